From an optimization exercise on the open Yosys and OpenROAD flow, aimed at small area and a short achievable clock period; shortcuts taken in it are not production practice.
At most, simulation tests tie the RTL to the original design; equivalence was not proved.
Runs are listed by start time; runs that overlapped did not see each other's results, and the first one shown may already differ from the original design.
Not every run is shown, and edits may drop behaviour that the tests do not exercise.
For runs 1, 2, 5 to 10, 14, 16, 18 to 20 and 28, only the layout was checked, not whether the RTL still works.
No activity file was given, so power comes from the tool's default toggle rates.

==> design.v <==
module cvt_lane (
    input  wire        clk,
    input  wire        rst,
    input  wire        in_valid,
    input  wire [31:0] in_src,       
    input  wire [7:0]  in_e,         
    input  wire [3:0]  in_fmt,       
    input  wire [1:0]  in_rm,        
    input  wire        in_sat,       
    input  wire [23:0] in_u,         
    output reg         out_valid,
    output reg  [31:0] out_res,      
    output reg         out_invalid,
    output reg         out_overflow
);
    localparam [3:0] FMT_FP32  = 4'h0;
    localparam [3:0] FMT_BF16  = 4'h1;
    localparam [3:0] FMT_FP16  = 4'h2;
    localparam [3:0] FMT_E4M3  = 4'h3;
    localparam [3:0] FMT_E5M2  = 4'h4;
    localparam [3:0] FMT_INT8  = 4'hB;
    localparam [3:0] FMT_INT32 = 4'hC;
    localparam [1:0] RM_RNE = 2'd0;
    localparam [1:0] RM_SR  = 2'd1;
    wire        src_sign = in_src[31];
    wire [7:0]  src_exp  = in_src[30:23];
    wire [22:0] src_frac = in_src[22:0];
    wire is_nan  = (src_exp == 8'hFF) && (src_frac != 23'd0);
    wire is_inf  = (src_exp == 8'hFF) && (src_frac == 23'd0);
    wire is_zero = (src_exp == 8'h00) && (src_frac == 23'd0);
    wire is_snan = is_nan && !src_frac[22];
    reg [4:0] lz;
    integer k;
    always @(*) begin
        lz = 5'd0;
        for (k = 0; k < 23; k = k + 1)
            if (src_frac[k]) lz = 5'd23 - k[4:0];
    end
    wire [23:0]       sig  = (src_exp == 8'h00) ? ({1'b0, src_frac} << lz)
                                                : {1'b1, src_frac};
    wire signed [9:0] uexp = (src_exp == 8'h00) ? (10'sd0 - 10'sd126 - $signed({5'd0, lz}))
                                                : ($signed({2'b00, src_exp}) - 10'sd127);
    wire signed [9:0] sexp = uexp - {{2{in_e[7]}}, in_e};
    reg               r1_valid;
    reg               r1_sign, r1_nan, r1_snan, r1_inf, r1_zero;
    reg  [23:0]       r1_sig;
    reg  signed [9:0] r1_sexp;
    reg  [3:0]        r1_fmt;
    reg  [1:0]        r1_rm;
    reg               r1_sat;
    reg  [23:0]       r1_u;
    always @(posedge clk) begin
        if (rst)
            r1_valid <= 1'b0;
        else
            r1_valid <= in_valid;
        r1_sign <= src_sign;
        r1_nan  <= is_nan;
        r1_snan <= is_snan;
        r1_inf  <= is_inf;
        r1_zero <= is_zero;
        r1_sig  <= sig;
        r1_sexp <= sexp;
        r1_fmt  <= in_fmt;
        r1_rm   <= in_rm;
        r1_sat  <= in_sat;
        r1_u    <= in_u;
    end
    reg  [4:0]        fb;          
    reg  signed [9:0] emin;        
    reg  signed [9:0] bias;
    reg  [31:0]       max_mag;     
    reg  [31:0]       inf_mag;     
    reg  [31:0]       qnan;        
    reg  [4:0]        sign_pos;
    reg               ieee;        
    always @(*) begin
        case (r1_fmt)
            FMT_BF16: begin fb = 5'd7;  emin = -10'sd126; bias = 10'sd127; max_mag = 32'h0000_7F7F; inf_mag = 32'h0000_7F80; qnan = 32'h0000_7FC0; sign_pos = 5'd15; ieee = 1'b1; end
            FMT_FP16: begin fb = 5'd10; emin = -10'sd14;  bias = 10'sd15;  max_mag = 32'h0000_7BFF; inf_mag = 32'h0000_7C00; qnan = 32'h0000_7E00; sign_pos = 5'd15; ieee = 1'b1; end
            FMT_E4M3: begin fb = 5'd3;  emin = -10'sd6;   bias = 10'sd7;   max_mag = 32'h0000_007E; inf_mag = 32'h0000_007F; qnan = 32'h0000_007F; sign_pos = 5'd7;  ieee = 1'b0; end
            FMT_E5M2: begin fb = 5'd2;  emin = -10'sd14;  bias = 10'sd15;  max_mag = 32'h0000_007B; inf_mag = 32'h0000_007C; qnan = 32'h0000_007E; sign_pos = 5'd7;  ieee = 1'b1; end
            default:  begin fb = 5'd23; emin = -10'sd126; bias = 10'sd127; max_mag = 32'h7F7F_FFFF; inf_mag = 32'h7F80_0000; qnan = 32'h7FC0_0000; sign_pos = 5'd31; ieee = 1'b1; end
        endcase
    end
    wire is_int = (r1_fmt == FMT_INT8) || (r1_fmt == FMT_INT32);
    wire               sub      = (r1_sexp < emin);
    wire signed [10:0] sub_by   = sub ? ({emin[9], emin} - {r1_sexp[9], r1_sexp}) : 11'sd0;
    wire signed [10:0] int_rsh  = 11'sd23 - {r1_sexp[9], r1_sexp};
    wire        [10:0] rshift   = is_int ? (int_rsh[10] ? 11'd0 : int_rsh)
                                         : ({6'd0, 5'd23 - fb} + sub_by);
    wire               far      = (rshift > 11'd48);
    wire        [6:0]  rsh      = (rshift > 11'd72) ? 7'd72 : rshift[6:0];
    wire [71:0] ext    = {r1_sig, 48'd0} >> rsh;
    wire [23:0] kept   = ext[71:48];      
    wire [23:0] frac24 = ext[47:24];      
    wire        sticky = far | (|ext[23:0]);
    reg round_up;
    always @(*) begin
        if (r1_rm == RM_RNE)
            round_up = frac24[23] && ((|frac24[22:0]) || sticky || kept[0]);
        else if (r1_rm == RM_SR)
            round_up = (r1_u < frac24);
        else
            round_up = 1'b0;
    end
    wire [24:0] q = {1'b0, kept} + {24'd0, round_up};
    wire signed [10:0] efield = sub ? 11'sd0 : ({r1_sexp[9], r1_sexp} + {bias[9], bias} - 11'sd1);
    wire [40:0]        mag    = ({30'd0, efield[10:0]} << fb) + {16'd0, q};
    wire               ovf    = (mag > {9'd0, max_mag});
    wire               int_left = int_rsh[10];                       
    wire        [8:0]  lsh      = r1_sexp[8:0] - 9'd23;
    wire        [31:0] int_lo   = int_left ? ((lsh > 9'd31) ? 32'd0 : ({8'd0, r1_sig} << lsh[4:0]))
                                           : {7'd0, q};
    wire               int_big  = int_left && (r1_sexp >= 10'sd32);    
    wire        [31:0] int_neg  = 32'd0 - int_lo;
    wire        [31:0] int_wrap = r1_sign ? int_neg : int_lo;
    reg                int_ovf;
    reg         [31:0] int_bound;
    always @(*) begin
        if (r1_fmt == FMT_INT8) begin
            int_ovf   = int_big || (r1_sign ? (int_lo > 32'd128) : (int_lo > 32'd127));
            int_bound = r1_sign ? 32'h0000_0080 : 32'h0000_007F;
        end else begin
            int_ovf   = int_big || (r1_sign ? (int_lo > 32'h8000_0000) : (int_lo > 32'h7FFF_FFFF));
            int_bound = r1_sign ? 32'h8000_0000 : 32'h7FFF_FFFF;
        end
    end
    wire [31:0] int_mask = (r1_fmt == FMT_INT8) ? 32'h0000_00FF : 32'hFFFF_FFFF;
    reg [31:0] res;
    reg        inv;
    reg        ovf_flag;
    always @(*) begin
        res      = 32'd0;
        inv      = 1'b0;
        ovf_flag = 1'b0;
        if (is_int) begin
            if (r1_nan) begin
                inv = 1'b1;
            end else if (r1_inf) begin
                inv = 1'b1;
                if (r1_sat) res = int_bound;
            end else if (r1_zero) begin
                res = 32'd0;
            end else if (r1_sat && int_ovf) begin
                res      = int_bound;
                ovf_flag = 1'b1;
            end else begin
                res = int_wrap & int_mask;
            end
        end else if (r1_nan) begin
            res = qnan;
            inv = r1_snan;
        end else if (r1_inf) begin
            res = inf_mag;
            res[sign_pos] = r1_sign;
            inv = !ieee;
        end else if (r1_zero) begin
            res[sign_pos] = r1_sign;
        end else if (ovf) begin
            res = max_mag;
            res[sign_pos] = r1_sign;
            ovf_flag = 1'b1;
        end else begin
            res = mag[31:0];
            res[sign_pos] = r1_sign;
        end
    end
    always @(posedge clk) begin
        if (rst)
            out_valid <= 1'b0;
        else
            out_valid <= r1_valid;
        out_res      <= res;
        out_invalid  <= inv;
        out_overflow <= ovf_flag;
    end
endmodule
==> run.sh <==
#!/bin/bash
# synth_recipe.tcl (not shown) runs the flow's synth.tcl, then flattens the netlist and writes it again
# the make line also repeats each setting of config.mk as NAME=value (left out here)
make -C /OpenROAD-flow-scripts/flow DESIGN_CONFIG=/design/flow/config.mk WORK_HOME=/design/flow/orfs CLKGATE_MAP_FILE= SYNTH_SCRIPT=/design/flow/synth_recipe.tcl finish
==> config.mk <==
export PLATFORM = sky130hd
export DESIGN_NAME = cvt_lane
export DESIGN_NICKNAME = cvt_lane
export VERILOG_FILES = /design/flow/design.v
export SDC_FILE = /design/flow/constraint.sdc
export NUM_CORES = 4
export LEC_CHECK = 0
export CAP_MARGIN = 20
export CORE_MARGIN = 2
export CORE_UTILIZATION = 40
export PLACE_DENSITY = 0.6
export SETUP_SLACK_MARGIN = 0.5
export SLEW_MARGIN = 20
==> constraint.sdc <==
create_clock -name core_clock -period 15.0 [get_ports {clk}]
set_input_delay 3.0000 -clock core_clock [delete_from_list [all_inputs] [get_ports {clk}]]
set_output_delay 3.0000 -clock core_clock [all_outputs]
set_load 0.01 [all_outputs]
==> results of run 1 <==
## worst reg2reg max path: cells and delay by family, from the launching register on
family | cells | cell delay [ns]
compound gates | 48 | 7.97
simple gates | 13 | 2.05
fa+ha+maj | 8 | 1.94
buf+inv | 5 | 0.84
mux | 2 | 0.50
flops | 1 | 0.37
## per-layer routing
| layer | vias to the layer above | part of all wire, % |
|---|---|---|
| li1 | 8555 | - |
| met1 | 8596 | 41 |
| met2 | 913 | 45 |
| met3 | 193 | 7.6 |
| met4 | 0 | 6.0 |
| met5 | - | 0 |
## final cells by class
| class | instances | area (µm²) |
|---|---|---|
| multi-input cells | 1904 | 13300 |
| flip-flops and latches | 106 | 2130 |
| well taps | 525 | 657 |
| inverters | 89 | 334 |
| repair buffers | 229 | 2090 |
| fillers | 4004 | 20700 |
| clock inverters | 6 | 76.3 |
| clock buffers | 10 | 229 |
## worst max-delay path by stage
stage | startpoint | endpoint | slack, ns | cells past startpoint
final | r1_fmt[0] | out_res[9] | 1.18 | 76
after global routing | r1_fmt[2] | out_res[9] | 0.47 | 74
after CTS | r1_fmt[1] | out_res[9] | 0.53 | 73
after detailed placement | r1_fmt[1] | out_res[9] | -0.24 | 69
after global placement | r1_fmt[2] | out_res[9] | -0.04 | 68
after floorplan | r1_fmt[3] | out_res[4] | 1.06 | 70
## repair_timing
action,4_1_cts,5_1_grt
endpoints found under the setup margin,32,32
pin swaps,2,9
cloned,1,1
gates resized for setup,22,63
setup buffers,2,6
## report_power, final
group	internal [W]	leakage [nW]	switching [W]	total, W
sequential	0.000346	0.892	0.0000380	0.000384
clock	0.000133	0.150	0.000120	0.000253
combinational	0.00111	6.75	0.00187	0.00298
## layout by cell type (no fill, tap or decap), types with 64 or more instances in the layout
master	n
xnor2_1	64
clkdlybuf4s50_1	108
nand3_1	64
buf_4	114
o21ai_0	144
ha_1	107
nor2_1	216
a21oi_1	144
dfxtp_1	103
inv_1	84
mux2i_1	102
nand2_1	256
## metrics by stage
step / util, % / TNS, ns / instance area [µm²]
global placement: 45.6 / -0.0387 / 18000
global route: 47.6 / 0 / 18800
CTS: 46.7 / 0 / 18500
floorplan: - / 0 / 16000
detailed placement: 45.6 / -1.35 / 18000
finish: 47.6 / 0 / 18800
## sequential cells by signal, indices dropped and copies added, names as in the netlist
signal        flops
out_invalid       1
out_overflow      1
out_res          32
out_valid         1
r1_fmt            4
r1_inf            1
r1_nan            1
r1_rm             2
r1_sat            1
r1_sexp          10
r1_sig           24
r1_sign           1
r1_snan           1
r1_u             24
r1_valid          1
r1_zero           1
## kinds of logic after synthesis
family | share of synthesized area (%)
adder cells (fa/ha/maj) | 9.02
XOR/XNOR | 5.65
flip-flops | 13.3
other | 0.0235
AND/OR/NAND/NOR | 23.8
multiplexers | 10.3
buffers and inverters | 5.91
AO/OA/AOI/OAI | 32.0
==> results by group, run 1 <==
Setup path
  – Crit-path slowest cell: or3_1
  – Cell mode on critical path: a21oi_2
  – Top Family by Delay on Critical Path: compound AO/OA/AOI/OAI gates
  – CP required: 15.23 ns
  – Maximum net fanout on the critical path: 17
  – CP bufs+invs: 5
  – CP arrival: 14.05 ns
  – Max incr delay on CP: 0.41 ns
  – Worst setup path class: flop to flop
  – Crit. End Element: flop
  – FF-to-FF setup slack: 1.18 ns
  – Reg2reg start: r1_fmt[0]
  – Startpoint types: flop
  – Reg2reg end: out_res[9]
  – Worst r2r path cells: 76

CTS
  – Register clock-pin slew on the reported worst setup and hold paths: 0.08 ns
  – H-tree depth: 3
  – Post-CTS Hold Buffers: 0
  – CTS tree: done
  – CTS sink cnt: 106
  – Clock latency (worst-skew pair): 0.39 ns
  – Total CTS buffers: 9
  – Clk Tree Root Cell: clkbuf_16
  – Clock Tree Buf Depth: 2

Timing
  – Slack of the critical path: 1.18 ns
  – Worst Tran Pin Value: 1.12 ns
  – Tcrit/Tclk final: 92.1%
  – Final min period: 13.82 ns
  – Setup violators final: 0
  – Hold WS: 0.444 ns
  – Max-slew headroom at the worst pin: 25.2%
  – Count of pins over their slew limit: 0
  – Max Fclk: 72.4 MHz
  – Fin. Hold Viols: 0
  – RSZ-0062 raised after global routing: false
  – Final Skew: 0.0156 ns

Final layout
  – Layout cell share with drive strength beyond 1: 13.1%
  – Syn-to-layout area delta: 17.9%
  – Ant diodes: 0
  – Fin cells: 2869
  – Nets@finish: 2527

Route
  – Average wire per standard cell: 23.9 µm
  – Iteration-0 DRC Markers: 1965
  – WL final: 68.6 mm
  – Via-per-instance ratio: 6.36
  – Number of iterations in the first detailed-routing pass: 6
  – Post-route ant nets: 0
  – DR vias: 18257
  – DRC: 0

Yosys
  – Seq cells post-synth: 106
  – Synth Area per Inst: 7.13 µm²
  – Area contributors post-synth: dfxtp_1, ha_1, mux2i_1, nand2_1, nor2_1
  – Yosys top cell area share: 13.3%
  – EDFF count, synth: 0
  – Count leader, synth: nand2_1
  – Top cells by count, synth: nand2_1, nor2_1, a21oi_1
  – Asr flop ratio synth: 0%
  – Synth Instances: 2241
  – Mapped Area: 16000 µm²
  – YS warnings: 1
  – Synth cell types: 109
  – Sequential area share after synthesis: 13.3%
  – Synth Flop Type: dfxtp_1
  – Synth area leader: dfxtp_1

GRT
  – Grt peak-use layer: met2
  – Largest net degree at the start of global routing: 40
  – M3 GR Usage: 4.59%
  – Vias in the first global route: 17342
  – Initial antenna violation count: 1
  – GRT Total Usage: 32.5%
  – Met2 GRT Util: 52.4%
  – First-pass GRT wire length: 104 mm
  – Met1 Usage GRT: 41.9%
  – Overflow after GRT: 0

Pwr
  – Leakage power: 7.80 nW
  – PnR Total Power: 0.00362 W
  – Pwr per Cell Area: 192 nW/µm²
  – VDD IR max: 0.0722 mV

Die
  – Cell Rows: 73
  – IO Count: 109
  – Die Wd: 204 µm
  – Core Region: 39500 µm²
  – Die area: 41600 µm²
  – Initial Util: 40.4%
  – DIE HEIGHT: 204 µm

Status
  – Status: no timing/DRC/antenna violations

Place
  – IO buf count: 108
  – Gpl congestion: 1.01
  – DP HPWL: 54.1 mm
  – Placed Cells: 2843
  – Dpl ws: -0.241 ns

Job
  – Max_cap viols: 0

Min path
  – Worst hold path depth: 1
  – Hold Crit Class: flop to flop
  – HP Start: r1_valid
  – Worst hold endpoint: out_valid
==> inputs of run 2 (changes only) <==
==> design.v (replaced) <==
module cvt_pipe #(parameter integer W = 1, parameter integer EN = 1) (
    input  wire         clk,
    input  wire [W-1:0] d,
    output wire [W-1:0] q
);
    generate
        if (EN) begin : g_reg
            reg [W-1:0] r;
            always @(posedge clk) r <= d;
            assign q = r;
        end else begin : g_wire
            assign q = d;
        end
    endgenerate
endmodule
module cvt_lane (
    input  wire        clk,
    input  wire        rst,
    input  wire        in_valid,
    input  wire [31:0] in_src,       
    input  wire [7:0]  in_e,         
    input  wire [3:0]  in_fmt,       
    input  wire [1:0]  in_rm,        
    input  wire        in_sat,       
    input  wire [23:0] in_u,         
    output wire        out_valid,
    output wire [31:0] out_res,      
    output wire        out_invalid,
    output wire        out_overflow
);
    localparam integer RA = 1;
    localparam integer RB = 1;
    localparam integer RC = 1;
    localparam integer RD = 1;
    localparam integer NR = RA + RB + RC + RD;
    reg [NR-1:0] vld;
    integer vi;
    always @(posedge clk) begin
        if (rst) vld <= {NR{1'b0}};
        else begin
            vld[0] <= in_valid;
            for (vi = 1; vi < NR; vi = vi + 1) vld[vi] <= vld[vi-1];
        end
    end
    assign out_valid = vld[NR-1];
    wire        s0   = in_src[31];
    wire [7:0]  E0   = in_src[30:23];
    wire [22:0] F0   = in_src[22:0];
    wire        Ez0  = ~|E0;
    wire        Emx0 = &E0;
    wire        Fz0  = ~|F0;
    wire f_int0  = in_fmt[3];
    wire f_i8_0  = in_fmt[3] & ~in_fmt[2];
    wire f_e5_0  = ~in_fmt[3] & in_fmt[2];
    wire f_e4_0  = ~in_fmt[3] & ~in_fmt[2] & in_fmt[1] & in_fmt[0];
    wire f_h_0   = ~in_fmt[3] & ~in_fmt[2] & in_fmt[1] & ~in_fmt[0];
    wire f_bf_0  = ~in_fmt[3] & ~in_fmt[2] & ~in_fmt[1] & in_fmt[0];
    wire f_sp_0  = ~in_fmt[3] & ~in_fmt[2] & ~in_fmt[1] & ~in_fmt[0];
    reg [4:0] clz0;
    integer k;
    always @(*) begin
        clz0 = 5'd24;
        for (k = 0; k < 23; k = k + 1)
            if (F0[k]) clz0 = 5'd23 - k[4:0];
    end
    wire [4:0] lz0 = Ez0 ? clz0 : 5'd0;
    wire signed [9:0] X0 = $signed({2'b00, E0[7:1], E0[0] | Ez0}) - $signed({{2{in_e[7]}}, in_e});
    wire signed [9:0] Y0 = X0 - $signed({5'd0, lz0});
    wire nan0  = Emx0 & ~Fz0;
    wire snan0 = nan0 & ~F0[22];
    wire inf0  = Emx0 & Fz0;
    wire zero0 = Ez0 & Fz0;
    localparam integer WA = 1+24+10+10+5+7+2+1+24+4;
    wire [WA-1:0] a_d = {s0, Ez0 ? 1'b0 : 1'b1, F0, X0, Y0, lz0,
                         f_int0, f_i8_0, f_e5_0, f_e4_0, f_h_0, f_bf_0, f_sp_0,
                         in_rm, in_sat, in_u, nan0, snan0, inf0, zero0};
    wire [WA-1:0] a_q;
    cvt_pipe #(.W(WA), .EN(RA)) u_ra (.clk(clk), .d(a_d), .q(a_q));
    wire               s1, nan1, snan1, inf1, zero1, sat1;
    wire        [23:0] M1;
    wire signed [9:0]  X1, Y1;
    wire        [4:0]  lz1;
    wire f_int1, f_i8_1, f_e5_1, f_e4_1, f_h_1, f_bf_1, f_sp_1;
    wire [1:0]  rm1;
    wire [23:0] u1;
    assign {s1, M1, X1, Y1, lz1, f_int1, f_i8_1, f_e5_1, f_e4_1, f_h_1, f_bf_1, f_sp_1,
            rm1, sat1, u1, nan1, snan1, inf1, zero1} = a_q;
    reg signed [9:0] Cn, Ymin, Ymax;
    reg        [4:0] nn;      
    always @(*) begin
        if (f_int1)      begin Cn = 10'sd150; nn = 5'd0;  Ymin = 10'sd0;   Ymax = 10'sd0;   end
        else if (f_e5_1) begin Cn = 10'sd134; nn = 5'd21; Ymin = 10'sd113; Ymax = 10'sd142; end
        else if (f_e4_1) begin Cn = 10'sd141; nn = 5'd20; Ymin = 10'sd121; Ymax = 10'sd135; end
        else if (f_h_1)  begin Cn = 10'sd126; nn = 5'd13; Ymin = 10'sd113; Ymax = 10'sd142; end
        else if (f_bf_1) begin Cn = 10'sd17;  nn = 5'd16; Ymin = 10'sd1;   Ymax = 10'sd254; end
        else             begin Cn = 10'sd1;   nn = 5'd0;  Ymin = 10'sd1;   Ymax = 10'sd254; end
    end
    wire               normal1 = ~f_int1 & ~zero1 & (Y1 >= Ymin);
    wire signed [9:0]  nsub1   = Cn - X1;
    wire signed [9:0]  nnrm1   = $signed({5'd0, nn}) - $signed({5'd0, lz1});
    wire signed [9:0]  n1      = normal1 ? nnrm1 : nsub1;
    wire signed [9:0]  n32     = n1 + 10'sd32;
    wire        [6:0]  sh1     = n32[9] ? 7'd0 : (|n32[8:7]) ? 7'd127 : n32[6:0];
    wire signed [9:0]  nst     = n1 - 10'sd24;
    wire        [4:0]  stk_k   = nst[9] ? 5'd0 : (nst > 10'sd24) ? 5'd24 : nst[4:0];
    wire        [23:0] stk_m   = ~(24'hFF_FFFF << stk_k);
    wire               sticky1 = |(M1 & stk_m);
    wire               big1    = (n1 <= -10'sd9);           
    wire               ygt1    = (Y1 > Ymax);
    wire               yeq1    = (Y1 == Ymax);
    wire        [7:0]  ef1     = ~normal1 ? 8'd0 :
                                 (f_sp_1 | f_bf_1) ? Y1[7:0] :
                                 f_e4_1 ? {4'd0, ~Y1[3], Y1[2:0]} :
                                          {3'd0, ~Y1[4], Y1[3:0]};
    localparam integer WB = 1+24+7+1+1+1+1+8+7+2+1+24+4;
    wire [WB-1:0] b_d = {s1, M1, sh1, sticky1, big1, ygt1, yeq1, ef1,
                         f_int1, f_i8_1, f_e5_1, f_e4_1, f_h_1, f_bf_1, f_sp_1,
                         rm1, sat1, u1, nan1, snan1, inf1, zero1};
    wire [WB-1:0] b_q;
    cvt_pipe #(.W(WB), .EN(RB)) u_rb (.clk(clk), .d(b_d), .q(b_q));
    wire        s2, sticky2, big2, ygt2, yeq2, sat2, nan2, snan2, inf2, zero2;
    wire [23:0] M2, u2;
    wire [6:0]  sh2;
    wire [7:0]  ef2;
    wire [1:0]  rm2;
    wire f_int2, f_i8_2, f_e5_2, f_e4_2, f_h_2, f_bf_2, f_sp_2;
    assign {s2, M2, sh2, sticky2, big2, ygt2, yeq2, ef2,
            f_int2, f_i8_2, f_e5_2, f_e4_2, f_h_2, f_bf_2, f_sp_2,
            rm2, sat2, u2, nan2, snan2, inf2, zero2} = b_q;
    wire [79:0] win2  = {M2, 56'd0} >> sh2;
    wire [31:0] kept2 = win2[55:24];
    wire [23:0] frac2 = win2[23:0];
    reg ru2;
    always @(*) begin
        case (rm2)
            2'd0:    ru2 = frac2[23] & ((|frac2[22:0]) | sticky2 | kept2[0]);
            2'd1:    ru2 = (frac2 > u2);
            default: ru2 = 1'b0;
        endcase
    end
    localparam integer WC = 1+32+1+1+1+1+8+7+1+4;
    wire [WC-1:0] c_d = {s2, kept2, ru2, big2, ygt2, yeq2, ef2,
                         f_int2, f_i8_2, f_e5_2, f_e4_2, f_h_2, f_bf_2, f_sp_2,
                         sat2, nan2, snan2, inf2, zero2};
    wire [WC-1:0] c_q;
    cvt_pipe #(.W(WC), .EN(RC)) u_rc (.clk(clk), .d(c_d), .q(c_q));
    wire        s3, ru3, big3, ygt3, yeq3, sat3, nan3, snan3, inf3, zero3;
    wire [31:0] kept3;
    wire [7:0]  ef3;
    wire f_int3, f_i8_3, f_e5_3, f_e4_3, f_h_3, f_bf_3, f_sp_3;
    assign {s3, kept3, ru3, big3, ygt3, yeq3, ef3,
            f_int3, f_i8_3, f_e5_3, f_e4_3, f_h_3, f_bf_3, f_sp_3,
            sat3, nan3, snan3, inf3, zero3} = c_q;
    reg [30:0] pk3;
    always @(*) begin
        if (f_e5_3)      pk3 = {24'd0, ef3[4:0], kept3[1:0]};
        else if (f_e4_3) pk3 = {24'd0, ef3[3:0], kept3[2:0]};
        else if (f_h_3)  pk3 = {16'd0, ef3[4:0], kept3[9:0]};
        else if (f_bf_3) pk3 = {16'd0, ef3[7:0], kept3[6:0]};
        else             pk3 = {ef3[7:0], kept3[22:0]};
    end
    wire [31:0] inc_a = f_int3 ? (kept3 ^ {32{s3}}) : {1'b0, pk3};
    wire        inc_c = f_int3 ? (s3 ^ ru3) : ru3;
    wire [31:0] inc3  = inc_a + {31'd0, inc_c};
    wire m_ones3 = f_e5_3 ? (&kept3[1:0]) :
                   f_e4_3 ? (&kept3[2:0]) :
                   f_h_3  ? (&kept3[9:0]) :
                   f_bf_3 ? (&kept3[6:0]) : (&kept3[22:0]);
    wire e4_six3 = (kept3[2:0] == 3'b110);
    wire fovf3   = ygt3 | (yeq3 & (f_e4_3 ? (m_ones3 | (e4_six3 & ru3)) : (m_ones3 & ru3)));
    wire hi8_3   = |kept3[31:8];
    wire iovf8   = big3 | hi8_3 | (s3 ? (kept3[7] & ((|kept3[6:0]) | ru3))
                                       : (kept3[7] | ((&kept3[6:0]) & ru3)));
    wire iovf32  = big3 | (kept3[31] & (~s3 | (|kept3[30:0])));
    wire iovf3   = f_i8_3 ? iovf8 : iovf32;
    reg [31:0] res3;
    reg        inv3, ovf3;
    always @(*) begin
        res3 = 32'd0;
        inv3 = 1'b0;
        ovf3 = 1'b0;
        if (f_int3) begin
            if (nan3) begin
                inv3 = 1'b1;
            end else if (inf3) begin
                inv3 = 1'b1;
                if (sat3) res3 = f_i8_3 ? (s3 ? 32'h80 : 32'h7F) : (s3 ? 32'h8000_0000 : 32'h7FFF_FFFF);
            end else if (sat3 & iovf3 & ~zero3) begin
                ovf3 = 1'b1;
                res3 = f_i8_3 ? (s3 ? 32'h80 : 32'h7F) : (s3 ? 32'h8000_0000 : 32'h7FFF_FFFF);
            end else begin
                res3 = f_i8_3 ? {24'd0, inc3[7:0]} : inc3;
            end
        end else begin
            if (nan3) begin
                inv3 = snan3;
                res3 = f_e5_3 ? 32'h7E : f_e4_3 ? 32'h7F : f_h_3 ? 32'h7E00 : f_bf_3 ? 32'h7FC0 : 32'h7FC0_0000;
            end else if (inf3) begin
                inv3 = f_e4_3;
                res3 = f_e5_3 ? {24'd0, s3, 7'h7C} : f_e4_3 ? {24'd0, s3, 7'h7F} :
                       f_h_3  ? {16'd0, s3, 15'h7C00} : f_bf_3 ? {16'd0, s3, 15'h7F80} : {s3, 31'h7F80_0000};
            end else if (fovf3 & ~zero3) begin
                ovf3 = 1'b1;
                res3 = f_e5_3 ? {24'd0, s3, 7'h7B} : f_e4_3 ? {24'd0, s3, 7'h7E} :
                       f_h_3  ? {16'd0, s3, 15'h7BFF} : f_bf_3 ? {16'd0, s3, 15'h7F7F} : {s3, 31'h7F7F_FFFF};
            end else begin
                res3 = (f_e5_3 | f_e4_3) ? {24'd0, s3, inc3[6:0]} :
                       (f_h_3 | f_bf_3)  ? {16'd0, s3, inc3[14:0]} : {s3, inc3[30:0]};
            end
        end
    end
    wire [33:0] d_q;
    cvt_pipe #(.W(34), .EN(RD)) u_rd (.clk(clk), .d({inv3, ovf3, res3}), .q(d_q));
    assign {out_invalid, out_overflow, out_res} = d_q;
endmodule
==> run 2 against run 1 <==
Utilization up 0.17 points. Combinational power down 54%. Setup slack better by 7.7 ns. Hold slack worse by 0.12 ns. Total power down 16%. Register-to-register slack better by 8.5 ns. Highest routed layer unchanged. Synthesized cell count down 31%. Sequential cell count up 157. Fmax up 130%. Via count down 38%. Global-route usage down 13 points. Clock power rose to 2.8 times the previous value. Still clean on timing, DRC and antenna.
==> results by group, run 2 <==
Status
  – Status: no timing/DRC/antenna violations (unchanged)

Yosys
  – Synth cell types: 85 (was 109)
  – Area contributors post-synth: dfxtp_1, ha_1, nor2_1, mux2i_1, o21ai_0 (was dfxtp_1, ha_1, mux2i_1, nand2_1, nor2_1)
  – Synth area leader: dfxtp_1 (unchanged)
  – Seq cells post-synth: 263 (was 106)
  – Mapped Area: 13600 µm² (was 16000 µm²)
  – Asr flop ratio synth: 0% (unchanged)
  – Largest family of logic cells by synthesized area: simple AND/OR/NAND/NOR gates (was compound AO/OA/AOI/OAI gates)
  – Synth Flop Type: dfxtp_1 (unchanged)
  – EDFF count, synth: 0 (unchanged)
  – Synthesized-area fraction occupied by adder cells: 6.86% (was 9.02%)
  – Yosys top cell area share: 38.6% (was 13.3%)
  – Synth Instances: 1538 (was 2241)
  – Multiplexer share of the synthesized area: 8.08% (was 10.3%)
  – Sequential area share after synthesis: 38.6% (was 13.3%)
  – YS warnings: 5 (was 1)
  – Xor and xnor fraction of the mapped netlist area: 5.39% (was 5.65%)
  – Post-synthesis compound-gate area fraction: 18.0% (was 32.0%)
  – Count leader, synth: dfxtp_1 (was nand2_1)
  – Post-synthesis simple-gate area fraction: 18.5% (was 23.8%)
  – Top cells by count, synth: dfxtp_1, nor2_1, nand2_1 (was nand2_1, nor2_1, a21oi_1)
  – Synth Area per Inst: 8.87 µm² (was 7.13 µm²)

Setup path
  – Critical Path, Cell by Cell: clkdlybuf4s50_1 -> nor4_1 -> a21oi_1 -> ha_1 -> fa_1 -> inv_1 -> ha_1 -> nor2b_1 -> o21ai_0 -> nand2b_1 -> a21o_1 -> a21o_1 -> nor3_1 -> nand3_1 -> xnor2_1
  – CP bufs+invs: 2 (was 5)
  – Maximum net fanout on the critical path: 4 (was 17)
  – Top Family by Delay on Critical Path: simple AND/OR/NAND/NOR gates (was compound AO/OA/AOI/OAI gates)
  – Max incr delay on CP: 0.54 ns (was 0.41 ns)
  – CP arrival: 6.51 ns (was 14.05 ns)
  – Crit. End Element: flop (unchanged)
  – Startpoint types: input port (was flop)
  – Worst setup path class: input port to flop (was flop to flop)
  – Worst r2r path cells: 19 (was 76)
  – CP required: 15.44 ns (was 15.23 ns)
  – Crit-path slowest cell: fa_1 (was or3_1)
  – WP depth: 15 (was 76)

Pwr
  – Leakage power: 6.58 nW (was 7.80 nW)
  – VDD IR max: 0.104 mV (was 0.0722 mV)
  – Pwr per Cell Area: 190 nW/µm² (was 192 nW/µm²)

Route
  – DRC: 0 (unchanged)
  – Number of iterations in the first detailed-routing pass: 7 (was 6)
  – Post-route ant nets: 0 (unchanged)
  – Iteration-0 DRC Markers: 647 (was 1965)
  – Via-per-instance ratio: 5.44 (was 6.36)
  – WL final: 35.3 mm (was 68.6 mm)
  – Average wire per standard cell: 16.9 µm (was 23.9 µm)
  – DR vias: 11380 (was 18257)

CTS
  – CTS sink cnt: 263 (was 106)
  – Post CTS Setup Buffer Count: 0 (was 2)
  – H-tree depth: 1 (was 3)
  – Clock latency (worst-skew pair): 0.57 ns (was 0.39 ns)
  – Register clock-pin slew on the reported worst setup and hold paths: 0.06 ns (was 0.08 ns)
  – CTS tree: done (unchanged)
  – Post-cts repair resize count: 0 (was 22)
  – Total CTS buffers: 29 (was 9)
  – Post-CTS Hold Buffers: 0 (unchanged)
  – Clk Tree Root Cell: clkbuf_16 (unchanged)
  – Clock Tree Buf Depth: 3 (was 2)

GRT
  – Vias in the first global route: 10781 (was 17342)
  – Initial antenna violation count: 0 (was 1)
  – Overflow after GRT: 0 (unchanged)
  – First-pass GRT wire length: 56.2 mm (was 104 mm)
  – Largest net degree at the start of global routing: 44 (was 40)
  – GRT Total Usage: 19.4% (was 32.5%)

Min path
  – Worst hold path depth: 0 (was 1)
  – Hold Crit Class: flop to flop (unchanged)

Final layout
  – Most common cell after layout, fill and taps aside: dfxtp_1 (was nand2_1)
  – Most frequent cells in the layout: dfxtp_1, nor2_1, nand2_1 (was nand2_1, nor2_1, o21ai_0, a21oi_1, buf_4)
  – Largest register FFs: 88 (was 32)
  – Syn-to-layout area delta: 17.5% (was 17.9%)
  – Fill count: 3267 (was 4004)
  – Layout cell share with drive strength beyond 1: 7.55% (was 13.1%)
  – Final core utilization: 47.8% (was 47.6%)
  – Biggest regs: u_ra.g_reg.r (88), u_rb.g_reg.r (81), u_rc.g_reg.r (56) (was out_res (32), r1_sig (24), r1_u (24))
  – Nets@finish: 1766 (was 2527)
  – Ant diodes: 0 (unchanged)
  – Most flops, register: u_ra.g_reg.r (was out_res)

Timing
  – Setup violators final: 0 (unchanged)
  – Fin. Hold Viols: 0 (unchanged)
  – RSZ-0062 raised after global routing: false (unchanged)
  – Max Fclk: 165 MHz (was 72.4 MHz)
  – Tcrit/Tclk final: 40.5% (was 92.1%)
  – Slack of the critical path: 8.93 ns (was 1.18 ns)
  – Final Skew: 0.0238 ns (was 0.0156 ns)
  – Worst Tran Pin Value: 1.07 ns (was 1.12 ns)
  – Count of pins over their slew limit: 0 (unchanged)
  – Final min period: 6.07 ns (was 13.82 ns)
  – TNS Setup: 0 ns (unchanged)
  – Max-slew headroom at the worst pin: 28.5% (was 25.2%)

Die
  – DIE HEIGHT: 189 µm (was 204 µm)
  – Core Region: 33500 µm² (was 39500 µm²)
  – Die Wd: 189 µm (was 204 µm)
  – Die area: 35600 µm² (was 41600 µm²)
  – Cell Rows: 67 (was 73)
  – IO Count: 109 (unchanged)
  – Initial Util: 40.7% (was 40.4%)

Job
  – Max_cap viols: 0 (unchanged)

Place
  – Gpl congestion: 0.877 (was 1.01)
  – Dpl ws: 8.30 ns (was -0.241 ns)
  – DP HPWL: 27.2 mm (was 54.1 mm)
  – IO buf count: 108 (unchanged)
-- run 2: kinds of logic after synthesis --
kind of cell,count (synthesis)
AND/OR/NAND/NOR,502
multiplexers,84
AO/OA/AOI/OAI,376
adder cells (fa/ha/maj),73
buffers and inverters,156
XOR/XNOR,84
flip-flops,263
-- run 2: report_power, final --
group	leakage, nW	switching [W]	internal [W]
combinational	3.91	0.000788	0.000584
clock	0.479	0.000292	0.000421
sequential	2.19	0.000139	0.000829
-- run 2: layout make-up --
type,instances,area (µm²),area share (%)
tap,448,561,3.50
clock buffer,35,768,4.79
clock inverter,19,208,1.30
multi-input combinational,1119,7740,48.3
inverter,88,330,2.06
timing repair buffer,118,1160,7.21
sequential,263,5270,32.8
-- run 2: final timing paths --
check	from	to	slack [ns]
worst max-delay path	in_src[30]	u_ra.g_reg.r[52]	8.93
worst min-delay path	u_ra.g_reg.r[10]	u_rb.g_reg.r[10]	0.32
worst max register to register	u_ra.g_reg.r[34]	u_rb.g_reg.r[49]	9.71
worst min register to register	u_ra.g_reg.r[10]	u_rb.g_reg.r[10]	0.32
-- run 2: routing by layer --
layer	track usage [%]	up-vias	routed length, µm
met4	7.15	0	1110
met3	2.42	74	1740
li1	-	5666	-
met5	0	-	0
met1	25.4	5292	15900
met2	32.9	348	16500
-- run 2: through the flow --
step | cells | power, W | hold WS, ns | instance area, µm²
after global routing | 2090 | 0.00326 | 0.330 | 16000
after detailed placement | 2036 | 0.00234 | 0.312 | 15100
after CTS | 2090 | 0.00306 | 0.325 | 16000
final | 2090 | 0.00305 | 0.323 | 16000
after global placement | 2036 | 0.00233 | 0.312 | 15100
after floorplan | 1538 | 0.00192 | 0.310 | 13600
==> inputs of run 3 (changes only) <==
==> design.v (replaced) <==
module cvt_lane (
    input  wire        clk,
    input  wire        rst,
    input  wire        in_valid,
    input  wire [31:0] in_src,       
    input  wire [7:0]  in_e,         
    input  wire [3:0]  in_fmt,       
    input  wire [1:0]  in_rm,        
    input  wire        in_sat,       
    input  wire [23:0] in_u,         
    output reg         out_valid,
    output reg  [31:0] out_res,      
    output reg         out_invalid,
    output reg         out_overflow
);
    reg va, vb, vc;
    always @(posedge clk) begin
        if (rst) begin
            va <= 1'b0; vb <= 1'b0; vc <= 1'b0; out_valid <= 1'b0;
        end else begin
            va <= in_valid; vb <= va; vc <= vb; out_valid <= vc;
        end
    end
    reg [31:0] a_src;
    reg [7:0]  a_e;
    reg [3:0]  a_fmt;
    reg [1:0]  a_rm;
    reg        a_sat;
    reg [23:0] a_u;
    always @(posedge clk) begin
        a_src <= in_src;
        a_e   <= in_e;
        a_fmt <= in_fmt;
        a_rm  <= in_rm;
        a_sat <= in_sat;
        a_u   <= in_u;
    end
    wire [7:0]  E1  = a_src[30:23];
    wire [22:0] F1  = a_src[22:0];
    wire        Ez1 = ~|E1;
    wire        Ex1 = &E1;
    wire        Fz1 = ~|F1;
    wire [23:0] M1  = {~Ez1, F1};
    wire nan1  = Ex1 & ~Fz1;
    wire snan1 = nan1 & ~F1[22];
    wire inf1  = Ex1 & Fz1;
    wire zero1 = Ez1 & Fz1;
    wire i_int1 = a_fmt[3];
    wire i_e5_1 = ~a_fmt[3] & a_fmt[2];
    wire i_e4_1 = ~a_fmt[3] & ~a_fmt[2] & a_fmt[1] & a_fmt[0];
    wire i_h_1  = ~a_fmt[3] & ~a_fmt[2] & a_fmt[1] & ~a_fmt[0];
    wire i_bf_1 = ~a_fmt[3] & ~a_fmt[2] & ~a_fmt[1] & a_fmt[0];
    reg [4:0] clz1;
    integer k;
    always @(*) begin
        clz1 = 5'd24;
        for (k = 0; k < 23; k = k + 1)
            if (F1[k]) clz1 = 5'd23 - k[4:0];
    end
    wire [4:0] lz1 = Ez1 ? clz1 : 5'd0;
    reg [8:0] C1;
    reg [4:0] nn1;
    reg [8:0] Ymax1, Ymin1;
    always @(*) begin
        if (i_int1)      begin C1 = 9'd150; nn1 = 5'd0;  Ymax1 = 9'd0;   Ymin1 = 9'd0;   end
        else if (i_e5_1) begin C1 = 9'd134; nn1 = 5'd21; Ymax1 = 9'd142; Ymin1 = 9'd113; end
        else if (i_e4_1) begin C1 = 9'd141; nn1 = 5'd20; Ymax1 = 9'd135; Ymin1 = 9'd121; end
        else if (i_h_1)  begin C1 = 9'd126; nn1 = 5'd13; Ymax1 = 9'd142; Ymin1 = 9'd113; end
        else if (i_bf_1) begin C1 = 9'd17;  nn1 = 5'd16; Ymax1 = 9'd254; Ymin1 = 9'd1;   end
        else             begin C1 = 9'd1;   nn1 = 5'd0;  Ymax1 = 9'd254; Ymin1 = 9'd1;   end
    end
    reg [4:0] ctz1;
    always @(*) begin
        ctz1 = 5'd24;
        for (k = 23; k >= 0; k = k - 1)
            if (M1[k]) ctz1 = k[4:0];
    end
    wire signed [10:0] es1    = {{3{a_e[7]}}, a_e};
    wire signed [10:0] Ee1    = {3'd0, E1[7:1], E1[0] | Ez1};
    wire signed [10:0] X1     = Ee1 - es1;
    wire signed [10:0] Y1     = X1 - $signed({6'd0, lz1});                   
    wire signed [10:0] nsub32 = $signed({2'd0, C1} + 11'd32) - Ee1 + es1;
    wire        [6:0]  nnrm32 = {2'd0, nn1} + 7'd32 - {2'd0, lz1};
    wire signed [10:0] Xm1    = X1 - $signed({2'd0, Ymin1});
    wire               normal1 = ~i_int1 & ~zero1 & ~Xm1[10] & ((|Xm1[9:5]) | (Xm1[4:0] >= lz1));
    wire        [6:0]  shs1   = nsub32[10] ? 7'd0 : (|nsub32[9:7]) ? 7'd127 : nsub32[6:0];
    wire        [6:0]  sh1    = normal1 ? nnrm32 : shs1;
    wire               sticky1 = (nsub32 > $signed({4'd0, 7'd56 + {2'd0, ctz1}}));
    wire               big1    = i_int1 ? (nsub32 <= 11'sd23) : (~Ez1 & (X1 > $signed({2'd0, Ymax1})));
    wire               yeq1    = ~Ez1 & (X1 == $signed({2'd0, Ymax1}));
    wire        [7:0]  ef1     = ~normal1 ? 8'd0 :
                                 i_e4_1 ? {4'd0, ~Y1[3], Y1[2:0]} :
                                 (i_h_1 | i_e5_1) ? {3'd0, ~Y1[4], Y1[3:0]} : Y1[7:0];
    reg        b_s, b_sticky, b_big, b_yeq, b_sat, b_nan, b_snan, b_inf;
    reg [23:0] b_M, b_u;
    reg [6:0]  b_sh;
    reg [7:0]  b_ef;
    reg [3:0]  b_fmt;
    reg [1:0]  b_rm;
    always @(posedge clk) begin
        b_s      <= a_src[31];
        b_M      <= M1;
        b_sh     <= sh1;
        b_sticky <= sticky1;
        b_big    <= big1;
        b_yeq    <= yeq1;
        b_ef     <= ef1;
        b_fmt    <= a_fmt;
        b_rm     <= a_rm;
        b_sat    <= a_sat;
        b_u      <= a_u;
        b_nan    <= nan1;
        b_snan   <= snan1;
        b_inf    <= inf1;
    end
    wire [79:0] win2  = {b_M, 56'd0} >> b_sh;
    wire [31:0] kept2 = win2[55:24];
    wire [23:0] frac2 = win2[23:0];
    reg ru2;
    always @(*) begin
        case (b_rm)
            2'd0:    ru2 = frac2[23] & ((|frac2[22:0]) | b_sticky | kept2[0]);
            2'd1:    ru2 = (frac2 > b_u);
            default: ru2 = 1'b0;
        endcase
    end
    reg        c_s, c_ru, c_big, c_yeq, c_sat, c_nan, c_snan, c_inf;
    reg [31:0] c_kept;
    reg [7:0]  c_ef;
    reg [3:0]  c_fmt;
    always @(posedge clk) begin
        c_s    <= b_s;
        c_kept <= kept2;
        c_ru   <= ru2;
        c_big  <= b_big;
        c_yeq  <= b_yeq;
        c_ef   <= b_ef;
        c_fmt  <= b_fmt;
        c_sat  <= b_sat;
        c_nan  <= b_nan;
        c_snan <= b_snan;
        c_inf  <= b_inf;
    end
    wire i_int3 = c_fmt[3];
    wire i_i8_3 = c_fmt[3] & ~c_fmt[2];
    wire i_e5_3 = ~c_fmt[3] & c_fmt[2];
    wire i_e4_3 = ~c_fmt[3] & ~c_fmt[2] & c_fmt[1] & c_fmt[0];
    wire i_h_3  = ~c_fmt[3] & ~c_fmt[2] & c_fmt[1] & ~c_fmt[0];
    wire i_bf_3 = ~c_fmt[3] & ~c_fmt[2] & ~c_fmt[1] & c_fmt[0];
    reg [30:0] pk3;
    always @(*) begin
        if (i_e5_3)      pk3 = {24'd0, c_ef[4:0], c_kept[1:0]};
        else if (i_e4_3) pk3 = {24'd0, c_ef[3:0], c_kept[2:0]};
        else if (i_h_3)  pk3 = {16'd0, c_ef[4:0], c_kept[9:0]};
        else if (i_bf_3) pk3 = {16'd0, c_ef[7:0], c_kept[6:0]};
        else             pk3 = {c_ef[7:0], c_kept[22:0]};
    end
    wire [31:0] inc_a = i_int3 ? (c_kept ^ {32{c_s}}) : {1'b0, pk3};
    wire        inc_c = i_int3 ? (c_s ^ c_ru) : c_ru;
    wire [31:0] inc3  = inc_a + {31'd0, inc_c};
    wire m_ones3 = i_e5_3 ? (&c_kept[1:0]) :
                   i_e4_3 ? (&c_kept[2:0]) :
                   i_h_3  ? (&c_kept[9:0]) :
                   i_bf_3 ? (&c_kept[6:0]) : (&c_kept[22:0]);
    wire e4_six3 = (c_kept[2:0] == 3'b110);
    wire fovf3   = c_big | (c_yeq & (i_e4_3 ? (m_ones3 | (e4_six3 & c_ru)) : (m_ones3 & c_ru)));
    wire iovf8   = c_big | (|c_kept[31:8]) |
                   (c_s ? (c_kept[7] & ((|c_kept[6:0]) | c_ru))
                        : (c_kept[7] | ((&c_kept[6:0]) & c_ru)));
    wire iovf32  = c_big | (c_kept[31] & (~c_s | (|c_kept[30:0])));
    wire iovf3   = i_i8_3 ? iovf8 : iovf32;
    reg [31:0] res3;
    reg        inv3, ovf3;
    always @(*) begin
        res3 = 32'd0;
        inv3 = 1'b0;
        ovf3 = 1'b0;
        if (i_int3) begin
            if (c_nan) begin
                inv3 = 1'b1;
            end else if (c_inf) begin
                inv3 = 1'b1;
                if (c_sat) res3 = i_i8_3 ? (c_s ? 32'h80 : 32'h7F) : (c_s ? 32'h8000_0000 : 32'h7FFF_FFFF);
            end else if (c_sat & iovf3) begin
                ovf3 = 1'b1;
                res3 = i_i8_3 ? (c_s ? 32'h80 : 32'h7F) : (c_s ? 32'h8000_0000 : 32'h7FFF_FFFF);
            end else begin
                res3 = i_i8_3 ? {24'd0, inc3[7:0]} : inc3;
            end
        end else begin
            if (c_nan) begin
                inv3 = c_snan;
                res3 = i_e5_3 ? 32'h7E : i_e4_3 ? 32'h7F : i_h_3 ? 32'h7E00 : i_bf_3 ? 32'h7FC0 : 32'h7FC0_0000;
            end else if (c_inf) begin
                inv3 = i_e4_3;
                res3 = i_e5_3 ? {24'd0, c_s, 7'h7C} : i_e4_3 ? {24'd0, c_s, 7'h7F} :
                       i_h_3  ? {16'd0, c_s, 15'h7C00} : i_bf_3 ? {16'd0, c_s, 15'h7F80} : {c_s, 31'h7F80_0000};
            end else if (fovf3) begin
                ovf3 = 1'b1;
                res3 = i_e5_3 ? {24'd0, c_s, 7'h7B} : i_e4_3 ? {24'd0, c_s, 7'h7E} :
                       i_h_3  ? {16'd0, c_s, 15'h7BFF} : i_bf_3 ? {16'd0, c_s, 15'h7F7F} : {c_s, 31'h7F7F_FFFF};
            end else begin
                res3 = (i_e5_3 | i_e4_3) ? {24'd0, c_s, inc3[6:0]} :
                       (i_h_3 | i_bf_3)  ? {16'd0, c_s, inc3[14:0]} : {c_s, inc3[30:0]};
            end
        end
    end
    always @(posedge clk) begin
        out_res      <= res3;
        out_invalid  <= inv3;
        out_overflow <= ovf3;
    end
endmodule
--- a/config.mk
+++ b/config.mk
@@ -5,9 +5,10 @@
 export SDC_FILE = /design/flow/constraint.sdc
 export NUM_CORES = 4
 export LEC_CHECK = 0
+export ABC_AREA = 1
 export CAP_MARGIN = 20
 export CORE_MARGIN = 2
-export CORE_UTILIZATION = 40
-export PLACE_DENSITY = 0.6
+export CORE_UTILIZATION = 65
+export PLACE_DENSITY = 0.75
 export SETUP_SLACK_MARGIN = 0.5
 export SLEW_MARGIN = 20
==> run 3 against run 2 <==
Sequential cell count down 25. Combinational power down about 30%. Still clean on timing, DRC and antenna. Global-route usage up 14 points.
==> results by group, run 3 <==
Timing
  – Tcrit/Tclk final: 30.7% (was 40.5%)
  – Final min period: 4.60 ns (was 6.07 ns)
  – Setup violators final: 0 (unchanged)
  – Final Skew: 0.0131 ns (was 0.0238 ns)
  – TNS Setup: 0 ns (unchanged)
  – Fin. Hold Viols: 0 (unchanged)
  – Count of pins over their slew limit: 0 (unchanged)
  – RSZ-0062 raised after global routing: false (unchanged)
  – Worst Tran Pin Value: 1.05 ns (was 1.07 ns)
  – Max-slew headroom at the worst pin: 29.7% (was 28.5%)
  – Max Fclk: 217 MHz (was 165 MHz)

Setup path
  – CP required: 15.39 ns (was 15.44 ns)
  – Max incr delay on CP: 0.50 ns (was 0.54 ns)
  – Startpoint types: flop (was input port)
  – Worst setup path class: flop to flop (was input port to flop)
  – CP arrival: 4.99 ns (was 6.51 ns)
  – Crit. End Element: flop (unchanged)
  – Crit-path slowest cell: dfxtp_1 (was fa_1)
  – Maximum net fanout on the critical path: 9 (was 4)
  – Critical Path, Cell by Cell: clkinv_1 -> nand2_1 -> nand2_1 -> inv_1 -> nand2_1 -> fa_1 -> ha_1 -> inv_1 -> fa_1 -> o31ai_1 -> a21oi_1 -> o21bai_1 -> and2_1 -> o21ai_0 -> nand3_1 -> nand3_1 -> nor2_1 -> inv_1 -> nor2_1 -> o21ai_0 (was clkdlybuf4s50_1 -> nor4_1 -> a21oi_1 -> ha_1 -> fa_1 -> inv_1 -> ha_1 -> nor2b_1 -> o21ai_0 -> nand2b_1 -> a21o_1 -> a21o_1 -> nor3_1 -> nand3_1 -> xnor2_1)

GRT
  – GRT Total Usage: 33.1% (was 19.4%)
  – First-pass GRT wire length: 59.3 mm (was 56.2 mm)
  – Initial antenna violation count: 0 (unchanged)
  – Largest net degree at the start of global routing: 40 (was 44)
  – Overflow after GRT: 0 (unchanged)
  – Vias in the first global route: 12262 (was 10781)

Final layout
  – Most frequent cells in the layout: nand2_1, inv_1, dfxtp_1 (was dfxtp_1, nor2_1, nand2_1)
  – FF/Latch Area: 4760 µm² (was 5270 µm²)
  – Most common cell after layout, fill and taps aside: nand2_1 (was dfxtp_1)
  – Layout cell share with drive strength beyond 1: 6.00% (was 7.55%)
  – Ant diodes: 0 (unchanged)
  – Fill count: 1581 (was 3267)
  – Multi-input combinational cell area: 7440 µm² (was 7740 µm²)
  – Nets@finish: 2125 (was 1766)
  – Biggest regs: a_src (32), c_kept (32), out_res (32) (was u_ra.g_reg.r (88), u_rb.g_reg.r (81), u_rc.g_reg.r (56))
  – Syn-to-layout area delta: 15.0% (was 17.5%)

Yosys
  – YS warnings: 1 (was 5)
  – Post-synthesis simple-gate area fraction: 23.8% (was 18.5%)
  – Synth Area per Inst: 7.25 µm² (was 8.87 µm²)
  – Sequential area share after synthesis: 35.3% (was 38.6%)
  – Synth Instances: 1862 (was 1538)
  – Yosys top cell area share: 35.3% (was 38.6%)
  – Count leader, synth: nand2_1 (was dfxtp_1)
  – Seq cells post-synth: 238 (was 263)
  – Top cells by count, synth: nand2_1, inv_1, dfxtp_1 (was dfxtp_1, nor2_1, nand2_1)
  – Area contributors post-synth: dfxtp_1, nand2_1, ha_1, inv_1, o21ai_0 (was dfxtp_1, ha_1, nor2_1, mux2i_1, o21ai_0)
  – Synth Flop Type: dfxtp_1 (unchanged)
  – Multiplexer share of the synthesized area: 0.445% (was 8.08%)
  – Mapped Area: 13500 µm² (was 13600 µm²)
  – Xor and xnor fraction of the mapped netlist area: 4.09% (was 5.39%)
  – Synth cell types: 63 (was 85)
  – Synthesized-area fraction occupied by adder cells: 10.0% (was 6.86%)
  – Largest family of logic cells by synthesized area: simple AND/OR/NAND/NOR gates (unchanged)
  – EDFF count, synth: 0 (unchanged)
  – Synth area leader: dfxtp_1 (unchanged)
  – Post-synthesis compound-gate area fraction: 16.8% (was 18.0%)
  – Asr flop ratio synth: 0% (unchanged)

CTS
  – Total CTS buffers: 25 (was 29)
  – Post CTS Setup Buffer Count: 0 (unchanged)
  – Post-cts repair resize count: 0 (unchanged)
  – CTS tree: done (unchanged)
  – Clk Tree Root Cell: clkbuf_16 (unchanged)
  – CTS sink cnt: 238 (was 263)
  – H-tree depth: 1 (unchanged)
  – Clock latency (worst-skew pair): 0.53 ns (was 0.57 ns)
  – Register clock-pin slew on the reported worst setup and hold paths: 0.06 ns (about the same)
  – Clock Tree Buf Depth: 3 (unchanged)
  – Post-CTS Hold Buffers: 0 (unchanged)

Min path
  – Hold Crit Class: flop to flop (unchanged)

Place
  – IO buf count: 108 (unchanged)
  – DP HPWL: 27.7 mm (was 27.2 mm)
  – Gpl congestion: 0.978 (was 0.877)

Route
  – Post-route ant nets: 0 (unchanged)
  – DRC: 0 (unchanged)
  – Iteration-0 DRC Markers: 1160 (was 647)
  – Number of iterations in the first detailed-routing pass: 6 (was 7)
  – Via-per-instance ratio: 5.70 (was 5.44)
  – Average wire per standard cell: 16.3 µm (was 16.9 µm)
  – WL final: 36.6 mm (was 35.3 mm)
  – DR vias: 12756 (was 11380)

Die
  – Initial Util: 66.5% (was 40.7%)
  – DIE HEIGHT: 148 µm (was 189 µm)
  – Die Wd: 148 µm (was 189 µm)
  – Core Region: 20300 µm² (was 33500 µm²)
  – IO Count: 109 (unchanged)
  – Cell Rows: 52 (was 67)
  – Die area: 21900 µm² (was 35600 µm²)

Pwr
  – VDD IR max: 0.0958 mV (was 0.104 mV)
  – Leakage power: 7.20 nW (was 6.58 nW)
  – Pwr per Cell Area: 153 nW/µm² (was 190 nW/µm²)
  – PnR Total Power: 0.00238 W (was 0.00305 W)

Job
  – Max_cap viols: 0 (unchanged)

Status
  – Status: no timing/DRC/antenna violations (unchanged)
run 3: changes by cell type in the layout (fill, tap and decap cells not counted), sizes merged, moves of 29 or more:
cell and delta:
inv +176, mux2i -40, nand2 +293, nand3 +32, nor2b -33, o21ai +82, xnor2 -29
run 3: critical path, delay by kind of cell (launching register included):
family                     cells  cell delay [ns]
adders and majority gates      3             1.21
and+or+nand+nor                8             1.09
AOI/OAI and AO/OA              5             0.97
buffers and inverters          4             0.71
DFF                            1             0.50
run 3: worst paths after layout:
kind                            slack [ns]  depth (start not counted)       to     start
worst max-delay path                 10.40                         20  b_sh[5]  a_fmt[3]
worst min-delay path                  0.32                          0  c_ef[6]   b_ef[6]
worst max register to register       10.40                         20  b_sh[5]  a_fmt[3]
worst min register to register        0.32                          0  c_ef[6]   b_ef[6]
run 3: report_power, final:
| part | switching, W | leakage, nW | internal, W |
|---|---|---|---|
| Sequential | 0.0000800 | 1.99 | 0.000727 |
| Clock | 0.000247 | 0.405 | 0.000367 |
| Combinational | 0.000609 | 4.81 | 0.000350 |
run 3: per-layer routing:
metal  share of wire, %  GRT usage (%)  routed length [µm]
met5                  0              0                   0
met1                 40           40.6               14700
met3                7.7           5.12                2800
met2                 48           58.5               17700
met4                3.7           12.6                1340
run 3: through the flow:
step / instance area [µm²] / instances / setup WS [ns] / hold WS (ns) / utilization (%)
2_1_floorplan: 13500 / 1862 / 11.23 / 0.310 / -
3_3_place_gp: 14700 / 2192 / 10.72 / 0.310 / 72.4
3_5_place_dp: 14700 / 2192 / 10.54 / 0.312 / 72.4
4_1_cts: 15500 / 2238 / 10.50 / 0.326 / 76.5
5_1_grt: 15500 / 2238 / 10.17 / 0.329 / 76.5
6_report: 15500 / 2238 / 10.40 / 0.324 / 76.5
run 3: cell families (layout without fill, tap and decap cells):
logic type,after synthesis,after routing
DFF,238,238
adders and majority gates,102,102
muxes,6,6
and+or+nand+nor,741,741
buffers and inverters,326,432
xor gates and xnor gates,63,63
AOI/OAI and AO/OA,386,386
run 3: layout make-up:
cell class	instances	area share [%]
flip-flops and latches	238	30.7
well taps	270	2.18
inverters	272	6.60
clock buffers	37	4.64
multi-input cells	1298	47.9
clock inverters	9	0.677
repair buffers	114	7.26
==> inputs of run 4 (changes only) <==
--- a/config.mk
+++ b/config.mk
@@ -8,7 +8,7 @@
 export ABC_AREA = 1
 export CAP_MARGIN = 20
 export CORE_MARGIN = 2
-export CORE_UTILIZATION = 65
-export PLACE_DENSITY = 0.75
+export CORE_UTILIZATION = 40
+export PLACE_DENSITY = 0.6
 export SETUP_SLACK_MARGIN = 0.5
 export SLEW_MARGIN = 20
==> run 4 against run 3 <==
Still clean on timing, DRC and antenna. Die area grew 61%. Non-clock buffer count grew 1. Synthesized area stayed put. Global-route usage down 12 points. Utilization down 29 points. Synthesized cell count stayed put. Fmax is 0.32% higher. Design area rose by 2.0%. Register-to-register slack hardly changed. Critical path depth grew 2. Combinational power fell by 0.9%. Sequential cell count stayed put. Critical endpoint is now b_sh[3].
==> results by group, run 4 <==
Status
  – Status: no timing/DRC/antenna violations (unchanged)

Place
  – Placed cell area: 14900 µm² (was 14700 µm²)
  – Gpl congestion: 0.917 (was 0.978)
  – Placed Cells: 2371 (was 2192)
  – IO buf count: 108 (unchanged)
  – DP HPWL: 29.9 mm (was 27.7 mm)

CTS
  – Total CTS buffers: 27 (was 25)
  – Clock latency (worst-skew pair): 0.57 ns (was 0.53 ns)
  – H-tree depth: 1 (unchanged)
  – Post-cts repair resize count: 0 (unchanged)
  – Register clock-pin slew on the reported worst setup and hold paths: 0.06 ns (about the same)
  – Clock Tree Buf Depth: 3 (unchanged)
  – CTS tree: done (unchanged)
  – Post CTS Setup Buffer Count: 0 (unchanged)
  – CTS sink cnt: 238 (unchanged)
  – Clk Tree Root Cell: clkbuf_16 (unchanged)
  – Post-CTS Hold Buffers: 0 (unchanged)

Setup path
  – Startpoint types: flop (unchanged)
  – Worst setup path class: flop to flop (unchanged)
  – Maximum net fanout on the critical path: 8 (was 9)
  – Crit. End Element: flop (unchanged)
  – CP arrival: 5.07 ns (was 4.99 ns)
  – CP required: 15.48 ns (was 15.39 ns)

Yosys
  – Asr flop ratio synth: 0% (unchanged)
  – Synth area leader: dfxtp_1 (unchanged)
  – Top cells by count, synth: nand2_1, inv_1, dfxtp_1 (unchanged)
  – Synth cell types: 63 (unchanged)
  – YS warnings: 1 (unchanged)
  – Synth Area per Inst: 7.25 µm² (unchanged)
  – Area contributors post-synth: dfxtp_1, nand2_1, ha_1, inv_1, o21ai_0 (unchanged)
  – Seq cells post-synth: 238 (unchanged)
  – Yosys top cell area share: 35.3% (unchanged)
  – Sequential area share after synthesis: 35.3% (unchanged)
  – Synth Flop Type: dfxtp_1 (unchanged)
  – EDFF count, synth: 0 (unchanged)
  – Count leader, synth: nand2_1 (unchanged)
  – Mapped Area: 13500 µm² (unchanged)
  – Synth Instances: 1862 (unchanged)

Timing
  – Max Fclk: 218 MHz (was 217 MHz)
  – Final min period: 4.58 ns (was 4.60 ns)
  – Count of pins over their slew limit: 0 (unchanged)
  – Setup violators final: 0 (unchanged)
  – Tcrit/Tclk final: 30.6% (was 30.7%)
  – TNS Setup: 0 ns (unchanged)
  – Final Skew: 0.0170 ns (was 0.0131 ns)
  – Worst Tran Pin Value: 1.02 ns (was 1.05 ns)
  – Fin. Hold Viols: 0 (unchanged)
  – Max-slew headroom at the worst pin: 32.1% (was 29.7%)
  – RSZ-0062 raised after global routing: false (unchanged)

Route
  – Number of iterations in the first detailed-routing pass: 6 (unchanged)
  – Iteration-0 DRC Markers: 850 (was 1160)
  – WL final: 37.2 mm (was 36.6 mm)
  – Via-per-instance ratio: 5.06 (was 5.70)
  – DRC: 0 (unchanged)
  – Post-route ant nets: 0 (unchanged)
  – DR vias: 12247 (was 12756)
  – Average wire per standard cell: 15.4 µm (was 16.3 µm)

Final layout
  – Nets@finish: 2128 (was 2125)
  – Fill count: 3413 (was 1581)
  – Layout cell share with drive strength beyond 1: 6.44% (was 6.00%)
  – Syn-to-layout area delta: 17.4% (was 15.0%)
  – Fin cells: 2419 (was 2238)
  – Multi-input combinational cell area: 7440 µm² (unchanged)
  – Biggest regs: a_src (32), c_kept (32), out_res (32) (unchanged)
  – Design area: 15800 µm² (was 15500 µm²)
  – Most common cell after layout, fill and taps aside: nand2_1 (unchanged)
  – Most frequent cells in the layout: nand2_1, inv_1, dfxtp_1 (unchanged)
  – FF/Latch Area: 4760 µm² (unchanged)
  – Ant diodes: 0 (unchanged)
  – Final core utilization: 47.5% (was 76.5%)

Pwr
  – Pwr per Cell Area: 153 nW/µm² (about the same)
  – VDD IR max: 0.0959 mV (was 0.0958 mV)
  – Leakage power: 7.25 nW (was 7.20 nW)

Die
  – Cell Rows: 67 (was 52)
  – IO Count: 109 (unchanged)
  – Core Region: 33400 µm² (was 20300 µm²)
  – Die area: 35200 µm² (was 21900 µm²)
  – Initial Util: 40.4% (was 66.5%)
  – Die Wd: 188 µm (was 148 µm)
  – DIE HEIGHT: 188 µm (was 148 µm)

GRT
  – Grt peak-use layer: met2 (unchanged)
  – M3 GR Usage: 2.92% (was 5.12%)
  – Met1 Usage GRT: 26.1% (was 40.6%)
  – Met2 GRT Util: 36.9% (was 58.5%)
  – GRT Total Usage: 21.0% (was 33.1%)
  – First-pass GRT wire length: 60.1 mm (was 59.3 mm)
  – Vias in the first global route: 11789 (was 12262)
  – Overflow after GRT: 0 (unchanged)
  – Largest net degree at the start of global routing: 40 (unchanged)
  – Initial antenna violation count: 0 (unchanged)

Min path
  – Hold Crit Class: flop to flop (unchanged)

Job
  – Max_cap viols: 0 (unchanged)
-- run 4: cell counts after synthesis --
No cell type changed its count.
-- run 4: final timing paths --
| kind | from | endpoint | cells after the start | slack [ns] |
|---|---|---|---|---|
| worst max register to register | a_fmt[3] | b_sh[3] | 22 | 10.42 |
| worst min-delay path | a_u[12] | b_u[12] | 0 | 0.32 |
| worst min register to register | a_u[12] | b_u[12] | 0 | 0.32 |
| worst max-delay path | a_fmt[3] | b_sh[3] | 22 | 10.42 |
-- run 4: through the flow --
stage               hold WS [ns]  setup slack (ns)  total power (W)
floorplan                  0.310             11.23          0.00147
global placement           0.311             10.48          0.00175
detailed placement         0.312             10.45          0.00176
CTS                        0.318             10.41          0.00243
global route               0.327              9.99          0.00260
finish                     0.315             10.42          0.00242
-- run 4: report_power, final --
| group | switching (W) | internal (W) | leakage, nW |
|---|---|---|---|
| logic | 0.000601 | 0.000349 | 4.81 |
| clock network | 0.000270 | 0.000392 | 0.445 |
| registers | 0.0000791 | 0.000727 | 1.99 |
| total | 0.000950 | 0.00147 | 7.25 |
-- run 4: worst max-delay path: stages (launching register included) --
cell and delay, ns:
dfxtp_1 0.42, nor2_1 0.34, nand2_1 0.25, nor2_1 0.22
inv_1 0.19, nand2_1 0.12, fa_1 0.44, ha_1 0.30
ha_1 0.14, inv_1 0.06, fa_1 0.41, o31ai_1 0.39
a21oi_1 0.11, o21bai_1 0.20, and2_1 0.16, o21ai_0 0.10
nand2_1 0.07, nand3_1 0.06, nand3_1 0.07, nor2_1 0.05
inv_1 0.17, nor2_1 0.08, o21ai_0 0.16
-- run 4: cell families (layout without fill, tap and decap cells) --
group / count (synthesis) / count (layout) / synth area share [%]
buf+inv: 326 / 435 / 9.53
mux: 6 / 6 / 0.445
flops: 238 / 238 / 35.3
compound gates: 386 / 386 / 16.8
simple gates: 741 / 741 / 23.8
xor+xnor: 63 / 63 / 4.09
fa+ha+maj: 102 / 102 / 10.0
-- run 4: layout make-up --
class,count,share of cell area (%)
inverters,272,6.47
well taps,448,3.54
flip-flops and latches,238,30.1
repair buffers,115,7.16
clock buffers,33,4.73
clock inverters,15,1.03
multi-input cells,1298,47.0
-- run 4: metal layers --
layer | up-vias | wire, µm
li1 | 6259 | -
met1 | 5583 | 16500
met2 | 324 | 17700
met3 | 81 | 1760
met4 | 0 | 1240
met5 | - | 0
==> inputs of run 5 (changes only) <==
==> design.v (replaced) <==
module cvt_lane (
    input  wire        clk,
    input  wire        rst,
    input  wire        in_valid,
    input  wire [31:0] in_src,       
    input  wire [7:0]  in_e,         
    input  wire [3:0]  in_fmt,       
    input  wire [1:0]  in_rm,        
    input  wire        in_sat,       
    input  wire [23:0] in_u,         
    output reg         out_valid,
    output reg  [31:0] out_res,      
    output reg         out_invalid,
    output reg         out_overflow
);
    function automatic [10:0] add11(input [10:0] a, input [10:0] b, input cin);
        reg [10:0] g, p, G, P;
        integer i;
        begin
            g = a & b;
            p = a ^ b;
            G = g;
            P = p;
            for (i = 10; i >= 1; i = i - 1) begin G[i] = G[i] | (P[i] & G[i-1]); P[i] = P[i] & P[i-1]; end
            for (i = 10; i >= 2; i = i - 1) begin G[i] = G[i] | (P[i] & G[i-2]); P[i] = P[i] & P[i-2]; end
            for (i = 10; i >= 4; i = i - 1) begin G[i] = G[i] | (P[i] & G[i-4]); P[i] = P[i] & P[i-4]; end
            for (i = 10; i >= 8; i = i - 1) begin G[i] = G[i] | (P[i] & G[i-8]); P[i] = P[i] & P[i-8]; end
            add11[0] = p[0] ^ cin;
            for (i = 1; i <= 10; i = i + 1)
                add11[i] = p[i] ^ (G[i-1] | (P[i-1] & cin));
        end
    endfunction
    reg va, vb, vc;
    always @(posedge clk) begin
        if (rst) begin
            va <= 1'b0; vb <= 1'b0; vc <= 1'b0; out_valid <= 1'b0;
        end else begin
            va <= in_valid; vb <= va; vc <= vb; out_valid <= vc;
        end
    end
    wire [7:0] E0 = in_src[30:23];
    reg        a_s, a_Ez, a_Ex, a_sat;
    reg [22:0] a_F;
    reg [9:0]  a_X;
    reg        a_int, a_i32, a_e5, a_e4, a_h, a_bf, a_sp;
    reg [1:0]  a_rm;
    reg [23:0] a_u;
    always @(posedge clk) begin
        a_s   <= in_src[31];
        a_F   <= in_src[22:0];
        a_Ez  <= ~|E0;
        a_Ex  <= &E0;
        a_X   <= add11({3'b000, E0}, ~{{3{in_e[7]}}, in_e}, 1'b1);
        a_int <= in_fmt[3];
        a_i32 <= in_fmt[3] & in_fmt[2];
        a_e5  <= ~in_fmt[3] & in_fmt[2];
        a_e4  <= ~in_fmt[3] & ~in_fmt[2] & in_fmt[1] & in_fmt[0];
        a_h   <= ~in_fmt[3] & ~in_fmt[2] & in_fmt[1] & ~in_fmt[0];
        a_bf  <= ~in_fmt[3] & ~in_fmt[2] & ~in_fmt[1] & in_fmt[0];
        a_sp  <= ~in_fmt[3] & ~in_fmt[2] & ~in_fmt[1] & ~in_fmt[0];
        a_rm  <= in_rm;
        a_sat <= in_sat;
        a_u   <= in_u;
    end
    wire               Ez1 = a_Ez;
    wire        [22:0] F1  = a_F;
    wire               Fz1 = ~|F1;
    wire signed [10:0] X1  = {a_X[9], a_X};       
    wire nan1  = a_Ex & ~Fz1;
    wire snan1 = nan1 & ~F1[22];
    wire inf1  = a_Ex & Fz1;
    wire zero1 = Ez1 & Fz1;
    wire i_int1 = a_int;
    wire i_e5_1 = a_e5;
    wire i_e4_1 = a_e4;
    wire i_h_1  = a_h;
    wire i_bf_1 = a_bf;
    wire i_sp_1 = a_sp;
    wire [2:0] fc1 = {a_e5 | a_int, a_int | a_h | a_e4, a_bf | a_e4 | (a_int & a_i32)};
    reg [4:0] clz1;
    integer k;
    always @(*) begin
        clz1 = 5'd23;
        for (k = 0; k < 23; k = k + 1)
            if (F1[k]) clz1 = 5'd22 - k[4:0];
    end
    wire [4:0] lzf1 = Ez1 ? clz1 : 5'd0;
    wire [23:0] M1 = {~Ez1, F1};
    reg  [4:0]  ctz1;
    always @(*) begin
        ctz1 = 5'd24;
        for (k = 23; k >= 0; k = k - 1)
            if (M1[k]) ctz1 = k[4:0];
    end
    reg [8:0] C1;
    reg [4:0] nn1;
    reg [8:0] Ymax1, Ymin1;
    always @(*) begin
        C1    = ({9{i_int1}} & 9'd150) | ({9{i_e5_1}} & 9'd134) | ({9{i_e4_1}} & 9'd141) |
                ({9{i_h_1}}  & 9'd126) | ({9{i_bf_1}} & 9'd17)  | ({9{i_sp_1}} & 9'd1);
        nn1   = ({5{i_e5_1}} & 5'd21)  | ({5{i_e4_1}} & 5'd20)  | ({5{i_h_1}}  & 5'd13) |
                ({5{i_bf_1}} & 5'd16);
        Ymax1 = ({9{i_e5_1 | i_h_1}} & 9'd142) | ({9{i_e4_1}} & 9'd135) |
                ({9{i_bf_1 | i_sp_1}} & 9'd254);
        Ymin1 = ({9{i_e5_1 | i_h_1}} & 9'd113) | ({9{i_e4_1}} & 9'd121) |
                ({9{i_bf_1 | i_sp_1}} & 9'd1);
    end
    wire signed [10:0] nsub32 = add11({2'd0, C1} + 11'd32, ~X1, ~Ez1);
    wire        [6:0]  nnrm32 = {2'd0, nn1} + 7'd32 - {2'd0, lzf1} - {6'd0, Ez1};
    wire signed [10:0] Y1     = add11(X1, ~{6'd0, lzf1}, 1'b1);           
    wire signed [10:0] Xm1    = add11(X1, ~{2'd0, Ymin1}, 1'b1);
    wire               normal1 = ~i_int1 & ~zero1 & ~Xm1[10] & ((|Xm1[9:5]) | (Xm1[4:0] >= lzf1));
    wire        [6:0]  shs1   = nsub32[10] ? 7'd0 : (|nsub32[9:7]) ? 7'd127 : nsub32[6:0];
    wire        [6:0]  sh1    = normal1 ? nnrm32 : shs1;
    wire        [6:0]  ctz33  = {2'd0, ctz1} + 7'd33;
    wire               blw_s1 = (nsub32 > $signed({4'd0, ctz33}));
    wire               blw_n1 = (nnrm32 > ctz33);
    wire               below1 = normal1 ? blw_n1 : blw_s1;
    wire               yeq1    = ~Ez1 & (X1 == $signed({2'd0, Ymax1}));
    wire               fbig1   = ~Ez1 & ((X1 > $signed({2'd0, Ymax1})) | (i_e4_1 & yeq1 & (&F1[22:20])));
    wire               ibig1   = (nsub32 <= 11'sd23);
    wire               spec1   = nan1 | inf1;
    reg [23:0] Mx1;
    reg [7:0]  efx1;
    always @(*) begin
        if (i_int1) begin
            Mx1  = 24'd0;
            efx1 = 8'd0;
        end else if (nan1 | (inf1 & i_e4_1)) begin
            Mx1  = i_e4_1 ? 24'hF0_0000 : 24'hC0_0000;
            efx1 = i_e4_1 ? 8'h0F : (i_h_1 | i_e5_1) ? 8'h1F : 8'hFF;
        end else if (inf1) begin
            Mx1  = 24'h80_0000;
            efx1 = (i_h_1 | i_e5_1) ? 8'h1F : 8'hFF;
        end else begin
            Mx1  = i_sp_1 ? 24'hFF_FFFF : i_bf_1 ? 24'hFF_0000 : i_h_1 ? 24'hFF_E000 : 24'hE0_0000;
            efx1 = i_e4_1 ? 8'h0F : (i_h_1 | i_e5_1) ? 8'h1E : 8'hFE;
        end
    end
    wire        force1 = spec1 | (~i_int1 & fbig1);
    wire [23:0] Mb1    = force1 ? Mx1 : M1;
    wire [7:0]  ef1    = force1 ? efx1 :
                         ~normal1 ? 8'd0 :
                         i_e4_1 ? {4'd0, ~Y1[3], Y1[2:0]} :
                         (i_h_1 | i_e5_1) ? {3'd0, ~Y1[4], Y1[3:0]} : Y1[7:0];
    wire        big1   = i_int1 ? (~nan1 & (ibig1 | inf1)) : (fbig1 & ~spec1);
    wire        inv1   = i_int1 ? spec1 : (snan1 | (inf1 & i_e4_1));
    wire        s1     = a_s & ~nan1;
    reg        b_s, b_below, b_big, b_yeq, b_sat, b_inv;
    reg [23:0] b_M, b_u;
    reg [6:0]  b_sh;
    reg [7:0]  b_ef;
    reg [2:0]  b_fmt;
    reg [1:0]  b_rm;
    always @(posedge clk) begin
        b_s     <= s1;
        b_M     <= Mb1;
        b_sh    <= sh1;
        b_below <= below1;
        b_big   <= big1;
        b_yeq   <= yeq1 & ~spec1;
        b_ef    <= ef1;
        b_fmt   <= fc1;
        b_rm    <= a_rm;
        b_sat   <= a_sat;
        b_u     <= a_u;
        b_inv   <= inv1;
    end
    wire [79:0] win2  = {b_M, 56'd0} >> b_sh;
    wire [31:0] kept2 = win2[55:24];
    wire [23:0] frac2 = win2[23:0];
    reg ru2;
    always @(*) begin
        case (b_rm)
            2'd0:    ru2 = frac2[23] & (b_below | kept2[0]);
            2'd1:    ru2 = (frac2 > b_u);
            default: ru2 = 1'b0;
        endcase
    end
    reg        c_s, c_ru, c_big, c_yeq, c_sat, c_inv;
    reg [31:0] c_kept;
    reg [7:0]  c_ef;
    reg [2:0]  c_fmt;
    always @(posedge clk) begin
        c_s    <= b_s;
        c_kept <= kept2;
        c_ru   <= ru2;
        c_big  <= b_big;
        c_yeq  <= b_yeq;
        c_ef   <= b_ef;
        c_fmt  <= b_fmt;
        c_sat  <= b_sat;
        c_inv  <= b_inv;
    end
    wire i_int3 = c_fmt[2] & c_fmt[1];
    wire i_i8_3 = c_fmt[2] & c_fmt[1] & ~c_fmt[0];
    wire i_e5_3 = c_fmt[2] & ~c_fmt[1];
    wire i_e4_3 = ~c_fmt[2] & c_fmt[1] & c_fmt[0];
    wire i_h_3  = ~c_fmt[2] & c_fmt[1] & ~c_fmt[0];
    wire i_bf_3 = ~c_fmt[2] & ~c_fmt[1] & c_fmt[0];
    reg [30:0] pk3;
    always @(*) begin
        if (i_e5_3)      pk3 = {24'd0, c_ef[4:0], c_kept[1:0]};
        else if (i_e4_3) pk3 = {24'd0, c_ef[3:0], c_kept[2:0]};
        else if (i_h_3)  pk3 = {16'd0, c_ef[4:0], c_kept[9:0]};
        else if (i_bf_3) pk3 = {16'd0, c_ef[7:0], c_kept[6:0]};
        else             pk3 = {c_ef[7:0], c_kept[22:0]};
    end
    wire m_ones3 = i_e5_3 ? (&c_kept[1:0]) :
                   i_e4_3 ? (c_kept[2:0] == 3'b110) :
                   i_h_3  ? (&c_kept[9:0]) :
                   i_bf_3 ? (&c_kept[6:0]) : (&c_kept[22:0]);
    wire late3   = c_yeq & m_ones3;
    wire [31:0] inc_a = i_int3 ? (c_kept ^ {32{c_s}}) : {1'b0, pk3};
    wire        inc_c = i_int3 ? (c_s ^ c_ru) : (c_ru & ~late3);
    wire [31:0] inc3  = inc_a + {31'd0, inc_c};
    wire iovf8   = c_big | (|c_kept[31:8]) |
                   (c_s ? (c_kept[7] & ((|c_kept[6:0]) | c_ru))
                        : (c_kept[7] | ((&c_kept[6:0]) & c_ru)));
    wire iovf32  = c_big | (c_kept[31] & (~c_s | (|c_kept[30:0])));
    wire isat3   = c_sat & (i_i8_3 ? iovf8 : iovf32);
    wire [31:0] sgn3 = i_int3 ? 32'd0 :
                       (i_e5_3 | i_e4_3) ? {24'd0, c_s, 7'd0} :
                       (i_h_3 | i_bf_3)  ? {16'd0, c_s, 15'd0} : {c_s, 31'd0};
    wire [31:0] bnd3 = i_i8_3 ? {24'd0, c_s, {7{~c_s}}} : {c_s, {31{~c_s}}};
    wire [31:0] res3 = (i_int3 & isat3) ? bnd3 :
                       ((i_i8_3 ? {24'd0, inc3[7:0]} : inc3) | sgn3);
    wire        ovf3 = i_int3 ? (isat3 & ~c_inv) : (c_big | (late3 & c_ru));
    always @(posedge clk) begin
        out_res      <= res3;
        out_invalid  <= c_inv;
        out_overflow <= ovf3;
    end
endmodule
==> run 5 against run 4 <==
Via count down 6.1%. Global-route usage down 0.73 points. First-iteration DRC count down 23%. Critical path depth down 9. Design area down 4.7%. Cell count down 5.7%. Clock skew up 0.0022 ns. Utilization up 0.37 points. Clock power down 3.2%. Critical endpoint is now a_X[8]. Highest routed layer unchanged.
==> results by group, run 5 <==
CTS
  – Clock Tree Buf Depth: 3 (unchanged)
  – Post-CTS Hold Buffers: 0 (unchanged)
  – Post CTS Setup Buffer Count: 0 (unchanged)
  – Clk Tree Root Cell: clkbuf_16 (unchanged)
  – Post-cts repair resize count: 0 (unchanged)
  – Register clock-pin slew on the reported worst setup and hold paths: 0.06 ns (about the same)
  – Total CTS buffers: 26 (was 27)
  – Clock latency (worst-skew pair): 0.54 ns (was 0.57 ns)
  – H-tree depth: 1 (unchanged)
  – CTS sink cnt: 231 (was 238)
  – CTS tree: done (unchanged)

Setup path
  – Cell mode on critical path: nor2_1 (unchanged)
  – Maximum net fanout on the critical path: 3 (was 8)
  – Critical Path, Cell by Cell: clkdlybuf4s50_1 -> inv_1 -> ha_1 -> o21a_1 -> nor2_1 -> o21bai_1 -> a21oi_1 -> o21bai_1 -> a21oi_1 -> nor2_1 -> nor2_1 -> o21ai_0 -> xor2_1 (was nor2_1 -> nand2_1 -> nor2_1 -> inv_1 -> nand2_1 -> fa_1 -> ha_1 -> ha_1 -> inv_1 -> fa_1 -> o31ai_1 -> a21oi_1 -> o21bai_1 -> and2_1 -> o21ai_0 -> nand2_1 -> nand3_1 -> nand3_1 -> nor2_1 -> inv_1 -> nor2_1 -> o21ai_0)
  – Max incr delay on CP: 0.51 ns (was 0.44 ns)
  – Reg2reg start: b_sh[1] (was a_fmt[3])
  – Reg2reg end: c_ru (was b_sh[3])
  – CP bufs+invs: 2 (was 3)
  – Crit. End Element: flop (unchanged)
  – Startpoint types: input port (was flop)
  – Crit-path slowest cell: clkdlybuf4s50_1 (was fa_1)
  – CP required: 15.40 ns (was 15.48 ns)
  – Worst r2r path cells: 15 (was 22)
  – FF-to-FF setup slack: 10.26 ns (was 10.42 ns)
  – Top Family by Delay on Critical Path: compound AO/OA/AOI/OAI gates (was simple AND/OR/NAND/NOR gates)
  – CP arrival: 5.38 ns (was 5.07 ns)
  – Worst setup path class: input port to flop (was flop to flop)

GRT
  – Largest net degree at the start of global routing: 41 (was 40)
  – Initial antenna violation count: 0 (unchanged)
  – Overflow after GRT: 0 (unchanged)
  – Vias in the first global route: 10852 (was 11789)
  – GRT Total Usage: 20.2% (was 21.0%)
  – First-pass GRT wire length: 54.9 mm (was 60.1 mm)

Final layout
  – Most common cell after layout, fill and taps aside: nand2_1 (unchanged)
  – Most frequent cells in the layout: nand2_1, dfxtp_1, inv_1 (was nand2_1, inv_1, dfxtp_1)
  – Ant diodes: 0 (unchanged)
  – Layout cell share with drive strength beyond 1: 6.49% (was 6.44%)
  – Fill count: 3243 (was 3413)
  – Syn-to-layout area delta: 17.6% (was 17.4%)
  – Biggest regs: c_kept (32), out_res (32) (was a_src (32), c_kept (32), out_res (32))
  – Nets@finish: 2028 (was 2128)

Timing
  – TNS Setup: 0 ns (unchanged)
  – Final Skew: 0.0191 ns (was 0.0170 ns)
  – Final min period: 4.98 ns (was 4.58 ns)
  – Max-slew headroom at the worst pin: 36.2% (was 32.1%)
  – Count of pins over their slew limit: 0 (unchanged)
  – RSZ-0062 raised after global routing: false (unchanged)
  – Tcrit/Tclk final: 33.2% (was 30.6%)
  – Setup violators final: 0 (unchanged)
  – Fin. Hold Viols: 0 (unchanged)
  – Max Fclk: 201 MHz (was 218 MHz)
  – Worst Tran Pin Value: 0.951 ns (was 1.02 ns)

Yosys
  – Synth Instances: 1774 (was 1862)
  – Seq cells post-synth: 231 (was 238)
  – Area contributors post-synth: dfxtp_1, nand2_1, ha_1, inv_1, o21ai_0 (unchanged)
  – Sequential area share after synthesis: 36.0% (was 35.3%)
  – Synth cell types: 65 (was 63)
  – Yosys top cell area share: 36.0% (was 35.3%)
  – Synth Area per Inst: 7.24 µm² (was 7.25 µm²)
  – Mapped Area: 12800 µm² (was 13500 µm²)
  – Count leader, synth: nand2_1 (unchanged)
  – Synth Flop Type: dfxtp_1 (unchanged)
  – YS warnings: 1 (unchanged)
  – Asr flop ratio synth: 0% (unchanged)
  – Top cells by count, synth: nand2_1, dfxtp_1, inv_1 (was nand2_1, inv_1, dfxtp_1)
  – EDFF count, synth: 0 (unchanged)
  – Synth area leader: dfxtp_1 (unchanged)

Place
  – Gpl congestion: 0.919 (was 0.917)
  – IO buf count: 108 (unchanged)
  – DP HPWL: 27.2 mm (was 29.9 mm)

Die
  – Die area: 33500 µm² (was 35200 µm²)
  – DIE HEIGHT: 183 µm (was 188 µm)
  – Cell Rows: 65 (was 67)
  – Die Wd: 183 µm (was 188 µm)
  – Core Region: 31600 µm² (was 33400 µm²)
  – Initial Util: 40.7% (was 40.4%)
  – IO Count: 109 (unchanged)

Min path
  – Hold Crit Class: flop to flop (unchanged)
  – Worst hold endpoint: c_sat (was b_u[12])
  – Worst hold path depth: 0 (unchanged)
  – HP Start: b_sat (was a_u[12])

Status
  – Status: no timing/DRC/antenna violations (unchanged)

Route
  – Iteration-0 DRC Markers: 655 (was 850)
  – DR vias: 11494 (was 12247)
  – Average wire per standard cell: 14.9 µm (was 15.4 µm)
  – Post-route ant nets: 0 (unchanged)
  – WL final: 34.1 mm (was 37.2 mm)
  – Met1 Routed Length: 15.6 mm (was 16.5 mm)
  – Top Layer Used: met4 (unchanged)
  – Routed wl met3: 1.53 mm (was 1.76 mm)
  – Met2 wire length: 16.2 mm (was 17.7 mm)
  – DRC: 0 (unchanged)
  – Via-per-instance ratio: 5.04 (was 5.06)
  – Number of iterations in the first detailed-routing pass: 5 (was 6)

Job
  – Max_cap viols: 0 (unchanged)

Pwr
  – VDD IR max: 0.0934 mV (was 0.0959 mV)
  – Pwr per Cell Area: 159 nW/µm² (was 153 nW/µm²)
  – PnR Total Power: 0.00240 W (was 0.00242 W)
  – Leakage power: 6.91 nW (was 7.25 nW)
run 5: changes by cell type in the layout (fill, tap and decap cells not counted), sizes merged, moves of 9 or more:
cell | previous run | this run
nor2 | 183 | 174
nand4 | 18 | 27
inv | 269 | 234
a21oi | 94 | 72
fa | 10 | 1
nand2 | 408 | 389
run 5: where the power goes:
group	internal (W)	total [W]	leakage [nW]	switching, W
logic	0.000348	0.000939	4.54	0.000592
registers	0.000722	0.000815	1.93	0.0000926
clock network	0.000392	0.000641	0.443	0.000249
run 5: per-stage QoR:
step           cell area (µm²)  std cells  setup slack, ns  utilization, %  hold slack (ns)
6_report                 15100       2281            10.02            47.8            0.322
5_1_grt                  15100       2281             9.68            47.8            0.329
4_1_cts                  15100       2281            10.04            47.8            0.313
3_5_place_dp             14200       2233             9.49            45.0            0.312
3_3_place_gp             14200       2233             9.54            45.0            0.312
2_1_floorplan            12800       1776            10.21               -            0.310
run 5: cell type report:
type	instances	area [µm²]	area share (%)
multi-input combinational	1249	7050	46.7
sequential	231	4620	30.6
timing repair buffer	113	1120	7.41
inverter	238	896	5.94
clock buffer	35	766	5.07
tap	402	503	3.33
clock inverter	13	131	0.870
run 5: worst max path at each step:
stage                          start  cells past startpoint  endpoint
after floorplan           in_src[23]                     12    a_X[8]
after global placement    in_src[23]                     13    a_X[8]
after detailed placement  in_src[23]                     13    a_X[8]
after CTS                 in_src[23]                     13    a_X[8]
after global routing         b_sh[1]                     15      c_ru
final                     in_src[23]                     13    a_X[8]
run 5: metal layers:
| layer | vias to the layer above | GRT usage (%) |
|---|---|---|
| met5 | - | 0 |
| met4 | 0 | 5.02 |
| met3 | 47 | 2.16 |
| met2 | 290 | 36.2 |
| met1 | 5157 | 26.0 |
| li1 | 6000 | - |
run 5: kinds of logic after synthesis:
kind of cell	count (synthesis)	synth area share, %
compound gates	352	16.0
xor+xnor	66	4.50
fa+ha+maj	95	9.32
buf+inv	296	9.07
flops	231	36.0
mux	4	0.312
other cells	2	0.0585
simple gates	728	24.7
run 5: worst reg2reg max path: stages (launching register included):
cell and delay, ns:
dfxtp_1 0.81, clkinv_1 0.78, o21ai_0 0.53, o21ai_0 0.24
o21ai_0 0.29, nor2_1 0.07, a31oi_1 0.30, nor2_1 0.08
ha_1 0.28, inv_1 0.04, nor4_1 0.54, inv_1 0.09
nor4_1 0.28, a221o_1 0.21, nand4_1 0.08, o31ai_1 0.07
==> inputs of run 6 (changes only) <==
--- a/design.v
+++ b/design.v
@@ -41,7 +41,7 @@
     wire [7:0] E0 = in_src[30:23];
     reg        a_s, a_Ez, a_Ex, a_sat;
     reg [22:0] a_F;
-    reg [9:0]  a_X;
+    reg [7:0]  a_E, a_e;
     reg        a_int, a_i32, a_e5, a_e4, a_h, a_bf, a_sp;
     reg [1:0]  a_rm;
     reg [23:0] a_u;
@@ -50,7 +50,8 @@
         a_F   <= in_src[22:0];
         a_Ez  <= ~|E0;
         a_Ex  <= &E0;
-        a_X   <= add11({3'b000, E0}, ~{{3{in_e[7]}}, in_e}, 1'b1);
+        a_E   <= E0;
+        a_e   <= in_e;
         a_int <= in_fmt[3];
         a_i32 <= in_fmt[3] & in_fmt[2];
         a_e5  <= ~in_fmt[3] & in_fmt[2];
@@ -65,7 +66,7 @@
     wire               Ez1 = a_Ez;
     wire        [22:0] F1  = a_F;
     wire               Fz1 = ~|F1;
-    wire signed [10:0] X1  = {a_X[9], a_X};       
+    wire signed [10:0] X1  = add11({3'b000, a_E}, ~{{3{a_e[7]}}, a_e}, 1'b1);   
     wire nan1  = a_Ex & ~Fz1;
     wire snan1 = nan1 & ~F1[22];
     wire inf1  = a_Ex & Fz1;
@@ -179,15 +180,13 @@
     end
     reg        c_s, c_ru, c_big, c_yeq, c_sat, c_inv;
     reg [31:0] c_kept;
-    reg [7:0]  c_ef;
     reg [2:0]  c_fmt;
     always @(posedge clk) begin
         c_s    <= b_s;
-        c_kept <= kept2;
+        c_kept <= {kept2[31:24] | b_ef, kept2[23:0]};
         c_ru   <= ru2;
         c_big  <= b_big;
         c_yeq  <= b_yeq;
-        c_ef   <= b_ef;
         c_fmt  <= b_fmt;
         c_sat  <= b_sat;
         c_inv  <= b_inv;
@@ -198,6 +197,7 @@
     wire i_e4_3 = ~c_fmt[2] & c_fmt[1] & c_fmt[0];
     wire i_h_3  = ~c_fmt[2] & c_fmt[1] & ~c_fmt[0];
     wire i_bf_3 = ~c_fmt[2] & ~c_fmt[1] & c_fmt[0];
+    wire [7:0] c_ef = c_kept[31:24];
     reg [30:0] pk3;
     always @(*) begin
         if (i_e5_3)      pk3 = {24'd0, c_ef[4:0], c_kept[1:0]};
==> run 6 against run 5 <==
Sequential share of layout area down 0.39 points. First-iteration DRC count rose by 24%. Critical endpoint is now c_ru. Sequential power down 4.0%.
==> results by group, run 6 <==
Timing
  – Max Fclk: 221 MHz (was 201 MHz)
  – Worst Tran Pin Value: 0.894 ns (was 0.951 ns)
  – Tcrit/Tclk final: 30.2% (was 33.2%)
  – RSZ-0062 raised after global routing: false (unchanged)
  – Setup violators final: 0 (unchanged)
  – Max-slew headroom at the worst pin: 39.8% (was 36.2%)
  – TNS Setup: 0 ns (unchanged)
  – Final min period: 4.53 ns (was 4.98 ns)
  – Count of pins over their slew limit: 0 (unchanged)
  – Fin. Hold Viols: 0 (unchanged)
  – Final Skew: 0.0194 ns (was 0.0191 ns)

Setup path
  – CP required: 15.45 ns (was 15.40 ns)
  – Critical Path, Cell by Cell: inv_1 -> nand2_1 -> nand2_1 -> o21ai_0 -> o21ai_0 -> o21ai_0 -> nor2_1 -> a31oi_1 -> nor2_1 -> ha_1 -> inv_1 -> nor4_1 -> nand2_1 -> o2111ai_1 -> a21oi_1 -> a21oi_1 -> nor2_1 -> a211oi_1 (was clkdlybuf4s50_1 -> inv_1 -> ha_1 -> o21a_1 -> nor2_1 -> o21bai_1 -> a21oi_1 -> o21bai_1 -> a21oi_1 -> nor2_1 -> nor2_1 -> o21ai_0 -> xor2_1)
  – Crit-path slowest cell: dfxtp_1 (was clkdlybuf4s50_1)
  – Max incr delay on CP: 0.86 ns (was 0.51 ns)
  – Top Family by Delay on Critical Path: compound AO/OA/AOI/OAI gates (unchanged)
  – Crit path from: b_sh[0] (was in_src[23])
  – Crit. End Element: flop (unchanged)
  – CP arrival: 4.98 ns (was 5.38 ns)
  – Reg2reg start: b_sh[0] (was b_sh[1])
  – Startpoint types: flop (was input port)
  – Maximum net fanout on the critical path: 27 (was 3)
  – Worst setup path class: flop to flop (was input port to flop)
  – CP bufs+invs: 2 (unchanged)

GRT
  – Overflow after GRT: 0 (unchanged)
  – GRT Total Usage: 21.6% (was 20.2%)
  – Initial antenna violation count: 0 (unchanged)
  – First-pass GRT wire length: 57.6 mm (was 54.9 mm)
  – Vias in the first global route: 10826 (was 10852)
  – Largest net degree at the start of global routing: 41 (unchanged)

Die
  – Die area: 33500 µm² (about the same)
  – Cell Rows: 65 (unchanged)
  – Die Wd: 183 µm (about the same)
  – IO Count: 109 (unchanged)
  – Core Region: 31600 µm² (unchanged)
  – Initial Util: 40.7% (about the same)
  – DIE HEIGHT: 183 µm (about the same)

Job
  – Max_cap viols: 0 (unchanged)

Route
  – Top Layer Used: met4 (unchanged)
  – DRC: 0 (unchanged)
  – Post-route ant nets: 0 (unchanged)
  – Routed wl met3: 1.64 mm (was 1.53 mm)
  – DR vias: 11633 (was 11494)
  – Number of iterations in the first detailed-routing pass: 7 (was 5)
  – Met2 wire length: 16.7 mm (was 16.2 mm)
  – WL final: 36.2 mm (was 34.1 mm)
  – Met1 Routed Length: 16.5 mm (was 15.6 mm)
  – Via-per-instance ratio: 5.11 (was 5.04)
  – Iteration-0 DRC Markers: 810 (was 655)
  – Average wire per standard cell: 15.9 µm (was 14.9 µm)

Final layout
  – Most frequent cells in the layout: nand2_1, dfxtp_1, inv_1 (unchanged)
  – Most common cell after layout, fill and taps aside: nand2_1 (unchanged)
  – Nets@finish: 2026 (was 2028)
  – Biggest regs: c_kept (32), out_res (32) (unchanged)
  – Layout cell share with drive strength beyond 1: 6.93% (was 6.49%)
  – Design area: 15200 µm² (was 15100 µm²)
  – Syn-to-layout area delta: 18.1% (was 17.6%)
  – Fill count: 3162 (was 3243)
  – Ant diodes: 0 (unchanged)
  – Final core utilization: 48.0% (was 47.8%)

Yosys
  – Yosys top cell area share: 35.7% (was 36.0%)
  – Synth cell types: 63 (was 65)
  – Mapped Area: 12800 µm² (about the same)
  – Asr flop ratio synth: 0% (unchanged)
  – Area contributors post-synth: dfxtp_1, nand2_1, ha_1, inv_1, o21ai_0 (unchanged)
  – Sequential area share after synthesis: 35.7% (was 36.0%)
  – Seq cells post-synth: 229 (was 231)
  – EDFF count, synth: 0 (unchanged)
  – Synth Area per Inst: 7.25 µm² (was 7.24 µm²)
  – Synth Flop Type: dfxtp_1 (unchanged)
  – Synth area leader: dfxtp_1 (unchanged)
  – Count leader, synth: nand2_1 (unchanged)
  – YS warnings: 1 (unchanged)
  – Top cells by count, synth: nand2_1, dfxtp_1, inv_1 (unchanged)
  – Synth Instances: 1770 (was 1774)

Pwr
  – VDD IR max: 0.0856 mV (was 0.0934 mV)
  – Leakage power: 6.93 nW (was 6.91 nW)
  – Pwr per Cell Area: 150 nW/µm² (was 159 nW/µm²)

CTS
  – Post-cts repair resize count: 0 (unchanged)
  – Clock latency (worst-skew pair): 0.55 ns (was 0.54 ns)
  – Total CTS buffers: 26 (unchanged)
  – Clk Tree Root Cell: clkbuf_16 (unchanged)
  – Clock Tree Buf Depth: 3 (unchanged)
  – CTS tree: done (unchanged)
  – Register clock-pin slew on the reported worst setup and hold paths: 0.06 ns (about the same)
  – Post CTS Setup Buffer Count: 0 (unchanged)
  – H-tree depth: 1 (unchanged)
  – CTS sink cnt: 229 (was 231)
  – Post-CTS Hold Buffers: 0 (unchanged)

Place
  – IO buf count: 108 (unchanged)
  – DP HPWL: 29.0 mm (was 27.2 mm)
  – Gpl congestion: 0.928 (was 0.919)
  – Placed cell area: 14200 µm² (about the same)

Min path
  – HP Start: b_fmt[0] (was b_sat)
  – Hold Crit Class: flop to flop (unchanged)

Status
  – Status: no timing/DRC/antenna violations (unchanged)
[run 6: cell count changes after synthesis, sizes merged, moves of 11 or more]
cell   before  now
nand3      71   87
nand2     389  411
nor2      174  162
inv       235  218
a21oi      72   61
[run 6: power breakdown]
part | internal, W | switching, W | total, W
combinational | 0.000303 | 0.000514 | 0.000817
clock | 0.000421 | 0.000249 | 0.000670
sequential | 0.000703 | 0.0000788 | 0.000782
[run 6: logic make-up (layout without fill, tap and decap cells)]
group / count (synthesis) / count (layout) / share of synthesized area, %
and+or+nand+nor: 752 / 752 / 25.9
muxes: 4 / 4 / 0.312
AOI/OAI and AO/OA: 352 / 352 / 16.2
DFF: 229 / 229 / 35.7
adders and majority gates: 95 / 95 / 9.32
xor gates and xnor gates: 60 / 60 / 4.15
buffers and inverters: 276 / 380 / 8.41
other: 2 / 4 / 0.0585
[run 6: area by class of cell]
type | instances | area (µm²) | area share, %
inverter | 220 | 826 | 5.45
clock buffer | 36 | 759 | 5.01
sequential | 229 | 4580 | 30.3
tap | 402 | 503 | 3.32
timing repair buffer | 113 | 1140 | 7.51
multi-input combinational | 1267 | 7180 | 47.4
clock inverter | 11 | 164 | 1.08
[run 6: metrics by stage]
step	total power, W	std cells	setup slack [ns]	hold WS [ns]
after floorplan	0.00133	1772	11.56	0.310
after global placement	0.00159	2230	10.78	0.314
after detailed placement	0.00160	2230	10.59	0.312
after CTS	0.00228	2277	10.55	0.325
after global routing	0.00242	2278	10.0	0.330
final	0.00227	2278	10.47	0.324
[run 6: final timing paths]
kind              endpoint  slack [ns]  cells past startpoint
setup / recovery      c_ru       10.47                     18
hold / removal    c_fmt[0]        0.32                      0
setup reg to reg      c_ru       10.47                     18
hold reg to reg   c_fmt[0]        0.32                      0
[run 6: per-layer routing]
layer	vias up	GRT usage [%]
met5	-	0
met4	0	7.62
met1	5253	28.2
li1	6022	-
met2	291	36.5
met3	67	2.94
==> inputs of run 7 (changes only) <==
--- a/config.mk
+++ b/config.mk
@@ -11,4 +11,4 @@
 export CORE_UTILIZATION = 40
 export PLACE_DENSITY = 0.6
 export SETUP_SLACK_MARGIN = 0.5
-export SLEW_MARGIN = 20
+export SLEW_MARGIN = 60
==> run 7 against run 6 <==
Critical path type is now flop to output pin. Clock power shrank 3.7%. Largest cell class unchanged. Still clean. Routed wire length decreased by 0.23%. Highest routed layer unchanged. Cell count is 0.13% lower. Register-to-register slack gained 0.26 ns. Utilization about the same. Synthesized cell count is the same. Hold slack improved by 0.0035 ns.
==> results by group, run 7 <==
Pwr
  – Switching pwr: 0.000847 W (was 0.000842 W)
  – Sequential share of power: 34.8% (was 34.4%)
  – Clk network pwr share: 28.8% (was 29.5%)
  – Sw frac: 37.8% (was 37.1%)
  – Pwr per Cell Area: 148 nW/µm² (was 150 nW/µm²)
  – Power share of the combinational group: 36.4% (was 36.0%)
  – VDD IR max: 0.0824 mV (was 0.0856 mV)
  – Int Power: 0.00140 W (was 0.00143 W)
  – Leakage power: 6.90 nW (was 6.93 nW)

Setup path
  – Critical Path, Cell by Cell: clkdlybuf4s50_1 (was inv_1 -> nand2_1 -> nand2_1 -> o21ai_0 -> o21ai_0 -> o21ai_0 -> nor2_1 -> a31oi_1 -> nor2_1 -> ha_1 -> inv_1 -> nor4_1 -> nand2_1 -> o2111ai_1 -> a21oi_1 -> a21oi_1 -> nor2_1 -> a211oi_1)
  – Startpoint types: flop (unchanged)
  – CP arrival: 1.39 ns (was 4.98 ns)
  – Top Family by Delay on Critical Path: buffers and inverters (was compound AO/OA/AOI/OAI gates)
  – Maximum net fanout on the critical path: 1 (was 27)
  – Crit-path slowest cell: clkdlybuf4s50_1 (was dfxtp_1)
  – CP required: 12.00 ns (was 15.45 ns)
  – CP bufs+invs: 1 (was 2)
  – Crit. End Element: output pin (was flop)
  – Max incr delay on CP: 0.54 ns (was 0.86 ns)
  – Worst setup path class: flop to output pin (was flop to flop)

CTS
  – Post CTS Setup Buffer Count: 0 (unchanged)
  – Clk Tree Root Cell: clkbuf_16 (unchanged)
  – Clock latency (worst-skew pair): 0.53 ns (was 0.55 ns)
  – Post-cts repair resize count: 0 (unchanged)
  – CTS tree: done (unchanged)
  – H-tree depth: 1 (unchanged)
  – Total CTS buffers: 25 (was 26)
  – Clock Tree Buf Depth: 3 (unchanged)
  – CTS sink cnt: 229 (unchanged)
  – Post-CTS Hold Buffers: 0 (unchanged)
  – Register clock-pin slew on the reported worst setup and hold paths: 0.06 ns (about the same)

Yosys
  – Synthesized-area fraction occupied by adder cells: 9.32% (unchanged)
  – Multiplexer share of the synthesized area: 0.312% (unchanged)
  – Synth Instances: 1770 (unchanged)
  – Synth cell types: 63 (unchanged)
  – Xor and xnor fraction of the mapped netlist area: 4.15% (unchanged)
  – Seq cells post-synth: 229 (unchanged)
  – Post-synthesis compound-gate area fraction: 16.2% (unchanged)
  – EDFF count, synth: 0 (unchanged)
  – YS warnings: 1 (unchanged)
  – Top cells by count, synth: nand2_1, dfxtp_1, inv_1 (unchanged)
  – Post-synthesis simple-gate area fraction: 25.9% (unchanged)
  – Synth Flop Type: dfxtp_1 (unchanged)
  – Synth area leader: dfxtp_1 (unchanged)
  – Largest family of logic cells by synthesized area: simple AND/OR/NAND/NOR gates (unchanged)
  – Count leader, synth: nand2_1 (unchanged)
  – Mapped Area: 12800 µm² (unchanged)
  – Synth Area per Inst: 7.25 µm² (unchanged)
  – Sequential area share after synthesis: 35.7% (unchanged)
  – Asr flop ratio synth: 0% (unchanged)
  – Yosys top cell area share: 35.7% (unchanged)
  – Area contributors post-synth: dfxtp_1, nand2_1, ha_1, inv_1, o21ai_0 (unchanged)

Timing
  – Final min period: 4.39 ns (was 4.53 ns)
  – Count of pins over their slew limit: 0 (unchanged)
  – Setup violators final: 0 (unchanged)
  – Max-slew headroom at the worst pin: 63.5% (was 39.8%)
  – Worst Tran Pin Value: 0.546 ns (was 0.894 ns)
  – Final Skew: 0.00833 ns (was 0.0194 ns)
  – Fin. Hold Viols: 0 (unchanged)
  – Slack of the critical path: 10.61 ns (was 10.47 ns)
  – TNS Setup: 0 ns (unchanged)
  – Max Fclk: 228 MHz (was 221 MHz)
  – Tcrit/Tclk final: 29.3% (was 30.2%)
  – RSZ-0062 raised after global routing: false (unchanged)

Route
  – Via-per-instance ratio: 5.08 (was 5.11)
  – Iteration-0 DRC Markers: 802 (was 810)
  – Number of iterations in the first detailed-routing pass: 5 (was 7)
  – DRC: 0 (unchanged)
  – WL final: 36.1 mm (was 36.2 mm)
  – Average wire per standard cell: 15.9 µm (about the same)
  – Post-route ant nets: 0 (unchanged)
  – DR vias: 11553 (was 11633)

Place
  – Gpl congestion: 0.928 (unchanged)
  – IO buf count: 108 (unchanged)
  – Dpl ws: 10.83 ns (was 10.59 ns)
  – DP HPWL: 29.0 mm (about the same)

Final layout
  – Layout cell share with drive strength beyond 1: 8.01% (was 6.93%)
  – Biggest regs: c_kept (32), out_res (32) (unchanged)
  – Most common cell after layout, fill and taps aside: nand2_1 (unchanged)
  – Ant diodes: 0 (unchanged)
  – Nets@finish: 2024 (was 2026)
  – Syn-to-layout area delta: 18.0% (was 18.1%)
  – Most frequent cells in the layout: nand2_1, dfxtp_1, inv_1 (unchanged)

GRT
  – GRT Total Usage: 21.4% (was 21.6%)
  – Vias in the first global route: 10705 (was 10826)
  – First-pass GRT wire length: 57.0 mm (was 57.6 mm)
  – Largest net degree at the start of global routing: 41 (unchanged)
  – Initial antenna violation count: 0 (unchanged)
  – Overflow after GRT: 0 (unchanged)

Die
  – Core Region: 31600 µm² (unchanged)
  – Initial Util: 40.7% (unchanged)
  – Die area: 33500 µm² (unchanged)
  – IO Count: 109 (unchanged)
  – DIE HEIGHT: 183 µm (unchanged)
  – Cell Rows: 65 (unchanged)
  – Die Wd: 183 µm (unchanged)

Min path
  – Hold Crit Class: flop to flop (unchanged)

Job
  – Max_cap viols: 0 (unchanged)

Status
  – Status: no timing/DRC/antenna violations (unchanged)
## run 7: logic make-up (layout without fill, tap and decap cells)
family	count (synthesis)	after routing
compound gates	352	352
xor+xnor	60	60
fa+ha+maj	95	95
buf+inv	276	377
flops	229	229
mux	4	4
other cells	2	4
simple gates	752	752
## run 7: worst paths after layout
kind / startpoint / endpoint / slack, ns / cells after the start
worst min register to register: b_sat / c_sat / 0.33 / 0
worst min-delay path: b_sat / c_sat / 0.33 / 0
worst max register to register: a_F[0] / b_ef[7] / 10.73 / 33
worst max-delay path: out_res[2] / out_res[2] / 10.61 / 1
## run 7: metrics by stage
step	total power, W	cells	utilization [%]	instance area, µm²	hold WS [ns]
floorplan	0.00133	1772	-	12800	0.310
global placement	0.00159	2230	45.0	14200	0.314
detailed placement	0.00160	2230	45.1	14200	0.312
CTS	0.00226	2275	47.9	15100	0.327
global route	0.00240	2275	48.0	15100	0.331
finish	0.00224	2275	48.0	15100	0.328
## run 7: final cells by class
cell class                      instances  area [µm²]
Multi-Input combinational cell       1267        7230
Clock buffer                           29         671
Fill cell                            3188       16400
Sequential cell                       229        4590
Timing Repair Buffer                  112        1110
Clock inverter                         16         211
Tap cell                              402         503
Inverter                              220         830
## run 7: per-layer routing
layer | GRT usage [%] | up-vias | wire length [µm]
li1 | - | 6008 | -
met1 | 27.9 | 5166 | 16500
met2 | 35.8 | 317 | 16600
met3 | 3.46 | 62 | 1780
met4 | 7.74 | 0 | 1280
met5 | 0 | - | 0
## run 7: power groups by stage
stage | clock network, W | logic [W] | registers, W
2_1_floorplan | 0 | 0.000556 | 0.000773
3_3_place_gp | 0 | 0.000800 | 0.000794
3_5_place_dp | 0 | 0.000807 | 0.000795
4_1_cts | 0.000664 | 0.000811 | 0.000782
5_1_grt | 0.000690 | 0.000918 | 0.000793
6_report | 0.000645 | 0.000817 | 0.000781
==> inputs of run 8 (changes only) <==
==> flow/run.sh (new file) <==
#!/bin/bash
# Own flow: the standard layout, with one change to synthesis -- the
# combinational logic is mapped for area (flow/abc_area.script, no buffering
# or sizing) and without Yosys's full/half-adder extraction.  Registers,
# their names and their cells are exactly as in the standard synthesis.
set -euo pipefail
W=$PWD
rm -rf "$W/scripts_own"
cp -r "$FLOW_HOME/scripts" "$W/scripts_own"
sed -i -e 's/^  extract_fa .*$/  # extract_fa skipped/' \
       -e 's/^  techmap -map \$::env(ADDER_MAP_FILE)$/  # adder map skipped/' \
       "$W/scripts_own/synth.tcl"
grep -q "extract_fa skipped" "$W/scripts_own/synth.tcl"
cp "$W/flow/abc_area.script" "$W/scripts_own/abc_area.script"
bash "$W/standard.sh" SCRIPTS_DIR="$W/scripts_own" finish > "$W/standard.log" 2>&1
==> flow/abc_area.script (new file) <==
strash
&get -n
&st
&dch
&nf -a
&put
strash
dch
map -a
topo
stime -c
==> standard.sh (new file) <==
#!/bin/bash
# synth_recipe.tcl (not shown) runs the flow's synth.tcl, then flattens the netlist and writes it again
# the make line also repeats each setting of config.mk as NAME=value (left out here)
make -C /OpenROAD-flow-scripts/flow DESIGN_CONFIG=/design/flow/config.mk WORK_HOME=/design/flow/orfs CLKGATE_MAP_FILE= SYNTH_SCRIPT=/design/flow/synth_recipe.tcl "${@:-finish}"
removed: run.sh
==> run 8 against run 7 <==
Utilization up 2.2 points. Via count down 7.0%. First-iteration DRC count down 12%. Largest cell class unchanged.
==> results by group, run 8 <==
Status
  – Status: no timing/DRC/antenna violations (unchanged)

Final layout
  – Fin cells: 2093 (was 2275)
  – Most common cell after layout, fill and taps aside: nand2_1 (unchanged)
  – Syn-to-layout area delta: 22.8% (was 18.0%)
  – Final core utilization: 50.2% (was 48.0%)
  – Fill count: 2772 (was 3188)
  – Biggest regs: c_kept (32), out_res (32) (unchanged)
  – Most frequent cells in the layout: nand2_1, clkinv_1, nor2_1 (was nand2_1, dfxtp_1, inv_1)
  – Ant diodes: 0 (unchanged)
  – Multi-input combinational cell area: 5560 µm² (was 7230 µm²)
  – FF/Latch Area: 4590 µm² (unchanged)
  – Layout cell share with drive strength beyond 1: 5.19% (was 8.01%)
  – Nets@finish: 1806 (was 2024)

Job
  – Max_cap viols: 0 (unchanged)

Route
  – Number of iterations in the first detailed-routing pass: 5 (unchanged)
  – Average wire per standard cell: 15.8 µm (was 15.9 µm)
  – DR vias: 10745 (was 11553)
  – Via-per-instance ratio: 5.13 (was 5.08)
  – Post-route ant nets: 0 (unchanged)
  – Iteration-0 DRC Markers: 707 (was 802)
  – DRC: 0 (unchanged)
  – WL final: 33.2 mm (was 36.1 mm)

CTS
  – CTS tree: done (unchanged)
  – Clock latency (worst-skew pair): 0.53 ns (about the same)
  – Clk Tree Root Cell: clkbuf_16 (unchanged)
  – Total CTS buffers: 26 (was 25)
  – CTS sink cnt: 229 (unchanged)
  – H-tree depth: 1 (unchanged)
  – Post CTS Setup Buffer Count: 0 (unchanged)
  – Register clock-pin slew on the reported worst setup and hold paths: 0.06 ns (about the same)
  – Post-cts repair resize count: 0 (unchanged)
  – Clock Tree Buf Depth: 3 (unchanged)
  – Post-CTS Hold Buffers: 0 (unchanged)

Yosys
  – YS warnings: 1 (unchanged)
  – Synth Area per Inst: 6.94 µm² (was 7.25 µm²)
  – Top cells by count, synth: nand2_1, clkinv_1, nor2_1 (was nand2_1, dfxtp_1, inv_1)
  – Yosys top cell area share: 41.5% (was 35.7%)
  – Seq cells post-synth: 229 (unchanged)
  – Multiplexer share of the synthesized area: 0.917% (was 0.312%)
  – Count leader, synth: nand2_1 (unchanged)
  – Largest family of logic cells by synthesized area: simple AND/OR/NAND/NOR gates (unchanged)
  – Synth area leader: dfxtp_1 (unchanged)
  – Synth cell types: 42 (was 63)
  – Synth Instances: 1591 (was 1770)
  – Post-synthesis simple-gate area fraction: 23.9% (was 25.9%)
  – Synthesized-area fraction occupied by adder cells: 0% (was 9.32%)
  – Mapped Area: 11000 µm² (was 12800 µm²)
  – Xor and xnor fraction of the mapped netlist area: 3.25% (was 4.15%)
  – Sequential area share after synthesis: 41.5% (was 35.7%)
  – Post-synthesis compound-gate area fraction: 21.9% (was 16.2%)
  – Synth Flop Type: dfxtp_1 (unchanged)
  – EDFF count, synth: 0 (unchanged)
  – Area contributors post-synth: dfxtp_1, nand2_1, o21ai_0, clkinv_1, nor2_1 (was dfxtp_1, nand2_1, ha_1, inv_1, o21ai_0)
  – Asr flop ratio synth: 0% (unchanged)

Timing
  – Final Skew: 0.0113 ns (was 0.00833 ns)
  – Setup violators final: 0 (unchanged)
  – Fin. Hold Viols: 0 (unchanged)
  – Max Fclk: 188 MHz (was 228 MHz)
  – Count of pins over their slew limit: 0 (unchanged)
  – TNS Setup: 0 ns (unchanged)
  – Max-slew headroom at the worst pin: 60.0% (was 63.5%)
  – RSZ-0062 raised after global routing: false (unchanged)
  – Tcrit/Tclk final: 35.5% (was 29.3%)
  – Final min period: 5.32 ns (was 4.39 ns)
  – Worst Tran Pin Value: 0.597 ns (was 0.546 ns)

GRT
  – Vias in the first global route: 9995 (was 10705)
  – GRT Total Usage: 22.8% (was 21.4%)
  – Largest net degree at the start of global routing: 43 (was 41)
  – Initial antenna violation count: 0 (unchanged)
  – Overflow after GRT: 0 (unchanged)
  – First-pass GRT wire length: 52.2 mm (was 57.0 mm)

Die
  – Core Region: 27000 µm² (was 31600 µm²)
  – DIE HEIGHT: 170 µm (was 183 µm)
  – Initial Util: 40.9% (was 40.7%)
  – Die Wd: 170 µm (was 183 µm)
  – Die area: 29000 µm² (was 33500 µm²)
  – IO Count: 109 (unchanged)
  – Cell Rows: 60 (was 65)

Setup path
  – Worst setup path class: flop to flop (was flop to output pin)
  – Startpoint types: flop (unchanged)
  – Maximum net fanout on the critical path: 16 (was 1)
  – CP arrival: 5.78 ns (was 1.39 ns)
  – CP required: 15.46 ns (was 12.00 ns)
  – Crit. End Element: flop (was output pin)

Place
  – DP HPWL: 27.1 mm (was 29.0 mm)
  – IO buf count: 108 (unchanged)
  – Placed Cells: 2045 (was 2230)
  – Gpl congestion: 0.943 (was 0.928)

Pwr
  – Leakage power: 5.24 nW (was 6.90 nW)
  – Pwr per Cell Area: 163 nW/µm² (was 148 nW/µm²)
  – PnR Total Power: 0.00222 W (was 0.00224 W)
  – VDD IR max: 0.0917 mV (was 0.0824 mV)

Min path
  – Hold Crit Class: flop to flop (unchanged)
## run 8: changes by cell type after synthesis, sizes merged, moves of 21 or more
cell / delta
buf: -21
clkbuf: -35
clkinv: +251
ha: -94
inv: -218
nand2: -133
nand3: -55
nor2: +89
## run 8: worst max-delay path: stages, from the launching register on
cell      delay (ns)
dfxtp_1         0.46
clkinv_1        0.15
nor2_1          0.23
clkinv_1        0.30
nor2_2          0.44
buf_4           0.32
clkinv_1        0.29
nor2_1          0.16
a21oi_1         0.05
o31ai_1         0.13
clkinv_1        0.14
nor2_1          0.15
clkinv_1        0.11
nor2_1          0.16
clkinv_1        0.08
nor4_1          0.26
nand3_1         0.15
nor3_1          0.21
nand4_1         0.14
nor2_1          0.23
nand3_1         0.14
nor2_1          0.26
nand2_1         0.14
nor2_1          0.16
o21ai_0         0.09
a21o_2          0.19
a21oi_1         0.12
## run 8: final timing paths
path	startpoint	end	slack, ns	cells past startpoint
max	c_fmt[2]	out_res[31]	9.68	26
min	a_u[3]	b_u[3]	0.32	0
max reg2reg	c_fmt[2]	out_res[31]	9.68	26
min reg2reg	a_u[3]	b_u[3]	0.32	0
## run 8: logic make-up after synthesis
logic type / Yosys count
compound gates: 412
xor+xnor: 41
buf+inv: 253
flops: 229
mux: 10
simple gates: 646
## run 8: report_power, final
| group | leakage, nW | switching, W | internal (W) |
|---|---|---|---|
| Sequential | 1.91 | 0.0000865 | 0.000708 |
| Combinational | 2.87 | 0.000492 | 0.000269 |
| Clock | 0.456 | 0.000260 | 0.000403 |
## run 8: cell type report
type | instances | area share (%)
clock buffers | 31 | 5.38
clock inverters | 17 | 1.43
inverters | 253 | 7.02
multi-input cells | 1109 | 41.0
flip-flops and latches | 229 | 33.8
well taps | 341 | 3.14
repair buffers | 113 | 8.24
## run 8: per-layer routing
layer,vias up,wire [µm],global-route usage (%)
met2,276,16400,41.6
met5,-,0,0
met1,4757,14000,26.9
li1,5625,-,-
met4,0,1580,10.1
met3,87,1150,2.47
## run 8: metrics by stage
step                hold WS [ns]  instance area (µm²)  setup WS [ns]
floorplan                  0.310                11000           9.90
global placement           0.312                12600           9.65
detailed placement         0.313                12600           9.75
CTS                        0.321                13500           9.71
global route               0.330                13600           8.88
finish                     0.318                13600           9.68
==> inputs of run 9 (changes only) <==
--- a/design.v
+++ b/design.v
@@ -39,7 +39,7 @@
         end
     end
     wire [7:0] E0 = in_src[30:23];
-    reg        a_s, a_Ez, a_Ex, a_sat;
+    reg        a_s, a_sat;
     reg [22:0] a_F;
     reg [7:0]  a_E, a_e;
     reg        a_int, a_i32, a_e5, a_e4, a_h, a_bf, a_sp;
@@ -48,8 +48,6 @@
     always @(posedge clk) begin
         a_s   <= in_src[31];
         a_F   <= in_src[22:0];
-        a_Ez  <= ~|E0;
-        a_Ex  <= &E0;
         a_E   <= E0;
         a_e   <= in_e;
         a_int <= in_fmt[3];
@@ -63,13 +61,14 @@
         a_sat <= in_sat;
         a_u   <= in_u;
     end
-    wire               Ez1 = a_Ez;
+    wire               Ez1 = ~|a_E;
+    wire               Ex1 = &a_E;
     wire        [22:0] F1  = a_F;
     wire               Fz1 = ~|F1;
     wire signed [10:0] X1  = add11({3'b000, a_E}, ~{{3{a_e[7]}}, a_e}, 1'b1);   
-    wire nan1  = a_Ex & ~Fz1;
+    wire nan1  = Ex1 & ~Fz1;
     wire snan1 = nan1 & ~F1[22];
-    wire inf1  = a_Ex & Fz1;
+    wire inf1  = Ex1 & Fz1;
     wire zero1 = Ez1 & Fz1;
     wire i_int1 = a_int;
     wire i_e5_1 = a_e5;
@@ -87,12 +86,6 @@
     end
     wire [4:0] lzf1 = Ez1 ? clz1 : 5'd0;
     wire [23:0] M1 = {~Ez1, F1};
-    reg  [4:0]  ctz1;
-    always @(*) begin
-        ctz1 = 5'd24;
-        for (k = 23; k >= 0; k = k - 1)
-            if (M1[k]) ctz1 = k[4:0];
-    end
     reg [8:0] C1;
     reg [4:0] nn1;
     reg [8:0] Ymax1, Ymin1;
@@ -113,10 +106,6 @@
     wire               normal1 = ~i_int1 & ~zero1 & ~Xm1[10] & ((|Xm1[9:5]) | (Xm1[4:0] >= lzf1));
     wire        [6:0]  shs1   = nsub32[10] ? 7'd0 : (|nsub32[9:7]) ? 7'd127 : nsub32[6:0];
     wire        [6:0]  sh1    = normal1 ? nnrm32 : shs1;
-    wire        [6:0]  ctz33  = {2'd0, ctz1} + 7'd33;
-    wire               blw_s1 = (nsub32 > $signed({4'd0, ctz33}));
-    wire               blw_n1 = (nnrm32 > ctz33);
-    wire               below1 = normal1 ? blw_n1 : blw_s1;
     wire               yeq1    = ~Ez1 & (X1 == $signed({2'd0, Ymax1}));
     wire               fbig1   = ~Ez1 & ((X1 > $signed({2'd0, Ymax1})) | (i_e4_1 & yeq1 & (&F1[22:20])));
     wire               ibig1   = (nsub32 <= 11'sd23);
@@ -147,7 +136,7 @@
     wire        big1   = i_int1 ? (~nan1 & (ibig1 | inf1)) : (fbig1 & ~spec1);
     wire        inv1   = i_int1 ? spec1 : (snan1 | (inf1 & i_e4_1));
     wire        s1     = a_s & ~nan1;
-    reg        b_s, b_below, b_big, b_yeq, b_sat, b_inv;
+    reg        b_s, b_big, b_yeq, b_sat, b_inv;
     reg [23:0] b_M, b_u;
     reg [6:0]  b_sh;
     reg [7:0]  b_ef;
@@ -157,7 +146,6 @@
         b_s     <= s1;
         b_M     <= Mb1;
         b_sh    <= sh1;
-        b_below <= below1;
         b_big   <= big1;
         b_yeq   <= yeq1 & ~spec1;
         b_ef    <= ef1;
@@ -173,20 +161,39 @@
     reg ru2;
     always @(*) begin
         case (b_rm)
-            2'd0:    ru2 = frac2[23] & (b_below | kept2[0]);
+            2'd0:    ru2 = frac2[23] & ((|frac2[22:0]) | kept2[0]);
             2'd1:    ru2 = (frac2 > b_u);
             default: ru2 = 1'b0;
         endcase
     end
-    reg        c_s, c_ru, c_big, c_yeq, c_sat, c_inv;
-    reg [31:0] c_kept;
+    wire i_int2 = b_fmt[2] & b_fmt[1];
+    wire i_e5_2 = b_fmt[2] & ~b_fmt[1];
+    wire i_e4_2 = ~b_fmt[2] & b_fmt[1] & b_fmt[0];
+    wire i_h_2  = ~b_fmt[2] & b_fmt[1] & ~b_fmt[0];
+    wire i_bf_2 = ~b_fmt[2] & ~b_fmt[1] & b_fmt[0];
+    reg [31:0] val2;
+    always @(*) begin
+        if (i_int2)      val2 = kept2;
+        else if (i_e5_2) val2 = {25'd0, b_ef[4:0], kept2[1:0]};
+        else if (i_e4_2) val2 = {25'd0, b_ef[3:0], kept2[2:0]};
+        else if (i_h_2)  val2 = {17'd0, b_ef[4:0], kept2[9:0]};
+        else if (i_bf_2) val2 = {17'd0, b_ef[7:0], kept2[6:0]};
+        else             val2 = {1'b0, b_ef[7:0], kept2[22:0]};
+    end
+    wire m_top2 = i_e5_2 ? (&kept2[1:0]) :
+                  i_e4_2 ? (kept2[2:0] == 3'b110) :
+                  i_h_2  ? (&kept2[9:0]) :
+                  i_bf_2 ? (&kept2[6:0]) : (&kept2[22:0]);
+    wire late2  = b_yeq & m_top2;
+    reg        c_s, c_ru, c_big, c_late, c_sat, c_inv;
+    reg [31:0] c_val;
     reg [2:0]  c_fmt;
     always @(posedge clk) begin
         c_s    <= b_s;
-        c_kept <= {kept2[31:24] | b_ef, kept2[23:0]};
+        c_val  <= val2;
         c_ru   <= ru2;
         c_big  <= b_big;
-        c_yeq  <= b_yeq;
+        c_late <= late2;
         c_fmt  <= b_fmt;
         c_sat  <= b_sat;
         c_inv  <= b_inv;
@@ -197,27 +204,13 @@
     wire i_e4_3 = ~c_fmt[2] & c_fmt[1] & c_fmt[0];
     wire i_h_3  = ~c_fmt[2] & c_fmt[1] & ~c_fmt[0];
     wire i_bf_3 = ~c_fmt[2] & ~c_fmt[1] & c_fmt[0];
-    wire [7:0] c_ef = c_kept[31:24];
-    reg [30:0] pk3;
-    always @(*) begin
-        if (i_e5_3)      pk3 = {24'd0, c_ef[4:0], c_kept[1:0]};
-        else if (i_e4_3) pk3 = {24'd0, c_ef[3:0], c_kept[2:0]};
-        else if (i_h_3)  pk3 = {16'd0, c_ef[4:0], c_kept[9:0]};
-        else if (i_bf_3) pk3 = {16'd0, c_ef[7:0], c_kept[6:0]};
-        else             pk3 = {c_ef[7:0], c_kept[22:0]};
-    end
-    wire m_ones3 = i_e5_3 ? (&c_kept[1:0]) :
-                   i_e4_3 ? (c_kept[2:0] == 3'b110) :
-                   i_h_3  ? (&c_kept[9:0]) :
-                   i_bf_3 ? (&c_kept[6:0]) : (&c_kept[22:0]);
-    wire late3   = c_yeq & m_ones3;
-    wire [31:0] inc_a = i_int3 ? (c_kept ^ {32{c_s}}) : {1'b0, pk3};
-    wire        inc_c = i_int3 ? (c_s ^ c_ru) : (c_ru & ~late3);
+    wire [31:0] inc_a = c_val ^ {32{i_int3 & c_s}};
+    wire        inc_c = i_int3 ? (c_s ^ c_ru) : (c_ru & ~c_late);
     wire [31:0] inc3  = inc_a + {31'd0, inc_c};
-    wire iovf8   = c_big | (|c_kept[31:8]) |
-                   (c_s ? (c_kept[7] & ((|c_kept[6:0]) | c_ru))
-                        : (c_kept[7] | ((&c_kept[6:0]) & c_ru)));
-    wire iovf32  = c_big | (c_kept[31] & (~c_s | (|c_kept[30:0])));
+    wire iovf8   = c_big | (|c_val[31:8]) |
+                   (c_s ? (c_val[7] & ((|c_val[6:0]) | c_ru))
+                        : (c_val[7] | ((&c_val[6:0]) & c_ru)));
+    wire iovf32  = c_big | (c_val[31] & (~c_s | (|c_val[30:0])));
     wire isat3   = c_sat & (i_i8_3 ? iovf8 : iovf32);
     wire [31:0] sgn3 = i_int3 ? 32'd0 :
                        (i_e5_3 | i_e4_3) ? {24'd0, c_s, 7'd0} :
@@ -225,7 +218,7 @@
     wire [31:0] bnd3 = i_i8_3 ? {24'd0, c_s, {7{~c_s}}} : {c_s, {31{~c_s}}};
     wire [31:0] res3 = (i_int3 & isat3) ? bnd3 :
                        ((i_i8_3 ? {24'd0, inc3[7:0]} : inc3) | sgn3);
-    wire        ovf3 = i_int3 ? (isat3 & ~c_inv) : (c_big | (late3 & c_ru));
+    wire        ovf3 = i_int3 ? (isat3 & ~c_inv) : (c_big | (c_late & c_ru));
     always @(posedge clk) begin
         out_res      <= res3;
         out_invalid  <= c_inv;
==> flow/abc_area.script (replaced) <==
strash
dch
map -D 2800
topo
stime -c
buffer -c
upsize -c
dnsize -c
==> run 9 against run 8 <==
Sequential cell count shrank 3. Clock skew grew 0.0065 ns. Global-route usage shrank 1.6 points. Synthesized cell count grew 3.9%. Setup slack gained 0.96 ns. Count of clock-buffer cells in the layout grew 3. Largest cell class unchanged.
==> results by group, run 9 <==
Status
  – Status: no timing/DRC/antenna violations (unchanged)

Yosys
  – Area contributors post-synth: dfxtp_1, nand2_1, nor2_1, inv_1, o21ai_0 (was dfxtp_1, nand2_1, o21ai_0, clkinv_1, nor2_1)
  – Synth Area per Inst: 6.86 µm² (was 6.94 µm²)
  – Count leader, synth: nand2_1 (unchanged)
  – Yosys top cell area share: 39.9% (was 41.5%)
  – Synth Flop Type: dfxtp_1 (unchanged)
  – Mapped Area: 11300 µm² (was 11000 µm²)
  – Asr flop ratio synth: 0% (unchanged)
  – EDFF count, synth: 0 (unchanged)
  – Synth Instances: 1653 (was 1591)
  – Synth cell types: 59 (was 42)
  – YS warnings: 1 (unchanged)
  – Seq cells post-synth: 226 (was 229)
  – Top cells by count, synth: nand2_1, nor2_1, dfxtp_1 (was nand2_1, clkinv_1, nor2_1)
  – Synth area leader: dfxtp_1 (unchanged)
  – Sequential area share after synthesis: 39.9% (was 41.5%)

Setup path
  – Max incr delay on CP: 0.53 ns (was 0.46 ns)
  – Reg2reg start: a_E[1] (was c_fmt[2])
  – CP required: 12.00 ns (was 15.46 ns)
  – Maximum net fanout on the critical path: 1 (was 16)
  – Top Family by Delay on Critical Path: buffers and inverters (was simple AND/OR/NAND/NOR gates)
  – Crit. End Element: output pin (was flop)
  – Reg2reg end: b_ef[4] (was out_res[31])
  – WP depth: 1 (was 26)
  – Crit path from: out_res[3] (was c_fmt[2])
  – CP bufs+invs: 1 (was 7)
  – Worst r2r path cells: 22 (was 26)
  – Critical Path, Cell by Cell: clkdlybuf4s50_1
  – FF-to-FF setup slack: 10.72 ns (was 9.68 ns)
  – Worst setup path endpoint: out_res[3] (was out_res[31])
  – CP arrival: 1.36 ns (was 5.78 ns)
  – Crit-path slowest cell: clkdlybuf4s50_1 (was dfxtp_1)
  – Worst setup path class: flop to output pin (was flop to flop)
  – Startpoint types: flop (unchanged)

GRT
  – Met2 GRT Util: 38.1% (was 41.6%)
  – Grt peak-use layer: met2 (unchanged)
  – Largest net degree at the start of global routing: 42 (was 43)
  – Vias in the first global route: 9885 (was 9995)
  – First-pass GRT wire length: 49.7 mm (was 52.2 mm)
  – Overflow after GRT: 0 (unchanged)
  – Initial antenna violation count: 0 (unchanged)
  – M3 GR Usage: 2.68% (was 2.47%)
  – GRT Total Usage: 21.2% (was 22.8%)
  – Met1 Usage GRT: 25.9% (was 26.9%)

Final layout
  – Ant diodes: 0 (unchanged)
  – FF/Latch Area: 4530 µm² (was 4590 µm²)
  – Layout cell share with drive strength beyond 1: 5.82% (was 5.19%)
  – Most frequent cells in the layout: nand2_1, nor2_1, dfxtp_1 (was nand2_1, clkinv_1, nor2_1)
  – Fill count: 2799 (was 2772)
  – Syn-to-layout area delta: 21.2% (was 22.8%)
  – Final core utilization: 49.4% (was 50.2%)
  – Most common cell after layout, fill and taps aside: nand2_1 (unchanged)
  – Multi-input combinational cell area: 5820 µm² (was 5560 µm²)
  – Biggest regs: c_val (32), out_res (32) (was c_kept (32), out_res (32))
  – Nets@finish: 1823 (was 1806)

Timing
  – Setup violators final: 0 (unchanged)
  – Final Skew: 0.0178 ns (was 0.0113 ns)
  – Max Fclk: 229 MHz (was 188 MHz)
  – Hold WS: 0.326 ns (was 0.318 ns)
  – Count of pins over their slew limit: 0 (unchanged)
  – RSZ-0062 raised after global routing: false (unchanged)
  – Tcrit/Tclk final: 29.1% (was 35.5%)
  – Worst Tran Pin Value: 0.538 ns (was 0.597 ns)
  – Final min period: 4.36 ns (was 5.32 ns)
  – TNS Setup: 0 ns (unchanged)
  – Fin. Hold Viols: 0 (unchanged)
  – Max-slew headroom at the worst pin: 64.0% (was 60.0%)

Route
  – Iteration-0 DRC Markers: 739 (was 707)
  – Average wire per standard cell: 14.6 µm (was 15.8 µm)
  – DRC: 0 (unchanged)
  – Number of iterations in the first detailed-routing pass: 7 (was 5)
  – WL final: 31.3 mm (was 33.2 mm)
  – Post-route ant nets: 0 (unchanged)
  – DR vias: 10689 (was 10745)
  – Via-per-instance ratio: 4.98 (was 5.13)

Min path
  – Hold Crit Class: flop to flop (unchanged)

Die
  – Core Region: 27900 µm² (was 27000 µm²)
  – IO Count: 109 (unchanged)
  – Cell Rows: 61 (was 60)
  – Die area: 29700 µm² (was 29000 µm²)
  – Initial Util: 40.7% (was 40.9%)
  – Die Wd: 172 µm (was 170 µm)
  – DIE HEIGHT: 172 µm (was 170 µm)

Job
  – Max_cap viols: 0 (unchanged)

CTS
  – Post-cts repair resize count: 0 (unchanged)
  – Post-CTS Hold Buffers: 0 (unchanged)
  – Clock Tree Buf Depth: 3 (unchanged)
  – CTS sink cnt: 226 (was 229)
  – Register clock-pin slew on the reported worst setup and hold paths: 0.06 ns (about the same)
  – H-tree depth: 1 (unchanged)
  – Clock latency (worst-skew pair): 0.53 ns (about the same)
  – Total CTS buffers: 26 (unchanged)
  – Post CTS Setup Buffer Count: 0 (unchanged)
  – Clk Tree Root Cell: clkbuf_16 (unchanged)
  – CTS tree: done (unchanged)

Place
  – Gpl congestion: 0.961 (was 0.943)
  – IO buf count: 108 (unchanged)
  – DP HPWL: 25.1 mm (was 27.1 mm)

Pwr
  – VDD IR max: 0.0833 mV (was 0.0917 mV)
  – Leakage power: 6.29 nW (was 5.24 nW)
  – PnR Total Power: 0.00212 W (was 0.00222 W)
  – Pwr per Cell Area: 154 nW/µm² (was 163 nW/µm²)
==> run 9: where the power goes <==
part	internal, W	total (W)	switching [W]	leakage (nW)
logic	0.000257	0.000721	0.000463	3.95
clock network	0.000407	0.000657	0.000250	0.453
registers	0.000682	0.000745	0.0000628	1.89
total	0.00135	0.00212	0.000776	6.29
==> run 9: logic make-up (layout without fill, tap and decap cells) <==
group                    after synthesis  after routing  synth area share, %
buffers and inverters                273            389                 9.09
XOR/XNOR                              54             54                 4.17
AO/OA/AOI/OAI                        323            323                 17.0
flip-flops                           226            226                 39.9
AND/OR/NAND/NOR                      757            757                 28.1
adder cells (fa/ha/maj)                1              1               0.0883
multiplexers                          19             19                 1.68
==> run 9: area by class of cell <==
class                      count  share of cell area (%)
clock buffer                  34                    5.47
inverter                     226                    6.18
clock inverter                14                    1.27
multi-input combinational   1154                    42.3
tap                          378                    3.44
timing repair buffer         115                    8.39
sequential                   226                    32.9
==> run 9: routing by layer <==
metal  share of wire, %  vias up
li1                   -     5578
met1                 44     4767
met2                 48      279
met3                4.3       65
met4                3.7        0
met5                  0        -
==> run 9: worst min path at each step <==
stage          depth (start not counted)  endpoint  startpoint  slack [ns]
3_3_place_gp                           0     b_sat       a_sat        0.31
2_1_floorplan                          0   b_rm[0]     a_rm[0]        0.31
5_1_grt                                0    b_u[5]      a_u[5]        0.33
6_report                               0   b_u[17]     a_u[17]        0.33
3_5_place_dp                           0   b_u[19]     a_u[19]        0.31
4_1_cts                                0   b_u[17]     a_u[17]        0.33
==> run 9: through the flow <==
step / instance area [µm²] / setup WS [ns] / instances
after floorplan: 11300 / 11.63 / 1653
after global placement: 12800 / 10.74 / 2098
after detailed placement: 12800 / 10.77 / 2099
after CTS: 13700 / 10.60 / 2147
after global routing: 13800 / 10.20 / 2147
final: 13800 / 10.64 / 2147
==> inputs of run 10 (changes only) <==
==> run.sh (new file) <==
#!/bin/bash
# synth_recipe.tcl (not shown) runs the flow's synth.tcl, then flattens the netlist and writes it again
# the make line also repeats each setting of config.mk as NAME=value (left out here)
make -C /OpenROAD-flow-scripts/flow DESIGN_CONFIG=/design/flow/config.mk WORK_HOME=/design/flow/orfs CLKGATE_MAP_FILE= SYNTH_SCRIPT=/design/flow/synth_recipe.tcl finish
--- a/config.mk
+++ b/config.mk
@@ -9,6 +9,8 @@
 export CAP_MARGIN = 20
 export CORE_MARGIN = 2
 export CORE_UTILIZATION = 40
+export CTS_CLUSTER_DIAMETER = 100
+export CTS_CLUSTER_SIZE = 30
 export PLACE_DENSITY = 0.6
 export SETUP_SLACK_MARGIN = 0.5
 export SLEW_MARGIN = 60
removed: flow/run.sh
removed: flow/abc_area.script
removed: standard.sh
==> run 10 against run 9 <==
Fmax grew 0.67%. Count of clock-buffer cells in the layout shrank 21. Sequential share of layout area shrank 1.3 points. Die area grew 9.6%. Cell count grew 4.0%. Synthesized cell count grew 6.1%. Total power shrank 2.4%. Setup slack gained 0.029 ns. Non-clock buffer count grew 1. Critical path type unchanged. Largest cell class unchanged. Largest power group is now combinational cells. Highest routed layer unchanged.
==> results by group, run 10 <==
Status
  – Status: no timing/DRC/antenna violations (unchanged)

Yosys
  – Sequential area share after synthesis: 36.3% (was 39.9%)
  – YS warnings: 1 (unchanged)
  – Synth area leader: dfxtp_1 (unchanged)
  – Synth cell types: 60 (was 59)
  – Asr flop ratio synth: 0% (unchanged)
  – Area contributors post-synth: dfxtp_1, nand2_1, ha_1, nand3_1, inv_1 (was dfxtp_1, nand2_1, nor2_1, inv_1, o21ai_0)
  – Synth Instances: 1754 (was 1653)
  – Seq cells post-synth: 226 (unchanged)
  – Yosys top cell area share: 36.3% (was 39.9%)
  – Synth Flop Type: dfxtp_1 (unchanged)
  – Mapped Area: 12500 µm² (was 11300 µm²)
  – Synth Area per Inst: 7.10 µm² (was 6.86 µm²)
  – Top cells by count, synth: nand2_1, dfxtp_1, inv_1 (was nand2_1, nor2_1, dfxtp_1)
  – EDFF count, synth: 0 (unchanged)
  – Count leader, synth: nand2_1 (unchanged)

Setup path
  – Top Family by Delay on Critical Path: buffers and inverters (unchanged)
  – Critical Path, Cell by Cell: clkdlybuf4s50_1 (unchanged)
  – Worst setup path class: flop to output pin (unchanged)
  – Crit-path slowest cell: clkdlybuf4s50_1 (unchanged)
  – FF-to-FF setup slack: 10.96 ns (was 10.72 ns)
  – CP arrival: 1.33 ns (was 1.36 ns)
  – Startpoint types: flop (unchanged)
  – CP bufs+invs: 1 (unchanged)
  – Maximum net fanout on the critical path: 1 (unchanged)
  – Max incr delay on CP: 0.53 ns (about the same)
  – CP required: 12.00 ns (about the same)
  – Crit. End Element: output pin (unchanged)

Job
  – Max_cap viols: 0 (unchanged)

Die
  – Die area: 32600 µm² (was 29700 µm²)
  – Cell Rows: 64 (was 61)
  – Die Wd: 181 µm (was 172 µm)
  – IO Count: 109 (unchanged)
  – Core Region: 30700 µm² (was 27900 µm²)
  – Initial Util: 40.6% (was 40.7%)
  – DIE HEIGHT: 181 µm (was 172 µm)

Timing
  – Slack of the critical path: 10.67 ns (was 10.64 ns)
  – Max Fclk: 231 MHz (was 229 MHz)
  – Final Skew: 0.0164 ns (was 0.0178 ns)
  – Final min period: 4.33 ns (was 4.36 ns)
  – Worst Tran Pin Value: 0.647 ns (was 0.538 ns)
  – Fin. Hold Viols: 0 (unchanged)
  – RSZ-0062 raised after global routing: false (unchanged)
  – Count of pins over their slew limit: 0 (unchanged)
  – Max-slew headroom at the worst pin: 56.4% (was 64.0%)
  – TNS Setup: 0 ns (unchanged)
  – Tcrit/Tclk final: 28.9% (was 29.1%)
  – Setup violators final: 0 (unchanged)

Place
  – Placed Cells: 2213 (was 2099)
  – Dpl ws: 11.04 ns (was 10.77 ns)
  – Gpl congestion: 0.976 (was 0.961)
  – IO buf count: 108 (unchanged)
  – DP HPWL: 26.8 mm (was 25.1 mm)
  – Placed cell area: 13900 µm² (was 12800 µm²)

Route
  – WL final: 32.8 mm (was 31.3 mm)
  – Iteration-0 DRC Markers: 804 (was 739)
  – Average wire per standard cell: 14.7 µm (was 14.6 µm)
  – Post-route ant nets: 0 (unchanged)
  – Via-per-instance ratio: 5.06 (was 4.98)
  – DRC: 0 (unchanged)
  – DR vias: 11284 (was 10689)
  – Number of iterations in the first detailed-routing pass: 6 (was 7)

Pwr
  – Sw frac: 42.3% (was 36.5%)
  – Leakage power: 6.80 nW (was 6.29 nW)
  – PnR Total Power: 0.00207 W (was 0.00212 W)
  – Clk network pwr share: 18.4% (was 31.0%)
  – Power share of the combinational group: 45.8% (was 34.0%)
  – Int Power: 0.00120 W (was 0.00135 W)
  – Switching pwr: 0.000876 W (was 0.000776 W)
  – Sequential share of power: 35.9% (was 35.1%)
  – VDD IR max: 0.0849 mV (was 0.0833 mV)
  – Pwr per Cell Area: 145 nW/µm² (was 154 nW/µm²)

CTS
  – Post-CTS Hold Buffers: 0 (unchanged)
  – Clock Tree Buf Depth: 3 (unchanged)
  – Post-cts repair resize count: 0 (unchanged)
  – CTS sink cnt: 226 (unchanged)
  – H-tree depth: 1 (unchanged)
  – Post CTS Setup Buffer Count: 0 (unchanged)
  – Clock latency (worst-skew pair): 0.49 ns (was 0.53 ns)
  – CTS tree: done (unchanged)
  – Register clock-pin slew on the reported worst setup and hold paths: 0.11 ns (was 0.06 ns)
  – Total CTS buffers: 13 (was 26)
  – Clk Tree Root Cell: clkbuf_16 (unchanged)

Final layout
  – Layout cell share with drive strength beyond 1: 4.25% (was 5.82%)
  – Ant diodes: 0 (unchanged)
  – Multi-input combinational cell area: 6930 µm² (was 5820 µm²)
  – Nets@finish: 1988 (was 1823)
  – Fill count: 3197 (was 2799)
  – Most common cell after layout, fill and taps aside: nand2_1 (unchanged)
  – Most frequent cells in the layout: nand2_1, dfxtp_1, inv_1 (was nand2_1, nor2_1, dfxtp_1)
  – Fin cells: 2232 (was 2147)
  – Biggest regs: c_val (32), out_res (32) (unchanged)
  – Design area: 14300 µm² (was 13800 µm²)
  – FF/Latch Area: 4530 µm² (about the same)
  – Syn-to-layout area delta: 14.9% (was 21.2%)

Min path
  – Hold Crit Class: flop to flop (unchanged)

GRT
  – GRT Total Usage: 19.8% (was 21.2%)
  – Initial antenna violation count: 1 (was 0)
  – Overflow after GRT: 0 (unchanged)
  – First-pass GRT wire length: 52.8 mm (was 49.7 mm)
  – Largest net degree at the start of global routing: 44 (was 42)
  – Vias in the first global route: 10486 (was 9885)
==> run 10: changes by cell type in the layout (fill, tap and decap cells not counted), moves of 21 or more <==
cell	before	now
nor2_1	295	148
nand3_1	38	175
nand2_1	325	435
ha_1	0	81
o21ai_0	137	92
and2_1	0	25
o22ai_1	29	5
a21oi_1	46	69
xnor2_1	4	27
o31ai_1	25	4
==> run 10: logic make-up (layout without fill, tap and decap cells) <==
logic type | count (synthesis) | in the layout | synth area share, %
buf+inv | 266 | 348 | 8.35
xor+xnor | 82 | 82 | 6.16
fa+ha+maj | 82 | 82 | 8.29
simple gates | 878 | 878 | 30.9
compound gates | 220 | 220 | 9.95
flops | 226 | 226 | 36.3
==> run 10: path summary, 6_finish.rpt <==
check            start   endpoint  cells after the start
min reg2reg     a_u[4]     b_u[4]                      0
min             a_u[4]     b_u[4]                      0
max reg2reg     a_E[0]     b_M[3]                     21
max          out_valid  out_valid                      1
==> run 10: final cells by class <==
cell class	instances	area share, %
flip-flops and latches	226	31.6
well taps	396	3.46
clock buffers	13	2.27
multi-input cells	1262	48.4
inverters	213	5.59
clock inverters	6	0.690
repair buffers	116	7.97
==> run 10: power by group through the flow <==
stage / Combinational, W / Clock [W] / Sequential, W
after floorplan: 0.000640 / 0 / 0.000752
after global placement: 0.000925 / 0 / 0.000755
after detailed placement: 0.000932 / 0 / 0.000757
after CTS: 0.000936 / 0.000399 / 0.000742
after global routing: 0.00106 / 0.000421 / 0.000752
final: 0.000948 / 0.000381 / 0.000743
==> run 10: per-layer routing <==
metal	wire [µm]	GRT usage (%)
met5	0	0
met3	1710	2.16
met2	15500	34.2
met4	1580	8.90
met1	14100	24.9
==> run 10: stage by stage <==
stage               hold WS, ns  util [%]
finish                    0.324      46.7
global placement          0.312      45.2
floorplan                 0.310         -
global route              0.336      46.7
CTS                       0.333      46.6
detailed placement        0.312      45.2
==> inputs of run 11 (changes only) <==
--- a/design.v
+++ b/design.v
@@ -42,24 +42,18 @@
     reg        a_s, a_sat;
     reg [22:0] a_F;
     reg [7:0]  a_E, a_e;
-    reg        a_int, a_i32, a_e5, a_e4, a_h, a_bf, a_sp;
-    reg [1:0]  a_rm;
+    reg [3:0]  a_fmt;
+    reg        a_sr;
     reg [23:0] a_u;
     always @(posedge clk) begin
         a_s   <= in_src[31];
         a_F   <= in_src[22:0];
         a_E   <= E0;
         a_e   <= in_e;
-        a_int <= in_fmt[3];
-        a_i32 <= in_fmt[3] & in_fmt[2];
-        a_e5  <= ~in_fmt[3] & in_fmt[2];
-        a_e4  <= ~in_fmt[3] & ~in_fmt[2] & in_fmt[1] & in_fmt[0];
-        a_h   <= ~in_fmt[3] & ~in_fmt[2] & in_fmt[1] & ~in_fmt[0];
-        a_bf  <= ~in_fmt[3] & ~in_fmt[2] & ~in_fmt[1] & in_fmt[0];
-        a_sp  <= ~in_fmt[3] & ~in_fmt[2] & ~in_fmt[1] & ~in_fmt[0];
-        a_rm  <= in_rm;
+        a_fmt <= in_fmt;
+        a_sr  <= (in_rm == 2'd1);
         a_sat <= in_sat;
-        a_u   <= in_u;
+        a_u   <= {in_u[23:1], (in_rm == 2'd1) ? in_u[0] : (in_rm == 2'd0)};
     end
     wire               Ez1 = ~|a_E;
     wire               Ex1 = &a_E;
@@ -70,13 +64,13 @@
     wire snan1 = nan1 & ~F1[22];
     wire inf1  = Ex1 & Fz1;
     wire zero1 = Ez1 & Fz1;
-    wire i_int1 = a_int;
-    wire i_e5_1 = a_e5;
-    wire i_e4_1 = a_e4;
-    wire i_h_1  = a_h;
-    wire i_bf_1 = a_bf;
-    wire i_sp_1 = a_sp;
-    wire [2:0] fc1 = {a_e5 | a_int, a_int | a_h | a_e4, a_bf | a_e4 | (a_int & a_i32)};
+    wire i_int1 = a_fmt[3];
+    wire i_e5_1 = ~a_fmt[3] & a_fmt[2];
+    wire i_e4_1 = ~a_fmt[3] & ~a_fmt[2] & a_fmt[1] & a_fmt[0];
+    wire i_h_1  = ~a_fmt[3] & ~a_fmt[2] & a_fmt[1] & ~a_fmt[0];
+    wire i_bf_1 = ~a_fmt[3] & ~a_fmt[2] & ~a_fmt[1] & a_fmt[0];
+    wire i_sp_1 = ~a_fmt[3] & ~a_fmt[2] & ~a_fmt[1] & ~a_fmt[0];
+    wire [2:0] fc1 = {a_fmt[3] | a_fmt[2], a_fmt[3] | a_fmt[1], a_fmt[3] ? a_fmt[2] : a_fmt[0]};
     reg [4:0] clz1;
     integer k;
     always @(*) begin
@@ -141,7 +135,7 @@
     reg [6:0]  b_sh;
     reg [7:0]  b_ef;
     reg [2:0]  b_fmt;
-    reg [1:0]  b_rm;
+    reg        b_sr;
     always @(posedge clk) begin
         b_s     <= s1;
         b_M     <= Mb1;
@@ -150,7 +144,7 @@
         b_yeq   <= yeq1 & ~spec1;
         b_ef    <= ef1;
         b_fmt   <= fc1;
-        b_rm    <= a_rm;
+        b_sr    <= a_sr;
         b_sat   <= a_sat;
         b_u     <= a_u;
         b_inv   <= inv1;
@@ -158,67 +152,53 @@
     wire [79:0] win2  = {b_M, 56'd0} >> b_sh;
     wire [31:0] kept2 = win2[55:24];
     wire [23:0] frac2 = win2[23:0];
-    reg ru2;
-    always @(*) begin
-        case (b_rm)
-            2'd0:    ru2 = frac2[23] & ((|frac2[22:0]) | kept2[0]);
-            2'd1:    ru2 = (frac2 > b_u);
-            default: ru2 = 1'b0;
-        endcase
-    end
+    wire ru2 = b_sr ? (frac2 > b_u) : (b_u[0] & frac2[23] & ((|frac2[22:0]) | kept2[0]));
     wire i_int2 = b_fmt[2] & b_fmt[1];
+    wire i_i8_2 = b_fmt[2] & b_fmt[1] & ~b_fmt[0];
     wire i_e5_2 = b_fmt[2] & ~b_fmt[1];
     wire i_e4_2 = ~b_fmt[2] & b_fmt[1] & b_fmt[0];
     wire i_h_2  = ~b_fmt[2] & b_fmt[1] & ~b_fmt[0];
     wire i_bf_2 = ~b_fmt[2] & ~b_fmt[1] & b_fmt[0];
     reg [31:0] val2;
     always @(*) begin
-        if (i_int2)      val2 = kept2;
-        else if (i_e5_2) val2 = {25'd0, b_ef[4:0], kept2[1:0]};
-        else if (i_e4_2) val2 = {25'd0, b_ef[3:0], kept2[2:0]};
-        else if (i_h_2)  val2 = {17'd0, b_ef[4:0], kept2[9:0]};
-        else if (i_bf_2) val2 = {17'd0, b_ef[7:0], kept2[6:0]};
-        else             val2 = {1'b0, b_ef[7:0], kept2[22:0]};
+        if (i_i8_2)      val2 = {24'd0, kept2[7:0] ^ {8{b_s}}};
+        else if (i_int2) val2 = kept2 ^ {32{b_s}};
+        else if (i_e5_2) val2 = {24'd0, b_s, b_ef[4:0], kept2[1:0]};
+        else if (i_e4_2) val2 = {24'd0, b_s, b_ef[3:0], kept2[2:0]};
+        else if (i_h_2)  val2 = {16'd0, b_s, b_ef[4:0], kept2[9:0]};
+        else if (i_bf_2) val2 = {16'd0, b_s, b_ef[7:0], kept2[6:0]};
+        else             val2 = {b_s, b_ef[7:0], kept2[22:0]};
     end
     wire m_top2 = i_e5_2 ? (&kept2[1:0]) :
                   i_e4_2 ? (kept2[2:0] == 3'b110) :
                   i_h_2  ? (&kept2[9:0]) :
                   i_bf_2 ? (&kept2[6:0]) : (&kept2[22:0]);
     wire late2  = b_yeq & m_top2;
-    reg        c_s, c_ru, c_big, c_late, c_sat, c_inv;
+    wire ov8a2  = b_big | (|kept2[31:8]) | (kept2[7] & (~b_s | (|kept2[6:0])));
+    wire ov8b2  = b_s ? kept2[7] : (&kept2[6:0]);
+    wire ov32a2 = b_big | (kept2[31] & (~b_s | (|kept2[30:0])));
+    wire ova2   = i_int2 ? (b_sat & (i_i8_2 ? ov8a2 : ov32a2)) : b_big;
+    wire ovb2   = i_int2 ? (b_sat & i_i8_2 & ov8b2) : late2;
+    reg        c_s, c_ru, c_ova, c_ovb, c_inv;
     reg [31:0] c_val;
     reg [2:0]  c_fmt;
     always @(posedge clk) begin
         c_s    <= b_s;
         c_val  <= val2;
         c_ru   <= ru2;
-        c_big  <= b_big;
-        c_late <= late2;
+        c_ova  <= ova2;
+        c_ovb  <= ovb2;
         c_fmt  <= b_fmt;
-        c_sat  <= b_sat;
         c_inv  <= b_inv;
     end
     wire i_int3 = c_fmt[2] & c_fmt[1];
     wire i_i8_3 = c_fmt[2] & c_fmt[1] & ~c_fmt[0];
-    wire i_e5_3 = c_fmt[2] & ~c_fmt[1];
-    wire i_e4_3 = ~c_fmt[2] & c_fmt[1] & c_fmt[0];
-    wire i_h_3  = ~c_fmt[2] & c_fmt[1] & ~c_fmt[0];
-    wire i_bf_3 = ~c_fmt[2] & ~c_fmt[1] & c_fmt[0];
-    wire [31:0] inc_a = c_val ^ {32{i_int3 & c_s}};
-    wire        inc_c = i_int3 ? (c_s ^ c_ru) : (c_ru & ~c_late);
-    wire [31:0] inc3  = inc_a + {31'd0, inc_c};
-    wire iovf8   = c_big | (|c_val[31:8]) |
-                   (c_s ? (c_val[7] & ((|c_val[6:0]) | c_ru))
-                        : (c_val[7] | ((&c_val[6:0]) & c_ru)));
-    wire iovf32  = c_big | (c_val[31] & (~c_s | (|c_val[30:0])));
-    wire isat3   = c_sat & (i_i8_3 ? iovf8 : iovf32);
-    wire [31:0] sgn3 = i_int3 ? 32'd0 :
-                       (i_e5_3 | i_e4_3) ? {24'd0, c_s, 7'd0} :
-                       (i_h_3 | i_bf_3)  ? {16'd0, c_s, 15'd0} : {c_s, 31'd0};
-    wire [31:0] bnd3 = i_i8_3 ? {24'd0, c_s, {7{~c_s}}} : {c_s, {31{~c_s}}};
-    wire [31:0] res3 = (i_int3 & isat3) ? bnd3 :
-                       ((i_i8_3 ? {24'd0, inc3[7:0]} : inc3) | sgn3);
-    wire        ovf3 = i_int3 ? (isat3 & ~c_inv) : (c_big | (c_late & c_ru));
+    wire        inc_c = i_int3 ? (c_s ^ c_ru) : (c_ru & ~c_ovb);
+    wire [31:0] inc3  = c_val + {31'd0, inc_c};
+    wire        isat3 = c_ova | (c_ovb & c_ru);
+    wire [31:0] bnd3  = i_i8_3 ? {24'd0, c_s, {7{~c_s}}} : {c_s, {31{~c_s}}};
+    wire [31:0] res3  = (i_int3 & isat3) ? bnd3 : {inc3[31:9], inc3[8] & ~i_i8_3, inc3[7:0]};
+    wire        ovf3  = i_int3 ? (isat3 & ~c_inv) : (c_ova | (c_ovb & c_ru));
     always @(posedge clk) begin
         out_res      <= res3;
         out_invalid  <= c_inv;
==> flow/run.sh (new file) <==
#!/bin/bash
# Own flow: the standard layout, with one change to synthesis: the
# combinational logic is mapped by flow/abc_area.script (a delay-targeted
# map with area recovery, then ABC's buffering and sizing) and Yosys's
# full/half-adder extraction is skipped.  Registers, their names and their
# cells are exactly as in the standard synthesis.
set -euo pipefail
W=$PWD
rm -rf "$W/scripts_own"
cp -r "$FLOW_HOME/scripts" "$W/scripts_own"
sed -i -e 's/^  extract_fa .*$/  # extract_fa skipped/' \
       -e 's/^  techmap -map \$::env(ADDER_MAP_FILE)$/  # adder map skipped/' \
       "$W/scripts_own/synth.tcl"
grep -q "extract_fa skipped" "$W/scripts_own/synth.tcl"
cp "$W/flow/abc_area.script" "$W/scripts_own/abc_area.script"
bash "$W/standard.sh" SCRIPTS_DIR="$W/scripts_own" finish > "$W/standard.log" 2>&1
==> flow/abc_area.script (new file) <==
strash
dch
map -D 2800
topo
stime -c
buffer -c
upsize -c
dnsize -c
==> standard.sh (new file) <==
#!/bin/bash
# synth_recipe.tcl (not shown) runs the flow's synth.tcl, then flattens the netlist and writes it again
# the make line also repeats each setting of config.mk as NAME=value (left out here)
make -C /OpenROAD-flow-scripts/flow DESIGN_CONFIG=/design/flow/config.mk WORK_HOME=/design/flow/orfs CLKGATE_MAP_FILE= SYNTH_SCRIPT=/design/flow/synth_recipe.tcl "${@:-finish}"
removed: run.sh
==> run 11 against run 10 <==
Synthesized cell count fell by 9.4%. Count of clock-buffer cells in the layout did not move. Combinational power fell by 14%. Setup slack barely moved. Critical path type unchanged.
==> results by group, run 11 <==
Status
  – Status: no timing/DRC/antenna violations (unchanged)

Setup path
  – Crit path from: out_valid (unchanged)
  – Critical Path, Cell by Cell: clkdlybuf4s50_1 (unchanged)
  – CP bufs+invs: 1 (unchanged)
  – Top Family by Delay on Critical Path: buffers and inverters (unchanged)
  – Worst setup path class: flop to output pin (unchanged)
  – Maximum net fanout on the critical path: 1 (unchanged)
  – Reg2reg start: a_E[2] (was a_E[0])
  – Crit. End Element: output pin (unchanged)
  – CP arrival: 1.34 ns (was 1.33 ns)
  – Max incr delay on CP: 0.53 ns (about the same)
  – Crit-path slowest cell: clkdlybuf4s50_1 (unchanged)
  – Startpoint types: flop (unchanged)
  – CP required: 12.00 ns (about the same)

CTS
  – Post-cts repair resize count: 0 (unchanged)
  – Clk Tree Root Cell: clkbuf_16 (unchanged)
  – Clock Tree Buf Depth: 3 (unchanged)
  – CTS sink cnt: 220 (was 226)
  – H-tree depth: 1 (unchanged)
  – CTS tree: done (unchanged)
  – Post CTS Setup Buffer Count: 0 (unchanged)
  – Register clock-pin slew on the reported worst setup and hold paths: 0.11 ns (about the same)
  – Total CTS buffers: 12 (was 13)
  – Clock latency (worst-skew pair): 0.48 ns (was 0.49 ns)
  – Post-CTS Hold Buffers: 0 (unchanged)

Timing
  – Tcrit/Tclk final: 28.9% (about the same)
  – Max-slew headroom at the worst pin: 60.4% (was 56.4%)
  – TNS Setup: 0 ns (unchanged)
  – Count of pins over their slew limit: 0 (unchanged)
  – Setup violators final: 0 (unchanged)
  – Final min period: 4.34 ns (was 4.33 ns)
  – Max Fclk: 231 MHz (about the same)
  – Fin. Hold Viols: 0 (unchanged)
  – Hold WS: 0.333 ns (was 0.324 ns)
  – Final Skew: 0.0154 ns (was 0.0164 ns)
  – Worst Tran Pin Value: 0.588 ns (was 0.647 ns)
  – RSZ-0062 raised after global routing: false (unchanged)

GRT
  – Initial antenna violation count: 0 (was 1)
  – Vias in the first global route: 9520 (was 10486)
  – Largest net degree at the start of global routing: 44 (unchanged)
  – Overflow after GRT: 0 (unchanged)
  – First-pass GRT wire length: 48.4 mm (was 52.8 mm)
  – GRT Total Usage: 21.0% (was 19.8%)

Final layout
  – Syn-to-layout area delta: 16.5% (was 14.9%)
  – Layout cell share with drive strength beyond 1: 5.07% (was 4.25%)
  – Most frequent cells in the layout: nor2_1, nand2_1, dfxtp_1 (was nand2_1, dfxtp_1, inv_1)
  – Nets@finish: 1745 (was 1988)
  – Fill count: 2732 (was 3197)
  – Final core utilization: 47.5% (was 46.7%)
  – Biggest regs: c_val (32), out_res (32) (unchanged)
  – Ant diodes: 0 (unchanged)
  – Most common cell after layout, fill and taps aside: nor2_1 (was nand2_1)

Min path
  – HP Start: a_sat (was a_u[4])
  – Hold Crit Class: flop to flop (unchanged)

Route
  – Number of iterations in the first detailed-routing pass: 6 (unchanged)
  – Iteration-0 DRC Markers: 874 (was 804)
  – WL final: 30.8 mm (was 32.8 mm)
  – Via-per-instance ratio: 5.20 (was 5.06)
  – Average wire per standard cell: 15.3 µm (was 14.7 µm)
  – DR vias: 10486 (was 11284)
  – DRC: 0 (unchanged)
  – Post-route ant nets: 0 (unchanged)

Die
  – Initial Util: 40.7% (was 40.6%)
  – Core Region: 27000 µm² (was 30700 µm²)
  – DIE HEIGHT: 170 µm (was 181 µm)
  – Die Wd: 170 µm (was 181 µm)
  – IO Count: 109 (unchanged)
  – Cell Rows: 60 (was 64)
  – Die area: 28800 µm² (was 32600 µm²)

Pwr
  – Pwr per Cell Area: 149 nW/µm² (was 145 nW/µm²)
  – Leakage power: 5.50 nW (was 6.80 nW)
  – VDD IR max: 0.0876 mV (was 0.0849 mV)

Yosys
  – Sequential area share after synthesis: 40.1% (was 36.3%)
  – Synth Area per Inst: 6.91 µm² (was 7.10 µm²)
  – Area contributors post-synth: dfxtp_1, nor2_1, nand2_1, inv_1, o21ai_0 (was dfxtp_1, nand2_1, ha_1, nand3_1, inv_1)
  – Count leader, synth: nor2_1 (was nand2_1)
  – Synth area leader: dfxtp_1 (unchanged)
  – Mapped Area: 11000 µm² (was 12500 µm²)
  – Synth Flop Type: dfxtp_1 (unchanged)
  – Synth cell types: 49 (was 60)
  – Synth Instances: 1590 (was 1754)
  – Seq cells post-synth: 220 (was 226)
  – YS warnings: 1 (unchanged)
  – Yosys top cell area share: 40.1% (was 36.3%)
  – Asr flop ratio synth: 0% (unchanged)
  – Top cells by count, synth: nor2_1, nand2_1, dfxtp_1 (was nand2_1, dfxtp_1, inv_1)
  – EDFF count, synth: 0 (unchanged)

Place
  – Gpl congestion: 0.978 (was 0.976)
  – IO buf count: 108 (unchanged)
  – DP HPWL: 24.8 mm (was 26.8 mm)

Job
  – Max_cap viols: 0 (unchanged)
-- run 11: power by group --
| group | switching, W | internal [W] | leakage (nW) |
|---|---|---|---|
| clock network | 0.000198 | 0.000166 | 0.187 |
| logic | 0.000528 | 0.000285 | 3.47 |
| registers | 0.0000563 | 0.000672 | 1.84 |
| total | 0.000783 | 0.00112 | 5.50 |
-- run 11: layout make-up --
| cell class | instances | area [µm²] | share of cell area [%] |
|---|---|---|---|
| clock buffer | 13 | 325 | 2.54 |
| clock inverter | 5 | 63.8 | 0.499 |
| sequential | 220 | 4410 | 34.5 |
| timing repair buffer | 121 | 1170 | 9.15 |
| inverter | 191 | 718 | 5.62 |
| multi-input combinational | 1125 | 5680 | 44.4 |
| tap | 341 | 427 | 3.34 |
-- run 11: metal layers --
layer	routed length [µm]	share of wire, %	track usage (%)	vias to the layer above
li1	-	-	-	5435
met1	13500	44	26.2	4664
met2	14900	48	37.2	328
met3	1290	4.2	2.33	59
met4	1150	3.7	8.18	0
met5	0	0	0	-
-- run 11: path summary, 6_finish.rpt --
| path | endpoint | slack, ns | cells after the start |
|---|---|---|---|
| max | out_valid | 10.66 | 1 |
| min | b_sat | 0.33 | 0 |
| max reg2reg | b_ef[5] | 10.84 | 14 |
| min reg2reg | b_sat | 0.33 | 0 |
-- run 11: kinds of logic (layout without fill, tap and decap cells) --
logic type             Yosys count  after routing  synth area share [%]
AO/OA/AOI/OAI                  350            350                  19.5
XOR/XNOR                        29             29                  2.31
buffers and inverters          245            330                  8.40
flip-flops                     220            220                  40.1
multiplexers                    20             20                  1.82
AND/OR/NAND/NOR                726            726                  27.9
-- run 11: through the flow --
step	cell area [µm²]	cells	total power, W	worst slack [ns]
final	12800	2016	0.00191	10.66
after global routing	12800	2016	0.00204	10.31
after detailed placement	12400	1996	0.00154	10.90
after CTS	12800	2014	0.00191	10.64
after floorplan	11000	1590	0.00128	11.60
after global placement	12400	1995	0.00154	10.56
==> inputs of run 12 (changes only) <==
--- a/flow/run.sh
+++ b/flow/run.sh
@@ -3,7 +3,8 @@
 # combinational logic is mapped by flow/abc_area.script (a delay-targeted
 # map with area recovery, then ABC's buffering and sizing) and Yosys's
 # full/half-adder extraction is skipped.  Registers, their names and their
-# cells are exactly as in the standard synthesis.
+# cells are exactly as in the standard synthesis.  Every port gets a buf_2
+# buffer (the standard flow picks clkdlybuf4s50_1).
 set -euo pipefail
 W=$PWD
 rm -rf "$W/scripts_own"
@@ -13,4 +14,4 @@
        "$W/scripts_own/synth.tcl"
 grep -q "extract_fa skipped" "$W/scripts_own/synth.tcl"
 cp "$W/flow/abc_area.script" "$W/scripts_own/abc_area.script"
-bash "$W/standard.sh" SCRIPTS_DIR="$W/scripts_own" finish > "$W/standard.log" 2>&1
+bash "$W/standard.sh" SCRIPTS_DIR="$W/scripts_own" BUFFER_PORTS_ARGS="-buffer_cell sky130_fd_sc_hd__buf_2" finish > "$W/standard.log" 2>&1
==> run 12 against run 11 <==
Global-route usage about the same. Synthesized cell count is the same. Clock skew increased by 0.012 ns. Critical path depth grew 13. Via count is 0.63% lower. Sequential power up 0.5%. Clock power grew 3%. Utilization decreased by 1.9 points. Critical path type is now flop to flop. Critical endpoint is now b_ef[5].
==> results by group, run 12 <==
Route
  – Via-per-instance ratio: 5.18 (was 5.20)
  – Post-route ant nets: 0 (unchanged)
  – WL final: 30.5 mm (was 30.8 mm)
  – DR vias: 10420 (was 10486)
  – DRC: 0 (unchanged)
  – Average wire per standard cell: 15.2 µm (was 15.3 µm)
  – Iteration-0 DRC Markers: 665 (was 874)
  – Number of iterations in the first detailed-routing pass: 5 (was 6)

Die
  – DIE HEIGHT: 170 µm (unchanged)
  – Cell Rows: 60 (unchanged)
  – Die Wd: 170 µm (unchanged)
  – Initial Util: 40.7% (unchanged)
  – IO Count: 109 (unchanged)
  – Core Region: 27000 µm² (unchanged)
  – Die area: 28800 µm² (unchanged)

Pwr
  – Leakage power: 5.54 nW (was 5.50 nW)
  – Sw frac: 41.4% (was 41.1%)
  – Power share of the combinational group: 41.0% (was 42.7%)
  – VDD IR max: 0.0651 mV (was 0.0876 mV)
  – Sequential share of power: 39.0% (was 38.2%)
  – Pwr per Cell Area: 153 nW/µm² (was 149 nW/µm²)
  – PnR Total Power: 0.00187 W (was 0.00191 W)
  – Switching pwr: 0.000775 W (was 0.000783 W)
  – Clk network pwr share: 20.0% (was 19.1%)
  – Int Power: 0.00110 W (was 0.00112 W)

CTS
  – Clock latency (worst-skew pair): 0.50 ns (was 0.48 ns)
  – CTS tree: done (unchanged)
  – CTS sink cnt: 220 (unchanged)
  – Post-CTS Hold Buffers: 0 (unchanged)
  – Post CTS Setup Buffer Count: 0 (unchanged)
  – Post-cts repair resize count: 0 (unchanged)
  – Total CTS buffers: 12 (unchanged)
  – Register clock-pin slew on the reported worst setup and hold paths: 0.10 ns (was 0.11 ns)
  – H-tree depth: 1 (unchanged)
  – Clk Tree Root Cell: clkbuf_16 (unchanged)
  – Clock Tree Buf Depth: 3 (unchanged)

Yosys
  – Synth Instances: 1590 (unchanged)
  – Mapped Area: 11000 µm² (unchanged)
  – Seq cells post-synth: 220 (unchanged)
  – Area contributors post-synth: dfxtp_1, nor2_1, nand2_1, inv_1, o21ai_0 (unchanged)
  – Asr flop ratio synth: 0% (unchanged)
  – Synth area leader: dfxtp_1 (unchanged)
  – EDFF count, synth: 0 (unchanged)
  – Synth Flop Type: dfxtp_1 (unchanged)
  – Count leader, synth: nor2_1 (unchanged)
  – Sequential area share after synthesis: 40.1% (unchanged)
  – YS warnings: 1 (unchanged)
  – Synth Area per Inst: 6.91 µm² (unchanged)
  – Synth cell types: 49 (unchanged)
  – Top cells by count, synth: nor2_1, nand2_1, dfxtp_1 (unchanged)
  – Yosys top cell area share: 40.1% (unchanged)

Job
  – Max_cap viols: 0 (unchanged)

Setup path
  – Worst setup path class: flop to flop (was flop to output pin)
  – CP bufs+invs: 2 (was 1)
  – CP required: 15.40 ns (was 12.00 ns)
  – Critical Path, Cell by Cell: nor4_1 -> inv_1 -> nor2_1 -> inv_1 -> nor2_1 -> nand3_1 -> a21oi_1 -> nor2_1 -> or4_1 -> o311ai_1 -> nand2_1 -> nor2_1 -> nand2_1 -> o22ai_1 (was clkdlybuf4s50_1)
  – Maximum net fanout on the critical path: 8 (was 1)
  – Max incr delay on CP: 0.54 ns (was 0.53 ns)
  – Cell mode on critical path: nor2_1
  – Startpoint types: flop (unchanged)
  – Crit-path slowest cell: or4_1 (was clkdlybuf4s50_1)
  – Crit. End Element: flop (was output pin)
  – CP arrival: 4.59 ns (was 1.34 ns)
  – Top Family by Delay on Critical Path: simple AND/OR/NAND/NOR gates (was buffers and inverters)

Status
  – Status: no timing/DRC/antenna violations (unchanged)

GRT
  – Largest net degree at the start of global routing: 44 (unchanged)
  – GRT Total Usage: 21.0% (about the same)
  – Overflow after GRT: 0 (unchanged)
  – Vias in the first global route: 9634 (was 9520)
  – Initial antenna violation count: 0 (unchanged)
  – First-pass GRT wire length: 48.7 mm (was 48.4 mm)

Place
  – IO buf count: 108 (unchanged)
  – Placed cell area: 11800 µm² (was 12400 µm²)
  – DP HPWL: 24.6 mm (was 24.8 mm)
  – Gpl congestion: 0.959 (was 0.978)

Final layout
  – Most common cell after layout, fill and taps aside: nor2_1 (unchanged)
  – Most frequent cells in the layout: nor2_1, nand2_1, dfxtp_1 (unchanged)
  – Ant diodes: 0 (unchanged)
  – Fill count: 2793 (was 2732)
  – Syn-to-layout area delta: 11.8% (was 16.5%)
  – Final core utilization: 45.6% (was 47.5%)
  – Layout cell share with drive strength beyond 1: 11.5% (was 5.07%)
  – Nets@finish: 1742 (was 1745)
  – Biggest regs: c_val (32), out_res (32) (unchanged)
  – Design area: 12300 µm² (was 12800 µm²)

Timing
  – Fin. Hold Viols: 0 (unchanged)
  – Tcrit/Tclk final: 27.9% (was 28.9%)
  – Worst Tran Pin Value: 0.599 ns (was 0.588 ns)
  – Max Fclk: 239 MHz (was 231 MHz)
  – Setup violators final: 0 (unchanged)
  – Final Skew: 0.0274 ns (was 0.0154 ns)
  – Final min period: 4.19 ns (was 4.34 ns)
  – TNS Setup: 0 ns (unchanged)
  – RSZ-0062 raised after global routing: false (unchanged)
  – Max-slew headroom at the worst pin: 60.1% (was 60.4%)
  – Count of pins over their slew limit: 0 (unchanged)

Min path
  – Hold Crit Class: flop to flop (unchanged)
==> run 12: cell counts after synthesis <==
No cell type changed its count.
==> run 12: cell families after synthesis <==
family                 share of synthesized area [%]
XOR/XNOR                                        2.31
AO/OA/AOI/OAI                                   19.5
AND/OR/NAND/NOR                                 27.9
buffers and inverters                           8.40
multiplexers                                    1.82
flip-flops                                      40.1
==> run 12: per-stage QoR <==
stage,cells,hold slack [ns],setup WS [ns]
after floorplan,1590,0.310,11.60
after global placement,1993,0.311,10.54
after detailed placement,1994,0.313,10.66
after CTS,2012,0.332,10.65
after global routing,2013,0.339,10.43
final,2013,0.327,10.81
==> run 12: final timing paths <==
kind,start,end,slack [ns],cells past startpoint
worst max register to register,a_E[2],b_ef[5],10.81,14
worst min register to register,a_u[11],b_u[11],0.33,0
worst max-delay path,a_E[2],b_ef[5],10.81,14
worst min-delay path,a_u[11],b_u[11],0.33,0
==> run 12: final cells by class <==
cell class | count | area, µm² | area share (%)
multi-input cells | 1125 | 5690 | 46.3
clock buffers | 15 | 364 | 2.96
repair buffers | 118 | 617 | 5.02
clock inverters | 3 | 55.1 | 0.448
well taps | 341 | 427 | 3.47
flip-flops and latches | 220 | 4410 | 35.9
inverters | 191 | 718 | 5.85
==> run 12: metal layers <==
layer  global-route usage (%)  up-vias  share of wire [%]
met5                        0        -                  0
met3                     3.13       64                5.6
met1                     26.6     4604                 43
met2                     36.6      327                 47
met4                     7.10        0                3.5
li1                         -     5425                  -
==> run 12: power groups by stage <==
stage	Sequential, W	Clock (W)	Combinational [W]
finish	0.000732	0.000374	0.000769
CTS	0.000731	0.000390	0.000759
detailed placement	0.000745	0	0.000755
global placement	0.000743	0	0.000753
global route	0.000744	0.000413	0.000861
floorplan	0.000730	0	0.000550
==> run 12: worst reg2reg max path: stages, from the launching register on <==
cell and delay (ns):
dfxtp_1 0.32, nor4_1 0.29, inv_1 0.07, nor2_1 0.42, inv_1 0.25, nor2_1 0.21, nand3_1 0.11, a21oi_1 0.47
nor2_1 0.12, or4_1 0.54, o311ai_1 0.42, nand2_1 0.27, nor2_1 0.33, nand2_1 0.15, o22ai_1 0.15
==> inputs of run 13 (changes only) <==
==> flow/abc_area.script (replaced) <==
strash
dch
map -D 2400
topo
stime -c
buffer -c
upsize -c
dnsize -c
==> run 13 against run 12 <==
Total power grew 1.0%. Global-route usage increased by 0.19 points. Design area increased by 2.8%. Routed wire length rose by 2.8%. Register-to-register slack better by 0.52 ns. Setup slack better by 0.26 ns. Hold slack barely moved. Synthesized area grew 3.3%. Non-clock buffer count stayed put. Sequential power rose by 0.5%. Combinational power rose by 3.0%. Critical endpoint is now out_res[27].
==> results by group, run 13 <==
Status
  – Status: no timing/DRC/antenna violations (unchanged)

Min path
  – Hold Crit Class: flop to flop (unchanged)

Timing
  – Final min period: 3.93 ns (was 4.19 ns)
  – Max Fclk: 254 MHz (was 239 MHz)
  – Slack of the critical path: 11.07 ns (was 10.81 ns)
  – Setup violators final: 0 (unchanged)
  – Max-slew headroom at the worst pin: 59.4% (was 60.1%)
  – RSZ-0062 raised after global routing: false (unchanged)
  – Fin. Hold Viols: 0 (unchanged)
  – Count of pins over their slew limit: 0 (unchanged)
  – TNS Setup: 0 ns (unchanged)
  – Final Skew: 0.0116 ns (was 0.0274 ns)
  – Worst Tran Pin Value: 0.610 ns (was 0.599 ns)
  – Tcrit/Tclk final: 26.2% (was 27.9%)

Die
  – Initial Util: 40.7% (about the same)
  – IO Count: 109 (unchanged)
  – Core Region: 27900 µm² (was 27000 µm²)
  – Die area: 29700 µm² (was 28800 µm²)
  – Die Wd: 172 µm (was 170 µm)
  – Cell Rows: 61 (was 60)
  – DIE HEIGHT: 172 µm (was 170 µm)

Place
  – DP HPWL: 25.3 mm (was 24.6 mm)
  – IO buf count: 108 (unchanged)
  – Dpl ws: 11.37 ns (was 10.66 ns)
  – Gpl congestion: 0.971 (was 0.959)

GRT
  – Initial antenna violation count: 0 (unchanged)
  – First-pass GRT wire length: 50.0 mm (was 48.7 mm)
  – Overflow after GRT: 0 (unchanged)
  – Largest net degree at the start of global routing: 39 (was 44)
  – GRT Total Usage: 21.2% (was 21.0%)
  – Vias in the first global route: 9809 (was 9634)

Setup path
  – Crit-path slowest cell: dfxtp_1 (was or4_1)
  – Worst setup path endpoint: out_res[27] (was b_ef[5])
  – FF-to-FF setup slack: 11.33 ns (was 10.81 ns)
  – Worst setup path class: flop to output pin (was flop to flop)
  – CP required: 12.00 ns (was 15.40 ns)
  – Max incr delay on CP: 0.32 ns (was 0.54 ns)
  – Reg2reg end: c_ru (was b_ef[5])
  – Reg2reg start: b_sh[0] (was a_E[2])
  – Top Family by Delay on Critical Path: flip-flops (was simple AND/OR/NAND/NOR gates)
  – CP bufs+invs: 1 (was 2)
  – CP arrival: 0.93 ns (was 4.59 ns)
  – Crit path from: out_res[27] (was a_E[2])
  – WP depth: 1 (was 14)
  – Crit. End Element: output pin (was flop)
  – Startpoint types: flop (unchanged)
  – Critical Path, Cell by Cell: buf_2 (was nor4_1 -> inv_1 -> nor2_1 -> inv_1 -> nor2_1 -> nand3_1 -> a21oi_1 -> nor2_1 -> or4_1 -> o311ai_1 -> nand2_1 -> nor2_1 -> nand2_1 -> o22ai_1)
  – Maximum net fanout on the critical path: 1 (was 8)
  – Worst r2r path cells: 20 (was 14)

Yosys
  – Sequential area share after synthesis: 38.8% (was 40.1%)
  – Mapped Area: 11300 µm² (was 11000 µm²)
  – Area contributors post-synth: dfxtp_1, nand2_1, nor2_1, inv_1, o21ai_0 (was dfxtp_1, nor2_1, nand2_1, inv_1, o21ai_0)
  – Yosys top cell area share: 38.8% (was 40.1%)
  – Asr flop ratio synth: 0% (unchanged)
  – Top cells by count, synth: nand2_1, nor2_1, dfxtp_1 (was nor2_1, nand2_1, dfxtp_1)
  – Synth Area per Inst: 7.06 µm² (was 6.91 µm²)
  – Seq cells post-synth: 220 (unchanged)
  – Synth area leader: dfxtp_1 (unchanged)
  – Synth cell types: 69 (was 49)
  – YS warnings: 1 (unchanged)
  – Synth Flop Type: dfxtp_1 (unchanged)
  – EDFF count, synth: 0 (unchanged)
  – Count leader, synth: nand2_1 (was nor2_1)
  – Synth Instances: 1606 (was 1590)

CTS
  – H-tree depth: 1 (unchanged)
  – Post-CTS Hold Buffers: 0 (unchanged)
  – Register clock-pin slew on the reported worst setup and hold paths: 0.10 ns (about the same)
  – Total CTS buffers: 12 (unchanged)
  – CTS tree: done (unchanged)
  – Clk Tree Root Cell: clkbuf_16 (unchanged)
  – Clock Tree Buf Depth: 3 (unchanged)
  – CTS sink cnt: 220 (unchanged)
  – Post CTS Setup Buffer Count: 0 (unchanged)
  – Clock latency (worst-skew pair): 0.49 ns (was 0.50 ns)
  – Post-cts repair resize count: 0 (unchanged)

Pwr
  – VDD IR max: 0.0592 mV (was 0.0651 mV)
  – Leakage power: 5.57 nW (was 5.54 nW)
  – Pwr per Cell Area: 150 nW/µm² (was 153 nW/µm²)

Final layout
  – Biggest regs: c_val (32), out_res (32) (unchanged)
  – Most frequent cells in the layout: nand2_1, nor2_1, dfxtp_1 (was nor2_1, nand2_1, dfxtp_1)
  – Ant diodes: 0 (unchanged)
  – Fill count: 2902 (was 2793)
  – Syn-to-layout area delta: 11.3% (was 11.8%)
  – Layout cell share with drive strength beyond 1: 13.5% (was 11.5%)
  – Nets@finish: 1757 (was 1742)
  – Most common cell after layout, fill and taps aside: nand2_1 (was nor2_1)

Route
  – DRC: 0 (unchanged)
  – Post-route ant nets: 0 (unchanged)
  – DR vias: 10636 (was 10420)
  – Via-per-instance ratio: 5.15 (was 5.18)
  – Iteration-0 DRC Markers: 673 (was 665)
  – Average wire per standard cell: 15.2 µm (about the same)
  – WL final: 31.4 mm (was 30.5 mm)
  – Number of iterations in the first detailed-routing pass: 8 (was 5)

Job
  – Max_cap viols: 0 (unchanged)
run 13: cell count changes in the layout (fill, tap and decap cells not counted), sizes merged, moves of 7 or more:
cell	before	now
a31oi	40	25
mux2i	20	12
nand2	293	307
nand4	21	29
nor2	312	259
nor4	15	22
o21ai	110	165
o31ai	29	20
or2	15	30
run 13: how the worst min path moves through the flow:
stage          startpoint       to  slack (ns)  depth (start not counted)
3_3_place_gp        b_inv    c_inv        0.31                          0
4_1_cts            a_u[1]   b_u[1]        0.33                          0
6_report           a_u[1]   b_u[1]        0.33                          0
2_1_floorplan       a_sat    b_sat        0.31                          0
3_5_place_dp      a_u[23]  b_u[23]        0.31                          0
5_1_grt            a_u[1]   b_u[1]        0.33                          0
run 13: cells by family (layout without fill, tap and decap cells):
kind of cell / Yosys count / after routing / share of synthesized area, %
adder cells (fa/ha/maj): 1 / 1 / 0.0883
AO/OA/AOI/OAI: 382 / 382 / 20.5
multiplexers: 12 / 12 / 1.06
XOR/XNOR: 35 / 35 / 2.82
AND/OR/NAND/NOR: 717 / 717 / 28.5
buffers and inverters: 239 / 320 / 8.19
flip-flops: 220 / 220 / 38.8
run 13: per-layer routing:
layer	share of wire, %	wire length [µm]	vias up	GRT usage (%)
li1	-	-	5511	-
met1	44	13700	4752	26.6
met2	49	15500	327	38.5
met3	4.5	1420	46	2.11
met4	2.4	758	0	5.92
met5	0	0	-	0
run 13: area by class of cell:
type	instances	area, µm²	share of cell area [%]
multi-input cells	1147	6040	47.9
clock inverters	4	53.8	0.426
flip-flops and latches	220	4410	34.9
inverters	184	698	5.53
repair buffers	118	616	4.88
clock buffers	14	329	2.61
well taps	378	473	3.75
run 13: stage by stage:
stage | power (W) | instance area [µm²] | instances | util [%] | hold WS [ns]
6_report | 0.00189 | 12600 | 2065 | 45.3 | 0.327
5_1_grt | 0.00203 | 12600 | 2065 | 45.3 | 0.328
4_1_cts | 0.00190 | 12600 | 2065 | 45.3 | 0.325
3_5_place_dp | 0.00153 | 12200 | 2047 | 43.9 | 0.312
3_3_place_gp | 0.00152 | 12200 | 2047 | 43.8 | 0.311
2_1_floorplan | 0.00130 | 11300 | 1606 | - | 0.310
run 13: where the power goes:
group / internal (W) / switching (W) / total [W]
combinational: 0.000256 / 0.000536 / 0.000792
sequential: 0.000671 / 0.0000650 / 0.000736
clock: 0.000166 / 0.000199 / 0.000365
==> inputs of run 14 (changes only) <==
--- a/design.v
+++ b/design.v
@@ -42,7 +42,7 @@
     reg        a_s, a_sat;
     reg [22:0] a_F;
     reg [7:0]  a_E, a_e;
-    reg [3:0]  a_fmt;
+    reg        a_int, a_i8, a_e5, a_e4, a_h, a_bf, a_sp, a_Ez, a_Ex;
     reg        a_sr;
     reg [23:0] a_u;
     always @(posedge clk) begin
@@ -50,13 +50,21 @@
         a_F   <= in_src[22:0];
         a_E   <= E0;
         a_e   <= in_e;
-        a_fmt <= in_fmt;
+        a_int <= in_fmt[3];
+        a_i8  <= in_fmt[3] & ~in_fmt[2];
+        a_e5  <= ~in_fmt[3] & in_fmt[2];
+        a_e4  <= ~in_fmt[3] & ~in_fmt[2] & in_fmt[1] & in_fmt[0];
+        a_h   <= ~in_fmt[3] & ~in_fmt[2] & in_fmt[1] & ~in_fmt[0];
+        a_bf  <= ~in_fmt[3] & ~in_fmt[2] & ~in_fmt[1] & in_fmt[0];
+        a_sp  <= ~in_fmt[3] & ~in_fmt[2] & ~in_fmt[1] & ~in_fmt[0];
+        a_Ez  <= ~|E0;
+        a_Ex  <= &E0;
         a_sr  <= (in_rm == 2'd1);
         a_sat <= in_sat;
         a_u   <= {in_u[23:1], (in_rm == 2'd1) ? in_u[0] : (in_rm == 2'd0)};
     end
-    wire               Ez1 = ~|a_E;
-    wire               Ex1 = &a_E;
+    wire               Ez1 = a_Ez;
+    wire               Ex1 = a_Ex;
     wire        [22:0] F1  = a_F;
     wire               Fz1 = ~|F1;
     wire signed [10:0] X1  = add11({3'b000, a_E}, ~{{3{a_e[7]}}, a_e}, 1'b1);   
@@ -64,13 +72,13 @@
     wire snan1 = nan1 & ~F1[22];
     wire inf1  = Ex1 & Fz1;
     wire zero1 = Ez1 & Fz1;
-    wire i_int1 = a_fmt[3];
-    wire i_e5_1 = ~a_fmt[3] & a_fmt[2];
-    wire i_e4_1 = ~a_fmt[3] & ~a_fmt[2] & a_fmt[1] & a_fmt[0];
-    wire i_h_1  = ~a_fmt[3] & ~a_fmt[2] & a_fmt[1] & ~a_fmt[0];
-    wire i_bf_1 = ~a_fmt[3] & ~a_fmt[2] & ~a_fmt[1] & a_fmt[0];
-    wire i_sp_1 = ~a_fmt[3] & ~a_fmt[2] & ~a_fmt[1] & ~a_fmt[0];
-    wire [2:0] fc1 = {a_fmt[3] | a_fmt[2], a_fmt[3] | a_fmt[1], a_fmt[3] ? a_fmt[2] : a_fmt[0]};
+    wire i_int1 = a_int;
+    wire i_e5_1 = a_e5;
+    wire i_e4_1 = a_e4;
+    wire i_h_1  = a_h;
+    wire i_bf_1 = a_bf;
+    wire i_sp_1 = a_sp;
+    wire [2:0] fc1 = {a_int | a_e5, a_int | a_h | a_e4, a_bf | a_e4 | (a_int & ~a_i8)};
     reg [4:0] clz1;
     integer k;
     always @(*) begin
==> flow/abc_area.script (replaced) <==
strash
dch
map -D 2800
topo
stime -c
buffer -c
upsize -c
dnsize -c
==> run 14 against run 13 <==
Register-to-register slack got worse by 0.36 ns. Largest cell class unchanged. Critical endpoint is now b_M[20]. Non-clock buffer count is 2 lower. Highest routed layer unchanged. Synthesized cell count is 3.9% higher. Sequential power grew 2%. Still clean on timing, DRC and antenna. First-iteration DRC count rose by 7.6%.
==> results by group, run 14 <==
Job
  – Max_cap viols: 0 (unchanged)

Yosys
  – Sequential area share after synthesis: 39.8% (was 38.8%)
  – Mapped Area: 11300 µm² (about the same)
  – Count leader, synth: nor2_1 (was nand2_1)
  – YS warnings: 1 (unchanged)
  – Top cells by count, synth: nor2_1, nand2_1, dfxtp_1 (was nand2_1, nor2_1, dfxtp_1)
  – Synth Instances: 1669 (was 1606)
  – Synth cell types: 46 (was 69)
  – Area contributors post-synth: dfxtp_1, nor2_1, nand2_1, inv_1, o21ai_0 (was dfxtp_1, nand2_1, nor2_1, inv_1, o21ai_0)
  – Synth area leader: dfxtp_1 (unchanged)
  – Synth Area per Inst: 6.78 µm² (was 7.06 µm²)
  – Seq cells post-synth: 225 (was 220)
  – Synth Flop Type: dfxtp_1 (unchanged)
  – Asr flop ratio synth: 0% (unchanged)
  – EDFF count, synth: 0 (unchanged)
  – Yosys top cell area share: 39.8% (was 38.8%)

GRT
  – Vias in the first global route: 9758 (was 9809)
  – First-pass GRT wire length: 50.1 mm (was 50.0 mm)
  – Overflow after GRT: 0 (unchanged)
  – GRT Total Usage: 21.5% (was 21.2%)
  – Initial antenna violation count: 0 (unchanged)
  – Largest net degree at the start of global routing: 40 (was 39)

Timing
  – RSZ-0062 raised after global routing: false (unchanged)
  – Fin. Hold Viols: 0 (unchanged)
  – Max-slew headroom at the worst pin: 61.7% (was 59.4%)
  – Slack of the critical path: 10.97 ns (was 11.07 ns)
  – Worst Tran Pin Value: 0.573 ns (was 0.610 ns)
  – Setup violators final: 0 (unchanged)
  – Count of pins over their slew limit: 0 (unchanged)
  – Tcrit/Tclk final: 26.9% (was 26.2%)
  – Final min period: 4.03 ns (was 3.93 ns)
  – Max Fclk: 248 MHz (was 254 MHz)
  – Final Skew: 0.0236 ns (was 0.0116 ns)
  – Hold WS: 0.332 ns (was 0.327 ns)
  – TNS Setup: 0 ns (unchanged)

Place
  – IO buf count: 108 (unchanged)
  – Dpl ws: 11.05 ns (was 11.37 ns)
  – DP HPWL: 25.8 mm (was 25.3 mm)
  – Gpl congestion: 0.957 (was 0.971)

Pwr
  – Pwr per Cell Area: 150 nW/µm² (about the same)
  – Leakage power: 5.89 nW (was 5.57 nW)
  – VDD IR max: 0.0794 mV (was 0.0592 mV)

Final layout
  – Nets@finish: 1823 (was 1757)
  – Ant diodes: 0 (unchanged)
  – Layout cell share with drive strength beyond 1: 10.3% (was 13.5%)
  – Most common cell after layout, fill and taps aside: nand2_1 (unchanged)
  – Biggest regs: c_val (32), out_res (32) (unchanged)
  – Most frequent cells in the layout: nand2_1, nor2_1, dfxtp_1 (unchanged)
  – Final core utilization: 45.5% (was 45.3%)
  – Syn-to-layout area delta: 11.7% (was 11.3%)

Die
  – DIE HEIGHT: 172 µm (about the same)
  – Cell Rows: 61 (unchanged)
  – IO Count: 109 (unchanged)
  – Die Wd: 172 µm (about the same)
  – Core Region: 27800 µm² (was 27900 µm²)
  – Die area: 29700 µm² (about the same)
  – Initial Util: 40.7% (about the same)

Route
  – Post-route ant nets: 0 (unchanged)
  – DRC: 0 (unchanged)
  – Iteration-0 DRC Markers: 724 (was 673)
  – Via-per-instance ratio: 5.11 (was 5.15)
  – Number of iterations in the first detailed-routing pass: 8 (unchanged)
  – DR vias: 10889 (was 10636)
  – WL final: 32.1 mm (was 31.4 mm)
  – Average wire per standard cell: 15.1 µm (was 15.2 µm)

Setup path
  – Maximum net fanout on the critical path: 16 (was 1)
  – Crit. End Element: flop (was output pin)
  – CP required: 15.41 ns (was 12.00 ns)
  – CP arrival: 4.43 ns (was 0.93 ns)
  – Worst setup path class: flop to flop (was flop to output pin)
  – Startpoint types: flop (unchanged)

CTS
  – Register clock-pin slew on the reported worst setup and hold paths: 0.10 ns (about the same)
  – H-tree depth: 1 (unchanged)
  – Clk Tree Root Cell: clkbuf_16 (unchanged)
  – Post-CTS Hold Buffers: 0 (unchanged)
  – Clock latency (worst-skew pair): 0.49 ns (about the same)
  – Total CTS buffers: 12 (unchanged)
  – Post CTS Setup Buffer Count: 0 (unchanged)
  – CTS tree: done (unchanged)
  – Post-cts repair resize count: 0 (unchanged)
  – Clock Tree Buf Depth: 3 (unchanged)
  – CTS sink cnt: 225 (was 220)

Status
  – Status: no timing/DRC/antenna violations (unchanged)

Min path
  – Hold Crit Class: flop to flop (unchanged)
==> run 14: routing by layer <==
| layer | wire, µm | part of all wire (%) | GRT usage (%) | vias up |
|---|---|---|---|---|
| li1 | - | - | - | 5648 |
| met1 | 14000 | 44 | 26.8 | 4876 |
| met2 | 15500 | 48 | 38.3 | 297 |
| met3 | 1370 | 4.3 | 2.45 | 68 |
| met4 | 1170 | 3.6 | 7.67 | 0 |
| met5 | 0 | 0 | 0 | - |
==> run 14: stage by stage <==
step | cells | instance area (µm²) | total power, W
floorplan | 1669 | 11300 | 0.00129
global placement | 2113 | 12200 | 0.00152
detailed placement | 2113 | 12200 | 0.00152
CTS | 2130 | 12600 | 0.00190
global route | 2130 | 12600 | 0.00204
finish | 2130 | 12600 | 0.00189
==> run 14: logic make-up after synthesis <==
logic type	Yosys count	synth area share (%)
compound gates	345	18.5
buf+inv	280	9.32
simple gates	780	29.1
flops	225	39.8
mux	20	1.77
xor+xnor	19	1.47
==> run 14: power by group <==
group	total, W	internal, W	switching, W
sequential	0.000750	0.000687	0.0000630
clock	0.000372	0.000175	0.000197
combinational	0.000768	0.000244	0.000524
total	0.00189	0.00111	0.000784
==> run 14: critical path, stage by stage (launching register included) <==
cell	delay [ns]
dfxtp_1	0.39
nor2_1	0.31
nand2_1	0.15
nor2_1	0.16
inv_1	0.07
nor2_1	0.23
inv_1	0.11
o21ai_0	0.13
o221ai_1	0.17
nor4_1	0.30
nand3_1	0.16
o221ai_1	0.23
nand4_1	0.17
nand2_1	0.39
inv_1	0.29
nor2_1	0.35
o21ai_0	0.18
o22ai_1	0.15
==> run 14: final cells by class <==
type | instances | area (µm²)
fillers | 2942 | 15100
clock inverters | 2 | 50.0
flip-flops and latches | 225 | 4510
inverters | 230 | 866
clock buffers | 15 | 353
multi-input cells | 1164 | 5790
repair buffers | 116 | 601
well taps | 378 | 473
==> run 14: worst paths after layout <==
| check | startpoint | end | slack (ns) | cells past startpoint |
|---|---|---|---|---|
| worst max-delay path | a_bf | b_M[20] | 10.97 | 17 |
| worst min-delay path | a_sat | b_sat | 0.33 | 0 |
| worst max register to register | a_bf | b_M[20] | 10.97 | 17 |
| worst min register to register | a_sat | b_sat | 0.33 | 0 |
==> inputs of run 15 (changes only) <==
--- a/design.v
+++ b/design.v
@@ -42,7 +42,7 @@
     reg        a_s, a_sat;
     reg [22:0] a_F;
     reg [7:0]  a_E, a_e;
-    reg        a_int, a_i8, a_e5, a_e4, a_h, a_bf, a_sp, a_Ez, a_Ex;
+    reg [3:0]  a_fmt;
     reg        a_sr;
     reg [23:0] a_u;
     always @(posedge clk) begin
@@ -50,21 +50,13 @@
         a_F   <= in_src[22:0];
         a_E   <= E0;
         a_e   <= in_e;
-        a_int <= in_fmt[3];
-        a_i8  <= in_fmt[3] & ~in_fmt[2];
-        a_e5  <= ~in_fmt[3] & in_fmt[2];
-        a_e4  <= ~in_fmt[3] & ~in_fmt[2] & in_fmt[1] & in_fmt[0];
-        a_h   <= ~in_fmt[3] & ~in_fmt[2] & in_fmt[1] & ~in_fmt[0];
-        a_bf  <= ~in_fmt[3] & ~in_fmt[2] & ~in_fmt[1] & in_fmt[0];
-        a_sp  <= ~in_fmt[3] & ~in_fmt[2] & ~in_fmt[1] & ~in_fmt[0];
-        a_Ez  <= ~|E0;
-        a_Ex  <= &E0;
+        a_fmt <= in_fmt;
         a_sr  <= (in_rm == 2'd1);
         a_sat <= in_sat;
         a_u   <= {in_u[23:1], (in_rm == 2'd1) ? in_u[0] : (in_rm == 2'd0)};
     end
-    wire               Ez1 = a_Ez;
-    wire               Ex1 = a_Ex;
+    wire               Ez1 = ~|a_E;
+    wire               Ex1 = &a_E;
     wire        [22:0] F1  = a_F;
     wire               Fz1 = ~|F1;
     wire signed [10:0] X1  = add11({3'b000, a_E}, ~{{3{a_e[7]}}, a_e}, 1'b1);   
@@ -72,13 +64,13 @@
     wire snan1 = nan1 & ~F1[22];
     wire inf1  = Ex1 & Fz1;
     wire zero1 = Ez1 & Fz1;
-    wire i_int1 = a_int;
-    wire i_e5_1 = a_e5;
-    wire i_e4_1 = a_e4;
-    wire i_h_1  = a_h;
-    wire i_bf_1 = a_bf;
-    wire i_sp_1 = a_sp;
-    wire [2:0] fc1 = {a_int | a_e5, a_int | a_h | a_e4, a_bf | a_e4 | (a_int & ~a_i8)};
+    wire i_int1 = a_fmt[3];
+    wire i_e5_1 = ~a_fmt[3] & a_fmt[2];
+    wire i_e4_1 = ~a_fmt[3] & ~a_fmt[2] & a_fmt[1] & a_fmt[0];
+    wire i_h_1  = ~a_fmt[3] & ~a_fmt[2] & a_fmt[1] & ~a_fmt[0];
+    wire i_bf_1 = ~a_fmt[3] & ~a_fmt[2] & ~a_fmt[1] & a_fmt[0];
+    wire i_sp_1 = ~a_fmt[3] & ~a_fmt[2] & ~a_fmt[1] & ~a_fmt[0];
+    wire [2:0] fc1 = {a_fmt[3] | a_fmt[2], a_fmt[3] | a_fmt[1], a_fmt[3] ? a_fmt[2] : a_fmt[0]};
     reg [4:0] clz1;
     integer k;
     always @(*) begin
==> flow/abc_area.script (replaced) <==
strash
dch
map -D 2400
topo
stime -c
buffer -c
upsize -c
dnsize -c
--- a/config.mk
+++ b/config.mk
@@ -8,9 +8,9 @@
 export ABC_AREA = 1
 export CAP_MARGIN = 20
 export CORE_MARGIN = 2
-export CORE_UTILIZATION = 40
+export CORE_UTILIZATION = 60
 export CTS_CLUSTER_DIAMETER = 100
 export CTS_CLUSTER_SIZE = 30
-export PLACE_DENSITY = 0.6
+export PLACE_DENSITY = 0.75
 export SETUP_SLACK_MARGIN = 0.5
 export SLEW_MARGIN = 60
==> run 15 against run 14 <==
Hold slack improved by 0.0036 ns. First-iteration DRC count up 9.0%. Utilization rose by 21 points. Still clean. Synthesized cell count decreased by 3.8%. Highest routed layer unchanged. Critical path type is now flop to output pin. Routed wire length down 5.7%. Count of clock-buffer cells in the layout decreased by 3. Global-route usage grew 8.5 points.
==> results by group, run 15 <==
Pwr
  – Sequential share of power: 40.5% (was 39.7%)
  – Switching pwr: 0.000770 W (was 0.000784 W)
  – Sw frac: 41.9% (was 41.5%)
  – Power share of the combinational group: 42.3% (was 40.7%)
  – VDD IR max: 0.0923 mV (was 0.0794 mV)
  – Int Power: 0.00107 W (was 0.00111 W)
  – Pwr per Cell Area: 148 nW/µm² (was 150 nW/µm²)
  – Clk network pwr share: 17.3% (was 19.7%)
  – Leakage power: 5.54 nW (was 5.89 nW)

Die
  – Initial Util: 60.8% (was 40.7%)
  – IO Count: 109 (unchanged)
  – Core Region: 18600 µm² (was 27800 µm²)
  – Die Wd: 141 µm (was 172 µm)
  – Die area: 20000 µm² (was 29700 µm²)
  – Cell Rows: 50 (was 61)
  – DIE HEIGHT: 141 µm (was 172 µm)

GRT
  – Overflow after GRT: 0 (unchanged)
  – Vias in the first global route: 10201 (was 9758)
  – First-pass GRT wire length: 49.0 mm (was 50.1 mm)
  – GRT Total Usage: 30.0% (was 21.5%)
  – Largest net degree at the start of global routing: 39 (was 40)
  – Initial antenna violation count: 0 (unchanged)

Final layout
  – Nets@finish: 1756 (was 1823)
  – Ant diodes: 0 (unchanged)
  – Fin cells: 1916 (was 2130)
  – Syn-to-layout area delta: 9.02% (was 11.7%)
  – Most frequent cells in the layout: nand2_1, nor2_1, dfxtp_1 (unchanged)
  – Design area: 12400 µm² (was 12600 µm²)
  – Layout cell share with drive strength beyond 1: 13.3% (was 10.3%)
  – Biggest regs: c_val (32), out_res (32) (unchanged)
  – Most common cell after layout, fill and taps aside: nand2_1 (unchanged)

Yosys
  – Synth cell types: 69 (was 46)
  – Area contributors post-synth: dfxtp_1, nand2_1, nor2_1, inv_1, o21ai_0 (was dfxtp_1, nor2_1, nand2_1, inv_1, o21ai_0)
  – Largest family of logic cells by synthesized area: simple AND/OR/NAND/NOR gates (unchanged)
  – EDFF count, synth: 0 (unchanged)
  – Multiplexer share of the synthesized area: 1.06% (was 1.77%)
  – Synth Area per Inst: 7.06 µm² (was 6.78 µm²)
  – Mapped Area: 11300 µm² (about the same)
  – Top cells by count, synth: nand2_1, nor2_1, dfxtp_1 (was nor2_1, nand2_1, dfxtp_1)
  – Asr flop ratio synth: 0% (unchanged)
  – Seq cells post-synth: 220 (was 225)
  – Count leader, synth: nand2_1 (was nor2_1)
  – Xor and xnor fraction of the mapped netlist area: 2.82% (was 1.47%)
  – Synth Instances: 1606 (was 1669)
  – Synth Flop Type: dfxtp_1 (unchanged)
  – Synth area leader: dfxtp_1 (unchanged)
  – Post-synthesis compound-gate area fraction: 20.5% (was 18.5%)
  – Post-synthesis simple-gate area fraction: 28.5% (was 29.1%)
  – YS warnings: 1 (unchanged)
  – Yosys top cell area share: 38.8% (was 39.8%)
  – Sequential area share after synthesis: 38.8% (was 39.8%)
  – Synthesized-area fraction occupied by adder cells: 0.0883% (was 0%)

Timing
  – Final min period: 3.93 ns (was 4.03 ns)
  – Tcrit/Tclk final: 26.2% (was 26.9%)
  – Setup violators final: 0 (unchanged)
  – Max Fclk: 255 MHz (was 248 MHz)
  – Max-slew headroom at the worst pin: 61.2% (was 61.7%)
  – Worst Tran Pin Value: 0.580 ns (was 0.573 ns)
  – Fin. Hold Viols: 0 (unchanged)
  – Slack of the critical path: 11.07 ns (was 10.97 ns)
  – RSZ-0062 raised after global routing: false (unchanged)
  – Hold WS: 0.336 ns (was 0.332 ns)
  – Final Skew: 0.0134 ns (was 0.0236 ns)
  – Count of pins over their slew limit: 0 (unchanged)
  – TNS Setup: 0 ns (unchanged)

Place
  – Gpl congestion: 0.983 (was 0.957)
  – Placed Cells: 1902 (was 2113)
  – Placed cell area: 12000 µm² (was 12200 µm²)
  – Dpl ws: 11.36 ns (was 11.05 ns)
  – DP HPWL: 24.1 mm (was 25.8 mm)
  – IO buf count: 108 (unchanged)

Setup path
  – Maximum net fanout on the critical path: 1 (was 16)
  – CP required: 12.00 ns (was 15.41 ns)
  – Top Family by Delay on Critical Path: flip-flops (was simple AND/OR/NAND/NOR gates)
  – Max incr delay on CP: 0.33 ns (was 0.39 ns)
  – Crit. End Element: output pin (was flop)
  – Worst setup path class: flop to output pin (was flop to flop)
  – Crit-path slowest cell: dfxtp_1 (unchanged)
  – CP arrival: 0.93 ns (was 4.43 ns)
  – Startpoint types: flop (unchanged)
  – Critical Path, Cell by Cell: buf_2 (was nor2_1 -> nand2_1 -> nor2_1 -> inv_1 -> nor2_1 -> inv_1 -> o21ai_0 -> o221ai_1 -> nor4_1 -> nand3_1 -> o221ai_1 -> nand4_1 -> nand2_1 -> inv_1 -> nor2_1 -> o21ai_0 -> o22ai_1)
  – CP bufs+invs: 1 (was 3)

CTS
  – Clk Tree Root Cell: clkbuf_16 (unchanged)
  – Register clock-pin slew on the reported worst setup and hold paths: 0.10 ns (about the same)
  – CTS tree: done (unchanged)
  – Clock Tree Buf Depth: 3 (unchanged)
  – H-tree depth: 1 (unchanged)
  – Post-CTS Hold Buffers: 0 (unchanged)
  – Clock latency (worst-skew pair): 0.47 ns (was 0.49 ns)
  – Post-cts repair resize count: 0 (unchanged)
  – CTS sink cnt: 220 (was 225)
  – Total CTS buffers: 11 (was 12)
  – Post CTS Setup Buffer Count: 0 (unchanged)

Route
  – Post-route ant nets: 0 (unchanged)
  – DR vias: 10892 (was 10889)
  – WL final: 30.2 mm (was 32.1 mm)
  – Via-per-instance ratio: 5.68 (was 5.11)
  – Average wire per standard cell: 15.8 µm (was 15.1 µm)
  – Iteration-0 DRC Markers: 789 (was 724)
  – DRC: 0 (unchanged)
  – Number of iterations in the first detailed-routing pass: 5 (was 8)

Job
  – Max_cap viols: 0 (unchanged)

Status
  – Status: no timing/DRC/antenna violations (unchanged)

Min path
  – Hold Crit Class: flop to flop (unchanged)
==> run 15: final cells by class <==
cell class                 count  area (µm²)
fill                        1670        6280
sequential                   220        4410
multi-input combinational   1147        6050
clock buffer                  12         279
tap                          234         293
clock inverter                 1        20.0
inverter                     184         697
timing repair buffer         118         613
==> run 15: path summary, 6_finish.rpt <==
path              slack [ns]          to  startpoint  cells after the start
setup / recovery       11.07  out_res[1]  out_res[1]                      1
hold / removal          0.34      b_u[6]      a_u[6]                      0
setup reg to reg       11.45     b_ef[7]    a_fmt[3]                     19
hold reg to reg         0.34      b_u[6]      a_u[6]                      0
==> run 15: cell families after synthesis <==
group                    Yosys count
AND/OR/NAND/NOR                  717
AO/OA/AOI/OAI                    382
buffers and inverters            239
flip-flops                       220
XOR/XNOR                          35
multiplexers                      12
adder cells (fa/ha/maj)            1
==> run 15: per-stage QoR <==
step,total power (W),utilization (%)
2_1_floorplan,0.00130,-
3_3_place_gp,0.00150,64.4
3_5_place_dp,0.00151,64.6
4_1_cts,0.00183,66.2
5_1_grt,0.00197,66.3
6_report,0.00184,66.3
==> run 15: power groups by stage <==
stage / Clock (W) / Sequential, W / Combinational, W
after CTS: 0.000322 / 0.000741 / 0.000763
after global placement: 0 / 0.000751 / 0.000750
after detailed placement: 0 / 0.000754 / 0.000759
final: 0.000317 / 0.000743 / 0.000776
after floorplan: 0 / 0.000737 / 0.000566
after global routing: 0.000346 / 0.000754 / 0.000870
==> run 15: layer usage <==
| layer | track usage [%] | share of wire, % |
|---|---|---|
| met3 | 3.58 | 6.5 |
| met1 | 35.3 | 39 |
| met5 | 0 | 0 |
| met2 | 53.7 | 49 |
| met4 | 15.7 | 5.6 |
==> inputs of run 16 (changes only) <==
--- a/design.v
+++ b/design.v
@@ -96,8 +96,8 @@
     wire signed [10:0] nsub32 = add11({2'd0, C1} + 11'd32, ~X1, ~Ez1);
     wire        [6:0]  nnrm32 = {2'd0, nn1} + 7'd32 - {2'd0, lzf1} - {6'd0, Ez1};
     wire signed [10:0] Y1     = add11(X1, ~{6'd0, lzf1}, 1'b1);           
-    wire signed [10:0] Xm1    = add11(X1, ~{2'd0, Ymin1}, 1'b1);
-    wire               normal1 = ~i_int1 & ~zero1 & ~Xm1[10] & ((|Xm1[9:5]) | (Xm1[4:0] >= lzf1));
+    wire               normal1 = ~i_int1 & ~zero1 & (Ez1 ? (Y1 >= $signed({2'd0, Ymin1}))
+                                                         : (X1 >= $signed({2'd0, Ymin1})));
     wire        [6:0]  shs1   = nsub32[10] ? 7'd0 : (|nsub32[9:7]) ? 7'd127 : nsub32[6:0];
     wire        [6:0]  sh1    = normal1 ? nnrm32 : shs1;
     wire               yeq1    = ~Ez1 & (X1 == $signed({2'd0, Ymax1}));
==> flow/run.sh (replaced) <==
#!/bin/bash
# Own flow: the standard layout, with one change to synthesis: the
# combinational logic is mapped by flow/abc_area.script (a delay-targeted
# map with area recovery, then ABC's buffering and sizing) and Yosys's
# full/half-adder extraction is skipped.  Registers, their names and their
# cells are exactly as in the standard synthesis.  Every input port gets a
# buf_1 buffer and every output port a buf_2 (the standard flow puts
# clkdlybuf4s50_1 on both).
set -euo pipefail
W=$PWD
rm -rf "$W/scripts_own"
cp -r "$FLOW_HOME/scripts" "$W/scripts_own"
sed -i -e 's/^  extract_fa .*$/  # extract_fa skipped/' \
       -e 's/^  techmap -map \$::env(ADDER_MAP_FILE)$/  # adder map skipped/' \
       "$W/scripts_own/synth.tcl"
grep -q "extract_fa skipped" "$W/scripts_own/synth.tcl"
cp "$W/flow/abc_area.script" "$W/scripts_own/abc_area.script"
# port buffers: buf_1 on the inputs, buf_2 on the outputs
sed -i 's/^    buffer_ports {\*}\[env_var_or_empty BUFFER_PORTS_ARGS\]$/    buffer_ports -inputs -buffer_cell sky130_fd_sc_hd__buf_1\n    buffer_ports -outputs -buffer_cell sky130_fd_sc_hd__buf_2/' \
    "$W/scripts_own/global_place.tcl"
grep -q "buffer_ports -outputs" "$W/scripts_own/global_place.tcl"
bash "$W/standard.sh" SCRIPTS_DIR="$W/scripts_own" finish > "$W/standard.log" 2>&1
==> run 16 against run 15 <==
Design area fell by 1.7%. First-iteration DRC count rose by 62%. Highest routed layer unchanged. Setup slack got worse by 0.012 ns. Combinational power fell by 12%. Cell count rose by 0.26%. Synthesized cell count rose by 0.50%. Fmax fell by 0.31%. Global-route usage rose by 0.43 points. Hold slack got worse by 0.011 ns. Largest cell class unchanged. Clock skew rose by 0.0089 ns. Sequential power fell by 3.6%.
==> results by group, run 16 <==
Yosys
  – Top cells by count, synth: nand2_1, nor2_1, dfxtp_1 (unchanged)
  – Yosys top cell area share: 39.3% (was 38.8%)
  – Mapped Area: 11200 µm² (was 11300 µm²)
  – Area contributors post-synth: dfxtp_1, nand2_1, nor2_1, inv_1, o21ai_0 (unchanged)
  – Count leader, synth: nand2_1 (unchanged)
  – Synth area leader: dfxtp_1 (unchanged)
  – Synth Instances: 1614 (was 1606)
  – Synth Flop Type: dfxtp_1 (unchanged)
  – Asr flop ratio synth: 0% (unchanged)
  – Synth cell types: 65 (was 69)
  – EDFF count, synth: 0 (unchanged)
  – Sequential area share after synthesis: 39.3% (was 38.8%)
  – Seq cells post-synth: 220 (unchanged)
  – Synth Area per Inst: 6.94 µm² (was 7.06 µm²)
  – YS warnings: 1 (unchanged)

Place
  – Dpl ws: 11.29 ns (was 11.36 ns)
  – DP HPWL: 24.0 mm (was 24.1 mm)
  – IO buf count: 108 (unchanged)
  – Gpl congestion: 1.02 (was 0.983)

Final layout
  – Biggest regs: c_val (32), out_res (32) (unchanged)
  – Nets@finish: 1765 (was 1756)
  – Ant diodes: 0 (unchanged)
  – Layout cell share with drive strength beyond 1: 7.33% (was 13.3%)
  – Most common cell after layout, fill and taps aside: nand2_1 (unchanged)
  – Syn-to-layout area delta: 8.53% (was 9.02%)
  – Most frequent cells in the layout: nand2_1, nor2_1, dfxtp_1 (unchanged)

Route
  – Iteration-0 DRC Markers: 1279 (was 789)
  – DR vias: 11200 (was 10892)
  – Via-per-instance ratio: 5.83 (was 5.68)
  – Average wire per standard cell: 15.9 µm (was 15.8 µm)
  – Met2 wire length: 13.2 mm (was 14.7 mm)
  – Met1 Routed Length: 13.6 mm (was 11.9 mm)
  – Number of iterations in the first detailed-routing pass: 6 (was 5)
  – DRC: 0 (unchanged)
  – Post-route ant nets: 0 (unchanged)
  – WL final: 30.5 mm (was 30.2 mm)
  – Top Layer Used: met4 (unchanged)
  – Routed wl met3: 2.89 mm (was 1.98 mm)

Setup path
  – Maximum net fanout on the critical path: 1 (unchanged)
  – FF-to-FF setup slack: 11.13 ns (was 11.45 ns)
  – Max incr delay on CP: 0.34 ns (was 0.33 ns)
  – Crit-path slowest cell: dfxtp_1 (unchanged)
  – CP arrival: 0.94 ns (was 0.93 ns)
  – Critical Path, Cell by Cell: buf_2 (unchanged)
  – Top Family by Delay on Critical Path: flip-flops (unchanged)
  – CP required: 12.00 ns (about the same)
  – CP bufs+invs: 1 (unchanged)
  – Startpoint types: flop (unchanged)
  – Crit. End Element: output pin (unchanged)
  – Worst setup path class: flop to output pin (unchanged)

CTS
  – CTS tree: done (unchanged)
  – Clk Tree Root Cell: clkbuf_16 (unchanged)
  – Post CTS Setup Buffer Count: 0 (unchanged)
  – H-tree depth: 1 (unchanged)
  – Clock Tree Buf Depth: 3 (unchanged)
  – Post-CTS Hold Buffers: 0 (unchanged)
  – Total CTS buffers: 11 (unchanged)
  – Clock latency (worst-skew pair): 0.48 ns (was 0.47 ns)
  – Post-cts repair resize count: 0 (unchanged)
  – Register clock-pin slew on the reported worst setup and hold paths: 0.11 ns (was 0.10 ns)
  – CTS sink cnt: 220 (unchanged)

GRT
  – Initial antenna violation count: 1 (was 0)
  – GRT Total Usage: 30.5% (was 30.0%)
  – First-pass GRT wire length: 49.1 mm (was 49.0 mm)
  – Vias in the first global route: 9994 (was 10201)
  – Largest net degree at the start of global routing: 39 (unchanged)
  – Overflow after GRT: 0 (unchanged)

Timing
  – Slack of the critical path: 11.06 ns (was 11.07 ns)
  – Max-slew headroom at the worst pin: 61.7% (was 61.2%)
  – TNS Setup: 0 ns (unchanged)
  – Final min period: 3.94 ns (was 3.93 ns)
  – Max Fclk: 254 MHz (was 255 MHz)
  – RSZ-0062 raised after global routing: false (unchanged)
  – Worst Tran Pin Value: 0.574 ns (was 0.580 ns)
  – Setup violators final: 0 (unchanged)
  – Tcrit/Tclk final: 26.3% (was 26.2%)
  – Fin. Hold Viols: 0 (unchanged)
  – Hold WS: 0.324 ns (was 0.336 ns)
  – Final Skew: 0.0224 ns (was 0.0134 ns)
  – Count of pins over their slew limit: 0 (unchanged)

Die
  – Die Wd: 141 µm (about the same)
  – DIE HEIGHT: 141 µm (about the same)
  – Cell Rows: 49 (was 50)
  – Die area: 19800 µm² (was 20000 µm²)
  – Core Region: 18100 µm² (was 18600 µm²)
  – IO Count: 109 (unchanged)
  – Initial Util: 61.7% (was 60.8%)

Pwr
  – Pwr per Cell Area: 144 nW/µm² (was 148 nW/µm²)
  – VDD IR max: 0.142 mV (was 0.0923 mV)
  – Leakage power: 5.44 nW (was 5.54 nW)

Min path
  – Hold Crit Class: flop to flop (unchanged)

Status
  – Status: no timing/DRC/antenna violations (unchanged)

Job
  – Max_cap viols: 0 (unchanged)
[run 16: changes by cell type after synthesis, moves of 7 or more]
cell | previous run | this run
a21oi_1 | 58 | 72
o21ai_1 | 53 | 12
nor2_1 | 238 | 265
nor2_4 | 10 | 1
or2_1 | 11 | 2
inv_1 | 169 | 196
a31oi_1 | 24 | 35
xor2_1 | 27 | 20
mux2i_1 | 12 | 19
or2_2 | 13 | 6
[run 16: per-layer routing]
metal | vias up | track usage, %
li1 | 5525 | -
met1 | 5074 | 43.4
met2 | 530 | 48.5
met3 | 71 | 5.03
met4 | 0 | 7.79
met5 | - | 0
[run 16: stage by stage]
stage / power [W] / cell area, µm² / util (%) / cells
detailed placement: 0.00139 / 11800 / 64.9 / 1905
finish: 0.00175 / 12200 / 67.0 / 1921
floorplan: 0.00121 / 11200 / - / 1614
CTS: 0.00173 / 12100 / 66.9 / 1919
global placement: 0.00138 / 11800 / 64.8 / 1905
global route: 0.00186 / 12200 / 67.0 / 1921
[run 16: final timing paths]
check	start	end	cells after the start
worst min register to register	a_u[4]	b_u[4]	0
worst min-delay path	a_u[4]	b_u[4]	0
worst max-delay path	out_res[9]	out_res[9]	1
worst max register to register	b_sh[0]	c_ru	19
[run 16: kinds of logic (layout without fill, tap and decap cells)]
logic type | Yosys count | in the layout | share of synthesized area, %
multiplexers | 19 | 19 | 1.70
AO/OA/AOI/OAI | 369 | 369 | 20.4
flip-flops | 220 | 220 | 39.3
XOR/XNOR | 25 | 25 | 1.95
buffers and inverters | 262 | 340 | 9.17
AND/OR/NAND/NOR | 719 | 719 | 27.4
[run 16: where the power goes]
part / switching (W) / internal [W] / total (W)
clock: 0.000178 / 0.000170 / 0.000348
combinational: 0.000467 / 0.000215 / 0.000683
sequential: 0.0000528 / 0.000664 / 0.000716
[run 16: layout make-up]
type                    instances  area, µm²
inverters                     206        774
repair buffers                120        534
fillers                      1613       5990
well taps                     229        287
clock buffers                  11        275
multi-input cells            1132       5800
clock inverters                 3       76.3
flip-flops and latches        220       4410
==> inputs of run 17 (changes only) <==
--- a/design.v
+++ b/design.v
@@ -96,8 +96,8 @@
     wire signed [10:0] nsub32 = add11({2'd0, C1} + 11'd32, ~X1, ~Ez1);
     wire        [6:0]  nnrm32 = {2'd0, nn1} + 7'd32 - {2'd0, lzf1} - {6'd0, Ez1};
     wire signed [10:0] Y1     = add11(X1, ~{6'd0, lzf1}, 1'b1);           
-    wire               normal1 = ~i_int1 & ~zero1 & (Ez1 ? (Y1 >= $signed({2'd0, Ymin1}))
-                                                         : (X1 >= $signed({2'd0, Ymin1})));
+    wire signed [10:0] Xm1    = add11(X1, ~{2'd0, Ymin1}, 1'b1);
+    wire               normal1 = ~i_int1 & ~zero1 & ~Xm1[10] & ((|Xm1[9:5]) | (Xm1[4:0] >= lzf1));
     wire        [6:0]  shs1   = nsub32[10] ? 7'd0 : (|nsub32[9:7]) ? 7'd127 : nsub32[6:0];
     wire        [6:0]  sh1    = normal1 ? nnrm32 : shs1;
     wire               yeq1    = ~Ez1 & (X1 == $signed({2'd0, Ymax1}));
==> run 17 against run 16 <==
Global-route usage decreased by 0.84 points. Sequential power increased by 3.6%. Combinational power is 13% higher. Still clean. Fmax rose by 0.57%. Routed wire length decreased by 1.4%. Largest cell class unchanged.
==> results by group, run 17 <==
GRT
  – Largest net degree at the start of global routing: 39 (unchanged)
  – Initial antenna violation count: 0 (was 1)
  – First-pass GRT wire length: 48.5 mm (was 49.1 mm)
  – Overflow after GRT: 0 (unchanged)
  – Vias in the first global route: 10148 (was 9994)
  – GRT Total Usage: 29.6% (was 30.5%)

Place
  – IO buf count: 108 (unchanged)
  – Dpl ws: 11.43 ns (was 11.29 ns)
  – DP HPWL: 24.2 mm (was 24.0 mm)
  – Gpl congestion: 1.05 (was 1.02)

Timing
  – Max-slew headroom at the worst pin: 59.5% (was 61.7%)
  – Fin. Hold Viols: 0 (unchanged)
  – TNS Setup: 0 ns (unchanged)
  – Max Fclk: 255 MHz (was 254 MHz)
  – Count of pins over their slew limit: 0 (unchanged)
  – Final min period: 3.92 ns (was 3.94 ns)
  – RSZ-0062 raised after global routing: false (unchanged)
  – Tcrit/Tclk final: 26.1% (was 26.3%)
  – Final Skew: 0.0137 ns (was 0.0224 ns)
  – Setup violators final: 0 (unchanged)
  – Worst Tran Pin Value: 0.602 ns (was 0.574 ns)
  – Slack of the critical path: 11.08 ns (was 11.06 ns)

Job
  – Max_cap viols: 0 (unchanged)

Setup path
  – Crit. End Element: output pin (unchanged)
  – CP bufs+invs: 1 (unchanged)
  – Critical Path, Cell by Cell: buf_2 (unchanged)
  – WP depth: 1 (unchanged)
  – Crit-path slowest cell: dfxtp_1 (unchanged)
  – Max incr delay on CP: 0.32 ns (was 0.34 ns)
  – Worst setup path class: flop to output pin (unchanged)
  – Maximum net fanout on the critical path: 1 (unchanged)
  – Worst r2r path cells: 14 (was 19)
  – CP required: 12.00 ns (about the same)
  – Top Family by Delay on Critical Path: flip-flops (unchanged)
  – CP arrival: 0.92 ns (was 0.94 ns)
  – Startpoint types: flop (unchanged)

Final layout
  – Most common cell after layout, fill and taps aside: nand2_1 (unchanged)
  – Ant diodes: 0 (unchanged)
  – Most frequent cells in the layout: nand2_1, nor2_1, dfxtp_1 (unchanged)
  – Nets@finish: 1755 (was 1765)
  – FF/Latch Area: 4410 µm² (about the same)
  – Fill count: 1691 (was 1613)
  – Biggest regs: c_val (32), out_res (32) (unchanged)
  – Final core utilization: 65.8% (was 67.0%)
  – Syn-to-layout area delta: 8.17% (was 8.53%)
  – Multi-input combinational cell area: 6050 µm² (was 5800 µm²)
  – Layout cell share with drive strength beyond 1: 8.98% (was 7.33%)

CTS
  – H-tree depth: 1 (unchanged)
  – Post CTS Setup Buffer Count: 0 (unchanged)
  – Post-cts repair resize count: 0 (unchanged)
  – Clock latency (worst-skew pair): 0.48 ns (about the same)
  – CTS sink cnt: 220 (unchanged)
  – Total CTS buffers: 11 (unchanged)
  – Register clock-pin slew on the reported worst setup and hold paths: 0.10 ns (was 0.11 ns)
  – Post-CTS Hold Buffers: 0 (unchanged)
  – Clock Tree Buf Depth: 3 (unchanged)
  – CTS tree: done (unchanged)
  – Clk Tree Root Cell: clkbuf_16 (unchanged)

Status
  – Status: no timing/DRC/antenna violations (unchanged)

Die
  – Initial Util: 60.8% (was 61.7%)
  – DIE HEIGHT: 141 µm (about the same)
  – Cell Rows: 50 (was 49)
  – Core Region: 18600 µm² (was 18100 µm²)
  – Die area: 20000 µm² (was 19800 µm²)
  – IO Count: 109 (unchanged)
  – Die Wd: 141 µm (about the same)

Route
  – DR vias: 10952 (was 11200)
  – Average wire per standard cell: 15.7 µm (was 15.9 µm)
  – Iteration-0 DRC Markers: 1025 (was 1279)
  – Via-per-instance ratio: 5.72 (was 5.83)
  – DRC: 0 (unchanged)
  – Post-route ant nets: 0 (unchanged)
  – Number of iterations in the first detailed-routing pass: 6 (unchanged)
  – WL final: 30.1 mm (was 30.5 mm)

Yosys
  – Post-synthesis compound-gate area fraction: 20.5% (was 20.4%)
  – Sequential area share after synthesis: 38.8% (was 39.3%)
  – Multiplexer share of the synthesized area: 1.06% (was 1.70%)
  – Area contributors post-synth: dfxtp_1, nand2_1, nor2_1, inv_1, o21ai_0 (unchanged)
  – Xor and xnor fraction of the mapped netlist area: 2.82% (was 1.95%)
  – Post-synthesis simple-gate area fraction: 28.5% (was 27.4%)
  – Synth area leader: dfxtp_1 (unchanged)
  – Synth Flop Type: dfxtp_1 (unchanged)
  – EDFF count, synth: 0 (unchanged)
  – Synth Instances: 1606 (was 1614)
  – Count leader, synth: nand2_1 (unchanged)
  – Yosys top cell area share: 38.8% (was 39.3%)
  – Asr flop ratio synth: 0% (unchanged)
  – Synth cell types: 69 (was 65)
  – Largest family of logic cells by synthesized area: simple AND/OR/NAND/NOR gates (unchanged)
  – Synth Area per Inst: 7.06 µm² (was 6.94 µm²)
  – Top cells by count, synth: nand2_1, nor2_1, dfxtp_1 (unchanged)
  – YS warnings: 1 (unchanged)
  – Synthesized-area fraction occupied by adder cells: 0.0883% (was 0%)
  – Seq cells post-synth: 220 (unchanged)
  – Mapped Area: 11300 µm² (was 11200 µm²)

Pwr
  – VDD IR max: 0.0981 mV (was 0.142 mV)
  – Pwr per Cell Area: 149 nW/µm² (was 144 nW/µm²)
  – Leakage power: 5.32 nW (was 5.44 nW)
  – PnR Total Power: 0.00183 W (was 0.00175 W)

Min path
  – Hold Crit Class: flop to flop (unchanged)
  – Worst hold path depth: 0 (unchanged)
## run 17: cell count changes after synthesis, moves of 9 or more
cell     previous run  this run
nor2_1            265       238
or2_1               2        11
o21ai_1            12        53
a31oi_1            35        24
a21oi_1            72        58
nor2_4              1        10
inv_1             196       169
## run 17: worst reg2reg max path, stage by stage, from the launching register on
cell and delay (ns):
dfxtp_2 0.59, inv_2 0.22, or2_2 0.31, o21ai_0 0.13
inv_1 0.06, o21ai_0 0.32, o21ai_0 0.20, o21ai_0 0.33
nor2_1 0.10, a22oi_1 0.49, nand4_1 0.15, nor3_1 0.19
nand4_1 0.19, o221ai_1 0.21, a21oi_1 0.08
## run 17: routing by layer
metal  part of all wire (%)  vias to the layer above  track usage, %  wire, µm
li1                       -                     5511               -         -
met1                     40                     4833            35.2     12100
met2                     49                      481            53.4     14700
met3                    6.3                      127            3.10      1910
met4                    4.9                        0            14.3      1470
met5                      0                        -               0         0
## run 17: cell type report
cell class,count,share of cell area [%]
clock inverter,1,0.163
sequential,220,35.9
clock buffer,12,2.27
tap,234,2.39
inverter,184,5.68
timing repair buffer,117,4.21
multi-input combinational,1147,49.3
## run 17: path summary, 6_finish.rpt
kind         startpoint         end  slack (ns)
max          out_res[7]  out_res[7]       11.08
min              a_u[9]      b_u[9]        0.33
max reg2reg     b_sh[0]       c_ova       11.31
min reg2reg      a_u[9]      b_u[9]        0.33
## run 17: metrics by stage
stage / std cells / cell area [µm²] / hold slack [ns]
after floorplan: 1606 / 11300 / 0.310
after global placement: 1902 / 11900 / 0.311
after detailed placement: 1902 / 12000 / 0.312
final: 1915 / 12300 / 0.335
after CTS: 1915 / 12300 / 0.335
after global routing: 1915 / 12300 / 0.341
## run 17: power by group
group          leakage [nW]  switching [W]  internal, W
Combinational          3.33       0.000520     0.000253
Clock                 0.147       0.000179     0.000138
Sequential             1.84      0.0000704     0.000672
## run 17: cells by family after synthesis
kind of cell,Yosys count
AND/OR/NAND/NOR,717
AO/OA/AOI/OAI,382
buffers and inverters,239
flip-flops,220
XOR/XNOR,35
multiplexers,12
adder cells (fa/ha/maj),1
==> inputs of run 18 (changes only) <==
--- a/design.v
+++ b/design.v
@@ -96,8 +96,8 @@
     wire signed [10:0] nsub32 = add11({2'd0, C1} + 11'd32, ~X1, ~Ez1);
     wire        [6:0]  nnrm32 = {2'd0, nn1} + 7'd32 - {2'd0, lzf1} - {6'd0, Ez1};
     wire signed [10:0] Y1     = add11(X1, ~{6'd0, lzf1}, 1'b1);           
-    wire signed [10:0] Xm1    = add11(X1, ~{2'd0, Ymin1}, 1'b1);
-    wire               normal1 = ~i_int1 & ~zero1 & ~Xm1[10] & ((|Xm1[9:5]) | (Xm1[4:0] >= lzf1));
+    wire               normal1 = ~i_int1 & ~zero1 & (Ez1 ? (Y1 >= $signed({2'd0, Ymin1}))
+                                                         : (X1 >= $signed({2'd0, Ymin1})));
     wire        [6:0]  shs1   = nsub32[10] ? 7'd0 : (|nsub32[9:7]) ? 7'd127 : nsub32[6:0];
     wire        [6:0]  sh1    = normal1 ? nnrm32 : shs1;
     wire               yeq1    = ~Ez1 & (X1 == $signed({2'd0, Ymax1}));
==> flow/abc_area.script (replaced) <==
strash
dch
map -D 2400
strash
dch
map -D 2400
topo
stime -c
buffer -c
upsize -c
dnsize -c
==> run 18 against run 17 <==
Utilization up 1.0 points. Via count up 1.4%. Synthesized area down 1.6%. Clock skew up 0.0066 ns. Critical path depth unchanged. Design area down 1.4%. Fmax down 0.73%. Die area down 1.6%. Cell count up 0.26%. Total power down 7.7%.
==> results by group, run 18 <==
Status
  – Status: no timing/DRC/antenna violations (unchanged)

Yosys
  – Top cells by count, synth: nand2_1, dfxtp_1, nor2_1 (was nand2_1, nor2_1, dfxtp_1)
  – Synth Area per Inst: 6.90 µm² (was 7.06 µm²)
  – Yosys top cell area share: 39.5% (was 38.8%)
  – Synth cell types: 67 (was 69)
  – Count leader, synth: nand2_1 (unchanged)
  – Synth area leader: dfxtp_1 (unchanged)
  – Synth Instances: 1617 (was 1606)
  – Asr flop ratio synth: 0% (unchanged)
  – YS warnings: 1 (unchanged)
  – Mapped Area: 11200 µm² (was 11300 µm²)
  – Seq cells post-synth: 220 (unchanged)
  – EDFF count, synth: 0 (unchanged)
  – Area contributors post-synth: dfxtp_1, nand2_1, nor2_1, inv_1, o21ai_0 (unchanged)
  – Sequential area share after synthesis: 39.5% (was 38.8%)
  – Synth Flop Type: dfxtp_1 (unchanged)

Job
  – Max_cap viols: 0 (unchanged)

Route
  – Iteration-0 DRC Markers: 1108 (was 1025)
  – WL final: 31.4 mm (was 30.1 mm)
  – Average wire per standard cell: 16.3 µm (was 15.7 µm)
  – Number of iterations in the first detailed-routing pass: 8 (was 6)
  – DRC: 0 (unchanged)
  – Post-route ant nets: 0 (unchanged)
  – DR vias: 11104 (was 10952)
  – Via-per-instance ratio: 5.78 (was 5.72)

Place
  – Gpl congestion: 1.04 (was 1.05)
  – Dpl ws: 11.29 ns (was 11.43 ns)
  – Placed Cells: 1906 (was 1902)
  – IO buf count: 108 (unchanged)
  – DP HPWL: 24.5 mm (was 24.2 mm)

Setup path
  – Maximum net fanout on the critical path: 1 (unchanged)
  – Top Family by Delay on Critical Path: flip-flops (unchanged)
  – Reg2reg start: b_sh[0] (unchanged)
  – Worst r2r path cells: 22 (was 14)
  – Crit-path slowest cell: dfxtp_1 (unchanged)
  – Startpoint types: flop (unchanged)
  – Max incr delay on CP: 0.35 ns (was 0.32 ns)
  – Critical Path, Cell by Cell: buf_2 (unchanged)
  – Crit. End Element: output pin (unchanged)
  – Worst setup path class: flop to output pin (unchanged)
  – CP arrival: 0.95 ns (was 0.92 ns)
  – CP bufs+invs: 1 (unchanged)
  – CP required: 12.00 ns (about the same)
  – FF-to-FF setup slack: 11.20 ns (was 11.31 ns)
  – Reg2reg end: c_ru (was c_ova)

Die
  – Die area: 19700 µm² (was 20000 µm²)
  – Cell Rows: 49 (was 50)
  – Die Wd: 140 µm (was 141 µm)
  – Core Region: 18100 µm² (was 18600 µm²)
  – IO Count: 109 (unchanged)
  – DIE HEIGHT: 140 µm (was 141 µm)
  – Initial Util: 61.7% (was 60.8%)

Final layout
  – Ant diodes: 0 (unchanged)
  – Most common cell after layout, fill and taps aside: nand2_1 (unchanged)
  – Fill count: 1630 (was 1691)
  – Most frequent cells in the layout: nand2_1, dfxtp_1, inv_1, nor2_1, o21ai_0 (was nand2_1, nor2_1, dfxtp_1)
  – Fin cells: 1920 (was 1915)
  – Biggest regs: c_val (32), out_res (32) (unchanged)
  – Layout cell share with drive strength beyond 1: 8.75% (was 8.98%)
  – Syn-to-layout area delta: 8.37% (was 8.17%)
  – Nets@finish: 1764 (was 1755)

Min path
  – HP Start: a_u[21] (was a_u[9])
  – Worst hold path depth: 0 (unchanged)
  – Worst hold endpoint: b_u[21] (was b_u[9])
  – Hold Crit Class: flop to flop (unchanged)

GRT
  – Vias in the first global route: 10204 (was 10148)
  – GRT Total Usage: 31.6% (was 29.6%)
  – Largest net degree at the start of global routing: 44 (was 39)
  – Overflow after GRT: 0 (unchanged)
  – First-pass GRT wire length: 50.5 mm (was 48.5 mm)
  – Initial antenna violation count: 0 (unchanged)

Timing
  – Max-slew headroom at the worst pin: 59.2% (was 59.5%)
  – Tcrit/Tclk final: 26.3% (was 26.1%)
  – Max Fclk: 253 MHz (was 255 MHz)
  – RSZ-0062 raised after global routing: false (unchanged)
  – Setup violators final: 0 (unchanged)
  – Hold WS: 0.328 ns (was 0.335 ns)
  – TNS Setup: 0 ns (unchanged)
  – Count of pins over their slew limit: 0 (unchanged)
  – Worst Tran Pin Value: 0.606 ns (was 0.602 ns)
  – Final Skew: 0.0203 ns (was 0.0137 ns)
  – Fin. Hold Viols: 0 (unchanged)
  – Final min period: 3.95 ns (was 3.92 ns)
  – Slack of the critical path: 11.05 ns (was 11.08 ns)

CTS
  – CTS tree: done (unchanged)
  – Clock latency (worst-skew pair): 0.47 ns (was 0.48 ns)
  – Total CTS buffers: 11 (unchanged)
  – Post-CTS Hold Buffers: 0 (unchanged)
  – H-tree depth: 1 (unchanged)
  – Register clock-pin slew on the reported worst setup and hold paths: 0.11 ns (was 0.10 ns)
  – Post-cts repair resize count: 0 (unchanged)
  – CTS sink cnt: 220 (unchanged)
  – Clk Tree Root Cell: clkbuf_16 (unchanged)
  – Post CTS Setup Buffer Count: 0 (unchanged)
  – Clock Tree Buf Depth: 3 (unchanged)

Pwr
  – Pwr per Cell Area: 140 nW/µm² (was 149 nW/µm²)
  – Leakage power: 5.33 nW (was 5.32 nW)
  – VDD IR max: 0.145 mV (was 0.0981 mV)
## run 18: cell types whose count changed after synthesis, moves of 17 or more
cell / delta
a21oi_1: +18
a22oi_1: -24
inv_1: +17
nand2_1: +69
nand3_1: +24
nor2_1: -51
o21ai_0: +20
o21ai_1: -27
## run 18: routing by layer
layer,global-route usage [%],routed length (µm),vias to the layer above
li1,-,-,5514
met1,44.6,14200,5094
met2,50.7,14000,439
met3,5.47,2490,57
met4,7.28,692,0
met5,0,0,-
## run 18: how the worst max path moves through the flow
stage	from	depth (start not counted)	end
after floorplan	out_invalid	0	out_invalid
after global placement	b_sh[1]	19	c_ru
after detailed placement	b_sh[0]	19	c_ru
after CTS	out_res[25]	1	out_res[25]
after global routing	b_sh[0]	22	c_ru
final	out_res[25]	1	out_res[25]
## run 18: layout make-up
type | count | area (µm²) | area share (%)
well taps | 229 | 287 | 2.37
clock buffers | 12 | 289 | 2.39
clock inverters | 2 | 23.8 | 0.197
inverters | 199 | 747 | 6.18
flip-flops and latches | 220 | 4410 | 36.5
multi-input cells | 1141 | 5820 | 48.1
repair buffers | 117 | 517 | 4.27
## run 18: kinds of logic (layout without fill, tap and decap cells)
logic type	count (synthesis)	after routing	synth area share, %
simple gates	732	732	28.6
compound gates	379	379	20.5
flops	220	220	39.5
buf+inv	256	330	8.87
fa+ha+maj	1	1	0.101
xor+xnor	25	25	2.03
mux	4	4	0.359
## run 18: metrics by stage
| step | cell area, µm² | power (W) | utilization, % |
|---|---|---|---|
| after floorplan | 11200 | 0.00117 | - |
| after global placement | 11700 | 0.00135 | 64.8 |
| after detailed placement | 11800 | 0.00136 | 65.0 |
| after CTS | 12100 | 0.00168 | 66.7 |
| after global routing | 12100 | 0.00180 | 66.9 |
| final | 12100 | 0.00169 | 66.9 |
## run 18: report_power, final
group | leakage (nW) | switching, W | total [W] | internal (W)
clock network | 0.150 | 0.000175 | 0.000316 | 0.000141
logic | 3.34 | 0.000454 | 0.000658 | 0.000204
registers | 1.84 | 0.0000557 | 0.000717 | 0.000661
total | 5.33 | 0.000684 | 0.00169 | 0.00101
==> inputs of run 19 (changes only) <==
--- a/config.mk
+++ b/config.mk
@@ -11,6 +11,7 @@
 export CORE_UTILIZATION = 60
 export CTS_CLUSTER_DIAMETER = 100
 export CTS_CLUSTER_SIZE = 30
+export GPL_TIMING_DRIVEN = 0
 export PLACE_DENSITY = 0.75
 export SETUP_SLACK_MARGIN = 0.5
 export SLEW_MARGIN = 60
==> run 19 against run 18 <==
Global-route usage rose by 3.2 points. Synthesized area unchanged. Routed wire length grew 12%. Count of clock-buffer cells in the layout did not move. Sequential share of layout area is 0.42 points lower. Critical path type is now flop to flop. Critical endpoint is now c_ru.
==> results by group, run 19 <==
CTS
  – Post-CTS Hold Buffers: 0 (unchanged)
  – Clock Tree Buf Depth: 3 (unchanged)
  – Total CTS buffers: 11 (unchanged)
  – H-tree depth: 1 (unchanged)
  – Post CTS Setup Buffer Count: 0 (unchanged)
  – Clk Tree Root Cell: clkbuf_16 (unchanged)
  – CTS sink cnt: 220 (unchanged)
  – Register clock-pin slew on the reported worst setup and hold paths: 0.11 ns (about the same)
  – CTS tree: done (unchanged)
  – Clock latency (worst-skew pair): 0.48 ns (was 0.47 ns)
  – Post-cts repair resize count: 0 (unchanged)

Timing
  – TNS Setup: 0 ns (unchanged)
  – Final Skew: 0.0194 ns (was 0.0203 ns)
  – Hold WS: 0.329 ns (was 0.328 ns)
  – RSZ-0062 raised after global routing: false (unchanged)
  – Count of pins over their slew limit: 0 (unchanged)
  – Final min period: 3.95 ns (about the same)
  – Tcrit/Tclk final: 26.3% (about the same)
  – Max-slew headroom at the worst pin: 60.3% (was 59.2%)
  – Max Fclk: 253 MHz (about the same)
  – Setup violators final: 0 (unchanged)
  – Fin. Hold Viols: 0 (unchanged)
  – Worst Tran Pin Value: 0.589 ns (was 0.606 ns)

Setup path
  – CP required: 15.41 ns (was 12.00 ns)
  – CP arrival: 4.36 ns (was 0.95 ns)
  – Startpoint types: flop (unchanged)
  – Maximum net fanout on the critical path: 10 (was 1)
  – Crit. End Element: flop (was output pin)
  – Worst setup path class: flop to flop (was flop to output pin)

Final layout
  – Final core utilization: 67.6% (was 66.9%)
  – Fin cells: 1968 (was 1920)
  – Ant diodes: 0 (unchanged)
  – Layout cell share with drive strength beyond 1: 7.94% (was 8.75%)
  – Most frequent cells in the layout: nand2_1, dfxtp_1, inv_1 (was nand2_1, dfxtp_1, inv_1, nor2_1, o21ai_0)
  – Nets@finish: 1812 (was 1764)
  – Biggest regs: c_val (32), out_res (32) (unchanged)
  – Design area: 12200 µm² (was 12100 µm²)
  – Most common cell after layout, fill and taps aside: nand2_1 (unchanged)
  – Syn-to-layout area delta: 9.54% (was 8.37%)

Route
  – DR vias: 11702 (was 11104)
  – Via-per-instance ratio: 5.95 (was 5.78)
  – Number of iterations in the first detailed-routing pass: 6 (was 8)
  – DRC: 0 (unchanged)
  – Iteration-0 DRC Markers: 1342 (was 1108)
  – WL final: 35.1 mm (was 31.4 mm)
  – Average wire per standard cell: 17.9 µm (was 16.3 µm)
  – Post-route ant nets: 0 (unchanged)

Place
  – Placed cell area: 11900 µm² (was 11800 µm²)
  – Gpl congestion: 1.03 (was 1.04)
  – Placed Cells: 1954 (was 1906)
  – IO buf count: 108 (unchanged)
  – DP HPWL: 27.6 mm (was 24.5 mm)

Die
  – IO Count: 109 (unchanged)
  – DIE HEIGHT: 140 µm (unchanged)
  – Core Region: 18100 µm² (unchanged)
  – Cell Rows: 49 (unchanged)
  – Die Wd: 140 µm (unchanged)
  – Initial Util: 61.7% (unchanged)
  – Die area: 19700 µm² (unchanged)

Yosys
  – Count leader, synth: nand2_1 (unchanged)
  – YS warnings: 1 (unchanged)
  – Sequential area share after synthesis: 39.5% (unchanged)
  – Top cells by count, synth: nand2_1, dfxtp_1, nor2_1 (unchanged)
  – Synth area leader: dfxtp_1 (unchanged)
  – Yosys top cell area share: 39.5% (unchanged)
  – Seq cells post-synth: 220 (unchanged)
  – Synth Area per Inst: 6.90 µm² (unchanged)
  – Synth cell types: 67 (unchanged)
  – Asr flop ratio synth: 0% (unchanged)
  – Synth Instances: 1617 (unchanged)
  – Synth Flop Type: dfxtp_1 (unchanged)
  – EDFF count, synth: 0 (unchanged)
  – Mapped Area: 11200 µm² (unchanged)
  – Area contributors post-synth: dfxtp_1, nand2_1, nor2_1, inv_1, o21ai_0 (unchanged)

Job
  – Max_cap viols: 0 (unchanged)

Min path
  – Hold Crit Class: flop to flop (unchanged)

Pwr
  – VDD IR max: 0.145 mV (about the same)
  – Pwr per Cell Area: 142 nW/µm² (was 140 nW/µm²)
  – Leakage power: 5.38 nW (was 5.33 nW)

GRT
  – Initial antenna violation count: 0 (unchanged)
  – GRT Total Usage: 34.8% (was 31.6%)
  – Largest net degree at the start of global routing: 31 (was 44)
  – First-pass GRT wire length: 54.9 mm (was 50.5 mm)
  – Overflow after GRT: 0 (unchanged)
  – Vias in the first global route: 10957 (was 10204)

Status
  – Status: no timing/DRC/antenna violations (unchanged)
[run 19: cell counts after synthesis]
Identical to the previous run, type by type.
[run 19: cells by family after synthesis]
group / Yosys count / synth area share (%)
AND/OR/NAND/NOR: 732 / 28.6
adder cells (fa/ha/maj): 1 / 0.101
multiplexers: 4 / 0.359
buffers and inverters: 256 / 8.87
XOR/XNOR: 25 / 2.03
AO/OA/AOI/OAI: 379 / 20.5
flip-flops: 220 / 39.5
[run 19: layout make-up]
class | count | area (µm²)
fillers | 1548 | 5860
multi-input cells | 1141 | 5790
flip-flops and latches | 220 | 4400
inverters | 199 | 747
repair buffers | 108 | 449
well taps | 229 | 287
clock buffers | 12 | 279
plain buffers | 57 | 243
clock inverters | 2 | 25.0
[run 19: path summary, 6_finish.rpt]
| path | endpoint | slack [ns] | from | cells past startpoint |
|---|---|---|---|---|
| worst max-delay path | c_ru | 11.05 | b_sh[0] | 18 |
| worst min-delay path | b_u[9] | 0.33 | a_u[9] | 0 |
| worst max register to register | c_ru | 11.05 | b_sh[0] | 18 |
| worst min register to register | b_u[9] | 0.33 | a_u[9] | 0 |
[run 19: where the power goes]
| group | total, W | internal, W | switching [W] |
|---|---|---|---|
| clock | 0.000320 | 0.000137 | 0.000182 |
| sequential | 0.000706 | 0.000661 | 0.0000454 |
| combinational | 0.000706 | 0.000211 | 0.000495 |
[run 19: through the flow]
stage	power, W	worst slack, ns
after floorplan	0.00117	11.67
after global placement	0.00138	11.36
after detailed placement	0.00139	11.26
after CTS	0.00171	11.05
after global routing	0.00183	10.68
final	0.00173	11.05
[run 19: worst max-delay path: stages (launching register included)]
cell	delay [ns]
dfxtp_1	0.39
buf_2	0.24
buf_2	0.27
a21oi_1	0.16
o21ai_0	0.28
o21ai_0	0.22
o21ai_0	0.35
nor2_1	0.07
a31oi_1	0.47
nor2_1	0.18
nand2_1	0.11
o21ai_0	0.13
nor3_1	0.25
nand2_1	0.14
a21oi_1	0.19
nand3_1	0.11
a21oi_1	0.14
a211oi_1	0.06
o22ai_1	0.11
[run 19: metal layers]
layer	wire length, µm	share of wire (%)	global-route usage (%)
met1	14900	42	47.4
met2	15800	45	57.0
met3	3520	10	6.46
met4	894	2.5	9.30
met5	0	0	0
==> inputs of run 20 (changes only) <==
--- a/config.mk
+++ b/config.mk
@@ -8,10 +8,9 @@
 export ABC_AREA = 1
 export CAP_MARGIN = 20
 export CORE_MARGIN = 2
-export CORE_UTILIZATION = 60
+export CORE_UTILIZATION = 70
 export CTS_CLUSTER_DIAMETER = 100
 export CTS_CLUSTER_SIZE = 30
-export GPL_TIMING_DRIVEN = 0
-export PLACE_DENSITY = 0.75
+export PLACE_DENSITY = 0.85
 export SETUP_SLACK_MARGIN = 0.5
 export SLEW_MARGIN = 60
==> run 20 against run 19 <==
Critical path type unchanged. Largest cell class unchanged. Register-to-register slack worse by 0.27 ns. Combinational power down 7.6%. Synthesized area unchanged. Setup slack worse by 0.27 ns. Synthesized cell count unchanged. Largest power group unchanged. Sequential cell count unchanged. Hold slack better by 0.0013 ns. Routed wire length down 8.8%. Global-route usage up 2.4 points. Design area down 1.5%. Fmax down 6.5%. Utilization up 9.1 points.
==> results by group, run 20 <==
Pwr
  – VDD IR max: 0.136 mV (was 0.145 mV)
  – Pwr per Cell Area: 140 nW/µm² (was 142 nW/µm²)
  – Leakage power: 5.31 nW (was 5.38 nW)
  – PnR Total Power: 0.00169 W (was 0.00173 W)

Yosys
  – Top cells by count, synth: nand2_1, dfxtp_1, nor2_1 (unchanged)
  – YS warnings: 1 (unchanged)
  – Synth area leader: dfxtp_1 (unchanged)
  – Synth Flop Type: dfxtp_1 (unchanged)
  – Mapped Area: 11200 µm² (unchanged)
  – Synth cell types: 67 (unchanged)
  – EDFF count, synth: 0 (unchanged)
  – Yosys top cell area share: 39.5% (unchanged)
  – Asr flop ratio synth: 0% (unchanged)
  – Area contributors post-synth: dfxtp_1, nand2_1, nor2_1, inv_1, o21ai_0 (unchanged)
  – Sequential area share after synthesis: 39.5% (unchanged)
  – Synth Instances: 1617 (unchanged)
  – Synth Area per Inst: 6.90 µm² (unchanged)
  – Count leader, synth: nand2_1 (unchanged)
  – Seq cells post-synth: 220 (unchanged)

GRT
  – First-pass GRT wire length: 50.1 mm (was 54.9 mm)
  – Largest net degree at the start of global routing: 44 (was 31)
  – GRT Total Usage: 37.2% (was 34.8%)
  – Overflow after GRT: 0 (unchanged)
  – Initial antenna violation count: 0 (unchanged)
  – Vias in the first global route: 10467 (was 10957)

Final layout
  – Nets@finish: 1761 (was 1812)
  – Most frequent cells in the layout: nand2_1, dfxtp_1, nor2_1 (was nand2_1, dfxtp_1, inv_1)
  – Fin cells: 1904 (was 1968)
  – FF/Latch Area: 4410 µm² (was 4400 µm²)
  – Design area: 12000 µm² (was 12200 µm²)
  – Most common cell after layout, fill and taps aside: nand2_1 (unchanged)
  – Layout cell share with drive strength beyond 1: 8.54% (was 7.94%)
  – Biggest regs: c_val (32), out_res (32) (unchanged)
  – Syn-to-layout area delta: 7.92% (was 9.54%)
  – Fill count: 1195 (was 1548)
  – Multi-input combinational cell area: 5820 µm² (was 5790 µm²)

Place
  – Placed cell area: 11700 µm² (was 11900 µm²)
  – Dpl ws: 11.15 ns (was 11.26 ns)
  – Gpl congestion: 1.07 (was 1.03)
  – Placed Cells: 1890 (was 1954)
  – IO buf count: 108 (unchanged)
  – DP HPWL: 24.6 mm (was 27.6 mm)

Route
  – Via-per-instance ratio: 6.07 (was 5.95)
  – Iteration-0 DRC Markers: 1608 (was 1342)
  – WL final: 32.0 mm (was 35.1 mm)
  – DR vias: 11558 (was 11702)
  – Number of iterations in the first detailed-routing pass: 6 (unchanged)
  – Average wire per standard cell: 16.8 µm (was 17.9 µm)
  – DRC: 0 (unchanged)
  – Post-route ant nets: 0 (unchanged)

CTS
  – Post-cts repair resize count: 0 (unchanged)
  – CTS sink cnt: 220 (unchanged)
  – H-tree depth: 1 (unchanged)
  – Register clock-pin slew on the reported worst setup and hold paths: 0.10 ns (was 0.11 ns)
  – Clock latency (worst-skew pair): 0.48 ns (about the same)
  – Post CTS Setup Buffer Count: 0 (unchanged)
  – Clk Tree Root Cell: clkbuf_16 (unchanged)
  – CTS tree: done (unchanged)
  – Total CTS buffers: 11 (unchanged)
  – Post-CTS Hold Buffers: 0 (unchanged)
  – Clock Tree Buf Depth: 3 (unchanged)

Timing
  – Fin. Hold Viols: 0 (unchanged)
  – Final Skew: 0.0194 ns (about the same)
  – Slack of the critical path: 10.78 ns (was 11.05 ns)
  – TNS Setup: 0 ns (unchanged)
  – Tcrit/Tclk final: 28.2% (was 26.3%)
  – RSZ-0062 raised after global routing: false (unchanged)
  – Setup violators final: 0 (unchanged)
  – Worst Tran Pin Value: 0.635 ns (was 0.589 ns)
  – Count of pins over their slew limit: 0 (unchanged)
  – Max-slew headroom at the worst pin: 57.2% (was 60.3%)
  – Max Fclk: 237 MHz (was 253 MHz)
  – Final min period: 4.22 ns (was 3.95 ns)

Setup path
  – Worst r2r path cells: 15 (was 18)
  – Startpoint types: flop (unchanged)
  – CP required: 15.36 ns (was 15.41 ns)
  – FF-to-FF setup slack: 10.78 ns (was 11.05 ns)
  – Critical Path, Cell by Cell: clkinv_1 -> o21ai_0 -> inv_1 -> o21ai_0 -> nor2_1 -> o21ai_0 -> nor2_1 -> nand2_1 -> o21ai_0 -> a21oi_1 -> nand4_1 -> nor4_1 -> o21ai_0 -> o21ai_0 -> o22ai_1 (was buf_2 -> buf_2 -> a21oi_1 -> o21ai_0 -> o21ai_0 -> o21ai_0 -> nor2_1 -> a31oi_1 -> nor2_1 -> nand2_1 -> o21ai_0 -> nor3_1 -> nand2_1 -> a21oi_1 -> nand3_1 -> a21oi_1 -> a211oi_1 -> o22ai_1)
  – Reg2reg end: c_ru (unchanged)
  – Maximum net fanout on the critical path: 30 (was 10)
  – Crit-path slowest cell: dfxtp_2 (was a31oi_1)
  – CP arrival: 4.58 ns (was 4.36 ns)
  – Worst setup path class: flop to flop (unchanged)
  – Crit. End Element: flop (unchanged)
  – Max incr delay on CP: 0.63 ns (was 0.47 ns)
  – Reg2reg start: b_sh[0] (unchanged)
  – Worst setup path endpoint: c_ru (unchanged)
  – Crit path from: b_sh[0] (unchanged)
  – Cell mode on critical path: o21ai_0 (unchanged)

Status
  – Status: no timing/DRC/antenna violations (unchanged)

Die
  – Initial Util: 71.0% (was 61.7%)
  – DIE HEIGHT: 130 µm (was 140 µm)
  – Die area: 17000 µm² (was 19700 µm²)
  – IO Count: 109 (unchanged)
  – Die Wd: 130 µm (was 140 µm)
  – Cell Rows: 46 (was 49)
  – Core Region: 15700 µm² (was 18100 µm²)

Job
  – Max_cap viols: 0 (unchanged)

Min path
  – Hold Crit Class: flop to flop (unchanged)
run 20: cell types whose count changed in the layout (fill, tap and decap cells not counted), sizes merged:
cell,before,now
clkinv,3,4
diode,0,1
buf,123,114
clkbuf,54,11
inv,198,197
run 20: logic make-up (layout without fill, tap and decap cells):
logic type	count (synthesis)	after routing	synth area share, %
adders and majority gates	1	1	0.101
and+or+nand+nor	732	732	28.6
xor gates and xnor gates	25	25	2.03
buffers and inverters	256	326	8.87
other	0	1	0
AOI/OAI and AO/OA	379	379	20.5
muxes	4	4	0.359
DFF	220	220	39.5
run 20: worst min path at each step:
stage	slack [ns]	start	depth (start not counted)	end
4_1_cts	0.33	a_u[13]	0	b_u[13]
2_1_floorplan	0.31	a_sat	0	b_sat
3_3_place_gp	0.31	a_sr	0	b_sr
5_1_grt	0.34	a_u[19]	0	b_u[19]
6_report	0.33	a_u[13]	0	b_u[13]
3_5_place_dp	0.31	a_u[17]	0	b_u[17]
run 20: layer usage:
metal / GRT usage (%) / routed length [µm] / up-vias
met3: 5.90 / 3390 / 106
met1: 49.8 / 12900 / 5230
met2: 60.6 / 14500 / 704
met4: 14.1 / 1220 / 0
li1: - / - / 5518
met5: 0 / 0 / -
run 20: area by class of cell:
type,instances,area share [%]
Sequential cell,220,36.6
Tap cell,216,2.24
Inverter,199,6.21
Antenna cell,1,0.0208
Clock inverter,2,0.229
Clock buffer,11,2.29
Multi-Input combinational cell,1141,48.3
Timing Repair Buffer,114,4.10
run 20: critical path, delay by kind of cell (launching register included):
family,cells,cell delay [ns]
AO/OA/AOI/OAI,8,2.02
buffers and inverters,2,0.64
flip-flops,1,0.63
AND/OR/NAND/NOR,5,0.83
run 20: where the power goes:
group	leakage [nW]	switching [W]	internal [W]
logic	3.32	0.000451	0.000201
clock network	0.149	0.000182	0.000137
registers	1.84	0.0000567	0.000661
total	5.31	0.000689	0.00100
run 20: per-stage QoR:
| step | util (%) | hold WS [ns] |
|---|---|---|
| finish | 76.6 | 0.330 |
| global route | 76.6 | 0.335 |
| CTS | 76.6 | 0.330 |
| detailed placement | 74.6 | 0.313 |
| global placement | 74.3 | 0.310 |
| floorplan | - | 0.310 |
==> inputs of run 21 (changes only) <==
--- a/design.v
+++ b/design.v
@@ -130,7 +130,7 @@
     wire        big1   = i_int1 ? (~nan1 & (ibig1 | inf1)) : (fbig1 & ~spec1);
     wire        inv1   = i_int1 ? spec1 : (snan1 | (inf1 & i_e4_1));
     wire        s1     = a_s & ~nan1;
-    reg        b_s, b_big, b_yeq, b_sat, b_inv;
+    reg        b_s, b_big, b_ys, b_inv;
     reg [23:0] b_M, b_u;
     reg [6:0]  b_sh;
     reg [7:0]  b_ef;
@@ -141,11 +141,10 @@
         b_M     <= Mb1;
         b_sh    <= sh1;
         b_big   <= big1;
-        b_yeq   <= yeq1 & ~spec1;
+        b_ys    <= i_int1 ? a_sat : (yeq1 & ~spec1);    
         b_ef    <= ef1;
         b_fmt   <= fc1;
         b_sr    <= a_sr;
-        b_sat   <= a_sat;
         b_u     <= a_u;
         b_inv   <= inv1;
     end
@@ -173,12 +172,12 @@
                   i_e4_2 ? (kept2[2:0] == 3'b110) :
                   i_h_2  ? (&kept2[9:0]) :
                   i_bf_2 ? (&kept2[6:0]) : (&kept2[22:0]);
-    wire late2  = b_yeq & m_top2;
+    wire late2  = b_ys & m_top2;
     wire ov8a2  = b_big | (|kept2[31:8]) | (kept2[7] & (~b_s | (|kept2[6:0])));
     wire ov8b2  = b_s ? kept2[7] : (&kept2[6:0]);
     wire ov32a2 = b_big | (kept2[31] & (~b_s | (|kept2[30:0])));
-    wire ova2   = i_int2 ? (b_sat & (i_i8_2 ? ov8a2 : ov32a2)) : b_big;
-    wire ovb2   = i_int2 ? (b_sat & i_i8_2 & ov8b2) : late2;
+    wire ova2   = i_int2 ? (b_ys & (i_i8_2 ? ov8a2 : ov32a2)) : b_big;
+    wire ovb2   = i_int2 ? (b_ys & i_i8_2 & ov8b2) : late2;
     reg        c_s, c_ru, c_ova, c_ovb, c_inv;
     reg [31:0] c_val;
     reg [2:0]  c_fmt;
--- a/config.mk
+++ b/config.mk
@@ -8,9 +8,9 @@
 export ABC_AREA = 1
 export CAP_MARGIN = 20
 export CORE_MARGIN = 2
-export CORE_UTILIZATION = 70
+export CORE_UTILIZATION = 60
 export CTS_CLUSTER_DIAMETER = 100
 export CTS_CLUSTER_SIZE = 30
-export PLACE_DENSITY = 0.85
+export PLACE_DENSITY = 0.75
 export SETUP_SLACK_MARGIN = 0.5
 export SLEW_MARGIN = 60
==> run 21 against run 20 <==
Still clean on timing, DRC and antenna. Combinational power increased by 11%. Hold slack got worse by 0.0085 ns. Critical path depth is 14 lower. Design area is 0.53% lower. Utilization is 10 points lower. Sequential power grew 3.5%. Critical path type is now flop to output pin. Largest cell class unchanged.
==> results by group, run 21 <==
Status
  – Status: no timing/DRC/antenna violations (unchanged)

Yosys
  – Count leader, synth: nand2_1 (unchanged)
  – Post-synthesis compound-gate area fraction: 20.6% (was 20.5%)
  – Synthesized-area fraction occupied by adder cells: 0% (was 0.101%)
  – YS warnings: 1 (unchanged)
  – Synth cell types: 66 (was 67)
  – Mapped Area: 11000 µm² (was 11200 µm²)
  – Post-synthesis simple-gate area fraction: 28.1% (was 28.6%)
  – Multiplexer share of the synthesized area: 0.363% (was 0.359%)
  – Synth Area per Inst: 6.88 µm² (was 6.90 µm²)
  – Top cells by count, synth: nand2_1, dfxtp_1, inv_1 (was nand2_1, dfxtp_1, nor2_1)
  – Sequential area share after synthesis: 39.8% (was 39.5%)
  – Yosys top cell area share: 39.8% (was 39.5%)
  – Synth area leader: dfxtp_1 (unchanged)
  – Largest family of logic cells by synthesized area: simple AND/OR/NAND/NOR gates (unchanged)
  – EDFF count, synth: 0 (unchanged)
  – Xor and xnor fraction of the mapped netlist area: 1.91% (was 2.03%)
  – Synth Instances: 1603 (was 1617)
  – Asr flop ratio synth: 0% (unchanged)
  – Area contributors post-synth: dfxtp_1, nand2_1, inv_1, nor2_1, o21ai_0 (was dfxtp_1, nand2_1, nor2_1, inv_1, o21ai_0)
  – Seq cells post-synth: 219 (was 220)
  – Synth Flop Type: dfxtp_1 (unchanged)

CTS
  – Clock latency (worst-skew pair): 0.47 ns (was 0.48 ns)
  – Post-CTS Hold Buffers: 0 (unchanged)
  – CTS tree: done (unchanged)
  – CTS sink cnt: 219 (was 220)
  – Post-cts repair resize count: 0 (unchanged)
  – Post CTS Setup Buffer Count: 0 (unchanged)
  – Clock Tree Buf Depth: 3 (unchanged)
  – Register clock-pin slew on the reported worst setup and hold paths: 0.11 ns (was 0.10 ns)
  – Clk Tree Root Cell: clkbuf_16 (unchanged)
  – H-tree depth: 1 (unchanged)
  – Total CTS buffers: 11 (unchanged)

Place
  – DP HPWL: 24.2 mm (was 24.6 mm)
  – Placed cell area: 11600 µm² (was 11700 µm²)
  – Placed Cells: 1895 (was 1890)
  – IO buf count: 108 (unchanged)
  – Gpl congestion: 1.02 (was 1.07)

Timing
  – Max Fclk: 255 MHz (was 237 MHz)
  – Setup violators final: 0 (unchanged)
  – Final Skew: 0.0141 ns (was 0.0194 ns)
  – TNS Setup: 0 ns (unchanged)
  – Worst Tran Pin Value: 0.565 ns (was 0.635 ns)
  – RSZ-0062 raised after global routing: false (unchanged)
  – Count of pins over their slew limit: 0 (unchanged)
  – Tcrit/Tclk final: 26.2% (was 28.2%)
  – Fin. Hold Viols: 0 (unchanged)
  – Final min period: 3.92 ns (was 4.22 ns)
  – Max-slew headroom at the worst pin: 61.9% (was 57.2%)

Job
  – Max_cap viols: 0 (unchanged)

GRT
  – Largest net degree at the start of global routing: 40 (was 44)
  – Vias in the first global route: 10038 (was 10467)
  – Initial antenna violation count: 0 (unchanged)
  – Overflow after GRT: 0 (unchanged)
  – GRT Total Usage: 31.1% (was 37.2%)
  – First-pass GRT wire length: 49.8 mm (was 50.1 mm)

Min path
  – Hold Crit Class: flop to flop (unchanged)

Route
  – Average wire per standard cell: 16.0 µm (was 16.8 µm)
  – Via-per-instance ratio: 5.72 (was 6.07)
  – Post-route ant nets: 0 (unchanged)
  – Number of iterations in the first detailed-routing pass: 6 (unchanged)
  – DR vias: 10934 (was 11558)
  – Iteration-0 DRC Markers: 1256 (was 1608)
  – DRC: 0 (unchanged)
  – WL final: 30.6 mm (was 32.0 mm)

Final layout
  – Most frequent cells in the layout: nand2_1, dfxtp_1, inv_1 (was nand2_1, dfxtp_1, nor2_1)
  – Fin cells: 1911 (was 1904)
  – Biggest regs: c_val (32), out_res (32) (unchanged)
  – Design area: 12000 µm² (about the same)
  – Fill count: 1652 (was 1195)
  – Syn-to-layout area delta: 8.64% (was 7.92%)
  – Nets@finish: 1754 (was 1761)
  – Ant diodes: 0 (was 1)
  – Layout cell share with drive strength beyond 1: 8.44% (was 8.54%)
  – Final core utilization: 66.5% (was 76.6%)
  – Most common cell after layout, fill and taps aside: nand2_1 (unchanged)

Pwr
  – PnR Total Power: 0.00180 W (was 0.00169 W)
  – Leakage power: 5.32 nW (was 5.31 nW)
  – Pwr per Cell Area: 150 nW/µm² (was 140 nW/µm²)
  – VDD IR max: 0.149 mV (was 0.136 mV)

Die
  – Cell Rows: 49 (was 46)
  – IO Count: 109 (unchanged)
  – Die Wd: 140 µm (was 130 µm)
  – Core Region: 18000 µm² (was 15700 µm²)
  – DIE HEIGHT: 140 µm (was 130 µm)
  – Initial Util: 61.2% (was 71.0%)
  – Die area: 19500 µm² (was 17000 µm²)

Setup path
  – CP required: 12.00 ns (was 15.36 ns)
  – Crit-path slowest cell: dfxtp_1 (was dfxtp_2)
  – Crit. End Element: output pin (was flop)
  – Startpoint types: flop (unchanged)
  – CP arrival: 0.92 ns (was 4.58 ns)
  – Critical Path, Cell by Cell: buf_2 (was clkinv_1 -> o21ai_0 -> inv_1 -> o21ai_0 -> nor2_1 -> o21ai_0 -> nor2_1 -> nand2_1 -> o21ai_0 -> a21oi_1 -> nand4_1 -> nor4_1 -> o21ai_0 -> o21ai_0 -> o22ai_1)
  – CP bufs+invs: 1 (was 2)
  – Top Family by Delay on Critical Path: flip-flops (was compound AO/OA/AOI/OAI gates)
  – Maximum net fanout on the critical path: 1 (was 30)
  – Worst setup path class: flop to output pin (was flop to flop)
  – Max incr delay on CP: 0.33 ns (was 0.63 ns)
==> run 21: cell types whose count changed in the layout (fill, tap and decap cells not counted), sizes merged, moves of 8 or more <==
cell	delta
inv	+19
nand2	-19
o21ai	-14
o22ai	+12
nand3	+10
xor2	-9
nor2	+8
xnor2	+8
==> run 21: layout make-up <==
cell class,instances,area [µm²],share of cell area [%]
multi-input cells,1117,5660,47.2
flip-flops and latches,219,4390,36.6
inverters,215,810,6.76
repair buffers,116,509,4.25
well taps,229,287,2.39
clock buffers,12,279,2.33
clock inverters,3,47.5,0.397
==> run 21: cells by family (layout without fill, tap and decap cells) <==
logic type / Yosys count / in the layout
flops: 219 / 219
simple gates: 716 / 716
mux: 4 / 4
compound gates: 373 / 373
xor+xnor: 24 / 24
buf+inv: 267 / 346
==> run 21: routing by layer <==
metal | routed length (µm) | track usage [%] | vias to the layer above
met5 | 0 | 0 | -
met4 | 802 | 8.68 | 0
met3 | 2470 | 4.16 | 57
met2 | 13300 | 48.7 | 472
met1 | 14100 | 45.3 | 4928
li1 | - | - | 5477
==> run 21: report_power, final <==
part | internal (W) | total (W) | leakage (nW) | switching (W)
Clock | 0.000154 | 0.000329 | 0.160 | 0.000175
Combinational | 0.000228 | 0.000724 | 3.32 | 0.000496
Sequential | 0.000667 | 0.000743 | 1.84 | 0.0000757
Total | 0.00105 | 0.00180 | 5.32 | 0.000746
==> run 21: stage by stage <==
stage	hold WS, ns	worst slack, ns
after CTS	0.323	11.06
final	0.321	11.08
after detailed placement	0.312	11.18
after global placement	0.310	10.97
after global routing	0.326	10.62
after floorplan	0.310	11.67
==> run 21: worst paths after layout <==
path,from,to,slack (ns),cells after the start
worst max-delay path,out_res[9],out_res[9],11.08,1
worst min register to register,a_u[4],b_u[4],0.32,0
worst max register to register,b_sh[0],c_ru,11.11,19
worst min-delay path,a_u[4],b_u[4],0.32,0
==> inputs of run 22 (changes only) <==
--- a/config.mk
+++ b/config.mk
@@ -13,4 +13,4 @@
 export CTS_CLUSTER_SIZE = 30
 export PLACE_DENSITY = 0.75
 export SETUP_SLACK_MARGIN = 0.5
-export SLEW_MARGIN = 60
+export SLEW_MARGIN = 80
==> run 22 against run 21 <==
Sequential share of layout area fell by 2.3 points. Sequential cell count did not move. Setup slack got worse by 0.041 ns. Non-clock buffer count rose by 22. Synthesized cell count did not move. Register-to-register slack improved by 0.23 ns. First-iteration DRC count rose by 1.8%. Total power rose by 7.1%. Combinational power rose by 16%. Largest power group is now combinational cells. Highest routed layer unchanged.
==> results by group, run 22 <==
Status
  – Status: no timing/DRC/antenna violations (unchanged)

Place
  – IO buf count: 108 (unchanged)
  – Placed cell area: 12200 µm² (was 11600 µm²)
  – Gpl congestion: 1.02 (unchanged)
  – Dpl ws: 11.47 ns (was 11.18 ns)
  – DP HPWL: 24.8 mm (was 24.2 mm)

Timing
  – Tcrit/Tclk final: 26.4% (was 26.2%)
  – Setup violators final: 0 (unchanged)
  – RSZ-0062 raised after global routing: false (unchanged)
  – TNS Setup: 0 ns (unchanged)
  – Worst Tran Pin Value: 0.309 ns (was 0.565 ns)
  – Final Skew: 0.0169 ns (was 0.0141 ns)
  – Fin. Hold Viols: 0 (unchanged)
  – Max Fclk: 252 MHz (was 255 MHz)
  – Count of pins over their slew limit: 0 (unchanged)
  – Slack of the critical path: 11.04 ns (was 11.08 ns)
  – Final min period: 3.96 ns (was 3.92 ns)
  – Max-slew headroom at the worst pin: 78.8% (was 61.9%)

Route
  – Via-per-instance ratio: 5.80 (was 5.72)
  – DRC: 0 (unchanged)
  – Post-route ant nets: 0 (unchanged)
  – WL final: 32.3 mm (was 30.6 mm)
  – DR vias: 11217 (was 10934)
  – Number of iterations in the first detailed-routing pass: 8 (was 6)
  – Average wire per standard cell: 16.7 µm (was 16.0 µm)
  – Iteration-0 DRC Markers: 1278 (was 1256)

Yosys
  – Seq cells post-synth: 219 (unchanged)
  – Synth Area per Inst: 6.88 µm² (unchanged)
  – Synth cell types: 66 (unchanged)
  – Yosys top cell area share: 39.8% (unchanged)
  – EDFF count, synth: 0 (unchanged)
  – Asr flop ratio synth: 0% (unchanged)
  – Synth area leader: dfxtp_1 (unchanged)
  – Mapped Area: 11000 µm² (unchanged)
  – Synth Flop Type: dfxtp_1 (unchanged)
  – Top cells by count, synth: nand2_1, dfxtp_1, inv_1 (unchanged)
  – Count leader, synth: nand2_1 (unchanged)
  – Sequential area share after synthesis: 39.8% (unchanged)
  – YS warnings: 1 (unchanged)
  – Area contributors post-synth: dfxtp_1, nand2_1, inv_1, nor2_1, o21ai_0 (unchanged)
  – Synth Instances: 1603 (unchanged)

Setup path
  – Crit-path slowest cell: dfxtp_1 (unchanged)
  – CP required: 12.00 ns (about the same)
  – CP bufs+invs: 1 (unchanged)
  – Top Family by Delay on Critical Path: flip-flops (unchanged)
  – Crit. End Element: output pin (unchanged)
  – Max incr delay on CP: 0.35 ns (was 0.33 ns)
  – Maximum net fanout on the critical path: 1 (unchanged)
  – WP depth: 1 (unchanged)
  – Critical Path, Cell by Cell: buf_2 (unchanged)
  – Worst r2r path cells: 23 (was 19)
  – CP arrival: 0.96 ns (was 0.92 ns)
  – Startpoint types: flop (unchanged)
  – Worst setup path class: flop to output pin (unchanged)

Final layout
  – Ant diodes: 0 (unchanged)
  – Fill count: 1494 (was 1652)
  – Biggest regs: c_val (32), out_res (32) (unchanged)
  – Syn-to-layout area delta: 16.7% (was 8.64%)
  – Most common cell after layout, fill and taps aside: nand2_1 (unchanged)
  – Design area: 12900 µm² (was 12000 µm²)
  – Nets@finish: 1776 (was 1754)
  – Layout cell share with drive strength beyond 1: 15.6% (was 8.44%)
  – Most frequent cells in the layout: nand2_1, dfxtp_1, inv_1 (unchanged)

CTS
  – Post-cts repair resize count: 0 (unchanged)
  – Post-CTS Hold Buffers: 0 (unchanged)
  – Total CTS buffers: 11 (unchanged)
  – Clk Tree Root Cell: clkbuf_16 (unchanged)
  – Post CTS Setup Buffer Count: 0 (unchanged)
  – H-tree depth: 1 (unchanged)
  – Clock Tree Buf Depth: 3 (unchanged)
  – CTS sink cnt: 219 (unchanged)
  – Clock latency (worst-skew pair): 0.47 ns (about the same)
  – CTS tree: done (unchanged)
  – Register clock-pin slew on the reported worst setup and hold paths: 0.10 ns (was 0.11 ns)

Job
  – Max_cap viols: 0 (unchanged)

Pwr
  – VDD IR max: 0.149 mV (about the same)
  – Pwr per Cell Area: 149 nW/µm² (was 150 nW/µm²)
  – Leakage power: 5.53 nW (was 5.32 nW)

Die
  – Cell Rows: 49 (unchanged)
  – Die Wd: 140 µm (unchanged)
  – Die area: 19500 µm² (unchanged)
  – Initial Util: 61.2% (unchanged)
  – IO Count: 109 (unchanged)
  – Core Region: 18000 µm² (unchanged)
  – DIE HEIGHT: 140 µm (unchanged)

GRT
  – Overflow after GRT: 0 (unchanged)
  – First-pass GRT wire length: 51.5 mm (was 49.8 mm)
  – Largest net degree at the start of global routing: 40 (unchanged)
  – Initial antenna violation count: 0 (unchanged)
  – Vias in the first global route: 10301 (was 10038)
  – GRT Total Usage: 32.3% (was 31.1%)

Min path
  – Worst hold path depth: 0 (unchanged)
  – Hold Crit Class: flop to flop (unchanged)
==> run 22: cell counts after synthesis <==
Identical to the previous run, type by type.
==> run 22: layout make-up <==
type	instances	area, µm²	area share, %
Inverter	215	842	6.54
Clock buffer	13	293	2.27
Clock inverter	2	46.3	0.360
Sequential cell	219	4420	34.3
Multi-Input combinational cell	1117	6310	49.0
Timing Repair Buffer	138	674	5.24
Tap cell	229	287	2.23
==> run 22: kinds of logic after synthesis <==
| logic type | count (synthesis) | share of synthesized area [%] |
|---|---|---|
| flip-flops | 219 | 39.8 |
| AND/OR/NAND/NOR | 716 | 28.1 |
| AO/OA/AOI/OAI | 373 | 20.6 |
| multiplexers | 4 | 0.363 |
| buffers and inverters | 267 | 9.26 |
| XOR/XNOR | 24 | 1.91 |
==> run 22: power by group <==
group | internal (W) | total [W] | switching (W)
Sequential | 0.000670 | 0.000747 | 0.0000774
Combinational | 0.000277 | 0.000838 | 0.000561
Clock | 0.000160 | 0.000339 | 0.000179
==> run 22: final timing paths <==
kind                             startpoint          end  slack, ns
worst max-delay path            out_res[30]  out_res[30]      11.04
worst max register to register     c_fmt[2]  out_res[31]      11.34
worst min-delay path                 a_u[1]       b_u[1]       0.33
worst min register to register       a_u[1]       b_u[1]       0.33
==> run 22: per-layer routing <==
| metal | wire length [µm] | track usage [%] |
|---|---|---|
| met5 | 0 | 0 |
| met4 | 1090 | 10.9 |
| met3 | 2880 | 4.30 |
| met2 | 14300 | 51.5 |
| met1 | 14100 | 45.6 |
==> run 22: stage by stage <==
step	total power, W	utilization [%]	hold WS [ns]	cells
after floorplan	0.00125	-	0.310	1603
after global placement	0.00144	64.4	0.310	1895
after detailed placement	0.00152	67.4	0.312	1912
after CTS	0.00186	69.3	0.331	1927
after global routing	0.00204	71.4	0.333	1933
final	0.00192	71.4	0.331	1933
==> inputs of run 23 (changes only) <==
--- a/config.mk
+++ b/config.mk
@@ -6,11 +6,11 @@
 export NUM_CORES = 4
 export LEC_CHECK = 0
 export ABC_AREA = 1
-export CAP_MARGIN = 20
+export CAP_MARGIN = 50
 export CORE_MARGIN = 2
 export CORE_UTILIZATION = 60
 export CTS_CLUSTER_DIAMETER = 100
 export CTS_CLUSTER_SIZE = 30
 export PLACE_DENSITY = 0.75
 export SETUP_SLACK_MARGIN = 0.5
-export SLEW_MARGIN = 80
+export SLEW_MARGIN = 70
==> run 23 against run 22 <==
Synthesized cell count unchanged. Routed wire length down 5.7%. Highest routed layer unchanged. Non-clock buffer count down 20. Sequential cell count unchanged. Critical path depth unchanged. Setup slack better by 0.035 ns. Clock power down 8.0%. Clock skew up 0.0042 ns. Design area down 6.2%.
==> results by group, run 23 <==
Status
  – Status: no timing/DRC/antenna violations (unchanged)

Die
  – IO Count: 109 (unchanged)
  – Initial Util: 61.2% (unchanged)
  – Cell Rows: 49 (unchanged)
  – DIE HEIGHT: 140 µm (unchanged)
  – Die area: 19500 µm² (unchanged)
  – Die Wd: 140 µm (unchanged)
  – Core Region: 18000 µm² (unchanged)

GRT
  – Largest net degree at the start of global routing: 40 (unchanged)
  – Vias in the first global route: 10023 (was 10301)
  – First-pass GRT wire length: 49.6 mm (was 51.5 mm)
  – Initial antenna violation count: 1 (was 0)
  – GRT Total Usage: 31.0% (was 32.3%)
  – Overflow after GRT: 0 (unchanged)

Timing
  – TNS Setup: 0 ns (unchanged)
  – RSZ-0062 raised after global routing: false (unchanged)
  – Fin. Hold Viols: 0 (unchanged)
  – Max-slew headroom at the worst pin: 69.1% (was 78.8%)
  – Final Skew: 0.0211 ns (was 0.0169 ns)
  – Setup violators final: 0 (unchanged)
  – Worst Tran Pin Value: 0.460 ns (was 0.309 ns)
  – Final min period: 3.93 ns (was 3.96 ns)
  – Count of pins over their slew limit: 0 (unchanged)
  – Slack of the critical path: 11.07 ns (was 11.04 ns)
  – Max Fclk: 255 MHz (was 252 MHz)
  – Tcrit/Tclk final: 26.2% (was 26.4%)

CTS
  – Register clock-pin slew on the reported worst setup and hold paths: 0.10 ns (about the same)
  – Clock latency (worst-skew pair): 0.47 ns (about the same)
  – Post CTS Setup Buffer Count: 0 (unchanged)
  – CTS tree: done (unchanged)
  – Post-CTS Hold Buffers: 0 (unchanged)
  – Clk Tree Root Cell: clkbuf_16 (unchanged)
  – CTS sink cnt: 219 (unchanged)
  – Clock Tree Buf Depth: 3 (unchanged)
  – H-tree depth: 1 (unchanged)
  – Post-cts repair resize count: 0 (unchanged)
  – Total CTS buffers: 11 (unchanged)

Route
  – Via-per-instance ratio: 5.77 (was 5.80)
  – Post-route ant nets: 0 (unchanged)
  – WL final: 30.5 mm (was 32.3 mm)
  – Iteration-0 DRC Markers: 1146 (was 1278)
  – DR vias: 11030 (was 11217)
  – Number of iterations in the first detailed-routing pass: 6 (was 8)
  – DRC: 0 (unchanged)
  – Average wire per standard cell: 15.9 µm (was 16.7 µm)

Min path
  – Worst hold path depth: 0 (unchanged)
  – HP Start: a_u[6] (was a_u[1])
  – Hold Crit Class: flop to flop (unchanged)

Yosys
  – Asr flop ratio synth: 0% (unchanged)
  – Synth Instances: 1603 (unchanged)
  – Synth cell types: 66 (unchanged)
  – Sequential area share after synthesis: 39.8% (unchanged)
  – Synth Area per Inst: 6.88 µm² (unchanged)
  – Synth Flop Type: dfxtp_1 (unchanged)
  – Top cells by count, synth: nand2_1, dfxtp_1, inv_1 (unchanged)
  – YS warnings: 1 (unchanged)
  – Mapped Area: 11000 µm² (unchanged)
  – Yosys top cell area share: 39.8% (unchanged)
  – Synth area leader: dfxtp_1 (unchanged)
  – Seq cells post-synth: 219 (unchanged)
  – Area contributors post-synth: dfxtp_1, nand2_1, inv_1, nor2_1, o21ai_0 (unchanged)
  – EDFF count, synth: 0 (unchanged)
  – Count leader, synth: nand2_1 (unchanged)

Setup path
  – Worst r2r path cells: 15 (was 23)
  – WP depth: 1 (unchanged)
  – Crit path from: out_res[27] (was out_res[30])
  – Reg2reg start: b_sh[1] (was c_fmt[2])
  – Crit. End Element: output pin (unchanged)
  – CP arrival: 0.93 ns (was 0.96 ns)
  – Max incr delay on CP: 0.33 ns (was 0.35 ns)
  – CP required: 12.00 ns (about the same)
  – Critical Path, Cell by Cell: buf_2 (unchanged)
  – Crit-path slowest cell: dfxtp_1 (unchanged)
  – Startpoint types: flop (unchanged)
  – Worst setup path class: flop to output pin (unchanged)
  – Top Family by Delay on Critical Path: flip-flops (unchanged)
  – CP bufs+invs: 1 (unchanged)
  – Maximum net fanout on the critical path: 1 (unchanged)

Final layout
  – Design area: 12100 µm² (was 12900 µm²)
  – Fill count: 1654 (was 1494)
  – Syn-to-layout area delta: 9.56% (was 16.7%)
  – Biggest regs: c_val (32), out_res (32) (unchanged)
  – Layout cell share with drive strength beyond 1: 9.62% (was 15.6%)
  – Final core utilization: 67.0% (was 71.4%)
  – Most frequent cells in the layout: nand2_1, dfxtp_1, inv_1 (unchanged)
  – Nets@finish: 1756 (was 1776)
  – Most common cell after layout, fill and taps aside: nand2_1 (unchanged)
  – Ant diodes: 0 (unchanged)

Place
  – Dpl ws: 11.39 ns (was 11.47 ns)
  – Placed cell area: 11700 µm² (was 12200 µm²)
  – Gpl congestion: 1.02 (unchanged)
  – IO buf count: 108 (unchanged)
  – DP HPWL: 24.3 mm (was 24.8 mm)

Job
  – Max_cap viols: 0 (unchanged)

Pwr
  – VDD IR max: 0.172 mV (was 0.149 mV)
  – Leakage power: 5.35 nW (was 5.53 nW)
  – Pwr per Cell Area: 148 nW/µm² (was 149 nW/µm²)
  – PnR Total Power: 0.00179 W (was 0.00192 W)
[run 23: layer usage]
metal	up-vias	part of all wire (%)	GRT usage, %
met3	48	8.4	5.06
met5	-	0	0
li1	5478	-	-
met2	488	44	49.4
met4	0	2.5	8.32
met1	5016	45	44.0
[run 23: cells by family after synthesis]
| logic type | synth area share, % |
|---|---|
| flip-flops | 39.8 |
| XOR/XNOR | 1.91 |
| AND/OR/NAND/NOR | 28.1 |
| buffers and inverters | 9.26 |
| multiplexers | 0.363 |
| AO/OA/AOI/OAI | 20.6 |
[run 23: final cells by class]
cell class | count | area (µm²) | area share [%]
Tap cell | 229 | 287 | 2.37
Clock inverter | 3 | 25.0 | 0.207
Clock buffer | 12 | 279 | 2.31
Timing Repair Buffer | 118 | 527 | 4.36
Inverter | 215 | 816 | 6.75
Sequential cell | 219 | 4400 | 36.4
Multi-Input combinational cell | 1117 | 5750 | 47.6
[run 23: where the power goes]
group          switching [W]  internal (W)
sequential         0.0000766      0.000668
combinational       0.000501      0.000234
clock               0.000174      0.000138
[run 23: metrics by stage]
stage	hold slack (ns)	cells
2_1_floorplan	0.310	1603
3_3_place_gp	0.310	1895
3_5_place_dp	0.312	1898
4_1_cts	0.329	1913
5_1_grt	0.330	1913
6_report	0.328	1913
[run 23: worst register-to-register path, cell delays in order, from the launching register on]
cell and delay, ns:
dfxtp_2 0.54, clkinv_2 0.38, nor3_1 0.31, inv_1 0.10, o21ai_0 0.36, inv_1 0.11
o22ai_1 0.18, inv_1 0.08, o22ai_1 0.31, inv_1 0.11, nand2_1 0.07, o21ai_0 0.12
nor4_1 0.39, nand3_1 0.16, o41ai_1 0.27, o32ai_1 0.14
[run 23: path summary, 6_finish.rpt]
| check | slack, ns | end |
|---|---|---|
| min reg2reg | 0.33 | b_u[6] |
| max reg2reg | 11.26 | c_ru |
| max | 11.07 | out_res[27] |
| min | 0.33 | b_u[6] |
==> inputs of run 24 (changes only) <==
--- a/config.mk
+++ b/config.mk
@@ -6,7 +6,7 @@
 export NUM_CORES = 4
 export LEC_CHECK = 0
 export ABC_AREA = 1
-export CAP_MARGIN = 50
+export CAP_MARGIN = 20
 export CORE_MARGIN = 2
 export CORE_UTILIZATION = 60
 export CTS_CLUSTER_DIAMETER = 100
==> run 24 against run 23 <==
Synthesized area unchanged. Sequential share of layout area unchanged. Clock power about the same. Largest power group unchanged.
==> results by group, run 24 <==
Yosys
  – Synth Flop Type: dfxtp_1 (unchanged)
  – Area contributors post-synth: dfxtp_1, nand2_1, inv_1, nor2_1, o21ai_0 (unchanged)
  – YS warnings: 1 (unchanged)
  – Synth cell types: 66 (unchanged)
  – Top cells by count, synth: nand2_1, dfxtp_1, inv_1 (unchanged)
  – Sequential area share after synthesis: 39.8% (unchanged)
  – Synth Area per Inst: 6.88 µm² (unchanged)
  – Seq cells post-synth: 219 (unchanged)
  – Count leader, synth: nand2_1 (unchanged)
  – Synth Instances: 1603 (unchanged)
  – Asr flop ratio synth: 0% (unchanged)
  – Mapped Area: 11000 µm² (unchanged)
  – Synth area leader: dfxtp_1 (unchanged)
  – EDFF count, synth: 0 (unchanged)
  – Yosys top cell area share: 39.8% (unchanged)

Die
  – Die Wd: 140 µm (unchanged)
  – DIE HEIGHT: 140 µm (unchanged)
  – Cell Rows: 49 (unchanged)
  – Die area: 19500 µm² (unchanged)
  – Core Region: 18000 µm² (unchanged)
  – Initial Util: 61.2% (unchanged)
  – IO Count: 109 (unchanged)

Place
  – DP HPWL: 24.3 mm (unchanged)
  – Placed Cells: 1898 (unchanged)
  – Dpl ws: 11.39 ns (unchanged)
  – Gpl congestion: 1.02 (unchanged)
  – IO buf count: 108 (unchanged)

Pwr
  – Clk network pwr share: 17.4% (about the same)
  – Power share of the combinational group: 41.0% (about the same)
  – Sw frac: 42.0% (unchanged)
  – Int Power: 0.00104 W (unchanged)
  – Sequential share of power: 41.6% (about the same)
  – VDD IR max: 0.172 mV (unchanged)
  – PnR Total Power: 0.00179 W (unchanged)
  – Pwr per Cell Area: 148 nW/µm² (unchanged)
  – Switching pwr: 0.000752 W (unchanged)
  – Leakage power: 5.35 nW (unchanged)

Timing
  – Tcrit/Tclk final: 26.2% (unchanged)
  – TNS Setup: 0 ns (unchanged)
  – Final min period: 3.93 ns (unchanged)
  – Fin. Hold Viols: 0 (unchanged)
  – Max Fclk: 255 MHz (unchanged)
  – Count of pins over their slew limit: 0 (unchanged)
  – Worst Tran Pin Value: 0.460 ns (unchanged)
  – Slack of the critical path: 11.07 ns (unchanged)
  – Final Skew: 0.0211 ns (unchanged)
  – RSZ-0062 raised after global routing: false (unchanged)
  – Max-slew headroom at the worst pin: 69.1% (unchanged)
  – Setup violators final: 0 (unchanged)

Setup path
  – CP bufs+invs: 1 (unchanged)
  – CP required: 12.00 ns (about the same)
  – Maximum net fanout on the critical path: 1 (unchanged)
  – Crit. End Element: output pin (unchanged)
  – Critical Path, Cell by Cell: buf_2 (unchanged)
  – Max incr delay on CP: 0.33 ns (about the same)
  – Top Family by Delay on Critical Path: flip-flops (unchanged)
  – CP arrival: 0.93 ns (about the same)
  – Startpoint types: flop (unchanged)
  – Crit-path slowest cell: dfxtp_1 (unchanged)
  – Worst setup path class: flop to output pin (unchanged)

Route
  – DRC: 0 (unchanged)
  – Post-route ant nets: 0 (unchanged)
  – Average wire per standard cell: 15.9 µm (unchanged)
  – Number of iterations in the first detailed-routing pass: 6 (unchanged)
  – DR vias: 11030 (unchanged)
  – Via-per-instance ratio: 5.77 (unchanged)
  – WL final: 30.5 mm (unchanged)
  – Iteration-0 DRC Markers: 1146 (unchanged)

CTS
  – Total CTS buffers: 11 (unchanged)
  – Post CTS Setup Buffer Count: 0 (unchanged)
  – Clk Tree Root Cell: clkbuf_16 (unchanged)
  – Post-CTS Hold Buffers: 0 (unchanged)
  – Clock Tree Buf Depth: 3 (unchanged)
  – CTS sink cnt: 219 (unchanged)
  – Clock latency (worst-skew pair): 0.47 ns (about the same)
  – Register clock-pin slew on the reported worst setup and hold paths: 0.10 ns (about the same)
  – H-tree depth: 1 (unchanged)
  – Post-cts repair resize count: 0 (unchanged)
  – CTS tree: done (unchanged)

Final layout
  – Layout cell share with drive strength beyond 1: 9.62% (unchanged)
  – Syn-to-layout area delta: 9.56% (unchanged)
  – Most frequent cells in the layout: nand2_1, dfxtp_1, inv_1 (unchanged)
  – Fin cells: 1913 (unchanged)
  – Fill count: 1654 (unchanged)
  – Ant diodes: 0 (unchanged)
  – Nets@finish: 1756 (unchanged)
  – Biggest regs: c_val (32), out_res (32) (unchanged)
  – Most common cell after layout, fill and taps aside: nand2_1 (unchanged)

GRT
  – Largest net degree at the start of global routing: 40 (unchanged)
  – Overflow after GRT: 0 (unchanged)
  – GRT Total Usage: 31.0% (unchanged)
  – Vias in the first global route: 10023 (unchanged)
  – First-pass GRT wire length: 49.6 mm (unchanged)
  – Initial antenna violation count: 1 (unchanged)

Min path
  – Hold Crit Class: flop to flop (unchanged)

Job
  – Max_cap viols: 0 (unchanged)

Status
  – Status: no timing/DRC/antenna violations (unchanged)
==> run 24: cell counts in the layout (fill, tap and decap cells not counted) <==
Identical to the previous run, type by type.
==> run 24: power by group through the flow <==
stage / clock, W / combinational [W] / sequential, W
after floorplan: 0 / 0.000516 / 0.000731
after global placement: 0 / 0.000693 / 0.000750
after detailed placement: 0 / 0.000705 / 0.000755
after CTS: 0.000319 / 0.000708 / 0.000741
after global routing: 0.000335 / 0.000822 / 0.000754
final: 0.000312 / 0.000735 / 0.000745
==> run 24: cell families (layout without fill, tap and decap cells) <==
kind of cell    Yosys count  count (layout)  share of synthesized area, %
mux                       4               4                         0.363
xor+xnor                 24              24                          1.91
simple gates            716             716                          28.1
compound gates          373             373                          20.6
buf+inv                 267             348                          9.26
flops                   219             219                          39.8
==> run 24: metal layers <==
metal,vias up,GRT usage [%],part of all wire [%]
li1,5478,-,-
met1,5016,44.0,45
met5,-,0,0
met4,0,8.32,2.5
met2,488,49.4,44
met3,48,5.06,8.4
==> run 24: stage by stage <==
step | hold slack, ns | cell area, µm² | util (%)
after floorplan | 0.310 | 11000 | -
after global placement | 0.310 | 11600 | 64.4
after detailed placement | 0.312 | 11700 | 65.0
after CTS | 0.329 | 12000 | 66.7
after global routing | 0.330 | 12100 | 67.0
final | 0.328 | 12100 | 67.0
==> run 24: worst paths after layout <==
path	from	to	slack (ns)	depth (start not counted)
max	out_res[27]	out_res[27]	11.07	1
min	a_u[6]	b_u[6]	0.33	0
max reg2reg	b_sh[1]	c_ru	11.26	15
min reg2reg	a_u[6]	b_u[6]	0.33	0
==> run 24: cell type report <==
cell class / count / area (µm²) / share of cell area, %
Clock buffer: 12 / 279 / 2.31
Tap cell: 229 / 287 / 2.37
Multi-Input combinational cell: 1117 / 5750 / 47.6
Clock inverter: 3 / 25.0 / 0.207
Timing Repair Buffer: 118 / 527 / 4.36
Sequential cell: 219 / 4400 / 36.4
Inverter: 215 / 816 / 6.75
==> run 24: worst reg2reg max path, cell delays in order (launching register included) <==
cell      delay, ns
dfxtp_2        0.54
clkinv_2       0.38
nor3_1         0.31
inv_1          0.10
o21ai_0        0.36
inv_1          0.11
o22ai_1        0.18
inv_1          0.08
o22ai_1        0.31
inv_1          0.11
nand2_1        0.07
o21ai_0        0.12
nor4_1         0.39
nand3_1        0.16
o41ai_1        0.27
o32ai_1        0.14
==> inputs of run 25 (changes only) <==
--- a/config.mk
+++ b/config.mk
@@ -6,9 +6,10 @@
 export NUM_CORES = 4
 export LEC_CHECK = 0
 export ABC_AREA = 1
-export CAP_MARGIN = 20
+export CAP_MARGIN = 50
 export CORE_MARGIN = 2
 export CORE_UTILIZATION = 60
+export CTS_BUF_LIST = sky130_fd_sc_hd__clkbuf_8 sky130_fd_sc_hd__clkbuf_16
 export CTS_CLUSTER_DIAMETER = 100
 export CTS_CLUSTER_SIZE = 30
 export PLACE_DENSITY = 0.75
==> run 25 against run 24 <==
Non-clock buffer count stayed put. Via count is 0.42% lower. Sequential cell count stayed put. Critical endpoint unchanged.
==> results by group, run 25 <==
Status
  – Status: no timing/DRC/antenna violations (unchanged)

CTS
  – Clock Tree Buf Depth: 3 (unchanged)
  – H-tree depth: 1 (unchanged)
  – Post CTS Setup Buffer Count: 0 (unchanged)
  – Total CTS buffers: 11 (unchanged)
  – Post-cts repair resize count: 0 (unchanged)
  – CTS tree: done (unchanged)
  – Post-CTS Hold Buffers: 0 (unchanged)
  – Clock latency (worst-skew pair): 0.47 ns (about the same)
  – Register clock-pin slew on the reported worst setup and hold paths: 0.10 ns (about the same)
  – CTS sink cnt: 219 (unchanged)
  – Clk Tree Root Cell: clkbuf_16 (unchanged)

Place
  – IO buf count: 108 (unchanged)
  – DP HPWL: 24.3 mm (unchanged)
  – Gpl congestion: 1.02 (unchanged)
  – Placed Cells: 1898 (unchanged)

Timing
  – Setup violators final: 0 (unchanged)
  – TNS Setup: 0 ns (unchanged)
  – Final Skew: 0.0223 ns (was 0.0211 ns)
  – Tcrit/Tclk final: 26.2% (about the same)
  – RSZ-0062 raised after global routing: false (unchanged)
  – Count of pins over their slew limit: 0 (unchanged)
  – Max-slew headroom at the worst pin: 67.7% (was 69.1%)
  – Max Fclk: 255 MHz (about the same)
  – Worst Tran Pin Value: 0.480 ns (was 0.460 ns)
  – Hold WS: 0.328 ns (about the same)
  – Fin. Hold Viols: 0 (unchanged)
  – Final min period: 3.93 ns (about the same)

Die
  – DIE HEIGHT: 140 µm (unchanged)
  – IO Count: 109 (unchanged)
  – Initial Util: 61.2% (unchanged)
  – Die area: 19500 µm² (unchanged)
  – Cell Rows: 49 (unchanged)
  – Core Region: 18000 µm² (unchanged)
  – Die Wd: 140 µm (unchanged)

Min path
  – Worst hold endpoint: b_u[6] (unchanged)
  – Hold Crit Class: flop to flop (unchanged)
  – HP Start: a_u[6] (unchanged)
  – Worst hold path depth: 0 (unchanged)

Route
  – DR vias: 10984 (was 11030)
  – Via-per-instance ratio: 5.74 (was 5.77)
  – Iteration-0 DRC Markers: 1146 (unchanged)
  – Average wire per standard cell: 15.9 µm (about the same)
  – Post-route ant nets: 0 (unchanged)
  – DRC: 0 (unchanged)
  – WL final: 30.5 mm (about the same)
  – Number of iterations in the first detailed-routing pass: 6 (unchanged)

Final layout
  – Biggest regs: c_val (32), out_res (32) (unchanged)
  – Layout cell share with drive strength beyond 1: 9.62% (unchanged)
  – Nets@finish: 1756 (unchanged)
  – Fill count: 1654 (unchanged)
  – Syn-to-layout area delta: 9.56% (unchanged)
  – Most frequent cells in the layout: nand2_1, dfxtp_1, inv_1 (unchanged)
  – Ant diodes: 0 (unchanged)
  – Fin cells: 1913 (unchanged)
  – Most common cell after layout, fill and taps aside: nand2_1 (unchanged)
  – Final core utilization: 67.0% (unchanged)

GRT
  – Vias in the first global route: 10023 (unchanged)
  – Initial antenna violation count: 1 (unchanged)
  – Overflow after GRT: 0 (unchanged)
  – GRT Total Usage: 31.0% (unchanged)
  – First-pass GRT wire length: 49.6 mm (unchanged)
  – Largest net degree at the start of global routing: 40 (unchanged)

Yosys
  – Synth Flop Type: dfxtp_1 (unchanged)
  – Synth Area per Inst: 6.88 µm² (unchanged)
  – Area contributors post-synth: dfxtp_1, nand2_1, inv_1, nor2_1, o21ai_0 (unchanged)
  – Synth cell types: 66 (unchanged)
  – Asr flop ratio synth: 0% (unchanged)
  – Count leader, synth: nand2_1 (unchanged)
  – Seq cells post-synth: 219 (unchanged)
  – Yosys top cell area share: 39.8% (unchanged)
  – Top cells by count, synth: nand2_1, dfxtp_1, inv_1 (unchanged)
  – YS warnings: 1 (unchanged)
  – Sequential area share after synthesis: 39.8% (unchanged)
  – Synth area leader: dfxtp_1 (unchanged)
  – Mapped Area: 11000 µm² (unchanged)
  – EDFF count, synth: 0 (unchanged)
  – Synth Instances: 1603 (unchanged)

Setup path
  – Crit-path slowest cell: dfxtp_1 (unchanged)
  – Worst setup path class: flop to output pin (unchanged)
  – Startpoint types: flop (unchanged)
  – Critical Path, Cell by Cell: buf_2 (unchanged)
  – Reg2reg start: b_sh[1] (unchanged)
  – WP depth: 1 (unchanged)
  – FF-to-FF setup slack: 11.23 ns (was 11.26 ns)
  – Max incr delay on CP: 0.33 ns (about the same)
  – Maximum net fanout on the critical path: 1 (unchanged)
  – Worst r2r path cells: 15 (unchanged)
  – CP arrival: 0.93 ns (about the same)
  – Crit. End Element: output pin (unchanged)
  – Top Family by Delay on Critical Path: flip-flops (unchanged)
  – Reg2reg end: c_ru (unchanged)
  – CP bufs+invs: 1 (unchanged)
  – CP required: 12.00 ns (about the same)

Pwr
  – VDD IR max: 0.172 mV (about the same)
  – Pwr per Cell Area: 148 nW/µm² (about the same)
  – Leakage power: 5.35 nW (about the same)

Job
  – Max_cap viols: 0 (unchanged)
run 25: cells by family after synthesis:
family	after synthesis	share of synthesized area, %
flip-flops	219	39.8
multiplexers	4	0.363
buffers and inverters	267	9.26
AND/OR/NAND/NOR	716	28.1
AO/OA/AOI/OAI	373	20.6
XOR/XNOR	24	1.91
run 25: power by group:
part | internal (W) | switching (W)
clock network | 0.000137 | 0.000174
registers | 0.000668 | 0.0000766
logic | 0.000234 | 0.000501
total | 0.00104 | 0.000752
run 25: worst max path at each step:
stage	startpoint	endpoint	slack [ns]
2_1_floorplan	out_invalid	out_invalid	11.67
3_3_place_gp	b_sh[0]	c_ru	10.97
3_5_place_dp	a_E[2]	b_sh[1]	11.39
4_1_cts	out_res[9]	out_res[9]	11.06
5_1_grt	b_sh[1]	c_ru	10.85
6_report	out_res[27]	out_res[27]	11.07
run 25: area by class of cell:
class	instances	area (µm²)	area share, %
clock buffer	11	275	2.28
multi-input combinational	1117	5750	47.6
clock inverter	4	28.8	0.238
sequential	219	4400	36.4
tap	229	287	2.37
timing repair buffer	118	527	4.36
inverter	215	816	6.75
run 25: through the flow:
step	worst slack [ns]	instance area [µm²]	total power [W]
2_1_floorplan	11.67	11000	0.00125
3_3_place_gp	10.97	11600	0.00144
3_5_place_dp	11.39	11700	0.00146
4_1_cts	11.06	12000	0.00177
5_1_grt	10.85	12100	0.00191
6_report	11.07	12100	0.00179
run 25: routing by layer:
layer	vias up	global-route usage, %	routed length (µm)
met4	0	8.32	788
met2	456	49.4	13300
met1	5000	44.0	14000
met3	50	5.06	2440
li1	5478	-	-
met5	-	0	0
==> inputs of run 26 (changes only) <==
==> flow/abc_area.script (replaced) <==
strash
dch
map -D 2600
strash
dch
map -D 2600
topo
stime -c
buffer -c
upsize -c
dnsize -c
--- a/config.mk
+++ b/config.mk
@@ -6,10 +6,9 @@
 export NUM_CORES = 4
 export LEC_CHECK = 0
 export ABC_AREA = 1
-export CAP_MARGIN = 50
+export CAP_MARGIN = 20
 export CORE_MARGIN = 2
 export CORE_UTILIZATION = 60
-export CTS_BUF_LIST = sky130_fd_sc_hd__clkbuf_8 sky130_fd_sc_hd__clkbuf_16
 export CTS_CLUSTER_DIAMETER = 100
 export CTS_CLUSTER_SIZE = 30
 export PLACE_DENSITY = 0.75
==> run 26 against run 25 <==
Via count is 1.2% lower. Global-route usage grew 0.44 points. First-iteration DRC count rose by 1.4%. Critical path type unchanged.
==> results by group, run 26 <==
Job
  – Max_cap viols: 0 (unchanged)

Setup path
  – Top Family by Delay on Critical Path: flip-flops (unchanged)
  – Crit. End Element: output pin (unchanged)
  – Startpoint types: flop (unchanged)
  – CP bufs+invs: 1 (unchanged)
  – CP arrival: 0.94 ns (was 0.93 ns)
  – Max incr delay on CP: 0.34 ns (was 0.33 ns)
  – Worst setup path class: flop to output pin (unchanged)
  – CP required: 12.00 ns (about the same)
  – Critical Path, Cell by Cell: buf_2 (unchanged)
  – Crit-path slowest cell: dfxtp_1 (unchanged)
  – Maximum net fanout on the critical path: 1 (unchanged)

Route
  – Iteration-0 DRC Markers: 1162 (was 1146)
  – Average wire per standard cell: 16.7 µm (was 15.9 µm)
  – Via-per-instance ratio: 5.78 (was 5.74)
  – DRC: 0 (unchanged)
  – Number of iterations in the first detailed-routing pass: 5 (was 6)
  – Post-route ant nets: 0 (unchanged)
  – DR vias: 10848 (was 10984)
  – WL final: 31.4 mm (was 30.5 mm)

Die
  – IO Count: 109 (unchanged)
  – Die area: 19400 µm² (was 19500 µm²)
  – Core Region: 18000 µm² (about the same)
  – DIE HEIGHT: 139 µm (was 140 µm)
  – Die Wd: 139 µm (was 140 µm)
  – Initial Util: 61.0% (was 61.2%)
  – Cell Rows: 49 (unchanged)

Timing
  – Tcrit/Tclk final: 26.3% (was 26.2%)
  – Final min period: 3.94 ns (was 3.93 ns)
  – Count of pins over their slew limit: 0 (unchanged)
  – RSZ-0062 raised after global routing: false (unchanged)
  – Worst Tran Pin Value: 0.528 ns (was 0.480 ns)
  – Max Fclk: 254 MHz (was 255 MHz)
  – Slack of the critical path: 11.06 ns (was 11.07 ns)
  – Setup violators final: 0 (unchanged)
  – Fin. Hold Viols: 0 (unchanged)
  – Final Skew: 0.0188 ns (was 0.0223 ns)
  – TNS Setup: 0 ns (unchanged)
  – Max-slew headroom at the worst pin: 64.4% (was 67.7%)

Yosys
  – YS warnings: 1 (unchanged)
  – Yosys top cell area share: 40.0% (was 39.8%)
  – Synth area leader: dfxtp_1 (unchanged)
  – Synth Flop Type: dfxtp_1 (unchanged)
  – Multiplexer share of the synthesized area: 0.274% (was 0.363%)
  – Asr flop ratio synth: 0% (unchanged)
  – Synthesized-area fraction occupied by adder cells: 0.103% (was 0%)
  – Top cells by count, synth: nand2_1, dfxtp_1, inv_1 (unchanged)
  – Post-synthesis compound-gate area fraction: 21.4% (was 20.6%)
  – Seq cells post-synth: 219 (unchanged)
  – Largest family of logic cells by synthesized area: simple AND/OR/NAND/NOR gates (unchanged)
  – Area contributors post-synth: dfxtp_1, nand2_1, inv_1, nor2_1, o21ai_0 (unchanged)
  – Xor and xnor fraction of the mapped netlist area: 1.90% (was 1.91%)
  – Mapped Area: 11000 µm² (about the same)
  – Count leader, synth: nand2_1 (unchanged)
  – EDFF count, synth: 0 (unchanged)
  – Synth Area per Inst: 6.98 µm² (was 6.88 µm²)
  – Synth Instances: 1570 (was 1603)
  – Synth cell types: 69 (was 66)
  – Sequential area share after synthesis: 40.0% (was 39.8%)
  – Post-synthesis simple-gate area fraction: 26.9% (was 28.1%)

Final layout
  – Most frequent cells in the layout: nand2_1, dfxtp_1, inv_1 (unchanged)
  – Biggest regs: c_val (32), out_res (32) (unchanged)
  – Nets@finish: 1721 (was 1756)
  – Most common cell after layout, fill and taps aside: nand2_1 (unchanged)
  – Design area: 12000 µm² (was 12100 µm²)
  – Syn-to-layout area delta: 9.50% (was 9.56%)
  – Layout cell share with drive strength beyond 1: 10.2% (was 9.62%)
  – Ant diodes: 0 (unchanged)

Place
  – Dpl ws: 11.33 ns (was 11.39 ns)
  – Gpl congestion: 1.01 (was 1.02)
  – IO buf count: 108 (unchanged)
  – Placed cell area: 11600 µm² (was 11700 µm²)
  – DP HPWL: 24.7 mm (was 24.3 mm)

Pwr
  – Pwr per Cell Area: 155 nW/µm² (was 148 nW/µm²)
  – VDD IR max: 0.135 mV (was 0.172 mV)
  – Leakage power: 5.21 nW (was 5.35 nW)

CTS
  – Total CTS buffers: 11 (unchanged)
  – CTS tree: done (unchanged)
  – CTS sink cnt: 219 (unchanged)
  – Post-cts repair resize count: 0 (unchanged)
  – H-tree depth: 1 (unchanged)
  – Clk Tree Root Cell: clkbuf_16 (unchanged)
  – Post-CTS Hold Buffers: 0 (unchanged)
  – Register clock-pin slew on the reported worst setup and hold paths: 0.11 ns (was 0.10 ns)
  – Post CTS Setup Buffer Count: 0 (unchanged)
  – Clock latency (worst-skew pair): 0.48 ns (was 0.47 ns)
  – Clock Tree Buf Depth: 3 (unchanged)

Min path
  – Hold Crit Class: flop to flop (unchanged)

GRT
  – Largest net degree at the start of global routing: 38 (was 40)
  – Overflow after GRT: 0 (unchanged)
  – Vias in the first global route: 9904 (was 10023)
  – Initial antenna violation count: 0 (was 1)
  – First-pass GRT wire length: 49.4 mm (was 49.6 mm)
  – GRT Total Usage: 31.4% (was 31.0%)

Status
  – Status: no timing/DRC/antenna violations (unchanged)
run 26: path summary, 6_finish.rpt:
kind / from / endpoint / slack [ns] / depth (start not counted)
setup / recovery: out_res[25] / out_res[25] / 11.06 / 1
hold / removal: a_u[23] / b_u[23] / 0.34 / 0
setup reg to reg: b_sh[1] / c_ru / 11.20 / 17
hold reg to reg: a_u[23] / b_u[23] / 0.34 / 0
run 26: cell type report:
class,instances,area (µm²)
Fill cell,1592,5970
Timing Repair Buffer,115,499
Inverter,217,822
Clock buffer,13,283
Clock inverter,2,50.0
Sequential cell,219,4400
Multi-Input combinational cell,1083,5660
Tap cell,229,287
run 26: stage by stage:
step	total power, W	hold WS (ns)	cells	util, %
detailed placement	0.00150	0.312	1862	64.7
global route	0.00197	0.340	1878	66.8
CTS	0.00184	0.336	1877	66.5
global placement	0.00148	0.310	1862	64.1
floorplan	0.00127	0.310	1570	-
finish	0.00186	0.335	1878	66.8
run 26: kinds of logic after synthesis:
group                    count (synthesis)
multiplexers                             3
buffers and inverters                  268
adder cells (fa/ha/maj)                  1
XOR/XNOR                                22
flip-flops                             219
AND/OR/NAND/NOR                        668
AO/OA/AOI/OAI                          389
run 26: where the power goes:
part           switching [W]  internal [W]
clock network       0.000183      0.000157
logic               0.000534      0.000240
registers          0.0000738      0.000671
run 26: layer usage:
metal | global-route usage [%] | share of wire [%] | up-vias | wire length, µm
li1 | - | - | 5362 | -
met1 | 43.4 | 43 | 4909 | 13600
met2 | 52.0 | 46 | 510 | 14300
met3 | 3.80 | 7.7 | 67 | 2420
met4 | 9.25 | 3.1 | 0 | 964
met5 | 1.00 | 0 | - | 0
==> inputs of run 27 (changes only) <==
==> flow/abc_area.script (replaced) <==
strash
dch
map -D 2800
strash
dch
map -D 2800
topo
stime -c
buffer -c
upsize -c
dnsize -c
==> run 27 against run 26 <==
Non-clock buffer count rose by 4. Sequential cell count unchanged. Combinational power fell by 0.5%. Register-to-register slack got worse by 0.28 ns. Largest power group unchanged. Routed wire length increased by 0.67%. Hold slack lost 0.015 ns. Setup slack got worse by 0.14 ns.
==> results by group, run 27 <==
Status
  – Status: no timing/DRC/antenna violations (unchanged)

Route
  – Via-per-instance ratio: 5.72 (was 5.78)
  – DRC: 0 (unchanged)
  – DR vias: 10838 (was 10848)
  – WL final: 31.6 mm (was 31.4 mm)
  – Number of iterations in the first detailed-routing pass: 7 (was 5)
  – Average wire per standard cell: 16.7 µm (about the same)
  – Iteration-0 DRC Markers: 858 (was 1162)
  – Post-route ant nets: 0 (unchanged)

Final layout
  – Nets@finish: 1740 (was 1721)
  – Syn-to-layout area delta: 9.75% (was 9.50%)
  – Most common cell after layout, fill and taps aside: nand2_1 (unchanged)
  – Most frequent cells in the layout: nand2_1, inv_1, dfxtp_1 (was nand2_1, dfxtp_1, inv_1)
  – Biggest regs: c_val (32), out_res (32) (unchanged)
  – Fill count: 1530 (was 1592)
  – Design area: 12200 µm² (was 12000 µm²)
  – Ant diodes: 0 (unchanged)
  – Final core utilization: 67.6% (was 66.8%)
  – Layout cell share with drive strength beyond 1: 10.6% (was 10.2%)

Yosys
  – Asr flop ratio synth: 0% (unchanged)
  – Seq cells post-synth: 219 (unchanged)
  – Synth cell types: 69 (unchanged)
  – Count leader, synth: nand2_1 (unchanged)
  – Top cells by count, synth: nand2_1, dfxtp_1, inv_1 (unchanged)
  – Synth Flop Type: dfxtp_1 (unchanged)
  – Synth Area per Inst: 7.01 µm² (was 6.98 µm²)
  – Synth area leader: dfxtp_1 (unchanged)
  – EDFF count, synth: 0 (unchanged)
  – Synth Instances: 1582 (was 1570)
  – Area contributors post-synth: dfxtp_1, nand2_1, inv_1, nor2_1, o21ai_0 (unchanged)
  – Mapped Area: 11100 µm² (was 11000 µm²)
  – Sequential area share after synthesis: 39.5% (was 40.0%)
  – Yosys top cell area share: 39.5% (was 40.0%)
  – YS warnings: 1 (unchanged)

GRT
  – M3 GR Usage: 3.28% (was 3.80%)
  – Met2 GRT Util: 54.0% (was 52.0%)
  – Vias in the first global route: 10105 (was 9904)
  – Met1 Usage GRT: 43.0% (was 43.4%)
  – Initial antenna violation count: 0 (unchanged)
  – First-pass GRT wire length: 50.8 mm (was 49.4 mm)
  – Overflow after GRT: 0 (unchanged)
  – Largest net degree at the start of global routing: 37 (was 38)
  – GRT Total Usage: 32.0% (was 31.4%)
  – Grt peak-use layer: met2 (unchanged)

Timing
  – RSZ-0062 raised after global routing: false (unchanged)
  – Final Skew: 0.0269 ns (was 0.0188 ns)
  – Max Fclk: 245 MHz (was 254 MHz)
  – Final min period: 4.08 ns (was 3.94 ns)
  – Tcrit/Tclk final: 27.2% (was 26.3%)
  – Worst Tran Pin Value: 0.451 ns (was 0.528 ns)
  – TNS Setup: 0 ns (unchanged)
  – Fin. Hold Viols: 0 (unchanged)
  – Count of pins over their slew limit: 0 (unchanged)
  – Setup violators final: 0 (unchanged)
  – Max-slew headroom at the worst pin: 69.6% (was 64.4%)

Setup path
  – CP arrival: 4.45 ns (was 0.94 ns)
  – CP required: 15.37 ns (was 12.00 ns)
  – Worst setup path class: flop to flop (was flop to output pin)
  – Maximum net fanout on the critical path: 29 (was 1)
  – Startpoint types: flop (unchanged)
  – Crit. End Element: flop (was output pin)

Place
  – IO buf count: 108 (unchanged)
  – Placed cell area: 11800 µm² (was 11600 µm²)
  – Gpl congestion: 1.04 (was 1.01)
  – DP HPWL: 24.7 mm (about the same)

CTS
  – Post-cts repair resize count: 0 (unchanged)
  – CTS sink cnt: 219 (unchanged)
  – Register clock-pin slew on the reported worst setup and hold paths: 0.11 ns (about the same)
  – Post CTS Setup Buffer Count: 0 (unchanged)
  – CTS tree: done (unchanged)
  – Clock latency (worst-skew pair): 0.48 ns (about the same)
  – Post-CTS Hold Buffers: 0 (unchanged)
  – Clk Tree Root Cell: clkbuf_16 (unchanged)
  – Clock Tree Buf Depth: 3 (unchanged)
  – H-tree depth: 1 (unchanged)
  – Total CTS buffers: 11 (unchanged)

Die
  – IO Count: 109 (unchanged)
  – Core Region: 18000 µm² (about the same)
  – Initial Util: 61.6% (was 61.0%)
  – Cell Rows: 49 (unchanged)
  – DIE HEIGHT: 140 µm (was 139 µm)
  – Die Wd: 140 µm (was 139 µm)
  – Die area: 19600 µm² (was 19400 µm²)

Pwr
  – Pwr per Cell Area: 151 nW/µm² (was 155 nW/µm²)
  – VDD IR max: 0.141 mV (was 0.135 mV)
  – Leakage power: 5.29 nW (was 5.21 nW)

Min path
  – Hold Crit Class: flop to flop (unchanged)

Job
  – Max_cap viols: 0 (unchanged)
## run 27: logic make-up (layout without fill, tap and decap cells)
kind of cell	after synthesis	after routing	synth area share, %
simple gates	666	666	26.7
compound gates	381	381	21.4
buf+inv	285	370	9.81
flops	219	219	39.5
xor+xnor	28	28	2.28
mux	2	2	0.180
fa+ha+maj	1	1	0.0902
## run 27: layer usage
layer,share of wire (%),vias up
met5,0,-
met4,3.9,0
met3,7.4,85
met2,46,476
met1,43,4903
li1,-,5374
## run 27: power breakdown
part           total, W  switching (W)  internal [W]
Clock          0.000323       0.000184      0.000139
Combinational  0.000770       0.000529      0.000242
Sequential     0.000744      0.0000755      0.000669
Total           0.00184       0.000789       0.00105
## run 27: worst paths after layout
path,startpoint,endpoint,slack (ns),cells past startpoint
setup / recovery,b_sh[1],c_ru,10.92,18
hold / removal,a_u[1],b_u[1],0.32,0
setup reg to reg,b_sh[1],c_ru,10.92,18
hold reg to reg,a_u[1],b_u[1],0.32,0
## run 27: worst max-delay path, cell delays in order (launching register included)
cell and delay, ns:
dfxtp_2 0.59, clkinv_2 0.41, a31oi_1 0.48, nand2_1 0.08, o21ai_1 0.21, nand2_1 0.08, nand2_1 0.12, nand2_1 0.06
o21ai_1 0.19, nor2_1 0.12, nand2_1 0.10, nand3b_1 0.10, a221oi_2 0.24, nand2_1 0.12, nor3_1 0.21, nor4b_2 0.31
o2111ai_1 0.18, o311ai_1 0.26, o21ai_1 0.10
## run 27: layout make-up
type | instances | area, µm² | share of cell area [%]
multi-input cells | 1078 | 5750 | 47.2
well taps | 229 | 287 | 2.35
clock buffers | 13 | 283 | 2.32
clock inverters | 1 | 30.0 | 0.247
inverters | 237 | 896 | 7.36
flip-flops and latches | 219 | 4400 | 36.1
repair buffers | 119 | 531 | 4.36
## run 27: stage by stage
step / hold WS, ns / total power, W / setup slack (ns) / std cells
after detailed placement: 0.313 / 0.00150 / 11.19 / 1880
final: 0.321 / 0.00184 / 10.92 / 1896
after floorplan: 0.310 / 0.00126 / 11.67 / 1582
after global routing: 0.333 / 0.00195 / 10.63 / 1896
after CTS: 0.327 / 0.00182 / 11.04 / 1894
after global placement: 0.311 / 0.00148 / 10.82 / 1879
==> inputs of run 28 (changes only) <==
--- a/design.v
+++ b/design.v
@@ -39,7 +39,7 @@
         end
     end
     wire [7:0] E0 = in_src[30:23];
-    reg        a_s, a_sat;
+    reg        a_s;
     reg [22:0] a_F;
     reg [7:0]  a_E, a_e;
     reg [3:0]  a_fmt;
@@ -50,9 +50,8 @@
         a_F   <= in_src[22:0];
         a_E   <= E0;
         a_e   <= in_e;
-        a_fmt <= in_fmt;
+        a_fmt <= in_fmt[3] ? {1'b1, in_fmt[2], in_sat, 1'b0} : in_fmt;    
         a_sr  <= (in_rm == 2'd1);
-        a_sat <= in_sat;
         a_u   <= {in_u[23:1], (in_rm == 2'd1) ? in_u[0] : (in_rm == 2'd0)};
     end
     wire               Ez1 = ~|a_E;
@@ -141,7 +140,7 @@
         b_M     <= Mb1;
         b_sh    <= sh1;
         b_big   <= big1;
-        b_ys    <= i_int1 ? a_sat : (yeq1 & ~spec1);    
+        b_ys    <= i_int1 ? a_fmt[1] : (yeq1 & ~spec1);    
         b_ef    <= ef1;
         b_fmt   <= fc1;
         b_sr    <= a_sr;
@@ -180,18 +179,19 @@
     wire ovb2   = i_int2 ? (b_ys & i_i8_2 & ov8b2) : late2;
     reg        c_s, c_ru, c_ova, c_ovb, c_inv;
     reg [31:0] c_val;
-    reg [2:0]  c_fmt;
+    reg        c_int, c_i8;
     always @(posedge clk) begin
         c_s    <= b_s;
         c_val  <= val2;
         c_ru   <= ru2;
         c_ova  <= ova2;
         c_ovb  <= ovb2;
-        c_fmt  <= b_fmt;
+        c_int  <= i_int2;
+        c_i8   <= i_i8_2;
         c_inv  <= b_inv;
     end
-    wire i_int3 = c_fmt[2] & c_fmt[1];
-    wire i_i8_3 = c_fmt[2] & c_fmt[1] & ~c_fmt[0];
+    wire i_int3 = c_int;
+    wire i_i8_3 = c_i8;
     wire        inc_c = i_int3 ? (c_s ^ c_ru) : (c_ru & ~c_ovb);
     wire [31:0] inc3  = c_val + {31'd0, inc_c};
     wire        isat3 = c_ova | (c_ovb & c_ru);
==> flow/abc_area.script (replaced) <==
strash
dch
map -D 2600
strash
dch
map -D 2600
topo
stime -c
buffer -c
upsize -c
dnsize -c
==> run 28 against run 27 <==
Setup slack better by 0.15 ns. Combinational power up 0.9%. Design area down 1.5%. Synthesized area down 1.4%. Sequential cell count down 2. Die area down 1.3%. Routed wire length up 1.5%. Register-to-register slack better by 0.16 ns. Critical path type is now flop to output pin.
==> results by group, run 28 <==
Setup path
  – CP required: 12.00 ns (was 15.37 ns)
  – CP bufs+invs: 1 (unchanged)
  – Startpoint types: flop (unchanged)
  – Critical Path, Cell by Cell: buf_2 (was clkinv_2 -> a31oi_1 -> nand2_1 -> o21ai_1 -> nand2_1 -> nand2_1 -> nand2_1 -> o21ai_1 -> nor2_1 -> nand2_1 -> nand3b_1 -> a221oi_2 -> nand2_1 -> nor3_1 -> nor4b_2 -> o2111ai_1 -> o311ai_1 -> o21ai_1)
  – Max incr delay on CP: 0.34 ns (was 0.59 ns)
  – Worst setup path class: flop to output pin (was flop to flop)
  – Maximum net fanout on the critical path: 1 (was 29)
  – Top Family by Delay on Critical Path: flip-flops (was compound AO/OA/AOI/OAI gates)
  – CP arrival: 0.93 ns (was 4.45 ns)
  – Crit. End Element: output pin (was flop)
  – Crit-path slowest cell: dfxtp_1 (was dfxtp_2)

CTS
  – H-tree depth: 1 (unchanged)
  – Post-CTS Hold Buffers: 0 (unchanged)
  – Post CTS Setup Buffer Count: 0 (unchanged)
  – Register clock-pin slew on the reported worst setup and hold paths: 0.11 ns (about the same)
  – CTS sink cnt: 217 (was 219)
  – Total CTS buffers: 11 (unchanged)
  – Clock latency (worst-skew pair): 0.47 ns (was 0.48 ns)
  – CTS tree: done (unchanged)
  – Post-cts repair resize count: 0 (unchanged)
  – Clk Tree Root Cell: clkbuf_16 (unchanged)
  – Clock Tree Buf Depth: 3 (unchanged)

Yosys
  – Top cells by count, synth: nand2_1, dfxtp_1, nor2_1 (was nand2_1, dfxtp_1, inv_1)
  – Synth Flop Type: dfxtp_1 (unchanged)
  – Post-synthesis simple-gate area fraction: 28.2% (was 26.7%)
  – Post-synthesis compound-gate area fraction: 20.9% (was 21.4%)
  – EDFF count, synth: 0 (unchanged)
  – Synthesized-area fraction occupied by adder cells: 0% (was 0.0902%)
  – Yosys top cell area share: 39.7% (was 39.5%)
  – Multiplexer share of the synthesized area: 0.469% (was 0.180%)
  – Sequential area share after synthesis: 39.7% (was 39.5%)
  – Synth cell types: 69 (unchanged)
  – Xor and xnor fraction of the mapped netlist area: 1.68% (was 2.28%)
  – Synth area leader: dfxtp_1 (unchanged)
  – Area contributors post-synth: dfxtp_1, nand2_1, nor2_1, inv_1, o21ai_0 (was dfxtp_1, nand2_1, inv_1, nor2_1, o21ai_0)
  – YS warnings: 1 (unchanged)
  – Count leader, synth: nand2_1 (unchanged)
  – Seq cells post-synth: 217 (was 219)
  – Mapped Area: 10900 µm² (was 11100 µm²)
  – Synth Area per Inst: 6.86 µm² (was 7.01 µm²)
  – Synth Instances: 1596 (was 1582)
  – Largest family of logic cells by synthesized area: simple AND/OR/NAND/NOR gates (unchanged)
  – Asr flop ratio synth: 0% (unchanged)

Pwr
  – Leakage power: 5.27 nW (was 5.29 nW)
  – VDD IR max: 0.144 mV (was 0.141 mV)
  – Pwr per Cell Area: 152 nW/µm² (was 151 nW/µm²)
  – PnR Total Power: 0.00182 W (was 0.00184 W)

Final layout
  – Fin cells: 1903 (was 1896)
  – Layout cell share with drive strength beyond 1: 9.62% (was 10.6%)
  – Design area: 12000 µm² (was 12200 µm²)
  – Syn-to-layout area delta: 9.60% (was 9.75%)
  – Most common cell after layout, fill and taps aside: nand2_1 (unchanged)
  – Nets@finish: 1748 (was 1740)
  – Ant diodes: 0 (unchanged)
  – Most frequent cells in the layout: nand2_1, dfxtp_1, nor2_1 (was nand2_1, inv_1, dfxtp_1)
  – Biggest regs: c_val (32), out_res (32) (unchanged)

Die
  – IO Count: 109 (unchanged)
  – Cell Rows: 49 (unchanged)
  – Die Wd: 139 µm (was 140 µm)
  – Core Region: 17900 µm² (was 18000 µm²)
  – Initial Util: 61.1% (was 61.6%)
  – DIE HEIGHT: 139 µm (was 140 µm)
  – Die area: 19300 µm² (was 19600 µm²)

Timing
  – TNS Setup: 0 ns (unchanged)
  – Max Fclk: 254 MHz (was 245 MHz)
  – Setup violators final: 0 (unchanged)
  – Slack of the critical path: 11.07 ns (was 10.92 ns)
  – Tcrit/Tclk final: 26.2% (was 27.2%)
  – RSZ-0062 raised after global routing: false (unchanged)
  – Final Skew: 0.0226 ns (was 0.0269 ns)
  – Final min period: 3.93 ns (was 4.08 ns)
  – Fin. Hold Viols: 0 (unchanged)
  – Worst Tran Pin Value: 0.488 ns (was 0.451 ns)
  – Max-slew headroom at the worst pin: 67.5% (was 69.6%)
  – Count of pins over their slew limit: 0 (unchanged)

Place
  – DP HPWL: 25.3 mm (was 24.7 mm)
  – IO buf count: 108 (unchanged)
  – Placed Cells: 1890 (was 1880)
  – Gpl congestion: 1.09 (was 1.04)
  – Placed cell area: 11600 µm² (was 11800 µm²)
  – Dpl ws: 11.19 ns (about the same)

GRT
  – Vias in the first global route: 10530 (was 10105)
  – Overflow after GRT: 0 (unchanged)
  – Largest net degree at the start of global routing: 39 (was 37)
  – Initial antenna violation count: 0 (unchanged)
  – First-pass GRT wire length: 52.1 mm (was 50.8 mm)
  – GRT Total Usage: 32.8% (was 32.0%)

Route
  – Post-route ant nets: 0 (unchanged)
  – Average wire per standard cell: 16.8 µm (was 16.7 µm)
  – Iteration-0 DRC Markers: 1391 (was 858)
  – WL final: 32.1 mm (was 31.6 mm)
  – DR vias: 11089 (was 10838)
  – Via-per-instance ratio: 5.83 (was 5.72)
  – DRC: 0 (unchanged)
  – Number of iterations in the first detailed-routing pass: 6 (was 7)

Min path
  – Hold Crit Class: flop to flop (unchanged)

Status
  – Status: no timing/DRC/antenna violations (unchanged)

Job
  – Max_cap viols: 0 (unchanged)
==> run 28: changes by cell type in the layout (fill, tap and decap cells not counted), sizes merged, moves of 6 or more <==
cell   change
nand3     +28
a31oi      -7
a22oi      -7
a21oi      +9
nor2       -6
o31ai      -7
nand4      -6
nand2     +48
inv       -31
nor3      -12
==> run 28: routing by layer <==
layer	GRT usage, %	up-vias	wire length (µm)
met4	12.9	0	1370
met5	0	-	0
met3	5.49	112	2940
li1	-	5442	-
met2	53.3	574	14200
met1	43.9	4961	13500
==> run 28: final timing paths <==
check	from	endpoint	slack (ns)	depth (start not counted)
worst min-delay path	a_u[16]	b_u[16]	0.32	0
worst max-delay path	out_res[23]	out_res[23]	11.07	1
worst min register to register	a_u[16]	b_u[16]	0.32	0
worst max register to register	b_sh[1]	c_ru	11.08	18
==> run 28: logic make-up (layout without fill, tap and decap cells) <==
kind of cell | Yosys count | after routing
compound gates | 377 | 377
simple gates | 721 | 721
mux | 5 | 5
flops | 217 | 217
buf+inv | 255 | 333
xor+xnor | 21 | 21
==> run 28: area by class of cell <==
type	instances	area [µm²]
fill	1552	5910
multi-input combinational	1124	5770
sequential	217	4360
inverter	203	774
timing repair buffer	117	513
tap	229	287
clock buffer	11	275
clock inverter	2	25.0
==> run 28: where the power goes <==
group | internal (W) | switching [W] | total, W
logic | 0.000237 | 0.000540 | 0.000777
registers | 0.000661 | 0.0000673 | 0.000728
clock network | 0.000137 | 0.000178 | 0.000315
==> run 28: per-stage QoR <==
| step | hold slack [ns] | utilization [%] |
|---|---|---|
| finish | 0.320 | 67.0 |
| CTS | 0.324 | 66.6 |
| detailed placement | 0.312 | 65.0 |
| floorplan | 0.310 | - |
| global placement | 0.311 | 64.3 |
| global route | 0.321 | 67.0 |
==> inputs of run 29 (changes only) <==
--- a/design.v
+++ b/design.v
@@ -39,7 +39,7 @@
         end
     end
     wire [7:0] E0 = in_src[30:23];
-    reg        a_s;
+    reg        a_s, a_sat;
     reg [22:0] a_F;
     reg [7:0]  a_E, a_e;
     reg [3:0]  a_fmt;
@@ -50,8 +50,9 @@
         a_F   <= in_src[22:0];
         a_E   <= E0;
         a_e   <= in_e;
-        a_fmt <= in_fmt[3] ? {1'b1, in_fmt[2], in_sat, 1'b0} : in_fmt;    
+        a_fmt <= in_fmt;
         a_sr  <= (in_rm == 2'd1);
+        a_sat <= in_sat;
         a_u   <= {in_u[23:1], (in_rm == 2'd1) ? in_u[0] : (in_rm == 2'd0)};
     end
     wire               Ez1 = ~|a_E;
@@ -140,7 +141,7 @@
         b_M     <= Mb1;
         b_sh    <= sh1;
         b_big   <= big1;
-        b_ys    <= i_int1 ? a_fmt[1] : (yeq1 & ~spec1);    
+        b_ys    <= i_int1 ? a_sat : (yeq1 & ~spec1);    
         b_ef    <= ef1;
         b_fmt   <= fc1;
         b_sr    <= a_sr;
@@ -179,19 +180,18 @@
     wire ovb2   = i_int2 ? (b_ys & i_i8_2 & ov8b2) : late2;
     reg        c_s, c_ru, c_ova, c_ovb, c_inv;
     reg [31:0] c_val;
-    reg        c_int, c_i8;
+    reg [2:0]  c_fmt;
     always @(posedge clk) begin
         c_s    <= b_s;
         c_val  <= val2;
         c_ru   <= ru2;
         c_ova  <= ova2;
         c_ovb  <= ovb2;
-        c_int  <= i_int2;
-        c_i8   <= i_i8_2;
+        c_fmt  <= b_fmt;
         c_inv  <= b_inv;
     end
-    wire i_int3 = c_int;
-    wire i_i8_3 = c_i8;
+    wire i_int3 = c_fmt[2] & c_fmt[1];
+    wire i_i8_3 = c_fmt[2] & c_fmt[1] & ~c_fmt[0];
     wire        inc_c = i_int3 ? (c_s ^ c_ru) : (c_ru & ~c_ovb);
     wire [31:0] inc3  = c_val + {31'd0, inc_c};
     wire        isat3 = c_ova | (c_ovb & c_ru);
--- a/config.mk
+++ b/config.mk
@@ -9,8 +9,8 @@
 export CAP_MARGIN = 20
 export CORE_MARGIN = 2
 export CORE_UTILIZATION = 60
-export CTS_CLUSTER_DIAMETER = 100
-export CTS_CLUSTER_SIZE = 30
+export CTS_CLUSTER_DIAMETER = 60
+export CTS_CLUSTER_SIZE = 20
 export PLACE_DENSITY = 0.75
 export SETUP_SLACK_MARGIN = 0.5
 export SLEW_MARGIN = 70
==> run 29 against run 28 <==
Fmax shrank 0.37%. Setup slack got worse by 0.015 ns. Count of clock-buffer cells in the layout increased by 8. Synthesized cell count shrank 1.6%. First-iteration DRC count decreased by 20%. Combinational power is essentially flat. Sequential share of layout area decreased by 0.29 points. Critical path depth unchanged. Total power grew 8.3%. Routed wire length hardly changed. Sequential cell count up 2. Critical endpoint is now out_valid. Largest cell class unchanged. Largest power group unchanged.
==> results by group, run 29 <==
Status
  – Status: no timing/DRC/antenna violations (unchanged)

Yosys
  – Asr flop ratio synth: 0% (unchanged)
  – Synth Flop Type: dfxtp_1 (unchanged)
  – EDFF count, synth: 0 (unchanged)
  – Synth area leader: dfxtp_1 (unchanged)
  – Seq cells post-synth: 219 (was 217)
  – Synth Area per Inst: 6.98 µm² (was 6.86 µm²)
  – Yosys top cell area share: 40.0% (was 39.7%)
  – Synth cell types: 69 (unchanged)
  – Area contributors post-synth: dfxtp_1, nand2_1, inv_1, nor2_1, o21ai_0 (was dfxtp_1, nand2_1, nor2_1, inv_1, o21ai_0)
  – Mapped Area: 11000 µm² (was 10900 µm²)
  – Top cells by count, synth: nand2_1, dfxtp_1, inv_1 (was nand2_1, dfxtp_1, nor2_1)
  – Count leader, synth: nand2_1 (unchanged)
  – YS warnings: 1 (unchanged)
  – Sequential area share after synthesis: 40.0% (was 39.7%)
  – Synth Instances: 1570 (was 1596)

Setup path
  – CP required: 12.00 ns (about the same)
  – Startpoint types: flop (unchanged)
  – Worst r2r path cells: 15 (was 18)
  – Max incr delay on CP: 0.32 ns (was 0.34 ns)
  – Top Family by Delay on Critical Path: flip-flops (unchanged)
  – Maximum net fanout on the critical path: 1 (unchanged)
  – Reg2reg start: a_E[2] (was b_sh[1])
  – CP bufs+invs: 1 (unchanged)
  – FF-to-FF setup slack: 11.19 ns (was 11.08 ns)
  – CP arrival: 0.94 ns (was 0.93 ns)
  – Worst setup path class: flop to output pin (unchanged)
  – Crit path from: out_valid (was out_res[23])
  – Critical Path, Cell by Cell: buf_2 (unchanged)
  – Reg2reg end: b_sh[0] (was c_ru)
  – Crit. End Element: output pin (unchanged)
  – Crit-path slowest cell: dfxtp_1 (unchanged)

Final layout
  – Ant diodes: 0 (unchanged)
  – Syn-to-layout area delta: 11.4% (was 9.60%)
  – Most common cell after layout, fill and taps aside: nand2_1 (unchanged)
  – Layout cell share with drive strength beyond 1: 10.8% (was 9.62%)
  – Design area: 12200 µm² (was 12000 µm²)
  – Fin cells: 1888 (was 1903)
  – Nets@finish: 1727 (was 1748)
  – Most frequent cells in the layout: nand2_1, dfxtp_1, inv_1 (was nand2_1, dfxtp_1, nor2_1)
  – Biggest regs: c_val (32), out_res (32) (unchanged)

Die
  – IO Count: 109 (unchanged)
  – Die area: 19400 µm² (was 19300 µm²)
  – Initial Util: 61.0% (was 61.1%)
  – DIE HEIGHT: 139 µm (about the same)
  – Core Region: 18000 µm² (was 17900 µm²)
  – Cell Rows: 49 (unchanged)
  – Die Wd: 139 µm (about the same)

Route
  – Number of iterations in the first detailed-routing pass: 6 (unchanged)
  – Iteration-0 DRC Markers: 1107 (was 1391)
  – Average wire per standard cell: 17.0 µm (was 16.8 µm)
  – WL final: 32.0 mm (was 32.1 mm)
  – Post-route ant nets: 0 (unchanged)
  – Via-per-instance ratio: 5.78 (was 5.83)
  – DR vias: 10906 (was 11089)
  – DRC: 0 (unchanged)

CTS
  – Total CTS buffers: 17 (was 11)
  – Register clock-pin slew on the reported worst setup and hold paths: 0.08 ns (was 0.11 ns)
  – Clock latency (worst-skew pair): 0.50 ns (was 0.47 ns)
  – CTS tree: done (unchanged)
  – Clock Tree Buf Depth: 3 (unchanged)
  – CTS sink cnt: 219 (was 217)
  – H-tree depth: 1 (unchanged)
  – Post-cts repair resize count: 0 (unchanged)
  – Post CTS Setup Buffer Count: 0 (unchanged)
  – Post-CTS Hold Buffers: 0 (unchanged)
  – Clk Tree Root Cell: clkbuf_16 (unchanged)

Timing
  – Count of pins over their slew limit: 0 (unchanged)
  – Hold WS: 0.325 ns (was 0.320 ns)
  – Setup violators final: 0 (unchanged)
  – Tcrit/Tclk final: 26.3% (was 26.2%)
  – Max Fclk: 254 MHz (about the same)
  – Final Skew: 0.0156 ns (was 0.0226 ns)
  – Worst Tran Pin Value: 0.478 ns (was 0.488 ns)
  – TNS Setup: 0 ns (unchanged)
  – Final min period: 3.94 ns (was 3.93 ns)
  – Max-slew headroom at the worst pin: 67.8% (was 67.5%)
  – RSZ-0062 raised after global routing: false (unchanged)
  – Fin. Hold Viols: 0 (unchanged)

Place
  – Placed Cells: 1862 (was 1890)
  – Gpl congestion: 1.01 (was 1.09)
  – Placed cell area: 11600 µm² (about the same)
  – DP HPWL: 24.7 mm (was 25.3 mm)
  – IO buf count: 108 (unchanged)

Pwr
  – Clk network pwr share: 22.8% (was 17.3%)
  – VDD IR max: 0.172 mV (was 0.144 mV)
  – Leakage power: 5.31 nW (was 5.27 nW)
  – Pwr per Cell Area: 162 nW/µm² (was 152 nW/µm²)
  – Power share of the combinational group: 39.4% (was 42.7%)
  – Switching pwr: 0.000823 W (was 0.000784 W)
  – Sequential share of power: 37.8% (was 40.0%)
  – PnR Total Power: 0.00197 W (was 0.00182 W)
  – Int Power: 0.00115 W (was 0.00103 W)
  – Sw frac: 41.7% (was 43.1%)

GRT
  – Vias in the first global route: 10011 (was 10530)
  – Initial antenna violation count: 0 (unchanged)
  – GRT Total Usage: 32.2% (was 32.8%)
  – Met2 GRT Util: 53.0% (was 53.3%)
  – Overflow after GRT: 0 (unchanged)
  – Grt peak-use layer: met2 (unchanged)
  – First-pass GRT wire length: 50.4 mm (was 52.1 mm)
  – Met1 Usage GRT: 43.8% (was 43.9%)
  – M3 GR Usage: 4.45% (was 5.49%)
  – Largest net degree at the start of global routing: 38 (was 39)

Job
  – Max_cap viols: 0 (unchanged)

Min path
  – Worst hold endpoint: b_u[5] (was b_u[16])
  – Hold Crit Class: flop to flop (unchanged)
  – Worst hold path depth: 0 (unchanged)
  – HP Start: a_u[5] (was a_u[16])
## run 29: changes by cell type in the layout (fill, tap and decap cells not counted), moves of 4 or more
cell / before / now
a22oi_1: 20 / 25
a31oi_1: 16 / 23
clkbuf_16: 11 / 17
inv_1: 185 / 200
nand2_1: 352 / 309
nand3_1: 65 / 39
nand4_1: 14 / 18
nor2_1: 192 / 186
nor2_2: 14 / 23
nor3_1: 19 / 24
o21ai_1: 36 / 42
o22ai_1: 22 / 26
o31ai_1: 21 / 26
## run 29: how the worst max path moves through the flow
stage / cells after the start / slack [ns] / to
after floorplan: 0 / 11.67 / out_invalid
after global placement: 19 / 10.64 / c_ru
after detailed placement: 26 / 11.33 / b_M[20]
after CTS: 1 / 11.04 / out_valid
after global routing: 17 / 10.94 / c_ru
final: 1 / 11.06 / out_valid
## run 29: logic make-up (layout without fill, tap and decap cells)
group	count (synthesis)	count (layout)	synth area share (%)
AND/OR/NAND/NOR	668	668	26.9
buffers and inverters	268	357	9.40
flip-flops	219	219	40.0
AO/OA/AOI/OAI	389	389	21.4
multiplexers	3	3	0.274
XOR/XNOR	22	22	1.90
adder cells (fa/ha/maj)	1	1	0.103
## run 29: metal layers
metal  wire, µm  up-vias
met5          0        -
met3       2840       90
met1      13500     4921
met4       1180        0
li1           -     5361
met2      14500      534
## run 29: cell type report
class / count / area [µm²]
repair buffers: 115 / 499
inverters: 217 / 822
clock buffers: 19 / 443
multi-input cells: 1083 / 5660
fillers: 1574 / 5760
clock inverters: 6 / 96.3
well taps: 229 / 287
flip-flops and latches: 219 / 4400
## run 29: through the flow
stage | setup slack (ns) | utilization, %
3_3_place_gp | 10.64 | 64.1
6_report | 11.06 | 67.9
3_5_place_dp | 11.33 | 64.7
4_1_cts | 11.04 | 67.7
5_1_grt | 10.94 | 67.9
2_1_floorplan | 11.67 | -
## run 29: power by group through the flow
| stage | Combinational [W] | Clock, W | Sequential (W) |
|---|---|---|---|
| after floorplan | 0.000532 | 0 | 0.000734 |
| after global placement | 0.000730 | 0 | 0.000750 |
| after detailed placement | 0.000745 | 0 | 0.000755 |
| after CTS | 0.000750 | 0.000458 | 0.000742 |
| after global routing | 0.000858 | 0.000476 | 0.000753 |
| final | 0.000776 | 0.000450 | 0.000745 |
==> inputs of run 30 (changes only) <==
--- a/config.mk
+++ b/config.mk
@@ -9,8 +9,8 @@
 export CAP_MARGIN = 20
 export CORE_MARGIN = 2
 export CORE_UTILIZATION = 60
-export CTS_CLUSTER_DIAMETER = 60
-export CTS_CLUSTER_SIZE = 20
+export CTS_CLUSTER_DIAMETER = 50
+export CTS_CLUSTER_SIZE = 16
 export PLACE_DENSITY = 0.75
 export SETUP_SLACK_MARGIN = 0.5
 export SLEW_MARGIN = 70
==> run 30 against run 29 <==
Hold slack lost 0.0012 ns. Combinational power is essentially flat. Clock power grew 16%. Clock skew shrank 0.0014 ns. Count of clock-buffer cells in the layout grew 7.
==> results by group, run 30 <==
Pwr
  – Sequential share of power: 36.4% (was 37.8%)
  – Clk network pwr share: 25.6% (was 22.8%)
  – Pwr per Cell Area: 166 nW/µm² (was 162 nW/µm²)
  – Leakage power: 5.38 nW (was 5.31 nW)
  – VDD IR max: 0.134 mV (was 0.172 mV)
  – Sw frac: 40.8% (was 41.7%)
  – Power share of the combinational group: 38.0% (was 39.4%)
  – Switching pwr: 0.000835 W (was 0.000823 W)
  – Int Power: 0.00121 W (was 0.00115 W)

Route
  – Via-per-instance ratio: 5.79 (was 5.78)
  – WL final: 32.4 mm (was 32.0 mm)
  – Average wire per standard cell: 17.1 µm (was 17.0 µm)
  – DRC: 0 (unchanged)
  – Number of iterations in the first detailed-routing pass: 6 (unchanged)
  – DR vias: 10984 (was 10906)
  – Post-route ant nets: 0 (unchanged)
  – Iteration-0 DRC Markers: 1055 (was 1107)

Final layout
  – Nets@finish: 1731 (was 1727)
  – Most common cell after layout, fill and taps aside: nand2_1 (unchanged)
  – FF/Latch Area: 4400 µm² (unchanged)
  – Syn-to-layout area delta: 12.7% (was 11.4%)
  – Most frequent cells in the layout: nand2_1, dfxtp_1, inv_1 (unchanged)
  – Fin cells: 1896 (was 1888)
  – Final core utilization: 68.7% (was 67.9%)
  – Multi-input combinational cell area: 5660 µm² (about the same)
  – Ant diodes: 0 (unchanged)
  – Fill count: 1543 (was 1574)
  – Biggest regs: c_val (32), out_res (32) (unchanged)
  – Design area: 12300 µm² (was 12200 µm²)
  – Layout cell share with drive strength beyond 1: 11.2% (was 10.8%)

Yosys
  – Synth cell types: 69 (unchanged)
  – Asr flop ratio synth: 0% (unchanged)
  – Sequential area share after synthesis: 40.0% (unchanged)
  – Count leader, synth: nand2_1 (unchanged)
  – Seq cells post-synth: 219 (unchanged)
  – Area contributors post-synth: dfxtp_1, nand2_1, inv_1, nor2_1, o21ai_0 (unchanged)
  – Synth Flop Type: dfxtp_1 (unchanged)
  – EDFF count, synth: 0 (unchanged)
  – Synth Instances: 1570 (unchanged)
  – Synth Area per Inst: 6.98 µm² (unchanged)
  – Yosys top cell area share: 40.0% (unchanged)
  – Synth area leader: dfxtp_1 (unchanged)
  – Mapped Area: 11000 µm² (unchanged)
  – Top cells by count, synth: nand2_1, dfxtp_1, inv_1 (unchanged)
  – YS warnings: 1 (unchanged)

GRT
  – GRT Total Usage: 32.5% (was 32.2%)
  – Largest net degree at the start of global routing: 38 (unchanged)
  – Overflow after GRT: 0 (unchanged)
  – Vias in the first global route: 10231 (was 10011)
  – Initial antenna violation count: 0 (unchanged)
  – First-pass GRT wire length: 51.2 mm (was 50.4 mm)

CTS
  – Clock latency (worst-skew pair): 0.50 ns (about the same)
  – Clk Tree Root Cell: clkbuf_16 (unchanged)
  – Post CTS Setup Buffer Count: 0 (unchanged)
  – Post-cts repair resize count: 0 (unchanged)
  – Register clock-pin slew on the reported worst setup and hold paths: 0.07 ns (was 0.08 ns)
  – Post-CTS Hold Buffers: 0 (unchanged)
  – Total CTS buffers: 21 (was 17)
  – H-tree depth: 1 (unchanged)
  – CTS sink cnt: 219 (unchanged)
  – CTS tree: done (unchanged)
  – Clock Tree Buf Depth: 3 (unchanged)

Setup path
  – Crit-path slowest cell: dfxtp_1 (unchanged)
  – CP bufs+invs: 1 (unchanged)
  – Startpoint types: flop (unchanged)
  – Critical Path, Cell by Cell: buf_2 (unchanged)
  – Maximum net fanout on the critical path: 1 (unchanged)
  – Max incr delay on CP: 0.32 ns (about the same)
  – Worst setup path class: flop to output pin (unchanged)
  – CP arrival: 0.94 ns (about the same)
  – Top Family by Delay on Critical Path: flip-flops (unchanged)
  – CP required: 12.00 ns (about the same)
  – Crit. End Element: output pin (unchanged)

Timing
  – Fin. Hold Viols: 0 (unchanged)
  – TNS Setup: 0 ns (unchanged)
  – Max Fclk: 254 MHz (about the same)
  – Max-slew headroom at the worst pin: 66.7% (was 67.8%)
  – Worst Tran Pin Value: 0.495 ns (was 0.478 ns)
  – Final Skew: 0.0142 ns (was 0.0156 ns)
  – RSZ-0062 raised after global routing: false (unchanged)
  – Setup violators final: 0 (unchanged)
  – Count of pins over their slew limit: 0 (unchanged)
  – Slack of the critical path: 11.06 ns (about the same)
  – Final min period: 3.94 ns (about the same)
  – Tcrit/Tclk final: 26.3% (about the same)

Place
  – Placed Cells: 1862 (unchanged)
  – Dpl ws: 11.33 ns (unchanged)
  – IO buf count: 108 (unchanged)
  – DP HPWL: 24.7 mm (unchanged)
  – Gpl congestion: 1.01 (unchanged)
  – Placed cell area: 11600 µm² (unchanged)

Job
  – Max_cap viols: 0 (unchanged)

Die
  – Die Wd: 139 µm (unchanged)
  – Die area: 19400 µm² (unchanged)
  – Initial Util: 61.0% (unchanged)
  – Core Region: 18000 µm² (unchanged)
  – DIE HEIGHT: 139 µm (unchanged)
  – IO Count: 109 (unchanged)
  – Cell Rows: 49 (unchanged)

Status
  – Status: no timing/DRC/antenna violations (unchanged)

Min path
  – Hold Crit Class: flop to flop (unchanged)
## run 30: per-stage QoR
stage | total power, W | hold WS [ns]
floorplan | 0.00127 | 0.310
detailed placement | 0.00150 | 0.312
global route | 0.00216 | 0.333
CTS | 0.00202 | 0.328
finish | 0.00205 | 0.323
global placement | 0.00148 | 0.310
## run 30: cell type report
cell class | instances | area share (%)
flip-flops and latches | 219 | 35.6
repair buffers | 115 | 4.04
multi-input cells | 1083 | 45.8
clock buffers | 26 | 4.74
inverters | 217 | 6.66
well taps | 229 | 2.32
clock inverters | 7 | 0.800
## run 30: final timing paths
kind / startpoint / end / slack, ns / depth (start not counted)
min: a_u[22] / b_u[22] / 0.32 / 0
max reg2reg: a_E[2] / b_sh[0] / 11.26 / 16
min reg2reg: a_u[22] / b_u[22] / 0.32 / 0
max: out_res[21] / out_res[21] / 11.06 / 1
## run 30: power by group through the flow
stage | Clock (W) | Sequential [W] | Combinational (W)
after CTS | 0.000529 | 0.000743 | 0.000752
after global routing | 0.000551 | 0.000754 | 0.000860
after floorplan | 0 | 0.000734 | 0.000532
after detailed placement | 0 | 0.000755 | 0.000745
final | 0.000524 | 0.000746 | 0.000777
after global placement | 0 | 0.000750 | 0.000730
## run 30: kinds of logic (layout without fill, tap and decap cells)
logic type / Yosys count / after routing / share of synthesized area, %
DFF: 219 / 219 / 40.0
xor gates and xnor gates: 22 / 22 / 1.90
AOI/OAI and AO/OA: 389 / 389 / 21.4
and+or+nand+nor: 668 / 668 / 26.9
adders and majority gates: 1 / 1 / 0.103
buffers and inverters: 268 / 365 / 9.40
muxes: 3 / 3 / 0.274
## run 30: routing by layer
layer | routed length, µm | vias up | GRT usage (%)
li1 | - | 5391 | -
met1 | 13800 | 4966 | 43.9
met2 | 14700 | 537 | 53.1
met3 | 2720 | 90 | 5.18
met4 | 1190 | 0 | 11.6
met5 | 0 | - | 0
## run 30: worst register-to-register path, delay by kind of cell, from the launching register on
family / cells / cell delay (ns)
AOI/OAI and AO/OA: 4 / 0.97
buffers and inverters: 1 / 0.08
DFF: 1 / 0.35
and+or+nand+nor: 11 / 2.18

-- re-timing with driven ports --
No port has a modelled driver above. Below, the same layouts with a new extraction and two added sets of constraints. Step 1 sets driving cells, clkbuf_16 on the clock port and buf_2 on the other inputs (assumed; they add their load-dependent delay and slew). Step 2 moves the port delays by t, midway between the first and last clock arrival at a register: inputs arrive t later, outputs are due t later. That takes back most of the time a late clock gives input paths. a / b / c = ideal / step 1 / step 2; a / b = the first two.
run	shift t [ns]	setup WS [ns]	worst register clock-pin slew, ns
run 1	0.440	1.182 / 1.182 / 1.182	0.08 / 0.08
run 2	0.609	8.928 / 8.955 / 8.346	0.07 / 0.07
run 3	0.567	10.401 / 10.401 / 10.401	0.07 / 0.07
run 4	0.609	10.416 / 10.416 / 10.416	0.07 / 0.07
run 5	0.577	10.020 / 10.048 / 9.470	0.07 / 0.07
run 6	0.592	10.467 / 10.467 / 10.467	0.06 / 0.06
run 7	0.581	10.605 / 10.553 / 10.730	0.06 / 0.06
run 8	0.571	9.680 / 9.680 / 9.680	0.06 / 0.06
run 9	0.569	10.636 / 10.589 / 10.720	0.07 / 0.07
run 10	0.532	10.665 / 10.616 / 10.963	0.11 / 0.11
run 11	0.522	10.665 / 10.618 / 10.845	0.11 / 0.11
run 12	0.532	10.811 / 10.811 / 10.811	0.11 / 0.11
run 13	0.532	11.070 / 11.021 / 11.332	0.10 / 0.10
run 14	0.523	10.971 / 10.971 / 10.971	0.11 / 0.11
run 15	0.514	11.073 / 11.026 / 11.449	0.10 / 0.10
run 16	0.514	11.061 / 11.014 / 11.134	0.11 / 0.11
run 17	0.510	11.083 / 11.041 / 11.308	0.10 / 0.10
run 18	0.499	11.055 / 11.012 / 11.199	0.11 / 0.11
run 19	0.518	11.052 / 11.009 / 11.052	0.11 / 0.11
run 20	0.509	10.777 / 10.777 / 10.777	0.12 / 0.12
run 21	0.511	11.076 / 11.029 / 11.114	0.11 / 0.11
run 22	0.511	11.036 / 10.989 / 11.340	0.11 / 0.11
run 23	0.506	11.071 / 11.026 / 11.261	0.11 / 0.11
run 24	0.506	11.071 / 11.026 / 11.261	0.11 / 0.11
run 25	0.506	11.072 / 11.027 / 11.231	0.11 / 0.11
run 26	0.514	11.061 / 11.017 / 11.199	0.12 / 0.12
run 27	0.512	10.922 / 10.922 / 10.922	0.11 / 0.11
run 28	0.506	11.071 / 11.024 / 11.079	0.11 / 0.11
run 29	0.533	11.056 / 11.012 / 11.193	0.08 / 0.08
run 30	0.536	11.061 / 11.014 / 11.257	0.07 / 0.07
After both steps every run listed still meets setup and hold. For run 2, which loses most, drivers alone change the setup slack by +0.027 ns; drivers and shift together by -0.582 ns.
